Source: an optimization exercise on an open RTL-to-GDS flow (aim: small area, a short achievable clock period and few clock cycles per item). Production flows keep margins and buffers that such runs may drop.
RTL that was checked went through simulation tests only; none was proved equivalent to the original.
Runs are listed by start time; runs that overlapped did not see each other's results, and the first one shown may already differ from the original design.
Not every run is shown, and edits may drop behaviour that the tests do not exercise.
For runs 2 to 4, 8, 10 to 17, 19 to 21, 23, 36 and 39, only the layout was checked, not whether the RTL still works.

<file path="flow/design.v">
module cmp_coder (
    input  wire        clk,
    input  wire        rst,         
    input  wire [1:0]  cfg_fmt,     
    input  wire [1:0]  cfg_type,    
    input  wire        cfg_pred,    
    input  wire [2:0]  cfg_e,       
    input  wire        in_valid,
    output wire        in_ready,
    input  wire [15:0] in_pix,
    input  wire        in_last,
    output reg         out_valid,
    input  wire        out_ready,
    output reg  [31:0] out_data,
    output reg         out_last,
    output reg  [15:0] res_len,     
    output reg  [15:0] res_npix,    
    output reg  [31:0] res_crc      
);
    localparam [1:0] T_RAW = 2'd1, T_BOUNDED = 2'd3;    
    localparam [31:0] CRC_POLY = 32'h82F6_3B78;    
    reg        busy;         
    reg        flushing;     
    reg [1:0]  fmt_r;
    reg [1:0]  type_r;
    reg        pred_r;
    reg [2:0]  e_r;
    reg [15:0] h1;           
    reg [15:0] h2;           
    reg [15:0] npix;         
    reg [21:0] a_r [0:3];
    reg [6:0]  n_r [0:3];
    reg [15:0] mprev;
    reg [71:0] acc;          
    reg [6:0]  nbits;
    reg [19:0] totbits;      
    reg [31:0] crc;          
    reg [2:0]  cbits;        
    wire [1:0] fmt  = busy ? fmt_r  : cfg_fmt;
    wire [1:0] typ  = busy ? type_r : cfg_type;
    wire       pred = busy ? pred_r : cfg_pred;
    wire [2:0] ee   = busy ? e_r    : cfg_e;
    wire [4:0]  b    = (fmt == 2'd0) ? 5'd10 : (fmt == 2'd1) ? 5'd12 : 5'd16;
    wire [16:0] size = 17'd1 << b;
    wire [15:0] maxv = size[15:0] - 16'd1;
    wire [15:0] half = size[16:1];
    wire [15:0] x    = in_pix & maxv;
    wire [15:0] npix_now = busy ? npix : 16'd0;
    reg  [15:0] p;
    always @(*) begin
        if (!pred)
            p = (npix_now >= 16'd1) ? h1 : half;
        else
            p = (npix_now >= 16'd2) ? h2 : (npix_now == 16'd1) ? h1 : half;
    end
    reg [1:0] c;
    always @(*) begin
        if (!busy || mprev == 16'd0) c = 2'd0;
        else if (mprev <= 16'd2)     c = 2'd1;
        else if (mprev <= 16'd14)    c = 2'd2;
        else                         c = 2'd3;
    end
    wire [4:0]  w     = {1'b0, ee, 1'b0} + 5'd1;         
    wire signed [17:0] d = $signed({2'b00, x}) - $signed({2'b00, p});
    wire [16:0] ad    = d[17] ? -d[16:0] : d[16:0];
    wire [16:0] qb    = (ad + {14'd0, ee}) / {12'd0, w};
    wire signed [17:0] eb = d[17] ? -$signed({1'b0, qb}) : $signed({1'b0, qb});
    wire signed [22:0] hb_full = $signed({7'd0, p}) + eb * $signed({1'b0, w});
    reg [15:0] hnew;
    reg signed [17:0] ev;
    always @(*) begin
        if (typ == T_BOUNDED) begin
            ev = eb;
            if (hb_full < 0)
                hnew = 16'd0;
            else if (hb_full > $signed({7'd0, maxv}))
                hnew = maxv;
            else
                hnew = hb_full[15:0];
        end else begin
            ev = ((d[16:0] & {1'b0, maxv}) >= {1'b0, half})
                 ? $signed({1'b0, d[16:0] & {1'b0, maxv}}) - $signed({1'b0, size})
                 : $signed({1'b0, d[16:0] & {1'b0, maxv}});
            hnew = x;
        end
    end
    wire signed [17:0] m_full = ev[17] ? (-(ev <<< 1) - 18'sd1) : (ev <<< 1);
    wire [16:0] m = m_full[16:0];
    wire [21:0] a_c = a_r[c];
    wire [6:0]  n_c = n_r[c];
    reg  [4:0]  k;
    integer kk;
    always @(*) begin
        k = 5'd17;
        for (kk = 17; kk >= 0; kk = kk - 1)
            if (({22'd0, n_c} << kk) >= {7'd0, a_c})
                k = kk[4:0];
    end
    wire [16:0] qv = m >> k;
    reg  [39:0] code;
    reg  [5:0]  clen;
    always @(*) begin
        if (typ == T_RAW) begin
            code = {24'd0, x};
            clen = {1'b0, b};
        end else if (qv < 17'd24) begin
            code = ({40'd0} | ((40'd1 << qv[4:0]) - 40'd1))
                 | ({23'd0, m & ((17'd1 << k) - 17'd1)} << (qv[4:0] + 5'd1));
            clen = {1'b0, qv[4:0]} + 6'd1 + {1'b0, k};
        end else begin
            code = {m[15:0], 24'hFF_FFFF};
            clen = 6'd24 + {1'b0, b};
        end
    end
    function [31:0] crc_bits;
        input [31:0] cin;
        input [15:0] data;
        input [4:0]  nb;
        integer i;
        reg [31:0] cc;
        begin
            cc = cin;
            for (i = 0; i < 16; i = i + 1)
                if (i < nb)
                    cc = (cc[0] ^ data[i]) ? ((cc >> 1) ^ CRC_POLY) : (cc >> 1);
            crc_bits = cc;
        end
    endfunction
    wire [2:0]  pad     = 3'd0 - cbits;
    wire [31:0] crc_fin = crc_bits(crc, 16'd0, {2'b00, pad}) ^ 32'hFFFF_FFFF;
    wire slot_free = !out_valid || out_ready;
    wire take = slot_free && (flushing ? (nbits != 7'd0) : (nbits >= 7'd32));
    wire take_last = flushing && (nbits <= 7'd32);
    assign in_ready = !flushing && (nbits <= 7'd32);
    wire accept = in_valid && in_ready;
    wire [71:0] acc1 = take ? (acc >> 32) : acc;
    wire [6:0]  nb1  = take ? ((nbits > 7'd32) ? nbits - 7'd32 : 7'd0) : nbits;
    integer j;
    always @(posedge clk) begin
        if (rst) begin
            busy      <= 1'b0;
            flushing  <= 1'b0;
            npix      <= 16'd0;
            mprev     <= 16'd0;
            acc       <= 72'd0;
            nbits     <= 7'd0;
            totbits   <= 20'd0;
            crc       <= 32'hFFFF_FFFF;
            cbits     <= 3'd0;
            out_valid <= 1'b0;
            out_last  <= 1'b0;
            for (j = 0; j < 4; j = j + 1) begin
                a_r[j] <= 22'd4;
                n_r[j] <= 7'd1;
            end
        end else begin
            if (out_valid && out_ready)
                out_valid <= 1'b0;
            if (take) begin
                out_valid <= 1'b1;
                out_data  <= acc[31:0];
                out_last  <= take_last;
                if (take_last) begin
                    res_len  <= totbits[18:3] + {15'd0, totbits[2:0] != 3'd0};
                    res_npix <= npix;
                    res_crc  <= crc_fin;
                    flushing <= 1'b0;
                    npix     <= 16'd0;
                    mprev    <= 16'd0;
                    totbits  <= 20'd0;
                    crc      <= 32'hFFFF_FFFF;
                    cbits    <= 3'd0;
                    for (j = 0; j < 4; j = j + 1) begin
                        a_r[j] <= 22'd4;
                        n_r[j] <= 7'd1;
                    end
                end
            end
            acc   <= acc1;
            nbits <= nb1;
            if (accept) begin
                if (!busy) begin
                    fmt_r  <= cfg_fmt;
                    type_r <= cfg_type;
                    pred_r <= cfg_pred;
                    e_r    <= cfg_e;
                end
                busy     <= !in_last;
                flushing <= in_last;
                acc      <= acc1 | ({32'd0, code} << nb1);
                nbits    <= nb1 + {1'b0, clen};
                totbits  <= totbits + {14'd0, clen};
                npix     <= npix_now + 16'd1;
                h2       <= h1;
                h1       <= hnew;
                mprev    <= m[15:0];
                crc      <= crc_bits(crc, hnew, b);
                cbits    <= cbits + b[2:0];
                if (typ != T_RAW) begin
                    if (n_c == 7'd63) begin
                        a_r[c] <= (a_c + {5'd0, m}) >> 1;
                        n_r[c] <= 7'd32;
                    end else begin
                        a_r[c] <= a_c + {5'd0, m};
                        n_r[c] <= n_c + 7'd1;
                    end
                end
            end
        end
    end
endmodule
</file>
<file path="flow/run.sh">
#!/bin/bash
# synth_recipe.tcl (not shown) runs the flow's synth.tcl, then flattens the netlist and writes it again
# the make line also repeats each setting of config.mk as NAME=value (left out here)
make -C /OpenROAD-flow-scripts/flow DESIGN_CONFIG=/design/flow/config.mk WORK_HOME=/design/flow/orfs CLKGATE_MAP_FILE= SYNTH_SCRIPT=/design/flow/synth_recipe.tcl finish
</file>
<file path="flow/config.mk">
export PLATFORM = sky130hd
export DESIGN_NAME = cmp_coder
export DESIGN_NICKNAME = cmp_coder
export VERILOG_FILES = /design/flow/design.v
export SDC_FILE = /design/flow/constraint.sdc
export NUM_CORES = 4
export LEC_CHECK = 0
export CAP_MARGIN = 20
export CORE_MARGIN = 2
export CORE_UTILIZATION = 40
export SLEW_MARGIN = 20
</file>
<file path="flow/constraint.sdc">
create_clock -name core_clock -period 55.0 [get_ports {clk}]
set_input_delay 11.0000 -clock core_clock [delete_from_list [all_inputs] [get_ports {clk}]]
set_output_delay 11.0000 -clock core_clock [all_outputs]
set_load 0.01 [all_outputs]
</file>
==> results.yml, run 1 <==
run_status:
  status: "timing/DRC/antenna clean"
clock_tree:
  numCtsBuffers: 48
  cts.htree.levels: 2
  tritoncts_num_sinks: 420
  clkLatencyLatePin_ns: 0.61
  cts.path.max_buffers: 3
  cts_tree: "built"
  cts.clk_slew.worst_paths_ns: 0.07
  cell_at_the_root_of_the_clock_tree: "clkbuf_16"
global_routing:
  first_global_vias: 44200
  grt_max_degree: 71
  grt_pass1_wl_um: 271000
  grt_antenna_before_repair: 9
  grt-ovfl-total: 0
  groute.usage.overall: 0.285
min_path:
  min-delay-path-class: "reg -> reg"
sta:
  fmaxAchievable_mhz: 18.9
  final.setup_skew_ns: 0.0199
  final.period_utilization: 0.963
  relative_slew_slack: 0.146
  final-hold-violation-count: 0
  measured_slew_at_the_worst_slew_check_pin_ns: 1.27
  setup_ws_ns: 2.05
  slew_violations: 0
  finalWorstPathRequiredPeriod_ns: 52.95
  final.setup.tns_ns: 0
  setup_viol: 0
drt:
  detail_route.vias_per_cell: 6.15
  drc_errors: 0
  dr_pass1_iterations: 6
  totalWireLength_um: 178000
  route.vias.total: 47300
  drt_iter0_drc: 5297
  post_drt_wl_per_cell_um: 23.2
  antenna_left: 0
synth:
  synth_top_area_share: 0.162
  synth-async-reset-ratio: 0
  ys_top_cells_by_area: "edfxtp_1, ha_1, dfxtp_1, xnor2_1, nor2_1"
  synth_most_common_cell: "nor2_1"
  post_synth_instance_area_mm2: 0.0468
  yosys.cell_types.count: 159
  post-synth-top-area-cell: "edfxtp_1"
  synth.ff_latch_count: 420
  synth_warnings: 1
  synth_seq_area_share: 0.233
  syn_area_per_cell_um2: 8.01
  ys_dominant_reg_cell: "edfxtp_1"
  synthCells: 5843
  synth.top_cells.by_count: "nor2_1, nand2_1, a21oi_1, ha_1, xnor2_1"
  synth_enable_flop_cells: 252
placed_design:
  io_buffers: 127
  place.gp.congestion: 0.993
  preCtsSetupSlack_ns: -0.845
  post-dp-hpwl_um: 136000
die:
  ios: 128
  initial_core_util: 0.403
  core_mm2: 0.116
  dieArea_mm2: 0.120
  fp.dieH_um: 346
  row_count: 125
  die_boundary_width_um: 346
setup_path:
  type_of_the_setup_path_with_the_least_slack: "in -> reg"
  critical_path_arrival_ns: 53.42
  worst_path_most_repeated_cell: "a21oi_2"
  worst_path_max_delay_cell: "or4_1"
  cp_slowest_stage_delay_ns: 0.54
  endpoint_kind: "flop"
  worst_setup_path_start_kind: "input port"
  cp_data_required_time_ns: 55.47
  critical_path.max_fanout: 10
flow_run:
  cap_viol_max_count: 0
layout:
  drive_gt1_frac: 0.146
  final_nets: 6519
  area_growth_syn_to_layout_pct: 16.3
[sequential cells by signal (all words and copies together), names as in the netlist, 7 cells and up]
name and count:
acc 72, n_r 28, totbits 19, res_npix 16, npix 16, res_len 16, out_data 32, nbits 7
crc 32, res_crc 32, h1 16, h2 16, mprev 16, a_r 88
[layout make-up]
type	count	area, um^2
clock buffers	54	1260
multi-input cells	4829	34500
flip-flops and latches	420	10900
inverters	282	1060
repair buffers	542	4410
fillers	11400	61700
well taps	1524	1910
diodes	1	2.50
clock inverters	36	393
[kinds of logic (layout without fill, tap and decap cells)]
kind of cell,count (synthesis),in the layout,share of synthesized area
simple gates,2016,2016,0.201
compound gates,1761,1761,0.263
buf+inv,607,914,0.0593
xor+xnor,463,463,0.0874
flops,420,420,0.233
fa+ha+maj,370,370,0.108
mux,204,204,0.0484
other cells,2,16,0.000160
[placed cells by master, fill, tap and decap left out, drive strengths merged, types with 125 or more instances in the layout]
master / n
clkdlybuf4s50: 125
nor2: 641
nand3: 169
xor2: 166
o21ai: 325
nand2: 598
ha: 312
a21oi: 428
nor3: 130
edfxtp: 252
buf: 414
inv: 278
xnor2: 296
mux2i: 136
dfxtp: 168
[path summary, 6_finish.rpt]
| check | startpoint | endpoint | slack (ns) | cells after the start |
|---|---|---|---|---|
| setup / recovery | cfg_pred | crc[17] | 2.05 | 217 |
| setup reg to reg | busy | crc[17] | 11.09 | 219 |
| hold reg to reg | acc[2] | out_data[2] | 0.43 | 0 |
| hold / removal | acc[2] | out_data[2] | 0.43 | 0 |
[per-stage QoR]
step	instance area, um^2	util	std cells	hold slack [ns]
2_1_floorplan	47400	-	5856	0.408
3_3_place_gp	51500	0.443	7529	0.415
3_5_place_dp	51500	0.443	7529	0.414
5_1_grt	54500	0.469	7688	0.438
4_1_cts	53200	0.458	7620	0.426
6_report	54500	0.469	7688	0.427
[worst max-delay path: cells and delay by family]
family	cells	cell delay, ns
fa+ha+maj	23	7.04
simple gates	59	11.71
xor+xnor	23	4.22
mux	6	1.60
buf+inv	23	2.67
compound gates	83	15.15
[metal layers]
metal,vias up,share of wire,global-route usage
li1,22100,-,-
met1,22900,0.44,0.395
met2,2016,0.45,0.458
met3,337,0.079,0.0424
met4,2,0.033,0.0819
met5,-,0.000067,0
[timing repair]
action,4_1_cts,5_1_grt
pin swaps,1,89
hold buffers,0,0
endpoints found under the hold margin,0,0
gates resized for setup,7,125
setup endpoints to repair,16,71
setup buffers,1,66
Testbench counts, summed over its fixed seeds: cycles 157,416, pixels 137,713.
Power of run 1 is left out: the tool's default activity adds up to more than one toggle a clock period on the data nets, which glitch-free logic cannot reach.
==> inputs of run 2 (changes only) <==
==> flow/design.v (replaced) <==
module cmp_coder (
    input  wire        clk,
    input  wire        rst,         
    input  wire [1:0]  cfg_fmt,     
    input  wire [1:0]  cfg_type,    
    input  wire        cfg_pred,    
    input  wire [2:0]  cfg_e,       
    input  wire        in_valid,
    output wire        in_ready,
    input  wire [15:0] in_pix,
    input  wire        in_last,
    output reg         out_valid,
    input  wire        out_ready,
    output reg  [31:0] out_data,
    output reg         out_last,
    output wire [15:0] res_len,     
    output wire [15:0] res_npix,    
    output wire [31:0] res_crc      
);
    localparam [31:0] CRC_POLY = 32'h82F6_3B78;    
    localparam integer SPLIT = 7;                  
    reg        run;          
    reg        wait_blk;     
    reg        first_exp;    
    assign in_ready = run & ~wait_blk;
    wire accept = in_valid & in_ready;
    reg [1:0] fmt_r;
    reg [1:0] type_r;
    reg       pred_r;
    reg [2:0] e_r;
    wire        is_raw = (type_r == 2'd1);
    wire        is_bnd = (type_r == 2'd3);
    wire [4:0]  b      = (fmt_r == 2'd0) ? 5'd10 : (fmt_r == 2'd1) ? 5'd12 : 5'd16;
    wire [15:0] maxv   = (fmt_r == 2'd0) ? 16'h03FF : (fmt_r == 2'd1) ? 16'h0FFF : 16'hFFFF;
    wire [15:0] half   = (fmt_r == 2'd0) ? 16'h0200 : (fmt_r == 2'd1) ? 16'h0800 : 16'h8000;
    wire [2:0]  ee     = is_bnd ? e_r : 3'd0;           
    wire [3:0]  w      = {ee, 1'b1};                    
    reg        s0_v, s0_last, s0_first;
    reg [15:0] s0_pix;
    always @(posedge clk) begin
        if (rst) begin
            s0_v      <= 1'b0;
            first_exp <= 1'b1;
        end else if (run) begin
            s0_v     <= accept;
            s0_pix   <= in_pix;
            s0_last  <= in_last;
            s0_first <= first_exp;
            if (accept) first_exp <= in_last;
        end
        if (accept && first_exp) begin
            fmt_r  <= cfg_fmt;
            type_r <= cfg_type;
            pred_r <= cfg_pred;
            e_r    <= cfg_e;
        end
    end
    reg [15:0] x1, x2;        
    reg [1:0]  pos;           
    wire [15:0] x = s0_pix & maxv;
    wire        i1 = !s0_first && (pos == 2'd1);
    wire [15:0] xp = s0_first ? half : (pred_r && !i1) ? x2 : x1;
    wire [1:0]  asel = s0_first ? 2'd0 : (pred_r && !i1) ? 2'd2 : 2'd1;
    wire [16:0] dpos = {1'b0, x} - {1'b0, xp};
    wire [16:0] dneg = {1'b0, xp} - {1'b0, x};
    reg         sgn;
    reg  [15:0] mag;
    always @(*) begin
        if (is_bnd) begin
            sgn = dpos[16];
            mag = dpos[16] ? dneg[15:0] : dpos[15:0];
        end else begin
            sgn = dpos[b - 5'd1];
            mag = (dpos[b - 5'd1] ? dneg[15:0] : dpos[15:0]) & maxv;
        end
    end
    function [4:0] dstep;    
        input [3:0] r;
        input       bit_in;
        input [3:0] wd;
        reg [4:0] t;
        begin
            t = {r, bit_in};
            if (t >= {1'b0, wd}) dstep = {1'b1, t[3:0] - wd};
            else                 dstep = {1'b0, t[3:0]};
        end
    endfunction
    reg [3:0]  r1;
    reg [15:0] q1;
    integer i;
    always @(*) begin
        r1 = 4'd0;
        q1 = 16'd0;
        for (i = 15; i >= SPLIT; i = i - 1) begin
            {q1[i], r1} = dstep(r1, mag[i], w);
        end
    end
    reg        s1_v, s1_last, s1_first, s1_sgn;
    reg [1:0]  s1_asel;
    reg [15:0] s1_x;
    reg [3:0]  s1_r;
    reg [15:0] s1_q;          
    always @(posedge clk) begin
        if (rst) begin
            s1_v <= 1'b0;
        end else if (run) begin
            s1_v     <= s0_v;
            s1_last  <= s0_last;
            s1_first <= s0_first;
            s1_sgn   <= sgn;
            s1_asel  <= asel;
            s1_x     <= x;
            s1_r     <= r1;
            s1_q     <= {q1[15:SPLIT], mag[SPLIT-1:0]};
            if (s0_v) begin
                x2  <= x1;
                x1  <= x;
                pos <= s0_first ? 2'd1 : (pos == 2'd2) ? 2'd2 : pos + 2'd1;
            end
        end
    end
    reg [3:0]  r2;
    reg [15:0] q2;
    always @(*) begin
        r2 = s1_r;
        q2 = s1_q;
        for (i = SPLIT - 1; i >= 0; i = i - 1) begin
            {q2[i], r2} = dstep(r2, s1_q[i], w);
        end
    end
    reg        s2_v, s2_last, s2_first, s2_sgn;
    reg [1:0]  s2_asel;
    reg [15:0] s2_x;
    reg [3:0]  s2_r;
    reg [15:0] s2_q;
    always @(posedge clk) begin
        if (rst) begin
            s2_v <= 1'b0;
        end else if (run) begin
            s2_v     <= s1_v;
            s2_last  <= s1_last;
            s2_first <= s1_first;
            s2_sgn   <= s1_sgn;
            s2_asel  <= s1_asel;
            s2_x     <= s1_x;
            s2_r     <= r2;
            s2_q     <= q2;
        end
    end
    reg signed [3:0] adj1, adj2;    
    reg [1:0]  ctx;                 
    reg [21:0] a_r [0:3];
    reg [5:0]  n_r [0:3];
    reg [31:0] crc;                 
    reg [2:0]  cbits;               
    reg [13:0] npix;
    wire signed [3:0] adjp = (s2_asel == 2'd0) ? 4'sd0 : (s2_asel == 2'd1) ? adj1 : adj2;
    wire signed [5:0] tt   = $signed({2'b00, s2_r}) + (s2_sgn ? -{{2{adjp[3]}}, adjp} : {{2{adjp[3]}}, adjp});
    wire        corr = (tt > $signed({3'b000, ee}));
    wire signed [5:0] sp   = corr ? tt - $signed({2'b00, w}) : tt;    
    wire signed [5:0] s    = s2_sgn ? -sp : sp;                       
    wire signed [17:0] hu  = $signed({2'b00, s2_x}) - {{12{s[5]}}, s};
    wire        lo = hu < 0;
    wire        hi = hu > $signed({2'b00, maxv});
    wire [15:0] h  = lo ? 16'd0 : hi ? maxv : hu[15:0];
    wire signed [3:0] adjn = lo ? $signed(s2_x[3:0]) : hi ? $signed(s2_x[3:0] - maxv[3:0]) : s[3:0];
    wire [15:0] emag = s2_q + {15'd0, corr};
    wire        eneg = s2_sgn && (emag != 16'd0);
    wire [15:0] m    = {emag[14:0], 1'b0} - {15'd0, eneg};
    wire [21:0] a_c = a_r[ctx];
    wire [5:0]  n_c = n_r[ctx];
    reg  [4:0]  k;
    integer kk;
    always @(*) begin
        k = 5'd16;
        for (kk = 16; kk >= 0; kk = kk - 1)
            if (({16'd0, n_c} << kk) >= {6'd0, a_c})
                k = kk[4:0];
    end
    wire [15:0] qv  = m >> k;
    wire        esc = (qv >= 16'd24);
    reg  [16:0] vv;             
    reg  [4:0]  uu;             
    reg  [5:0]  clen;
    always @(*) begin
        if (is_raw) begin
            vv   = {1'b0, s2_x};
            uu   = 5'd0;
            clen = {1'b0, b};
        end else if (esc) begin
            vv   = {1'b0, m};
            uu   = 5'd24;
            clen = 6'd24 + {1'b0, b};
        end else begin
            vv   = {(m & ~(16'hFFFF << k)), 1'b0};
            uu   = qv[4:0];
            clen = {1'b0, qv[4:0]} + 6'd1 + {1'b0, k};
        end
    end
    function [31:0] zsh;
        input [31:0] c;
        input integer n;
        integer j;
        reg [31:0] cc;
        begin
            cc = c;
            for (j = 0; j < n; j = j + 1)
                cc = cc[0] ? ((cc >> 1) ^ CRC_POLY) : (cc >> 1);
            zsh = cc;
        end
    endfunction
    wire [31:0] crc_in = s2_first ? 32'd0 : crc;
    wire [2:0]  cb_in  = s2_first ? 3'd0 : cbits;
    wire [2:0]  cb_new = cb_in + b[2:0];
    wire [31:0] u10 = zsh(crc_in ^ {16'd0, h}, 10);
    wire [31:0] u12 = zsh(u10, 2);
    wire [31:0] u14 = zsh(u12, 2);
    wire [31:0] u16 = zsh(u14, 2);
    wire [31:0] o32 = 32'hFFFF_FFFF;
    wire [4:0]  nsh = s2_last ? (b + {2'b00, 3'd0 - cb_new}) : b;
    reg  [31:0] crc_new;
    always @(*) begin
        case (nsh)
            5'd10:   crc_new = u10 ^ zsh(o32, 10) ^ o32;
            5'd12:   crc_new = u12 ^ zsh(o32, 12) ^ o32;
            5'd14:   crc_new = u14 ^ zsh(o32, 14) ^ o32;
            default: crc_new = u16 ^ zsh(o32, 16) ^ o32;
        endcase
    end
    reg        s3_v, s3_last, s3_first;
    reg [16:0] s3_vv;
    reg [4:0]  s3_uu;
    reg [5:0]  s3_clen;
    integer j3;
    always @(posedge clk) begin
        if (rst) begin
            s3_v <= 1'b0;
            ctx  <= 2'd0;
            adj1 <= 4'sd0;
            adj2 <= 4'sd0;
            for (j3 = 0; j3 < 4; j3 = j3 + 1) begin
                a_r[j3] <= 22'd4;
                n_r[j3] <= 6'd1;
            end
        end else if (run) begin
            s3_v     <= s2_v;
            s3_last  <= s2_last;
            s3_first <= s2_first;
            s3_vv    <= vv;
            s3_uu    <= uu;
            s3_clen  <= clen;
            if (s2_v) begin
                crc   <= crc_new;
                cbits <= cb_new;
                npix  <= s2_first ? 14'd1 : npix + 14'd1;
                adj2  <= adj1;
                adj1  <= is_bnd ? adjn : 4'sd0;
                ctx   <= (m == 16'd0) ? 2'd0 : (m <= 16'd2) ? 2'd1 : (m <= 16'd14) ? 2'd2 : 2'd3;
                if (!is_raw) begin
                    if (n_c == 6'd63) begin
                        a_r[ctx] <= (a_c + {6'd0, m}) >> 1;
                        n_r[ctx] <= 6'd32;
                    end else begin
                        a_r[ctx] <= a_c + {6'd0, m};
                        n_r[ctx] <= n_c + 6'd1;
                    end
                end
                if (s2_last) begin
                    ctx <= 2'd0;
                    for (j3 = 0; j3 < 4; j3 = j3 + 1) begin
                        a_r[j3] <= 22'd4;
                        n_r[j3] <= 6'd1;
                    end
                end
            end
        end
    end
    assign res_crc  = crc;
    assign res_npix = {2'b00, npix};
    reg [71:0] acc;           
    reg [6:0]  nbits;
    reg [15:0] nbytes;        
    reg        flushing;      
    wire        ins  = run && s3_v;
    wire [6:0]  sh   = nbits + {2'b00, s3_uu};
    wire [87:0] ones = (~({88{1'b1}} << sh)) & ({88{1'b1}} << nbits);
    wire [87:0] vpl  = {71'd0, s3_vv} << sh;
    wire [87:0] accI = ins ? ({16'd0, acc} | ones | vpl) : {16'd0, acc};
    wire [6:0]  nbI  = nbits + (ins ? {1'b0, s3_clen} : 7'd0);
    wire slot_free = !out_valid || out_ready;
    wire want      = flushing ? (nbits != 7'd0) : (nbits >= 7'd32);
    wire take      = want && slot_free;
    wire take_last = flushing && (nbits <= 7'd32);
    wire [71:0] acc_n = take ? accI[87:32] : accI[71:0];
    wire [6:0]  nb_n  = take ? (take_last ? 7'd0 : nbI - 7'd32) : nbI;
    wire        ov_n  = take || (out_valid && !out_ready);
    wire [6:0]  lsum  = {4'd0, nbits[2:0]} + {1'b0, s3_clen} + (s3_last ? 7'd7 : 7'd0);
    assign res_len = nbytes;
    always @(posedge clk) begin
        if (rst) begin
            acc       <= 72'd0;
            nbits     <= 7'd0;
            flushing  <= 1'b0;
            out_valid <= 1'b0;
            run       <= 1'b1;
            wait_blk  <= 1'b0;
        end else begin
            acc       <= acc_n;
            nbits     <= nb_n;
            out_valid <= ov_n;
            run       <= (nb_n <= 7'd32) || ((nb_n <= 7'd48) && !ov_n);
            if (take) begin
                out_data <= acc[31:0];
                out_last <= take_last;
            end
            if (ins) begin
                nbytes <= (s3_first ? 16'd0 : nbytes) + {12'd0, lsum[6:3]};
                if (s3_last) flushing <= 1'b1;
            end
            if (take && take_last) flushing <= 1'b0;
            if (accept && in_last) wait_blk <= 1'b1;
            else if (out_valid && out_ready && out_last) wait_blk <= 1'b0;
        end
    end
endmodule
==> run 2 against run 1 <==
Via count shrank 36%; register-to-register slack improved by 23 ns; still clean; clock-buffer cell count up 9; area after synthesis shrank 21%; setup slack gained 32 ns; sequential cell count up 62.
==> results.yml, run 2 <==
die:
  ios: 128
  fp.dieH_um: 308
  core_mm2: 0.0917
  die_boundary_width_um: 308
  row_count: 111
  initial_core_util: 0.404
  dieArea_mm2: 0.0950
setup_path:
  worst_path_max_delay_cell: "edfxtp_1"
  setup.reg_to_reg.worst_slack_ns: 33.98
  cp-endpoint: "s1_r[3]"
  critical_path.max_fanout: 17
  critical_path_arrival_ns: 21.39
  worst_setup_path_start_kind: "flop"
  cp_data_required_time_ns: 55.37
  type_of_the_setup_path_with_the_least_slack: "reg -> reg"
  worst_path_most_repeated_cell: "ha_1"
  cp_slowest_stage_delay_ns: 0.81
  worst-r2r-cell-count: 88
  endpoint_kind: "flop"
  r2r_path_end: "s1_r[3]"
  rr_startpoint: "fmt_r[1]"
  timing.critical_path.from: "fmt_r[1]"
layout:
  layout_commonest_cell: "nor2_1"
  final_cell_mix: "nor2_1, edfxtp_1, nand2_1, a21oi_1, ha_1"
  largest_register_ffs: 88
  drive_gt1_frac: 0.0822
  area_growth_syn_to_layout_pct: 12.0
  top_register: "a_r"
  layoutNonFillerInstCount: 5165
  final_nets: 4262
  postLayoutCellArea_mm2: 0.0415
  biggestRegsByFlops: "a_r: 88 flops, acc: 72 flops"
clock_tree:
  cts.htree.levels: 2
  cts_tree: "built"
  tritoncts_num_sinks: 482
  post_cts_hold_buffer_count: 0
  clkLatencyLatePin_ns: 0.66
  postCtsSetupRepairBufs: 0
  cell_at_the_root_of_the_clock_tree: "clkbuf_16"
  numCtsBuffers: 56
  cts.repair.resized: 0
  cts.clk_slew.worst_paths_ns: 0.06
  cts.path.max_buffers: 3
placed_design:
  place.gp.congestion: 0.968
  postPlaceCellArea_mm2: 0.0396
  place.detailed.instances: 5058
  io_buffers: 125
  preCtsSetupSlack_ns: 34.20
  post-dp-hpwl_um: 77900
sta:
  grt_setup_unrepaired: "no"
  fmaxAchievable_mhz: 47.6
  final-hold-violation-count: 0
  final.period_utilization: 0.382
  measured_slew_at_the_worst_slew_check_pin_ns: 1.20
  slew_violations: 0
  finalWorstPathRequiredPeriod_ns: 21.02
  setup_ws_ns: 33.98
  final.setup.tns_ns: 0
  final.setup_skew_ns: 0.0465
  setup_viol: 0
  relative_slew_slack: 0.200
global_routing:
  grt-ovfl-total: 0
  first_global_vias: 29300
  groute.usage.overall: 0.226
  grt_pass1_wl_um: 170000
  grt_max_degree: 74
  grt_antenna_before_repair: 0
drt:
  drt_iter0_drc: 2797
  dr_pass1_iterations: 6
  totalWireLength_um: 109000
  detail_route.vias_per_cell: 5.82
  drc_errors: 0
  route.vias.total: 30100
  post_drt_wl_per_cell_um: 21.0
  antenna_left: 0
run_status:
  status: "timing/DRC/antenna clean"
synth:
  synth_top_area_share: 0.310
  synth_enable_flop_cells: 382
  syn_area_per_cell_um2: 9.58
  post-synth-top-area-cell: "edfxtp_1"
  synth-async-reset-ratio: 0
  synth.top_cells.by_count: "nor2_1, edfxtp_1, nand2_1, a21oi_1, ha_1"
  synth_warnings: 1
  yosys.cell_types.count: 104
  synth_seq_area_share: 0.364
  synthCells: 3862
  synth_most_common_cell: "nor2_1"
  ys_dominant_reg_cell: "edfxtp_1"
  synth.ff_latch_count: 482
  post_synth_instance_area_mm2: 0.0370
  ys_top_cells_by_area: "edfxtp_1, ha_1, xnor2_1, dfxtp_1, nor2_1"
min_path:
  min-delay-path-class: "reg -> reg"
flow_run:
  cap_viol_max_count: 0
run 2: changes by cell type after synthesis, moves of 46 or more:
cell and delta:
a21oi_1 -146, a31oi_1 -51, clkbuf_1 -55, dfxtp_1 -68, edfxtp_1 +130, inv_1 -96
nand2_1 -301, nand3_1 -90, nor2_1 -210, nor3_1 -46, o21ai_0 -89, xnor2_1 -61
xor2_1 -77
run 2: kinds of logic (layout without fill, tap and decap cells):
| logic type | count (synthesis) | count (layout) | synth area share |
|---|---|---|---|
| AND/OR/NAND/NOR | 1164 | 1164 | 0.145 |
| AO/OA/AOI/OAI | 1026 | 1026 | 0.186 |
| flip-flops | 482 | 482 | 0.364 |
| XOR/XNOR | 365 | 365 | 0.102 |
| buffers and inverters | 351 | 466 | 0.0370 |
| adder cells (fa/ha/maj) | 304 | 304 | 0.108 |
| multiplexers | 169 | 169 | 0.0566 |
| other | 1 | 3 | 0.000101 |
run 2: per-layer routing:
metal	wire, um	global-route usage	vias up
li1	-	-	14300
met1	49000	0.316	14300
met2	49200	0.364	1150
met3	7260	0.0297	214
met4	3030	0.0677	0
met5	0	0	-
run 2: worst max-delay path: cells and delay by family, from the launching register on:
kind	cells	cell delay (ns)
and+or+nand+nor	19	3.52
adders and majority gates	14	4.05
buffers and inverters	11	1.40
DFF	1	0.81
xor gates and xnor gates	6	1.89
AOI/OAI and AO/OA	32	7.20
muxes	6	1.89
run 2: worst min-delay path by stage:
stage / from / to / depth (start not counted)
5_1_grt: s1_q[8] / s2_q[8] / 0
6_report: s1_q[8] / s2_q[8] / 0
2_1_floorplan: s0_last / s1_last / 0
3_3_place_gp: s1_x[5] / s2_x[5] / 0
4_1_cts: s1_q[8] / s2_q[8] / 0
3_5_place_dp: s1_first / s2_first / 0
run 2: area by class of cell:
cell class | instances | area [um^2]
Timing Repair Buffer | 186 | 1700
Multi-Input combinational cell | 3030 | 22300
Antenna cell | 1 | 2.50
Tap cell | 1186 | 1480
Clock inverter | 43 | 434
Clock buffer | 63 | 1450
Inverter | 174 | 653
Fill cell | 8804 | 50200
Sequential cell | 482 | 13500
run 2: through the flow:
stage	hold WS, ns	util
2_1_floorplan	0.400	-
3_3_place_gp	0.403	0.432
3_5_place_dp	0.407	0.432
4_1_cts	0.416	0.452
5_1_grt	0.422	0.452
6_report	0.414	0.452
Power of run 2 is left out for the same reason.
==> inputs of run 3 (changes only) <==
==> flow/design.v (replaced) <==
module cmp_coder (
    input  wire        clk,
    input  wire        rst,         
    input  wire [1:0]  cfg_fmt,     
    input  wire [1:0]  cfg_type,    
    input  wire        cfg_pred,    
    input  wire [2:0]  cfg_e,       
    input  wire        in_valid,
    output wire        in_ready,
    input  wire [15:0] in_pix,
    input  wire        in_last,
    output reg         out_valid,
    input  wire        out_ready,
    output reg  [31:0] out_data,
    output reg         out_last,
    output wire [15:0] res_len,     
    output wire [15:0] res_npix,    
    output wire [31:0] res_crc      
);
    localparam [31:0] CRC_POLY = 32'h82F6_3B78;    
    reg        rst_r;        
    reg        run;          
    reg        rdy;          
    reg        pend;         
    reg        first_exp;    
    assign in_ready = rdy;
    wire accept = in_valid & rdy;
    reg [1:0] fmt_r;
    reg [1:0] type_r;
    reg       pred_r;
    reg [2:0] e_r;
    wire        is_raw = (type_r == 2'd1);
    wire        is_bnd = (type_r == 2'd3);
    wire [15:0] maxv   = (fmt_r == 2'd0) ? 16'h03FF : (fmt_r == 2'd1) ? 16'h0FFF : 16'hFFFF;
    wire [15:0] half   = (fmt_r == 2'd0) ? 16'h0200 : (fmt_r == 2'd1) ? 16'h0800 : 16'h8000;
    wire [2:0]  ee     = is_bnd ? e_r : 3'd0;           
    wire [3:0]  w      = {ee, 1'b1};                    
    reg        s0_v, s0_last, s0_first;
    reg [15:0] s0_pix;
    always @(posedge clk) begin
        rst_r <= rst;
        if (rst_r) begin
            s0_v      <= 1'b0;
            first_exp <= 1'b1;
        end else if (run) begin
            s0_v     <= accept;
            s0_pix   <= in_pix;
            s0_last  <= in_last;
            s0_first <= first_exp;
            if (accept) first_exp <= in_last;
        end
        if (accept && first_exp) begin
            fmt_r  <= cfg_fmt;
            type_r <= cfg_type;
            pred_r <= cfg_pred;
            e_r    <= cfg_e;
        end
    end
    reg [15:0] x1, x2;        
    reg [1:0]  pos;           
    wire [15:0] x  = s0_pix & maxv;
    wire        i1 = !s0_first && (pos == 2'd1);
    wire [15:0] xp = s0_first ? half : (pred_r && !i1) ? x2 : x1;
    wire [1:0]  asel = s0_first ? 2'd0 : (pred_r && !i1) ? 2'd2 : 2'd1;
    wire [16:0] dpos = {1'b0, x} - {1'b0, xp};
    wire [16:0] dneg = {1'b0, xp} - {1'b0, x};
    wire        sgn_c = (fmt_r == 2'd0) ? dpos[9] : (fmt_r == 2'd1) ? dpos[11] : dpos[15];
    wire        sgn   = is_bnd ? dpos[16] : sgn_c;
    wire [15:0] mag   = is_bnd ? (dpos[16] ? dneg[15:0] : dpos[15:0])
                               : ((sgn_c ? dneg[15:0] : dpos[15:0]) & maxv);
    function [5:0] dstep;
        input [3:0] r;
        input [1:0] bits;
        input [2:0] e;
        reg [5:0] t, w1, w2, w3;
        begin
            t  = {r, bits};
            w1 = {2'b00, e, 1'b1};
            w2 = {1'b0, e, 2'b10};
            w3 = {1'b0, e, 2'b10} + {2'b00, e, 1'b1};
            if (t >= w3)      dstep = {2'd3, t[3:0] - w3[3:0]};
            else if (t >= w2) dstep = {2'd2, t[3:0] - w2[3:0]};
            else if (t >= w1) dstep = {2'd1, t[3:0] - w1[3:0]};
            else              dstep = {2'd0, t[3:0]};
        end
    endfunction
    reg [3:0]  r1;
    reg [7:0]  q1;
    integer i;
    always @(*) begin
        r1 = 4'd0;
        for (i = 3; i >= 0; i = i - 1)
            {q1[2*i+1 -: 2], r1} = dstep(r1, mag[2*i+9 -: 2], ee);
    end
    reg        s1_v, s1_last, s1_first, s1_sgn;
    reg [1:0]  s1_asel;
    reg [3:0]  s1_r;
    reg [15:0] s1_q;          
    always @(posedge clk) begin
        if (rst_r) begin
            s1_v <= 1'b0;
        end else if (run) begin
            s1_v     <= s0_v;
            s1_last  <= s0_last;
            s1_first <= s0_first;
            s1_sgn   <= sgn;
            s1_asel  <= asel;
            s1_r     <= r1;
            s1_q     <= {q1, mag[7:0]};
            if (s0_v) begin
                x2  <= x1;
                x1  <= x;
                pos <= s0_first ? 2'd1 : (pos == 2'd2) ? 2'd2 : pos + 2'd1;
            end
        end
    end
    reg [3:0]  r2;
    reg [7:0]  q2;
    always @(*) begin
        r2 = s1_r;
        for (i = 3; i >= 0; i = i - 1)
            {q2[2*i+1 -: 2], r2} = dstep(r2, s1_q[2*i+1 -: 2], ee);
    end
    reg        s2_v, s2_last, s2_first, s2_sgn;
    reg [1:0]  s2_asel;
    reg [3:0]  s2_r;
    reg [15:0] s2_q;
    always @(posedge clk) begin
        if (rst_r) begin
            s2_v <= 1'b0;
        end else if (run) begin
            s2_v     <= s1_v;
            s2_last  <= s1_last;
            s2_first <= s1_first;
            s2_sgn   <= s1_sgn;
            s2_asel  <= s1_asel;
            s2_r     <= r2;
            s2_q     <= {s1_q[15:8], q2};
        end
    end
    reg signed [3:0] adj1, adj2;    
    reg [1:0]  ctx;                 
    reg [21:0] a_r [0:3];
    reg [5:0]  n_r [0:3];
    reg [13:0] npix;
    wire [15:0] x3 = s1_v ? x2 : x1;
    wire signed [3:0] adjp = (s2_asel == 2'd0) ? 4'sd0 : (s2_asel == 2'd1) ? adj1 : adj2;
    wire signed [5:0] tt   = $signed({2'b00, s2_r}) + (s2_sgn ? -{{2{adjp[3]}}, adjp} : {{2{adjp[3]}}, adjp});
    wire        corr = (tt > $signed({3'b000, ee}));
    wire signed [5:0] sp   = corr ? tt - $signed({2'b00, w}) : tt;    
    wire signed [5:0] s    = s2_sgn ? -sp : sp;                       
    wire signed [17:0] hu  = $signed({2'b00, x3}) - {{12{s[5]}}, s};
    wire        lo = hu < 0;
    wire        hi = hu > $signed({2'b00, maxv});
    wire [15:0] h  = lo ? 16'd0 : hi ? maxv : hu[15:0];
    wire signed [3:0] adjn = lo ? $signed(x3[3:0]) : hi ? $signed(x3[3:0] - maxv[3:0]) : s[3:0];
    wire [15:0] qp1 = s2_q + 16'd1;
    wire [15:0] qm1 = s2_q - 16'd1;
    wire        qz  = (s2_q == 16'd0);
    reg  [15:0] m;
    always @(*) begin
        if (!corr)
            m = (s2_sgn && !qz) ? {qm1[14:0], 1'b1} : {s2_q[14:0], 1'b0};
        else
            m = s2_sgn ? {s2_q[14:0], 1'b1} : {qp1[14:0], 1'b0};
    end
    wire [21:0] a_c = a_r[ctx];
    wire [5:0]  n_c = n_r[ctx];
    reg  [16:0] kok;
    integer kk;
    always @(*) begin
        for (kk = 0; kk <= 16; kk = kk + 1)
            kok[kk] = ((a_c >> (kk + 6)) == 22'd0) &&
                      ((((a_c >> kk) & 22'h3F) < {16'd0, n_c}) ||
                       ((((a_c >> kk) & 22'h3F) == {16'd0, n_c}) &&
                        ((a_c & ~(22'h3FFFFF << kk)) == 22'd0)));
    end
    reg  [4:0]  k;
    always @(*) begin
        k = 5'd16;
        for (kk = 16; kk >= 0; kk = kk - 1)
            if (kok[kk]) k = kk[4:0];
    end
    reg        s3_v, s3_last, s3_first, s3_raw;
    reg [1:0]  s3_fmt;
    reg [15:0] s3_m;          
    reg [4:0]  s3_k;
    reg [15:0] s3_h;
    integer j3;
    always @(posedge clk) begin
        if (rst_r) begin
            s3_v <= 1'b0;
            ctx  <= 2'd0;
            adj1 <= 4'sd0;
            adj2 <= 4'sd0;
            for (j3 = 0; j3 < 4; j3 = j3 + 1) begin
                a_r[j3] <= 22'd4;
                n_r[j3] <= 6'd1;
            end
        end else if (run) begin
            s3_v     <= s2_v;
            s3_last  <= s2_last;
            s3_first <= s2_first;
            s3_raw   <= is_raw;
            s3_fmt   <= fmt_r;
            s3_m     <= m;
            s3_k     <= k;
            s3_h     <= h;
            if (s2_v) begin
                npix  <= s2_first ? 14'd1 : npix + 14'd1;
                adj2  <= adj1;
                adj1  <= is_bnd ? adjn : 4'sd0;
                ctx   <= (m == 16'd0) ? 2'd0 : (m <= 16'd2) ? 2'd1 : (m <= 16'd14) ? 2'd2 : 2'd3;
                if (!is_raw) begin
                    if (n_c == 6'd63) begin
                        a_r[ctx] <= (a_c + {6'd0, m}) >> 1;
                        n_r[ctx] <= 6'd32;
                    end else begin
                        a_r[ctx] <= a_c + {6'd0, m};
                        n_r[ctx] <= n_c + 6'd1;
                    end
                end
                if (s2_last) begin
                    ctx <= 2'd0;
                    for (j3 = 0; j3 < 4; j3 = j3 + 1) begin
                        a_r[j3] <= 22'd4;
                        n_r[j3] <= 6'd1;
                    end
                end
            end
        end
    end
    assign res_npix = {2'b00, npix};
    wire [4:0] b4 = (s3_fmt == 2'd0) ? 5'd10 : (s3_fmt == 2'd1) ? 5'd12 : 5'd16;
    function [31:0] zsh;
        input [31:0] c;
        input integer n;
        integer j;
        reg [31:0] cc;
        begin
            cc = c;
            for (j = 0; j < n; j = j + 1)
                cc = cc[0] ? ((cc >> 1) ^ CRC_POLY) : (cc >> 1);
            zsh = cc;
        end
    endfunction
    reg  [31:0] crc;          
    reg  [2:0]  cbits;        
    wire [31:0] crc_in = s3_first ? 32'd0 : crc;
    wire [2:0]  cb_in  = s3_first ? 3'd0 : cbits;
    wire [2:0]  cb_new = cb_in + b4[2:0];
    wire [31:0] u10 = zsh(crc_in ^ {16'd0, s3_h}, 10);
    wire [31:0] u12 = zsh(u10, 2);
    wire [31:0] u14 = zsh(u12, 2);
    wire [31:0] u16 = zsh(u14, 2);
    wire [31:0] o32 = 32'hFFFF_FFFF;
    wire [4:0]  nsh = s3_last ? (b4 + {2'b00, 3'd0 - cb_new}) : b4;
    reg  [31:0] crc_new;
    always @(*) begin
        case (nsh)
            5'd10:   crc_new = u10 ^ zsh(o32, 10) ^ o32;
            5'd12:   crc_new = u12 ^ zsh(o32, 12) ^ o32;
            5'd14:   crc_new = u14 ^ zsh(o32, 14) ^ o32;
            default: crc_new = u16 ^ zsh(o32, 16) ^ o32;
        endcase
    end
    assign res_crc = crc;
    wire [15:0] qv  = s3_m >> s3_k;
    wire        esc = (qv >= 16'd24);
    reg  [16:0] vv;
    reg  [4:0]  uu;
    reg  [5:0]  clen;
    always @(*) begin
        if (s3_raw) begin
            vv   = {1'b0, s3_h};
            uu   = 5'd0;
            clen = {1'b0, b4};
        end else if (esc) begin
            vv   = {1'b0, s3_m};
            uu   = 5'd24;
            clen = 6'd24 + {1'b0, b4};
        end else begin
            vv   = {(s3_m & ~(16'hFFFF << s3_k)), 1'b0};
            uu   = qv[4:0];
            clen = {1'b0, qv[4:0]} + 6'd1 + {1'b0, s3_k};
        end
    end
    reg [71:0] acc;           
    reg [6:0]  nbits;
    reg [15:0] nbytes;        
    reg        flushing;      
    wire        ins  = run && s3_v;
    wire [6:0]  sh   = nbits + {2'b00, uu};
    wire [87:0] ones = (~({88{1'b1}} << sh)) & ({88{1'b1}} << nbits);
    wire [87:0] vpl  = {71'd0, vv} << sh;
    wire [87:0] accI = ins ? ({16'd0, acc} | ones | vpl) : {16'd0, acc};
    wire [6:0]  nbI  = nbits + (ins ? {1'b0, clen} : 7'd0);
    wire want      = flushing ? (nbits != 7'd0) : (nbits >= 7'd32);
    wire take      = want && (!out_valid || out_ready);
    wire take_last = flushing && (nbits <= 7'd32);
    wire [6:0]  nb_t  = take_last ? 7'd0 : nbI - 7'd32;
    wire [6:0]  nb_n  = take ? nb_t : nbI;
    wire        ov_n  = want || (out_valid && !out_ready);
    wire [6:0]  lsum  = {4'd0, nbits[2:0]} + {1'b0, clen} + (s3_last ? 7'd7 : 7'd0);
    assign res_len = nbytes;
    wire pend_n  = (run && s2_v && s2_last) ? 1'b1 :
                   (out_valid && out_ready && out_last) ? 1'b0 : pend;
    wire s0v_n   = run ? accept : s0_v;
    wire s1v_n   = run ? s0_v : s1_v;
    wire s2v_n   = run ? s1_v : s2_v;
    wire s2f_n   = run ? s1_first : s2_first;
    wire fexp_n  = accept ? in_last : first_exp;
    wire ok_t    = (nb_t <= 7'd32) || (nb_t <= 7'd48 && !ov_n);
    wire ok_k    = (nbI <= 7'd32) || (nbI <= 7'd48 && !ov_n);
    wire pack_ok = take ? ok_t : ok_k;
    wire hold3   = s2v_n && s2f_n && pend_n;
    wire run_n   = pack_ok && !hold3;
    wire rdy_n   = run_n && !(fexp_n && (s0v_n || s1v_n));
    always @(posedge clk) begin
        if (rst) begin
            run       <= 1'b0;
            rdy       <= 1'b0;
            out_valid <= 1'b0;
        end else if (rst_r) begin
            run       <= 1'b1;
            rdy       <= 1'b1;
            out_valid <= 1'b0;
        end else begin
            run       <= run_n;
            rdy       <= rdy_n;
            out_valid <= ov_n;
        end
        if (rst_r) begin
            acc      <= 72'd0;
            nbits    <= 7'd0;
            flushing <= 1'b0;
            pend     <= 1'b0;
        end else begin
            acc      <= take ? accI[87:32] : accI[71:0];
            nbits    <= nb_n;
            pend     <= pend_n;
            if (ins && s3_last) flushing <= 1'b1;
            if (take && take_last) flushing <= 1'b0;
        end
        if (take) begin
            out_data <= acc[31:0];
            out_last <= take_last;
        end
        if (ins) begin
            nbytes <= (s3_first ? 16'd0 : nbytes) + {12'd0, lsum[6:3]};
            crc    <= crc_new;
            cbits  <= cb_new;
        end
    end
endmodule
==> run 3 against run 2 <==
Via count up 7.9%; clock-buffer cell count up 7; area after synthesis up 3.2%; largest cell class unchanged; fmax up 58%; first-iteration DRC count up 18%; sequential cell count down 18; clock skew down 0.023 ns; critical path depth down 79; utilization down 0.17 points.
==> results.yml, run 3 <==
run_status:
  status: "timing/DRC/antenna clean"
sta:
  fmaxAchievable_mhz: 75.0
  measured_slew_at_the_worst_slew_check_pin_ns: 1.08
  relative_slew_slack: 0.272
  slew_violations: 0
  final.period_utilization: 0.243
  final.setup.tns_ns: 0
  final-hold-violation-count: 0
  grt_setup_unrepaired: "no"
  finalWorstPathRequiredPeriod_ns: 13.34
  final.setup_skew_ns: 0.0238
  setup_ws_ns: 41.66
  setup_viol: 0
  final_hold_slack_ns: 0.417
drt:
  detail_route.vias_per_cell: 5.89
  dr_pass1_iterations: 9
  totalWireLength_um: 117000
  route.vias.total: 32400
  drc_errors: 0
  drt_iter0_drc: 3303
  antenna_left: 0
  post_drt_wl_per_cell_um: 21.3
setup_path:
  critical_path_arrival_ns: 13.79
  path_cells: "clkdlybuf4s50_1 -> nand2b_1 -> nand2_1 -> buf_4 -> nand2_1 -> a311oi_1 -> o31ai_1 -> a31oi_1 -> a2111oi_1"
  cp_data_required_time_ns: 55.45
  worst_path_max_delay_cell: "nand2_1"
  worst-r2r-cell-count: 51
  cp_slowest_stage_delay_ns: 0.73
  endpoint_kind: "flop"
  worst_path_most_repeated_cell: "nand2_1"
  type_of_the_setup_path_with_the_least_slack: "in -> reg"
  worst_setup_path_start_kind: "input port"
  critical_path.max_fanout: 44
layout:
  biggestRegsByFlops: "a_r: 88 flops, acc: 72 flops"
  drive_gt1_frac: 0.0818
  postLayoutCellArea_mm2: 0.0427
  layout_commonest_cell: "nor2_1"
  area_growth_syn_to_layout_pct: 11.9
  final_nets: 4575
  number_of_inserted_diodes: 0
  final_cell_mix: "nor2_1, edfxtp_1, a21oi_1, ha_1, nand2_1"
  filler_cell_count: 9089
  largest_register_ffs: 88
  top_register: "a_r"
clock_tree:
  clkLatencyLatePin_ns: 0.64
  cts.repair.resized: 0
  post_cts_hold_buffer_count: 0
  cts.htree.levels: 2
  cell_at_the_root_of_the_clock_tree: "clkbuf_16"
  numCtsBuffers: 55
  cts.clk_slew.worst_paths_ns: 0.06
  postCtsSetupRepairBufs: 0
  tritoncts_num_sinks: 464
  cts_tree: "built"
  cts.path.max_buffers: 3
synth:
  yosys.cell_types.count: 104
  syn_area_per_cell_um2: 9.23
  synth.ff_latch_count: 464
  post-synth-top-area-cell: "edfxtp_1"
  synthCells: 4140
  ys_dominant_reg_cell: "edfxtp_1"
  synth_top_area_share: 0.284
  synth_seq_area_share: 0.338
  synth-async-reset-ratio: 0
  synth_warnings: 1
  synth_most_common_cell: "nor2_1"
  ys_top_cells_by_area: "edfxtp_1, ha_1, dfxtp_1, xnor2_1, a21oi_1"
  synth.top_cells.by_count: "nor2_1, edfxtp_1, a21oi_1, nand2_1, ha_1"
  post_synth_instance_area_mm2: 0.0382
  synth_enable_flop_cells: 362
global_routing:
  grt_pass1_wl_um: 182000
  grt_max_degree: 57
  grt-ovfl-total: 0
  first_global_vias: 31000
  grt_antenna_before_repair: 2
  groute.usage.overall: 0.233
placed_design:
  io_buffers: 125
  post-dp-hpwl_um: 83300
  place.gp.congestion: 0.975
  postPlaceCellArea_mm2: 0.0409
  preCtsSetupSlack_ns: 41.04
min_path:
  timing.hold.worst_path_depth: 0
  min-delay-path-class: "reg -> reg"
die:
  core_mm2: 0.0949
  row_count: 113
  die_boundary_width_um: 313
  fp.dieH_um: 313
  ios: 128
  initial_core_util: 0.403
  dieArea_mm2: 0.0980
flow_run:
  cap_viol_max_count: 0
==> run 3: cell types whose count changed after synthesis, sizes merged, moves of 20 or more <==
cell    before  now
a21oi      281  359
o21ai      189  232
nand2b      50   92
ha         275  315
mux2i      110   80
nor2b       50   76
mux4        28   52
a21o        91   70
nand2      296  317
a221oi      36   16
buf         34   54
edfxtp     382  362
==> run 3: per-layer routing <==
| layer | routed length (um) | vias to the layer above | global-route usage |
|---|---|---|---|
| met2 | 52100 | 1243 | 0.370 |
| met3 | 7780 | 319 | 0.0375 |
| li1 | - | 15300 | - |
| met1 | 51700 | 15600 | 0.315 |
| met4 | 5550 | 2 | 0.0997 |
| met5 | 8 | - | 0 |
==> run 3: area by class of cell <==
| class | count | area [um^2] | share of cell area |
|---|---|---|---|
| Multi-Input combinational cell | 3286 | 23900 | 0.558 |
| Sequential cell | 464 | 12900 | 0.302 |
| Inverter | 190 | 714 | 0.0167 |
| Timing Repair Buffer | 198 | 1800 | 0.0421 |
| Clock buffer | 70 | 1470 | 0.0345 |
| Clock inverter | 32 | 409 | 0.00957 |
| Tap cell | 1265 | 1580 | 0.0370 |
==> run 3: cells by family after synthesis <==
kind of cell,Yosys count,synth area share
mux,160,0.0604
xor+xnor,350,0.0903
simple gates,1304,0.161
flops,464,0.338
buf+inv,391,0.0398
fa+ha+maj,352,0.122
other cells,1,0.0000981
compound gates,1118,0.188
==> run 3: critical path, delay by kind of cell <==
family | cells | cell delay [ns]
AOI/OAI and AO/OA | 4 | 0.90
buffers and inverters | 2 | 0.89
and+or+nand+nor | 3 | 0.98
==> run 3: per-stage QoR <==
step	cells	utilization
6_report	5505	0.451
5_1_grt	5505	0.451
4_1_cts	5505	0.451
3_5_place_dp	5403	0.431
3_3_place_gp	5403	0.431
2_1_floorplan	4141	-
==> run 3: path summary, 6_finish.rpt <==
kind,startpoint,to,slack [ns]
worst min register to register,s1_q[15],s2_q[15],0.42
worst max-delay path,out_ready,acc[29],41.66
worst max register to register,pos[0],s1_r[1],43.24
worst min-delay path,s1_q[15],s2_q[15],0.42
Power of run 3 is left out for the same reason.
==> inputs of run 4 (changes only) <==
--- a/flow/design.v
+++ b/flow/design.v
@@ -265,22 +265,23 @@
         endcase
     end
     assign res_crc = crc;
-    wire [15:0] qv  = s3_m >> s3_k;
-    wire        esc = (qv >= 16'd24);
-    reg  [16:0] vv;
+    wire [15:0] mask4 = (s3_fmt == 2'd0) ? 16'h03FF : (s3_fmt == 2'd1) ? 16'h0FFF : 16'hFFFF;
+    wire [15:0] qv    = s3_m >> s3_k;
+    wire        esc   = (qv >= 16'd24);
+    reg  [16:0] ww;
     reg  [4:0]  uu;
     reg  [5:0]  clen;
     always @(*) begin
         if (s3_raw) begin
-            vv   = {1'b0, s3_h};
+            ww   = {1'b0, ~s3_h & mask4};
             uu   = 5'd0;
             clen = {1'b0, b4};
         end else if (esc) begin
-            vv   = {1'b0, s3_m};
+            ww   = {1'b0, ~s3_m & mask4};
             uu   = 5'd24;
             clen = 6'd24 + {1'b0, b4};
         end else begin
-            vv   = {(s3_m & ~(16'hFFFF << s3_k)), 1'b0};
+            ww   = {(~s3_m & ~(16'hFFFF << s3_k)), 1'b1};
             uu   = qv[4:0];
             clen = {1'b0, qv[4:0]} + 6'd1 + {1'b0, s3_k};
         end
@@ -291,9 +292,8 @@
     reg        flushing;      
     wire        ins  = run && s3_v;
     wire [6:0]  sh   = nbits + {2'b00, uu};
-    wire [87:0] ones = (~({88{1'b1}} << sh)) & ({88{1'b1}} << nbits);
-    wire [87:0] vpl  = {71'd0, vv} << sh;
-    wire [87:0] accI = ins ? ({16'd0, acc} | ones | vpl) : {16'd0, acc};
+    wire [87:0] clr  = {71'd0, (ins ? ww : 17'd0)} << sh;
+    wire [87:0] accI = {16'hFFFF, acc} & ~clr;
     wire [6:0]  nbI  = nbits + (ins ? {1'b0, clen} : 7'd0);
     wire want      = flushing ? (nbits != 7'd0) : (nbits >= 7'd32);
     wire take      = want && (!out_valid || out_ready);
@@ -331,19 +331,19 @@
             out_valid <= ov_n;
         end
         if (rst_r) begin
-            acc      <= 72'd0;
+            acc      <= {72{1'b1}};
             nbits    <= 7'd0;
             flushing <= 1'b0;
             pend     <= 1'b0;
         end else begin
-            acc      <= take ? accI[87:32] : accI[71:0];
+            acc      <= take ? {16'hFFFF, accI[87:32]} : accI[71:0];
             nbits    <= nb_n;
             pend     <= pend_n;
             if (ins && s3_last) flushing <= 1'b1;
             if (take && take_last) flushing <= 1'b0;
         end
         if (take) begin
-            out_data <= acc[31:0];
+            out_data <= take_last ? (acc[31:0] & ~(32'hFFFF_FFFF << nbits[5:0])) : acc[31:0];
             out_last <= take_last;
         end
         if (ins) begin
==> flow/flow/run.sh (new file) <==
#!/bin/bash
set -uo pipefail
export SETUP_SLACK_MARGIN=43
bash standard.sh > standard.log 2>&1
==> flow/standard.sh (new file) <==
#!/bin/bash
# synth_recipe.tcl (not shown) runs the flow's synth.tcl, then flattens the netlist and writes it again
# the make line also repeats each setting of config.mk as NAME=value (left out here)
make -C /OpenROAD-flow-scripts/flow DESIGN_CONFIG=/design/flow/config.mk WORK_HOME=/design/flow/orfs CLKGATE_MAP_FILE= SYNTH_SCRIPT=/design/flow/synth_recipe.tcl "${@:-finish}"
removed: flow/run.sh
==> run 4 against run 3 <==
First-iteration DRC count shrank 25%; highest routed layer unchanged; critical path depth shrank 8; die area down 4.7%; area after synthesis shrank 4.7%; wire length is 14% lower; worst hold slack got worse by 0.00060 ns; non-clock buffer count is 58 higher; still clean; fmax grew 8.7%; clock skew is 0.00053 ns lower; synthesized cell count shrank 7.7%; setup slack improved by 1.1 ns.
==> results.yml, run 4 <==
global_routing:
  grt_antenna_before_repair: 2
  grt-ovfl-total: 0
  grt_max_degree: 57
  grt_pass1_wl_um: 159000
  groute.usage.overall: 0.211
  first_global_vias: 28500
flow_run:
  cap_viol_max_count: 0
sta:
  measured_slew_at_the_worst_slew_check_pin_ns: 1.34
  setup_viol: 0
  grt_setup_unrepaired: "yes"
  final-hold-violation-count: 0
  fmaxAchievable_mhz: 81.5
  final.period_utilization: 0.223
  final.setup.tns_ns: 0
  slew_violations: 0
  relative_slew_slack: 0.0782
  finalWorstPathRequiredPeriod_ns: 12.27
  final.setup_skew_ns: 0.0233
clock_tree:
  cts_tree: "built"
  numCtsBuffers: 54
  tritoncts_num_sinks: 464
  clkLatencyLatePin_ns: 0.61
  cts.clk_slew.worst_paths_ns: 0.06
  cts.path.max_buffers: 3
  cts.htree.levels: 2
  cell_at_the_root_of_the_clock_tree: "clkbuf_16"
die:
  fp.dieH_um: 306
  row_count: 110
  die_boundary_width_um: 306
  initial_core_util: 0.404
  ios: 128
  dieArea_mm2: 0.0934
  core_mm2: 0.0901
min_path:
  timing.hold.worst_path_depth: 0
  min-delay-path-class: "reg -> reg"
  hp-start: "s1_sgn"
  holdPathEnd: "s2_sgn"
drt:
  dr_pass1_iterations: 8
  antenna_left: 0
  drt_iter0_drc: 2484
  drc_errors: 0
  post_drt_wl_per_cell_um: 19.3
  route.vias.total: 29400
  detail_route.vias_per_cell: 5.64
  totalWireLength_um: 101000
setup_path:
  path_cells: "buf_2"
  critical_path.max_fanout: 2
  worst-r2r-cell-count: 49
  crit_buf_inv: 1
  critical_path.top_delay_family: "flip-flops"
  rr_startpoint: "pos[0]"
  worst_path_max_delay_cell: "edfxtp_1"
  endpoint_kind: "output pin"
  critical_path_arrival_ns: 1.27
  cp_data_required_time_ns: 44.00
  setup.reg_to_reg.worst_slack_ns: 43.89
  r2r_path_end: "s1_r[3]"
  type_of_the_setup_path_with_the_least_slack: "reg -> out"
  cp_slowest_stage_delay_ns: 0.47
  worst_setup_path_start_kind: "flop"
placed_design:
  place.gp.congestion: 0.939
  post-dp-hpwl_um: 71400
  io_buffers: 125
layout:
  biggestRegsByFlops: "a_r: 88 flops, acc: 72 flops"
  final_nets: 4367
  drive_gt1_frac: 0.125
  final_cell_mix: "nor2_1, edfxtp_1, nand2_1, ha_1, a21oi_1"
  layout_commonest_cell: "nor2_1"
  filler_cell_count: 8596
  number_of_inserted_diodes: 0
  top_register: "a_r"
  area_growth_syn_to_layout_pct: 13.2
  largest_register_ffs: 88
synth:
  post-synth-top-area-cell: "edfxtp_1"
  synth.top_cells.by_count: "nor2_1, edfxtp_1, nand2_1, ha_1, a21oi_1"
  synth_enable_flop_cells: 362
  synth_most_common_cell: "nor2_1"
  yosys.cell_types.count: 99
  synth-async-reset-ratio: 0
  ys_top_cells_by_area: "edfxtp_1, ha_1, dfxtp_1, xnor2_1, a21oi_1"
  syn_area_per_cell_um2: 9.53
  synth_warnings: 1
  synth.ff_latch_count: 464
  synth_top_area_share: 0.299
  post_synth_instance_area_mm2: 0.0364
  ys_dominant_reg_cell: "edfxtp_1"
  synthCells: 3821
  synth_seq_area_share: 0.355
run_status:
  status: "timing/DRC/antenna clean"
run 4: cell type report:
cell class | count | area, um^2 | share of cell area
Clock buffer | 66 | 1490 | 0.0362
Clock inverter | 35 | 315 | 0.00765
Inverter | 195 | 738 | 0.0179
Multi-Input combinational cell | 3017 | 22400 | 0.544
Sequential cell | 464 | 12900 | 0.313
Tap cell | 1176 | 1470 | 0.0357
Timing Repair Buffer | 256 | 1880 | 0.0455
run 4: routing by layer:
| metal | GRT usage | vias to the layer above | routed length (um) |
|---|---|---|---|
| li1 | - | 14200 | - |
| met1 | 0.287 | 14100 | 46100 |
| met2 | 0.350 | 863 | 46500 |
| met3 | 0.0252 | 172 | 5070 |
| met4 | 0.0635 | 2 | 2920 |
| met5 | 0 | - | 8 |
run 4: worst max-delay path by stage:
| stage | depth (start not counted) | end | from | slack, ns |
|---|---|---|---|---|
| final | 1 | res_crc[5] | crc[5] | 42.73 |
| after CTS | 1 | res_crc[5] | crc[5] | 42.66 |
| after global placement | 10 | rdy | out_ready | 41.43 |
| after floorplan | 8 | acc[25] | out_ready | 42.61 |
| after global routing | 1 | res_crc[5] | crc[5] | 42.68 |
| after detailed placement | 10 | rdy | out_ready | 41.43 |
run 4: cells by family after synthesis:
family | after synthesis | synth area share
flip-flops | 464 | 0.355
buffers and inverters | 343 | 0.0365
multiplexers | 145 | 0.0554
adder cells (fa/ha/maj) | 351 | 0.128
AND/OR/NAND/NOR | 1213 | 0.159
other | 1 | 0.000103
AO/OA/AOI/OAI | 942 | 0.168
XOR/XNOR | 362 | 0.0991
run 4: what timing repair did:
action,in CTS,in global routing
pin swaps,4,6
endpoints found under the setup margin,206,106
gates resized for setup,412,26
endpoints found under the hold margin,0,0
setup buffers,58,23
gates cloned,5,0
hold buffers,0,0
run 4: stage by stage:
step / setup slack, ns / hold slack, ns / cell area (um^2) / cells / utilization
after floorplan: 42.61 / 0.400 / 36500 / 3822 / -
after global placement: 41.43 / 0.402 / 39000 / 5021 / 0.433
after detailed placement: 41.43 / 0.408 / 39000 / 5021 / 0.433
after CTS: 42.66 / 0.420 / 40900 / 5185 / 0.454
after global routing: 42.68 / 0.435 / 41200 / 5209 / 0.457
final: 42.73 / 0.417 / 41200 / 5209 / 0.457
Power of run 4 is left out for the same reason.
==> inputs of run 5 (changes only) <==
--- a/flow/design.v
+++ b/flow/design.v
@@ -35,8 +35,9 @@
     wire [15:0] half   = (fmt_r == 2'd0) ? 16'h0200 : (fmt_r == 2'd1) ? 16'h0800 : 16'h8000;
     wire [2:0]  ee     = is_bnd ? e_r : 3'd0;           
     wire [3:0]  w      = {ee, 1'b1};                    
-    reg        s0_v, s0_last, s0_first;
+    reg        s0_v, s0_last, s0_first, s0_i1;
     reg [15:0] s0_pix;
+    reg [1:0]  cnt;           
     always @(posedge clk) begin
         rst_r <= rst;
         if (rst_r) begin
@@ -47,7 +48,11 @@
             s0_pix   <= in_pix;
             s0_last  <= in_last;
             s0_first <= first_exp;
-            if (accept) first_exp <= in_last;
+            s0_i1    <= !first_exp && (cnt == 2'd1);
+            if (accept) begin
+                first_exp <= in_last;
+                cnt       <= first_exp ? 2'd1 : (cnt == 2'd2) ? 2'd2 : cnt + 2'd1;
+            end
         end
         if (accept && first_exp) begin
             fmt_r  <= cfg_fmt;
@@ -57,9 +62,8 @@
         end
     end
     reg [15:0] x1, x2;        
-    reg [1:0]  pos;           
     wire [15:0] x  = s0_pix & maxv;
-    wire        i1 = !s0_first && (pos == 2'd1);
+    wire        i1 = s0_i1;
     wire [15:0] xp = s0_first ? half : (pred_r && !i1) ? x2 : x1;
     wire [1:0]  asel = s0_first ? 2'd0 : (pred_r && !i1) ? 2'd2 : 2'd1;
     wire [16:0] dpos = {1'b0, x} - {1'b0, xp};
@@ -110,7 +114,6 @@
             if (s0_v) begin
                 x2  <= x1;
                 x1  <= x;
-                pos <= s0_first ? 2'd1 : (pos == 2'd2) ? 2'd2 : pos + 2'd1;
             end
         end
     end
@@ -149,10 +152,11 @@
     wire        corr = (tt > $signed({3'b000, ee}));
     wire signed [5:0] sp   = corr ? tt - $signed({2'b00, w}) : tt;    
     wire signed [5:0] s    = s2_sgn ? -sp : sp;                       
-    wire signed [17:0] hu  = $signed({2'b00, x3}) - {{12{s[5]}}, s};
-    wire        lo = hu < 0;
-    wire        hi = hu > $signed({2'b00, maxv});
-    wire [15:0] h  = lo ? 16'd0 : hi ? maxv : hu[15:0];
+    wire [15:0] hu  = x3 - {{10{s[5]}}, s};
+    wire [15:0] top = ~x3 & maxv;                                     
+    wire        lo  = !s[5] && (x3[15:3] == 13'd0) && (x3[2:0] < s[2:0]);
+    wire        hi  = s[5] && (top[15:3] == 13'd0) && ({1'b0, top[2:0]} < -s[3:0]);
+    wire [15:0] h   = lo ? 16'd0 : hi ? maxv : hu;
     wire signed [3:0] adjn = lo ? $signed(x3[3:0]) : hi ? $signed(x3[3:0] - maxv[3:0]) : s[3:0];
     wire [15:0] qp1 = s2_q + 16'd1;
     wire [15:0] qm1 = s2_q - 16'd1;
==> run 5 against run 4 <==
Via count down 1.5%; still clean; clock-buffer cell count up 10; sequential share of layout area up 0.47 points; synthesized cell count down 1.9%; utilization up 0.14 points; wire length up 1.7%; die area down 1.2%; critical endpoint is now res_crc[1].
==> results.yml, run 5 <==
run_status:
  status: "timing/DRC/antenna clean"
sta:
  final.setup_skew_ns: 0.0424
  setup_viol: 0
  measured_slew_at_the_worst_slew_check_pin_ns: 1.14
  relative_slew_slack: 0.239
  final_hold_slack_ns: 0.420
  final.period_utilization: 0.224
  setup_ws_ns: 42.67
  final.setup.tns_ns: 0
  grt_setup_unrepaired: "yes"
  finalWorstPathRequiredPeriod_ns: 12.33
  final-hold-violation-count: 0
  slew_violations: 0
  fmaxAchievable_mhz: 81.1
synth:
  syn_area_per_cell_um2: 9.59
  synthCells: 3750
  synth.ff_latch_count: 465
  yosys.cell_types.count: 104
  synth_seq_area_share: 0.360
  synth_top_area_share: 0.303
  post_synth_instance_area_mm2: 0.0359
  ys_dominant_reg_cell: "edfxtp_1"
  synth_most_common_cell: "nor2_1"
  synth.top_cells.by_count: "nor2_1, edfxtp_1, ha_1, nand2_1, a21oi_1"
  post-synth-top-area-cell: "edfxtp_1"
  ys_top_cells_by_area: "edfxtp_1, ha_1, dfxtp_1, xnor2_1, nor2_1"
  synth_warnings: 1
  synth_enable_flop_cells: 363
  synth-async-reset-ratio: 0
global_routing:
  grt_max_degree: 61
  groute.usage.overall: 0.216
  grt-ovfl-total: 0
  first_global_vias: 28100
  grt_antenna_before_repair: 2
  grt_pass1_wl_um: 160000
setup_path:
  endpoint_kind: "output pin"
  rr_startpoint: "s0_i1"
  path_cells: "buf_2"
  critical_path.max_fanout: 4
  worst_path_max_delay_cell: "edfxtp_1"
  setup.reg_to_reg.worst_slack_ns: 43.83
  worst_setup_path_start_kind: "flop"
  critical_path.top_delay_family: "flip-flops"
  type_of_the_setup_path_with_the_least_slack: "reg -> out"
  cp_data_required_time_ns: 44.00
  worst-r2r-cell-count: 46
  crit_buf_inv: 1
  timing.critical_path.from: "crc[1]"
  cp-endpoint: "res_crc[1]"
  r2r_path_end: "s1_r[0]"
  critical_path_arrival_ns: 1.33
  cp_slowest_stage_delay_ns: 0.49
  worstSetupPathDepth: 1
clock_tree:
  cell_at_the_root_of_the_clock_tree: "clkbuf_16"
  tritoncts_num_sinks: 465
  numCtsBuffers: 54
  cts.htree.levels: 2
  cts_tree: "built"
  cts.clk_slew.worst_paths_ns: 0.06
  clkLatencyLatePin_ns: 0.65
  cts.path.max_buffers: 3
layout:
  largest_register_ffs: 88
  top_register: "a_r"
  biggestRegsByFlops: "a_r: 88 flops, acc: 72 flops"
  final_cell_mix: "nor2_1, edfxtp_1, ha_1, nand2_1, a21oi_1"
  seq_area_mm2: 0.0130
  drive_gt1_frac: 0.121
  filler_cell_count: 8443
  multi_input_area_mm2: 0.0219
  area_growth_syn_to_layout_pct: 13.3
  postLayoutCellArea_mm2: 0.0407
  layout_commonest_cell: "nor2_1"
  final_nets: 4284
drt:
  dr_pass1_iterations: 7
  antenna_left: 0
  post_drt_wl_per_cell_um: 20.0
  route.vias.total: 28900
  detail_route.vias_per_cell: 5.65
  drt_iter0_drc: 2359
  totalWireLength_um: 102000
  drc_errors: 0
placed_design:
  place.gp.congestion: 0.956
  preCtsSetupSlack_ns: 41.46
  postPlaceCellArea_mm2: 0.0385
  post-dp-hpwl_um: 72400
  io_buffers: 125
die:
  fp.dieH_um: 304
  initial_core_util: 0.405
  core_mm2: 0.0888
  ios: 128
  die_boundary_width_um: 304
  row_count: 109
  dieArea_mm2: 0.0923
min_path:
  hp-start: "s1_last"
  min-delay-path-class: "reg -> reg"
flow_run:
  cap_viol_max_count: 0
-- run 5: changes by cell type after synthesis, moves of 12 or more --
cell,delta
a21oi_1,-38
a21o_1,+31
nand2_1,-26
mux2i_1,+25
nor2b_1,+21
o21ai_0,+21
o22ai_1,-19
and2_1,-14
nand3_1,+13
xor2_1,+13
or3_1,-12
-- run 5: layout make-up --
cell class,count,share of cell area
Clock inverter,26,0.00710
Timing Repair Buffer,250,0.0475
Clock buffer,76,0.0369
Tap cell,1165,0.0358
Multi-Input combinational cell,2955,0.537
Sequential cell,465,0.318
Inverter,183,0.0171
Antenna cell,1,0.0000615
-- run 5: repair_timing --
| item | 4_1_cts | 5_1_grt |
|---|---|---|
| setup buffers | 50 | 19 |
| gates resized for setup | 429 | 22 |
| hold endpoints to repair | 0 | 0 |
| pin swaps | 5 | 3 |
| endpoints found under the setup margin | 200 | 171 |
| hold buffers | 0 | 0 |
| gates cloned | 4 | 0 |
-- run 5: how the worst min path moves through the flow --
| stage | to | slack [ns] | cells after the start |
|---|---|---|---|
| floorplan | s1_last | 0.40 | 0 |
| global placement | s2_asel[0] | 0.40 | 0 |
| detailed placement | s2_last | 0.41 | 0 |
| CTS | s2_last | 0.42 | 0 |
| global route | s2_last | 0.43 | 0 |
| finish | s2_last | 0.42 | 0 |
-- run 5: metal layers --
layer,vias up,part of all wire,track usage
li1,14000,-,-
met1,13900,0.45,0.293
met2,875,0.46,0.353
met3,193,0.058,0.0281
met4,2,0.037,0.0761
met5,-,0.00013,0
-- run 5: logic make-up after synthesis --
logic type / share of synthesized area
AOI/OAI and AO/OA: 0.167
xor gates and xnor gates: 0.0912
adders and majority gates: 0.128
buffers and inverters: 0.0365
DFF: 0.360
muxes: 0.0626
other: 0.000104
and+or+nand+nor: 0.155
-- run 5: stage by stage --
stage | std cells | util
floorplan | 3751 | -
global placement | 4945 | 0.434
detailed placement | 4945 | 0.434
CTS | 5101 | 0.456
global route | 5121 | 0.459
finish | 5121 | 0.459
Testbench counts for the RTL of run 5, summed over its fixed seeds: cycles 139,476, pixels 137,713.
Power of run 5 is left out for the same reason.
==> inputs of run 6 (changes only) <==
==> flow/run.sh (new file) <==
#!/bin/bash
# synth_recipe.tcl (not shown) runs the flow's synth.tcl, then flattens the netlist and writes it again
# the make line also repeats each setting of config.mk as NAME=value (left out here)
make -C /OpenROAD-flow-scripts/flow DESIGN_CONFIG=/design/flow/config.mk WORK_HOME=/design/flow/orfs CLKGATE_MAP_FILE= SYNTH_SCRIPT=/design/flow/synth_recipe.tcl finish
removed: flow/flow/run.sh
removed: flow/standard.sh
==> run 6 against run 5 <==
First-iteration DRC count is 4.0% lower; wire length is 2.9% lower; cell count fell by 1.3%; sequential share of layout area increased by 0.058 points; setup slack got worse by 0.77 ns; sequential cell count did not move; synthesized cell count unchanged; area after synthesis unchanged; non-clock buffer count is 71 lower; via count shrank 1.7%; clock skew shrank 0.021 ns.
==> results.yml, run 6 <==
die:
  row_count: 109
  fp.dieH_um: 304
  dieArea_mm2: 0.0923
  core_mm2: 0.0888
  ios: 128
  die_boundary_width_um: 304
  initial_core_util: 0.405
setup_path:
  critical_path.top_delay_family: "buffers and inverters"
  cp_slowest_stage_delay_ns: 0.53
  r2r_path_end: "s1_r[0]"
  worst-r2r-cell-count: 46
  crit_buf_inv: 4
  setup.reg_to_reg.worst_slack_ns: 42.69
  worst_path_max_delay_cell: "buf_4"
  path_cells: "clkdlybuf4s50_1 -> nand2b_1 -> nand2_2 -> buf_4 -> inv_2 -> buf_4 -> a31oi_1 -> a311oi_1 -> a311oi_1 -> nor2b_1"
  rr_startpoint: "fmt_r[1]"
  critical_path_arrival_ns: 13.61
  cp_data_required_time_ns: 55.51
  worst_setup_path_start_kind: "input port"
  endpoint_kind: "flop"
  critical_path.max_fanout: 58
  type_of_the_setup_path_with_the_least_slack: "in -> reg"
drt:
  post_drt_wl_per_cell_um: 19.6
  dr_pass1_iterations: 7
  totalWireLength_um: 99300
  route.vias.total: 28400
  drt_iter0_drc: 2265
  detail_route.vias_per_cell: 5.63
  antenna_left: 0
  drc_errors: 0
min_path:
  hp-start: "s1_asel[1]"
  min-delay-path-class: "reg -> reg"
  holdPathEnd: "s2_asel[1]"
  timing.hold.worst_path_depth: 0
synth:
  synth_top_area_share: 0.303
  synth.ff_latch_count: 465
  synth_warnings: 1
  post_synth_instance_area_mm2: 0.0359
  ys_top_cells_by_area: "edfxtp_1, ha_1, dfxtp_1, xnor2_1, nor2_1"
  post-synth-top-area-cell: "edfxtp_1"
  synth_enable_flop_cells: 363
  synth-async-reset-ratio: 0
  synth.top_cells.by_count: "nor2_1, edfxtp_1, ha_1, nand2_1, a21oi_1"
  yosys.cell_types.count: 104
  synthCells: 3750
  synth_most_common_cell: "nor2_1"
  synth_seq_area_share: 0.360
  syn_area_per_cell_um2: 9.59
  ys_dominant_reg_cell: "edfxtp_1"
clock_tree:
  cts.path.max_buffers: 3
  tritoncts_num_sinks: 465
  numCtsBuffers: 57
  clkLatencyLatePin_ns: 0.62
  cts.clk_slew.worst_paths_ns: 0.06
  cts_tree: "built"
  postCtsSetupRepairBufs: 0
  cell_at_the_root_of_the_clock_tree: "clkbuf_16"
  cts.htree.levels: 2
  post_cts_hold_buffer_count: 0
  cts.repair.resized: 0
sta:
  relative_slew_slack: 0.268
  measured_slew_at_the_worst_slew_check_pin_ns: 1.09
  fmaxAchievable_mhz: 76.3
  final-hold-violation-count: 0
  final.setup_skew_ns: 0.0210
  finalWorstPathRequiredPeriod_ns: 13.10
  grt_setup_unrepaired: "no"
  final.period_utilization: 0.238
  slew_violations: 0
  setup_viol: 0
  final.setup.tns_ns: 0
layout:
  largest_register_ffs: 88
  area_growth_syn_to_layout_pct: 13.0
  final_nets: 4216
  top_register: "a_r"
  layout_commonest_cell: "nor2_1"
  final_cell_mix: "nor2_1, edfxtp_1, ha_1, nand2_1, a21oi_1"
  postLayoutCellArea_mm2: 0.0406
  filler_cell_count: 8467
  biggestRegsByFlops: "a_r: 88 flops, acc: 72 flops"
  drive_gt1_frac: 0.0764
flow_run:
  cap_viol_max_count: 0
run_status:
  status: "timing/DRC/antenna clean"
placed_design:
  postPlaceCellArea_mm2: 0.0385
  io_buffers: 125
  post-dp-hpwl_um: 71900
  place.gp.congestion: 0.947
global_routing:
  grt_antenna_before_repair: 2
  groute.usage.overall: 0.209
  grt_max_degree: 63
  grt-ovfl-total: 0
  first_global_vias: 26900
  grt_pass1_wl_um: 156000
-- run 6: cell count changes in the layout (fill, tap and decap cells not counted), sizes merged, moves of 2 or more --
cell / before / now
buf: 218 / 54
bufbuf: 4 / 0
bufinv: 4 / 15
clkbuf: 76 / 65
clkdlybuf4s50: 27 / 125
inv: 184 / 186
-- run 6: how the worst max path moves through the flow --
| stage | startpoint | endpoint | slack (ns) | depth (start not counted) |
|---|---|---|---|---|
| final | out_ready | rdy | 41.90 | 10 |
| after global placement | out_ready | rdy | 41.43 | 10 |
| after global routing | fmt_r[1] | s1_r[1] | 41.40 | 47 |
| after floorplan | out_ready | acc[17] | 41.82 | 7 |
| after detailed placement | out_ready | rdy | 41.38 | 10 |
| after CTS | out_ready | rdy | 42.05 | 10 |
-- run 6: layer usage --
metal | share of wire | GRT usage | wire, um
met4 | 0.020 | 0.0473 | 2030
met1 | 0.46 | 0.293 | 45600
met3 | 0.054 | 0.0269 | 5370
met2 | 0.47 | 0.343 | 46200
met5 | 0.00011 | 0 | 11
-- run 6: layout make-up --
type	count	area, um^2	share of cell area
Antenna cell	1	2.50	0.0000616
Sequential cell	465	12900	0.319
Clock inverter	40	624	0.0154
Multi-Input combinational cell	2955	21800	0.536
Inverter	183	687	0.0169
Timing Repair Buffer	179	1660	0.0409
Clock buffer	65	1480	0.0364
Tap cell	1165	1460	0.0359
-- run 6: per-stage QoR --
| step | setup WS, ns | utilization | instances | hold WS, ns |
|---|---|---|---|---|
| after detailed placement | 41.38 | 0.434 | 4947 | 0.408 |
| after floorplan | 41.82 | - | 3751 | 0.400 |
| after global routing | 41.40 | 0.458 | 5052 | 0.428 |
| after CTS | 42.05 | 0.458 | 5052 | 0.422 |
| after global placement | 41.43 | 0.434 | 4946 | 0.402 |
| final | 41.90 | 0.458 | 5053 | 0.420 |
-- run 6: worst reg2reg max path, delay by kind of cell (launching register included) --
family	cells	cell delay [ns]
AO/OA/AOI/OAI	22	5.61
buffers and inverters	2	0.37
AND/OR/NAND/NOR	14	2.30
flip-flops	1	0.92
XOR/XNOR	3	0.72
adder cells (fa/ha/maj)	5	2.14
-- run 6: cell families after synthesis --
group | synth area share
adders and majority gates | 0.128
muxes | 0.0626
other | 0.000104
xor gates and xnor gates | 0.0912
buffers and inverters | 0.0365
and+or+nand+nor | 0.155
AOI/OAI and AO/OA | 0.167
DFF | 0.360
Power of run 6 is left out for the same reason.
==> inputs of run 7 (changes only) <==
==> flow/flow/run.sh (new file) <==
#!/bin/bash
set -uo pipefail
export SETUP_SLACK_MARGIN=43
bash standard.sh > standard.log 2>&1
==> flow/standard.sh (new file) <==
#!/bin/bash
# synth_recipe.tcl (not shown) runs the flow's synth.tcl, then flattens the netlist and writes it again
# the make line also repeats each setting of config.mk as NAME=value (left out here)
make -C /OpenROAD-flow-scripts/flow DESIGN_CONFIG=/design/flow/config.mk WORK_HOME=/design/flow/orfs CLKGATE_MAP_FILE= SYNTH_SCRIPT=/design/flow/synth_recipe.tcl "${@:-finish}"
--- a/flow/config.mk
+++ b/flow/config.mk
@@ -8,4 +8,6 @@
 export CAP_MARGIN = 20
 export CORE_MARGIN = 2
 export CORE_UTILIZATION = 40
+export CTS_BUF_LIST = sky130_fd_sc_hd__clkbuf_8
+export CTS_CLUSTER_SIZE = 30
 export SLEW_MARGIN = 20
removed: flow/run.sh
==> run 7 against run 6 <==
Still clean on timing, DRC and antenna; setup slack better by 0.76 ns; non-clock buffer count up 68; global-route usage up 0.76 points; synthesized cell count unchanged; sequential cell count stayed put; via count increased by 2.6%; first-iteration DRC count increased by 6.8%; wire length increased by 2.9%; fmax up 6.2%; cell count increased by 2.3%; critical path type is now reg -> out; critical endpoint is now res_crc[1]; largest cell class unchanged; highest routed layer unchanged.
==> results.yml, run 7 <==
flow_run:
  cap_viol_max_count: 0
sta:
  measured_slew_at_the_worst_slew_check_pin_ns: 1.13
  relative_slew_slack: 0.241
  finalWorstPathRequiredPeriod_ns: 12.34
  final.setup.tns_ns: 0
  grt_setup_unrepaired: "yes"
  final.setup_skew_ns: 0.0504
  slew_violations: 0
  final-hold-violation-count: 0
  setup_viol: 0
  final_hold_slack_ns: 0.419
  final.period_utilization: 0.224
  fmaxAchievable_mhz: 81.0
global_routing:
  first_global_vias: 28400
  grt_pass1_wl_um: 161000
  grt_antenna_before_repair: 3
  groute.usage.overall: 0.216
  grt_max_degree: 61
  grt-ovfl-total: 0
setup_path:
  cp_slowest_stage_delay_ns: 0.49
  worst_path_max_delay_cell: "edfxtp_1"
  path_cells: "buf_2"
  critical_path.top_delay_family: "flip-flops"
  critical_path.max_fanout: 4
  critical_path_arrival_ns: 1.34
  endpoint_kind: "output pin"
  type_of_the_setup_path_with_the_least_slack: "reg -> out"
  cp_data_required_time_ns: 44.00
  crit_buf_inv: 1
  worst_setup_path_start_kind: "flop"
synth:
  syn_area_per_cell_um2: 9.59
  synth_enable_flop_cells: 363
  yosys.cell_types.count: 104
  synth_most_common_cell: "nor2_1"
  ys_top_cells_by_area: "edfxtp_1, ha_1, dfxtp_1, xnor2_1, nor2_1"
  synth.ff_latch_count: 465
  post-synth-top-area-cell: "edfxtp_1"
  synth_warnings: 1
  synth-async-reset-ratio: 0
  synth_top_area_share: 0.303
  synth.top_cells.by_count: "nor2_1, edfxtp_1, ha_1, nand2_1, a21oi_1"
  ys_dominant_reg_cell: "edfxtp_1"
  synth_seq_area_share: 0.360
  synthCells: 3750
  post_synth_instance_area_mm2: 0.0359
clock_tree:
  cts_tree: "built"
  numCtsBuffers: 83
  cts.path.max_buffers: 3
  cts.htree.levels: 3
  tritoncts_num_sinks: 465
  cell_at_the_root_of_the_clock_tree: "clkbuf_8"
  clkLatencyLatePin_ns: 0.68
  cts.clk_slew.worst_paths_ns: 0.06
die:
  ios: 128
  row_count: 109
  core_mm2: 0.0888
  die_boundary_width_um: 304
  dieArea_mm2: 0.0923
  fp.dieH_um: 304
  initial_core_util: 0.405
layout:
  final_nets: 4310
  drive_gt1_frac: 0.125
  final_cell_mix: "nor2_1, edfxtp_1, ha_1, nand2_1, a21oi_1"
  layout_commonest_cell: "nor2_1"
  layoutNonFillerInstCount: 5168
  biggestRegsByFlops: "a_r: 88 flops, acc: 72 flops"
  top_register: "a_r"
  area_growth_syn_to_layout_pct: 12.8
  largest_register_ffs: 88
min_path:
  min-delay-path-class: "reg -> reg"
placed_design:
  place.gp.congestion: 0.956
  place.detailed.instances: 4945
  io_buffers: 125
  post-dp-hpwl_um: 72400
run_status:
  status: "timing/DRC/antenna clean"
drt:
  totalWireLength_um: 102000
  drc_errors: 0
  antenna_left: 0
  drt_iter0_drc: 2418
  route.vias.total: 29200
  post_drt_wl_per_cell_um: 19.8
  dr_pass1_iterations: 6
  detail_route.vias_per_cell: 5.64
==> run 7: final cells by class <==
type | instances | area (um^2)
clock inverters | 56 | 344
repair buffers | 247 | 1910
inverters | 183 | 699
well taps | 1165 | 1460
clock buffers | 95 | 1310
fillers | 8484 | 48200
diodes | 2 | 5.00
multi-input cells | 2955 | 21900
flip-flops and latches | 465 | 13000
==> run 7: logic make-up (layout without fill, tap and decap cells) <==
family	after synthesis	in the layout	synth area share
other	1	4	0.000104
AND/OR/NAND/NOR	1169	1169	0.155
buffers and inverters	331	581	0.0365
adder cells (fa/ha/maj)	346	346	0.128
XOR/XNOR	353	353	0.0912
multiplexers	169	169	0.0626
flip-flops	465	465	0.360
AO/OA/AOI/OAI	916	916	0.167
==> run 7: worst paths after layout <==
check | start | to | slack, ns | cells after the start
setup / recovery | crc[1] | res_crc[1] | 42.66 | 1
hold / removal | s1_last | s2_last | 0.42 | 0
setup reg to reg | s0_i1 | s1_r[0] | 43.81 | 48
hold reg to reg | s1_last | s2_last | 0.42 | 0
==> run 7: metal layers <==
| metal | track usage | routed length [um] | up-vias |
|---|---|---|---|
| met5 | 0 | 13 | - |
| met4 | 0.0734 | 2920 | 2 |
| met3 | 0.0290 | 5690 | 178 |
| met2 | 0.356 | 47500 | 855 |
| met1 | 0.294 | 46100 | 14100 |
| li1 | - | - | 14100 |
==> run 7: per-stage QoR <==
stage	instance area, um^2	setup WS [ns]	util
2_1_floorplan	36100	42.97	-
3_3_place_gp	38500	41.54	0.434
3_5_place_dp	38500	41.46	0.434
4_1_cts	40300	42.57	0.454
5_1_grt	40500	42.61	0.457
6_report	40500	42.66	0.457
==> run 7: timing repair <==
action	in CTS	in global routing
gates resized for setup	421	27
setup buffers	48	18
hold buffers	0	0
pin swaps	2	3
endpoints found under the hold margin	0	0
cloned	4	0
setup endpoints to repair	199	142
Power of run 7 is left out for the same reason.
==> inputs of run 8 (changes only) <==
--- a/flow/design.v
+++ b/flow/design.v
@@ -66,12 +66,11 @@
     wire        i1 = s0_i1;
     wire [15:0] xp = s0_first ? half : (pred_r && !i1) ? x2 : x1;
     wire [1:0]  asel = s0_first ? 2'd0 : (pred_r && !i1) ? 2'd2 : 2'd1;
-    wire [16:0] dpos = {1'b0, x} - {1'b0, xp};
-    wire [16:0] dneg = {1'b0, xp} - {1'b0, x};
-    wire        sgn_c = (fmt_r == 2'd0) ? dpos[9] : (fmt_r == 2'd1) ? dpos[11] : dpos[15];
-    wire        sgn   = is_bnd ? dpos[16] : sgn_c;
-    wire [15:0] mag   = is_bnd ? (dpos[16] ? dneg[15:0] : dpos[15:0])
-                               : ((sgn_c ? dneg[15:0] : dpos[15:0]) & maxv);
+    wire [16:0] dd    = {1'b0, x} - {1'b0, xp};
+    wire        sgn_c = (fmt_r == 2'd0) ? dd[9] : (fmt_r == 2'd1) ? dd[11] : dd[15];
+    wire        sgn   = is_bnd ? dd[16] : sgn_c;
+    wire [15:0] dabs  = (dd[15:0] ^ {16{sgn}}) + {15'd0, sgn};
+    wire [15:0] mag   = is_bnd ? dabs : (dabs & maxv);
     function [5:0] dstep;
         input [3:0] r;
         input [1:0] bits;
@@ -89,12 +88,12 @@
         end
     endfunction
     reg [3:0]  r1;
-    reg [7:0]  q1;
+    reg [5:0]  q1;
     integer i;
     always @(*) begin
         r1 = 4'd0;
-        for (i = 3; i >= 0; i = i - 1)
-            {q1[2*i+1 -: 2], r1} = dstep(r1, mag[2*i+9 -: 2], ee);
+        for (i = 2; i >= 0; i = i - 1)
+            {q1[2*i+1 -: 2], r1} = dstep(r1, mag[2*i+11 -: 2], ee);
     end
     reg        s1_v, s1_last, s1_first, s1_sgn;
     reg [1:0]  s1_asel;
@@ -110,7 +109,7 @@
             s1_sgn   <= sgn;
             s1_asel  <= asel;
             s1_r     <= r1;
-            s1_q     <= {q1, mag[7:0]};
+            s1_q     <= {q1, mag[9:0]};
             if (s0_v) begin
                 x2  <= x1;
                 x1  <= x;
@@ -118,10 +117,10 @@
         end
     end
     reg [3:0]  r2;
-    reg [7:0]  q2;
+    reg [9:0]  q2;
     always @(*) begin
         r2 = s1_r;
-        for (i = 3; i >= 0; i = i - 1)
+        for (i = 4; i >= 0; i = i - 1)
             {q2[2*i+1 -: 2], r2} = dstep(r2, s1_q[2*i+1 -: 2], ee);
     end
     reg        s2_v, s2_last, s2_first, s2_sgn;
@@ -138,7 +137,7 @@
             s2_sgn   <= s1_sgn;
             s2_asel  <= s1_asel;
             s2_r     <= r2;
-            s2_q     <= {s1_q[15:8], q2};
+            s2_q     <= {s1_q[15:10], q2};
         end
     end
     reg signed [3:0] adj1, adj2;    
@@ -185,11 +184,44 @@
         for (kk = 16; kk >= 0; kk = kk - 1)
             if (kok[kk]) k = kk[4:0];
     end
+    wire [4:0] b3 = (fmt_r == 2'd0) ? 5'd10 : (fmt_r == 2'd1) ? 5'd12 : 5'd16;
+    function [31:0] zsh;
+        input [31:0] c;
+        input integer n;
+        integer j;
+        reg [31:0] cc;
+        begin
+            cc = c;
+            for (j = 0; j < n; j = j + 1)
+                cc = cc[0] ? ((cc >> 1) ^ CRC_POLY) : (cc >> 1);
+            zsh = cc;
+        end
+    endfunction
+    reg  [31:0] crc;          
+    reg  [2:0]  cbits;        
+    wire [31:0] crc_in = s2_first ? 32'd0 : crc;
+    wire [2:0]  cb_in  = s2_first ? 3'd0 : cbits;
+    wire [2:0]  cb_new = cb_in + b3[2:0];
+    wire [31:0] u10 = zsh(crc_in ^ {16'd0, h}, 10);
+    wire [31:0] u12 = zsh(u10, 2);
+    wire [31:0] u14 = zsh(u12, 2);
+    wire [31:0] u16 = zsh(u14, 2);
+    wire [31:0] o32 = 32'hFFFF_FFFF;
+    wire [4:0]  nsh = s2_last ? (b3 + {2'b00, 3'd0 - cb_new}) : b3;
+    reg  [31:0] crc_new;
+    always @(*) begin
+        case (nsh)
+            5'd10:   crc_new = u10 ^ zsh(o32, 10) ^ o32;
+            5'd12:   crc_new = u12 ^ zsh(o32, 12) ^ o32;
+            5'd14:   crc_new = u14 ^ zsh(o32, 14) ^ o32;
+            default: crc_new = u16 ^ zsh(o32, 16) ^ o32;
+        endcase
+    end
+    assign res_crc = crc;
     reg        s3_v, s3_last, s3_first, s3_raw;
     reg [1:0]  s3_fmt;
     reg [15:0] s3_m;          
     reg [4:0]  s3_k;
-    reg [15:0] s3_h;
     integer j3;
     always @(posedge clk) begin
         if (rst_r) begin
@@ -207,10 +239,11 @@
             s3_first <= s2_first;
             s3_raw   <= is_raw;
             s3_fmt   <= fmt_r;
-            s3_m     <= m;
+            s3_m     <= is_raw ? h : m;
             s3_k     <= k;
-            s3_h     <= h;
             if (s2_v) begin
+                crc   <= crc_new;
+                cbits <= cb_new;
                 npix  <= s2_first ? 14'd1 : npix + 14'd1;
                 adj2  <= adj1;
                 adj1  <= is_bnd ? adjn : 4'sd0;
@@ -236,39 +269,6 @@
     end
     assign res_npix = {2'b00, npix};
     wire [4:0] b4 = (s3_fmt == 2'd0) ? 5'd10 : (s3_fmt == 2'd1) ? 5'd12 : 5'd16;
-    function [31:0] zsh;
-        input [31:0] c;
-        input integer n;
-        integer j;
-        reg [31:0] cc;
-        begin
-            cc = c;
-            for (j = 0; j < n; j = j + 1)
-                cc = cc[0] ? ((cc >> 1) ^ CRC_POLY) : (cc >> 1);
-            zsh = cc;
-        end
-    endfunction
-    reg  [31:0] crc;          
-    reg  [2:0]  cbits;        
-    wire [31:0] crc_in = s3_first ? 32'd0 : crc;
-    wire [2:0]  cb_in  = s3_first ? 3'd0 : cbits;
-    wire [2:0]  cb_new = cb_in + b4[2:0];
-    wire [31:0] u10 = zsh(crc_in ^ {16'd0, s3_h}, 10);
-    wire [31:0] u12 = zsh(u10, 2);
-    wire [31:0] u14 = zsh(u12, 2);
-    wire [31:0] u16 = zsh(u14, 2);
-    wire [31:0] o32 = 32'hFFFF_FFFF;
-    wire [4:0]  nsh = s3_last ? (b4 + {2'b00, 3'd0 - cb_new}) : b4;
-    reg  [31:0] crc_new;
-    always @(*) begin
-        case (nsh)
-            5'd10:   crc_new = u10 ^ zsh(o32, 10) ^ o32;
-            5'd12:   crc_new = u12 ^ zsh(o32, 12) ^ o32;
-            5'd14:   crc_new = u14 ^ zsh(o32, 14) ^ o32;
-            default: crc_new = u16 ^ zsh(o32, 16) ^ o32;
-        endcase
-    end
-    assign res_crc = crc;
     wire [15:0] mask4 = (s3_fmt == 2'd0) ? 16'h03FF : (s3_fmt == 2'd1) ? 16'h0FFF : 16'hFFFF;
     wire [15:0] qv    = s3_m >> s3_k;
     wire        esc   = (qv >= 16'd24);
@@ -277,7 +277,7 @@
     reg  [5:0]  clen;
     always @(*) begin
         if (s3_raw) begin
-            ww   = {1'b0, ~s3_h & mask4};
+            ww   = {1'b0, ~s3_m & mask4};
             uu   = 5'd0;
             clen = {1'b0, b4};
         end else if (esc) begin
@@ -352,8 +352,6 @@
         end
         if (ins) begin
             nbytes <= (s3_first ? 16'd0 : nbytes) + {12'd0, lsum[6:3]};
-            crc    <= crc_new;
-            cbits  <= cb_new;
         end
     end
 endmodule
--- a/flow/config.mk
+++ b/flow/config.mk
@@ -8,6 +8,4 @@
 export CAP_MARGIN = 20
 export CORE_MARGIN = 2
 export CORE_UTILIZATION = 40
-export CTS_BUF_LIST = sky130_fd_sc_hd__clkbuf_8
-export CTS_CLUSTER_SIZE = 30
 export SLEW_MARGIN = 20
==> run 8 against run 7 <==
Critical path depth stayed put; fmax increased by 0.51%; synthesized cell count rose by 2.1%; utilization increased by 0.38 points; setup slack better by 0.063 ns; design area is 0.37% higher; area after synthesis is 0.76% lower; worst hold slack gained 0.00061 ns.
==> results.yml, run 8 <==
run_status:
  status: "timing/DRC/antenna clean"
synth:
  yosys.cell_types.count: 108
  synth_enable_flop_cells: 347
  synth_most_common_cell: "nand2_1"
  ys_top_cells_by_area: "edfxtp_1, ha_1, xnor2_1, dfxtp_1, a21oi_1"
  synth-async-reset-ratio: 0
  synth.ff_latch_count: 449
  ys_dominant_reg_cell: "edfxtp_1"
  post_synth_instance_area_mm2: 0.0357
  synth_seq_area_share: 0.349
  synthCells: 3828
  syn_area_per_cell_um2: 9.32
  synth.top_cells.by_count: "nand2_1, edfxtp_1, nor2_1, a21oi_1, ha_1"
  synth_warnings: 1
  post-synth-top-area-cell: "edfxtp_1"
  synth_top_area_share: 0.292
layout:
  final_nets: 4312
  layout.core_utilization: 0.460
  largest_register_ffs: 88
  area_growth_syn_to_layout_pct: 14.1
  layout_commonest_cell: "nand2_1"
  drive_gt1_frac: 0.131
  top_register: "a_r"
  biggestRegsByFlops: "a_r: 88 flops, acc: 72 flops"
  final_cell_mix: "nand2_1, edfxtp_1, nor2_1, ha_1, a21oi_1"
  number_of_inserted_diodes: 0
  filler_cell_count: 8476
die:
  dieArea_mm2: 0.0916
  fp.dieH_um: 303
  initial_core_util: 0.404
  die_boundary_width_um: 303
  core_mm2: 0.0884
  ios: 128
  row_count: 109
drt:
  drt_iter0_drc: 2408
  route.vias.total: 29500
  detail_route.vias_per_cell: 5.69
  antenna_left: 0
  dr_pass1_iterations: 6
  post_drt_wl_per_cell_um: 19.6
  totalWireLength_um: 102000
  drc_errors: 0
clock_tree:
  clkLatencyLatePin_ns: 0.65
  cts.htree.levels: 2
  tritoncts_num_sinks: 449
  numCtsBuffers: 52
  cts.clk_slew.worst_paths_ns: 0.06
  post_cts_hold_buffer_count: 0
  cts.path.max_buffers: 3
  cell_at_the_root_of_the_clock_tree: "clkbuf_16"
  cts_tree: "built"
sta:
  final-hold-violation-count: 0
  fmaxAchievable_mhz: 81.5
  setup_ws_ns: 42.72
  final.setup.tns_ns: 0
  finalWorstPathRequiredPeriod_ns: 12.28
  final.setup_skew_ns: 0.0502
  measured_slew_at_the_worst_slew_check_pin_ns: 1.15
  final.period_utilization: 0.223
  setup_viol: 0
  grt_setup_unrepaired: "yes"
  relative_slew_slack: 0.235
  slew_violations: 0
setup_path:
  worstSetupPathDepth: 1
  worst-r2r-cell-count: 43
  timing.critical_path.from: "crc[0]"
  endpoint_kind: "output pin"
  setup.reg_to_reg.worst_slack_ns: 43.63
  path_cells: "buf_2"
  rr_startpoint: "pred_r"
  cp_slowest_stage_delay_ns: 0.45
  critical_path.top_delay_family: "flip-flops"
  critical_path_arrival_ns: 1.28
  r2r_path_end: "s1_r[1]"
  critical_path.max_fanout: 2
  type_of_the_setup_path_with_the_least_slack: "reg -> out"
  crit_buf_inv: 1
  worst_setup_path_start_kind: "flop"
  worst_path_max_delay_cell: "edfxtp_1"
  cp_data_required_time_ns: 44.00
  cp-endpoint: "res_crc[0]"
placed_design:
  io_buffers: 125
  post-dp-hpwl_um: 71300
  place.gp.congestion: 0.915
  preCtsSetupSlack_ns: 40.83
global_routing:
  first_global_vias: 28300
  grt_pass1_wl_um: 159000
  grt-ovfl-total: 0
  groute.usage.overall: 0.216
  grt_antenna_before_repair: 1
  grt_max_degree: 71
min_path:
  min-delay-path-class: "reg -> reg"
  hp-start: "s1_last"
flow_run:
  cap_viol_max_count: 0
## run 8: cell count changes in the layout (fill, tap and decap cells not counted), moves of 25 or more
cell	before	now
nor3_1	50	75
nand2_1	295	353
clkbuf_8	95	3
mux2i_1	104	79
nor2_1	368	339
clkbuf_16	0	52
xnor2_1	216	255
inv_1	202	175
ha_1	310	271
## run 8: area by class of cell
type,count,area [um^2],share of cell area
repair inverters,2,32.5,0.000799
clock buffers,62,1370,0.0336
clock inverters,34,449,0.0110
inverters,183,724,0.0178
flip-flops and latches,449,12500,0.306
multi-input cells,3041,22200,0.547
repair buffers,256,1950,0.0479
well taps,1165,1460,0.0358
## run 8: metal layers
metal  global-route usage  routed length (um)  vias up
li1                     -                   -    14300
met1                0.297               45900    14200
met2                0.361               47800      861
met3               0.0227                5050      188
met4               0.0645                2750        0
met5                    0                   0        -
## run 8: how the worst min path moves through the flow
stage | end | slack (ns) | cells past startpoint
final | s2_last | 0.42 | 0
after global routing | s2_sgn | 0.43 | 0
after CTS | s2_last | 0.42 | 0
after detailed placement | s2_last | 0.40 | 0
after global placement | s2_q[12] | 0.40 | 0
after floorplan | s1_last | 0.40 | 0
## run 8: repair_timing
item | 4_1_cts | 5_1_grt
resized for setup | 438 | 38
endpoints found under the setup margin | 229 | 125
setup buffers | 52 | 36
pin swaps | 4 | 4
gates cloned | 6 | 0
endpoints found under the hold margin | 0 | 0
## run 8: logic make-up (layout without fill, tap and decap cells)
kind of cell / after synthesis / count (layout) / synth area share
compound gates: 985 / 985 / 0.179
buf+inv: 343 / 537 / 0.0368
other cells: 1 / 2 / 0.000105
fa+ha+maj: 299 / 299 / 0.110
simple gates: 1211 / 1215 / 0.162
mux: 152 / 152 / 0.0579
flops: 449 / 449 / 0.349
xor+xnor: 388 / 388 / 0.104
## run 8: metrics by stage
step / cells / hold WS (ns) / cell area, um^2
after floorplan: 3829 / 0.400 / 35900
after global placement: 5001 / 0.404 / 38200
after detailed placement: 5001 / 0.405 / 38200
after CTS: 5155 / 0.419 / 40200
after global routing: 5192 / 0.425 / 40700
final: 5192 / 0.420 / 40700
Power of run 8 is left out for the same reason.
==> inputs of run 9 (changes only) <==
==> flow/design.v: back to that of run 5 <==
--- a/flow/config.mk
+++ b/flow/config.mk
@@ -8,4 +8,6 @@
 export CAP_MARGIN = 20
 export CORE_MARGIN = 2
 export CORE_UTILIZATION = 40
+export CTS_BUF_LIST = sky130_fd_sc_hd__clkbuf_4
+export CTS_CLUSTER_SIZE = 20
 export SLEW_MARGIN = 20
==> run 9 against run 8 <==
Still clean on timing, DRC and antenna; die area is 0.75% higher; clock-buffer cell count increased by 133; worst hold slack gained 0.0013 ns; sequential share of layout area grew 1.3 points; fmax decreased by 3.4%; non-clock buffer count down 14; synthesized cell count shrank 2.0%.
==> results.yml, run 9 <==
clock_tree:
  cts.htree.levels: 4
  cts.clk_slew.worst_paths_ns: 0.07
  tritoncts_num_sinks: 465
  post_cts_hold_buffer_count: 0
  cts.path.max_buffers: 3
  clkLatencyLatePin_ns: 1.03
  cell_at_the_root_of_the_clock_tree: "clkbuf_4"
  numCtsBuffers: 134
  cts_tree: "built"
setup_path:
  worst_path_max_delay_cell: "edfxtp_1"
  setup.reg_to_reg.worst_slack_ns: 43.90
  critical_path_arrival_ns: 1.70
  endpoint_kind: "output pin"
  cp_data_required_time_ns: 44.00
  cp_slowest_stage_delay_ns: 0.49
  critical_path.max_fanout: 4
  crit_buf_inv: 1
  worst-r2r-cell-count: 46
  r2r_path_end: "s1_r[0]"
  path_cells: "buf_2"
  critical_path.top_delay_family: "flip-flops"
  worst_setup_path_start_kind: "flop"
  rr_startpoint: "s0_i1"
  type_of_the_setup_path_with_the_least_slack: "reg -> out"
die:
  fp.dieH_um: 304
  core_mm2: 0.0888
  row_count: 109
  die_boundary_width_um: 304
  ios: 128
  dieArea_mm2: 0.0923
  initial_core_util: 0.405
synth:
  synth_seq_area_share: 0.360
  syn_area_per_cell_um2: 9.59
  synth_most_common_cell: "nor2_1"
  synth.ff_latch_count: 465
  synth_enable_flop_cells: 363
  post_synth_instance_area_mm2: 0.0359
  synth-async-reset-ratio: 0
  yosys.cell_types.count: 104
  synth.top_cells.by_count: "nor2_1, edfxtp_1, ha_1, nand2_1, a21oi_1"
  synthCells: 3750
  synth_warnings: 1
  ys_dominant_reg_cell: "edfxtp_1"
  synth_top_area_share: 0.303
  ys_top_cells_by_area: "edfxtp_1, ha_1, dfxtp_1, xnor2_1, nor2_1"
  post-synth-top-area-cell: "edfxtp_1"
sta:
  fmaxAchievable_mhz: 78.7
  final.setup_skew_ns: 0.0788
  relative_slew_slack: 0.223
  final.setup.tns_ns: 0
  finalWorstPathRequiredPeriod_ns: 12.70
  setup_viol: 0
  final_hold_slack_ns: 0.421
  final-hold-violation-count: 0
  final.period_utilization: 0.231
  slew_violations: 0
  grt_setup_unrepaired: "yes"
  measured_slew_at_the_worst_slew_check_pin_ns: 1.16
layout:
  postLayoutCellArea_mm2: 0.0405
  largest_register_ffs: 88
  final_cell_mix: "nor2_1, edfxtp_1, ha_1, nand2_1, a21oi_1"
  layoutNonFillerInstCount: 5253
  final_nets: 4356
  top_register: "a_r"
  layout_commonest_cell: "nor2_1"
  area_growth_syn_to_layout_pct: 12.8
  drive_gt1_frac: 0.147
  biggestRegsByFlops: "a_r: 88 flops, acc: 72 flops"
drt:
  detail_route.vias_per_cell: 5.62
  dr_pass1_iterations: 6
  route.vias.total: 29500
  totalWireLength_um: 103000
  antenna_left: 0
  drc_errors: 0
  post_drt_wl_per_cell_um: 19.5
  drt_iter0_drc: 2321
global_routing:
  grt_max_degree: 61
  grt-ovfl-total: 0
  first_global_vias: 28700
  groute.usage.overall: 0.218
  grt_antenna_before_repair: 5
  grt_pass1_wl_um: 161000
placed_design:
  post-dp-hpwl_um: 72400
  postPlaceCellArea_mm2: 0.0385
  place.gp.congestion: 0.956
  io_buffers: 125
  place.detailed.instances: 4945
min_path:
  min-delay-path-class: "reg -> reg"
  timing.hold.worst_path_depth: 0
  hp-start: "s1_last"
  holdPathEnd: "s2_last"
flow_run:
  cap_viol_max_count: 0
run_status:
  status: "timing/DRC/antenna clean"
[run 9: cell types whose count changed after synthesis, sizes merged, moves of 24 or more]
cell    change
nand2      -59
nor2       +30
o21ai      -24
nor3       -25
xnor2      -44
clkbuf     -30
ha         +39
[run 9: per-layer routing]
metal,vias to the layer above,track usage,part of all wire
li1,14200,-,-
met1,14200,0.292,0.45
met2,893,0.354,0.47
met3,179,0.0358,0.054
met4,4,0.0806,0.027
met5,-,0,0.00032
[run 9: worst reg2reg max path: cells and delay by family (launching register included)]
kind | cells | cell delay, ns
AOI/OAI and AO/OA | 21 | 5.24
buffers and inverters | 5 | 0.66
adders and majority gates | 7 | 2.25
DFF | 1 | 0.44
and+or+nand+nor | 10 | 1.62
xor gates and xnor gates | 2 | 0.39
muxes | 1 | 0.22
[run 9: stage by stage]
stage / worst slack [ns] / util
6_report: 42.30 / 0.457
5_1_grt: 42.22 / 0.457
4_1_cts: 42.16 / 0.453
3_5_place_dp: 41.46 / 0.434
3_3_place_gp: 41.54 / 0.434
2_1_floorplan: 42.97 / -
[run 9: timing repair]
action	CTS	global route
endpoints found under the hold margin	0	0
gates resized for setup	413	31
cloned	1	2
pin swaps	0	2
endpoints found under the setup margin	143	131
setup buffers	41	21
[run 9: area by class of cell]
cell class	instances	area [um^2]
fillers	8533	48200
multi-input cells	2955	21900
flip-flops and latches	465	13000
inverters	183	694
clock buffers	195	1460
clock inverters	46	273
well taps	1165	1460
diodes	2	5.00
repair buffers	242	1820
[run 9: worst max-delay path by stage]
stage,endpoint,startpoint,slack (ns),cells after the start
global placement,rdy,out_ready,41.54,11
finish,res_crc[1],crc[1],42.30,1
CTS,res_crc[1],crc[1],42.16,1
global route,res_crc[1],crc[1],42.22,1
floorplan,acc[64],out_ready,42.97,7
detailed placement,rdy,out_ready,41.46,11
[run 9: cell families after synthesis]
kind of cell    count (synthesis)  synth area share
xor+xnor                      353            0.0912
compound gates                916             0.167
simple gates                 1169             0.155
buf+inv                       331            0.0365
flops                         465             0.360
mux                           169            0.0626
other cells                     1          0.000104
fa+ha+maj                     346             0.128
Testbench counts for the RTL of run 9, summed over its fixed seeds: cycles 139,476, pixels 137,713.
Power of run 9 is left out for the same reason.
==> inputs of run 10 (changes only) <==
==> flow/design.v: back to that of run 8 <==
--- a/flow/config.mk
+++ b/flow/config.mk
@@ -8,6 +8,6 @@
 export CAP_MARGIN = 20
 export CORE_MARGIN = 2
 export CORE_UTILIZATION = 40
-export CTS_BUF_LIST = sky130_fd_sc_hd__clkbuf_4
-export CTS_CLUSTER_SIZE = 20
+export CTS_CLUSTER_DIAMETER = 60
+export CTS_CLUSTER_SIZE = 30
 export SLEW_MARGIN = 20
==> run 10 against run 9 <==
Still clean on timing, DRC and antenna; global-route usage down 0.26 points; first-iteration DRC count increased by 1.9%; clock-buffer cell count decreased by 149; clock skew fell by 0.047 ns; setup slack gained 0.45 ns; synthesized cell count is 2.1% higher; via count down 0.19%; sequential cell count decreased by 16; cell count is 1.4% lower; non-clock buffer count increased by 17; highest routed layer is now met4.
==> results.yml, run 10 <==
run_status:
  status: "timing/DRC/antenna clean"
clock_tree:
  cts.htree.levels: 2
  cts_tree: "built"
  tritoncts_num_sinks: 449
  cts.clk_slew.worst_paths_ns: 0.07
  numCtsBuffers: 43
  cell_at_the_root_of_the_clock_tree: "clkbuf_16"
  cts.path.max_buffers: 3
  clkLatencyLatePin_ns: 0.62
global_routing:
  first_global_vias: 28000
  gr-max-usage-layer: "met2"
  groute.usage.overall: 0.215
  met3_track_demand_over_resource_in_global_routing: 0.0235
  grt_pass1_wl_um: 158000
  gr_layer_usage_met1: 0.295
  global_route.usage.met2: 0.359
  grt_max_degree: 71
  grt-ovfl-total: 0
  grt_antenna_before_repair: 1
sta:
  final-hold-violation-count: 0
  finalWorstPathRequiredPeriod_ns: 12.26
  relative_slew_slack: 0.246
  grt_setup_unrepaired: "yes"
  fmaxAchievable_mhz: 81.6
  final.setup_skew_ns: 0.0322
  final.period_utilization: 0.223
  slew_violations: 0
  final.setup.tns_ns: 0
  setup_viol: 0
  measured_slew_at_the_worst_slew_check_pin_ns: 1.13
placed_design:
  post-dp-hpwl_um: 71300
  io_buffers: 125
  postPlaceCellArea_mm2: 0.0382
  place.gp.congestion: 0.915
min_path:
  hp-start: "s1_last"
  min-delay-path-class: "reg -> reg"
  holdPathEnd: "s2_last"
  timing.hold.worst_path_depth: 0
layout:
  layout.core_utilization: 0.457
  largest_register_ffs: 88
  top_register: "a_r"
  final_nets: 4306
  filler_cell_count: 8505
  biggestRegsByFlops: "a_r: 88 flops, acc: 72 flops"
  final_cell_mix: "nand2_1, edfxtp_1, nor2_1, ha_1, a21oi_1"
  drive_gt1_frac: 0.131
  postLayoutCellArea_mm2: 0.0404
  seq_area_mm2: 0.0125
  area_growth_syn_to_layout_pct: 13.3
  multi_input_area_mm2: 0.0222
  layout_commonest_cell: "nand2_1"
  number_of_inserted_diodes: 0
synth:
  syn_area_per_cell_um2: 9.32
  ys_dominant_reg_cell: "edfxtp_1"
  post-synth-top-area-cell: "edfxtp_1"
  yosys.cell_types.count: 108
  synth_seq_area_share: 0.349
  synth.top_cells.by_count: "nand2_1, edfxtp_1, nor2_1, a21oi_1, ha_1"
  synth_top_area_share: 0.292
  post_synth_instance_area_mm2: 0.0357
  synth_most_common_cell: "nand2_1"
  synth_warnings: 1
  synth.ff_latch_count: 449
  ys_top_cells_by_area: "edfxtp_1, ha_1, xnor2_1, dfxtp_1, a21oi_1"
  synth-async-reset-ratio: 0
  synthCells: 3828
  synth_enable_flop_cells: 347
die:
  dieArea_mm2: 0.0916
  core_mm2: 0.0884
  row_count: 109
  fp.dieH_um: 303
  ios: 128
  initial_core_util: 0.404
  die_boundary_width_um: 303
setup_path:
  worst-r2r-cell-count: 50
  crit_buf_inv: 1
  rr_startpoint: "pred_r"
  type_of_the_setup_path_with_the_least_slack: "reg -> out"
  cp_slowest_stage_delay_ns: 0.46
  worst_path_max_delay_cell: "edfxtp_1"
  critical_path_arrival_ns: 1.26
  worst_setup_path_start_kind: "flop"
  critical_path.max_fanout: 2
  cp_data_required_time_ns: 44.00
  path_cells: "buf_2"
  critical_path.top_delay_family: "flip-flops"
  endpoint_kind: "output pin"
  r2r_path_end: "s1_r[1]"
  setup.reg_to_reg.worst_slack_ns: 43.57
drt:
  drt_iter0_drc: 2366
  route.vias.total: 29500
  drc_errors: 0
  post_drt_wl_per_cell_um: 19.5
  antenna_left: 0
  totalWireLength_um: 101000
  dr_pass1_iterations: 7
  detail_route.vias_per_cell: 5.69
flow_run:
  cap_viol_max_count: 0
[run 10: logic make-up after synthesis]
kind of cell / count (synthesis) / share of synthesized area
flops: 449 / 0.349
xor+xnor: 388 / 0.104
fa+ha+maj: 299 / 0.110
mux: 152 / 0.0579
buf+inv: 343 / 0.0368
other cells: 1 / 0.000105
simple gates: 1211 / 0.162
compound gates: 985 / 0.179
[run 10: how the worst max path moves through the flow]
stage / start / depth (start not counted) / to
floorplan: out_ready / 8 / rdy
global placement: out_ready / 8 / acc[55]
detailed placement: out_ready / 8 / acc[55]
CTS: nbytes[7] / 1 / res_len[7]
global route: nbytes[7] / 1 / res_len[7]
finish: crc[0] / 1 / res_crc[0]
[run 10: repair_timing]
action,CTS,global route
hold buffers,0,0
setup endpoints to repair,232,119
pin swaps,3,4
gates resized for setup,438,39
gates cloned,6,0
setup buffers,53,37
[run 10: stage by stage]
step	instances	setup WS, ns	hold WS (ns)
after global routing	5179	42.71	0.437
final	5179	42.74	0.422
after CTS	5140	42.68	0.422
after floorplan	3829	42.86	0.400
after global placement	5001	40.83	0.404
after detailed placement	5001	40.83	0.405
[run 10: layout make-up]
cell class | count | area share
multi-input cells | 3041 | 0.550
flip-flops and latches | 449 | 0.308
repair buffers | 259 | 0.0482
well taps | 1165 | 0.0361
clock buffers | 46 | 0.0280
inverters | 183 | 0.0179
clock inverters | 34 | 0.0105
repair inverters | 2 | 0.000805
[run 10: per-layer routing]
layer  share of wire  wire (um)
met1            0.45      45700
met2            0.47      47500
met3           0.052       5220
met4           0.027       2780
met5               0          0
Power of run 10 is left out for the same reason.
==> inputs of run 11 (changes only) <==
--- a/flow/config.mk
+++ b/flow/config.mk
@@ -8,6 +8,6 @@
 export CAP_MARGIN = 20
 export CORE_MARGIN = 2
 export CORE_UTILIZATION = 40
-export CTS_CLUSTER_DIAMETER = 60
-export CTS_CLUSTER_SIZE = 30
+export CTS_CLUSTER_DIAMETER = 80
+export CTS_CLUSTER_SIZE = 34
 export SLEW_MARGIN = 20
==> run 11 against run 10 <==
First-iteration DRC count grew 0.72%; area after synthesis unchanged; clock-buffer cell count decreased by 12; register-to-register slack improved by 0.10 ns; die area unchanged; highest routed layer unchanged; global-route usage is 0.22 points lower; still clean on timing, DRC and antenna; sequential share of layout area increased by 0.33 points; fmax fell by 0.16%; critical endpoint is now res_len[7]; synthesized cell count unchanged; critical path depth unchanged.
==> results.yml, run 11 <==
layout:
  top_register: "a_r"
  layout_commonest_cell: "nand2_1"
  final_cell_mix: "nand2_1, edfxtp_1, nor2_1, ha_1, a21oi_1"
  number_of_inserted_diodes: 0
  biggestRegsByFlops: "a_r: 88 flops, acc: 72 flops"
  area_growth_syn_to_layout_pct: 12.1
  final_nets: 4290
  largest_register_ffs: 88
  drive_gt1_frac: 0.123
placed_design:
  io_buffers: 125
  place.gp.congestion: 0.915
  post-dp-hpwl_um: 71300
sta:
  measured_slew_at_the_worst_slew_check_pin_ns: 1.15
  setup_viol: 0
  relative_slew_slack: 0.230
  slew_violations: 0
  final.setup.tns_ns: 0
  finalWorstPathRequiredPeriod_ns: 12.28
  grt_setup_unrepaired: "yes"
  fmaxAchievable_mhz: 81.5
  final.setup_skew_ns: 0.0311
  final.period_utilization: 0.223
  final-hold-violation-count: 0
setup_path:
  type_of_the_setup_path_with_the_least_slack: "reg -> out"
  endpoint_kind: "output pin"
  worst-r2r-cell-count: 49
  worstSetupPathDepth: 1
  setup.reg_to_reg.worst_slack_ns: 43.67
  worst_path_max_delay_cell: "edfxtp_1"
  worst_setup_path_start_kind: "flop"
  crit_buf_inv: 1
  critical_path_arrival_ns: 1.28
  critical_path.top_delay_family: "flip-flops"
  path_cells: "buf_6"
  critical_path.max_fanout: 3
  cp_slowest_stage_delay_ns: 0.47
  cp_data_required_time_ns: 44.00
synth:
  synth_enable_flop_cells: 347
  post-synth-top-area-cell: "edfxtp_1"
  synth.top_cells.by_count: "nand2_1, edfxtp_1, nor2_1, a21oi_1, ha_1"
  synth_seq_area_share: 0.349
  synth_warnings: 1
  syn_area_per_cell_um2: 9.32
  synth.ff_latch_count: 449
  post_synth_instance_area_mm2: 0.0357
  synthCells: 3828
  yosys.cell_types.count: 108
  synth_most_common_cell: "nand2_1"
  synth-async-reset-ratio: 0
  ys_dominant_reg_cell: "edfxtp_1"
  synth_top_area_share: 0.292
  ys_top_cells_by_area: "edfxtp_1, ha_1, xnor2_1, dfxtp_1, a21oi_1"
clock_tree:
  tritoncts_num_sinks: 449
  cts.htree.levels: 1
  post_cts_hold_buffer_count: 0
  cts.clk_slew.worst_paths_ns: 0.11
  clkLatencyLatePin_ns: 0.63
  cell_at_the_root_of_the_clock_tree: "clkbuf_16"
  cts.path.max_buffers: 3
  numCtsBuffers: 29
  cts_tree: "built"
die:
  ios: 128
  die_boundary_width_um: 303
  row_count: 109
  dieArea_mm2: 0.0916
  fp.dieH_um: 303
  core_mm2: 0.0884
  initial_core_util: 0.404
drt:
  dr_pass1_iterations: 6
  route.vias.total: 29300
  antenna_left: 0
  detail_route.vias_per_cell: 5.70
  post_drt_wl_per_cell_um: 19.5
  totalWireLength_um: 100000
  drc_errors: 0
  drt_iter0_drc: 2383
global_routing:
  grt_antenna_before_repair: 1
  grt-ovfl-total: 0
  first_global_vias: 27800
  grt_pass1_wl_um: 157000
  groute.usage.overall: 0.213
  grt_max_degree: 71
flow_run:
  cap_viol_max_count: 0
min_path:
  min-delay-path-class: "reg -> reg"
  timing.hold.worst_path_depth: 0
run_status:
  status: "timing/DRC/antenna clean"
[run 11: cell counts after synthesis]
Identical to the previous run, type by type.
[run 11: worst paths after layout]
kind,startpoint,end
setup reg to reg,fmt_r[1],s1_r[1]
hold / removal,s1_last,s2_last
setup / recovery,nbytes[7],res_len[7]
hold reg to reg,s1_last,s2_last
[run 11: timing repair]
item | 4_1_cts | 5_1_grt
setup buffers | 52 | 37
pin swaps | 3 | 4
setup endpoints to repair | 230 | 117
gates resized for setup | 439 | 40
gates cloned | 6 | 0
[run 11: layer usage]
layer | global-route usage | up-vias | wire (um)
li1 | - | 14200 | -
met5 | 0 | - | 0
met1 | 0.296 | 14100 | 45700
met2 | 0.358 | 816 | 47400
met4 | 0.0535 | 0 | 2520
met3 | 0.0192 | 151 | 4750
[run 11: cells by family (layout without fill, tap and decap cells)]
group,Yosys count,after routing,share of synthesized area
flops,449,449,0.349
fa+ha+maj,299,299,0.110
compound gates,985,985,0.179
other cells,1,2,0.000105
simple gates,1211,1215,0.162
buf+inv,343,495,0.0368
mux,152,152,0.0579
xor+xnor,388,388,0.104
[run 11: final cells by class]
cell class	instances	area (um^2)
multi-input combinational	3041	22300
timing repair inverter	2	32.5
inverter	183	724
clock buffer	34	787
fill	8566	48400
timing repair buffer	257	1950
clock inverter	19	333
sequential	449	12500
tap	1165	1460
[run 11: stage by stage]
step           setup slack (ns)  cells  cell area [um^2]  utilization  hold WS [ns]
6_report                  42.72   5150             40000        0.453         0.427
3_5_place_dp              40.83   5001             38200        0.432         0.405
4_1_cts                   42.66   5112             39500        0.447         0.428
3_3_place_gp              40.83   5001             38200        0.432         0.404
2_1_floorplan             42.86   3829             35900            -         0.400
5_1_grt                   42.68   5150             40000        0.453         0.437
Power of run 11 is left out for the same reason.
==> inputs of run 12 (changes only) <==
--- a/flow/design.v
+++ b/flow/design.v
@@ -54,7 +54,7 @@
                 cnt       <= first_exp ? 2'd1 : (cnt == 2'd2) ? 2'd2 : cnt + 2'd1;
             end
         end
-        if (accept && first_exp) begin
+        if (rdy && first_exp) begin
             fmt_r  <= cfg_fmt;
             type_r <= cfg_type;
             pred_r <= cfg_pred;
==> run 12 against run 11 <==
Area after synthesis hardly changed; worst hold slack better by 0.0018 ns; via count increased by 0.33%.
==> results.yml, run 12 <==
layout:
  drive_gt1_frac: 0.126
  layout_commonest_cell: "nand2_1"
  top_register: "a_r"
  multi_input_area_mm2: 0.0222
  final_cell_mix: "nand2_1, edfxtp_1, nor2_1, ha_1, a21oi_1"
  filler_cell_count: 8490
  seq_area_mm2: 0.0125
  biggestRegsByFlops: "a_r: 88 flops, acc: 72 flops"
  layoutNonFillerInstCount: 5171
  final_nets: 4305
  largest_register_ffs: 88
  area_growth_syn_to_layout_pct: 12.9
  layout.core_utilization: 0.456
sta:
  finalWorstPathRequiredPeriod_ns: 12.35
  grt_setup_unrepaired: "yes"
  relative_slew_slack: 0.285
  setup_viol: 0
  final.setup.tns_ns: 0
  final_hold_slack_ns: 0.429
  slew_violations: 0
  fmaxAchievable_mhz: 80.9
  final.period_utilization: 0.225
  measured_slew_at_the_worst_slew_check_pin_ns: 1.07
  final.setup_skew_ns: 0.0415
  final-hold-violation-count: 0
drt:
  drt_iter0_drc: 2459
  dr_pass1_iterations: 6
  drt-met1-wl_um: 46300
  routed-wl-met3_um: 6710
  detail_route.vias_per_cell: 5.69
  totalWireLength_um: 105000
  dr.max_layer_used: "met4"
  route.met2.wl_um: 49200
  post_drt_wl_per_cell_um: 20.3
  drc_errors: 0
  antenna_left: 0
  route.vias.total: 29400
synth:
  synth.top_cells.by_count: "nand2_1, edfxtp_1, nor2_1, ha_1, a21oi_1"
  yosys.cell_types.count: 108
  post-synth-top-area-cell: "edfxtp_1"
  synthCells: 3826
  ys_dominant_reg_cell: "edfxtp_1"
  synth_most_common_cell: "nand2_1"
  synth_warnings: 1
  syn_area_per_cell_um2: 9.32
  synth.ff_latch_count: 449
  synth-async-reset-ratio: 0
  synth_enable_flop_cells: 347
  synth_top_area_share: 0.292
  post_synth_instance_area_mm2: 0.0357
  synth_seq_area_share: 0.349
  ys_top_cells_by_area: "edfxtp_1, ha_1, xnor2_1, dfxtp_1, a21oi_1"
setup_path:
  path_cells: "buf_2"
  critical_path_arrival_ns: 1.35
  critical_path.top_delay_family: "flip-flops"
  type_of_the_setup_path_with_the_least_slack: "reg -> out"
  worstSetupPathDepth: 1
  worst_path_max_delay_cell: "edfxtp_1"
  endpoint_kind: "output pin"
  cp_data_required_time_ns: 44.00
  worst-r2r-cell-count: 40
  worst_setup_path_start_kind: "flop"
  critical_path.max_fanout: 2
  cp_slowest_stage_delay_ns: 0.55
  crit_buf_inv: 1
global_routing:
  grt-ovfl-total: 0
  groute.usage.overall: 0.226
  grt_antenna_before_repair: 3
  grt_pass1_wl_um: 164000
  grt_max_degree: 57
  first_global_vias: 28300
die:
  core_mm2: 0.0884
  fp.dieH_um: 303
  dieArea_mm2: 0.0916
  initial_core_util: 0.404
  row_count: 109
  ios: 128
  die_boundary_width_um: 303
placed_design:
  place.gp.congestion: 0.920
  io_buffers: 125
  post-dp-hpwl_um: 75600
  place.detailed.instances: 5015
clock_tree:
  numCtsBuffers: 34
  cts.htree.levels: 2
  cell_at_the_root_of_the_clock_tree: "clkbuf_16"
  cts_tree: "built"
  cts.clk_slew.worst_paths_ns: 0.09
  cts.path.max_buffers: 3
  tritoncts_num_sinks: 449
  clkLatencyLatePin_ns: 0.61
run_status:
  status: "timing/DRC/antenna clean"
min_path:
  timing.hold.worst_path_depth: 0
  min-delay-path-class: "reg -> reg"
flow_run:
  cap_viol_max_count: 0
[run 12: worst paths after layout]
check	startpoint	slack, ns	end
setup / recovery	crc[1]	42.65	res_crc[1]
hold / removal	s1_q[12]	0.43	s2_q[12]
setup reg to reg	s0_first	43.89	s1_r[1]
hold reg to reg	s1_q[12]	0.43	s2_q[12]
[run 12: area by class of cell]
class	count	share of cell area
multi-input combinational	3035	0.550
sequential	449	0.310
timing repair buffer	272	0.0529
tap	1165	0.0362
clock buffer	34	0.0211
inverter	183	0.0180
clock inverter	28	0.0106
timing repair inverter	3	0.00109
antenna	2	0.000124
[run 12: cells by family after synthesis]
group	share of synthesized area
flip-flops	0.349
buffers and inverters	0.0368
AND/OR/NAND/NOR	0.162
multiplexers	0.0579
other	0.000105
XOR/XNOR	0.105
adder cells (fa/ha/maj)	0.111
AO/OA/AOI/OAI	0.179
[run 12: per-layer routing]
layer / track usage / up-vias
met4: 0.0669 / 0
met1: 0.306 / 14100
met5: 0 / -
met2: 0.373 / 882
met3: 0.0349 / 164
li1: - / 14300
[run 12: repair_timing]
action / 4_1_cts / 5_1_grt
cloned: 4 / 2
resized for setup: 446 / 44
hold buffers: 0 / 0
endpoints found under the hold margin: 0 / 0
endpoints found under the setup margin: 183 / 118
setup buffers: 50 / 36
pin swaps: 1 / 7
[run 12: through the flow]
step                area [um^2]  worst slack, ns
floorplan                 35900            42.86
global placement          38300            41.76
detailed placement        38300            41.70
CTS                       39800            42.61
global route              40300            42.61
finish                    40300            42.65
[run 12: worst register-to-register path, delay by kind of cell, from the launching register on]
kind / cells / cell delay [ns]
AOI/OAI and AO/OA: 17 / 4.47
xor gates and xnor gates: 2 / 0.32
adders and majority gates: 5 / 1.74
buffers and inverters: 3 / 0.50
DFF: 1 / 0.73
muxes: 2 / 0.75
and+or+nand+nor: 11 / 2.35
Power of run 12 is left out for the same reason.
==> inputs of run 13 (changes only) <==
--- a/flow/config.mk
+++ b/flow/config.mk
@@ -8,6 +8,6 @@
 export CAP_MARGIN = 20
 export CORE_MARGIN = 2
 export CORE_UTILIZATION = 40
-export CTS_CLUSTER_DIAMETER = 80
-export CTS_CLUSTER_SIZE = 34
+export CTS_CLUSTER_DIAMETER = 70
+export CTS_CLUSTER_SIZE = 32
 export SLEW_MARGIN = 20
==> run 13 against run 12 <==
Via count decreased by 0.17%; sequential share of layout area decreased by 0.062 points; sequential cell count unchanged; non-clock buffer count decreased by 10; wire length decreased by 0.12%; fmax about the same; critical path type unchanged.
==> results.yml, run 13 <==
die:
  fp.dieH_um: 303
  dieArea_mm2: 0.0916
  row_count: 109
  ios: 128
  die_boundary_width_um: 303
  core_mm2: 0.0884
  initial_core_util: 0.404
synth:
  ys_dominant_reg_cell: "edfxtp_1"
  synth_top_area_share: 0.292
  syn_area_per_cell_um2: 9.32
  synth-async-reset-ratio: 0
  post-synth-top-area-cell: "edfxtp_1"
  synth_enable_flop_cells: 347
  synth_warnings: 1
  synth_most_common_cell: "nand2_1"
  synth_seq_area_share: 0.349
  synthCells: 3826
  ys_top_cells_by_area: "edfxtp_1, ha_1, xnor2_1, dfxtp_1, a21oi_1"
  yosys.cell_types.count: 108
  synth.top_cells.by_count: "nand2_1, edfxtp_1, nor2_1, ha_1, a21oi_1"
  post_synth_instance_area_mm2: 0.0357
  synth.ff_latch_count: 449
layout:
  biggestRegsByFlops: "a_r: 88 flops, acc: 72 flops"
  largest_register_ffs: 88
  final_cell_mix: "nand2_1, edfxtp_1, nor2_1, ha_1, a21oi_1"
  layout.core_utilization: 0.457
  drive_gt1_frac: 0.125
  final_nets: 4299
  area_growth_syn_to_layout_pct: 13.2
  layout_commonest_cell: "nand2_1"
  postLayoutCellArea_mm2: 0.0404
  top_register: "a_r"
  filler_cell_count: 8491
setup_path:
  critical_path.max_fanout: 2
  path_cells: "buf_2"
  worst_setup_path_start_kind: "flop"
  worst_path_max_delay_cell: "edfxtp_1"
  critical_path.top_delay_family: "flip-flops"
  type_of_the_setup_path_with_the_least_slack: "reg -> out"
  cp_slowest_stage_delay_ns: 0.56
  critical_path_arrival_ns: 1.36
  crit_buf_inv: 1
  cp_data_required_time_ns: 44.00
  endpoint_kind: "output pin"
clock_tree:
  tritoncts_num_sinks: 449
  numCtsBuffers: 39
  post_cts_hold_buffer_count: 0
  cts.path.max_buffers: 3
  cts_tree: "built"
  cell_at_the_root_of_the_clock_tree: "clkbuf_16"
  clkLatencyLatePin_ns: 0.61
  cts.htree.levels: 2
  cts.clk_slew.worst_paths_ns: 0.07
global_routing:
  first_global_vias: 28300
  grt_antenna_before_repair: 4
  grt_max_degree: 57
  groute.usage.overall: 0.226
  grt-ovfl-total: 0
  grt_pass1_wl_um: 164000
sta:
  fmaxAchievable_mhz: 80.9
  slew_violations: 0
  finalWorstPathRequiredPeriod_ns: 12.36
  setup_ws_ns: 42.64
  grt_setup_unrepaired: "yes"
  final.setup.tns_ns: 0
  measured_slew_at_the_worst_slew_check_pin_ns: 1.03
  final.setup_skew_ns: 0.0426
  relative_slew_slack: 0.308
  setup_viol: 0
  final.period_utilization: 0.225
  final-hold-violation-count: 0
min_path:
  min-delay-path-class: "reg -> reg"
drt:
  antenna_left: 0
  route.vias.total: 29400
  drt_iter0_drc: 2220
  detail_route.vias_per_cell: 5.69
  drc_errors: 0
  totalWireLength_um: 105000
  dr_pass1_iterations: 6
  post_drt_wl_per_cell_um: 20.3
flow_run:
  cap_viol_max_count: 0
placed_design:
  io_buffers: 125
  postPlaceCellArea_mm2: 0.0383
  post-dp-hpwl_um: 75600
  place.gp.congestion: 0.920
  preCtsSetupSlack_ns: 41.70
run_status:
  status: "timing/DRC/antenna clean"
==> run 13: cell count changes in the layout (fill, tap and decap cells not counted), moves of 2 or more <==
| cell | change |
|---|---|
| buf_4 | -9 |
| clkbuf_16 | +4 |
| clkinv_16 | +3 |
| clkinv_8 | +4 |
| clkinvlp_4 | +2 |
| inv_12 | -3 |
| inv_16 | -5 |
| inv_8 | -3 |
==> run 13: kinds of logic after synthesis <==
| group | Yosys count | share of synthesized area |
|---|---|---|
| xor gates and xnor gates | 390 | 0.105 |
| buffers and inverters | 343 | 0.0368 |
| AOI/OAI and AO/OA | 981 | 0.179 |
| and+or+nand+nor | 1211 | 0.162 |
| adders and majority gates | 299 | 0.111 |
| DFF | 449 | 0.349 |
| muxes | 152 | 0.0579 |
| other | 1 | 0.000105 |
==> run 13: path summary, 6_finish.rpt <==
path / endpoint / cells after the start / start / slack, ns
worst max-delay path: res_crc[1] / 1 / crc[1] / 42.64
worst min-delay path: s2_q[12] / 0 / s1_q[12] / 0.42
worst min register to register: s2_q[12] / 0 / s1_q[12] / 0.42
worst max register to register: crc[7] / 35 / s2_asel[1] / 43.84
==> run 13: cell type report <==
type	instances	area (um^2)	area share
clock buffers	41	993	0.0246
diodes	1	2.50	0.0000620
flip-flops and latches	449	12500	0.309
repair buffers	262	2050	0.0507
clock inverters	30	472	0.0117
inverters	183	724	0.0179
well taps	1165	1460	0.0361
multi-input cells	3035	22200	0.549
repair inverters	2	32.5	0.000806
==> run 13: stage by stage <==
step / hold WS, ns / cells
after floorplan: 0.400 / 3827
after global placement: 0.404 / 5015
after detailed placement: 0.406 / 5015
after CTS: 0.416 / 5141
after global routing: 0.424 / 5167
final: 0.416 / 5168
==> run 13: layer usage <==
metal / global-route usage / up-vias / routed length, um
met5: 0 / - / 0
li1: - / 14300 / -
met2: 0.377 / 805 / 49600
met4: 0.0637 / 0 / 2750
met1: 0.307 / 14200 / 46600
met3: 0.0300 / 145 / 6010
==> run 13: repair_timing <==
action | CTS | global route
gates resized for setup | 446 | 43
pin swaps | 1 | 3
setup buffers | 51 | 26
gates cloned | 4 | 0
setup endpoints to repair | 188 | 139
Power of run 13 is left out for the same reason.
==> inputs of run 14 (changes only) <==
--- a/flow/config.mk
+++ b/flow/config.mk
@@ -7,7 +7,7 @@
 export LEC_CHECK = 0
 export CAP_MARGIN = 20
 export CORE_MARGIN = 2
-export CORE_UTILIZATION = 40
-export CTS_CLUSTER_DIAMETER = 70
-export CTS_CLUSTER_SIZE = 32
+export CORE_UTILIZATION = 65
+export CTS_CLUSTER_DIAMETER = 80
+export CTS_CLUSTER_SIZE = 34
 export SLEW_MARGIN = 20
==> run 14 against run 13 <==
Worst hold slack improved by 0.0093 ns; critical path depth unchanged; via count increased by 4.9%; wire length decreased by 4.7%; still clean on timing, DRC and antenna.
==> results.yml, run 14 <==
synth:
  synth_most_common_cell: "nand2_1"
  post-synth-top-area-cell: "edfxtp_1"
  synthCells: 3826
  synth.ff_latch_count: 449
  synth_warnings: 1
  yosys.cell_types.count: 108
  synth_seq_area_share: 0.349
  ys_top_cells_by_area: "edfxtp_1, ha_1, xnor2_1, dfxtp_1, a21oi_1"
  syn_area_per_cell_um2: 9.32
  ys_dominant_reg_cell: "edfxtp_1"
  synth-async-reset-ratio: 0
  synth_enable_flop_cells: 347
  synth.top_cells.by_count: "nand2_1, edfxtp_1, nor2_1, ha_1, a21oi_1"
  synth_top_area_share: 0.292
  post_synth_instance_area_mm2: 0.0357
drt:
  drt_iter0_drc: 3076
  route.vias.total: 30800
  antenna_left: 0
  post_drt_wl_per_cell_um: 21.4
  detail_route.vias_per_cell: 6.58
  totalWireLength_um: 100000
  dr_pass1_iterations: 6
  drc_errors: 0
min_path:
  min-delay-path-class: "reg -> reg"
clock_tree:
  cell_at_the_root_of_the_clock_tree: "clkbuf_16"
  clkLatencyLatePin_ns: 0.62
  numCtsBuffers: 27
  cts.htree.levels: 1
  cts.clk_slew.worst_paths_ns: 0.10
  tritoncts_num_sinks: 449
  cts_tree: "built"
  cts.path.max_buffers: 3
setup_path:
  critical_path.top_delay_family: "flip-flops"
  critical_path_arrival_ns: 1.24
  crit_buf_inv: 1
  critical_path.max_fanout: 2
  path_cells: "buf_2"
  worst_setup_path_start_kind: "flop"
  endpoint_kind: "output pin"
  type_of_the_setup_path_with_the_least_slack: "reg -> out"
  worst_path_max_delay_cell: "edfxtp_1"
  cp_slowest_stage_delay_ns: 0.45
  cp_data_required_time_ns: 44.00
die:
  row_count: 85
  initial_core_util: 0.660
  ios: 128
  die_boundary_width_um: 238
  core_mm2: 0.0540
  fp.dieH_um: 238
  dieArea_mm2: 0.0568
global_routing:
  grt_antenna_before_repair: 1
  grt_pass1_wl_um: 159000
  grt-ovfl-total: 0
  groute.usage.overall: 0.345
  grt_max_degree: 57
  first_global_vias: 30000
flow_run:
  cap_viol_max_count: 0
sta:
  setup_ws_ns: 42.76
  final.setup.tns_ns: 0
  fmaxAchievable_mhz: 81.7
  final-hold-violation-count: 0
  final.period_utilization: 0.223
  slew_violations: 0
  finalWorstPathRequiredPeriod_ns: 12.24
  final.setup_skew_ns: 0.0405
  relative_slew_slack: 0.301
  measured_slew_at_the_worst_slew_check_pin_ns: 1.05
  setup_viol: 0
  grt_setup_unrepaired: "yes"
layout:
  drive_gt1_frac: 0.122
  biggestRegsByFlops: "a_r: 88 flops, acc: 72 flops"
  final_cell_mix: "nand2_1, edfxtp_1, nor2_1, ha_1, a21oi_1"
  final_nets: 4292
  largest_register_ffs: 88
  area_growth_syn_to_layout_pct: 9.94
  layout_commonest_cell: "nand2_1"
  postLayoutCellArea_mm2: 0.0392
  layout.core_utilization: 0.726
  top_register: "a_r"
placed_design:
  io_buffers: 125
  post-dp-hpwl_um: 71500
  preCtsSetupSlack_ns: 41.23
  place.gp.congestion: 0.943
  postPlaceCellArea_mm2: 0.0376
run_status:
  status: "timing/DRC/antenna clean"
==> run 14: cell counts after synthesis <==
Identical to the previous run, type by type.
==> run 14: per-layer routing <==
| metal | GRT usage | wire length, um | part of all wire |
|---|---|---|---|
| met1 | 0.459 | 40900 | 0.41 |
| met3 | 0.0391 | 7360 | 0.073 |
| met2 | 0.593 | 48700 | 0.49 |
| met4 | 0.108 | 3130 | 0.031 |
| met5 | 0 | 0 | 0 |
==> run 14: final timing paths <==
kind             from    endpoint  slack [ns]  depth (start not counted)
max            crc[9]  res_crc[9]       42.76                          1
min          s1_q[14]    s2_q[14]        0.42                          0
max reg2reg    pred_r     s1_r[1]       43.79                         43
min reg2reg  s1_q[14]    s2_q[14]        0.42                          0
==> run 14: cell families (layout without fill, tap and decap cells) <==
logic type / Yosys count / after routing / synth area share
simple gates: 1211 / 1214 / 0.162
fa+ha+maj: 299 / 299 / 0.111
xor+xnor: 390 / 390 / 0.105
mux: 152 / 152 / 0.0579
compound gates: 981 / 981 / 0.179
buf+inv: 343 / 498 / 0.0368
flops: 449 / 449 / 0.349
other cells: 1 / 3 / 0.000105
==> run 14: final cells by class <==
| cell class | count | area (um^2) |
|---|---|---|
| multi-input combinational | 3038 | 22200 |
| timing repair buffer | 265 | 1870 |
| fill | 3988 | 14800 |
| antenna | 1 | 2.50 |
| inverter | 183 | 724 |
| sequential | 449 | 12500 |
| clock buffer | 29 | 704 |
| clock inverter | 20 | 379 |
| tap | 696 | 871 |
| timing repair inverter | 1 | 16.3 |
==> run 14: repair_timing <==
action | 4_1_cts | 5_1_grt
endpoints found under the hold margin | 0 | 0
pin swaps | 1 | 7
cloned | 5 | 0
setup buffers | 52 | 39
hold buffers | 0 | 0
endpoints found under the setup margin | 224 | 127
gates resized for setup | 415 | 33
==> run 14: stage by stage <==
step / instances / hold WS, ns
after global routing: 4682 / 0.440
after CTS: 4642 / 0.427
after floorplan: 3827 / 0.400
after global placement: 4536 / 0.403
final: 4682 / 0.425
after detailed placement: 4536 / 0.405
Power of run 14 is left out for the same reason.
==> inputs of run 15 (changes only) <==
--- a/flow/config.mk
+++ b/flow/config.mk
@@ -7,7 +7,7 @@
 export LEC_CHECK = 0
 export CAP_MARGIN = 20
 export CORE_MARGIN = 2
-export CORE_UTILIZATION = 65
+export CORE_UTILIZATION = 55
 export CTS_CLUSTER_DIAMETER = 80
 export CTS_CLUSTER_SIZE = 34
 export SLEW_MARGIN = 20
==> run 15 against run 14 <==
Via count down 2.3%; cell count is 3.2% higher; clock-buffer cell count up 3; still clean; global-route usage down 5.1 points; sequential cell count unchanged; register-to-register slack got worse by 0.24 ns; area after synthesis unchanged; setup slack is essentially flat; die area rose by 18%; clock skew shrank 0.0088 ns; highest routed layer unchanged; utilization fell by 11 points; critical endpoint is now res_crc[26].
==> results.yml, run 15 <==
run_status:
  status: "timing/DRC/antenna clean"
layout:
  top_register: "a_r"
  drive_gt1_frac: 0.122
  biggestRegsByFlops: "a_r: 88 flops, acc: 72 flops"
  final_nets: 4280
  seq_area_mm2: 0.0125
  largest_register_ffs: 88
  area_growth_syn_to_layout_pct: 10.3
  filler_cell_count: 5550
  multi_input_area_mm2: 0.0222
  layout_commonest_cell: "nand2_1"
  final_cell_mix: "nand2_1, edfxtp_1, nor2_1, ha_1, a21oi_1"
global_routing:
  grt_pass1_wl_um: 160000
  grt_antenna_before_repair: 1
  grt-ovfl-total: 0
  grt_max_degree: 58
  groute.usage.overall: 0.294
  first_global_vias: 29600
synth:
  syn_area_per_cell_um2: 9.32
  synth_most_common_cell: "nand2_1"
  yosys.cell_types.count: 108
  synth.top_cells.by_count: "nand2_1, edfxtp_1, nor2_1, ha_1, a21oi_1"
  ys_top_cells_by_area: "edfxtp_1, ha_1, xnor2_1, dfxtp_1, a21oi_1"
  synth.ff_latch_count: 449
  synth_enable_flop_cells: 347
  synthCells: 3826
  synth_seq_area_share: 0.349
  ys_dominant_reg_cell: "edfxtp_1"
  synth-async-reset-ratio: 0
  post_synth_instance_area_mm2: 0.0357
  synth_warnings: 1
  post-synth-top-area-cell: "edfxtp_1"
  synth_top_area_share: 0.292
sta:
  measured_slew_at_the_worst_slew_check_pin_ns: 1.09
  fmaxAchievable_mhz: 81.7
  slew_violations: 0
  finalWorstPathRequiredPeriod_ns: 12.24
  final.period_utilization: 0.223
  grt_setup_unrepaired: "yes"
  relative_slew_slack: 0.270
  setup_viol: 0
  final.setup.tns_ns: 0
  final.setup_skew_ns: 0.0317
  final-hold-violation-count: 0
setup_path:
  worst_setup_path_start_kind: "flop"
  path_cells: "buf_2"
  worst-r2r-cell-count: 47
  r2r_path_end: "s1_r[1]"
  critical_path.max_fanout: 2
  critical_path_arrival_ns: 1.24
  setup.reg_to_reg.worst_slack_ns: 43.55
  type_of_the_setup_path_with_the_least_slack: "reg -> out"
  crit_buf_inv: 1
  endpoint_kind: "output pin"
  worst_path_max_delay_cell: "edfxtp_1"
  critical_path.top_delay_family: "flip-flops"
  rr_startpoint: "pred_r"
  cp_data_required_time_ns: 44.00
  cp_slowest_stage_delay_ns: 0.46
drt:
  post_drt_wl_per_cell_um: 20.9
  routed-wl-met3_um: 6260
  totalWireLength_um: 101000
  route.met2.wl_um: 48500
  antenna_left: 0
  route.vias.total: 30100
  drt-met1-wl_um: 43500
  dr_pass1_iterations: 7
  detail_route.vias_per_cell: 6.23
  dr.max_layer_used: "met4"
  drc_errors: 0
  drt_iter0_drc: 2730
flow_run:
  cap_viol_max_count: 0
placed_design:
  place.gp.congestion: 0.924
  io_buffers: 125
  post-dp-hpwl_um: 71900
clock_tree:
  tritoncts_num_sinks: 449
  clkLatencyLatePin_ns: 0.63
  cts_tree: "built"
  cts.clk_slew.worst_paths_ns: 0.08
  post_cts_hold_buffer_count: 0
  cell_at_the_root_of_the_clock_tree: "clkbuf_16"
  cts.path.max_buffers: 3
  cts.htree.levels: 1
  numCtsBuffers: 29
die:
  ios: 128
  fp.dieH_um: 259
  core_mm2: 0.0642
  die_boundary_width_um: 259
  dieArea_mm2: 0.0669
  row_count: 93
  initial_core_util: 0.555
min_path:
  hp-start: "s1_q[12]"
  timing.hold.worst_path_depth: 0
  min-delay-path-class: "reg -> reg"
  holdPathEnd: "s2_q[12]"
run 15: worst reg2reg max path: cells and delay by family (launching register included):
kind / cells / cell delay [ns]
AO/OA/AOI/OAI: 18 / 4.64
buffers and inverters: 5 / 0.71
XOR/XNOR: 1 / 0.16
multiplexers: 3 / 0.81
flip-flops: 1 / 0.42
adder cells (fa/ha/maj): 5 / 1.55
AND/OR/NAND/NOR: 15 / 2.93
run 15: cell families after synthesis:
family	share of synthesized area
DFF	0.349
and+or+nand+nor	0.162
buffers and inverters	0.0368
muxes	0.0579
AOI/OAI and AO/OA	0.179
other	0.000105
adders and majority gates	0.111
xor gates and xnor gates	0.105
run 15: how the worst max path moves through the flow:
stage | start | endpoint | slack, ns | cells after the start
after floorplan | out_ready | rdy | 42.86 | 8
after global placement | out_ready | acc[51] | 41.07 | 7
after detailed placement | out_ready | acc[54] | 40.96 | 7
after CTS | crc[26] | res_crc[26] | 42.74 | 1
after global routing | s0_i1 | s1_r[1] | 42.70 | 50
final | crc[26] | res_crc[26] | 42.76 | 1
run 15: timing repair:
item	in CTS	in global routing
gates cloned	5	0
pin swaps	3	3
setup endpoints to repair	222	109
resized for setup	419	40
setup buffers	51	33
run 15: final cells by class:
class,instances,share of cell area
clock inverters,21,0.00706
flip-flops and latches,449,0.317
repair inverters,2,0.000827
multi-input cells,3038,0.565
diodes,1,0.0000636
repair buffers,250,0.0456
clock buffers,32,0.0192
well taps,855,0.0272
inverters,183,0.0185
run 15: per-layer routing:
metal / vias up / GRT usage
met5: - / 0
met4: 0 / 0.0784
met3: 190 / 0.0372
met2: 1052 / 0.501
met1: 14700 / 0.396
li1: 14200 / -
run 15: per-stage QoR:
stage,hold slack (ns),instance area (um^2),utilization,cells,setup slack (ns)
global route,0.436,39400,0.613,4831,42.70
global placement,0.404,37800,0.588,4687,41.07
CTS,0.417,38900,0.606,4796,42.74
finish,0.416,39400,0.613,4831,42.76
detailed placement,0.405,37800,0.588,4687,40.96
floorplan,0.400,35900,-,3827,42.86
Power of run 15 is left out for the same reason.
==> inputs of run 16 (changes only) <==
--- a/flow/config.mk
+++ b/flow/config.mk
@@ -7,7 +7,7 @@
 export LEC_CHECK = 0
 export CAP_MARGIN = 20
 export CORE_MARGIN = 2
-export CORE_UTILIZATION = 55
-export CTS_CLUSTER_DIAMETER = 80
-export CTS_CLUSTER_SIZE = 34
+export CORE_UTILIZATION = 60
+export CTS_CLUSTER_DIAMETER = 60
+export CTS_CLUSTER_SIZE = 30
 export SLEW_MARGIN = 20
==> run 16 against run 15 <==
Still clean on timing, DRC and antenna; setup slack better by 0.019 ns; sequential cell count did not move; register-to-register slack got worse by 0.15 ns; cell count decreased by 1.3%; first-iteration DRC count is 5.4% higher; via count is 1.3% higher; sequential share of layout area down 0.25 points; utilization is 6.1 points higher; critical path depth stayed put; worst hold slack improved by 0.0021 ns; clock skew grew 0.0068 ns; wire length rose by 0.23%; critical endpoint is now res_crc[16]; largest cell class unchanged.
==> results.yml, run 16 <==
clock_tree:
  cts_tree: "built"
  cell_at_the_root_of_the_clock_tree: "clkbuf_16"
  numCtsBuffers: 40
  cts.path.max_buffers: 3
  tritoncts_num_sinks: 449
  cts.clk_slew.worst_paths_ns: 0.09
  clkLatencyLatePin_ns: 0.61
  cts.htree.levels: 2
drt:
  totalWireLength_um: 101000
  drc_errors: 0
  dr_pass1_iterations: 8
  drt_iter0_drc: 2878
  route.vias.total: 30500
  antenna_left: 0
  detail_route.vias_per_cell: 6.40
  post_drt_wl_per_cell_um: 21.2
global_routing:
  grt_pass1_wl_um: 158000
  grt-ovfl-total: 0
  grt_max_degree: 63
  grt_antenna_before_repair: 2
  first_global_vias: 29300
  groute.usage.overall: 0.323
setup_path:
  cp_data_required_time_ns: 44.00
  worstSetupPathDepth: 1
  worst-r2r-cell-count: 41
  critical_path.top_delay_family: "flip-flops"
  cp-endpoint: "res_crc[16]"
  critical_path.max_fanout: 2
  crit_buf_inv: 1
  worst_path_max_delay_cell: "edfxtp_1"
  path_cells: "buf_2"
  setup.reg_to_reg.worst_slack_ns: 43.40
  endpoint_kind: "output pin"
  type_of_the_setup_path_with_the_least_slack: "reg -> out"
  cp_slowest_stage_delay_ns: 0.45
  timing.critical_path.from: "crc[16]"
  critical_path_arrival_ns: 1.22
  worst_setup_path_start_kind: "flop"
  r2r_path_end: "s1_r[1]"
  rr_startpoint: "fmt_r[0]"
synth:
  ys_top_cells_by_area: "edfxtp_1, ha_1, xnor2_1, dfxtp_1, a21oi_1"
  synth_enable_flop_cells: 347
  synth-async-reset-ratio: 0
  ys_dominant_reg_cell: "edfxtp_1"
  synth_seq_area_share: 0.349
  post-synth-top-area-cell: "edfxtp_1"
  synth.top_cells.by_count: "nand2_1, edfxtp_1, nor2_1, ha_1, a21oi_1"
  syn_area_per_cell_um2: 9.32
  synth_warnings: 1
  yosys.cell_types.count: 108
  post_synth_instance_area_mm2: 0.0357
  synth_most_common_cell: "nand2_1"
  synth_top_area_share: 0.292
  synth.ff_latch_count: 449
  synthCells: 3826
die:
  dieArea_mm2: 0.0614
  ios: 128
  core_mm2: 0.0589
  die_boundary_width_um: 248
  initial_core_util: 0.605
  fp.dieH_um: 248
  row_count: 89
run_status:
  status: "timing/DRC/antenna clean"
sta:
  finalWorstPathRequiredPeriod_ns: 12.22
  final.period_utilization: 0.222
  final.setup.tns_ns: 0
  setup_viol: 0
  relative_slew_slack: 0.213
  measured_slew_at_the_worst_slew_check_pin_ns: 1.17
  slew_violations: 0
  final.setup_skew_ns: 0.0385
  fmaxAchievable_mhz: 81.8
  final-hold-violation-count: 0
  grt_setup_unrepaired: "yes"
min_path:
  timing.hold.worst_path_depth: 0
  min-delay-path-class: "reg -> reg"
layout:
  final_cell_mix: "nand2_1, edfxtp_1, nor2_1, ha_1, a21oi_1"
  area_growth_syn_to_layout_pct: 11.2
  layout_commonest_cell: "nand2_1"
  final_nets: 4289
  biggestRegsByFlops: "a_r: 88 flops, acc: 72 flops"
  filler_cell_count: 4594
  top_register: "a_r"
  drive_gt1_frac: 0.124
  largest_register_ffs: 88
placed_design:
  io_buffers: 125
  place.gp.congestion: 0.922
  post-dp-hpwl_um: 71700
flow_run:
  cap_viol_max_count: 0
[run 16: changes by cell type in the layout (fill, tap and decap cells not counted), sizes merged, moves of 2 or more]
| cell | change |
|---|---|
| clkinvlp | -3 |
| inv | +14 |
| buf | -2 |
| clkbuf | +9 |
[run 16: worst min path at each step]
stage	startpoint	end	slack (ns)
after floorplan	s0_last	s1_last	0.40
after detailed placement	s1_q[12]	s2_q[12]	0.40
after CTS	s1_q[12]	s2_q[12]	0.42
final	s1_q[12]	s2_q[12]	0.42
after global placement	s1_last	s2_last	0.40
after global routing	s1_asel[1]	s2_asel[1]	0.44
[run 16: logic make-up after synthesis]
kind of cell | share of synthesized area
buffers and inverters | 0.0368
other | 0.000105
multiplexers | 0.0579
XOR/XNOR | 0.105
adder cells (fa/ha/maj) | 0.111
AND/OR/NAND/NOR | 0.162
AO/OA/AOI/OAI | 0.179
flip-flops | 0.349
[run 16: area by class of cell]
| cell class | count | area [um^2] | share of cell area |
|---|---|---|---|
| tap | 773 | 967 | 0.0244 |
| clock inverter | 30 | 498 | 0.0126 |
| antenna | 2 | 5.00 | 0.000126 |
| timing repair buffer | 248 | 1750 | 0.0440 |
| timing repair inverter | 2 | 27.5 | 0.000694 |
| inverter | 183 | 721 | 0.0182 |
| multi-input combinational | 3038 | 22200 | 0.560 |
| sequential | 449 | 12500 | 0.314 |
| clock buffer | 42 | 1030 | 0.0260 |
[run 16: routing by layer]
layer / vias up / global-route usage / part of all wire
met5: - / 0 / 0
met4: 0 / 0.0967 / 0.027
met3: 209 / 0.0411 / 0.066
met2: 1201 / 0.547 / 0.48
met1: 14800 / 0.432 / 0.42
li1: 14300 / - / -
[run 16: what timing repair did]
item / 4_1_cts / 5_1_grt
pin swaps: 2 / 3
endpoints found under the setup margin: 224 / 120
resized for setup: 416 / 38
hold buffers: 0 / 0
cloned: 4 / 1
setup buffers: 51 / 25
[run 16: per-stage QoR]
stage | instances | utilization | hold slack (ns) | setup slack [ns] | instance area [um^2]
after floorplan | 3827 | - | 0.400 | 42.86 | 35900
after global placement | 4612 | 0.640 | 0.402 | 41.06 | 37700
after detailed placement | 4612 | 0.640 | 0.405 | 40.93 | 37700
after CTS | 4739 | 0.667 | 0.423 | 42.76 | 39300
after global routing | 4767 | 0.673 | 0.436 | 42.75 | 39700
final | 4767 | 0.673 | 0.418 | 42.78 | 39700
Power of run 16 is left out for the same reason.
==> inputs of run 17 (changes only) <==
--- a/flow/config.mk
+++ b/flow/config.mk
@@ -7,7 +7,7 @@
 export LEC_CHECK = 0
 export CAP_MARGIN = 20
 export CORE_MARGIN = 2
-export CORE_UTILIZATION = 60
+export CORE_UTILIZATION = 55
 export CTS_CLUSTER_DIAMETER = 60
 export CTS_CLUSTER_SIZE = 30
 export SLEW_MARGIN = 20
==> run 17 against run 16 <==
Critical path depth is the same; highest routed layer unchanged; cell count grew 2.0%; critical path type unchanged; area after synthesis is the same; largest cell class unchanged; sequential share of layout area shrank 0.15 points; fmax is essentially flat; sequential cell count is the same.
==> results.yml, run 17 <==
clock_tree:
  cts.clk_slew.worst_paths_ns: 0.07
  numCtsBuffers: 44
  cts.htree.levels: 2
  tritoncts_num_sinks: 449
  clkLatencyLatePin_ns: 0.61
  cell_at_the_root_of_the_clock_tree: "clkbuf_16"
  cts_tree: "built"
  post_cts_hold_buffer_count: 0
  cts.path.max_buffers: 3
drt:
  drc_errors: 0
  antenna_left: 0
  dr_pass1_iterations: 8
  route.vias.total: 30100
  totalWireLength_um: 102000
  drt_iter0_drc: 2852
  post_drt_wl_per_cell_um: 20.9
  detail_route.vias_per_cell: 6.20
sta:
  final_hold_slack_ns: 0.413
  final.setup.tns_ns: 0
  relative_slew_slack: 0.266
  setup_viol: 0
  fmaxAchievable_mhz: 81.8
  measured_slew_at_the_worst_slew_check_pin_ns: 1.10
  final-hold-violation-count: 0
  slew_violations: 0
  final.period_utilization: 0.222
  grt_setup_unrepaired: "yes"
  final.setup_skew_ns: 0.0353
  finalWorstPathRequiredPeriod_ns: 12.23
die:
  row_count: 93
  die_boundary_width_um: 259
  core_mm2: 0.0642
  dieArea_mm2: 0.0669
  fp.dieH_um: 259
  ios: 128
  initial_core_util: 0.555
setup_path:
  cp_slowest_stage_delay_ns: 0.46
  rr_startpoint: "pred_r"
  worst_path_max_delay_cell: "edfxtp_1"
  critical_path_arrival_ns: 1.23
  worst_setup_path_start_kind: "flop"
  endpoint_kind: "output pin"
  setup.reg_to_reg.worst_slack_ns: 43.55
  r2r_path_end: "s1_r[1]"
  timing.critical_path.from: "crc[19]"
  cp_data_required_time_ns: 44.00
  critical_path.max_fanout: 2
  critical_path.top_delay_family: "flip-flops"
  path_cells: "buf_6"
  worst-r2r-cell-count: 47
  type_of_the_setup_path_with_the_least_slack: "reg -> out"
  crit_buf_inv: 1
flow_run:
  cap_viol_max_count: 0
placed_design:
  io_buffers: 125
  place.gp.congestion: 0.924
  post-dp-hpwl_um: 71900
  postPlaceCellArea_mm2: 0.0378
synth:
  synth_seq_area_share: 0.349
  yosys.cell_types.count: 108
  ys_top_cells_by_area: "edfxtp_1, ha_1, xnor2_1, dfxtp_1, a21oi_1"
  ys_dominant_reg_cell: "edfxtp_1"
  synth.top_cells.by_count: "nand2_1, edfxtp_1, nor2_1, ha_1, a21oi_1"
  synth_top_area_share: 0.292
  post_synth_instance_area_mm2: 0.0357
  synth_most_common_cell: "nand2_1"
  synth_warnings: 1
  syn_area_per_cell_um2: 9.32
  post-synth-top-area-cell: "edfxtp_1"
  synth-async-reset-ratio: 0
  synthCells: 3826
  synth_enable_flop_cells: 347
  synth.ff_latch_count: 449
layout:
  biggestRegsByFlops: "a_r: 88 flops, acc: 72 flops"
  largest_register_ffs: 88
  top_register: "a_r"
  final_cell_mix: "nand2_1, edfxtp_1, nor2_1, ha_1, a21oi_1"
  area_growth_syn_to_layout_pct: 11.7
  postLayoutCellArea_mm2: 0.0399
  layout_commonest_cell: "nand2_1"
  drive_gt1_frac: 0.127
  final_nets: 4295
min_path:
  timing.hold.worst_path_depth: 0
  hp-start: "s1_q[14]"
  holdPathEnd: "s2_q[14]"
  min-delay-path-class: "reg -> reg"
run_status:
  status: "timing/DRC/antenna clean"
global_routing:
  grt_pass1_wl_um: 160000
  grt_max_degree: 58
  grt-ovfl-total: 0
  grt_antenna_before_repair: 1
  groute.usage.overall: 0.297
  first_global_vias: 29800
[run 17: cell counts after synthesis]
No cell type changed its count.
[run 17: worst reg2reg max path: cells and delay by family, from the launching register on]
family	cells	cell delay, ns
AOI/OAI and AO/OA	18	4.60
xor gates and xnor gates	1	0.17
adders and majority gates	5	1.54
buffers and inverters	5	0.70
DFF	1	0.41
muxes	3	0.80
and+or+nand+nor	15	2.95
[run 17: worst max path at each step]
stage / to / depth (start not counted)
floorplan: rdy / 8
global placement: acc[51] / 7
detailed placement: acc[54] / 7
CTS: res_npix[8] / 1
global route: s1_r[1] / 50
finish: res_crc[19] / 1
[run 17: cell families (layout without fill, tap and decap cells)]
group | count (synthesis) | count (layout) | share of synthesized area
buf+inv | 343 | 517 | 0.0368
compound gates | 981 | 981 | 0.179
mux | 152 | 152 | 0.0579
flops | 449 | 449 | 0.349
simple gates | 1211 | 1214 | 0.162
xor+xnor | 390 | 390 | 0.105
other cells | 1 | 3 | 0.000105
fa+ha+maj | 299 | 299 | 0.111
[run 17: through the flow]
| step | setup WS [ns] | util | cells |
|---|---|---|---|
| 2_1_floorplan | 42.86 | - | 3827 |
| 3_3_place_gp | 41.07 | 0.588 | 4687 |
| 3_5_place_dp | 40.96 | 0.588 | 4687 |
| 4_1_cts | 42.73 | 0.614 | 4825 |
| 5_1_grt | 42.70 | 0.621 | 4860 |
| 6_report | 42.77 | 0.621 | 4860 |
[run 17: per-layer routing]
metal	share of wire	GRT usage
met1	0.43	0.394
met2	0.48	0.504
met3	0.063	0.0455
met4	0.026	0.0867
met5	0	0
[run 17: layout make-up]
type | instances | area [um^2]
Tap cell | 855 | 1070
Multi-Input combinational cell | 3038 | 22200
Timing Repair inverter | 2 | 32.5
Sequential cell | 449 | 12500
Clock inverter | 34 | 408
Inverter | 183 | 728
Timing Repair Buffer | 250 | 1780
Fill cell | 5499 | 24400
Antenna cell | 1 | 2.50
Clock buffer | 48 | 1140
[run 17: timing repair]
item / 4_1_cts / 5_1_grt
endpoints found under the setup margin: 224 / 110
gates cloned: 5 / 0
setup buffers: 51 / 33
resized for setup: 420 / 39
pin swaps: 3 / 5
Power of run 17 is left out for the same reason.
==> inputs of run 18 (changes only) <==
--- a/flow/design.v
+++ b/flow/design.v
@@ -76,15 +76,19 @@
         input [1:0] bits;
         input [2:0] e;
         reg [5:0] t, w1, w2, w3;
+        reg [6:0] d1, d2, d3;
         begin
             t  = {r, bits};
             w1 = {2'b00, e, 1'b1};
             w2 = {1'b0, e, 2'b10};
             w3 = {1'b0, e, 2'b10} + {2'b00, e, 1'b1};
-            if (t >= w3)      dstep = {2'd3, t[3:0] - w3[3:0]};
-            else if (t >= w2) dstep = {2'd2, t[3:0] - w2[3:0]};
-            else if (t >= w1) dstep = {2'd1, t[3:0] - w1[3:0]};
-            else              dstep = {2'd0, t[3:0]};
+            d1 = {1'b0, t} - {1'b0, w1};     
+            d2 = {1'b0, t} - {1'b0, w2};     
+            d3 = {1'b0, t} - {1'b0, w3};
+            if (!d3[6])      dstep = {2'd3, d3[3:0]};
+            else if (!d2[6]) dstep = {2'd2, d2[3:0]};
+            else if (!d1[6]) dstep = {2'd1, d1[3:0]};
+            else             dstep = {2'd0, t[3:0]};
         end
     endfunction
     reg [3:0]  r1;
@@ -157,26 +161,49 @@
     wire        hi  = s[5] && (top[15:3] == 13'd0) && ({1'b0, top[2:0]} < -s[3:0]);
     wire [15:0] h   = lo ? 16'd0 : hi ? maxv : hu;
     wire signed [3:0] adjn = lo ? $signed(x3[3:0]) : hi ? $signed(x3[3:0] - maxv[3:0]) : s[3:0];
-    wire [15:0] qp1 = s2_q + 16'd1;
-    wire [15:0] qm1 = s2_q - 16'd1;
-    wire        qz  = (s2_q == 16'd0);
-    reg  [15:0] m;
-    always @(*) begin
-        if (!corr)
-            m = (s2_sgn && !qz) ? {qm1[14:0], 1'b1} : {s2_q[14:0], 1'b0};
-        else
-            m = s2_sgn ? {s2_q[14:0], 1'b1} : {qp1[14:0], 1'b0};
+    reg  [16:0] all1, all0;         
+    integer ib;
+    always @(*) begin
+        all1[0] = 1'b1;
+        all0[0] = 1'b1;
+        for (ib = 1; ib <= 16; ib = ib + 1) begin
+            all1[ib] = all1[ib-1] & s2_q[ib-1];
+            all0[ib] = all0[ib-1] & ~s2_q[ib-1];
+        end
     end
+    wire        qz   = all0[16];
+    wire        incq = corr & ~s2_sgn;
+    wire        decq = ~corr & s2_sgn & ~qz;
+    wire [14:0] mhi  = s2_q[14:0] ^ (({15{incq}} & all1[14:0]) | ({15{decq}} & all0[14:0]));
+    wire [15:0] m    = {mhi, corr ? s2_sgn : (s2_sgn & ~qz)};
     wire [21:0] a_c = a_r[ctx];
     wire [5:0]  n_c = n_r[ctx];
+    function lt6;
+        input [5:0] a;
+        input [5:0] b;
+        integer i;
+        reg r, e;
+        begin
+            r = 1'b0;
+            e = 1'b1;
+            for (i = 5; i >= 0; i = i - 1) begin
+                r = r | (e & ~a[i] & b[i]);
+                e = e & ~(a[i] ^ b[i]);
+            end
+            lt6 = r;
+        end
+    endfunction
     reg  [16:0] kok;
+    reg  [22:0] hz;                 
+    reg  [22:0] lz;                 
     integer kk;
     always @(*) begin
+        hz[22] = 1'b1;
+        for (kk = 21; kk >= 0; kk = kk - 1) hz[kk] = hz[kk+1] & ~a_c[kk];
+        lz[0] = 1'b1;
+        for (kk = 1; kk <= 22; kk = kk + 1) lz[kk] = lz[kk-1] & ~a_c[kk-1];
         for (kk = 0; kk <= 16; kk = kk + 1)
-            kok[kk] = ((a_c >> (kk + 6)) == 22'd0) &&
-                      ((((a_c >> kk) & 22'h3F) < {16'd0, n_c}) ||
-                       ((((a_c >> kk) & 22'h3F) == {16'd0, n_c}) &&
-                        ((a_c & ~(22'h3FFFFF << kk)) == 22'd0)));
+            kok[kk] = hz[kk+6] && (lt6(a_c[kk +: 6], n_c) || ((a_c[kk +: 6] == n_c) && lz[kk]));
     end
     reg  [4:0]  k;
     always @(*) begin
@@ -247,9 +274,11 @@
                 npix  <= s2_first ? 14'd1 : npix + 14'd1;
                 adj2  <= adj1;
                 adj1  <= is_bnd ? adjn : 4'sd0;
-                ctx   <= (m == 16'd0) ? 2'd0 : (m <= 16'd2) ? 2'd1 : (m <= 16'd14) ? 2'd2 : 2'd3;
+                ctx   <= (m == 16'd0) ? 2'd0 :
+                         (m[15:2] == 14'd0 && !(m[1] && m[0])) ? 2'd1 :
+                         (m[15:4] == 12'd0 && !(&m[3:0])) ? 2'd2 : 2'd3;
                 if (!is_raw) begin
-                    if (n_c == 6'd63) begin
+                    if (&n_c) begin
                         a_r[ctx] <= (a_c + {6'd0, m}) >> 1;
                         n_r[ctx] <= 6'd32;
                     end else begin
@@ -271,7 +300,7 @@
     wire [4:0] b4 = (s3_fmt == 2'd0) ? 5'd10 : (s3_fmt == 2'd1) ? 5'd12 : 5'd16;
     wire [15:0] mask4 = (s3_fmt == 2'd0) ? 16'h03FF : (s3_fmt == 2'd1) ? 16'h0FFF : 16'hFFFF;
     wire [15:0] qv    = s3_m >> s3_k;
-    wire        esc   = (qv >= 16'd24);
+    wire        esc   = (|qv[15:5]) | (qv[4] & qv[3]);
     reg  [16:0] ww;
     reg  [4:0]  uu;
     reg  [5:0]  clen;
--- a/flow/config.mk
+++ b/flow/config.mk
@@ -8,6 +8,6 @@
 export CAP_MARGIN = 20
 export CORE_MARGIN = 2
 export CORE_UTILIZATION = 55
-export CTS_CLUSTER_DIAMETER = 60
-export CTS_CLUSTER_SIZE = 30
+export CTS_CLUSTER_DIAMETER = 80
+export CTS_CLUSTER_SIZE = 34
 export SLEW_MARGIN = 20
==> run 18 against run 17 <==
Still clean; sequential cell count unchanged; non-clock buffer count decreased by 4; sequential share of layout area increased by 1.3 points; worst hold slack improved by 0.021 ns; clock skew increased by 0.022 ns; first-iteration DRC count decreased by 2.5%; die area decreased by 2.5%; utilization decreased by 0.99 points; synthesized cell count decreased by 1.4%; area after synthesis decreased by 2.6%; fmax decreased by 0.77%; critical path type unchanged; critical endpoint is now out_last; largest cell class unchanged.
==> results.yml, run 18 <==
synth:
  synth.ff_latch_count: 449
  synth_most_common_cell: "nor2_1"
  ys_top_cells_by_area: "edfxtp_1, xnor2_1, ha_1, dfxtp_1, nor2_1"
  ys_dominant_reg_cell: "edfxtp_1"
  syn_area_per_cell_um2: 9.21
  yosys.cell_types.count: 109
  synthCells: 3774
  synth_seq_area_share: 0.359
  synth_warnings: 1
  synth.top_cells.by_count: "nor2_1, edfxtp_1, nand2_1, a21oi_1, xnor2_1"
  synth_enable_flop_cells: 347
  post-synth-top-area-cell: "edfxtp_1"
  post_synth_instance_area_mm2: 0.0348
  synth-async-reset-ratio: 0
  synth_top_area_share: 0.300
setup_path:
  critical_path.top_delay_family: "flip-flops"
  endpoint_kind: "output pin"
  worst-r2r-cell-count: 30
  worst_setup_path_start_kind: "flop"
  type_of_the_setup_path_with_the_least_slack: "reg -> out"
  cp_slowest_stage_delay_ns: 0.47
  cp_data_required_time_ns: 44.00
  crit_buf_inv: 1
  worst_path_max_delay_cell: "edfxtp_1"
  critical_path_arrival_ns: 1.32
  critical_path.max_fanout: 2
  path_cells: "buf_2"
  worstSetupPathDepth: 1
sta:
  setup_viol: 0
  fmaxAchievable_mhz: 81.2
  final.setup.tns_ns: 0
  finalWorstPathRequiredPeriod_ns: 12.32
  final-hold-violation-count: 0
  relative_slew_slack: 0.268
  measured_slew_at_the_worst_slew_check_pin_ns: 1.09
  final.setup_skew_ns: 0.0575
  grt_setup_unrepaired: "yes"
  final.period_utilization: 0.224
  slew_violations: 0
placed_design:
  post-dp-hpwl_um: 74700
  place.gp.congestion: 0.930
  io_buffers: 125
layout:
  layout_commonest_cell: "nor2_1"
  number_of_inserted_diodes: 0
  filler_cell_count: 5398
  largest_register_ffs: 88
  top_register: "a_r"
  final_cell_mix: "nor2_1, edfxtp_1, nand2_1, a21oi_1, xnor2_1"
  final_nets: 4106
  area_growth_syn_to_layout_pct: 10.2
  drive_gt1_frac: 0.119
  biggestRegsByFlops: "a_r: 88 flops, acc: 72 flops"
  multi_input_area_mm2: 0.0212
  seq_area_mm2: 0.0125
drt:
  dr_pass1_iterations: 6
  route.vias.total: 29400
  drc_errors: 0
  drt_iter0_drc: 2781
  totalWireLength_um: 102000
  antenna_left: 0
  post_drt_wl_per_cell_um: 21.6
  detail_route.vias_per_cell: 6.20
min_path:
  min-delay-path-class: "reg -> reg"
  timing.hold.worst_path_depth: 0
clock_tree:
  tritoncts_num_sinks: 449
  cts.htree.levels: 1
  post_cts_hold_buffer_count: 0
  cts.clk_slew.worst_paths_ns: 0.12
  cts.path.max_buffers: 3
  cell_at_the_root_of_the_clock_tree: "clkbuf_16"
  cts_tree: "built"
  clkLatencyLatePin_ns: 0.67
  numCtsBuffers: 30
flow_run:
  cap_viol_max_count: 0
global_routing:
  first_global_vias: 28600
  grt_antenna_before_repair: 0
  grt-ovfl-total: 0
  groute.usage.overall: 0.305
  grt_pass1_wl_um: 160000
  grt_max_degree: 76
die:
  fp.dieH_um: 255
  dieArea_mm2: 0.0652
  initial_core_util: 0.554
  die_boundary_width_um: 255
  ios: 128
  core_mm2: 0.0627
  row_count: 92
run_status:
  status: "timing/DRC/antenna clean"
-- run 18: cell types whose count changed in the layout (fill, tap and decap cells not counted), moves of 15 or more --
cell | before | now
a211oi_1 | 16 | 36
clkbuf_16 | 45 | 30
ha_1 | 270 | 175
inv_1 | 174 | 153
maj3_1 | 1 | 56
mux2i_1 | 79 | 105
mux4_2 | 39 | 20
nand3_1 | 67 | 90
nand4_1 | 39 | 19
nor2_1 | 344 | 367
o21ai_1 | 18 | 33
xor2_1 | 103 | 80
-- run 18: path summary, 6_finish.rpt --
| check | start | end | slack (ns) |
|---|---|---|---|
| max | out_last | out_last | 42.68 |
| min | s1_asel[1] | s2_asel[1] | 0.43 |
| max reg2reg | s2_asel[1] | crc[17] | 43.51 |
| min reg2reg | s1_asel[1] | s2_asel[1] | 0.43 |
-- run 18: cell type report --
cell class                 count  share of cell area
multi-input combinational   2982               0.552
sequential                   449               0.326
timing repair buffer         246              0.0488
tap                          846              0.0276
clock buffer                  30              0.0196
inverter                     167              0.0168
clock inverter                26             0.00954
-- run 18: cells by family after synthesis --
kind of cell,Yosys count,synth area share
compound gates,990,0.185
xor+xnor,367,0.105
fa+ha+maj,257,0.0941
buf+inv,344,0.0388
flops,449,0.359
mux,166,0.0569
other cells,1,0.000108
simple gates,1200,0.162
-- run 18: per-layer routing --
metal	GRT usage	routed length (um)	vias to the layer above
li1	-	-	13900
met4	0.0853	2870	0
met2	0.538	51100	972
met1	0.397	43000	14400
met3	0.0316	5400	157
met5	0	0	-
-- run 18: metrics by stage --
stage	utilization	area [um^2]	worst slack (ns)	instances	hold slack, ns
after global placement	0.587	36800	41.24	4622	0.408
final	0.611	38300	42.68	4746	0.433
after detailed placement	0.587	36800	41.20	4622	0.411
after floorplan	-	34800	42.80	3775	0.400
after CTS	0.606	38000	42.67	4731	0.432
after global routing	0.611	38300	42.66	4746	0.449
-- run 18: repair_timing --
item	in CTS	in global routing
gates cloned	5	0
pin swaps	4	5
setup buffers	48	15
endpoints found under the setup margin	192	113
resized for setup	411	34
Testbench counts for the RTL of run 18, summed over its fixed seeds: cycles 139,476, pixels 137,713.
Power of run 18 is left out for the same reason.
==> inputs of run 19 (changes only) <==
--- a/flow/design.v
+++ b/flow/design.v
@@ -324,13 +324,14 @@
     reg [15:0] nbytes;        
     reg        flushing;      
     wire        ins  = run && s3_v;
-    wire [6:0]  sh   = nbits + {2'b00, uu};
-    wire [87:0] clr  = {71'd0, (ins ? ww : 17'd0)} << sh;
-    wire [87:0] accI = {16'hFFFF, acc} & ~clr;
+    wire [5:0]  sh   = nbits[5:0] + {1'b0, uu};
+    wire [71:0] clr  = {55'd0, (ins ? ww : 17'd0)} << sh;
+    wire [71:0] accI = acc & ~clr;
     wire [6:0]  nbI  = nbits + (ins ? {1'b0, clen} : 7'd0);
-    wire want      = flushing ? (nbits != 7'd0) : (nbits >= 7'd32);
+    wire endblk    = flushing || (ins && s3_last);    
+    wire want      = endblk ? (nbI != 7'd0) : (nbI[6] | nbI[5]);
     wire take      = want && (!out_valid || out_ready);
-    wire take_last = flushing && (nbits <= 7'd32);
+    wire take_last = endblk && (nbI <= 7'd32);
     wire [6:0]  nb_t  = take_last ? 7'd0 : nbI - 7'd32;
     wire [6:0]  nb_n  = take ? nb_t : nbI;
     wire        ov_n  = want || (out_valid && !out_ready);
@@ -343,8 +344,8 @@
     wire s2v_n   = run ? s1_v : s2_v;
     wire s2f_n   = run ? s1_first : s2_first;
     wire fexp_n  = accept ? in_last : first_exp;
-    wire ok_t    = (nb_t <= 7'd32) || (nb_t <= 7'd48 && !ov_n);
-    wire ok_k    = (nbI <= 7'd32) || (nbI <= 7'd48 && !ov_n);
+    wire ok_t    = (nb_t <= 7'd32);
+    wire ok_k    = (nbI <= 7'd32);
     wire pack_ok = take ? ok_t : ok_k;
     wire hold3   = s2v_n && s2f_n && pend_n;
     wire run_n   = pack_ok && !hold3;
@@ -369,14 +370,14 @@
             flushing <= 1'b0;
             pend     <= 1'b0;
         end else begin
-            acc      <= take ? {16'hFFFF, accI[87:32]} : accI[71:0];
+            acc      <= take ? {32'hFFFF_FFFF, accI[71:32]} : accI;
             nbits    <= nb_n;
             pend     <= pend_n;
             if (ins && s3_last) flushing <= 1'b1;
             if (take && take_last) flushing <= 1'b0;
         end
         if (take) begin
-            out_data <= take_last ? (acc[31:0] & ~(32'hFFFF_FFFF << nbits[5:0])) : acc[31:0];
+            out_data <= take_last ? (accI[31:0] & ~(32'hFFFF_FFFF << nbI[5:0])) : accI[31:0];
             out_last <= take_last;
         end
         if (ins) begin
==> run 19 against run 18 <==
Clock-buffer cell count unchanged; wire length down 2.5%; die area up 0.14%; highest routed layer unchanged; via count down 0.94%; sequential cell count unchanged; setup slack better by 0.058 ns; critical path depth unchanged; critical endpoint is now res_crc[26]; worst hold slack about the same.
==> results.yml, run 19 <==
clock_tree:
  cts.path.max_buffers: 3
  tritoncts_num_sinks: 449
  cts.htree.levels: 1
  clkLatencyLatePin_ns: 0.63
  cts.clk_slew.worst_paths_ns: 0.10
  cell_at_the_root_of_the_clock_tree: "clkbuf_16"
  numCtsBuffers: 28
  post_cts_hold_buffer_count: 0
  cts_tree: "built"
synth:
  synth_most_common_cell: "nor2_1"
  post_synth_instance_area_mm2: 0.0348
  synthCells: 3754
  yosys.area_share.simple: 0.161
  synth_top_area_share: 0.299
  synth_warnings: 1
  ys_dominant_reg_cell: "edfxtp_1"
  synth_compound_gate_area_share: 0.178
  post-synth-top-area-cell: "edfxtp_1"
  synth.top_cells.by_count: "nor2_1, edfxtp_1, nand2_1, a21oi_1, xnor2_1"
  fraction_of_the_mapped_netlist_area_in_adder_cells: 0.0930
  yosys.cell_types.count: 117
  synth_enable_flop_cells: 347
  synth_seq_area_share: 0.358
  ys_top_cells_by_area: "edfxtp_1, ha_1, xnor2_1, dfxtp_1, nor2_1"
  synth-async-reset-ratio: 0
  dominant_combinational_cell_family_by_area_after_synthesis: "compound AO/OA/AOI/OAI gates"
  yosys.area_share.xor_xnor: 0.112
  syn_area_per_cell_um2: 9.27
  synth.ff_latch_count: 449
  synth.mux.area_fraction: 0.0614
layout:
  final_cell_mix: "nor2_1, edfxtp_1, nand2_1, a21oi_1, xnor2_1"
  biggestRegsByFlops: "a_r: 88 flops, acc: 72 flops"
  area_growth_syn_to_layout_pct: 11.1
  final_nets: 4118
  layoutNonFillerInstCount: 4750
  largest_register_ffs: 88
  number_of_inserted_diodes: 0
  drive_gt1_frac: 0.130
  filler_cell_count: 5467
  top_register: "a_r"
  layout_commonest_cell: "nor2_1"
  postLayoutCellArea_mm2: 0.0387
setup_path:
  crit_buf_inv: 1
  worst_setup_path_start_kind: "flop"
  critical_path_arrival_ns: 1.26
  worst-r2r-cell-count: 45
  cp_data_required_time_ns: 44.00
  path_cells: "buf_2"
  critical_path.max_fanout: 2
  setup.reg_to_reg.worst_slack_ns: 43.65
  endpoint_kind: "output pin"
  type_of_the_setup_path_with_the_least_slack: "reg -> out"
  critical_path.top_delay_family: "flip-flops"
  cp_slowest_stage_delay_ns: 0.46
  rr_startpoint: "type_r[0]"
  r2r_path_end: "s2_r[3]"
  worst_path_max_delay_cell: "edfxtp_1"
run_status:
  status: "timing/DRC/antenna clean"
min_path:
  holdPathEnd: "s2_q[11]"
  hp-start: "s1_q[11]"
  min-delay-path-class: "reg -> reg"
  timing.hold.worst_path_depth: 0
drt:
  route.vias.total: 29200
  antenna_left: 0
  totalWireLength_um: 99800
  detail_route.vias_per_cell: 6.14
  drc_errors: 0
  drt_iter0_drc: 2708
  post_drt_wl_per_cell_um: 21.0
  dr_pass1_iterations: 6
global_routing:
  grt_max_degree: 79
  groute.usage.overall: 0.296
  first_global_vias: 28300
  grt_pass1_wl_um: 157000
  grt-ovfl-total: 0
  grt_antenna_before_repair: 2
sta:
  slew_violations: 0
  measured_slew_at_the_worst_slew_check_pin_ns: 1.05
  final.setup_skew_ns: 0.0476
  final-hold-violation-count: 0
  final.period_utilization: 0.223
  setup_viol: 0
  grt_setup_unrepaired: "yes"
  final.setup.tns_ns: 0
  final_hold_slack_ns: 0.433
  relative_slew_slack: 0.296
  finalWorstPathRequiredPeriod_ns: 12.26
  fmaxAchievable_mhz: 81.5
placed_design:
  io_buffers: 125
  postPlaceCellArea_mm2: 0.0368
  place.gp.congestion: 0.938
  place.detailed.instances: 4595
  post-dp-hpwl_um: 71900
die:
  initial_core_util: 0.554
  die_boundary_width_um: 256
  fp.dieH_um: 256
  row_count: 92
  dieArea_mm2: 0.0653
  core_mm2: 0.0629
  ios: 128
flow_run:
  cap_viol_max_count: 0
run 19: how the worst max path moves through the flow:
stage,startpoint,end,slack (ns),cells past startpoint
2_1_floorplan,out_ready,out_data[0],42.96,6
3_3_place_gp,out_ready,acc[57],41.19,6
3_5_place_dp,out_ready,acc[45],41.08,6
4_1_cts,crc[26],res_crc[26],42.70,1
5_1_grt,crc[1],res_crc[1],42.71,1
6_report,crc[26],res_crc[26],42.74,1
run 19: cell families (layout without fill, tap and decap cells):
family	count (synthesis)	in the layout
simple gates	1207	1210
buf+inv	333	479
mux	180	180
xor+xnor	382	382
compound gates	950	950
fa+ha+maj	252	252
flops	449	449
other cells	1	2
run 19: what timing repair did:
item	4_1_cts	5_1_grt
setup buffers	56	40
cloned	3	2
endpoints found under the setup margin	221	164
gates resized for setup	416	32
pin swaps	3	5
run 19: per-stage QoR:
step / util / setup WS [ns]
3_5_place_dp: 0.586 / 41.08
2_1_floorplan: - / 42.96
3_3_place_gp: 0.586 / 41.19
4_1_cts: 0.606 / 42.70
5_1_grt: 0.615 / 42.71
6_report: 0.615 / 42.74
run 19: routing by layer:
metal  vias to the layer above  GRT usage  share of wire
met5                         -          0              0
met4                         0     0.0798          0.027
met3                       152     0.0265          0.058
met2                       990      0.505           0.48
met1                     14200      0.403           0.43
li1                      13900          -              -
run 19: layout make-up:
cell class,count,area [um^2],area share
Clock buffer,30,729,0.0189
Clock inverter,22,424,0.0110
Inverter,162,637,0.0165
Multi-Input combinational cell,2976,21400,0.554
Sequential cell,449,12500,0.323
Tap cell,846,1060,0.0274
Timing Repair Buffer,263,1900,0.0493
Timing Repair inverter,2,22.5,0.000582
Power of run 19 is left out for the same reason.
==> inputs of run 20 (changes only) <==
==> flow/flow/run.sh (replaced) <==
#!/bin/bash
set -uo pipefail
export SETUP_SLACK_MARGIN=42.6
bash standard.sh > standard.log 2>&1
==> run 20 against run 19 <==
Synthesized cell count stayed put; fmax is 0.75% lower; register-to-register slack worse by 0.38 ns; first-iteration DRC count is 11% lower.
==> results.yml, run 20 <==
run_status:
  status: "timing/DRC/antenna clean"
clock_tree:
  numCtsBuffers: 31
  cts_tree: "built"
  clkLatencyLatePin_ns: 0.65
  cell_at_the_root_of_the_clock_tree: "clkbuf_16"
  cts.path.max_buffers: 3
  cts.clk_slew.worst_paths_ns: 0.08
  cts.htree.levels: 1
  post_cts_hold_buffer_count: 0
  tritoncts_num_sinks: 449
drt:
  route.met2.wl_um: 47600
  antenna_left: 0
  drc_errors: 0
  route.vias.total: 28900
  drt_iter0_drc: 2417
  post_drt_wl_per_cell_um: 20.9
  detail_route.vias_per_cell: 6.14
  dr.max_layer_used: "met4"
  routed-wl-met3_um: 5710
  totalWireLength_um: 98300
  drt-met1-wl_um: 42300
  dr_pass1_iterations: 6
sta:
  grt_setup_unrepaired: "no"
  fmaxAchievable_mhz: 80.9
  final_hold_slack_ns: 0.427
  slew_violations: 0
  final.setup_skew_ns: 0.0480
  final-hold-violation-count: 0
  setup_ws_ns: 42.64
  relative_slew_slack: 0.261
  final.setup.tns_ns: 0
  measured_slew_at_the_worst_slew_check_pin_ns: 1.10
  final.period_utilization: 0.225
  setup_viol: 0
  finalWorstPathRequiredPeriod_ns: 12.36
setup_path:
  critical_path_arrival_ns: 1.36
  worst_path_max_delay_cell: "edfxtp_1"
  worst_setup_path_start_kind: "flop"
  cp_data_required_time_ns: 44.00
  critical_path.max_fanout: 2
  endpoint_kind: "output pin"
  path_cells: "dlygate4sd2_1"
  type_of_the_setup_path_with_the_least_slack: "reg -> out"
  cp_slowest_stage_delay_ns: 0.43
  critical_path.top_delay_family: "flip-flops"
  crit_buf_inv: 1
placed_design:
  preCtsSetupSlack_ns: 41.62
  place.detailed.instances: 4603
  place.gp.congestion: 0.957
  post-dp-hpwl_um: 72200
  io_buffers: 125
die:
  core_mm2: 0.0629
  die_boundary_width_um: 256
  fp.dieH_um: 256
  initial_core_util: 0.554
  ios: 128
  row_count: 92
  dieArea_mm2: 0.0653
synth:
  ys_top_cells_by_area: "edfxtp_1, ha_1, xnor2_1, dfxtp_1, nor2_1"
  synth_top_area_share: 0.299
  post_synth_instance_area_mm2: 0.0348
  synth.ff_latch_count: 449
  ys_dominant_reg_cell: "edfxtp_1"
  yosys.cell_types.count: 117
  dominant_combinational_cell_family_by_area_after_synthesis: "compound AO/OA/AOI/OAI gates"
  post-synth-top-area-cell: "edfxtp_1"
  synth_compound_gate_area_share: 0.178
  yosys.area_share.xor_xnor: 0.112
  synth_seq_area_share: 0.358
  synth.top_cells.by_count: "nor2_1, edfxtp_1, nand2_1, a21oi_1, xnor2_1"
  synth.mux.area_fraction: 0.0614
  synth-async-reset-ratio: 0
  synth_most_common_cell: "nor2_1"
  synth_warnings: 1
  synthCells: 3754
  fraction_of_the_mapped_netlist_area_in_adder_cells: 0.0930
  yosys.area_share.simple: 0.161
  synth_enable_flop_cells: 347
  syn_area_per_cell_um2: 9.27
layout:
  biggestRegsByFlops: "a_r: 88 flops, acc: 72 flops"
  final_cell_mix: "nor2_1, edfxtp_1, nand2_1, a21oi_1, xnor2_1"
  largest_register_ffs: 88
  top_register: "a_r"
  number_of_inserted_diodes: 0
  area_growth_syn_to_layout_pct: 10.5
  layout_commonest_cell: "nor2_1"
  layoutNonFillerInstCount: 4711
  drive_gt1_frac: 0.0911
  final_nets: 4076
global_routing:
  groute.usage.overall: 0.294
  grt-ovfl-total: 0
  grt_pass1_wl_um: 155000
  first_global_vias: 28100
  grt_antenna_before_repair: 0
  grt_max_degree: 77
flow_run:
  cap_viol_max_count: 0
min_path:
  min-delay-path-class: "reg -> reg"
[run 20: cell count changes in the layout (fill, tap and decap cells not counted), sizes merged]
cell / previous run / this run
buf: 234 / 99
nor2: 419 / 418
dlymetal6s2s: 1 / 0
clkinv: 18 / 14
dlygate4sd2: 0 / 80
clkdlybuf4s50: 27 / 28
clkdlybuf4s15: 0 / 16
clkbuf: 31 / 34
nand2b: 62 / 60
bufinv: 0 / 1
inv: 167 / 170
[run 20: path summary, 6_finish.rpt]
path / end / slack (ns) / start / depth (start not counted)
worst max-delay path: res_crc[18] / 42.64 / crc[18] / 1
worst min-delay path: s2_sgn / 0.43 / s1_sgn / 0
worst max register to register: s1_r[3] / 43.27 / pred_r / 51
worst min register to register: s2_sgn / 0.43 / s1_sgn / 0
[run 20: stage by stage]
stage	instance area (um^2)	utilization
after floorplan	34800	-
after global routing	38500	0.612
final	38500	0.612
after detailed placement	36800	0.586
after CTS	38200	0.608
after global placement	36800	0.586
[run 20: per-layer routing]
layer / GRT usage / up-vias
li1: - / 13800
met1: 0.396 / 14000
met2: 0.501 / 984
met3: 0.0344 / 166
met4: 0.0791 / 0
met5: 0 / -
[run 20: what timing repair did]
| action | CTS | global route |
|---|---|---|
| cloned | 0 | 0 |
| setup buffers | 35 | 15 |
| pin swaps | 0 | 3 |
| gates resized for setup | 125 | 30 |
| endpoints found under the setup margin | 200 | 54 |
[run 20: cells by family after synthesis]
family / Yosys count
XOR/XNOR: 382
buffers and inverters: 333
flip-flops: 449
AND/OR/NAND/NOR: 1207
adder cells (fa/ha/maj): 252
AO/OA/AOI/OAI: 950
other: 1
multiplexers: 180
[run 20: area by class of cell]
type / count / area (um^2)
clock buffers: 34 / 787
inverters: 162 / 614
repair buffers: 223 / 1920
clock inverters: 24 / 388
well taps: 846 / 1060
fillers: 5508 / 24400
flip-flops and latches: 449 / 12500
multi-input cells: 2973 / 21200
Power of run 20 is left out for the same reason.
==> inputs of run 21 (changes only) <==
==> flow/flow/run.sh (replaced) <==
#!/bin/bash
set -uo pipefail
export SETUP_SLACK_MARGIN=42.8
bash standard.sh > standard.log 2>&1
==> run 21 against run 20 <==
Still clean on timing, DRC and antenna; setup slack improved by 0.084 ns; clock-buffer cell count shrank 3; utilization decreased by 0.056 points; sequential cell count did not move; first-iteration DRC count decreased by 1.9%; clock skew fell by 0.0055 ns; non-clock buffer count rose by 28; design area hardly changed; cell count grew 0.55%; critical endpoint is now res_crc[3]; largest cell class unchanged.
==> results.yml, run 21 <==
drt:
  drt_iter0_drc: 2370
  dr_pass1_iterations: 6
  drc_errors: 0
  route.vias.total: 29100
  antenna_left: 0
  totalWireLength_um: 100000
  detail_route.vias_per_cell: 6.15
  post_drt_wl_per_cell_um: 21.1
synth:
  post_synth_instance_area_mm2: 0.0348
  ys_dominant_reg_cell: "edfxtp_1"
  synth_most_common_cell: "nor2_1"
  synth-async-reset-ratio: 0
  ys_top_cells_by_area: "edfxtp_1, ha_1, xnor2_1, dfxtp_1, nor2_1"
  synth.mux.area_fraction: 0.0614
  syn_area_per_cell_um2: 9.27
  post-synth-top-area-cell: "edfxtp_1"
  fraction_of_the_mapped_netlist_area_in_adder_cells: 0.0930
  synth_warnings: 1
  yosys.area_share.simple: 0.161
  yosys.area_share.xor_xnor: 0.112
  dominant_combinational_cell_family_by_area_after_synthesis: "compound AO/OA/AOI/OAI gates"
  synth_seq_area_share: 0.358
  yosys.cell_types.count: 117
  synth_top_area_share: 0.299
  synth.top_cells.by_count: "nor2_1, edfxtp_1, nand2_1, a21oi_1, xnor2_1"
  synth_compound_gate_area_share: 0.178
  synth.ff_latch_count: 449
  synth_enable_flop_cells: 347
  synthCells: 3754
clock_tree:
  clkLatencyLatePin_ns: 0.65
  cts_tree: "built"
  numCtsBuffers: 30
  post_cts_hold_buffer_count: 0
  cell_at_the_root_of_the_clock_tree: "clkbuf_16"
  tritoncts_num_sinks: 449
  cts.htree.levels: 1
  cts.path.max_buffers: 3
  cts.clk_slew.worst_paths_ns: 0.08
layout:
  top_register: "a_r"
  filler_cell_count: 5482
  layoutNonFillerInstCount: 4737
  layout_commonest_cell: "nor2_1"
  layout.core_utilization: 0.612
  final_nets: 4104
  largest_register_ffs: 88
  drive_gt1_frac: 0.126
  biggestRegsByFlops: "a_r: 88 flops, acc: 72 flops"
  seq_area_mm2: 0.0125
  multi_input_area_mm2: 0.0213
  final_cell_mix: "nor2_1, edfxtp_1, nand2_1, a21oi_1, xnor2_1"
  number_of_inserted_diodes: 0
  area_growth_syn_to_layout_pct: 10.4
placed_design:
  place.gp.congestion: 0.970
  io_buffers: 125
  post-dp-hpwl_um: 72800
  place.detailed.instances: 4599
setup_path:
  setup.reg_to_reg.worst_slack_ns: 43.55
  cp_slowest_stage_delay_ns: 0.47
  critical_path.top_delay_family: "flip-flops"
  rr_startpoint: "type_r[1]"
  crit_buf_inv: 1
  endpoint_kind: "output pin"
  worst_path_max_delay_cell: "edfxtp_1"
  worst_setup_path_start_kind: "flop"
  critical_path_arrival_ns: 1.27
  r2r_path_end: "s2_r[3]"
  cp_data_required_time_ns: 44.00
  critical_path.max_fanout: 2
  type_of_the_setup_path_with_the_least_slack: "reg -> out"
  path_cells: "buf_2"
  worst-r2r-cell-count: 43
global_routing:
  grt_max_degree: 74
  gr_layer_usage_met1: 0.405
  first_global_vias: 28600
  global_route.usage.met2: 0.510
  gr-max-usage-layer: "met2"
  met3_track_demand_over_resource_in_global_routing: 0.0307
  grt-ovfl-total: 0
  grt_antenna_before_repair: 0
  grt_pass1_wl_um: 158000
  groute.usage.overall: 0.298
die:
  dieArea_mm2: 0.0653
  initial_core_util: 0.554
  ios: 128
  core_mm2: 0.0629
  fp.dieH_um: 256
  die_boundary_width_um: 256
  row_count: 92
sta:
  fmaxAchievable_mhz: 81.5
  relative_slew_slack: 0.274
  measured_slew_at_the_worst_slew_check_pin_ns: 1.08
  setup_viol: 0
  slew_violations: 0
  final-hold-violation-count: 0
  grt_setup_unrepaired: "yes"
  finalWorstPathRequiredPeriod_ns: 12.27
  final.setup.tns_ns: 0
  final.period_utilization: 0.223
  final.setup_skew_ns: 0.0425
run_status:
  status: "timing/DRC/antenna clean"
flow_run:
  cap_viol_max_count: 0
min_path:
  timing.hold.worst_path_depth: 0
  min-delay-path-class: "reg -> reg"
  hp-start: "s1_asel[1]"
  holdPathEnd: "s2_asel[1]"
==> run 21: routing by layer <==
layer / up-vias / wire (um)
li1: 13900 / -
met1: 14200 / 43500
met2: 946 / 48500
met3: 163 / 5580
met4: 0 / 2600
met5: - / 0
==> run 21: cells by family after synthesis <==
kind of cell | Yosys count
simple gates | 1207
other cells | 1
mux | 180
fa+ha+maj | 252
buf+inv | 333
flops | 449
compound gates | 950
xor+xnor | 382
==> run 21: timing repair <==
action | CTS | global route
pin swaps | 1 | 5
resized for setup | 417 | 32
endpoints found under the setup margin | 214 | 154
setup buffers | 48 | 32
cloned | 2 | 1
==> run 21: cell type report <==
cell class / count / share of cell area
multi-input combinational: 2974 / 0.555
inverter: 162 / 0.0160
clock buffer: 31 / 0.0196
clock inverter: 24 / 0.00944
tap: 846 / 0.0275
sequential: 449 / 0.324
timing repair buffer: 251 / 0.0477
==> run 21: worst max path at each step <==
| stage | from | endpoint | slack (ns) | cells past startpoint |
|---|---|---|---|---|
| 6_report | crc[3] | res_crc[3] | 42.73 | 1 |
| 5_1_grt | npix[0] | res_npix[0] | 42.70 | 1 |
| 4_1_cts | npix[4] | res_npix[4] | 42.69 | 1 |
| 3_5_place_dp | out_ready | acc[25] | 41.66 | 8 |
| 3_3_place_gp | out_ready | acc[19] | 41.69 | 8 |
| 2_1_floorplan | out_ready | out_data[0] | 42.79 | 6 |
==> run 21: per-stage QoR <==
| step | setup slack (ns) | instance area [um^2] | hold slack [ns] |
|---|---|---|---|
| 3_3_place_gp | 41.69 | 36800 | 0.404 |
| 3_5_place_dp | 41.66 | 36800 | 0.407 |
| 4_1_cts | 42.69 | 38000 | 0.429 |
| 2_1_floorplan | 42.79 | 34800 | 0.400 |
| 5_1_grt | 42.70 | 38400 | 0.439 |
| 6_report | 42.73 | 38400 | 0.427 |
Power of run 21 is left out for the same reason.
==> inputs of run 22 (changes only) <==
--- a/flow/design.v
+++ b/flow/design.v
@@ -148,6 +148,7 @@
     reg [1:0]  ctx;                 
     reg [21:0] a_r [0:3];
     reg [5:0]  n_r [0:3];
+    reg [3:0]  cused;               
     reg [13:0] npix;
     wire [15:0] x3 = s1_v ? x2 : x1;
     wire signed [3:0] adjp = (s2_asel == 2'd0) ? 4'sd0 : (s2_asel == 2'd1) ? adj1 : adj2;
@@ -176,8 +177,8 @@
     wire        decq = ~corr & s2_sgn & ~qz;
     wire [14:0] mhi  = s2_q[14:0] ^ (({15{incq}} & all1[14:0]) | ({15{decq}} & all0[14:0]));
     wire [15:0] m    = {mhi, corr ? s2_sgn : (s2_sgn & ~qz)};
-    wire [21:0] a_c = a_r[ctx];
-    wire [5:0]  n_c = n_r[ctx];
+    wire [21:0] a_c = cused[ctx] ? a_r[ctx] : 22'd4;
+    wire [5:0]  n_c = cused[ctx] ? n_r[ctx] : 6'd1;
     function lt6;
         input [5:0] a;
         input [5:0] b;
@@ -253,13 +254,10 @@
     always @(posedge clk) begin
         if (rst_r) begin
             s3_v <= 1'b0;
-            ctx  <= 2'd0;
-            adj1 <= 4'sd0;
-            adj2 <= 4'sd0;
-            for (j3 = 0; j3 < 4; j3 = j3 + 1) begin
-                a_r[j3] <= 22'd4;
-                n_r[j3] <= 6'd1;
-            end
+            ctx   <= 2'd0;
+            adj1  <= 4'sd0;
+            adj2  <= 4'sd0;
+            cused <= 4'd0;
         end else if (run) begin
             s3_v     <= s2_v;
             s3_last  <= s2_last;
@@ -278,6 +276,7 @@
                          (m[15:2] == 14'd0 && !(m[1] && m[0])) ? 2'd1 :
                          (m[15:4] == 12'd0 && !(&m[3:0])) ? 2'd2 : 2'd3;
                 if (!is_raw) begin
+                    cused[ctx] <= 1'b1;
                     if (&n_c) begin
                         a_r[ctx] <= (a_c + {6'd0, m}) >> 1;
                         n_r[ctx] <= 6'd32;
@@ -287,11 +286,8 @@
                     end
                 end
                 if (s2_last) begin
-                    ctx <= 2'd0;
-                    for (j3 = 0; j3 < 4; j3 = j3 + 1) begin
-                        a_r[j3] <= 22'd4;
-                        n_r[j3] <= 6'd1;
-                    end
+                    ctx   <= 2'd0;
+                    cused <= 4'd0;
                 end
             end
         end
==> flow/flow/run.sh (replaced) <==
#!/bin/bash
set -uo pipefail
export SETUP_SLACK_MARGIN=43
bash standard.sh > standard.log 2>&1
==> run 22 against run 21 <==
Die area shrank 2.2%; still clean on timing, DRC and antenna; sequential share of layout area grew 0.75 points; synthesized cell count shrank 4.0%; critical path depth is the same; fmax is essentially flat; design area shrank 1.6%; clock skew shrank 0.0048 ns; largest cell class unchanged; via count shrank 3.9%; worst hold slack lost 0.0028 ns; clock-buffer cell count grew 1.
==> results.yml, run 22 <==
run_status:
  status: "timing/DRC/antenna clean"
synth:
  fraction_of_the_mapped_netlist_area_in_adder_cells: 0.0973
  synth_most_common_cell: "nand2_1"
  synth_warnings: 1
  post_synth_instance_area_mm2: 0.0340
  synth-async-reset-ratio: 0
  post-synth-top-area-cell: "edfxtp_1"
  synth_seq_area_share: 0.369
  dominant_combinational_cell_family_by_area_after_synthesis: "compound AO/OA/AOI/OAI gates"
  yosys.cell_types.count: 111
  synth.ff_latch_count: 453
  synth_compound_gate_area_share: 0.170
  synth_enable_flop_cells: 347
  synth.top_cells.by_count: "nand2_1, edfxtp_1, nor2_1, a21oi_1, xnor2_1"
  yosys.area_share.xor_xnor: 0.104
  synthCells: 3605
  syn_area_per_cell_um2: 9.44
  synth_top_area_share: 0.306
  ys_dominant_reg_cell: "edfxtp_1"
  synth.mux.area_fraction: 0.0628
  ys_top_cells_by_area: "edfxtp_1, ha_1, dfxtp_1, xnor2_1, nand2_1"
  yosys.area_share.simple: 0.159
min_path:
  min-delay-path-class: "reg -> reg"
  hp-start: "s1_q[10]"
placed_design:
  post-dp-hpwl_um: 67700
  place.detailed.instances: 4414
  place.gp.congestion: 0.923
  io_buffers: 125
sta:
  relative_slew_slack: 0.290
  grt_setup_unrepaired: "yes"
  finalWorstPathRequiredPeriod_ns: 12.27
  measured_slew_at_the_worst_slew_check_pin_ns: 1.06
  final.setup_skew_ns: 0.0377
  fmaxAchievable_mhz: 81.5
  final.setup.tns_ns: 0
  final.period_utilization: 0.223
  slew_violations: 0
  setup_viol: 0
  final-hold-violation-count: 0
setup_path:
  critical_path_arrival_ns: 1.27
  timing.critical_path.from: "crc[7]"
  cp_data_required_time_ns: 44.00
  worst_path_max_delay_cell: "edfxtp_1"
  type_of_the_setup_path_with_the_least_slack: "reg -> out"
  critical_path.max_fanout: 2
  cp_slowest_stage_delay_ns: 0.46
  setup.reg_to_reg.worst_slack_ns: 43.47
  endpoint_kind: "output pin"
  path_cells: "buf_2"
  worst_setup_path_start_kind: "flop"
  rr_startpoint: "fmt_r[0]"
  crit_buf_inv: 1
  critical_path.top_delay_family: "flip-flops"
layout:
  drive_gt1_frac: 0.131
  final_cell_mix: "nand2_1, edfxtp_1, nor2_1, a21oi_1, xnor2_1"
  top_register: "a_r"
  filler_cell_count: 5226
  multi_input_area_mm2: 0.0204
  biggestRegsByFlops: "a_r: 88 flops, acc: 72 flops"
  final_nets: 3967
  largest_register_ffs: 88
  seq_area_mm2: 0.0125
  layout_commonest_cell: "nand2_1"
  layoutNonFillerInstCount: 4548
  area_growth_syn_to_layout_pct: 11.1
drt:
  drc_errors: 0
  detail_route.vias_per_cell: 6.16
  antenna_left: 0
  drt_iter0_drc: 2355
  dr_pass1_iterations: 6
  route.vias.total: 28000
  totalWireLength_um: 93500
  post_drt_wl_per_cell_um: 20.6
die:
  core_mm2: 0.0615
  ios: 128
  row_count: 91
  dieArea_mm2: 0.0639
  die_boundary_width_um: 253
  fp.dieH_um: 253
  initial_core_util: 0.553
clock_tree:
  cts.clk_slew.worst_paths_ns: 0.10
  cts_tree: "built"
  cts.htree.levels: 1
  cts.path.max_buffers: 3
  numCtsBuffers: 31
  cell_at_the_root_of_the_clock_tree: "clkbuf_16"
  tritoncts_num_sinks: 453
  clkLatencyLatePin_ns: 0.65
global_routing:
  grt_pass1_wl_um: 148000
  grt-ovfl-total: 0
  groute.usage.overall: 0.288
  first_global_vias: 27000
  grt_max_degree: 73
  grt_antenna_before_repair: 1
flow_run:
  cap_viol_max_count: 0
## run 22: changes by cell type after synthesis, sizes merged, moves of 12 or more
| cell | previous run | this run |
|---|---|---|
| a22oi | 20 | 8 |
| nand2 | 343 | 375 |
| o21ai | 253 | 196 |
| nand3 | 63 | 50 |
| nor2 | 418 | 292 |
| a21oi | 256 | 270 |
| inv | 155 | 167 |
| mux4 | 22 | 36 |
| mux2i | 113 | 78 |
| nand2b | 60 | 47 |
| and2 | 24 | 42 |
## run 22: layout make-up
cell class                      instances  share of cell area
Clock inverter                         25              0.0119
Clock buffer                           32              0.0206
Timing Repair Buffer                  257              0.0520
Timing Repair inverter                  1            0.000232
Inverter                              173              0.0176
Multi-Input combinational cell       2816               0.539
Antenna cell                            1           0.0000662
Sequential cell                       453               0.332
Tap cell                              790              0.0261
## run 22: cell families (layout without fill, tap and decap cells)
| group | after synthesis | in the layout |
|---|---|---|
| flip-flops | 453 | 453 |
| other | 1 | 3 |
| AO/OA/AOI/OAI | 899 | 899 |
| buffers and inverters | 338 | 488 |
| adder cells (fa/ha/maj) | 260 | 260 |
| multiplexers | 162 | 162 |
| AND/OR/NAND/NOR | 1131 | 1132 |
| XOR/XNOR | 361 | 361 |
## run 22: through the flow
stage / area, um^2 / hold WS (ns) / util / setup WS [ns]
floorplan: 34100 / 0.400 / - / 42.83
global placement: 36100 / 0.403 / 0.588 / 41.49
detailed placement: 36100 / 0.405 / 0.588 / 41.47
CTS: 37500 / 0.425 / 0.609 / 42.69
global route: 37800 / 0.427 / 0.615 / 42.70
finish: 37800 / 0.424 / 0.615 / 42.73
## run 22: per-layer routing
metal  up-vias  share of wire  routed length, um  track usage
met1     13600           0.44              41500        0.397
met4         0          0.029               2690       0.0784
met2       836           0.48              44500        0.487
met5         -              0                  0            0
li1      13400              -                  -            -
met3       188          0.051               4790       0.0241
## run 22: worst paths after layout
| kind | to | depth (start not counted) |
|---|---|---|
| max | res_crc[7] | 1 |
| min | s2_q[10] | 0 |
| max reg2reg | s1_r[3] | 46 |
| min reg2reg | s2_q[10] | 0 |
## run 22: timing repair
action	CTS	global route
setup endpoints to repair	208	147
setup buffers	42	26
gates resized for setup	421	27
pin swaps	2	4
cloned	6	1
hold buffers	0	0
Testbench counts for the RTL of run 22, summed over its fixed seeds: cycles 138,779, pixels 137,713.
Power of run 22 is left out for the same reason.
==> inputs of run 23 (changes only) <==
--- a/flow/design.v
+++ b/flow/design.v
@@ -66,11 +66,11 @@
     wire        i1 = s0_i1;
     wire [15:0] xp = s0_first ? half : (pred_r && !i1) ? x2 : x1;
     wire [1:0]  asel = s0_first ? 2'd0 : (pred_r && !i1) ? 2'd2 : 2'd1;
-    wire [16:0] dd    = {1'b0, x} - {1'b0, xp};
-    wire        sgn_c = (fmt_r == 2'd0) ? dd[9] : (fmt_r == 2'd1) ? dd[11] : dd[15];
-    wire        sgn   = is_bnd ? dd[16] : sgn_c;
-    wire [15:0] dabs  = (dd[15:0] ^ {16{sgn}}) + {15'd0, sgn};
-    wire [15:0] mag   = is_bnd ? dabs : (dabs & maxv);
+    wire [16:0] dpos  = {1'b0, x} - {1'b0, xp};
+    wire [16:0] dneg  = {1'b0, xp} - {1'b0, x};
+    wire        sgn_c = (fmt_r == 2'd0) ? dpos[9] : (fmt_r == 2'd1) ? dpos[11] : dpos[15];
+    wire        sgn   = is_bnd ? dpos[16] : sgn_c;
+    wire [15:0] mag   = (sgn ? dneg[15:0] : dpos[15:0]) & (is_bnd ? 16'hFFFF : maxv);
     function [5:0] dstep;
         input [3:0] r;
         input [1:0] bits;
==> run 23 against run 22 <==
Worst hold slack improved by 0.019 ns; critical path depth unchanged; area after synthesis increased by 0.69%; fmax increased by 0.39%; synthesized cell count increased by 1.1%.
==> results.yml, run 23 <==
setup_path:
  path_cells: "buf_2"
  critical_path.top_delay_family: "flip-flops"
  endpoint_kind: "output pin"
  type_of_the_setup_path_with_the_least_slack: "reg -> out"
  worst_setup_path_start_kind: "flop"
  crit_buf_inv: 1
  cp_slowest_stage_delay_ns: 0.47
  worst_path_max_delay_cell: "edfxtp_1"
  critical_path.max_fanout: 2
  cp_data_required_time_ns: 44.00
  critical_path_arrival_ns: 1.22
layout:
  biggestRegsByFlops: "a_r: 88 flops, acc: 72 flops"
  filler_cell_count: 5148
  final_nets: 4039
  number_of_inserted_diodes: 0
  drive_gt1_frac: 0.128
  largest_register_ffs: 88
  final_cell_mix: "nand2_1, edfxtp_1, nor2_1, a21oi_1, o21ai_0"
  area_growth_syn_to_layout_pct: 11.8
  layout_commonest_cell: "nand2_1"
  top_register: "a_r"
sta:
  grt_setup_unrepaired: "yes"
  setup_viol: 0
  fmaxAchievable_mhz: 81.8
  setup_ws_ns: 42.78
  final.setup.tns_ns: 0
  finalWorstPathRequiredPeriod_ns: 12.22
  final.period_utilization: 0.222
  slew_violations: 0
  final-hold-violation-count: 0
  measured_slew_at_the_worst_slew_check_pin_ns: 1.10
  relative_slew_slack: 0.265
  final_hold_slack_ns: 0.443
  final.setup_skew_ns: 0.0495
placed_design:
  place.gp.congestion: 0.943
  io_buffers: 125
  post-dp-hpwl_um: 72900
  preCtsSetupSlack_ns: 41.42
synth:
  synth.top_cells.by_count: "nand2_1, edfxtp_1, nor2_1, a21oi_1, o21ai_0"
  synth.ff_latch_count: 453
  synth_seq_area_share: 0.366
  ys_top_cells_by_area: "edfxtp_1, ha_1, dfxtp_1, xnor2_1, nand2_1"
  synth_top_area_share: 0.304
  ys_dominant_reg_cell: "edfxtp_1"
  post_synth_instance_area_mm2: 0.0343
  synth-async-reset-ratio: 0
  synthCells: 3646
  synth_most_common_cell: "nand2_1"
  yosys.cell_types.count: 95
  post-synth-top-area-cell: "edfxtp_1"
  synth_warnings: 1
  synth_enable_flop_cells: 347
  syn_area_per_cell_um2: 9.39
drt:
  antenna_left: 0
  drc_errors: 0
  post_drt_wl_per_cell_um: 21.6
  detail_route.vias_per_cell: 6.17
  drt_iter0_drc: 2524
  totalWireLength_um: 100000
  route.vias.total: 28700
  dr_pass1_iterations: 8
die:
  ios: 128
  fp.dieH_um: 254
  row_count: 91
  core_mm2: 0.0616
  initial_core_util: 0.556
  die_boundary_width_um: 254
  dieArea_mm2: 0.0643
global_routing:
  grt_antenna_before_repair: 0
  grt_max_degree: 58
  grt-ovfl-total: 0
  grt_pass1_wl_um: 156000
  groute.usage.overall: 0.308
  first_global_vias: 27900
run_status:
  status: "timing/DRC/antenna clean"
clock_tree:
  cts_tree: "built"
  cell_at_the_root_of_the_clock_tree: "clkbuf_16"
  clkLatencyLatePin_ns: 0.61
  cts.clk_slew.worst_paths_ns: 0.10
  cts.htree.levels: 2
  post_cts_hold_buffer_count: 0
  cts.path.max_buffers: 3
  tritoncts_num_sinks: 453
  numCtsBuffers: 34
min_path:
  min-delay-path-class: "reg -> reg"
flow_run:
  cap_viol_max_count: 0
[run 23: path summary, 6_finish.rpt]
| path | slack [ns] | endpoint | startpoint | depth (start not counted) |
|---|---|---|---|---|
| setup / recovery | 42.78 | res_crc[15] | crc[15] | 1 |
| hold / removal | 0.44 | s2_asel[1] | s1_asel[1] | 0 |
| setup reg to reg | 43.53 | crc[3] | s2_asel[1] | 33 |
| hold reg to reg | 0.44 | s2_asel[1] | s1_asel[1] | 0 |
[run 23: metrics by stage]
stage | cell area [um^2] | instances | utilization
3_3_place_gp | 36400 | 4504 | 0.591
3_5_place_dp | 36400 | 4504 | 0.591
6_report | 38300 | 4653 | 0.622
5_1_grt | 38300 | 4653 | 0.622
4_1_cts | 38000 | 4626 | 0.617
2_1_floorplan | 34300 | 3647 | -
[run 23: worst reg2reg max path: cells and delay by family (launching register included)]
kind	cells	cell delay, ns
xor+xnor	8	3.86
simple gates	7	1.53
fa+ha+maj	6	2.29
buf+inv	3	0.41
flops	1	0.52
compound gates	7	2.06
mux	2	0.55
[run 23: layout make-up]
cell class              instances  area [um^2]  area share
inverters                     189          714      0.0187
multi-input cells            2842        20500       0.536
repair buffers                271         2080      0.0542
clock inverters                23          429      0.0112
flip-flops and latches        453        12600       0.328
clock buffers                  38          930      0.0243
well taps                     837         1050      0.0273
[run 23: routing by layer]
metal / GRT usage / routed length, um
met5: 0 / 0
met3: 0.0348 / 6030
met1: 0.395 / 41300
met2: 0.532 / 49000
met4: 0.119 / 3970
[run 23: timing repair]
item,4_1_cts,5_1_grt
pin swaps,2,1
gates cloned,5,0
resized for setup,412,11
setup buffers,56,26
endpoints found under the setup margin,213,114
[run 23: cells by family (layout without fill, tap and decap cells)]
logic type      Yosys count  count (layout)  synth area share
simple gates           1122            1122             0.153
compound gates          902             902             0.167
flops                   453             453             0.366
xor+xnor                366             366             0.105
buf+inv                 352             521            0.0393
fa+ha+maj               269             269             0.101
mux                     181             181            0.0682
other cells               1               2          0.000109
Power of run 23 is left out for the same reason.
==> inputs of run 24 (changes only) <==
--- a/flow/design.v
+++ b/flow/design.v
@@ -66,11 +66,11 @@
     wire        i1 = s0_i1;
     wire [15:0] xp = s0_first ? half : (pred_r && !i1) ? x2 : x1;
     wire [1:0]  asel = s0_first ? 2'd0 : (pred_r && !i1) ? 2'd2 : 2'd1;
-    wire [16:0] dpos  = {1'b0, x} - {1'b0, xp};
-    wire [16:0] dneg  = {1'b0, xp} - {1'b0, x};
-    wire        sgn_c = (fmt_r == 2'd0) ? dpos[9] : (fmt_r == 2'd1) ? dpos[11] : dpos[15];
-    wire        sgn   = is_bnd ? dpos[16] : sgn_c;
-    wire [15:0] mag   = (sgn ? dneg[15:0] : dpos[15:0]) & (is_bnd ? 16'hFFFF : maxv);
+    wire [16:0] dd    = {1'b0, x} - {1'b0, xp};
+    wire        sgn_c = (fmt_r == 2'd0) ? dd[9] : (fmt_r == 2'd1) ? dd[11] : dd[15];
+    wire        sgn   = is_bnd ? dd[16] : sgn_c;
+    wire [15:0] dabs  = (dd[15:0] ^ {16{sgn}}) + {15'd0, sgn};
+    wire [15:0] mag   = is_bnd ? dabs : (dabs & maxv);
     function [5:0] dstep;
         input [3:0] r;
         input [1:0] bits;
==> flow/run.sh (new file) <==
#!/bin/bash
# synth_recipe.tcl (not shown) runs the flow's synth.tcl, then flattens the netlist and writes it again
# the make line also repeats each setting of config.mk as NAME=value (left out here)
make -C /OpenROAD-flow-scripts/flow DESIGN_CONFIG=/design/flow/config.mk WORK_HOME=/design/flow/orfs CLKGATE_MAP_FILE= SYNTH_SCRIPT=/design/flow/synth_recipe.tcl finish
removed: flow/flow/run.sh
removed: flow/standard.sh
==> run 24 against run 23 <==
Sequential cell count stayed put; area after synthesis is 0.68% lower; cell count is 4.1% lower; highest routed layer unchanged; clock-buffer cell count is 9 lower; sequential share of layout area is 0.96 points higher.
==> results.yml, run 24 <==
drt:
  post_drt_wl_per_cell_um: 20.4
  drc_errors: 0
  detail_route.vias_per_cell: 6.14
  route.vias.total: 27400
  totalWireLength_um: 91100
  dr_pass1_iterations: 6
  drt_iter0_drc: 2097
  antenna_left: 0
sta:
  final.setup.tns_ns: 0
  grt_setup_unrepaired: "no"
  setup_viol: 0
  fmaxAchievable_mhz: 78.3
  slew_violations: 0
  final.period_utilization: 0.232
  relative_slew_slack: 0.271
  measured_slew_at_the_worst_slew_check_pin_ns: 1.07
  finalWorstPathRequiredPeriod_ns: 12.77
  setup_ws_ns: 42.23
  final.setup_skew_ns: 0.0467
  final-hold-violation-count: 0
clock_tree:
  cts.htree.levels: 1
  cts.path.max_buffers: 3
  cts.clk_slew.worst_paths_ns: 0.10
  cell_at_the_root_of_the_clock_tree: "clkbuf_16"
  tritoncts_num_sinks: 453
  numCtsBuffers: 29
  clkLatencyLatePin_ns: 0.65
  cts.repair.resized: 0
  post_cts_hold_buffer_count: 0
  postCtsSetupRepairBufs: 0
  cts_tree: "built"
global_routing:
  grt_max_degree: 76
  first_global_vias: 26700
  grt_antenna_before_repair: 0
  groute.usage.overall: 0.282
  grt_pass1_wl_um: 145000
  grt-ovfl-total: 0
setup_path:
  worst_setup_path_start_kind: "input port"
  type_of_the_setup_path_with_the_least_slack: "in -> reg"
  path_cells: "clkdlybuf4s50_1 -> nand2b_1 -> nand2b_1 -> buf_4 -> inv_2 -> buf_4 -> nor2_1 -> or3_1"
  critical_path.max_fanout: 75
  cp_data_required_time_ns: 55.53
  endpoint_kind: "flop"
  cp_slowest_stage_delay_ns: 0.64
  worst_path_max_delay_cell: "buf_4"
  critical_path_arrival_ns: 13.30
placed_design:
  post-dp-hpwl_um: 67300
  place.gp.congestion: 0.927
  preCtsSetupSlack_ns: 41.60
  io_buffers: 125
  place.detailed.instances: 4409
  postPlaceCellArea_mm2: 0.0361
min_path:
  min-delay-path-class: "reg -> reg"
synth:
  synth_top_area_share: 0.306
  synth_enable_flop_cells: 347
  ys_top_cells_by_area: "edfxtp_1, ha_1, dfxtp_1, xnor2_1, nand2_1"
  synth_most_common_cell: "nand2_1"
  synth_warnings: 1
  ys_dominant_reg_cell: "edfxtp_1"
  synth.ff_latch_count: 453
  synth-async-reset-ratio: 0
  yosys.cell_types.count: 111
  post_synth_instance_area_mm2: 0.0340
  post-synth-top-area-cell: "edfxtp_1"
  syn_area_per_cell_um2: 9.44
  synthCells: 3605
  synth.top_cells.by_count: "nand2_1, edfxtp_1, nor2_1, a21oi_1, xnor2_1"
  synth_seq_area_share: 0.369
layout:
  final_nets: 3884
  multi_input_area_mm2: 0.0202
  top_register: "a_r"
  postLayoutCellArea_mm2: 0.0372
  layoutNonFillerInstCount: 4463
  biggestRegsByFlops: "a_r: 88 flops, acc: 72 flops"
  final_cell_mix: "nand2_1, edfxtp_1, nor2_1, a21oi_1, xnor2_1"
  number_of_inserted_diodes: 0
  filler_cell_count: 5251
  seq_area_mm2: 0.0125
  drive_gt1_frac: 0.0768
  area_growth_syn_to_layout_pct: 9.28
  layout_commonest_cell: "nand2_1"
  largest_register_ffs: 88
flow_run:
  cap_viol_max_count: 0
die:
  die_boundary_width_um: 253
  fp.dieH_um: 253
  core_mm2: 0.0615
  initial_core_util: 0.553
  dieArea_mm2: 0.0639
  row_count: 91
  ios: 128
run_status:
  status: "timing/DRC/antenna clean"
-- run 24: metrics by stage --
step	util	hold WS, ns
5_1_grt	0.605	0.437
3_3_place_gp	0.587	0.405
2_1_floorplan	-	0.400
6_report	0.605	0.423
4_1_cts	0.605	0.423
3_5_place_dp	0.587	0.405
-- run 24: worst paths after layout --
kind,slack [ns],from,cells past startpoint,endpoint
max,42.23,out_ready,8,acc[25]
min,0.42,s1_q[10],0,s2_q[10]
max reg2reg,42.37,s0_i1,52,s1_r[1]
min reg2reg,0.42,s1_q[10],0,s2_q[10]
-- run 24: kinds of logic after synthesis --
group	after synthesis	synth area share
fa+ha+maj	260	0.0973
compound gates	899	0.170
mux	162	0.0628
xor+xnor	361	0.104
flops	453	0.369
buf+inv	338	0.0381
other cells	1	0.000110
simple gates	1131	0.159
-- run 24: worst max-delay path, delay by kind of cell --
kind                   cells  cell delay (ns)
buffers and inverters      4             1.54
and+or+nand+nor            4             0.66
-- run 24: per-layer routing --
layer	global-route usage	vias to the layer above	share of wire
met1	0.389	13200	0.45
li1	-	13200	-
met2	0.480	852	0.48
met3	0.0230	131	0.050
met5	0	-	0
met4	0.0742	0	0.025
-- run 24: cell type report --
class                   count  area share
clock buffers              29      0.0195
clock inverters            25      0.0101
inverters                 173      0.0175
multi-input cells        2815       0.545
flip-flops and latches    453       0.337
well taps                 790      0.0266
repair buffers            178      0.0444
Testbench counts for the RTL of run 24, summed over its fixed seeds: cycles 138,779, pixels 137,713.
Power of run 24 is left out for the same reason.
==> inputs of run 25 (changes only) <==
==> flow/flow/run.sh (new file) <==
#!/bin/bash
set -uo pipefail
export SETUP_SLACK_MARGIN=43
export CTS_ARGS="-sink_clustering_enable -repair_clock_nets -sink_clustering_size 34 -sink_clustering_max_diameter 80 -dont_use_dummy_load"
bash standard.sh > standard.log 2>&1
==> flow/standard.sh (new file) <==
#!/bin/bash
# synth_recipe.tcl (not shown) runs the flow's synth.tcl, then flattens the netlist and writes it again
# the make line also repeats each setting of config.mk as NAME=value (left out here)
make -C /OpenROAD-flow-scripts/flow DESIGN_CONFIG=/design/flow/config.mk WORK_HOME=/design/flow/orfs CLKGATE_MAP_FILE= SYNTH_SCRIPT=/design/flow/synth_recipe.tcl "${@:-finish}"
--- a/flow/config.mk
+++ b/flow/config.mk
@@ -8,6 +8,4 @@
 export CAP_MARGIN = 20
 export CORE_MARGIN = 2
 export CORE_UTILIZATION = 55
-export CTS_CLUSTER_DIAMETER = 80
-export CTS_CLUSTER_SIZE = 34
 export SLEW_MARGIN = 20
removed: flow/run.sh
==> run 25 against run 24 <==
Synthesized cell count unchanged; die area unchanged; critical path depth down 7; global-route usage up 0.49 points; non-clock buffer count up 75; first-iteration DRC count up 13%; sequential cell count unchanged; critical endpoint is now res_npix[12]; largest cell class unchanged; design area up 0.39%.
==> results.yml, run 25 <==
run_status:
  status: "timing/DRC/antenna clean"
clock_tree:
  numCtsBuffers: 31
  cell_at_the_root_of_the_clock_tree: "clkbuf_16"
  cts_tree: "built"
  tritoncts_num_sinks: 453
  post_cts_hold_buffer_count: 0
  cts.htree.levels: 1
  cts.clk_slew.worst_paths_ns: 0.11
  clkLatencyLatePin_ns: 0.64
  cts.path.max_buffers: 3
synth:
  synth_top_area_share: 0.306
  synth_seq_area_share: 0.369
  synth_warnings: 1
  synthCells: 3605
  syn_area_per_cell_um2: 9.44
  post-synth-top-area-cell: "edfxtp_1"
  synth.top_cells.by_count: "nand2_1, edfxtp_1, nor2_1, a21oi_1, xnor2_1"
  synth_most_common_cell: "nand2_1"
  synth_enable_flop_cells: 347
  ys_dominant_reg_cell: "edfxtp_1"
  post_synth_instance_area_mm2: 0.0340
  ys_top_cells_by_area: "edfxtp_1, ha_1, dfxtp_1, xnor2_1, nand2_1"
  yosys.cell_types.count: 111
  synth.ff_latch_count: 453
  synth-async-reset-ratio: 0
min_path:
  min-delay-path-class: "reg -> reg"
  hp-start: "s1_last"
  holdPathEnd: "s2_last"
  timing.hold.worst_path_depth: 0
global_routing:
  grt-ovfl-total: 0
  grt_antenna_before_repair: 1
  grt_max_degree: 73
  groute.usage.overall: 0.287
  grt_pass1_wl_um: 147000
  first_global_vias: 26900
setup_path:
  timing.critical_path.from: "npix[12]"
  r2r_path_end: "s1_r[3]"
  critical_path_arrival_ns: 1.24
  worst-r2r-cell-count: 51
  critical_path.max_fanout: 3
  endpoint_kind: "output pin"
  critical_path.top_delay_family: "flip-flops"
  cp_slowest_stage_delay_ns: 0.44
  worst_setup_path_start_kind: "flop"
  type_of_the_setup_path_with_the_least_slack: "reg -> out"
  path_cells: "buf_2"
  cp_data_required_time_ns: 44.00
  worst_path_max_delay_cell: "edfxtp_1"
  crit_buf_inv: 1
  rr_startpoint: "pred_r"
  setup.reg_to_reg.worst_slack_ns: 43.43
drt:
  drc_errors: 0
  drt_iter0_drc: 2368
  detail_route.vias_per_cell: 6.18
  dr_pass1_iterations: 6
  totalWireLength_um: 93300
  antenna_left: 0
  post_drt_wl_per_cell_um: 20.6
  route.vias.total: 27900
die:
  initial_core_util: 0.553
  row_count: 91
  dieArea_mm2: 0.0639
  ios: 128
  die_boundary_width_um: 253
  fp.dieH_um: 253
  core_mm2: 0.0615
placed_design:
  place.gp.congestion: 0.923
  post-dp-hpwl_um: 67700
  io_buffers: 125
  preCtsSetupSlack_ns: 41.47
layout:
  final_cell_mix: "nand2_1, edfxtp_1, nor2_1, a21oi_1, xnor2_1"
  top_register: "a_r"
  largest_register_ffs: 88
  biggestRegsByFlops: "a_r: 88 flops, acc: 72 flops"
  area_growth_syn_to_layout_pct: 9.70
  final_nets: 3963
  drive_gt1_frac: 0.123
  layout_commonest_cell: "nand2_1"
sta:
  setup_ws_ns: 42.76
  final.setup_skew_ns: 0.0607
  final.setup.tns_ns: 0
  finalWorstPathRequiredPeriod_ns: 12.24
  measured_slew_at_the_worst_slew_check_pin_ns: 1.06
  relative_slew_slack: 0.276
  slew_violations: 0
  setup_viol: 0
  final.period_utilization: 0.223
  grt_setup_unrepaired: "yes"
  fmaxAchievable_mhz: 81.7
  final-hold-violation-count: 0
flow_run:
  cap_viol_max_count: 0
-- run 25: changes by cell type in the layout (fill, tap and decap cells not counted), sizes merged, moves of 2 or more --
cell	previous run	this run
bufbuf	0	3
clkinv	17	6
clkbuf	29	31
buf	53	222
clkdlybuf4s50	125	27
inv	179	168
-- run 25: through the flow --
step / utilization / instances / hold slack, ns / instance area (um^2)
global placement: 0.588 / 4414 / 0.403 / 36100
global route: 0.607 / 4518 / 0.391 / 37300
CTS: 0.602 / 4493 / 0.387 / 37000
floorplan: - / 3606 / 0.400 / 34100
finish: 0.607 / 4518 / 0.391 / 37300
detailed placement: 0.588 / 4414 / 0.405 / 36100
-- run 25: kinds of logic after synthesis --
family	Yosys count	share of synthesized area
flops	453	0.369
mux	162	0.0628
fa+ha+maj	260	0.0973
xor+xnor	361	0.104
compound gates	899	0.170
other cells	1	0.000110
simple gates	1131	0.159
buf+inv	338	0.0381
-- run 25: layer usage --
metal / vias to the layer above / routed length, um / GRT usage
met3: 160 / 4640 / 0.0237
met4: 0 / 2450 / 0.0746
met2: 824 / 44700 / 0.487
met5: - / 0 / 0
met1: 13600 / 41500 / 0.396
li1: 13400 / - / -
-- run 25: area by class of cell --
cell class / instances / area, um^2
Fill cell: 5298 / 24200
Multi-Input combinational cell: 2816 / 20400
Sequential cell: 453 / 12500
Timing Repair Buffer: 253 / 1940
Tap cell: 790 / 988
Clock buffer: 31 / 776
Inverter: 173 / 666
Timing Repair inverter: 1 / 8.76
Antenna cell: 1 / 2.50
-- run 25: worst max-delay path by stage --
stage / cells after the start / end / slack, ns
4_1_cts: 1 / res_npix[12] / 42.71
5_1_grt: 51 / s1_r[3] / 42.69
3_3_place_gp: 9 / acc[31] / 41.49
3_5_place_dp: 8 / acc[21] / 41.47
2_1_floorplan: 7 / out_data[0] / 42.83
6_report: 1 / res_npix[12] / 42.76
-- run 25: what timing repair did --
item	in CTS	in global routing
setup buffers	42	22
pin swaps	3	4
gates resized for setup	420	27
endpoints found under the setup margin	209	159
gates cloned	6	1
Power of run 25 is left out for the same reason.
==> inputs of run 26 (changes only) <==
==> flow/flow/run.sh (replaced) <==
#!/bin/bash
set -uo pipefail
export SETUP_SLACK_MARGIN=43
export CTS_ARGS="-sink_clustering_enable -repair_clock_nets -sink_clustering_size 34 -sink_clustering_max_diameter 80 -dont_use_dummy_load -sink_clustering_levels 1"
bash standard.sh > standard.log 2>&1
==> run 26 against run 25 <==
Utilization unchanged; wire length unchanged; clock-buffer cell count unchanged; critical path type unchanged; via count unchanged; sequential cell count unchanged; cell count unchanged; critical endpoint unchanged.
==> results.yml, run 26 <==
setup_path:
  path_cells: "buf_2"
  critical_path_arrival_ns: 1.24
  critical_path.top_delay_family: "flip-flops"
  worst-r2r-cell-count: 51
  worstSetupPathDepth: 1
  cp_data_required_time_ns: 44.00
  cp_slowest_stage_delay_ns: 0.44
  worst_path_max_delay_cell: "edfxtp_1"
  critical_path.max_fanout: 3
  type_of_the_setup_path_with_the_least_slack: "reg -> out"
  worst_setup_path_start_kind: "flop"
  endpoint_kind: "output pin"
  crit_buf_inv: 1
die:
  ios: 128
  row_count: 91
  die_boundary_width_um: 253
  initial_core_util: 0.553
  dieArea_mm2: 0.0639
  fp.dieH_um: 253
  core_mm2: 0.0615
min_path:
  min-delay-path-class: "reg -> reg"
  timing.hold.worst_path_depth: 0
sta:
  finalWorstPathRequiredPeriod_ns: 12.24
  slew_violations: 0
  final.period_utilization: 0.223
  final.setup_skew_ns: 0.0607
  fmaxAchievable_mhz: 81.7
  final-hold-violation-count: 0
  final.setup.tns_ns: 0
  grt_setup_unrepaired: "yes"
  relative_slew_slack: 0.276
  measured_slew_at_the_worst_slew_check_pin_ns: 1.06
  setup_viol: 0
synth:
  syn_area_per_cell_um2: 9.44
  synth_most_common_cell: "nand2_1"
  synth_warnings: 1
  synth.ff_latch_count: 453
  ys_dominant_reg_cell: "edfxtp_1"
  synth_top_area_share: 0.306
  synth.top_cells.by_count: "nand2_1, edfxtp_1, nor2_1, a21oi_1, xnor2_1"
  synth_enable_flop_cells: 347
  synth-async-reset-ratio: 0
  synthCells: 3605
  synth_seq_area_share: 0.369
  post-synth-top-area-cell: "edfxtp_1"
  post_synth_instance_area_mm2: 0.0340
  ys_top_cells_by_area: "edfxtp_1, ha_1, dfxtp_1, xnor2_1, nand2_1"
  yosys.cell_types.count: 111
clock_tree:
  cts_tree: "built"
  cts.path.max_buffers: 3
  clkLatencyLatePin_ns: 0.64
  numCtsBuffers: 31
  cts.clk_slew.worst_paths_ns: 0.11
  cts.htree.levels: 1
  cell_at_the_root_of_the_clock_tree: "clkbuf_16"
  tritoncts_num_sinks: 453
placed_design:
  place.gp.congestion: 0.923
  io_buffers: 125
  post-dp-hpwl_um: 67700
drt:
  route.vias.total: 27900
  antenna_left: 0
  post_drt_wl_per_cell_um: 20.6
  totalWireLength_um: 93300
  drt_iter0_drc: 2368
  drc_errors: 0
  detail_route.vias_per_cell: 6.18
  dr_pass1_iterations: 6
layout:
  top_register: "a_r"
  drive_gt1_frac: 0.123
  layout_commonest_cell: "nand2_1"
  area_growth_syn_to_layout_pct: 9.70
  final_nets: 3963
  biggestRegsByFlops: "a_r: 88 flops, acc: 72 flops"
  largest_register_ffs: 88
  final_cell_mix: "nand2_1, edfxtp_1, nor2_1, a21oi_1, xnor2_1"
global_routing:
  first_global_vias: 26900
  grt_max_degree: 73
  grt_antenna_before_repair: 1
  groute.usage.overall: 0.287
  grt_pass1_wl_um: 147000
  grt-ovfl-total: 0
run_status:
  status: "timing/DRC/antenna clean"
flow_run:
  cap_viol_max_count: 0
## run 26: cell counts after synthesis
Identical to the previous run, type by type.
## run 26: per-stage QoR
step | std cells | setup WS, ns | util | area (um^2) | hold WS (ns)
after CTS | 4493 | 42.71 | 0.602 | 37000 | 0.387
final | 4518 | 42.76 | 0.607 | 37300 | 0.391
after global routing | 4518 | 42.69 | 0.607 | 37300 | 0.391
after floorplan | 3606 | 42.83 | - | 34100 | 0.400
after global placement | 4414 | 41.49 | 0.588 | 36100 | 0.403
after detailed placement | 4414 | 41.47 | 0.588 | 36100 | 0.405
## run 26: final timing paths
| path | start | to | slack, ns |
|---|---|---|---|
| setup / recovery | npix[12] | res_npix[12] | 42.76 |
| hold / removal | s1_last | s2_last | 0.39 |
| setup reg to reg | pred_r | s1_r[3] | 43.43 |
| hold reg to reg | s1_last | s2_last | 0.39 |
## run 26: cell type report
cell class	count	area, um^2
multi-input cells	2816	20400
repair buffers	253	1940
diodes	1	2.50
well taps	790	988
clock buffers	31	776
inverters	173	666
fillers	5298	24200
repair inverters	1	8.76
flip-flops and latches	453	12500
## run 26: timing repair
action	4_1_cts	5_1_grt
setup buffers	42	22
endpoints found under the setup margin	209	159
cloned	6	1
pin swaps	3	4
hold endpoints to repair	0	0
hold buffers	0	0
resized for setup	420	27
## run 26: cells by family (layout without fill, tap and decap cells)
family                   Yosys count  after routing  synth area share
AO/OA/AOI/OAI                    899            899             0.170
XOR/XNOR                         361            361             0.104
adder cells (fa/ha/maj)          260            260            0.0973
buffers and inverters            338            458            0.0381
flip-flops                       453            453             0.369
multiplexers                     162            162            0.0628
other                              1              3          0.000110
AND/OR/NAND/NOR                 1131           1132             0.159
## run 26: routing by layer
layer / vias up / wire (um) / track usage
met3: 160 / 4640 / 0.0237
met4: 0 / 2450 / 0.0746
li1: 13400 / - / -
met1: 13600 / 41500 / 0.396
met2: 824 / 44700 / 0.487
met5: - / 0 / 0
Power of run 26 is left out for the same reason.
==> inputs of run 27 (changes only) <==
==> flow/flow/run.sh (replaced) <==
#!/bin/bash
set -uo pipefail
export SETUP_SLACK_MARGIN=43
export CTS_ARGS="-sink_clustering_enable -repair_clock_nets -sink_clustering_size 34 -sink_clustering_max_diameter 80 -dont_use_dummy_load -distance_between_buffers 400 -branching_point_buffers_distance 400"
bash standard.sh > standard.log 2>&1
==> run 27 against run 26 <==
Still clean; via count unchanged; first-iteration DRC count unchanged; cell count unchanged; critical endpoint unchanged.
==> results.yml, run 27 <==
sta:
  measured_slew_at_the_worst_slew_check_pin_ns: 1.06
  final.setup_skew_ns: 0.0607
  grt_setup_unrepaired: "yes"
  fmaxAchievable_mhz: 81.7
  final.period_utilization: 0.223
  relative_slew_slack: 0.276
  setup_viol: 0
  final.setup.tns_ns: 0
  finalWorstPathRequiredPeriod_ns: 12.24
  final-hold-violation-count: 0
  slew_violations: 0
drt:
  drc_errors: 0
  antenna_left: 0
  totalWireLength_um: 93300
  route.vias.total: 27900
  dr_pass1_iterations: 6
  post_drt_wl_per_cell_um: 20.6
  detail_route.vias_per_cell: 6.18
  drt_iter0_drc: 2368
die:
  row_count: 91
  core_mm2: 0.0615
  initial_core_util: 0.553
  die_boundary_width_um: 253
  fp.dieH_um: 253
  ios: 128
  dieArea_mm2: 0.0639
layout:
  top_register: "a_r"
  final_cell_mix: "nand2_1, edfxtp_1, nor2_1, a21oi_1, xnor2_1"
  drive_gt1_frac: 0.123
  biggestRegsByFlops: "a_r: 88 flops, acc: 72 flops"
  final_nets: 3963
  postLayoutCellArea_mm2: 0.0373
  area_growth_syn_to_layout_pct: 9.70
  layout_commonest_cell: "nand2_1"
  largest_register_ffs: 88
clock_tree:
  post_cts_hold_buffer_count: 0
  cts.path.max_buffers: 3
  cell_at_the_root_of_the_clock_tree: "clkbuf_16"
  cts.htree.levels: 1
  tritoncts_num_sinks: 453
  clkLatencyLatePin_ns: 0.64
  numCtsBuffers: 31
  cts_tree: "built"
  cts.clk_slew.worst_paths_ns: 0.11
setup_path:
  type_of_the_setup_path_with_the_least_slack: "reg -> out"
  worst-r2r-cell-count: 51
  path_cells: "buf_2"
  crit_buf_inv: 1
  endpoint_kind: "output pin"
  worst_setup_path_start_kind: "flop"
  rr_startpoint: "pred_r"
  cp_data_required_time_ns: 44.00
  worst_path_max_delay_cell: "edfxtp_1"
  timing.critical_path.from: "npix[12]"
  worstSetupPathDepth: 1
  critical_path.top_delay_family: "flip-flops"
  cp_slowest_stage_delay_ns: 0.44
  critical_path_arrival_ns: 1.24
  critical_path.max_fanout: 3
min_path:
  timing.hold.worst_path_depth: 0
  hp-start: "s1_last"
  min-delay-path-class: "reg -> reg"
global_routing:
  grt_antenna_before_repair: 1
  grt_max_degree: 73
  groute.usage.overall: 0.287
  grt_pass1_wl_um: 147000
  first_global_vias: 26900
  grt-ovfl-total: 0
placed_design:
  post-dp-hpwl_um: 67700
  place.gp.congestion: 0.923
  io_buffers: 125
  postPlaceCellArea_mm2: 0.0361
synth:
  synthCells: 3605
  post_synth_instance_area_mm2: 0.0340
  synth_seq_area_share: 0.369
  synth-async-reset-ratio: 0
  yosys.cell_types.count: 111
  synth.top_cells.by_count: "nand2_1, edfxtp_1, nor2_1, a21oi_1, xnor2_1"
  synth_enable_flop_cells: 347
  synth.ff_latch_count: 453
  syn_area_per_cell_um2: 9.44
  synth_most_common_cell: "nand2_1"
  ys_dominant_reg_cell: "edfxtp_1"
  synth_warnings: 1
  post-synth-top-area-cell: "edfxtp_1"
  synth_top_area_share: 0.306
  ys_top_cells_by_area: "edfxtp_1, ha_1, dfxtp_1, xnor2_1, nand2_1"
run_status:
  status: "timing/DRC/antenna clean"
flow_run:
  cap_viol_max_count: 0
==> run 27: final cells by class <==
class / count / area, um^2
fillers: 5298 / 24200
multi-input cells: 2816 / 20400
flip-flops and latches: 453 / 12500
repair buffers: 253 / 1940
well taps: 790 / 988
clock buffers: 31 / 776
inverters: 173 / 666
repair inverters: 1 / 8.76
diodes: 1 / 2.50
==> run 27: repair_timing <==
item / 4_1_cts / 5_1_grt
gates resized for setup: 420 / 27
cloned: 6 / 1
setup buffers: 42 / 22
setup endpoints to repair: 209 / 159
pin swaps: 3 / 4
==> run 27: worst paths after layout <==
| check | to | slack, ns |
|---|---|---|
| worst min-delay path | s2_last | 0.39 |
| worst max register to register | s1_r[3] | 43.43 |
| worst max-delay path | res_npix[12] | 42.76 |
| worst min register to register | s2_last | 0.39 |
==> run 27: through the flow <==
step	hold slack (ns)	util	instances	worst slack (ns)
2_1_floorplan	0.400	-	3606	42.83
3_3_place_gp	0.403	0.588	4414	41.49
3_5_place_dp	0.405	0.588	4414	41.47
4_1_cts	0.387	0.602	4493	42.71
5_1_grt	0.391	0.607	4518	42.69
6_report	0.391	0.607	4518	42.76
==> run 27: logic make-up after synthesis <==
family	Yosys count	synth area share
multiplexers	162	0.0628
other	1	0.000110
XOR/XNOR	361	0.104
flip-flops	453	0.369
buffers and inverters	338	0.0381
adder cells (fa/ha/maj)	260	0.0973
AO/OA/AOI/OAI	899	0.170
AND/OR/NAND/NOR	1131	0.159
==> run 27: layer usage <==
| metal | GRT usage | up-vias | part of all wire |
|---|---|---|---|
| met3 | 0.0237 | 160 | 0.050 |
| li1 | - | 13400 | - |
| met5 | 0 | - | 0 |
| met4 | 0.0746 | 0 | 0.026 |
| met2 | 0.487 | 824 | 0.48 |
| met1 | 0.396 | 13600 | 0.44 |
Power of run 27 is left out for the same reason.
==> inputs of run 28 (changes only) <==
==> flow/flow/run.sh (replaced) <==
#!/bin/bash
set -uo pipefail
export SETUP_SLACK_MARGIN=43
export CTS_ARGS="-sink_clustering_enable -repair_clock_nets -sink_clustering_size 30 -sink_clustering_max_diameter 60 -dont_use_dummy_load -balance_levels"
bash standard.sh > standard.log 2>&1
==> run 28 against run 27 <==
Register-to-register slack gained 0.06 ns; sequential share of layout area shrank 0.17 points; still clean on timing, DRC and antenna; clock-buffer cell count grew 7; critical path depth is the same; area after synthesis is the same; wire length is essentially flat; first-iteration DRC count shrank 2.3%; cell count grew 0.20%.
==> results.yml, run 28 <==
sta:
  final.period_utilization: 0.221
  setup_viol: 0
  relative_slew_slack: 0.311
  grt_setup_unrepaired: "yes"
  final.setup_skew_ns: 0.0789
  final-hold-violation-count: 0
  final.setup.tns_ns: 0
  measured_slew_at_the_worst_slew_check_pin_ns: 1.01
  setup_ws_ns: 42.83
  fmaxAchievable_mhz: 82.2
  slew_violations: 0
  finalWorstPathRequiredPeriod_ns: 12.17
global_routing:
  grt_antenna_before_repair: 0
  first_global_vias: 26900
  grt-ovfl-total: 0
  grt_pass1_wl_um: 148000
  gr-max-usage-layer: "met2"
  grt_max_degree: 73
  gr_layer_usage_met1: 0.395
  met3_track_demand_over_resource_in_global_routing: 0.0342
  global_route.usage.met2: 0.487
  groute.usage.overall: 0.289
layout:
  largest_register_ffs: 88
  top_register: "a_r"
  area_growth_syn_to_layout_pct: 10.3
  postLayoutCellArea_mm2: 0.0375
  filler_cell_count: 5275
  final_cell_mix: "nand2_1, edfxtp_1, nor2_1, a21oi_1, xnor2_1"
  number_of_inserted_diodes: 0
  biggestRegsByFlops: "a_r: 88 flops, acc: 72 flops"
  drive_gt1_frac: 0.126
  layout_commonest_cell: "nand2_1"
  final_nets: 3973
synth:
  yosys.cell_types.count: 111
  syn_area_per_cell_um2: 9.44
  post-synth-top-area-cell: "edfxtp_1"
  synthCells: 3605
  synth_seq_area_share: 0.369
  synth.ff_latch_count: 453
  synth-async-reset-ratio: 0
  post_synth_instance_area_mm2: 0.0340
  synth_top_area_share: 0.306
  synth_enable_flop_cells: 347
  ys_dominant_reg_cell: "edfxtp_1"
  synth_most_common_cell: "nand2_1"
  synth_warnings: 1
  ys_top_cells_by_area: "edfxtp_1, ha_1, dfxtp_1, xnor2_1, nand2_1"
  synth.top_cells.by_count: "nand2_1, edfxtp_1, nor2_1, a21oi_1, xnor2_1"
min_path:
  hp-start: "s1_last"
  min-delay-path-class: "reg -> reg"
drt:
  drt_iter0_drc: 2314
  antenna_left: 0
  post_drt_wl_per_cell_um: 20.6
  totalWireLength_um: 93300
  dr_pass1_iterations: 5
  route.vias.total: 27900
  drc_errors: 0
  detail_route.vias_per_cell: 6.17
setup_path:
  critical_path_arrival_ns: 1.17
  cp_slowest_stage_delay_ns: 0.44
  timing.critical_path.from: "crc[9]"
  endpoint_kind: "output pin"
  crit_buf_inv: 1
  worst_path_max_delay_cell: "edfxtp_1"
  worst_setup_path_start_kind: "flop"
  cp_data_required_time_ns: 44.00
  rr_startpoint: "pred_r"
  critical_path.top_delay_family: "flip-flops"
  critical_path.max_fanout: 2
  type_of_the_setup_path_with_the_least_slack: "reg -> out"
  path_cells: "buf_2"
clock_tree:
  cts.clk_slew.worst_paths_ns: 0.07
  clkLatencyLatePin_ns: 0.60
  cts_tree: "built"
  cell_at_the_root_of_the_clock_tree: "clkbuf_16"
  cts.htree.levels: 2
  cts.path.max_buffers: 3
  numCtsBuffers: 38
  tritoncts_num_sinks: 453
die:
  core_mm2: 0.0615
  die_boundary_width_um: 253
  dieArea_mm2: 0.0639
  fp.dieH_um: 253
  ios: 128
  initial_core_util: 0.553
  row_count: 91
placed_design:
  io_buffers: 125
  post-dp-hpwl_um: 67700
  preCtsSetupSlack_ns: 41.47
  place.gp.congestion: 0.923
  postPlaceCellArea_mm2: 0.0361
flow_run:
  cap_viol_max_count: 0
run_status:
  status: "timing/DRC/antenna clean"
==> run 28: area by class of cell <==
class,count,area (um^2),area share
Clock buffer,38,951,0.0253
Inverter,173,666,0.0177
Multi-Input combinational cell,2816,20400,0.543
Sequential cell,453,12500,0.335
Tap cell,790,988,0.0264
Timing Repair Buffer,255,1960,0.0522
Timing Repair inverter,2,17.5,0.000467
==> run 28: layer usage <==
metal | share of wire | vias up
li1 | - | 13400
met1 | 0.44 | 13500
met2 | 0.48 | 867
met3 | 0.055 | 170
met4 | 0.027 | 0
met5 | 0 | -
==> run 28: timing repair <==
| item | in CTS | in global routing |
|---|---|---|
| cloned | 7 | 1 |
| hold buffers | 0 | 0 |
| resized for setup | 422 | 27 |
| setup endpoints to repair | 209 | 165 |
| setup buffers | 43 | 23 |
| pin swaps | 3 | 5 |
==> run 28: path summary, 6_finish.rpt <==
| check | slack [ns] | endpoint | cells after the start |
|---|---|---|---|
| worst min register to register | 0.40 | s2_last | 0 |
| worst max register to register | 43.49 | s1_r[3] | 51 |
| worst max-delay path | 42.83 | res_crc[9] | 1 |
| worst min-delay path | 0.40 | s2_last | 0 |
==> run 28: through the flow <==
step | std cells | util | hold slack (ns)
2_1_floorplan | 3606 | - | 0.400
3_3_place_gp | 4414 | 0.588 | 0.403
3_5_place_dp | 4414 | 0.588 | 0.405
4_1_cts | 4502 | 0.605 | 0.396
5_1_grt | 4527 | 0.610 | 0.403
6_report | 4527 | 0.610 | 0.395
==> run 28: cells by family after synthesis <==
family / share of synthesized area
AND/OR/NAND/NOR: 0.159
AO/OA/AOI/OAI: 0.170
flip-flops: 0.369
XOR/XNOR: 0.104
buffers and inverters: 0.0381
adder cells (fa/ha/maj): 0.0973
multiplexers: 0.0628
other: 0.000110
Power of run 28 is left out for the same reason.
==> inputs of run 29 (changes only) <==
--- a/flow/config.mk
+++ b/flow/config.mk
@@ -7,5 +7,6 @@
 export LEC_CHECK = 0
 export CAP_MARGIN = 20
 export CORE_MARGIN = 2
-export CORE_UTILIZATION = 55
+export CORE_UTILIZATION = 62
+export PLACE_DENSITY = 0.68
 export SLEW_MARGIN = 20
==> run 29 against run 28 <==
Still clean on timing, DRC and antenna; critical path depth stayed put; utilization is 8.3 points higher; setup slack got worse by 0.052 ns; area after synthesis unchanged; register-to-register slack gained 0.12 ns; clock-buffer cell count grew 3; sequential share of layout area up 0.056 points; global-route usage grew 2.7 points; clock skew up 0.0029 ns; design area shrank 0.15%; first-iteration DRC count grew 1.9%; worst hold slack got worse by 0.028 ns.
==> results.yml, run 29 <==
synth:
  yosys.cell_types.count: 111
  synth_compound_gate_area_share: 0.170
  syn_area_per_cell_um2: 9.44
  synth_most_common_cell: "nand2_1"
  synth-async-reset-ratio: 0
  synth_warnings: 1
  yosys.area_share.xor_xnor: 0.104
  synthCells: 3605
  post_synth_instance_area_mm2: 0.0340
  synth_top_area_share: 0.306
  ys_dominant_reg_cell: "edfxtp_1"
  synth.top_cells.by_count: "nand2_1, edfxtp_1, nor2_1, a21oi_1, xnor2_1"
  synth.mux.area_fraction: 0.0628
  synth.ff_latch_count: 453
  fraction_of_the_mapped_netlist_area_in_adder_cells: 0.0973
  synth_enable_flop_cells: 347
  dominant_combinational_cell_family_by_area_after_synthesis: "compound AO/OA/AOI/OAI gates"
  post-synth-top-area-cell: "edfxtp_1"
  yosys.area_share.simple: 0.159
  ys_top_cells_by_area: "edfxtp_1, ha_1, dfxtp_1, xnor2_1, nand2_1"
  synth_seq_area_share: 0.369
drt:
  detail_route.vias_per_cell: 6.42
  post_drt_wl_per_cell_um: 20.7
  totalWireLength_um: 91800
  drt_iter0_drc: 2359
  drc_errors: 0
  route.vias.total: 28500
  antenna_left: 0
  dr_pass1_iterations: 5
sta:
  setup_viol: 0
  relative_slew_slack: 0.266
  final.period_utilization: 0.222
  measured_slew_at_the_worst_slew_check_pin_ns: 1.07
  grt_setup_unrepaired: "yes"
  finalWorstPathRequiredPeriod_ns: 12.22
  fmaxAchievable_mhz: 81.8
  slew_violations: 0
  final.setup_skew_ns: 0.0817
  final.setup.tns_ns: 0
  final-hold-violation-count: 0
placed_design:
  io_buffers: 125
  place.gp.congestion: 0.944
  post-dp-hpwl_um: 65800
layout:
  layout_commonest_cell: "nand2_1"
  area_growth_syn_to_layout_pct: 10.1
  top_register: "a_r"
  final_cell_mix: "nand2_1, edfxtp_1, nor2_1, a21oi_1, xnor2_1"
  final_nets: 3976
  drive_gt1_frac: 0.127
  number_of_inserted_diodes: 0
  largest_register_ffs: 88
  biggestRegsByFlops: "a_r: 88 flops, acc: 72 flops"
flow_run:
  cap_viol_max_count: 0
die:
  dieArea_mm2: 0.0568
  initial_core_util: 0.630
  core_mm2: 0.0540
  row_count: 85
  die_boundary_width_um: 238
  fp.dieH_um: 238
  ios: 128
setup_path:
  critical_path_arrival_ns: 1.22
  cp_slowest_stage_delay_ns: 0.45
  worst-r2r-cell-count: 36
  type_of_the_setup_path_with_the_least_slack: "reg -> out"
  critical_path.max_fanout: 2
  crit_buf_inv: 1
  worst_setup_path_start_kind: "flop"
  path_cells: "buf_2"
  r2r_path_end: "crc[12]"
  endpoint_kind: "output pin"
  critical_path.top_delay_family: "flip-flops"
  setup.reg_to_reg.worst_slack_ns: 43.61
  rr_startpoint: "s2_asel[1]"
  worst_path_max_delay_cell: "edfxtp_1"
  cp_data_required_time_ns: 44.00
min_path:
  hp-start: "s0_last"
  holdPathEnd: "s1_last"
  timing.hold.worst_path_depth: 0
  min-delay-path-class: "reg -> reg"
clock_tree:
  cts_tree: "built"
  numCtsBuffers: 41
  cts.clk_slew.worst_paths_ns: 0.09
  cts.htree.levels: 2
  cell_at_the_root_of_the_clock_tree: "clkbuf_16"
  clkLatencyLatePin_ns: 0.61
  cts.path.max_buffers: 3
  tritoncts_num_sinks: 453
run_status:
  status: "timing/DRC/antenna clean"
global_routing:
  first_global_vias: 27400
  grt_antenna_before_repair: 0
  grt-ovfl-total: 0
  grt_pass1_wl_um: 144000
  grt_max_degree: 64
  groute.usage.overall: 0.316
run 29: cell families after synthesis:
kind of cell               Yosys count
and+or+nand+nor                   1131
AOI/OAI and AO/OA                  899
DFF                                453
xor gates and xnor gates           361
buffers and inverters              338
adders and majority gates          260
muxes                              162
other                                1
run 29: what timing repair did:
item	CTS	global route
gates resized for setup	423	30
setup buffers	42	31
hold buffers	0	0
setup endpoints to repair	208	116
gates cloned	6	1
pin swaps	2	5
run 29: worst max-delay path by stage:
stage	slack [ns]	endpoint	depth (start not counted)	startpoint
floorplan	42.83	out_data[0]	7	out_ready
detailed placement	41.51	acc[31]	9	out_ready
finish	42.78	out_last	1	out_last
CTS	42.76	out_last	1	out_last
global route	42.76	out_last	1	out_last
global placement	41.54	acc[31]	9	out_ready
run 29: cell type report:
cell class,instances,area (um^2)
fill,4306,16600
sequential,453,12600
tap,696,871
inverter,173,669
clock buffer,41,1030
timing repair buffer,256,1960
multi-input combinational,2816,20400
timing repair inverter,1,8.76
run 29: through the flow:
stage	area [um^2]	worst slack, ns	std cells	hold slack [ns]	utilization
2_1_floorplan	34100	42.83	3606	0.400	-
3_3_place_gp	36000	41.54	4313	0.403	0.665
3_5_place_dp	36000	41.51	4313	0.410	0.665
4_1_cts	37100	42.76	4402	0.373	0.686
5_1_grt	37500	42.76	4436	0.378	0.693
6_report	37500	42.78	4436	0.367	0.693
run 29: routing by layer:
layer | part of all wire | up-vias | wire length, um | GRT usage
met4 | 0.032 | 0 | 2960 | 0.111
met5 | 0 | - | 0 | 0
met2 | 0.48 | 1120 | 43800 | 0.528
met3 | 0.068 | 206 | 6240 | 0.0396
li1 | - | 13400 | - | -
met1 | 0.42 | 13700 | 38800 | 0.424
Power of run 29 is left out for the same reason.
==> inputs of run 30 (changes only) <==
--- a/flow/config.mk
+++ b/flow/config.mk
@@ -7,6 +7,5 @@
 export LEC_CHECK = 0
 export CAP_MARGIN = 20
 export CORE_MARGIN = 2
-export CORE_UTILIZATION = 62
-export PLACE_DENSITY = 0.68
+export CORE_UTILIZATION = 50
 export SLEW_MARGIN = 20
==> run 30 against run 29 <==
Clock skew rose by 0.012 ns; wire length rose by 4.8%; highest routed layer unchanged; critical path type unchanged; still clean on timing, DRC and antenna; area after synthesis did not move; global-route usage fell by 4.9 points.
==> results.yml, run 30 <==
synth:
  synth.mux.area_fraction: 0.0628
  syn_area_per_cell_um2: 9.44
  synth_seq_area_share: 0.369
  yosys.area_share.simple: 0.159
  post_synth_instance_area_mm2: 0.0340
  fraction_of_the_mapped_netlist_area_in_adder_cells: 0.0973
  synth_enable_flop_cells: 347
  ys_dominant_reg_cell: "edfxtp_1"
  yosys.cell_types.count: 111
  synth.top_cells.by_count: "nand2_1, edfxtp_1, nor2_1, a21oi_1, xnor2_1"
  synth-async-reset-ratio: 0
  synth.ff_latch_count: 453
  ys_top_cells_by_area: "edfxtp_1, ha_1, dfxtp_1, xnor2_1, nand2_1"
  dominant_combinational_cell_family_by_area_after_synthesis: "compound AO/OA/AOI/OAI gates"
  synthCells: 3605
  post-synth-top-area-cell: "edfxtp_1"
  synth_top_area_share: 0.306
  synth_warnings: 1
  yosys.area_share.xor_xnor: 0.104
  synth_most_common_cell: "nand2_1"
  synth_compound_gate_area_share: 0.170
layout:
  biggestRegsByFlops: "a_r: 88 flops, acc: 72 flops"
  final_cell_mix: "nand2_1, edfxtp_1, nor2_1, a21oi_1, xnor2_1"
  filler_cell_count: 5973
  drive_gt1_frac: 0.134
  final_nets: 3999
  number_of_inserted_diodes: 0
  area_growth_syn_to_layout_pct: 11.8
  layout_commonest_cell: "nand2_1"
  top_register: "a_r"
  largest_register_ffs: 88
setup_path:
  crit_buf_inv: 1
  timing.critical_path.from: "out_data[24]"
  cp_slowest_stage_delay_ns: 0.44
  worst_path_max_delay_cell: "edfxtp_1"
  cp_data_required_time_ns: 44.00
  path_cells: "buf_2"
  worst_setup_path_start_kind: "flop"
  critical_path_arrival_ns: 1.21
  critical_path.max_fanout: 1
  critical_path.top_delay_family: "flip-flops"
  endpoint_kind: "output pin"
  type_of_the_setup_path_with_the_least_slack: "reg -> out"
  rr_startpoint: "s2_asel[1]"
drt:
  totalWireLength_um: 96200
  drt_iter0_drc: 2148
  antenna_left: 0
  post_drt_wl_per_cell_um: 20.7
  dr_pass1_iterations: 8
  route.vias.total: 27900
  detail_route.vias_per_cell: 6.03
  drc_errors: 0
sta:
  final.period_utilization: 0.222
  setup_viol: 0
  finalWorstPathRequiredPeriod_ns: 12.21
  setup_ws_ns: 42.79
  final-hold-violation-count: 0
  slew_violations: 0
  final.setup_skew_ns: 0.0934
  grt_setup_unrepaired: "yes"
  fmaxAchievable_mhz: 81.9
  final.setup.tns_ns: 0
  relative_slew_slack: 0.282
  measured_slew_at_the_worst_slew_check_pin_ns: 1.05
global_routing:
  first_global_vias: 27100
  groute.usage.overall: 0.267
  gr_layer_usage_met1: 0.360
  global_route.usage.met2: 0.442
  grt_antenna_before_repair: 0
  grt_max_degree: 71
  met3_track_demand_over_resource_in_global_routing: 0.0397
  gr-max-usage-layer: "met2"
  grt-ovfl-total: 0
  grt_pass1_wl_um: 149000
die:
  fp.dieH_um: 265
  row_count: 95
  die_boundary_width_um: 265
  core_mm2: 0.0673
  initial_core_util: 0.506
  dieArea_mm2: 0.0701
  ios: 128
min_path:
  min-delay-path-class: "reg -> reg"
  hp-start: "s1_q[13]"
clock_tree:
  cts_tree: "built"
  cts.clk_slew.worst_paths_ns: 0.10
  cell_at_the_root_of_the_clock_tree: "clkbuf_16"
  numCtsBuffers: 42
  tritoncts_num_sinks: 453
  clkLatencyLatePin_ns: 0.61
  cts.htree.levels: 2
  cts.path.max_buffers: 3
placed_design:
  place.gp.congestion: 0.928
  preCtsSetupSlack_ns: 41.34
  io_buffers: 125
  post-dp-hpwl_um: 69200
run_status:
  status: "timing/DRC/antenna clean"
flow_run:
  cap_viol_max_count: 0
[run 30: cell counts after synthesis]
No cell type changed its count.
[run 30: layout make-up]
class	instances	area, um^2	share of cell area
clock buffer	42	1050	0.0276
inverter	173	661	0.0174
multi-input combinational	2816	20400	0.537
sequential	453	12600	0.330
tap	873	1090	0.0287
timing repair buffer	279	2240	0.0590
[run 30: logic make-up (layout without fill, tap and decap cells)]
group                    count (synthesis)  count (layout)
adder cells (fa/ha/maj)                260             260
buffers and inverters                  338             494
flip-flops                             453             453
other                                    1               2
AO/OA/AOI/OAI                          899             899
AND/OR/NAND/NOR                       1131            1132
multiplexers                           162             162
XOR/XNOR                               361             361
[run 30: final timing paths]
kind	endpoint	slack [ns]	cells past startpoint
setup / recovery	out_data[24]	42.79	1
hold reg to reg	s2_q[13]	0.42	0
hold / removal	s2_q[13]	0.42	0
setup reg to reg	crc[22]	43.59	35
[run 30: layer usage]
metal	share of wire	routed length [um]
met1	0.45	43100
met2	0.47	45200
met3	0.053	5080
met4	0.029	2790
met5	0	0
[run 30: through the flow]
stage               std cells  cell area, um^2  hold slack, ns   util
finish                   4636            38000           0.418  0.565
global route             4636            38000           0.419  0.565
CTS                      4597            37600           0.417  0.558
detailed placement       4493            36200           0.405  0.538
global placement         4493            36200           0.403  0.538
floorplan                3606            34100           0.400      -
[run 30: repair_timing]
action                                  4_1_cts  5_1_grt
gates cloned                                  7        1
endpoints found under the setup margin      207      133
resized for setup                           431       32
setup buffers                                55       36
pin swaps                                     2        3
hold buffers                                  0        0
Power of run 30 is left out for the same reason.
==> inputs of run 31 (changes only) <==
==> flow/flow/run.sh (replaced) <==
#!/bin/bash
set -uo pipefail
export SETUP_SLACK_MARGIN=42.85
export CTS_ARGS="-sink_clustering_enable -repair_clock_nets -sink_clustering_size 30 -sink_clustering_max_diameter 60 -dont_use_dummy_load -balance_levels"
bash standard.sh > standard.log 2>&1
--- a/flow/config.mk
+++ b/flow/config.mk
@@ -7,5 +7,5 @@
 export LEC_CHECK = 0
 export CAP_MARGIN = 20
 export CORE_MARGIN = 2
-export CORE_UTILIZATION = 50
+export CORE_UTILIZATION = 55
 export SLEW_MARGIN = 20
==> run 31 against run 30 <==
Still clean; synthesized cell count stayed put; clock skew is 0.022 ns lower; design area is 1.5% lower; utilization is 4.4 points higher; global-route usage is 2.2 points higher; die area is 9.0% lower; critical path type unchanged.
==> results.yml, run 31 <==
die:
  fp.dieH_um: 253
  ios: 128
  initial_core_util: 0.553
  dieArea_mm2: 0.0639
  core_mm2: 0.0615
  die_boundary_width_um: 253
  row_count: 91
setup_path:
  setup.reg_to_reg.worst_slack_ns: 43.47
  worst_setup_path_start_kind: "flop"
  path_cells: "buf_2"
  rr_startpoint: "pred_r"
  endpoint_kind: "output pin"
  crit_buf_inv: 1
  critical_path_arrival_ns: 1.19
  critical_path.top_delay_family: "flip-flops"
  timing.critical_path.from: "npix[9]"
  type_of_the_setup_path_with_the_least_slack: "reg -> out"
  r2r_path_end: "s1_r[3]"
  cp_data_required_time_ns: 44.00
  worst-r2r-cell-count: 51
  cp_slowest_stage_delay_ns: 0.42
  worst_path_max_delay_cell: "edfxtp_1"
  critical_path.max_fanout: 2
synth:
  post_synth_instance_area_mm2: 0.0340
  synth.ff_latch_count: 453
  synth.top_cells.by_count: "nand2_1, edfxtp_1, nor2_1, a21oi_1, xnor2_1"
  ys_top_cells_by_area: "edfxtp_1, ha_1, dfxtp_1, xnor2_1, nand2_1"
  synth_warnings: 1
  syn_area_per_cell_um2: 9.44
  post-synth-top-area-cell: "edfxtp_1"
  synth-async-reset-ratio: 0
  ys_dominant_reg_cell: "edfxtp_1"
  synth_top_area_share: 0.306
  synth_seq_area_share: 0.369
  synth_most_common_cell: "nand2_1"
  synth_enable_flop_cells: 347
  yosys.cell_types.count: 111
  synthCells: 3605
layout:
  largest_register_ffs: 88
  final_cell_mix: "nand2_1, edfxtp_1, nor2_1, a21oi_1, xnor2_1"
  filler_cell_count: 5323
  drive_gt1_frac: 0.122
  area_growth_syn_to_layout_pct: 10.1
  final_nets: 3962
  layout_commonest_cell: "nand2_1"
  top_register: "a_r"
  biggestRegsByFlops: "a_r: 88 flops, acc: 72 flops"
sta:
  relative_slew_slack: 0.278
  final-hold-violation-count: 0
  setup_viol: 0
  finalWorstPathRequiredPeriod_ns: 12.19
  final.setup_skew_ns: 0.0715
  final_hold_slack_ns: 0.353
  slew_violations: 0
  fmaxAchievable_mhz: 82.0
  measured_slew_at_the_worst_slew_check_pin_ns: 1.07
  final.period_utilization: 0.222
  grt_setup_unrepaired: "yes"
  final.setup.tns_ns: 0
drt:
  totalWireLength_um: 93500
  antenna_left: 0
  detail_route.vias_per_cell: 6.17
  dr_pass1_iterations: 7
  drc_errors: 0
  drt_iter0_drc: 2101
  post_drt_wl_per_cell_um: 20.7
  route.vias.total: 27900
clock_tree:
  clkLatencyLatePin_ns: 0.60
  cts.htree.levels: 2
  cts.path.max_buffers: 3
  cts.clk_slew.worst_paths_ns: 0.09
  tritoncts_num_sinks: 453
  cts_tree: "built"
  post_cts_hold_buffer_count: 0
  numCtsBuffers: 42
  cell_at_the_root_of_the_clock_tree: "clkbuf_16"
flow_run:
  cap_viol_max_count: 0
min_path:
  timing.hold.worst_path_depth: 0
  holdPathEnd: "s1_last"
  min-delay-path-class: "reg -> reg"
  hp-start: "s0_last"
global_routing:
  grt_max_degree: 73
  grt_antenna_before_repair: 1
  first_global_vias: 26900
  grt_pass1_wl_um: 148000
  grt-ovfl-total: 0
  groute.usage.overall: 0.289
run_status:
  status: "timing/DRC/antenna clean"
placed_design:
  place.gp.congestion: 0.929
  post-dp-hpwl_um: 67900
  io_buffers: 125
-- run 31: cell counts after synthesis --
Identical to the previous run, type by type.
-- run 31: what timing repair did --
| action | 4_1_cts | 5_1_grt |
|---|---|---|
| endpoints found under the setup margin | 198 | 81 |
| setup buffers | 43 | 10 |
| gates cloned | 4 | 2 |
| gates resized for setup | 409 | 33 |
| pin swaps | 0 | 3 |
-- run 31: how the worst max path moves through the flow --
stage,slack [ns],endpoint,cells past startpoint
CTS,42.78,res_npix[9],1
floorplan,42.83,out_data[0],7
detailed placement,41.52,acc[19],8
finish,42.81,res_npix[9],1
global placement,41.57,acc[31],9
global route,42.79,res_npix[10],1
-- run 31: final cells by class --
class,count,area [um^2],share of cell area
antenna,2,5.00,0.000134
clock buffer,42,1050,0.0281
inverter,173,666,0.0178
multi-input combinational,2816,20400,0.544
sequential,453,12500,0.335
tap,790,988,0.0264
timing repair buffer,242,1810,0.0483
-- run 31: per-stage QoR --
step                      instance area [um^2]  cells   util  worst slack, ns
after detailed placement                 36100   4415  0.588            41.52
after CTS                                37200   4504  0.605            42.78
after global routing                     37400   4517  0.609            42.79
after floorplan                          34100   3606      -            42.83
after global placement                   36100   4415  0.588            41.57
final                                    37400   4518  0.609            42.81
-- run 31: logic make-up (layout without fill, tap and decap cells) --
family | after synthesis | after routing | share of synthesized area
multiplexers | 162 | 162 | 0.0628
AND/OR/NAND/NOR | 1131 | 1132 | 0.159
flip-flops | 453 | 453 | 0.369
adder cells (fa/ha/maj) | 260 | 260 | 0.0973
XOR/XNOR | 361 | 361 | 0.104
other | 1 | 4 | 0.000110
AO/OA/AOI/OAI | 899 | 899 | 0.170
buffers and inverters | 338 | 457 | 0.0381
-- run 31: per-layer routing --
layer	track usage	routed length, um
met1	0.395	41700
met2	0.486	44600
met3	0.0287	4810
met4	0.0842	2460
met5	0	0
Power of run 31 is left out for the same reason.
==> inputs of run 32 (changes only) <==
==> flow/flow/run.sh (replaced) <==
#!/bin/bash
set -uo pipefail
export SETUP_SLACK_MARGIN=43
export CTS_ARGS="-sink_clustering_enable -repair_clock_nets -sink_clustering_size 24 -sink_clustering_max_diameter 50 -dont_use_dummy_load -balance_levels"
bash standard.sh > standard.log 2>&1
==> run 32 against run 31 <==
Non-clock buffer count increased by 14; design area up 1.3%; clock-buffer cell count increased by 12; still clean; highest routed layer unchanged; critical endpoint unchanged; via count grew 1.1%; largest cell class unchanged.
==> results.yml, run 32 <==
setup_path:
  worst_setup_path_start_kind: "flop"
  critical_path.max_fanout: 2
  cp_data_required_time_ns: 44.00
  type_of_the_setup_path_with_the_least_slack: "reg -> out"
  cp_slowest_stage_delay_ns: 0.42
  worst-r2r-cell-count: 51
  worstSetupPathDepth: 1
  path_cells: "buf_2"
  crit_buf_inv: 1
  critical_path.top_delay_family: "flip-flops"
  critical_path_arrival_ns: 1.21
  worst_path_max_delay_cell: "edfxtp_1"
  endpoint_kind: "output pin"
clock_tree:
  cts.htree.levels: 2
  clkLatencyLatePin_ns: 0.62
  cts.clk_slew.worst_paths_ns: 0.07
  numCtsBuffers: 54
  post_cts_hold_buffer_count: 0
  cts.path.max_buffers: 3
  cell_at_the_root_of_the_clock_tree: "clkbuf_16"
  cts_tree: "built"
  tritoncts_num_sinks: 453
die:
  fp.dieH_um: 253
  row_count: 91
  initial_core_util: 0.553
  core_mm2: 0.0615
  ios: 128
  dieArea_mm2: 0.0639
  die_boundary_width_um: 253
synth:
  synth_warnings: 1
  syn_area_per_cell_um2: 9.44
  fraction_of_the_mapped_netlist_area_in_adder_cells: 0.0973
  post_synth_instance_area_mm2: 0.0340
  dominant_combinational_cell_family_by_area_after_synthesis: "compound AO/OA/AOI/OAI gates"
  synth_top_area_share: 0.306
  synthCells: 3605
  yosys.area_share.xor_xnor: 0.104
  synth_compound_gate_area_share: 0.170
  post-synth-top-area-cell: "edfxtp_1"
  synth.mux.area_fraction: 0.0628
  synth_most_common_cell: "nand2_1"
  ys_top_cells_by_area: "edfxtp_1, ha_1, dfxtp_1, xnor2_1, nand2_1"
  yosys.area_share.simple: 0.159
  synth-async-reset-ratio: 0
  yosys.cell_types.count: 111
  synth.top_cells.by_count: "nand2_1, edfxtp_1, nor2_1, a21oi_1, xnor2_1"
  ys_dominant_reg_cell: "edfxtp_1"
  synth.ff_latch_count: 453
  synth_seq_area_share: 0.369
  synth_enable_flop_cells: 347
placed_design:
  place.gp.congestion: 0.923
  post-dp-hpwl_um: 67700
  postPlaceCellArea_mm2: 0.0361
  place.detailed.instances: 4414
  io_buffers: 125
drt:
  totalWireLength_um: 93800
  drc_errors: 0
  detail_route.vias_per_cell: 6.21
  route.vias.total: 28200
  dr_pass1_iterations: 6
  post_drt_wl_per_cell_um: 20.6
  antenna_left: 0
  drt_iter0_drc: 2234
layout:
  largest_register_ffs: 88
  final_cell_mix: "nand2_1, edfxtp_1, nor2_1, a21oi_1, xnor2_1"
  drive_gt1_frac: 0.129
  postLayoutCellArea_mm2: 0.0379
  layout_commonest_cell: "nand2_1"
  filler_cell_count: 5238
  area_growth_syn_to_layout_pct: 11.5
  number_of_inserted_diodes: 0
  layoutNonFillerInstCount: 4543
  final_nets: 3989
  biggestRegsByFlops: "a_r: 88 flops, acc: 72 flops"
  top_register: "a_r"
sta:
  final_hold_slack_ns: 0.381
  measured_slew_at_the_worst_slew_check_pin_ns: 1.05
  grt_setup_unrepaired: "yes"
  final-hold-violation-count: 0
  final.period_utilization: 0.222
  slew_violations: 0
  final.setup_skew_ns: 0.0679
  relative_slew_slack: 0.296
  final.setup.tns_ns: 0
  setup_viol: 0
  finalWorstPathRequiredPeriod_ns: 12.22
  fmaxAchievable_mhz: 81.9
global_routing:
  grt_max_degree: 73
  groute.usage.overall: 0.289
  grt_antenna_before_repair: 0
  grt-ovfl-total: 0
  first_global_vias: 27100
  grt_pass1_wl_um: 148000
min_path:
  timing.hold.worst_path_depth: 0
  min-delay-path-class: "reg -> reg"
run_status:
  status: "timing/DRC/antenna clean"
flow_run:
  cap_viol_max_count: 0
==> run 32: cell count changes in the layout (fill, tap and decap cells not counted), sizes merged <==
| cell | delta |
|---|---|
| buf | +13 |
| clkbuf | +13 |
| diode | -2 |
| clkdlybuf4s50 | -1 |
| dlymetal6s2s | +1 |
| inv | +1 |
==> run 32: area by class of cell <==
class,instances,area [um^2],area share
tap,790,988,0.0261
clock buffer,54,1350,0.0356
sequential,453,12500,0.331
timing repair buffer,256,1970,0.0519
timing repair inverter,1,8.76,0.000231
multi-input combinational,2816,20400,0.538
inverter,173,666,0.0176
==> run 32: cell families after synthesis <==
kind of cell / count (synthesis)
compound gates: 899
xor+xnor: 361
fa+ha+maj: 260
buf+inv: 338
flops: 453
mux: 162
other cells: 1
simple gates: 1131
==> run 32: metal layers <==
| layer | part of all wire | track usage |
|---|---|---|
| met5 | 0 | 0 |
| met4 | 0.027 | 0.0801 |
| met3 | 0.054 | 0.0338 |
| met2 | 0.48 | 0.487 |
| met1 | 0.44 | 0.395 |
==> run 32: path summary, 6_finish.rpt <==
| check | endpoint | slack [ns] | startpoint |
|---|---|---|---|
| setup reg to reg | s1_r[3] | 43.41 | pred_r |
| hold reg to reg | s2_last | 0.38 | s1_last |
| setup / recovery | res_npix[9] | 42.79 | npix[9] |
| hold / removal | s2_last | 0.38 | s1_last |
==> run 32: repair_timing <==
| action | CTS | global route |
|---|---|---|
| gates resized for setup | 422 | 28 |
| endpoints found under the hold margin | 0 | 0 |
| pin swaps | 3 | 4 |
| endpoints found under the setup margin | 209 | 187 |
| cloned | 6 | 2 |
| setup buffers | 41 | 25 |
==> run 32: stage by stage <==
stage,utilization,setup WS [ns]
floorplan,-,42.83
global placement,0.588,41.49
detailed placement,0.588,41.47
CTS,0.611,42.74
global route,0.617,42.69
finish,0.617,42.79
Power of run 32 is left out for the same reason.
==> inputs of run 33 (changes only) <==
==> flow/flow/run.sh (replaced) <==
#!/bin/bash
set -uo pipefail
export SETUP_SLACK_MARGIN=43
export REMOVE_ABC_BUFFERS=1
export CTS_ARGS="-sink_clustering_enable -repair_clock_nets -sink_clustering_size 30 -sink_clustering_max_diameter 60 -dont_use_dummy_load -balance_levels"
bash standard.sh > standard.log 2>&1
==> run 33 against run 32 <==
Area after synthesis did not move; still clean on timing, DRC and antenna; worst hold slack improved by 0.035 ns; fmax barely moved; synthesized cell count did not move; register-to-register slack improved by 0.10 ns; cell count fell by 0.20%; highest routed layer unchanged; sequential share of layout area rose by 0.16 points; largest cell class unchanged; critical path depth did not move; setup slack got worse by 0.0045 ns; sequential cell count did not move; clock skew rose by 0.014 ns; non-clock buffer count rose by 2.
==> results.yml, run 33 <==
synth:
  post-synth-top-area-cell: "edfxtp_1"
  synth-async-reset-ratio: 0
  synthCells: 3605
  post_synth_instance_area_mm2: 0.0340
  synth.ff_latch_count: 453
  yosys.cell_types.count: 111
  synth_top_area_share: 0.306
  syn_area_per_cell_um2: 9.44
  synth_enable_flop_cells: 347
  synth_seq_area_share: 0.369
  synth_most_common_cell: "nand2_1"
  ys_dominant_reg_cell: "edfxtp_1"
  ys_top_cells_by_area: "edfxtp_1, ha_1, dfxtp_1, xnor2_1, nand2_1"
  synth_warnings: 1
  synth.top_cells.by_count: "nand2_1, edfxtp_1, nor2_1, a21oi_1, xnor2_1"
layout:
  area_growth_syn_to_layout_pct: 11.0
  largest_register_ffs: 88
  final_cell_mix: "nand2_1, edfxtp_1, nor2_1, a21oi_1, xnor2_1"
  filler_cell_count: 5223
  multi_input_area_mm2: 0.0204
  seq_area_mm2: 0.0126
  final_nets: 3980
  layout_commonest_cell: "nand2_1"
  drive_gt1_frac: 0.130
  top_register: "a_r"
  biggestRegsByFlops: "a_r: 88 flops, acc: 72 flops"
  number_of_inserted_diodes: 0
setup_path:
  worst-r2r-cell-count: 51
  worstSetupPathDepth: 1
  endpoint_kind: "output pin"
  path_cells: "buf_2"
  worst_path_max_delay_cell: "edfxtp_1"
  cp_data_required_time_ns: 44.00
  critical_path.max_fanout: 2
  critical_path_arrival_ns: 1.22
  crit_buf_inv: 1
  worst_setup_path_start_kind: "flop"
  cp_slowest_stage_delay_ns: 0.46
  critical_path.top_delay_family: "flip-flops"
  type_of_the_setup_path_with_the_least_slack: "reg -> out"
drt:
  post_drt_wl_per_cell_um: 20.8
  totalWireLength_um: 94400
  dr_pass1_iterations: 6
  drt_iter0_drc: 2007
  antenna_left: 0
  route.vias.total: 27900
  detail_route.vias_per_cell: 6.16
  drc_errors: 0
die:
  ios: 128
  die_boundary_width_um: 253
  initial_core_util: 0.553
  row_count: 91
  dieArea_mm2: 0.0639
  fp.dieH_um: 253
  core_mm2: 0.0615
global_routing:
  gr_layer_usage_met1: 0.385
  global_route.usage.met2: 0.496
  grt_max_degree: 63
  first_global_vias: 27300
  gr-max-usage-layer: "met2"
  met3_track_demand_over_resource_in_global_routing: 0.0355
  grt_pass1_wl_um: 149000
  grt_antenna_before_repair: 0
  groute.usage.overall: 0.292
  grt-ovfl-total: 0
sta:
  final-hold-violation-count: 0
  finalWorstPathRequiredPeriod_ns: 12.22
  grt_setup_unrepaired: "yes"
  slew_violations: 0
  setup_viol: 0
  final.period_utilization: 0.222
  relative_slew_slack: 0.244
  measured_slew_at_the_worst_slew_check_pin_ns: 1.11
  fmaxAchievable_mhz: 81.8
  final_hold_slack_ns: 0.416
  final.setup_skew_ns: 0.0818
  final.setup.tns_ns: 0
clock_tree:
  cts.htree.levels: 2
  cts.path.max_buffers: 3
  cts.clk_slew.worst_paths_ns: 0.05
  cell_at_the_root_of_the_clock_tree: "clkbuf_16"
  post_cts_hold_buffer_count: 0
  clkLatencyLatePin_ns: 0.61
  numCtsBuffers: 44
  tritoncts_num_sinks: 453
  cts_tree: "built"
min_path:
  timing.hold.worst_path_depth: 0
  min-delay-path-class: "reg -> reg"
flow_run:
  cap_viol_max_count: 0
placed_design:
  io_buffers: 125
  place.gp.congestion: 0.939
  post-dp-hpwl_um: 67900
run_status:
  status: "timing/DRC/antenna clean"
run 33: cell counts after synthesis:
No cell type changed its count.
run 33: cell families after synthesis:
family          count (synthesis)  synth area share
compound gates                899             0.170
xor+xnor                      361             0.104
fa+ha+maj                     260            0.0973
buf+inv                       338            0.0381
flops                         453             0.369
mux                           162            0.0628
other cells                     1          0.000110
simple gates                 1131             0.159
run 33: path summary, 6_finish.rpt:
| kind | startpoint | to | slack [ns] |
|---|---|---|---|
| worst max-delay path | crc[1] | res_crc[1] | 42.78 |
| worst min register to register | s1_asel[1] | s2_asel[1] | 0.42 |
| worst min-delay path | s1_asel[1] | s2_asel[1] | 0.42 |
| worst max register to register | pred_r | s1_r[3] | 43.51 |
run 33: area by class of cell:
class,instances,area share
Multi-Input combinational cell,2816,0.541
Sequential cell,453,0.333
Timing Repair Buffer,258,0.0534
Clock buffer,44,0.0292
Tap cell,790,0.0262
Inverter,173,0.0176
run 33: what timing repair did:
item,in CTS,in global routing
pin swaps,2,4
setup endpoints to repair,211,204
gates cloned,5,1
gates resized for setup,424,43
setup buffers,42,28
run 33: layer usage:
layer	wire length [um]	part of all wire
met5	0	0
met4	2980	0.032
met3	5330	0.056
met2	45200	0.48
met1	40900	0.43
run 33: through the flow:
| step | worst slack, ns | instance area, um^2 | std cells | util |
|---|---|---|---|---|
| after global placement | 41.62 | 36100 | 4414 | 0.587 |
| final | 42.78 | 37700 | 4534 | 0.614 |
| after global routing | 42.73 | 37700 | 4534 | 0.614 |
| after CTS | 42.75 | 37300 | 4505 | 0.607 |
| after detailed placement | 41.61 | 36100 | 4414 | 0.587 |
| after floorplan | 40.34 | 33400 | 3441 | - |
Power of run 33 is left out for the same reason.
==> inputs of run 34 (changes only) <==
==> flow/flow/run.sh (replaced) <==
#!/bin/bash
set -uo pipefail
export SETUP_SLACK_MARGIN=43
export CTS_ARGS="-sink_clustering_enable -repair_clock_nets -sink_clustering_size 30 -sink_clustering_max_diameter 60 -dont_use_dummy_load -balance_levels -root_buf sky130_fd_sc_hd__clkbuf_16 -tree_buf sky130_fd_sc_hd__clkbuf_16 -buf_list sky130_fd_sc_hd__clkbuf_16"
bash standard.sh > standard.log 2>&1
==> run 34 against run 33 <==
Sequential cell count unchanged; still clean on timing, DRC and antenna; wire length decreased by 1.2%; clock-buffer cell count decreased by 6; area after synthesis unchanged; setup slack improved by 0.048 ns; critical path type unchanged; via count about the same; cell count decreased by 0.15%; design area decreased by 0.62%.
==> results.yml, run 34 <==
sta:
  setup_viol: 0
  grt_setup_unrepaired: "yes"
  slew_violations: 0
  final.setup.tns_ns: 0
  relative_slew_slack: 0.311
  finalWorstPathRequiredPeriod_ns: 12.17
  measured_slew_at_the_worst_slew_check_pin_ns: 1.01
  final-hold-violation-count: 0
  final.period_utilization: 0.221
  fmaxAchievable_mhz: 82.2
  final.setup_skew_ns: 0.0789
die:
  initial_core_util: 0.553
  core_mm2: 0.0615
  dieArea_mm2: 0.0639
  row_count: 91
  fp.dieH_um: 253
  die_boundary_width_um: 253
  ios: 128
layout:
  layoutNonFillerInstCount: 4527
  area_growth_syn_to_layout_pct: 10.3
  final_nets: 3973
  top_register: "a_r"
  biggestRegsByFlops: "a_r: 88 flops, acc: 72 flops"
  filler_cell_count: 5275
  multi_input_area_mm2: 0.0204
  seq_area_mm2: 0.0125
  largest_register_ffs: 88
  drive_gt1_frac: 0.126
  final_cell_mix: "nand2_1, edfxtp_1, nor2_1, a21oi_1, xnor2_1"
  number_of_inserted_diodes: 0
  layout_commonest_cell: "nand2_1"
global_routing:
  groute.usage.overall: 0.289
  grt_antenna_before_repair: 0
  first_global_vias: 26900
  grt-ovfl-total: 0
  grt_max_degree: 73
  grt_pass1_wl_um: 148000
synth:
  synth_enable_flop_cells: 347
  synthCells: 3605
  synth.ff_latch_count: 453
  synth.top_cells.by_count: "nand2_1, edfxtp_1, nor2_1, a21oi_1, xnor2_1"
  synth_seq_area_share: 0.369
  synth_most_common_cell: "nand2_1"
  ys_top_cells_by_area: "edfxtp_1, ha_1, dfxtp_1, xnor2_1, nand2_1"
  ys_dominant_reg_cell: "edfxtp_1"
  post_synth_instance_area_mm2: 0.0340
  post-synth-top-area-cell: "edfxtp_1"
  synth_top_area_share: 0.306
  syn_area_per_cell_um2: 9.44
  synth-async-reset-ratio: 0
  synth_warnings: 1
  yosys.cell_types.count: 111
clock_tree:
  cell_at_the_root_of_the_clock_tree: "clkbuf_16"
  cts.path.max_buffers: 3
  cts.htree.levels: 2
  numCtsBuffers: 38
  tritoncts_num_sinks: 453
  cts_tree: "built"
  clkLatencyLatePin_ns: 0.60
  cts.clk_slew.worst_paths_ns: 0.07
setup_path:
  critical_path_arrival_ns: 1.17
  path_cells: "buf_2"
  worst-r2r-cell-count: 51
  cp_slowest_stage_delay_ns: 0.44
  type_of_the_setup_path_with_the_least_slack: "reg -> out"
  worst_setup_path_start_kind: "flop"
  worst_path_max_delay_cell: "edfxtp_1"
  cp_data_required_time_ns: 44.00
  rr_startpoint: "pred_r"
  crit_buf_inv: 1
  endpoint_kind: "output pin"
  critical_path.top_delay_family: "flip-flops"
  r2r_path_end: "s1_r[3]"
  critical_path.max_fanout: 2
  setup.reg_to_reg.worst_slack_ns: 43.49
flow_run:
  cap_viol_max_count: 0
drt:
  antenna_left: 0
  dr_pass1_iterations: 5
  post_drt_wl_per_cell_um: 20.6
  drc_errors: 0
  drt_iter0_drc: 2314
  detail_route.vias_per_cell: 6.17
  route.vias.total: 27900
  totalWireLength_um: 93300
placed_design:
  place.detailed.instances: 4414
  place.gp.congestion: 0.923
  io_buffers: 125
  post-dp-hpwl_um: 67700
run_status:
  status: "timing/DRC/antenna clean"
min_path:
  min-delay-path-class: "reg -> reg"
  hp-start: "s1_last"
  holdPathEnd: "s2_last"
  timing.hold.worst_path_depth: 0
run 34: cells by family (layout without fill, tap and decap cells):
logic type                 Yosys count  count (layout)  synth area share
AOI/OAI and AO/OA                  899             899             0.170
xor gates and xnor gates           361             361             0.104
adders and majority gates          260             260            0.0973
buffers and inverters              338             468            0.0381
DFF                                453             453             0.369
muxes                              162             162            0.0628
other                                1               2          0.000110
and+or+nand+nor                   1131            1132             0.159
run 34: layer usage:
metal  wire length [um]  global-route usage  share of wire  up-vias
met4               2530              0.0754          0.027        0
met5                  0                   0              0        -
met3               5140              0.0342          0.055      170
met2              44300               0.487           0.48      867
li1                   -                   -              -    13400
met1              41300               0.395           0.44    13500
run 34: how the worst max path moves through the flow:
stage	from	endpoint	cells past startpoint
floorplan	out_ready	out_data[0]	7
global placement	out_ready	acc[31]	9
detailed placement	out_ready	acc[21]	8
CTS	crc[9]	res_crc[9]	1
global route	pred_r	s1_r[3]	51
finish	crc[9]	res_crc[9]	1
run 34: layout make-up:
cell class | count | area share
Multi-Input combinational cell | 2816 | 0.543
Sequential cell | 453 | 0.335
Timing Repair Buffer | 255 | 0.0522
Tap cell | 790 | 0.0264
Clock buffer | 38 | 0.0253
Inverter | 173 | 0.0177
Timing Repair inverter | 2 | 0.000467
run 34: metrics by stage:
step | util | area, um^2 | setup slack (ns) | hold slack [ns]
floorplan | - | 34100 | 42.83 | 0.400
global placement | 0.588 | 36100 | 41.49 | 0.403
detailed placement | 0.588 | 36100 | 41.47 | 0.405
CTS | 0.605 | 37200 | 42.79 | 0.396
global route | 0.610 | 37500 | 42.76 | 0.403
finish | 0.610 | 37500 | 42.83 | 0.395
run 34: timing repair:
| action | in CTS | in global routing |
|---|---|---|
| resized for setup | 422 | 27 |
| setup endpoints to repair | 209 | 165 |
| hold buffers | 0 | 0 |
| pin swaps | 3 | 5 |
| setup buffers | 43 | 23 |
| gates cloned | 7 | 1 |
Power of run 34 is left out for the same reason.
==> inputs of run 35 (changes only) <==
==> flow/flow/run.sh (replaced) <==
#!/bin/bash
set -uo pipefail
export SETUP_SLACK_MARGIN=43
export CTS_ARGS="-sink_clustering_enable -repair_clock_nets -sink_clustering_size 40 -sink_clustering_max_diameter 70 -dont_use_dummy_load -balance_levels"
bash standard.sh > standard.log 2>&1
==> run 35 against run 34 <==
Critical endpoint is now out_last; via count about the same; area after synthesis did not move; utilization barely moved; clock-buffer cell count down 2; largest cell class unchanged; still clean.
==> results.yml, run 35 <==
die:
  core_mm2: 0.0615
  die_boundary_width_um: 253
  row_count: 91
  ios: 128
  dieArea_mm2: 0.0639
  initial_core_util: 0.553
  fp.dieH_um: 253
drt:
  antenna_left: 0
  dr.max_layer_used: "met4"
  post_drt_wl_per_cell_um: 20.7
  drt_iter0_drc: 2473
  route.vias.total: 27900
  dr_pass1_iterations: 5
  detail_route.vias_per_cell: 6.17
  drc_errors: 0
  routed-wl-met3_um: 4750
  route.met2.wl_um: 45000
  drt-met1-wl_um: 41400
  totalWireLength_um: 93700
sta:
  measured_slew_at_the_worst_slew_check_pin_ns: 1.07
  grt_setup_unrepaired: "yes"
  final.period_utilization: 0.221
  fmaxAchievable_mhz: 82.1
  relative_slew_slack: 0.283
  finalWorstPathRequiredPeriod_ns: 12.18
  final-hold-violation-count: 0
  setup_ws_ns: 42.82
  final.setup_skew_ns: 0.0892
  slew_violations: 0
  final.setup.tns_ns: 0
  setup_viol: 0
placed_design:
  post-dp-hpwl_um: 67700
  io_buffers: 125
  preCtsSetupSlack_ns: 41.47
  place.gp.congestion: 0.923
synth:
  synth_most_common_cell: "nand2_1"
  post_synth_instance_area_mm2: 0.0340
  synthCells: 3605
  synth.top_cells.by_count: "nand2_1, edfxtp_1, nor2_1, a21oi_1, xnor2_1"
  ys_top_cells_by_area: "edfxtp_1, ha_1, dfxtp_1, xnor2_1, nand2_1"
  syn_area_per_cell_um2: 9.44
  synth-async-reset-ratio: 0
  post-synth-top-area-cell: "edfxtp_1"
  ys_dominant_reg_cell: "edfxtp_1"
  synth_top_area_share: 0.306
  synth.ff_latch_count: 453
  synth_warnings: 1
  yosys.cell_types.count: 111
  synth_seq_area_share: 0.369
  synth_enable_flop_cells: 347
setup_path:
  critical_path.max_fanout: 2
  critical_path_arrival_ns: 1.18
  path_cells: "buf_2"
  cp_data_required_time_ns: 44.00
  endpoint_kind: "output pin"
  crit_buf_inv: 1
  worst_setup_path_start_kind: "flop"
  worst_path_max_delay_cell: "edfxtp_1"
  critical_path.top_delay_family: "flip-flops"
  cp_slowest_stage_delay_ns: 0.43
  type_of_the_setup_path_with_the_least_slack: "reg -> out"
layout:
  number_of_inserted_diodes: 0
  final_cell_mix: "nand2_1, edfxtp_1, nor2_1, a21oi_1, xnor2_1"
  filler_cell_count: 5272
  multi_input_area_mm2: 0.0204
  area_growth_syn_to_layout_pct: 10.2
  top_register: "a_r"
  drive_gt1_frac: 0.127
  seq_area_mm2: 0.0125
  largest_register_ffs: 88
  final_nets: 3974
  layout_commonest_cell: "nand2_1"
  biggestRegsByFlops: "a_r: 88 flops, acc: 72 flops"
global_routing:
  grt_max_degree: 73
  grt-ovfl-total: 0
  grt_antenna_before_repair: 0
  first_global_vias: 27000
  grt_pass1_wl_um: 148000
  groute.usage.overall: 0.290
flow_run:
  cap_viol_max_count: 0
clock_tree:
  cell_at_the_root_of_the_clock_tree: "clkbuf_16"
  cts.htree.levels: 2
  cts_tree: "built"
  tritoncts_num_sinks: 453
  numCtsBuffers: 36
  cts.path.max_buffers: 3
  cts.clk_slew.worst_paths_ns: 0.10
  clkLatencyLatePin_ns: 0.61
run_status:
  status: "timing/DRC/antenna clean"
min_path:
  min-delay-path-class: "reg -> reg"
==> run 35: cell counts after synthesis <==
No cell type changed its count.
==> run 35: logic make-up (layout without fill, tap and decap cells) <==
logic type / Yosys count / count (layout) / synth area share
flops: 453 / 453 / 0.369
compound gates: 899 / 899 / 0.170
simple gates: 1131 / 1132 / 0.159
mux: 162 / 162 / 0.0628
xor+xnor: 361 / 361 / 0.104
other cells: 1 / 2 / 0.000110
buf+inv: 338 / 469 / 0.0381
fa+ha+maj: 260 / 260 / 0.0973
==> run 35: per-layer routing <==
metal / track usage / vias up
met3: 0.0241 / 168
met5: 0 / -
met4: 0.0859 / 0
met1: 0.398 / 13500
met2: 0.491 / 875
li1: - / 13400
==> run 35: area by class of cell <==
type,instances,share of cell area
clock buffer,36,0.0240
inverter,173,0.0178
multi-input combinational,2816,0.544
sequential,453,0.335
tap,790,0.0264
timing repair buffer,258,0.0528
timing repair inverter,2,0.000467
==> run 35: final timing paths <==
kind                  from       end  slack (ns)  cells past startpoint
setup / recovery  out_last  out_last       42.82                      1
hold reg to reg    s1_last   s2_last        0.38                      0
setup reg to reg  fmt_r[0]   s1_r[3]       43.52                     46
hold / removal     s1_last   s2_last        0.38                      0
==> run 35: per-stage QoR <==
step           hold slack, ns  cells  instance area [um^2]  utilization
2_1_floorplan           0.400   3606                 34100            -
3_3_place_gp            0.403   4414                 36100        0.588
3_5_place_dp            0.405   4414                 36100        0.588
4_1_cts                 0.382   4502                 37200        0.604
5_1_grt                 0.390   4528                 37500        0.610
6_report                0.379   4528                 37500        0.610
==> run 35: what timing repair did <==
| item | in CTS | in global routing |
|---|---|---|
| pin swaps | 4 | 5 |
| hold buffers | 0 | 0 |
| cloned | 7 | 1 |
| setup endpoints to repair | 209 | 162 |
| setup buffers | 45 | 24 |
| hold endpoints to repair | 0 | 0 |
| gates resized for setup | 422 | 28 |
Power of run 35 is left out for the same reason.
==> inputs of run 36 (changes only) <==
--- a/flow/design.v
+++ b/flow/design.v
@@ -226,10 +226,9 @@
         end
     endfunction
     reg  [31:0] crc;          
-    reg  [2:0]  cbits;        
     wire [31:0] crc_in = s2_first ? 32'd0 : crc;
-    wire [2:0]  cb_in  = s2_first ? 3'd0 : cbits;
-    wire [2:0]  cb_new = cb_in + b3[2:0];
+    wire [1:0]  nlo    = s2_first ? 2'd1 : npix[1:0] + 2'd1;    
+    wire [2:0]  cb_new = (fmt_r == 2'd0) ? {nlo, 1'b0} : (fmt_r == 2'd1) ? {nlo[0], 2'b00} : 3'd0;
     wire [31:0] u10 = zsh(crc_in ^ {16'd0, h}, 10);
     wire [31:0] u12 = zsh(u10, 2);
     wire [31:0] u14 = zsh(u12, 2);
@@ -268,7 +267,6 @@
             s3_k     <= k;
             if (s2_v) begin
                 crc   <= crc_new;
-                cbits <= cb_new;
                 npix  <= s2_first ? 14'd1 : npix + 14'd1;
                 adj2  <= adj1;
                 adj1  <= is_bnd ? adjn : 4'sd0;
==> flow/flow/run.sh (replaced) <==
#!/bin/bash
set -uo pipefail
export SETUP_SLACK_MARGIN=43
export CTS_ARGS="-sink_clustering_enable -repair_clock_nets -sink_clustering_size 30 -sink_clustering_max_diameter 60 -dont_use_dummy_load -balance_levels"
bash standard.sh > standard.log 2>&1
==> run 36 against run 35 <==
Global-route usage up 0.40 points; clock skew down 0.0073 ns; still clean; wire length up 3.4%; sequential cell count down 3; register-to-register slack worse by 0.02 ns; critical endpoint is now res_len[3]; cell count up 2.9%; die area up 0.59%; setup slack worse by 0.0038 ns.
==> results.yml, run 36 <==
run_status:
  status: "timing/DRC/antenna clean"
sta:
  final.setup.tns_ns: 0
  final.setup_skew_ns: 0.0819
  final.period_utilization: 0.222
  grt_setup_unrepaired: "yes"
  measured_slew_at_the_worst_slew_check_pin_ns: 1.16
  finalWorstPathRequiredPeriod_ns: 12.18
  setup_ws_ns: 42.82
  setup_viol: 0
  fmaxAchievable_mhz: 82.1
  slew_violations: 0
  final-hold-violation-count: 0
  relative_slew_slack: 0.226
layout:
  area_growth_syn_to_layout_pct: 11.6
  final_nets: 4049
  largest_register_ffs: 88
  drive_gt1_frac: 0.139
  top_register: "a_r"
  final_cell_mix: "nand2_1, edfxtp_1, nor2_1, a21oi_1, xnor2_1"
  biggestRegsByFlops: "a_r: 88 flops, acc: 72 flops"
  layout_commonest_cell: "nand2_1"
setup_path:
  cp_slowest_stage_delay_ns: 0.42
  cp_data_required_time_ns: 44.00
  worst_path_max_delay_cell: "edfxtp_1"
  path_cells: "buf_2"
  endpoint_kind: "output pin"
  critical_path.max_fanout: 2
  type_of_the_setup_path_with_the_least_slack: "reg -> out"
  critical_path_arrival_ns: 1.18
  critical_path.top_delay_family: "flip-flops"
  worst_setup_path_start_kind: "flop"
  crit_buf_inv: 1
clock_tree:
  numCtsBuffers: 42
  cell_at_the_root_of_the_clock_tree: "clkbuf_16"
  cts.clk_slew.worst_paths_ns: 0.09
  cts_tree: "built"
  cts.path.max_buffers: 3
  cts.htree.levels: 2
  post_cts_hold_buffer_count: 0
  clkLatencyLatePin_ns: 0.60
  tritoncts_num_sinks: 450
die:
  ios: 128
  dieArea_mm2: 0.0642
  fp.dieH_um: 253
  initial_core_util: 0.556
  row_count: 91
  die_boundary_width_um: 253
  core_mm2: 0.0616
synth:
  synth.top_cells.by_count: "nand2_1, edfxtp_1, nor2_1, a21oi_1, xnor2_1"
  synth-async-reset-ratio: 0
  synth_warnings: 1
  synth_top_area_share: 0.302
  post_synth_instance_area_mm2: 0.0342
  syn_area_per_cell_um2: 9.38
  synth_enable_flop_cells: 344
  post-synth-top-area-cell: "edfxtp_1"
  synth_most_common_cell: "nand2_1"
  synthCells: 3649
  yosys.cell_types.count: 115
  ys_dominant_reg_cell: "edfxtp_1"
  synth_seq_area_share: 0.364
  synth.ff_latch_count: 450
  ys_top_cells_by_area: "edfxtp_1, ha_1, dfxtp_1, xnor2_1, nand2_1"
drt:
  dr_pass1_iterations: 8
  drc_errors: 0
  detail_route.vias_per_cell: 6.15
  totalWireLength_um: 96900
  drt_iter0_drc: 2665
  post_drt_wl_per_cell_um: 20.8
  route.vias.total: 28600
  antenna_left: 0
global_routing:
  first_global_vias: 27500
  grt_max_degree: 73
  grt-ovfl-total: 0
  grt_antenna_before_repair: 0
  groute.usage.overall: 0.294
  grt_pass1_wl_um: 150000
placed_design:
  post-dp-hpwl_um: 69600
  io_buffers: 125
  preCtsSetupSlack_ns: 41.14
  place.gp.congestion: 0.918
flow_run:
  cap_viol_max_count: 0
min_path:
  min-delay-path-class: "reg -> reg"
## run 36: changes by cell type in the layout (fill, tap and decap cells not counted), sizes merged, moves of 20 or more
cell,previous run,this run
o21ai,196,237
buf,227,260
nand3,51,81
inv,169,144
xor2,94,116
xnor2,257,237
## run 36: stage by stage
| step | instance area (um^2) | cells | utilization | hold WS [ns] |
|---|---|---|---|---|
| 2_1_floorplan | 34300 | 3650 | - | 0.400 |
| 3_3_place_gp | 36300 | 4493 | 0.589 | 0.406 |
| 3_5_place_dp | 36300 | 4493 | 0.589 | 0.406 |
| 4_1_cts | 37600 | 4611 | 0.611 | 0.393 |
| 5_1_grt | 38200 | 4658 | 0.620 | 0.399 |
| 6_report | 38200 | 4660 | 0.620 | 0.396 |
## run 36: worst register-to-register path: cells and delay by family, from the launching register on
kind,cells,cell delay [ns]
flops,1,0.39
compound gates,19,4.17
simple gates,17,2.97
mux,1,0.29
fa+ha+maj,5,1.63
buf+inv,11,1.47
xor+xnor,2,0.31
## run 36: metal layers
metal | track usage | wire length [um]
met1 | 0.395 | 41800
met2 | 0.503 | 47000
met3 | 0.0334 | 5620
met4 | 0.0823 | 2470
met5 | 0 | 0
## run 36: area by class of cell
| class | count | area, um^2 |
|---|---|---|
| clock buffers | 42 | 1050 |
| repair inverters | 1 | 8.76 |
| flip-flops and latches | 450 | 12500 |
| well taps | 837 | 1050 |
| diodes | 2 | 5.00 |
| inverters | 149 | 578 |
| multi-input cells | 2889 | 20900 |
| fillers | 5207 | 23400 |
| repair buffers | 290 | 2120 |
## run 36: worst paths after layout
kind,slack (ns),end,start,cells after the start
hold / removal,0.40,s2_q[15],s1_q[15],0
setup / recovery,42.82,res_len[3],nbytes[3],1
hold reg to reg,0.40,s2_q[15],s1_q[15],0
setup reg to reg,43.50,s1_r[1],pred_r,55
## run 36: repair_timing
item | in CTS | in global routing
cloned | 5 | 1
setup endpoints to repair | 212 | 145
setup buffers | 71 | 45
hold endpoints to repair | 0 | 0
pin swaps | 7 | 10
gates resized for setup | 417 | 51
## run 36: logic make-up (layout without fill, tap and decap cells)
| kind of cell | Yosys count | count (layout) | share of synthesized area |
|---|---|---|---|
| other cells | 1 | 4 | 0.000110 |
| mux | 155 | 155 | 0.0586 |
| fa+ha+maj | 256 | 256 | 0.0950 |
| simple gates | 1161 | 1164 | 0.160 |
| xor+xnor | 362 | 362 | 0.108 |
| compound gates | 950 | 950 | 0.178 |
| buf+inv | 314 | 482 | 0.0358 |
| flops | 450 | 450 | 0.364 |
Power of run 36 is left out for the same reason.
==> inputs of run 37 (changes only) <==
--- a/flow/design.v
+++ b/flow/design.v
@@ -226,9 +226,10 @@
         end
     endfunction
     reg  [31:0] crc;          
+    reg  [2:0]  cbits;        
     wire [31:0] crc_in = s2_first ? 32'd0 : crc;
-    wire [1:0]  nlo    = s2_first ? 2'd1 : npix[1:0] + 2'd1;    
-    wire [2:0]  cb_new = (fmt_r == 2'd0) ? {nlo, 1'b0} : (fmt_r == 2'd1) ? {nlo[0], 2'b00} : 3'd0;
+    wire [2:0]  cb_in  = s2_first ? 3'd0 : cbits;
+    wire [2:0]  cb_new = cb_in + b3[2:0];
     wire [31:0] u10 = zsh(crc_in ^ {16'd0, h}, 10);
     wire [31:0] u12 = zsh(u10, 2);
     wire [31:0] u14 = zsh(u12, 2);
@@ -267,6 +268,7 @@
             s3_k     <= k;
             if (s2_v) begin
                 crc   <= crc_new;
+                cbits <= cb_new;
                 npix  <= s2_first ? 14'd1 : npix + 14'd1;
                 adj2  <= adj1;
                 adj1  <= is_bnd ? adjn : 4'sd0;
--- a/flow/config.mk
+++ b/flow/config.mk
@@ -9,3 +9,4 @@
 export CORE_MARGIN = 2
 export CORE_UTILIZATION = 55
 export SLEW_MARGIN = 20
+export TNS_END_PERCENT = 25
==> run 37 against run 36 <==
Clock skew rose by 0.00067 ns; register-to-register slack got worse by 0.11 ns; wire length fell by 3.1%; setup slack got worse by 0.019 ns; design area fell by 1.7%; via count fell by 2.7%; utilization fell by 0.94 points.
==> results.yml, run 37 <==
run_status:
  status: "timing/DRC/antenna clean"
die:
  core_mm2: 0.0615
  fp.dieH_um: 253
  ios: 128
  row_count: 91
  die_boundary_width_um: 253
  dieArea_mm2: 0.0639
  initial_core_util: 0.553
setup_path:
  cp_slowest_stage_delay_ns: 0.41
  endpoint_kind: "output pin"
  worst_setup_path_start_kind: "flop"
  cp_data_required_time_ns: 44.00
  path_cells: "clkdlybuf4s15_2"
  critical_path.top_delay_family: "flip-flops"
  critical_path.max_fanout: 2
  worst_path_max_delay_cell: "edfxtp_1"
  crit_buf_inv: 1
  critical_path_arrival_ns: 1.20
  type_of_the_setup_path_with_the_least_slack: "reg -> out"
layout:
  final_nets: 3951
  layout_commonest_cell: "nand2_1"
  area_growth_syn_to_layout_pct: 10.4
  drive_gt1_frac: 0.114
  biggestRegsByFlops: "a_r: 88 flops, acc: 72 flops"
  filler_cell_count: 5295
  postLayoutCellArea_mm2: 0.0375
  largest_register_ffs: 88
  top_register: "a_r"
  final_cell_mix: "nand2_1, edfxtp_1, nor2_1, a21oi_1, xnor2_1"
drt:
  antenna_left: 0
  post_drt_wl_per_cell_um: 20.8
  drc_errors: 0
  dr_pass1_iterations: 6
  detail_route.vias_per_cell: 6.19
  route.vias.total: 27900
  totalWireLength_um: 93900
  drt_iter0_drc: 2414
synth:
  ys_dominant_reg_cell: "edfxtp_1"
  post-synth-top-area-cell: "edfxtp_1"
  ys_top_cells_by_area: "edfxtp_1, ha_1, dfxtp_1, xnor2_1, nand2_1"
  synth_seq_area_share: 0.369
  synth_top_area_share: 0.306
  synthCells: 3605
  synth.top_cells.by_count: "nand2_1, edfxtp_1, nor2_1, a21oi_1, xnor2_1"
  synth_warnings: 1
  post_synth_instance_area_mm2: 0.0340
  synth-async-reset-ratio: 0
  synth_enable_flop_cells: 347
  synth.ff_latch_count: 453
  syn_area_per_cell_um2: 9.44
  yosys.cell_types.count: 111
  synth_most_common_cell: "nand2_1"
clock_tree:
  numCtsBuffers: 41
  cell_at_the_root_of_the_clock_tree: "clkbuf_16"
  tritoncts_num_sinks: 453
  post_cts_hold_buffer_count: 0
  cts.clk_slew.worst_paths_ns: 0.08
  cts.path.max_buffers: 3
  clkLatencyLatePin_ns: 0.62
  cts.htree.levels: 2
  cts_tree: "built"
placed_design:
  place.gp.congestion: 0.942
  postPlaceCellArea_mm2: 0.0361
  post-dp-hpwl_um: 67800
  io_buffers: 125
sta:
  finalWorstPathRequiredPeriod_ns: 12.20
  setup_viol: 0
  fmaxAchievable_mhz: 81.9
  measured_slew_at_the_worst_slew_check_pin_ns: 1.10
  final-hold-violation-count: 0
  final.period_utilization: 0.222
  final.setup.tns_ns: 0
  grt_setup_unrepaired: "yes"
  relative_slew_slack: 0.250
  final.setup_skew_ns: 0.0826
  final_hold_slack_ns: 0.393
  slew_violations: 0
global_routing:
  grt_pass1_wl_um: 147000
  grt-ovfl-total: 0
  grt_antenna_before_repair: 1
  grt_max_degree: 73
  first_global_vias: 26900
  groute.usage.overall: 0.290
flow_run:
  cap_viol_max_count: 0
min_path:
  min-delay-path-class: "reg -> reg"
## run 37: layout make-up
type	instances	area [um^2]	share of cell area
Timing Repair Buffer	232	1950	0.0520
Inverter	173	661	0.0176
Tap cell	790	988	0.0263
Sequential cell	453	12500	0.334
Clock buffer	41	1030	0.0273
Antenna cell	1	2.50	0.0000666
Multi-Input combinational cell	2816	20400	0.543
## run 37: routing by layer
metal  vias up  GRT usage  part of all wire
met5         -          0                 0
met4         0     0.0774             0.024
met3       139     0.0333             0.053
met2       897      0.487              0.48
met1     13500      0.397              0.44
li1      13300          -                 -
## run 37: path summary, 6_finish.rpt
| kind | depth (start not counted) | slack, ns | from | end |
|---|---|---|---|---|
| max | 1 | 42.80 | npix[8] | res_npix[8] |
| min | 0 | 0.39 | s0_last | s1_last |
| max reg2reg | 35 | 43.39 | s2_asel[1] | crc[20] |
| min reg2reg | 0 | 0.39 | s0_last | s1_last |
## run 37: cells by family after synthesis
family | Yosys count | synth area share
adders and majority gates | 260 | 0.0973
and+or+nand+nor | 1131 | 0.159
other | 1 | 0.000110
buffers and inverters | 338 | 0.0381
AOI/OAI and AO/OA | 899 | 0.170
muxes | 162 | 0.0628
DFF | 453 | 0.369
xor gates and xnor gates | 361 | 0.104
## run 37: through the flow
| stage | util | setup slack (ns) | instances |
|---|---|---|---|
| 5_1_grt | 0.611 | 42.71 | 4505 |
| 3_5_place_dp | 0.587 | 41.29 | 4410 |
| 3_3_place_gp | 0.587 | 41.40 | 4410 |
| 4_1_cts | 0.610 | 42.77 | 4497 |
| 2_1_floorplan | - | 42.83 | 3606 |
| 6_report | 0.611 | 42.80 | 4506 |
## run 37: what timing repair did
| action | in CTS | in global routing |
|---|---|---|
| endpoints found under the setup margin | 209 | 120 |
| setup buffers | 40 | 6 |
| resized for setup | 326 | 50 |
| gates cloned | 6 | 1 |
| pin swaps | 1 | 2 |
Testbench counts for the RTL of run 37, summed over its fixed seeds: cycles 138,779, pixels 137,713.
Power of run 37 is left out for the same reason.
==> inputs of run 38 (changes only) <==
--- a/flow/config.mk
+++ b/flow/config.mk
@@ -9,4 +9,4 @@
 export CORE_MARGIN = 2
 export CORE_UTILIZATION = 55
 export SLEW_MARGIN = 20
-export TNS_END_PERCENT = 25
+export TNS_END_PERCENT = 5
==> run 38 against run 37 <==
Setup slack got worse by 0.0037 ns; first-iteration DRC count fell by 7.0%; area after synthesis stayed put; cell count barely moved; design area barely moved; wire length rose by 0.10%; register-to-register slack barely moved; global-route usage unchanged; non-clock buffer count is 2 lower; die area unchanged; utilization barely moved; critical endpoint is now res_crc[11].
==> results.yml, run 38 <==
run_status:
  status: "timing/DRC/antenna clean"
global_routing:
  first_global_vias: 26900
  groute.usage.overall: 0.290
  grt_max_degree: 73
  grt_antenna_before_repair: 1
  grt_pass1_wl_um: 147000
  grt-ovfl-total: 0
setup_path:
  crit_buf_inv: 1
  worst_path_max_delay_cell: "edfxtp_1"
  cp_slowest_stage_delay_ns: 0.47
  worst_setup_path_start_kind: "flop"
  critical_path_arrival_ns: 1.21
  path_cells: "buf_2"
  critical_path.max_fanout: 2
  critical_path.top_delay_family: "flip-flops"
  cp_data_required_time_ns: 44.00
  type_of_the_setup_path_with_the_least_slack: "reg -> out"
  endpoint_kind: "output pin"
die:
  dieArea_mm2: 0.0639
  core_mm2: 0.0615
  row_count: 91
  initial_core_util: 0.553
  die_boundary_width_um: 253
  ios: 128
  fp.dieH_um: 253
synth:
  yosys.area_share.xor_xnor: 0.104
  synth_most_common_cell: "nand2_1"
  synth.ff_latch_count: 453
  post-synth-top-area-cell: "edfxtp_1"
  post_synth_instance_area_mm2: 0.0340
  synth_compound_gate_area_share: 0.170
  yosys.cell_types.count: 111
  fraction_of_the_mapped_netlist_area_in_adder_cells: 0.0973
  synth.mux.area_fraction: 0.0628
  syn_area_per_cell_um2: 9.44
  synth_top_area_share: 0.306
  synthCells: 3605
  dominant_combinational_cell_family_by_area_after_synthesis: "compound AO/OA/AOI/OAI gates"
  synth_enable_flop_cells: 347
  synth-async-reset-ratio: 0
  ys_top_cells_by_area: "edfxtp_1, ha_1, dfxtp_1, xnor2_1, nand2_1"
  synth.top_cells.by_count: "nand2_1, edfxtp_1, nor2_1, a21oi_1, xnor2_1"
  synth_warnings: 1
  ys_dominant_reg_cell: "edfxtp_1"
  synth_seq_area_share: 0.369
  yosys.area_share.simple: 0.159
drt:
  route.vias.total: 27800
  drt_iter0_drc: 2244
  post_drt_wl_per_cell_um: 20.9
  antenna_left: 0
  totalWireLength_um: 94000
  dr_pass1_iterations: 7
  drc_errors: 0
  detail_route.vias_per_cell: 6.18
sta:
  measured_slew_at_the_worst_slew_check_pin_ns: 1.04
  setup_ws_ns: 42.79
  final.period_utilization: 0.222
  finalWorstPathRequiredPeriod_ns: 12.21
  grt_setup_unrepaired: "yes"
  final_hold_slack_ns: 0.384
  fmaxAchievable_mhz: 81.9
  final.setup.tns_ns: 0
  relative_slew_slack: 0.290
  setup_viol: 0
  final-hold-violation-count: 0
  slew_violations: 0
  final.setup_skew_ns: 0.0824
layout:
  biggestRegsByFlops: "a_r: 88 flops, acc: 72 flops"
  postLayoutCellArea_mm2: 0.0375
  seq_area_mm2: 0.0125
  layout_commonest_cell: "nand2_1"
  area_growth_syn_to_layout_pct: 10.3
  top_register: "a_r"
  filler_cell_count: 5299
  multi_input_area_mm2: 0.0204
  final_nets: 3949
  final_cell_mix: "nand2_1, edfxtp_1, nor2_1, a21oi_1, xnor2_1"
  largest_register_ffs: 88
  drive_gt1_frac: 0.114
clock_tree:
  post_cts_hold_buffer_count: 0
  numCtsBuffers: 41
  clkLatencyLatePin_ns: 0.62
  cell_at_the_root_of_the_clock_tree: "clkbuf_16"
  cts_tree: "built"
  cts.htree.levels: 2
  cts.path.max_buffers: 3
  tritoncts_num_sinks: 453
  cts.clk_slew.worst_paths_ns: 0.08
min_path:
  min-delay-path-class: "reg -> reg"
placed_design:
  preCtsSetupSlack_ns: 41.29
  place.gp.congestion: 0.942
  post-dp-hpwl_um: 67800
  postPlaceCellArea_mm2: 0.0361
  io_buffers: 125
flow_run:
  cap_viol_max_count: 0
[run 38: final timing paths]
path,from,endpoint,slack [ns],cells past startpoint
min reg2reg,s0_last,s1_last,0.38,0
min,s0_last,s1_last,0.38,0
max,crc[11],res_crc[11],42.79,1
max reg2reg,s2_asel[1],crc[20],43.39,35
[run 38: kinds of logic after synthesis]
family,Yosys count
and+or+nand+nor,1131
xor gates and xnor gates,361
muxes,162
adders and majority gates,260
DFF,453
buffers and inverters,338
AOI/OAI and AO/OA,899
other,1
[run 38: per-layer routing]
| metal | GRT usage | wire (um) |
|---|---|---|
| met2 | 0.487 | 44800 |
| met4 | 0.0774 | 2240 |
| met1 | 0.397 | 42000 |
| met5 | 0 | 0 |
| met3 | 0.0333 | 4950 |
[run 38: what timing repair did]
item / 4_1_cts / 5_1_grt
cloned: 6 / 1
resized for setup: 326 / 48
setup endpoints to repair: 209 / 120
pin swaps: 1 / 2
setup buffers: 40 / 4
[run 38: final cells by class]
cell class,instances,area share
Antenna cell,1,0.0000667
Sequential cell,453,0.334
Tap cell,790,0.0263
Inverter,173,0.0176
Clock buffer,41,0.0273
Timing Repair Buffer,230,0.0516
Multi-Input combinational cell,2816,0.543
[run 38: per-stage QoR]
stage / utilization / instances
2_1_floorplan: - / 3606
3_3_place_gp: 0.587 / 4410
3_5_place_dp: 0.587 / 4410
4_1_cts: 0.610 / 4497
5_1_grt: 0.610 / 4503
6_report: 0.610 / 4504
Power of run 38 is left out for the same reason.
==> inputs of run 39 (changes only) <==
--- a/flow/design.v
+++ b/flow/design.v
@@ -269,7 +269,6 @@
             if (s2_v) begin
                 crc   <= crc_new;
                 cbits <= cb_new;
-                npix  <= s2_first ? 14'd1 : npix + 14'd1;
                 adj2  <= adj1;
                 adj1  <= is_bnd ? adjn : 4'sd0;
                 ctx   <= (m == 16'd0) ? 2'd0 :
@@ -292,6 +291,9 @@
             end
         end
     end
+    wire npix_inc = run && s2_v;
+    always @(posedge clk)
+        npix <= (npix_inc && s2_first) ? 14'd1 : npix + {13'd0, npix_inc};
     assign res_npix = {2'b00, npix};
     wire [4:0] b4 = (s3_fmt == 2'd0) ? 5'd10 : (s3_fmt == 2'd1) ? 5'd12 : 5'd16;
     wire [15:0] mask4 = (s3_fmt == 2'd0) ? 16'h03FF : (s3_fmt == 2'd1) ? 16'h0FFF : 16'hFFFF;
@@ -372,12 +374,9 @@
             if (ins && s3_last) flushing <= 1'b1;
             if (take && take_last) flushing <= 1'b0;
         end
-        if (take) begin
-            out_data <= take_last ? (accI[31:0] & ~(32'hFFFF_FFFF << nbI[5:0])) : accI[31:0];
-            out_last <= take_last;
-        end
-        if (ins) begin
-            nbytes <= (s3_first ? 16'd0 : nbytes) + {12'd0, lsum[6:3]};
-        end
+        out_data <= take ? (take_last ? (accI[31:0] & ~(32'hFFFF_FFFF << nbI[5:0])) : accI[31:0])
+                         : (out_data & {32{out_valid}});
+        out_last <= take ? take_last : (out_last & out_valid);
+        nbytes <= ((ins && s3_first) ? 16'd0 : nbytes) + {12'd0, ins ? lsum[6:3] : 4'd0};
     end
 endmodule
--- a/flow/config.mk
+++ b/flow/config.mk
@@ -9,4 +9,3 @@
 export CORE_MARGIN = 2
 export CORE_UTILIZATION = 55
 export SLEW_MARGIN = 20
-export TNS_END_PERCENT = 5
==> run 39 against run 38 <==
Still clean on timing, DRC and antenna; worst hold slack improved by 0.011 ns; area after synthesis increased by 0.23%; fmax up 0.30%; wire length is 2.5% higher; via count is 3.6% higher; synthesized cell count increased by 2.3%; sequential cell count did not move; non-clock buffer count increased by 23; critical path depth is the same; register-to-register slack improved by 0.26 ns.
==> results.yml, run 39 <==
run_status:
  status: "timing/DRC/antenna clean"
synth:
  synth_warnings: 1
  synthCells: 3688
  post-synth-top-area-cell: "edfxtp_1"
  yosys.cell_types.count: 107
  synth_most_common_cell: "nand2_1"
  synth_seq_area_share: 0.349
  ys_top_cells_by_area: "edfxtp_1, dfxtp_1, ha_1, xnor2_1, nand2_1"
  ys_dominant_reg_cell: "edfxtp_1"
  syn_area_per_cell_um2: 9.25
  synth-async-reset-ratio: 0
  synth_enable_flop_cells: 284
  post_synth_instance_area_mm2: 0.0341
  synth_top_area_share: 0.250
  synth.ff_latch_count: 453
  synth.top_cells.by_count: "nand2_1, nor2_1, edfxtp_1, xnor2_1, a21oi_1"
placed_design:
  post-dp-hpwl_um: 70700
  io_buffers: 125
  place.gp.congestion: 0.922
drt:
  post_drt_wl_per_cell_um: 21.0
  detail_route.vias_per_cell: 6.27
  antenna_left: 0
  drc_errors: 0
  totalWireLength_um: 96400
  route.vias.total: 28800
  drt_iter0_drc: 2274
  dr_pass1_iterations: 8
layout:
  area_growth_syn_to_layout_pct: 11.7
  final_nets: 4044
  drive_gt1_frac: 0.134
  largest_register_ffs: 88
  biggestRegsByFlops: "a_r: 88 flops, acc: 72 flops"
  layout_commonest_cell: "nand2_1"
  top_register: "a_r"
  number_of_inserted_diodes: 0
  filler_cell_count: 5270
  final_cell_mix: "nand2_1, nor2_1, edfxtp_1, xnor2_1, a21oi_1"
clock_tree:
  tritoncts_num_sinks: 453
  cts.clk_slew.worst_paths_ns: 0.06
  cell_at_the_root_of_the_clock_tree: "clkbuf_16"
  numCtsBuffers: 43
  post_cts_hold_buffer_count: 0
  cts.htree.levels: 2
  cts_tree: "built"
  cts.path.max_buffers: 3
  clkLatencyLatePin_ns: 0.60
sta:
  relative_slew_slack: 0.294
  measured_slew_at_the_worst_slew_check_pin_ns: 1.06
  final.setup_skew_ns: 0.0662
  slew_violations: 0
  final-hold-violation-count: 0
  final.setup.tns_ns: 0
  setup_viol: 0
  final.period_utilization: 0.221
  finalWorstPathRequiredPeriod_ns: 12.17
  grt_setup_unrepaired: "yes"
  fmaxAchievable_mhz: 82.2
die:
  fp.dieH_um: 253
  die_boundary_width_um: 253
  core_mm2: 0.0615
  initial_core_util: 0.555
  dieArea_mm2: 0.0640
  ios: 128
  row_count: 91
global_routing:
  grt_pass1_wl_um: 152000
  grt-ovfl-total: 0
  grt_max_degree: 64
  groute.usage.overall: 0.297
  first_global_vias: 28100
  grt_antenna_before_repair: 0
setup_path:
  endpoint_kind: "output pin"
  critical_path_arrival_ns: 1.17
  worst_setup_path_start_kind: "flop"
  cp_slowest_stage_delay_ns: 0.45
  worst_path_max_delay_cell: "edfxtp_1"
  critical_path.top_delay_family: "flip-flops"
  type_of_the_setup_path_with_the_least_slack: "reg -> out"
  critical_path.max_fanout: 2
  crit_buf_inv: 1
  path_cells: "buf_2"
  cp_data_required_time_ns: 44.00
min_path:
  min-delay-path-class: "reg -> reg"
flow_run:
  cap_viol_max_count: 0
run 39: changes by cell type in the layout (fill, tap and decap cells not counted), sizes merged, moves of 11 or more:
| cell | previous run | this run |
|---|---|---|
| a21oi | 270 | 215 |
| buf | 152 | 223 |
| clkdlybuf4s15 | 34 | 0 |
| dfxtp | 106 | 169 |
| edfxtp | 347 | 284 |
| mux2 | 48 | 37 |
| nand2 | 375 | 390 |
| nor2 | 292 | 318 |
| nor4 | 27 | 16 |
| o21a | 17 | 30 |
| o21ai | 196 | 212 |
| o31ai | 17 | 29 |
| or3 | 60 | 37 |
| xnor3 | 8 | 26 |
run 39: metrics by stage:
step	instances	hold WS, ns	util	setup WS [ns]	instance area [um^2]
floorplan	3689	0.400	-	42.96	34200
global placement	4482	0.402	0.588	41.89	36100
detailed placement	4482	0.406	0.588	41.86	36100
CTS	4581	0.397	0.615	42.80	37800
global route	4600	0.402	0.620	42.82	38100
finish	4600	0.394	0.620	42.83	38100
run 39: path summary, 6_finish.rpt:
| check | depth (start not counted) | startpoint | slack (ns) | endpoint |
|---|---|---|---|---|
| hold / removal | 0 | s1_q[13] | 0.39 | s2_q[13] |
| hold reg to reg | 0 | s1_q[13] | 0.39 | s2_q[13] |
| setup / recovery | 1 | crc[1] | 42.83 | res_crc[1] |
| setup reg to reg | 46 | fmt_r[0] | 43.65 | s1_r[3] |
run 39: repair_timing:
item / 4_1_cts / 5_1_grt
pin swaps: 2 / 3
gates cloned: 4 / 0
setup endpoints to repair: 203 / 109
endpoints found under the hold margin: 0 / 0
resized for setup: 543 / 29
setup buffers: 52 / 19
run 39: layout make-up:
class                      instances  area, um^2  share of cell area
multi-input combinational       2897       21100               0.555
inverter                         164         616              0.0162
tap                              790         988              0.0259
sequential                       453       12000               0.315
timing repair buffer             253        2260              0.0593
clock buffer                      43        1080              0.0282
run 39: kinds of logic after synthesis:
| logic type | Yosys count | share of synthesized area |
|---|---|---|
| and+or+nand+nor | 1147 | 0.158 |
| buffers and inverters | 340 | 0.0385 |
| other | 1 | 0.000110 |
| muxes | 157 | 0.0596 |
| AOI/OAI and AO/OA | 947 | 0.183 |
| xor gates and xnor gates | 386 | 0.115 |
| adders and majority gates | 257 | 0.0961 |
| DFF | 453 | 0.349 |
run 39: worst reg2reg max path, delay by kind of cell (launching register included):
family	cells	cell delay, ns
AND/OR/NAND/NOR	18	4.20
flip-flops	1	0.57
AO/OA/AOI/OAI	17	3.42
adder cells (fa/ha/maj)	5	1.70
buffers and inverters	4	0.72
XOR/XNOR	2	0.49
run 39: routing by layer:
layer | GRT usage | vias up | share of wire
li1 | - | 13600 | -
met1 | 0.398 | 14000 | 0.43
met2 | 0.504 | 1005 | 0.48
met3 | 0.0330 | 220 | 0.061
met4 | 0.0935 | 0 | 0.032
met5 | 0 | - | 0
Power of run 39 is left out for the same reason.
==> inputs of run 40 (changes only) <==
--- a/flow/design.v
+++ b/flow/design.v
@@ -269,6 +269,7 @@
             if (s2_v) begin
                 crc   <= crc_new;
                 cbits <= cb_new;
+                npix  <= s2_first ? 14'd1 : npix + 14'd1;
                 adj2  <= adj1;
                 adj1  <= is_bnd ? adjn : 4'sd0;
                 ctx   <= (m == 16'd0) ? 2'd0 :
@@ -291,9 +292,6 @@
             end
         end
     end
-    wire npix_inc = run && s2_v;
-    always @(posedge clk)
-        npix <= (npix_inc && s2_first) ? 14'd1 : npix + {13'd0, npix_inc};
     assign res_npix = {2'b00, npix};
     wire [4:0] b4 = (s3_fmt == 2'd0) ? 5'd10 : (s3_fmt == 2'd1) ? 5'd12 : 5'd16;
     wire [15:0] mask4 = (s3_fmt == 2'd0) ? 16'h03FF : (s3_fmt == 2'd1) ? 16'h0FFF : 16'hFFFF;
@@ -374,9 +372,12 @@
             if (ins && s3_last) flushing <= 1'b1;
             if (take && take_last) flushing <= 1'b0;
         end
-        out_data <= take ? (take_last ? (accI[31:0] & ~(32'hFFFF_FFFF << nbI[5:0])) : accI[31:0])
-                         : (out_data & {32{out_valid}});
-        out_last <= take ? take_last : (out_last & out_valid);
-        nbytes <= ((ins && s3_first) ? 16'd0 : nbytes) + {12'd0, ins ? lsum[6:3] : 4'd0};
+        if (take) begin
+            out_data <= take_last ? (accI[31:0] & ~(32'hFFFF_FFFF << nbI[5:0])) : accI[31:0];
+            out_last <= take_last;
+        end
+        if (ins) begin
+            nbytes <= (s3_first ? 16'd0 : nbytes) + {12'd0, lsum[6:3]};
+        end
     end
 endmodule
--- a/flow/config.mk
+++ b/flow/config.mk
@@ -8,4 +8,6 @@
 export CAP_MARGIN = 20
 export CORE_MARGIN = 2
 export CORE_UTILIZATION = 55
+export GPL_ROUTABILITY_DRIVEN = 0
+export GPL_TIMING_DRIVEN = 0
 export SLEW_MARGIN = 20
==> run 40 against run 39 <==
Register-to-register slack got worse by 0.27 ns; clock-buffer cell count is the same; die area is 0.23% lower; sequential share of layout area increased by 1.2 points; synthesized cell count decreased by 2.3%; setup slack worse by 0.055 ns; area after synthesis shrank 0.23%; critical endpoint is now res_npix[10]; highest routed layer is now met5.
==> results.yml, run 40 <==
global_routing:
  first_global_vias: 28000
  grt_pass1_wl_um: 152000
  grt_antenna_before_repair: 3
  gr_layer_usage_met1: 0.406
  met3_track_demand_over_resource_in_global_routing: 0.0381
  grt_max_degree: 50
  gr-max-usage-layer: "met2"
  groute.usage.overall: 0.300
  global_route.usage.met2: 0.496
  grt-ovfl-total: 0
die:
  die_boundary_width_um: 253
  ios: 128
  dieArea_mm2: 0.0639
  core_mm2: 0.0615
  row_count: 91
  initial_core_util: 0.553
  fp.dieH_um: 253
clock_tree:
  numCtsBuffers: 43
  cts.path.max_buffers: 3
  cell_at_the_root_of_the_clock_tree: "clkbuf_16"
  clkLatencyLatePin_ns: 0.62
  cts.htree.levels: 2
  tritoncts_num_sinks: 453
  cts.clk_slew.worst_paths_ns: 0.09
  cts_tree: "built"
sta:
  final-hold-violation-count: 0
  relative_slew_slack: 0.275
  final.period_utilization: 0.222
  finalWorstPathRequiredPeriod_ns: 12.23
  setup_viol: 0
  measured_slew_at_the_worst_slew_check_pin_ns: 1.06
  slew_violations: 0
  fmaxAchievable_mhz: 81.8
  grt_setup_unrepaired: "yes"
  setup_ws_ns: 42.77
  final.setup_skew_ns: 0.0812
  final.setup.tns_ns: 0
synth:
  ys_dominant_reg_cell: "edfxtp_1"
  yosys.cell_types.count: 111
  synth.ff_latch_count: 453
  synth.top_cells.by_count: "nand2_1, edfxtp_1, nor2_1, a21oi_1, xnor2_1"
  synthCells: 3605
  synth_top_area_share: 0.306
  synth-async-reset-ratio: 0
  synth_seq_area_share: 0.369
  ys_top_cells_by_area: "edfxtp_1, ha_1, dfxtp_1, xnor2_1, nand2_1"
  synth_most_common_cell: "nand2_1"
  syn_area_per_cell_um2: 9.44
  post-synth-top-area-cell: "edfxtp_1"
  synth_enable_flop_cells: 347
  synth_warnings: 1
  post_synth_instance_area_mm2: 0.0340
min_path:
  hp-start: "s0_last"
  min-delay-path-class: "reg -> reg"
  timing.hold.worst_path_depth: 0
  holdPathEnd: "s1_last"
drt:
  antenna_left: 0
  drc_errors: 0
  dr_pass1_iterations: 8
  totalWireLength_um: 97400
  post_drt_wl_per_cell_um: 20.9
  detail_route.vias_per_cell: 6.20
  drt_iter0_drc: 2641
  route.vias.total: 29000
setup_path:
  setup.reg_to_reg.worst_slack_ns: 43.38
  worst_setup_path_start_kind: "flop"
  worst_path_max_delay_cell: "edfxtp_1"
  critical_path.max_fanout: 3
  worst-r2r-cell-count: 53
  cp_slowest_stage_delay_ns: 0.44
  critical_path_arrival_ns: 1.23
  path_cells: "buf_2"
  crit_buf_inv: 1
  r2r_path_end: "s1_r[3]"
  critical_path.top_delay_family: "flip-flops"
  type_of_the_setup_path_with_the_least_slack: "reg -> out"
  cp_data_required_time_ns: 44.00
  endpoint_kind: "output pin"
  rr_startpoint: "s0_first"
layout:
  area_growth_syn_to_layout_pct: 12.6
  top_register: "a_r"
  largest_register_ffs: 88
  final_cell_mix: "nand2_1, edfxtp_1, nor2_1, a21oi_1, xnor2_1"
  layout_commonest_cell: "nand2_1"
  final_nets: 4114
  drive_gt1_frac: 0.132
  biggestRegsByFlops: "a_r: 88 flops, acc: 72 flops"
  filler_cell_count: 5254
placed_design:
  io_buffers: 125
  preCtsSetupSlack_ns: 41.48
  post-dp-hpwl_um: 73800
run_status:
  status: "timing/DRC/antenna clean"
flow_run:
  cap_viol_max_count: 0
run 40: cell count changes after synthesis, moves of 13 or more:
cell	previous run	this run
a21oi_1	212	268
nand2_1	389	375
clkbuf_1	145	132
xnor3_1	22	6
o21ai_0	201	183
or3_1	37	60
edfxtp_1	284	347
o21a_1	30	17
dfxtp_1	169	106
o31ai_1	29	16
nor2_1	318	291
run 40: cell type report:
cell class / instances / area, um^2 / area share
Buffer: 165 / 787 / 0.0205
Clock buffer: 43 / 1080 / 0.0281
Inverter: 173 / 652 / 0.0170
Timing Repair Buffer: 229 / 1670 / 0.0435
Tap cell: 790 / 988 / 0.0258
Antenna cell: 4 / 10.0 / 0.000261
Sequential cell: 453 / 12500 / 0.328
Multi-Input combinational cell: 2815 / 20600 / 0.537
run 40: cell families after synthesis:
| kind of cell | count (synthesis) | share of synthesized area |
|---|---|---|
| flip-flops | 453 | 0.369 |
| AND/OR/NAND/NOR | 1131 | 0.159 |
| other | 1 | 0.000110 |
| XOR/XNOR | 361 | 0.104 |
| adder cells (fa/ha/maj) | 260 | 0.0973 |
| AO/OA/AOI/OAI | 899 | 0.170 |
| buffers and inverters | 338 | 0.0381 |
| multiplexers | 162 | 0.0628 |
run 40: per-stage QoR:
stage	area, um^2	hold slack [ns]	util	std cells
final	38300	0.365	0.623	4672
after global routing	38300	0.384	0.623	4670
after CTS	37800	0.365	0.615	4635
after detailed placement	36600	0.406	0.596	4542
after global placement	36300	0.402	0.591	4521
after floorplan	34100	0.400	-	3606
run 40: routing by layer:
layer	up-vias	wire length, um
li1	13700	-
met1	14000	42500
met2	1061	46000
met3	223	5840
met4	2	3140
met5	-	17
run 40: repair_timing:
action | in CTS | in global routing
resized for setup | 439 | 79
pin swaps | 4 | 13
setup endpoints to repair | 211 | 138
gates cloned | 4 | 0
setup buffers | 46 | 33
hold buffers | 0 | 0
run 40: how the worst max path moves through the flow:
stage                     slack (ns)       from            to  depth (start not counted)
after global routing           42.72      s0_i1       s1_r[3]                         57
after detailed placement       41.48      s0_i1       s1_r[3]                         54
after global placement         41.64  type_r[0]       s2_r[3]                         46
after CTS                      42.74   npix[10]  res_npix[10]                          1
final                          42.77   npix[10]  res_npix[10]                          1
after floorplan                42.83  out_ready   out_data[0]                          7
Testbench counts for the RTL of run 40, summed over its fixed seeds: cycles 138,779, pixels 137,713.
Power of run 40 is left out for the same reason.
==> inputs of run 41 (changes only) <==
--- a/flow/config.mk
+++ b/flow/config.mk
@@ -7,7 +7,5 @@
 export LEC_CHECK = 0
 export CAP_MARGIN = 20
 export CORE_MARGIN = 2
-export CORE_UTILIZATION = 55
-export GPL_ROUTABILITY_DRIVEN = 0
-export GPL_TIMING_DRIVEN = 0
+export CORE_UTILIZATION = 58
 export SLEW_MARGIN = 20
==> run 41 against run 40 <==
Global-route usage about the same; largest cell class unchanged; synthesized cell count unchanged; worst hold slack better by 0.057 ns; wire length down 5.3%; first-iteration DRC count down 10%.
==> results.yml, run 41 <==
run_status:
  status: "timing/DRC/antenna clean"
sta:
  finalWorstPathRequiredPeriod_ns: 12.19
  fmaxAchievable_mhz: 82.0
  final.period_utilization: 0.222
  final_hold_slack_ns: 0.422
  relative_slew_slack: 0.289
  grt_setup_unrepaired: "yes"
  final.setup_skew_ns: 0.0645
  setup_viol: 0
  slew_violations: 0
  final-hold-violation-count: 0
  final.setup.tns_ns: 0
  measured_slew_at_the_worst_slew_check_pin_ns: 1.06
placed_design:
  place.detailed.instances: 4383
  post-dp-hpwl_um: 66500
  io_buffers: 125
  place.gp.congestion: 0.944
clock_tree:
  tritoncts_num_sinks: 453
  cts_tree: "built"
  cts.path.max_buffers: 3
  cts.htree.levels: 2
  cell_at_the_root_of_the_clock_tree: "clkbuf_16"
  numCtsBuffers: 40
  cts.clk_slew.worst_paths_ns: 0.08
  clkLatencyLatePin_ns: 0.60
setup_path:
  critical_path_arrival_ns: 1.19
  critical_path.top_delay_family: "flip-flops"
  cp-endpoint: "out_last"
  worst_setup_path_start_kind: "flop"
  critical_path.max_fanout: 2
  cp_slowest_stage_delay_ns: 0.43
  endpoint_kind: "output pin"
  worstSetupPathDepth: 1
  timing.critical_path.from: "out_last"
  path_cells: "buf_2"
  setup.reg_to_reg.worst_slack_ns: 43.51
  crit_buf_inv: 1
  worst_path_max_delay_cell: "edfxtp_1"
  worst-r2r-cell-count: 52
  cp_data_required_time_ns: 44.00
  r2r_path_end: "s1_r[1]"
  type_of_the_setup_path_with_the_least_slack: "reg -> out"
  rr_startpoint: "pred_r"
die:
  core_mm2: 0.0578
  fp.dieH_um: 246
  dieArea_mm2: 0.0606
  die_boundary_width_um: 246
  row_count: 88
  ios: 128
  initial_core_util: 0.589
synth:
  synth_warnings: 1
  synth_most_common_cell: "nand2_1"
  ys_dominant_reg_cell: "edfxtp_1"
  synth-async-reset-ratio: 0
  post_synth_instance_area_mm2: 0.0340
  synth.top_cells.by_count: "nand2_1, edfxtp_1, nor2_1, a21oi_1, xnor2_1"
  syn_area_per_cell_um2: 9.44
  synthCells: 3605
  yosys.cell_types.count: 111
  synth.ff_latch_count: 453
  synth_top_area_share: 0.306
  synth_enable_flop_cells: 347
  synth_seq_area_share: 0.369
  post-synth-top-area-cell: "edfxtp_1"
  ys_top_cells_by_area: "edfxtp_1, ha_1, dfxtp_1, xnor2_1, nand2_1"
layout:
  layoutNonFillerInstCount: 4503
  final_nets: 3974
  top_register: "a_r"
  largest_register_ffs: 88
  layout.core_utilization: 0.649
  final_cell_mix: "nand2_1, edfxtp_1, nor2_1, a21oi_1, xnor2_1"
  area_growth_syn_to_layout_pct: 10.2
  layout_commonest_cell: "nand2_1"
  drive_gt1_frac: 0.127
  number_of_inserted_diodes: 0
  filler_cell_count: 4785
  biggestRegsByFlops: "a_r: 88 flops, acc: 72 flops"
drt:
  route.vias.total: 28100
  routed-wl-met3_um: 5660
  dr_pass1_iterations: 7
  detail_route.vias_per_cell: 6.23
  dr.max_layer_used: "met4"
  route.met2.wl_um: 43900
  totalWireLength_um: 92200
  antenna_left: 0
  drt_iter0_drc: 2378
  drt-met1-wl_um: 40200
  post_drt_wl_per_cell_um: 20.5
  drc_errors: 0
global_routing:
  grt-ovfl-total: 0
  grt_pass1_wl_um: 145000
  grt_max_degree: 73
  first_global_vias: 26600
  grt_antenna_before_repair: 0
  groute.usage.overall: 0.300
flow_run:
  cap_viol_max_count: 0
min_path:
  min-delay-path-class: "reg -> reg"
## run 41: cell types whose count changed in the layout (fill, tap and decap cells not counted), moves of 4 or more
| cell | before | now |
|---|---|---|
| clkbuf_4 | 6 | 0 |
| clkbuf_1 | 108 | 0 |
| clkbuf_8 | 5 | 0 |
| buf_1 | 16 | 0 |
| o21ai_2 | 6 | 2 |
| clkbuf_2 | 10 | 0 |
| clkbuf_16 | 46 | 40 |
| xnor2_2 | 20 | 16 |
| buf_4 | 104 | 119 |
| xnor2_1 | 234 | 240 |
| buf_2 | 103 | 93 |
| diode_2 | 4 | 0 |
## run 41: worst min-delay path by stage
stage / slack [ns] / end / cells after the start / from
after floorplan: 0.40 / s1_last / 0 / s0_last
after global placement: 0.40 / s2_sgn / 0 / s1_sgn
after detailed placement: 0.41 / s2_sgn / 0 / s1_sgn
after CTS: 0.42 / s2_sgn / 0 / s1_sgn
after global routing: 0.43 / s2_sgn / 0 / s1_sgn
final: 0.42 / s1_last / 0 / s0_last
## run 41: cell families after synthesis
logic type / after synthesis / share of synthesized area
XOR/XNOR: 361 / 0.104
other: 1 / 0.000110
AND/OR/NAND/NOR: 1131 / 0.159
multiplexers: 162 / 0.0628
AO/OA/AOI/OAI: 899 / 0.170
adder cells (fa/ha/maj): 260 / 0.0973
flip-flops: 453 / 0.369
buffers and inverters: 338 / 0.0381
## run 41: per-layer routing
| metal | track usage | vias up |
|---|---|---|
| met4 | 0.0863 | 0 |
| met3 | 0.0344 | 152 |
| li1 | - | 13400 |
| met2 | 0.501 | 1008 |
| met5 | 0 | - |
| met1 | 0.411 | 13500 |
## run 41: what timing repair did
| item | CTS | global route |
|---|---|---|
| pin swaps | 2 | 5 |
| cloned | 7 | 1 |
| hold buffers | 0 | 0 |
| setup buffers | 41 | 31 |
| gates resized for setup | 417 | 33 |
| setup endpoints to repair | 209 | 183 |
## run 41: area by class of cell
type	instances	area, um^2	share of cell area
Multi-Input combinational cell	2816	20400	0.544
Sequential cell	453	12500	0.335
Timing Repair Buffer	253	1910	0.0508
Clock buffer	40	1000	0.0267
Tap cell	765	957	0.0255
Inverter	173	666	0.0177
Timing Repair inverter	3	26.3	0.000701
## run 41: stage by stage
stage / instance area (um^2) / worst slack, ns
finish: 37500 / 42.81
global route: 37500 / 42.78
CTS: 37100 / 42.76
detailed placement: 36000 / 41.31
global placement: 36000 / 41.40
floorplan: 34100 / 42.83
Power of run 41 is left out for the same reason.

afterwards: timing with drivers on the ports:
Ports are ideal in the flow. The routed layouts listed here were re-timed in OpenROAD.
Step 1 (the two cells are an assumption about what drives the block):
set clk [get_ports {clk}]
set_driving_cell -lib_cell sky130_fd_sc_hd__clkbuf_16 $clk
set_driving_cell -lib_cell sky130_fd_sc_hd__buf_2 [delete_from_list [all_inputs] $clk]
Step 2, shift: input delay + t, output delay - t, t = (earliest + latest rising clock arrival at the registers) / 2. This alone moves slack from input paths to output paths.
Three values: no drivers, after step 1, after step 2; two values: the first two.
run	t, ns	setup WS [ns]	cell pins on the clock port's net
run 1	0.675	2.052 / 2.034 / 1.358	1
run 2	0.707	33.979 / 33.979 / 33.979	1
run 3	0.690	41.661 / 41.679 / 40.990	1
run 4	0.673	42.731 / 42.661 / 42.442	1
run 5	0.689	42.673 / 42.613 / 42.322	1
run 6	0.673	41.900 / 41.930 / 41.256	1
run 7	0.711	42.660 / 42.607 / 42.352	1
run 8	0.684	42.723 / 42.661 / 42.385	1
run 9	1.042	42.297 / 42.242 / 41.894	1
run 10	0.671	42.744 / 42.681 / 42.526	1
run 11	0.677	42.724 / 42.661 / 42.525	1
run 12	0.655	42.646 / 42.585 / 42.495	1
run 13	0.655	42.642 / 42.576 / 42.488	1
run 14	0.657	42.761 / 42.701 / 42.494	1
run 15	0.676	42.761 / 42.695 / 42.416	1
run 16	0.657	42.780 / 42.711 / 42.450	1
run 17	0.660	42.772 / 42.706 / 42.454	1
run 18	0.706	42.678 / 42.611 / 42.377	1
run 19	0.672	42.735 / 42.670 / 42.645	1
run 20	0.694	42.642 / 42.577 / 42.045	1
run 21	0.701	42.727 / 42.658 / 42.196	1
run 22	0.693	42.731 / 42.665 / 42.653	1
run 23	0.647	42.779 / 42.715 / 42.443	1
run 24	0.691	42.235 / 42.211 / 41.582	1
run 25	0.676	42.758 / 42.691 / 42.653	1
run 26	0.676	42.758 / 42.691 / 42.653	1
run 27	0.676	42.758 / 42.691 / 42.653	1
run 28	0.626	42.828 / 42.763 / 42.620	1
run 29	0.626	42.776 / 42.716 / 42.589	1
run 30	0.627	42.793 / 42.727 / 42.500	1
run 31	0.632	42.810 / 42.746 / 42.339	1
run 32	0.654	42.785 / 42.720 / 42.681	1
run 33	0.637	42.781 / 42.714 / 42.430	1
run 34	0.626	42.828 / 42.763 / 42.620	1
run 35	0.635	42.819 / 42.752 / 42.653	1
run 36	0.629	42.816 / 42.751 / 42.655	1
run 37	0.639	42.796 / 42.733 / 42.510	1
run 38	0.638	42.793 / 42.728 / 42.518	1
run 39	0.634	42.829 / 42.764 / 42.508	1
run 40	0.637	42.774 / 42.711 / 42.477	1
run 41	0.627	42.811 / 42.747 / 42.630	1
After both steps setup and hold are still met in every run listed. For run 1, which loses most, drivers alone change the setup slack by -0.018 ns; drivers and shift together by -0.694 ns.
